From an optimization exercise on the open Yosys and OpenROAD flow, aimed at small area and a short achievable clock period; shortcuts taken in it are not production practice. RTL that was checked went through simulation tests only; none was proved equivalent to the original. The runs stand in the order in which they began. Some may have run side by side, so a run need not build on the results above it, and the first need not be the original design. Not every run is shown, and edits may drop behaviour that the tests do not exercise. The RTL of runs 2 to 8, 13, 15, 16, 34 and 35 was laid out without a check of its function. In runs 25 to 37 the design's own scripts or RTL, not TritonCTS, make the clock network. The flow treats the clock pin as an ideal source. Dropping or thinning the clock tree relies on that and would not hold on a real chip. Power is estimated from default activity; no workload was simulated.

<file path="flow/run.sh">
#!/bin/bash
# synth_recipe.tcl (not shown) runs the flow's synth.tcl, then flattens the netlist and writes it again
# the make line also repeats each setting of config.mk as NAME=value (left out here)
make -C /OpenROAD-flow-scripts/flow DESIGN_CONFIG=/design/flow/config.mk WORK_HOME=/design/flow/orfs CLKGATE_MAP_FILE= SYNTH_SCRIPT=/design/flow/synth_recipe.tcl finish
</file>
<file path="flow/config.mk">
export PLATFORM = sky130hd
export DESIGN_NAME = adc_correct
export DESIGN_NICKNAME = adc_correct
export VERILOG_FILES = /design/flow/design.v
export SDC_FILE = /design/flow/constraint.sdc
export NUM_CORES = 4
export LEC_CHECK = 0
export CAP_MARGIN = 20
export CORE_MARGIN = 2
export CORE_UTILIZATION = 40
export SLEW_MARGIN = 20
</file>
<file path="flow/constraint.sdc">
create_clock -name core_clock -period 22.0 [get_ports {clk}]
set_input_delay 4.4000 -clock core_clock [delete_from_list [all_inputs] [get_ports {clk}]]
set_output_delay 4.4000 -clock core_clock [all_outputs]
set_load 0.01 [all_outputs]
</file>
<file path="flow/design.v">
module adc_correct (
    input  wire        clk,
    input  wire        rst,           
    input  wire        cfg_we,
    input  wire [4:0]  cfg_addr,      
    input  wire [31:0] cfg_wdata,
    input  wire        swap,          
    output wire        active_half,
    input  wire        in_valid,
    input  wire [15:0] in_code,
    output reg         out_valid,
    output reg  [23:0] out_sample,
    output reg         out_sat
);
    reg        half;                      
    reg [23:0] offset_t [0:1];
    reg [23:0] gain_t   [0:1];
    reg [31:0] lin_t    [0:31];      
    assign active_half = half;
    wire       wr_half  = ~half;
    wire [3:0] lin_idx  = cfg_addr[3:0] - 4'd2;
    wire       gain_bad = (cfg_addr == 5'd1) && (cfg_wdata[23:0] == 24'd0);
    integer h, i;
    always @(posedge clk) begin
        if (rst) begin
            half <= 1'b0;
            for (h = 0; h < 2; h = h + 1) begin
                offset_t[h] <= 24'd0;
                gain_t[h]   <= 24'h40_0000;
                for (i = 0; i < 16; i = i + 1)
                    lin_t[{h[0], i[3:0]}] <= 32'd0;
            end
        end else begin
            if (cfg_we && !gain_bad) begin
                if (cfg_addr == 5'd0)
                    offset_t[wr_half] <= cfg_wdata[23:0];
                else if (cfg_addr == 5'd1)
                    gain_t[wr_half] <= cfg_wdata[23:0];
                else if (cfg_addr >= 5'd2 && cfg_addr <= 5'd17)
                    lin_t[{wr_half, lin_idx}] <= cfg_wdata;
            end
            if (swap)
                half <= ~half;
        end
    end
    reg        s_valid;
    reg [15:0] s_code;
    reg        s_half;
    always @(posedge clk) begin
        if (rst) begin
            s_valid <= 1'b0;
        end else begin
            s_valid <= in_valid;
        end
        s_code <= in_code;
        s_half <= half;
    end
    wire signed [15:0] r      = s_code;
    wire        [3:0]  q      = {~s_code[15], s_code[14:12]};
    wire        [11:0] u      = s_code[11:0];
    wire        [31:0] lin    = lin_t[{s_half, q}];
    wire signed [15:0] lin_d  = lin[15:0];
    wire signed [15:0] lin_s  = lin[31:16];
    wire signed [23:0] ofs    = offset_t[s_half];
    wire        [23:0] gain   = gain_t[s_half];
    wire signed [28:0] slope  = lin_s * $signed({1'b0, u});
    wire signed [28:0] slope_r = slope + 29'sd2048;
    wire signed [28:0] interp = slope_r >>> 12;    
    wire signed [17:0] d      = lin_d + $signed(interp[16:0]);
    wire signed [24:0] x      = $signed({r, 8'd0}) + d;
    wire signed [25:0] y      = x - ofs;
    wire signed [50:0] prod   = y * $signed({1'b0, gain});
    wire signed [50:0] prod_r = prod + 51'sd2097152;
    wire signed [28:0] z      = prod_r >>> 22;
    wire        hi     = z > 29'sd8388607;
    wire        lo     = z < -29'sd8388608;
    wire        rail   = (s_code == 16'h7FFF) || (s_code == 16'h8000);
    always @(posedge clk) begin
        if (rst) begin
            out_valid <= 1'b0;
        end else begin
            out_valid <= s_valid;
        end
        out_sample <= hi ? 24'h7F_FFFF : lo ? 24'h80_0000 : z[23:0];
        out_sat    <= hi | lo | rail;
    end
endmodule
</file>
==> results of run 1 <==
==> metrics by stage <==
stage | utilization | hold WS (ns) | instances | setup WS (ns) | instance area (um^2)
3_5_place_dp | 0.424 | 0.424 | 9388 | 1.40 | 88000
3_3_place_gp | 0.424 | 0.433 | 9387 | 1.84 | 88000
4_1_cts | 0.444 | 0.439 | 9623 | 1.36 | 92100
5_1_grt | 0.444 | 0.460 | 9625 | 0.225 | 92100
6_report | 0.444 | 0.436 | 9626 | 1.61 | 92100
2_1_floorplan | - | 0.392 | 6786 | 3.23 | 83700
==> worst reg2reg max path, delay by kind of cell (launching register included) <==
family / cells / cell delay [ns]
buf+inv: 10 / 2.28
compound gates: 16 / 3.75
mux: 3 / 1.68
flops: 1 / 0.79
xor+xnor: 5 / 1.52
simple gates: 9 / 1.88
fa+ha+maj: 16 / 8.33
==> state kept, by name, summed over array words and instances, names as in the netlist <==
register and count:
gain_t 48, half 1, lin_t 1024, offset_t 48, out_sample 24, out_sat 1
out_valid 1, s_code 16, s_half 1, s_valid 1
==> path summary, 6_finish.rpt <==
check	depth (start not counted)	end
max	59	out_sat$_DFF_P_
min	1	out_valid$_SDFF_PP0_
max reg2reg	59	out_sat$_DFF_P_
min reg2reg	1	out_valid$_SDFF_PP0_
==> layer usage <==
metal / vias to the layer above / GRT usage
li1: 22000 / -
met2: 2176 / 0.407
met3: 539 / 0.0404
met1: 27200 / 0.304
met5: - / 0
met4: 2 / 0.107
==> layout make-up <==
type	instances	area, um^2	share of cell area
Antenna cell	2	5.00	0.0000543
Clock buffer	165	3470	0.0377
Clock inverter	70	659	0.00716
Inverter	976	3670	0.0398
Multi-Input combinational cell	4202	44100	0.479
Sequential cell	1165	34500	0.375
Tap cell	2788	3490	0.0379
Timing Repair Buffer	258	2140	0.0233
==> kinds of logic after synthesis <==
family,synth area share
AND/OR/NAND/NOR,0.141
buffers and inverters,0.0641
flip-flops,0.413
adder cells (fa/ha/maj),0.247
multiplexers,0.0991
AO/OA/AOI/OAI,0.0210
XOR/XNOR,0.0142
==> repair_timing <==
item / CTS / global route
setup buffers: 0 / 0
resized for setup: 0 / 1
setup endpoints to repair: 0 / 1
==> placed cells by master, fill, tap and decap left out, drive strengths merged, types with 83 or more instances in the layout <==
cell type         n
and2           1176
buf             175
clkbuf          165
clkdlybuf4s50    83
edfxtp         1120
fa              854
ha              288
inv             977
mux4            316
nand2           424
nor2            454
xnor2            86
==> Yosys cell counts, drive strengths merged, types with 4 or more instances <==
library cell,count,area (um^2)
a31oi,9,56.3
and2,1176,7360
or2,42,263
xnor2,86,753
edfxtp,1120,33600
nand2b,35,219
xor2,50,438
buf,59,256
fa,854,17100
mux2,57,642
a21oi,65,333
a22oi,6,45.0
a21o,67,503
mux2i,53,531
nor3,14,80.1
nand3,16,80.1
o211ai,7,52.6
nand4,19,119
inv,971,3640
mux4,316,7120
ha,288,3600
clkbuf,384,1440
nor4,22,138
dfxtp,45,901
nand2,424,1590
a211oi,8,60.1
o21ai,41,209
a31o,4,35.0
clkinv,5,18.8
o21bai,10,75.1
a21boi,4,30.0
o21a,7,52.6
nor2b,16,100
nor2,454,1700
and3,12,75.1
==> results.yml, run 1 <==
clock_network:
  cts-hold-fix-buffers: 0
  htreeDepth: 4
  cts_max_path_buffers: 3
  clk-insertion-delay-late_ns: 0.81
  tritoncts: "done"
  cts_inserted_buffers: 132
  cts.reportedPaths.clkPinSlew_ns: 0.06
  cts_root_buf: "sky130_fd_sc_hd__clkbuf_16"
  tritoncts_num_sinks: 1165
placement:
  gp_congestion: 0.894
  hpwlAfterDp_um: 165000
  place.port_buffers: 84
setup_path:
  most_frequent_cell_on_critical_path: "sky130_fd_sc_hd__fa_1"
  crit_required_ns: 22.62
  cpMaxStageDelayCell: "sky130_fd_sc_hd__fa_1"
  startpoint_type: "register"
  r2r_start: "s_code[12]$_DFF_P_"
  worst-endpoint-arrival_ns: 21.00
  cpPeakStageDelay_ns: 0.98
  path_class: "reg -> reg"
  critical-path-top-delay-family: "adder cells"
  critical_path.max_fanout: 36
  timing.critical_path.to_type: "register"
  critical_path.startpoint: "s_code[12]$_DFF_P_"
  critical_path_buf_inv_count: 10
  rrSetupSlack_ns: 1.61
routing:
  firstDrtPassIters: 5
  routed-wl-met2_um: 123000
  routed_wire_length_per_instance_um: 26.1
  drt_iter0_drc: 5185
  route.top_layer_used: "met5"
  routed-wl-met3_um: 19500
  dr_total_vias: 52000
  remaining_drc_errors: 0
  detail_route.vias_per_cell: 5.40
  detail_route.wirelength_um: 251000
  number_of_routed_nets_with_antenna_violations: 0
  detail_route.wirelength.met1_um: 96800
logic_synthesis:
  synth.cell_area_mm2: 0.0837
  number_of_synthesized_register_bits: 1165
  syn_avg_cell_area_um2: 12.3
  synth-main-ff-cell: "sky130_fd_sc_hd__edfxtp_1"
  synth_fp_nets: 7986
  synth_warnings: 1
  sequential_cell_area_fraction_in_the_yosys_report: 0.413
  syn_inst: 6786
  number_of_synthesized_flops_with_an_enable_pin: 1120
  yosys.cell_types.count: 72
  synth_async_sr_flop_share: 0
sta:
  finalCritPeriodShare: 0.927
  timing.final.hold_violations: 0
  fin_crit_period_ns: 20.39
  drv_slew: 0
  max_freq_mhz: 49.1
  max_slew_margin: 0.194
  finalSetupTns_ns: 0
  rsz0062_at_grt: "false"
  skew_ns: 0.0465
  final_setup_violation_count: 0
  worstMarginPinSlew_ns: 1.20
global_routing:
  antenna_found_initial: 16
  grt_max_degree: 46
  global_route_wire_length_before_repair_um: 372000
  groute.usage.overall: 0.241
  first_global_vias: 55700
  grt.overflow.total: 0
min_path:
  hold_path.class: "reg -> reg"
  min_from: "s_valid$_SDFF_PP0_"
floorplan:
  fp.dieArea_mm2: 0.213
  die_w_um: 461
  std_cell_rows: 167
  design.core.area_mm2: 0.207
  io_pins: 85
  initial_utilization: 0.403
  floorplan.die.height_um: 461
layout:
  drive_gt1_frac: 0.123
  layout_overhead_on_the_synthesized_area_pct: 10.1
  final_nets: 7935
  filler_cells_inserted: 18800
job:
  max-cap-violations: 0
outcome:
  status: "no timing/DRC/antenna violations"
Power of run 1 is not shown: default switching activity piles up to over one toggle a cycle in this logic, so the estimate is an artifact.
==> run 2: too many edits to list; what changed since run 1 <==
flow/design.v: 87 -> 1713 lines; modules unchanged: 0
  adc_correct: edited, 87 -> 1713 lines, shown in part
==> module adc_correct, changes in run 2, first 41 of 1758 lines <==
@@ -15,10 +15,17 @@
     reg        half;                      
-    reg [23:0] offset_t [0:1];
-    reg [23:0] gain_t   [0:1];
-    reg [31:0] lin_t    [0:31];      
     assign active_half = half;
-    wire       wr_half  = ~half;
-    wire [3:0] lin_idx  = cfg_addr[3:0] - 4'd2;
-    wire       gain_bad = (cfg_addr == 5'd1) && (cfg_wdata[23:0] == 24'd0);
-    integer h, i;
+    wire       gain_zero = (cfg_wdata[23:0] == 24'd0);
+    wire [3:0] lin_idx   = cfg_addr[3:0] - 4'd2;
+    wire       lin_addr  = (cfg_addr >= 5'd2) && (cfg_addr <= 5'd17);
+    reg [23:0] ofs_t0, ofs_t1, gain_t0, gain_t1;
+    reg        ofs_id0, ofs_id1, gain_id0, gain_id1;    
+    reg [15:0] lin_id0, lin_id1;
+    wire we0 = cfg_we & half;        
+    wire we1 = cfg_we & ~half;
+    wire wo0 = we0 & (cfg_addr == 5'd0);
+    wire wo1 = we1 & (cfg_addr == 5'd0);
+    wire wg0 = we0 & (cfg_addr == 5'd1) & ~gain_zero;
+    wire wg1 = we1 & (cfg_addr == 5'd1) & ~gain_zero;
+    wire [15:0] wl0 = {16{we0 & lin_addr}} & (16'd1 << lin_idx);
+    wire [15:0] wl1 = {16{we1 & lin_addr}} & (16'd1 << lin_idx);
     always @(posedge clk) begin
@@ -26,61 +33,1680 @@
             half <= 1'b0;
-            for (h = 0; h < 2; h = h + 1) begin
-                offset_t[h] <= 24'd0;
-                gain_t[h]   <= 24'h40_0000;
-                for (i = 0; i < 16; i = i + 1)
-                    lin_t[{h[0], i[3:0]}] <= 32'd0;
-            end
+            ofs_id0 <= 1'b1; ofs_id1 <= 1'b1;
+            gain_id0 <= 1'b1; gain_id1 <= 1'b1;
+            lin_id0 <= 16'hFFFF; lin_id1 <= 16'hFFFF;
         end else begin
-            if (cfg_we && !gain_bad) begin
-                if (cfg_addr == 5'd0)
-                    offset_t[wr_half] <= cfg_wdata[23:0];
-                else if (cfg_addr == 5'd1)
==> run 2 against run 1 <==
  * Design area is 12% lower
  * Synthesized cell count is 5.0% lower
  * Worst setup slack better by 13 ns
  * Via count is 3.6% higher
  * Clock-buffer cell count is 16 higher
  * Cell count is 8.7% lower
  * Critical path type unchanged
  * Highest routed layer unchanged
  * Sequential share of layout area is 9.8 points higher
==> results.yml, run 2 <==
setup_path:
  path_class: "reg -> reg"
  startpoint_type: "register"
  critical_path.max_fanout: 68
  cpMaxStageDelayCell: "sky130_fd_sc_hd__nand2_1"
  reg2regPathDepth: 24
  critical-path-top-delay-family: "adder cells"
  worst_r2r_endpoint: "d_z[27]$_DFF_P_"
  most_frequent_cell_on_critical_path: "sky130_fd_sc_hd__fa_1"
  timing.critical_path.to_type: "register"
  r2r_start: "c_gain[15]$_DFF_P_"
  ordered_cell_list_for_the_critical_path: "buf_4, nand2_1, o22ai_1, nor2_1, o21ai_0, fa_1, fa_1, fa_1, inv_1, fa_1, inv_1, fa_1, inv_1, ha_1, nand3_1, nor4_1, a32o_2, and2b_4, a21oi_4, o31ai_4, a31oi_2, o211a_1, or3_1, o211ai_2"
  critical_path_buf_inv_count: 4
  cpPeakStageDelay_ns: 0.68
  rrSetupSlack_ns: 14.31
  worst-endpoint-arrival_ns: 8.38
  crit_required_ns: 22.69
layout:
  layout_overhead_on_the_synthesized_area_pct: 11.6
  seqCellArea_mm2: 0.0385
  layout.cells.most_common_list: "1120 x sky130_fd_sc_hd__edfxtp_1, 598 x sky130_fd_sc_hd__a22oi_1, 512 x sky130_fd_sc_hd__inv_1"
  reg.largest.list: "lin_t0 x512, lin_t1 x512, d_z x28"
  number_of_standard_cells_in_the_final_layout_excluding_fillers: 8791
  filler_cells_inserted: 16300
  layout_commonest_cell: "sky130_fd_sc_hd__edfxtp_1"
  drive_gt1_frac: 0.0909
  final_nets: 6894
  multi_input_area_mm2: 0.0306
  postLayoutCoreUtil: 0.450
logic_synthesis:
  number_of_synthesized_flops_with_an_enable_pin: 1120
  number_of_synthesized_register_bits: 1363
  synth_warnings: 3
  syn_avg_cell_area_um2: 11.3
  yosys.cell_count.top_type: "sky130_fd_sc_hd__edfxtp_1"
  synth_largest_type_area_fraction: 0.461
  yosysTopAreaCell: "sky130_fd_sc_hd__edfxtp_1"
  synth_fp_nets: 7046
  synth_top_cells_by_area: "sky130_fd_sc_hd__edfxtp_1 46%, sky130_fd_sc_hd__fa_1 9.8%, sky130_fd_sc_hd__dfxtp_1 6.7%"
  yosys.cell_types.count: 77
  synth_async_sr_flop_share: 0
  synth.cell_area_mm2: 0.0729
  synth-main-ff-cell: "sky130_fd_sc_hd__edfxtp_1"
  sequential_cell_area_fraction_in_the_yosys_report: 0.528
  synthTopCellsByCount: "1120 x sky130_fd_sc_hd__edfxtp_1, 598 x sky130_fd_sc_hd__a22oi_1, 522 x sky130_fd_sc_hd__clkbuf_1"
  syn_inst: 6450
clock_network:
  clk-insertion-delay-late_ns: 0.80
  cts.reportedPaths.clkPinSlew_ns: 0.06
  cts_inserted_buffers: 143
  postCtsSetupBuffers: 0
  cts_max_path_buffers: 3
  tritoncts_num_sinks: 1363
  cts_root_buf: "sky130_fd_sc_hd__clkbuf_16"
  postCtsResizedCells: 0
  cts-hold-fix-buffers: 0
  tritoncts: "done"
  htreeDepth: 4
sta:
  fin_crit_period_ns: 7.69
  skew_ns: 0.0562
  finalCritPeriodShare: 0.349
  finalSetupTns_ns: 0
  max_slew_margin: 0.221
  final_setup_violation_count: 0
  timing.final.hold_violations: 0
  rsz0062_at_grt: "false"
  setup_slack_ns: 14.31
  hold-worst-slack_ns: 0.313
  drv_slew: 0
  max_freq_mhz: 130
  worstMarginPinSlew_ns: 1.16
routing:
  firstDrtPassIters: 9
  routed_wire_length_per_instance_um: 26.8
  drt_iter0_drc: 7480
  detail_route.vias_per_cell: 6.12
  remaining_drc_errors: 0
  detail_route.wirelength_um: 236000
  number_of_routed_nets_with_antenna_violations: 0
  dr_total_vias: 53800
placement:
  gp_congestion: 0.877
  dpl.cell_count: 8523
  preCtsSetupSlack_ns: 13.81
  place.port_buffers: 84
  hpwlAfterDp_um: 142000
pwr:
  cellLeakagePower_uw: 0.0288
  cellPowerDensity_mw_per_mm2: 96.7
  vdd_drop_max_mv: 0.0804
global_routing:
  antenna_found_initial: 22
  grt.overflow.total: 0
  grt_max_degree: 80
  first_global_vias: 50500
  groute.usage.overall: 0.250
  global_route_wire_length_before_repair_um: 345000
min_path:
  timing.hold.worst_endpoint: "c_gain[20]$_DFF_P_"
  hold_path.class: "reg -> reg"
  hold_depth: 0
  min_from: "b_gain[20]$_SDFF_PP0_"
floorplan:
  design.core.area_mm2: 0.181
  std_cell_rows: 156
  io_pins: 85
  floorplan.die.height_um: 431
  fp.dieArea_mm2: 0.186
  initial_utilization: 0.403
  die_w_um: 431
job:
  max-cap-violations: 0
outcome:
  status: "no timing/DRC/antenna violations"
-- run 2: cell types whose count changed after synthesis, sizes merged, moves of 138 or more --
cell,change
a21oi,+378
a221oi,+199
a22oi,+592
and2,-1123
clkbuf,+138
dfxtp,+198
fa,-496
inv,-453
mux4,-316
o21ai,+295
o22ai,+214
-- run 2: how the worst max path moves through the flow --
stage                       start  cells past startpoint  slack [ns]                      end
6_report       c_gain[15]$_DFF_P_                     24       14.31          d_z[27]$_DFF_P_
5_1_grt        c_gain[16]$_DFF_P_                     23       13.77          d_z[27]$_DFF_P_
4_1_cts        c_gain[15]$_DFF_P_                     24       14.34          d_z[27]$_DFF_P_
3_5_place_dp          cfg_addr[1]                     12       13.81  lin_t1[9][19]$_DFFE_PP_
3_3_place_gp        cfg_wdata[19]                      7       13.62    gain_t1[19]$_DFFE_PP_
2_1_floorplan         cfg_addr[1]                     10       14.36   lin_t1[1][0]$_DFFE_PP_
-- run 2: cell type report --
class | count | share of cell area
antenna | 7 | 0.000215
clock buffer | 181 | 0.0461
clock inverter | 80 | 0.0134
inverter | 518 | 0.0239
multi-input combinational | 3972 | 0.377
sequential | 1363 | 0.473
tap | 2370 | 0.0364
timing repair buffer | 300 | 0.0300
-- run 2: per-stage QoR --
step	area, um^2	total power, uW
3_5_place_dp	76600	5400
4_1_cts	81400	7890
2_1_floorplan	72900	4780
3_3_place_gp	76600	5350
6_report	81400	7870
5_1_grt	81400	8280
-- run 2: cells by family after synthesis --
| logic type | synth area share |
|---|---|
| AO/OA/AOI/OAI | 0.187 |
| XOR/XNOR | 0.0127 |
| AND/OR/NAND/NOR | 0.0747 |
| flip-flops | 0.528 |
| adder cells (fa/ha/maj) | 0.129 |
| buffers and inverters | 0.0575 |
| multiplexers | 0.0104 |
-- run 2: where the power goes --
group	switching, uW	internal [uW]	leakage, uW
Combinational	1450	918	0.0144
Sequential	75.9	2920	0.0121
Clock	1070	1430	0.00230
-- run 2: per-layer routing --
metal  global-route usage  wire length (um)  share of wire  up-vias
li1                     -                 -              -    23400
met1                0.334             92400           0.39    27100
met2                0.415            114000           0.48     2903
met3               0.0407             22200          0.094      386
met4               0.0785              7260          0.031       12
met5                    0                80        0.00034        -
==> inputs of run 3 (changes only) <==
==> flow/flow/run.sh (new file) <==
#!/bin/bash
set -euo pipefail
cd "$(dirname "$0")/.."
bash standard.sh SETUP_SLACK_MARGIN=16 finish > standard_flow.log 2>&1
==> flow/standard.sh (new file) <==
#!/bin/bash
# synth_recipe.tcl (not shown) runs the flow's synth.tcl, then flattens the netlist and writes it again
# the make line also repeats each setting of config.mk as NAME=value (left out here)
make -C /OpenROAD-flow-scripts/flow DESIGN_CONFIG=/design/flow/config.mk WORK_HOME=/design/flow/orfs CLKGATE_MAP_FILE= SYNTH_SCRIPT=/design/flow/synth_recipe.tcl "${@:-finish}"
removed: flow/run.sh
==> run 3 against run 2 <==
  * Die area unchanged
  * Register-to-register slack better by 1.3 ns
  * Global-route usage up 2.3 points
  * Clock-buffer cell count down 3
  * Synthesized cell count unchanged
  * Combinational power up 21%
  * Cell count up 2.9%
  * Non-clock buffer count up 253
  * Maximum frequency up 21%
  * Still clean
  * Power up 4.8%
==> results.yml, run 3 <==
outcome:
  status: "no timing/DRC/antenna violations"
logic_synthesis:
  synth_fp_nets: 7046
  sequential_cell_area_fraction_in_the_yosys_report: 0.528
  synth_warnings: 3
  synth_async_sr_flop_share: 0
  syn_inst: 6450
  yosysTopAreaCell: "sky130_fd_sc_hd__edfxtp_1"
  number_of_synthesized_register_bits: 1363
  synth-main-ff-cell: "sky130_fd_sc_hd__edfxtp_1"
  synth_top_cells_by_area: "sky130_fd_sc_hd__edfxtp_1 46%, sky130_fd_sc_hd__fa_1 9.8%, sky130_fd_sc_hd__dfxtp_1 6.7%"
  yosys.cell_count.top_type: "sky130_fd_sc_hd__edfxtp_1"
  number_of_synthesized_flops_with_an_enable_pin: 1120
  synth.cell_area_mm2: 0.0729
  yosys.cell_types.count: 77
  synth_largest_type_area_fraction: 0.461
  syn_avg_cell_area_um2: 11.3
  synthTopCellsByCount: "1120 x sky130_fd_sc_hd__edfxtp_1, 598 x sky130_fd_sc_hd__a22oi_1, 522 x sky130_fd_sc_hd__clkbuf_1"
clock_network:
  cts_max_path_buffers: 3
  htreeDepth: 4
  cts_inserted_buffers: 144
  cts.reportedPaths.clkPinSlew_ns: 0.08
  cts_root_buf: "sky130_fd_sc_hd__clkbuf_16"
  tritoncts_num_sinks: 1363
  clk-insertion-delay-late_ns: 0.82
  tritoncts: "done"
  cts-hold-fix-buffers: 0
routing:
  dr_total_vias: 57000
  drt_iter0_drc: 8839
  detail_route.wirelength_um: 268000
  detail_route.vias_per_cell: 6.30
  remaining_drc_errors: 0
  routed_wire_length_per_instance_um: 29.6
  firstDrtPassIters: 6
  number_of_routed_nets_with_antenna_violations: 0
setup_path:
  critical-path-top-delay-family: "adder cells"
  startpoint_type: "register"
  path_class: "reg -> reg"
  cpPeakStageDelay_ns: 0.56
  r2r_start: "c_gain[1]$_DFF_P_"
  critical_path.startpoint: "c_gain[1]$_DFF_P_"
  worst-endpoint-arrival_ns: 7.05
  crit_required_ns: 22.69
  critical_path.max_fanout: 7
  critical_path_buf_inv_count: 8
  timing.critical_path.to_type: "register"
  cpMaxStageDelayCell: "sky130_fd_sc_hd__fa_1"
  rrSetupSlack_ns: 15.64
  most_frequent_cell_on_critical_path: "sky130_fd_sc_hd__fa_1"
sta:
  rsz0062_at_grt: "true"
  drv_slew: 0
  finalCritPeriodShare: 0.289
  worstMarginPinSlew_ns: 1.08
  setup_slack_ns: 15.64
  final_setup_violation_count: 0
  max_slew_margin: 0.276
  skew_ns: 0.0811
  fin_crit_period_ns: 6.36
  finalSetupTns_ns: 0
  max_freq_mhz: 157
  timing.final.hold_violations: 0
global_routing:
  antenna_found_initial: 7
  grt.busiest_layer: "met2"
  groute.usage.overall: 0.273
  grt.met2_usage: 0.434
  global_route_wire_length_before_repair_um: 372000
  grt.met3_usage: 0.0565
  first_global_vias: 52800
  grt.overflow.total: 0
  grt_use_met1: 0.360
  grt_max_degree: 59
floorplan:
  fp.dieArea_mm2: 0.186
  floorplan.die.height_um: 431
  die_w_um: 431
  io_pins: 85
  design.core.area_mm2: 0.181
  std_cell_rows: 156
  initial_utilization: 0.403
layout:
  final_nets: 7152
  reg.largest.list: "lin_t0 x512, lin_t1 x512, d_z x28"
  filler_cells_inserted: 15700
  layout_overhead_on_the_synthesized_area_pct: 20.7
  layout_commonest_cell: "sky130_fd_sc_hd__edfxtp_1"
  number_of_standard_cells_in_the_final_layout_excluding_fillers: 9049
  layout.cells.most_common_list: "1120 x sky130_fd_sc_hd__edfxtp_1, 578 x sky130_fd_sc_hd__a22oi_1, 497 x sky130_fd_sc_hd__inv_1"
  drive_gt1_frac: 0.165
pwr:
  cellLeakagePower_uw: 0.0315
  cellPowerDensity_mw_per_mm2: 93.7
  vdd_drop_max_mv: 0.102
placement:
  place.port_buffers: 84
  gp_congestion: 0.869
  dpl.cell_count: 8506
  hpwlAfterDp_um: 142000
  preCtsSetupSlack_ns: 13.54
min_path:
  min_from: "b_gain[8]$_SDFF_PP0_"
  hold_path.class: "reg -> reg"
job:
  max-cap-violations: 0
-- run 3: cell counts after synthesis --
No cell type changed its count.
-- run 3: cells by family (layout without fill, tap and decap cells) --
| family | Yosys count | in the layout | synth area share |
|---|---|---|---|
| AOI/OAI and AO/OA | 2047 | 2047 | 0.187 |
| DFF | 1363 | 1363 | 0.528 |
| and+or+nand+nor | 1206 | 1209 | 0.0747 |
| buffers and inverters | 1115 | 1336 | 0.0575 |
| adders and majority gates | 539 | 539 | 0.129 |
| xor gates and xnor gates | 106 | 106 | 0.0127 |
| muxes | 74 | 74 | 0.0104 |
| other | 0 | 5 | 0 |
-- run 3: final timing paths --
kind,to,depth (start not counted)
setup / recovery,d_z[22]$_DFF_P_,28
hold / removal,c_gain[8]$_DFF_P_,0
setup reg to reg,d_z[22]$_DFF_P_,28
hold reg to reg,c_gain[8]$_DFF_P_,0
-- run 3: layout make-up --
class,count,area (um^2),area share
multi-input combinational,3975,32000,0.363
timing repair buffer,553,7760,0.0881
antenna,5,12.5,0.000142
clock buffer,178,3830,0.0435
timing repair inverter,1,7.51,0.0000853
clock inverter,86,843,0.00958
sequential,1363,38700,0.439
inverter,518,1970,0.0224
tap,2370,2970,0.0337
-- run 3: what timing repair did --
action	in CTS	in global routing
setup buffers	135	51
endpoints found under the hold margin	0	0
cloned	51	37
pin swaps	102	71
endpoints found under the setup margin	1195	896
gates resized for setup	552	218
-- run 3: report_power, final --
group	leakage (uW)	switching, uW	internal, uW	total [uW]
logic	0.0171	1720	1150	2870
registers	0.0121	56.0	2920	2980
clock network	0.00227	1070	1330	2400
-- run 3: metal layers --
metal	wire length, um	part of all wire
met1	98600	0.37
met2	122000	0.46
met3	32400	0.12
met4	15200	0.057
met5	13	0.000048
-- run 3: through the flow --
stage	util	total power (uW)	hold slack, ns	instance area, um^2
after floorplan	-	4820	0.310	73600
after global placement	0.424	5460	0.310	76700
after detailed placement	0.424	5510	0.312	76700
after CTS	0.475	8060	0.310	85900
after global routing	0.487	8640	0.324	88000
final	0.487	8250	0.309	88000
==> run 4: too many edits to list; what changed since run 3 <==
flow/design.v: 1713 -> 1778 lines; modules unchanged: 0
  adc_correct: edited, 1713 -> 1778 lines, shown in part
==> module adc_correct, changes in run 4, first 48 of 1376 lines <==
@@ -16,5 +16,17 @@
     assign active_half = half;
-    wire       gain_zero = (cfg_wdata[23:0] == 24'd0);
-    wire [3:0] lin_idx   = cfg_addr[3:0] - 4'd2;
-    wire       lin_addr  = (cfg_addr >= 5'd2) && (cfg_addr <= 5'd17);
+    wire       gain_ok = |cfg_wdata[23:0];      
+    wire       we0 = cfg_we & half;             
+    wire       we1 = cfg_we & ~half;
+    wire       wo0 = we0 & (cfg_addr == 5'd0);
+    wire       wo1 = we1 & (cfg_addr == 5'd0);
+    wire       wg0 = we0 & (cfg_addr == 5'd1) & gain_ok;
+    wire       wg1 = we1 & (cfg_addr == 5'd1) & gain_ok;
+    wire [15:0] wl0, wl1;
+    genvar gi;
+    generate
+        for (gi = 0; gi < 16; gi = gi + 1) begin : g_wdec
+            assign wl0[gi] = we0 & (cfg_addr == gi + 2);
+            assign wl1[gi] = we1 & (cfg_addr == gi + 2);
+        end
+    endgenerate
     reg [23:0] ofs_t0, ofs_t1, gain_t0, gain_t1;
@@ -22,10 +34,2 @@
     reg [15:0] lin_id0, lin_id1;
-    wire we0 = cfg_we & half;        
-    wire we1 = cfg_we & ~half;
-    wire wo0 = we0 & (cfg_addr == 5'd0);
-    wire wo1 = we1 & (cfg_addr == 5'd0);
-    wire wg0 = we0 & (cfg_addr == 5'd1) & ~gain_zero;
-    wire wg1 = we1 & (cfg_addr == 5'd1) & ~gain_zero;
-    wire [15:0] wl0 = {16{we0 & lin_addr}} & (16'd1 << lin_idx);
-    wire [15:0] wl1 = {16{we1 & lin_addr}} & (16'd1 << lin_idx);
     always @(posedge clk) begin
@@ -54,3 +58,2 @@
     reg [31:0] lin_t1 [0:15];
-    genvar gi;
     generate
@@ -63,5 +66,14 @@
     endgenerate
+    wire [3:0]  q_in = {~in_code[15], in_code[14:12]};
+    wire [15:0] qd_in;
+    generate
+        for (gi = 0; gi < 16; gi = gi + 1) begin : g_qdec
+            assign qd_in[gi] = (q_in == gi);
+        end
+    endgenerate
     reg        a_valid;
     reg [15:0] a_code;
-    reg        a_half;
removed: flow/flow/run.sh
removed: flow/standard.sh
==> flow/run.sh (new file) <==
#!/bin/bash
# synth_recipe.tcl (not shown) runs the flow's synth.tcl, then flattens the netlist and writes it again
# the make line also repeats each setting of config.mk as NAME=value (left out here)
make -C /OpenROAD-flow-scripts/flow DESIGN_CONFIG=/design/flow/config.mk WORK_HOME=/design/flow/orfs CLKGATE_MAP_FILE= SYNTH_SCRIPT=/design/flow/synth_recipe.tcl finish
==> run 4 against run 3 <==
  * Highest routed layer unchanged
  * Area after synthesis decreased by 3.9%
  * Clock power increased by 3%
  * Clock-buffer cell count increased by 23
  * Largest power group unchanged
  * Critical path depth shrank 27
==> results.yml, run 4 <==
setup_path:
  path_class: "reg -> out"
  cpPeakStageDelay_ns: 0.92
  critical-path-top-delay-family: "flip-flops"
  worst-endpoint-arrival_ns: 2.40
  startpoint_type: "register"
  timing.critical_path.to_type: "primary output"
  ordered_cell_list_for_the_critical_path: "clkdlybuf4s50_1"
  critical_path.max_fanout: 19
  reg2regPathDepth: 18
  cpMaxStageDelayCell: "sky130_fd_sc_hd__dfxtp_1"
  critical_path_buf_inv_count: 1
  crit_required_ns: 17.60
  path_depth: 1
logic_synthesis:
  syn_inst: 5238
  yosys.cell_count.top_type: "sky130_fd_sc_hd__edfxtp_1"
  synthTopCellsByCount: "1120 x sky130_fd_sc_hd__edfxtp_1, 786 x sky130_fd_sc_hd__a22oi_1, 521 x sky130_fd_sc_hd__inv_1"
  yosysTopAreaCell: "sky130_fd_sc_hd__edfxtp_1"
  synth_largest_type_area_fraction: 0.480
  synth_top_cells_by_area: "sky130_fd_sc_hd__edfxtp_1 48%, sky130_fd_sc_hd__fa_1 10%, sky130_fd_sc_hd__dfxtp_1 9.3%"
  synth-main-ff-cell: "sky130_fd_sc_hd__edfxtp_1"
  synth_warnings: 3
  number_of_synthesized_flops_with_an_enable_pin: 1120
  synth_async_sr_flop_share: 0
  sequential_cell_area_fraction_in_the_yosys_report: 0.573
  synth_fp_nets: 5833
  number_of_synthesized_register_bits: 1446
  syn_avg_cell_area_um2: 13.4
  yosys.cell_types.count: 83
  synth.cell_area_mm2: 0.0701
clock_network:
  cts_root_buf: "sky130_fd_sc_hd__clkbuf_16"
  tritoncts: "done"
  clk-insertion-delay-late_ns: 0.81
  cts.reportedPaths.clkPinSlew_ns: 0.06
  htreeDepth: 4
  cts_inserted_buffers: 147
  postCtsResizedCells: 0
  cts_max_path_buffers: 3
  postCtsSetupBuffers: 0
  tritoncts_num_sinks: 1446
  cts-hold-fix-buffers: 0
sta:
  drv_slew: 0
  setup_slack_ns: 15.20
  timing.final.hold_violations: 0
  max_slew_margin: 0.243
  worstMarginPinSlew_ns: 1.13
  finalCritPeriodShare: 0.309
  finalSetupTns_ns: 0
  hold-worst-slack_ns: 0.351
  final_setup_violation_count: 0
  rsz0062_at_grt: "false"
  max_freq_mhz: 147
  fin_crit_period_ns: 6.80
  skew_ns: 0.0692
routing:
  detail_route.vias_per_cell: 5.88
  drt_iter0_drc: 5238
  firstDrtPassIters: 6
  detail_route.wirelength_um: 211000
  dr_total_vias: 45400
  remaining_drc_errors: 0
  routed_wire_length_per_instance_um: 27.3
  number_of_routed_nets_with_antenna_violations: 0
global_routing:
  antenna_found_initial: 6
  groute.usage.overall: 0.232
  first_global_vias: 44500
  global_route_wire_length_before_repair_um: 306000
  grt_max_degree: 54
  grt.overflow.total: 0
outcome:
  status: "no timing/DRC/antenna violations"
layout:
  number_of_standard_cells_in_the_final_layout_excluding_fillers: 7716
  layout_overhead_on_the_synthesized_area_pct: 12.3
  drive_gt1_frac: 0.0903
  reg.largest.list: "lin_t0 x512, lin_t1 x512"
  final_instance_area_mm2: 0.0787
  filler_cells_inserted: 15500
  final_nets: 5863
  layout.cells.most_common_list: "1120 x sky130_fd_sc_hd__edfxtp_1, 786 x sky130_fd_sc_hd__a22oi_1, 521 x sky130_fd_sc_hd__inv_1"
  layout_commonest_cell: "sky130_fd_sc_hd__edfxtp_1"
min_path:
  hold_depth: 0
  hold_path.class: "reg -> reg"
floorplan:
  die_w_um: 423
  std_cell_rows: 153
  design.core.area_mm2: 0.174
  floorplan.die.height_um: 423
  fp.dieArea_mm2: 0.179
  initial_utilization: 0.403
  io_pins: 85
placement:
  gp_congestion: 0.836
  dpl_cell_area_mm2: 0.0739
  hpwlAfterDp_um: 126000
  dpl.cell_count: 7444
  preCtsSetupSlack_ns: 14.69
  place.port_buffers: 84
job:
  max-cap-violations: 0
pwr:
  vdd_drop_max_mv: 0.0821
  cellPowerDensity_mw_per_mm2: 93.5
  cellLeakagePower_uw: 0.0278
==> run 4: changes by cell type after synthesis, sizes merged, moves of 56 or more <==
cell    before  now
a221oi     201   72
a22oi      598  786
clkbuf     522  301
o22ai      216    1
xnor2       61  245
a21oi      443   51
xor2        45  255
o21ai      336  135
dfxtp      243  326
nand2      386   83
mux2i       62    6
nor2       426   97
==> run 4: final cells by class <==
| type | instances | area (um^2) | share of cell area |
|---|---|---|---|
| clock inverters | 64 | 773 | 0.00982 |
| inverters | 523 | 1960 | 0.0249 |
| flip-flops and latches | 1446 | 40200 | 0.511 |
| repair buffers | 244 | 2030 | 0.0258 |
| clock buffers | 201 | 4010 | 0.0510 |
| multi-input cells | 2906 | 26800 | 0.341 |
| diodes | 7 | 17.5 | 0.000222 |
| well taps | 2325 | 2910 | 0.0369 |
==> run 4: per-stage QoR <==
step           power, uW  utilization
3_5_place_dp        4970        0.425
4_1_cts             7400        0.452
5_1_grt             7710        0.452
2_1_floorplan       4430            -
6_report            7360        0.452
3_3_place_gp        4940        0.425
==> run 4: final timing paths <==
path | start | to | slack [ns]
setup / recovery | half$_SDFFE_PP0P_ | active_half | 15.20
hold / removal | b_rail$_DFF_P_ | c_rail$_DFF_P_ | 0.35
setup reg to reg | b_u_neg3$_DFF_P_ | c_y[22]$_DFF_P_ | 15.74
hold reg to reg | b_rail$_DFF_P_ | c_rail$_DFF_P_ | 0.35
==> run 4: power by group <==
part	internal, uW	switching (uW)	leakage, uW
clock network	1380	1080	0.00229
logic	644	1100	0.0128
registers	3080	82.0	0.0128
total	5100	2260	0.0278
==> run 4: cells by family after synthesis <==
kind of cell | after synthesis | synth area share
buf+inv | 886 | 0.0479
flops | 1446 | 0.573
compound gates | 1260 | 0.134
fa+ha+maj | 538 | 0.135
simple gates | 595 | 0.0460
xor+xnor | 500 | 0.0625
mux | 13 | 0.00198
==> run 4: routing by layer <==
layer  share of wire  vias to the layer above  global-route usage
li1                -                    19200                   -
met1            0.40                    23400               0.317
met2            0.48                     2370               0.378
met3           0.096                      375              0.0404
met4           0.029                        2              0.0688
met5        0.000076                        -                   0
==> inputs of run 5 (changes only) <==
==> flow/flow/run.sh (new file) <==
#!/bin/bash
set -euo pipefail
cd "$(dirname "$0")/.."
bash standard.sh SETUP_SLACK_MARGIN=16 finish > standard_flow.log 2>&1
==> flow/standard.sh (new file) <==
#!/bin/bash
# synth_recipe.tcl (not shown) runs the flow's synth.tcl, then flattens the netlist and writes it again
# the make line also repeats each setting of config.mk as NAME=value (left out here)
make -C /OpenROAD-flow-scripts/flow DESIGN_CONFIG=/design/flow/config.mk WORK_HOME=/design/flow/orfs CLKGATE_MAP_FILE= SYNTH_SCRIPT=/design/flow/synth_recipe.tcl "${@:-finish}"
removed: flow/run.sh
==> run 5 against run 4 <==
  * Global-route usage is 0.68 points higher
  * Clock-buffer cell count is 7 lower
  * Synthesized cell count stayed put
  * Maximum frequency is 11% higher
  * Critical path type is now in -> reg
  * Critical endpoint is now lin_t1[14][12]$_DFFE_PP_
  * Largest cell class unchanged
  * Highest routed layer unchanged
==> results.yml, run 5 <==
floorplan:
  floorplan.die.height_um: 423
  die_w_um: 423
  initial_utilization: 0.403
  design.core.area_mm2: 0.174
  io_pins: 85
  fp.dieArea_mm2: 0.179
  std_cell_rows: 153
outcome:
  status: "no timing/DRC/antenna violations"
pwr:
  cellPowerDensity_mw_per_mm2: 92.3
  vdd_drop_max_mv: 0.0826
  cellLeakagePower_uw: 0.0280
logic_synthesis:
  syn_inst: 5238
  synth_largest_type_area_fraction: 0.480
  synth_warnings: 3
  synth_async_sr_flop_share: 0
  number_of_synthesized_register_bits: 1446
  number_of_synthesized_flops_with_an_enable_pin: 1120
  synth-main-ff-cell: "sky130_fd_sc_hd__edfxtp_1"
  yosysTopAreaCell: "sky130_fd_sc_hd__edfxtp_1"
  synth_top_cells_by_area: "sky130_fd_sc_hd__edfxtp_1 48%, sky130_fd_sc_hd__fa_1 10%, sky130_fd_sc_hd__dfxtp_1 9.3%"
  synthTopCellsByCount: "1120 x sky130_fd_sc_hd__edfxtp_1, 786 x sky130_fd_sc_hd__a22oi_1, 521 x sky130_fd_sc_hd__inv_1"
  synth_fp_nets: 5833
  synth.cell_area_mm2: 0.0701
  syn_avg_cell_area_um2: 13.4
  yosys.cell_types.count: 83
  yosys.cell_count.top_type: "sky130_fd_sc_hd__edfxtp_1"
  sequential_cell_area_fraction_in_the_yosys_report: 0.573
setup_path:
  critical_path.max_fanout: 32
  cpMaxStageDelayCell: "sky130_fd_sc_hd__clkdlybuf4s50_1"
  startpoint_type: "primary input"
  worst-endpoint-arrival_ns: 6.55
  path_class: "in -> reg"
  ordered_cell_list_for_the_critical_path: "clkdlybuf4s50_1, nor2b_1, nand2_2, nor2_4, buf_6"
  cpPeakStageDelay_ns: 0.55
  timing.critical_path.to_type: "register"
  critical-path-top-delay-family: "simple AND/OR/NAND/NOR gates"
  critical_path_buf_inv_count: 2
  crit_required_ns: 22.42
routing:
  routed_wire_length_per_instance_um: 27.9
  dr_total_vias: 45600
  firstDrtPassIters: 6
  number_of_routed_nets_with_antenna_violations: 0
  remaining_drc_errors: 0
  drt_iter0_drc: 5656
  detail_route.vias_per_cell: 5.89
  detail_route.wirelength_um: 216000
sta:
  final_setup_violation_count: 0
  drv_slew: 0
  rsz0062_at_grt: "true"
  finalCritPeriodShare: 0.279
  max_freq_mhz: 163
  worstMarginPinSlew_ns: 1.13
  skew_ns: 0.0604
  timing.final.hold_violations: 0
  max_slew_margin: 0.242
  finalSetupTns_ns: 0
  setup_slack_ns: 15.87
  fin_crit_period_ns: 6.13
layout:
  layout_overhead_on_the_synthesized_area_pct: 12.7
  final_instance_area_mm2: 0.0790
  number_of_standard_cells_in_the_final_layout_excluding_fillers: 7741
  final_nets: 5888
  drive_gt1_frac: 0.101
  reg.largest.list: "lin_t0 x512, lin_t1 x512"
  layout_commonest_cell: "sky130_fd_sc_hd__edfxtp_1"
  layout.cells.most_common_list: "1120 x sky130_fd_sc_hd__edfxtp_1, 786 x sky130_fd_sc_hd__a22oi_1, 521 x sky130_fd_sc_hd__inv_1"
placement:
  gp_congestion: 0.837
  preCtsSetupSlack_ns: 14.50
  dpl.cell_count: 7445
  place.port_buffers: 84
  hpwlAfterDp_um: 128000
  dpl_cell_area_mm2: 0.0740
global_routing:
  antenna_found_initial: 10
  global_route_wire_length_before_repair_um: 312000
  first_global_vias: 44700
  grt.overflow.total: 0
  groute.usage.overall: 0.239
  grt_max_degree: 54
clock_network:
  cts_inserted_buffers: 148
  clk-insertion-delay-late_ns: 0.83
  tritoncts: "done"
  htreeDepth: 4
  cts-hold-fix-buffers: 0
  cts_max_path_buffers: 3
  tritoncts_num_sinks: 1446
  cts.reportedPaths.clkPinSlew_ns: 0.06
  cts_root_buf: "sky130_fd_sc_hd__clkbuf_16"
job:
  max-cap-violations: 0
min_path:
  hold_path.class: "reg -> reg"
[run 5: repair_timing]
item,4_1_cts,5_1_grt
pin swaps,13,0
endpoints found under the setup margin,715,660
gates resized for setup,50,39
cloned,1,0
setup buffers,20,2
[run 5: worst paths after layout]
check	start	endpoint	slack [ns]	cells after the start
worst max-delay path	cfg_we	lin_t1[14][12]$_DFFE_PP_	15.87	5
worst min-delay path	c_rail$_DFF_P_	d_rail$_DFF_P_	0.32	0
worst max register to register	b_ls[7]$_DFF_P_	c_y[19]$_DFF_P_	16.36	18
worst min register to register	c_rail$_DFF_P_	d_rail$_DFF_P_	0.32	0
[run 5: kinds of logic (layout without fill, tap and decap cells)]
family,Yosys count,count (layout),synth area share
AOI/OAI and AO/OA,1260,1260,0.134
xor gates and xnor gates,500,500,0.0625
adders and majority gates,538,538,0.135
buffers and inverters,886,1059,0.0479
DFF,1446,1446,0.573
muxes,13,13,0.00198
other,0,4,0
and+or+nand+nor,595,596,0.0460
[run 5: where the power goes]
| part | switching (uW) | leakage [uW] | total, uW | internal, uW |
|---|---|---|---|---|
| sequential | 88.5 | 0.0128 | 3170 | 3080 |
| clock | 1110 | 0.00225 | 2420 | 1310 |
| combinational | 1080 | 0.0129 | 1710 | 626 |
[run 5: cell type report]
type	instances	area [um^2]
Inverter	523	1970
Clock buffer	194	3960
Tap cell	2325	2910
Clock inverter	75	703
Sequential cell	1446	40200
Multi-Input combinational cell	2907	26900
Fill cell	15400	95000
Timing Repair Buffer	267	2300
Antenna cell	4	10.0
[run 5: per-layer routing]
layer,part of all wire,global-route usage
met4,0.038,0.0794
met5,0.00025,0
met2,0.47,0.386
met1,0.39,0.322
met3,0.10,0.0473
[run 5: stage by stage]
stage | util | power (uW) | hold slack, ns
2_1_floorplan | - | 4430 | 0.310
6_report | 0.454 | 7290 | 0.319
4_1_cts | 0.453 | 7330 | 0.319
3_3_place_gp | 0.425 | 4930 | 0.317
3_5_place_dp | 0.425 | 4950 | 0.317
5_1_grt | 0.454 | 7630 | 0.323
==> inputs of run 6 (changes only) <==
==> flow/run.sh (new file) <==
#!/bin/bash
# synth_recipe.tcl (not shown) runs the flow's synth.tcl, then flattens the netlist and writes it again
# the make line also repeats each setting of config.mk as NAME=value (left out here)
make -C /OpenROAD-flow-scripts/flow DESIGN_CONFIG=/design/flow/config.mk WORK_HOME=/design/flow/orfs CLKGATE_MAP_FILE= SYNTH_SCRIPT=/design/flow/synth_recipe.tcl finish
--- a/flow/config.mk
+++ b/flow/config.mk
@@ -7,5 +7,6 @@
 export LEC_CHECK = 0
-export CAP_MARGIN = 20
+export ABC_CLOCK_PERIOD_IN_PS = 5000
+export CAP_MARGIN = 60
 export CORE_MARGIN = 2
 export CORE_UTILIZATION = 40
-export SLEW_MARGIN = 20
+export SLEW_MARGIN = 60
removed: flow/flow/run.sh
removed: flow/standard.sh
==> run 6 against run 5 <==
  * Clock power up 2%
  * Cell count down 0.22%
  * Design area up 0.24%
==> results.yml, run 6 <==
sta:
  finalSetupTns_ns: 0
  fin_crit_period_ns: 6.53
  finalCritPeriodShare: 0.297
  max_slew_margin: 0.580
  rsz0062_at_grt: "false"
  worstMarginPinSlew_ns: 0.630
  hold-worst-slack_ns: 0.349
  final_setup_violation_count: 0
  setup_slack_ns: 15.47
  max_freq_mhz: 153
  timing.final.hold_violations: 0
  skew_ns: 0.0758
  drv_slew: 0
logic_synthesis:
  synth_warnings: 3
  yosys.cell_types.count: 83
  number_of_synthesized_flops_with_an_enable_pin: 1120
  synth_top_cells_by_area: "sky130_fd_sc_hd__edfxtp_1 48%, sky130_fd_sc_hd__fa_1 10%, sky130_fd_sc_hd__dfxtp_1 9.3%"
  yosys.cell_count.top_type: "sky130_fd_sc_hd__edfxtp_1"
  syn_avg_cell_area_um2: 13.4
  syn_inst: 5238
  number_of_synthesized_register_bits: 1446
  synth_largest_type_area_fraction: 0.480
  synth_fp_nets: 5833
  yosysTopAreaCell: "sky130_fd_sc_hd__edfxtp_1"
  synth-main-ff-cell: "sky130_fd_sc_hd__edfxtp_1"
  synthTopCellsByCount: "1120 x sky130_fd_sc_hd__edfxtp_1, 786 x sky130_fd_sc_hd__a22oi_1, 521 x sky130_fd_sc_hd__inv_1"
  sequential_cell_area_fraction_in_the_yosys_report: 0.573
  synth.cell_area_mm2: 0.0701
  synth_async_sr_flop_share: 0
clock_network:
  cts_root_buf: "sky130_fd_sc_hd__clkbuf_16"
  tritoncts_num_sinks: 1446
  cts_max_path_buffers: 3
  cts_inserted_buffers: 148
  postCtsResizedCells: 0
  tritoncts: "done"
  cts-hold-fix-buffers: 0
  cts.reportedPaths.clkPinSlew_ns: 0.06
  clk-insertion-delay-late_ns: 0.83
  htreeDepth: 4
  postCtsSetupBuffers: 0
floorplan:
  floorplan.die.height_um: 423
  std_cell_rows: 153
  design.core.area_mm2: 0.174
  fp.dieArea_mm2: 0.179
  die_w_um: 423
  io_pins: 85
  initial_utilization: 0.403
global_routing:
  groute.usage.overall: 0.233
  grt_max_degree: 54
  grt.met2_usage: 0.378
  antenna_found_initial: 10
  grt.met3_usage: 0.0515
  first_global_vias: 44400
  grt_use_met1: 0.312
  grt.busiest_layer: "met2"
  grt.overflow.total: 0
  global_route_wire_length_before_repair_um: 305000
pwr:
  sequentialPowerShare: 0.428
  cellLeakagePower_uw: 0.0280
  fraction_of_power_consumed_by_the_clock_network: 0.333
  netSwitchingPower_uw: 2290
  combinationalPowerShare: 0.239
  vdd_drop_max_mv: 0.0869
  power_report.internal_total_uw: 5090
  cellPowerDensity_mw_per_mm2: 93.3
  swShare: 0.311
  fin_total_pwr_uw: 7390
setup_path:
  crit_required_ns: 22.42
  critical_path.max_fanout: 23
  reg2regPathDepth: 18
  r2r_start: "b_u_neg3$_DFF_P_"
  timing.critical_path.to_type: "register"
  path_class: "in -> reg"
  worst_r2r_endpoint: "c_y[22]$_DFF_P_"
  setup.worst_path.end: "lin_t1[3][18]$_DFFE_PP_"
  critical_path.startpoint: "cfg_we"
  startpoint_type: "primary input"
  worst-endpoint-arrival_ns: 6.95
  rrSetupSlack_ns: 16.24
routing:
  number_of_routed_nets_with_antenna_violations: 0
  detail_route.wirelength_um: 212000
  routed_wire_length_per_instance_um: 27.4
  dr_total_vias: 45200
  detail_route.vias_per_cell: 5.85
  drt_iter0_drc: 5165
  remaining_drc_errors: 0
  firstDrtPassIters: 6
layout:
  final_nets: 5875
  number_of_standard_cells_in_the_final_layout_excluding_fillers: 7724
  layout_overhead_on_the_synthesized_area_pct: 13.0
  reg.largest.list: "lin_t0 x512, lin_t1 x512"
  drive_gt1_frac: 0.103
  filler_cells_inserted: 15500
  layout_commonest_cell: "sky130_fd_sc_hd__edfxtp_1"
  seqCellArea_mm2: 0.0403
  layout.cells.most_common_list: "1120 x sky130_fd_sc_hd__edfxtp_1, 786 x sky130_fd_sc_hd__a22oi_1, 521 x sky130_fd_sc_hd__inv_1"
  multi_input_area_mm2: 0.0269
placement:
  place.port_buffers: 84
  preCtsSetupSlack_ns: 14.81
  hpwlAfterDp_um: 126000
  gp_congestion: 0.836
  dpl.cell_count: 7450
job:
  max-cap-violations: 0
outcome:
  status: "no timing/DRC/antenna violations"
min_path:
  hold_path.class: "reg -> reg"
-- run 6: cell type report --
class	instances	area share
flip-flops and latches	1446	0.509
multi-input cells	2906	0.340
clock buffers	208	0.0511
well taps	2325	0.0367
repair buffers	255	0.0292
inverters	523	0.0248
clock inverters	59	0.00932
diodes	2	0.0000632
-- run 6: worst min-delay path by stage --
stage	start	end	slack, ns	cells after the start
3_5_place_dp	b_rail$_DFF_P_	c_rail$_DFF_P_	0.32	0
4_1_cts	b_rail$_DFF_P_	c_rail$_DFF_P_	0.35	0
5_1_grt	b_rail$_DFF_P_	c_rail$_DFF_P_	0.36	0
2_1_floorplan	b_rail$_DFF_P_	c_rail$_DFF_P_	0.31	0
3_3_place_gp	b_rail$_DFF_P_	c_rail$_DFF_P_	0.32	0
6_report	b_rail$_DFF_P_	c_rail$_DFF_P_	0.35	0
-- run 6: stage by stage --
step                       util  area [um^2]
final                     0.455        79200
after global placement    0.425        73900
after global routing      0.455        79200
after floorplan               -        70100
after CTS                 0.454        79000
after detailed placement  0.427        74200
-- run 6: cell families (layout without fill, tap and decap cells) --
logic type	count (synthesis)	in the layout	synth area share
other	0	2	0
xor gates and xnor gates	500	500	0.0625
muxes	13	13	0.00198
and+or+nand+nor	595	595	0.0460
adders and majority gates	538	538	0.135
DFF	1446	1446	0.573
AOI/OAI and AO/OA	1260	1260	0.134
buffers and inverters	886	1045	0.0479
-- run 6: worst max-delay path, stage by stage --
cell and delay (ns):
sky130_fd_sc_hd__clkdlybuf4s50_1 0.64, sky130_fd_sc_hd__nor2b_1 0.36, sky130_fd_sc_hd__nand2_1 0.40, sky130_fd_sc_hd__nor2_4 0.53, sky130_fd_sc_hd__buf_4 0.59
-- run 6: per-layer routing --
metal,routed length [um],up-vias,share of wire
met1,83100,23200,0.39
met5,84,-,0.00040
met4,6530,12,0.031
li1,-,19300,-
met3,20900,383,0.099
met2,101000,2268,0.48
-- run 6: power groups by stage --
stage                     Combinational [uW]  Sequential (uW)  Clock, uW
after floorplan                         1250             3180          0
after global placement                  1720             3220          0
after detailed placement                1760             3220          0
after CTS                               1770             3160       2490
after global routing                    1970             3170       2590
final                                   1770             3160       2460
==> inputs of run 7 (changes only) <==
--- a/flow/design.v
+++ b/flow/design.v
@@ -15,6 +15,7 @@
     reg        half;                      
+    reg        half_n;                    
     assign active_half = half;
     wire       gain_ok = |cfg_wdata[23:0];      
-    wire       we0 = cfg_we & half;             
-    wire       we1 = cfg_we & ~half;
+    wire       we0 = cfg_we & ~half_n;          
+    wire       we1 = cfg_we & half_n;
     wire       wo0 = we0 & (cfg_addr == 5'd0);
@@ -37,2 +38,3 @@
             half <= 1'b0;
+            half_n <= 1'b1;
             ofs_id0 <= 1'b1; ofs_id1 <= 1'b1;
@@ -42,2 +44,3 @@
             if (swap) half <= ~half;
+            if (swap) half_n <= ~half_n;
             if (wo0) ofs_id0 <= 1'b0;
@@ -81,7 +84,7 @@
         a_code  <= in_code;
-        a_lsel0 <= qd_in & {16{~half}} & ~lin_id0;
-        a_lsel1 <= qd_in & {16{half}}  & ~lin_id1;
-        a_osel  <= {half & ~ofs_id1, ~half & ~ofs_id0};
-        a_gsel  <= {half & ~gain_id1, ~half & ~gain_id0};
-        a_gid   <= half ? gain_id1 : gain_id0;
+        a_lsel0 <= qd_in & {16{half_n}}  & ~lin_id0;
+        a_lsel1 <= qd_in & {16{~half_n}} & ~lin_id1;
+        a_osel  <= {~half_n & ~ofs_id1, half_n & ~ofs_id0};
+        a_gsel  <= {~half_n & ~gain_id1, half_n & ~gain_id0};
+        a_gid   <= half_n ? gain_id0 : gain_id1;
     end
==> flow/flow/run.sh (new file) <==
#!/bin/bash
# The standard layout (standard.sh, unchanged synthesis) with two changes to
# how the layout is optimised; the constraints and clock are the standard flow's own:
#  - repair_timing keeps 16 ns of extra setup slack (sizes for a ~6 ns period)
#  - the port buffers are buf_4 cells instead of the resizer's default pick
set -euo pipefail
cd "$(dirname "$0")/.."
bash standard.sh SETUP_SLACK_MARGIN=16 "BUFFER_PORTS_ARGS=-buffer_cell sky130_fd_sc_hd__buf_4" finish > standard_flow.log 2>&1
==> flow/standard.sh (new file) <==
#!/bin/bash
# synth_recipe.tcl (not shown) runs the flow's synth.tcl, then flattens the netlist and writes it again
# the make line also repeats each setting of config.mk as NAME=value (left out here)
make -C /OpenROAD-flow-scripts/flow DESIGN_CONFIG=/design/flow/config.mk WORK_HOME=/design/flow/orfs CLKGATE_MAP_FILE= SYNTH_SCRIPT=/design/flow/synth_recipe.tcl "${@:-finish}"
--- a/flow/config.mk
+++ b/flow/config.mk
@@ -7,6 +7,5 @@
 export LEC_CHECK = 0
-export ABC_CLOCK_PERIOD_IN_PS = 5000
-export CAP_MARGIN = 60
+export CAP_MARGIN = 20
 export CORE_MARGIN = 2
 export CORE_UTILIZATION = 40
-export SLEW_MARGIN = 60
+export SLEW_MARGIN = 20
removed: flow/run.sh
==> run 7 against run 6 <==
  * Still clean
  * Design area is 1.1% lower
  * Routed wire length is 2.8% higher
  * Critical path depth is 1 lower
  * Largest power group unchanged
==> results.yml, run 7 <==
logic_synthesis:
  synth-main-ff-cell: "sky130_fd_sc_hd__edfxtp_1"
  synth_fp_nets: 5815
  yosys.cell_types.count: 70
  yosysTopAreaCell: "sky130_fd_sc_hd__edfxtp_1"
  synth.cell_area_mm2: 0.0699
  yosys.cell_count.top_type: "sky130_fd_sc_hd__edfxtp_1"
  syn_inst: 5220
  synth_largest_type_area_fraction: 0.481
  number_of_synthesized_flops_with_an_enable_pin: 1120
  sequential_cell_area_fraction_in_the_yosys_report: 0.575
  synth_async_sr_flop_share: 0
  synth_warnings: 3
  synth_top_cells_by_area: "sky130_fd_sc_hd__edfxtp_1 48%, sky130_fd_sc_hd__fa_1 10%, sky130_fd_sc_hd__dfxtp_1 9.4%"
  syn_avg_cell_area_um2: 13.4
  synthTopCellsByCount: "1120 x sky130_fd_sc_hd__edfxtp_1, 787 x sky130_fd_sc_hd__a22oi_1, 519 x sky130_fd_sc_hd__inv_1"
  number_of_synthesized_register_bits: 1447
job:
  max-cap-violations: 0
setup_path:
  cpPeakStageDelay_ns: 0.72
  critical_path.startpoint: "cfg_addr[1]"
  startpoint_type: "primary input"
  timing.critical_path.to_type: "register"
  crit_required_ns: 22.43
  critical_path.max_fanout: 20
  worst-endpoint-arrival_ns: 6.42
  most_frequent_cell_on_critical_path: "sky130_fd_sc_hd__buf_4"
  path_class: "in -> reg"
  cpMaxStageDelayCell: "sky130_fd_sc_hd__or3b_2"
  ordered_cell_list_for_the_critical_path: "buf_4, or3b_2, nor2_4, buf_4"
  r2r_start: "a_lsel0[13]$_DFF_P_"
pwr:
  combinationalPowerShare: 0.221
  swShare: 0.305
  power_report.internal_total_uw: 5080
  cellPowerDensity_mw_per_mm2: 93.2
  fraction_of_power_consumed_by_the_clock_network: 0.340
  sequentialPowerShare: 0.439
  netSwitchingPower_uw: 2220
  cellLeakagePower_uw: 0.0279
  vdd_drop_max_mv: 0.0870
min_path:
  min_from: "b_rail$_DFF_P_"
  hold_path.class: "reg -> reg"
layout:
  number_of_standard_cells_in_the_final_layout_excluding_fillers: 7690
  reg.largest.list: "lin_t0 x512, lin_t1 x512"
  drive_gt1_frac: 0.101
  seqCellArea_mm2: 0.0402
  postLayoutCoreUtil: 0.451
  final_nets: 5832
  layout.cells.most_common_list: "1120 x sky130_fd_sc_hd__edfxtp_1, 787 x sky130_fd_sc_hd__a22oi_1, 519 x sky130_fd_sc_hd__inv_1"
  layout_overhead_on_the_synthesized_area_pct: 12.1
  multi_input_area_mm2: 0.0266
  filler_cells_inserted: 15500
  layout_commonest_cell: "sky130_fd_sc_hd__edfxtp_1"
sta:
  finalSetupTns_ns: 0
  max_freq_mhz: 167
  final_setup_violation_count: 0
  hold-worst-slack_ns: 0.330
  timing.final.hold_violations: 0
  fin_crit_period_ns: 6.00
  skew_ns: 0.0818
  worstMarginPinSlew_ns: 1.00
  drv_slew: 0
  max_slew_margin: 0.332
  finalCritPeriodShare: 0.273
  rsz0062_at_grt: "false"
outcome:
  status: "no timing/DRC/antenna violations"
clock_network:
  cts_max_path_buffers: 3
  cts-hold-fix-buffers: 0
  cts_root_buf: "sky130_fd_sc_hd__clkbuf_16"
  cts.reportedPaths.clkPinSlew_ns: 0.06
  cts_inserted_buffers: 150
  tritoncts_num_sinks: 1447
  tritoncts: "done"
  clk-insertion-delay-late_ns: 0.82
  htreeDepth: 4
routing:
  drt_iter0_drc: 5224
  dr_total_vias: 45300
  routed_wire_length_per_instance_um: 28.3
  detail_route.vias_per_cell: 5.89
  remaining_drc_errors: 0
  number_of_routed_nets_with_antenna_violations: 0
  detail_route.wirelength_um: 218000
  firstDrtPassIters: 5
global_routing:
  global_route_wire_length_before_repair_um: 316000
  grt.overflow.total: 0
  groute.usage.overall: 0.242
  grt_max_degree: 44
  antenna_found_initial: 18
  first_global_vias: 45300
floorplan:
  die_w_um: 422
  floorplan.die.height_um: 422
  fp.dieArea_mm2: 0.178
  io_pins: 85
  initial_utilization: 0.402
  std_cell_rows: 153
  design.core.area_mm2: 0.174
placement:
  gp_congestion: 0.847
  hpwlAfterDp_um: 126000
  place.port_buffers: 84
  dpl.cell_count: 7405
==> run 7: final cells by class <==
type / count / area share
clock buffers: 183 / 0.0509
repair buffers: 228 / 0.0219
multi-input cells: 2889 / 0.340
flip-flops and latches: 1447 / 0.514
clock inverters: 87 / 0.0107
inverters: 521 / 0.0250
well taps: 2325 / 0.0372
diodes: 10 / 0.000320
==> run 7: critical path: cells and delay by family <==
family	cells	cell delay, ns
AND/OR/NAND/NOR	2	1.33
buffers and inverters	2	0.66
==> run 7: worst paths after layout <==
check | slack, ns | depth (start not counted) | to
setup / recovery | 16.00 | 4 | lin_t0[7][27]$_DFFE_PP_
hold / removal | 0.33 | 0 | c_rail$_DFF_P_
setup reg to reg | 16.31 | 17 | b_base[23]$_DFF_P_
hold reg to reg | 0.33 | 0 | c_rail$_DFF_P_
==> run 7: kinds of logic after synthesis <==
group,share of synthesized area
adders and majority gates,0.135
and+or+nand+nor,0.0438
muxes,0.00141
xor gates and xnor gates,0.0634
DFF,0.575
buffers and inverters,0.0476
AOI/OAI and AO/OA,0.134
==> run 7: power groups by stage <==
stage	logic, uW	clock network (uW)	registers (uW)
2_1_floorplan	1160	0	3180
3_3_place_gp	1590	0	3260
3_5_place_dp	1610	0	3260
4_1_cts	1620	2510	3200
5_1_grt	1810	2620	3210
6_report	1620	2480	3200
==> run 7: timing repair <==
item,CTS,global route
gates cloned,0,0
resized for setup,1,9
pin swaps,0,3
setup endpoints to repair,2,62
setup buffers,0,5
==> run 7: metal layers <==
metal / GRT usage / share of wire / vias to the layer above
met1: 0.304 / 0.38 / 23200
met5: 0 / 0.00030 / -
met4: 0.101 / 0.041 / 10
met3: 0.0482 / 0.090 / 557
met2: 0.408 / 0.49 / 2431
li1: - / - / 19100
==> run 7: through the flow <==
| step | power [uW] | area [um^2] | setup slack [ns] |
|---|---|---|---|
| 6_report | 7300 | 78300 | 16.00 |
| 5_1_grt | 7650 | 78300 | 16.00 |
| 4_1_cts | 7330 | 78200 | 16.01 |
| 3_5_place_dp | 4870 | 73400 | 15.15 |
| 3_3_place_gp | 4840 | 73400 | 15.20 |
| 2_1_floorplan | 4340 | 70100 | 15.74 |
==> inputs of run 8 (changes only) <==
--- a/flow/config.mk
+++ b/flow/config.mk
@@ -10,2 +10,3 @@
 export CORE_UTILIZATION = 40
+export CTS_BUF_LIST = sky130_fd_sc_hd__clkbuf_8
 export SLEW_MARGIN = 20
==> run 8 against run 7 <==
  * Still clean on timing, DRC and antenna
  * Routed wire length up 0.40%
  * Cell count up 1.9%
  * Via count up 0.82%
  * Maximum frequency up 1.5%
==> results.yml, run 8 <==
global_routing:
  antenna_found_initial: 21
  first_global_vias: 46000
  grt.overflow.total: 0
  grt_max_degree: 44
  groute.usage.overall: 0.243
  global_route_wire_length_before_repair_um: 317000
floorplan:
  fp.dieArea_mm2: 0.178
  std_cell_rows: 153
  design.core.area_mm2: 0.174
  floorplan.die.height_um: 422
  initial_utilization: 0.402
  io_pins: 85
  die_w_um: 422
setup_path:
  path_class: "in -> reg"
  timing.critical_path.to_type: "register"
  crit_required_ns: 22.60
  worst-endpoint-arrival_ns: 6.51
  startpoint_type: "primary input"
  critical_path.max_fanout: 18
layout:
  layout_commonest_cell: "sky130_fd_sc_hd__edfxtp_1"
  seqCellArea_mm2: 0.0402
  final_nets: 5906
  layout_overhead_on_the_synthesized_area_pct: 11.6
  drive_gt1_frac: 0.114
  filler_cells_inserted: 15700
  reg.largest.list: "lin_t0 x512, lin_t1 x512"
  postLayoutCoreUtil: 0.449
  multi_input_area_mm2: 0.0266
  layout.cells.most_common_list: "1120 x sky130_fd_sc_hd__edfxtp_1, 787 x sky130_fd_sc_hd__a22oi_1, 600 x sky130_fd_sc_hd__inv_1"
logic_synthesis:
  synth.cell_area_mm2: 0.0699
  synth_largest_type_area_fraction: 0.481
  synth_warnings: 3
  yosys.cell_types.count: 70
  synth_fp_nets: 5815
  syn_avg_cell_area_um2: 13.4
  number_of_synthesized_flops_with_an_enable_pin: 1120
  synth_top_cells_by_area: "sky130_fd_sc_hd__edfxtp_1 48%, sky130_fd_sc_hd__fa_1 10%, sky130_fd_sc_hd__dfxtp_1 9.4%"
  yosysTopAreaCell: "sky130_fd_sc_hd__edfxtp_1"
  sequential_cell_area_fraction_in_the_yosys_report: 0.575
  syn_inst: 5220
  number_of_synthesized_register_bits: 1447
  synthTopCellsByCount: "1120 x sky130_fd_sc_hd__edfxtp_1, 787 x sky130_fd_sc_hd__a22oi_1, 519 x sky130_fd_sc_hd__inv_1"
  synth_async_sr_flop_share: 0
  yosys.cell_count.top_type: "sky130_fd_sc_hd__edfxtp_1"
  synth-main-ff-cell: "sky130_fd_sc_hd__edfxtp_1"
clock_network:
  cts_root_buf: "sky130_fd_sc_hd__clkbuf_8"
  cts_max_path_buffers: 3
  cts_inserted_buffers: 229
  tritoncts_num_sinks: 1447
  postCtsSetupBuffers: 0
  htreeDepth: 4
  tritoncts: "done"
  cts.reportedPaths.clkPinSlew_ns: 0.06
  clk-insertion-delay-late_ns: 1.00
outcome:
  status: "no timing/DRC/antenna violations"
sta:
  finalSetupTns_ns: 0
  max_freq_mhz: 169
  worstMarginPinSlew_ns: 0.989
  rsz0062_at_grt: "false"
  fin_crit_period_ns: 5.91
  drv_slew: 0
  finalCritPeriodShare: 0.269
  max_slew_margin: 0.340
  final_setup_violation_count: 0
  timing.final.hold_violations: 0
  skew_ns: 0.130
routing:
  route.top_layer_used: "met5"
  dr_total_vias: 45700
  remaining_drc_errors: 0
  detail_route.wirelength.met1_um: 83200
  detail_route.wirelength_um: 219000
  firstDrtPassIters: 6
  number_of_routed_nets_with_antenna_violations: 0
  detail_route.vias_per_cell: 5.83
  routed_wire_length_per_instance_um: 27.9
  drt_iter0_drc: 5662
  routed-wl-met2_um: 107000
  routed-wl-met3_um: 19300
placement:
  hpwlAfterDp_um: 126000
  place.port_buffers: 84
  gp_congestion: 0.847
min_path:
  hold_path.class: "reg -> reg"
pwr:
  cellPowerDensity_mw_per_mm2: 90.3
  vdd_drop_max_mv: 0.0714
  cellLeakagePower_uw: 0.0281
job:
  max-cap-violations: 0
## run 8: worst max-delay path, cell delays in order
cell and delay (ns):
sky130_fd_sc_hd__buf_4 0.10, sky130_fd_sc_hd__nor2b_1 0.25, sky130_fd_sc_hd__nand3_1 0.49, sky130_fd_sc_hd__nor2_4 0.71, sky130_fd_sc_hd__buf_4 0.51
## run 8: repair_timing
item                                    4_1_cts  5_1_grt
endpoints found under the hold margin         0        0
gates resized for setup                       1        9
endpoints found under the setup margin        4        6
pin swaps                                     0        0
hold buffers                                  0        0
## run 8: path summary, 6_finish.rpt
kind	start	to	slack [ns]	cells past startpoint
worst max-delay path	cfg_we	lin_t0[10][16]$_DFFE_PP_	16.09	5
worst min-delay path	b_rail$_DFF_P_	c_rail$_DFF_P_	0.33	0
worst max register to register	a_lsel0[13]$_DFF_P_	b_base[23]$_DFF_P_	16.24	17
worst min register to register	b_rail$_DFF_P_	c_rail$_DFF_P_	0.33	0
## run 8: power by group
group | internal [uW] | switching, uW | total, uW
Sequential | 3080 | 122 | 3200
Combinational | 601 | 1010 | 1620
Clock | 1120 | 1100 | 2220
## run 8: stage by stage
stage               instances  cell area (um^2)  total power [uW]  setup WS, ns  hold slack (ns)
floorplan                5220             70100              4340         15.74            0.310
global placement         7405             73400              4840         15.20            0.322
detailed placement       7405             73400              4870         15.15            0.323
CTS                      7829             77900              7080         16.04            0.338
global route             7838             78000              7410         16.04            0.354
finish                   7838             78000              7040         16.09            0.332
## run 8: cell families (layout without fill, tap and decap cells)
family / count (synthesis) / in the layout / share of synthesized area
multiplexers: 9 / 9 / 0.00141
adder cells (fa/ha/maj): 538 / 538 / 0.135
AND/OR/NAND/NOR: 564 / 564 / 0.0438
XOR/XNOR: 506 / 506 / 0.0634
AO/OA/AOI/OAI: 1272 / 1272 / 0.134
buffers and inverters: 884 / 1168 / 0.0476
flip-flops: 1447 / 1447 / 0.575
other: 0 / 9 / 0
## run 8: routing by layer
metal	GRT usage	up-vias
li1	-	19300
met1	0.306	23300
met2	0.407	2499
met3	0.0450	546
met4	0.110	10
met5	0	-
## run 8: layout make-up
cell class / count / share of cell area
Antenna cell: 9 / 0.000289
Clock inverter: 178 / 0.0146
Timing Repair Buffer: 223 / 0.0215
Sequential cell: 1447 / 0.516
Tap cell: 2325 / 0.0373
Multi-Input combinational cell: 2889 / 0.342
Clock buffer: 246 / 0.0434
Inverter: 521 / 0.0251
==> inputs of run 9 (changes only) <==
--- a/flow/design.v
+++ b/flow/design.v
@@ -17,9 +17,19 @@
     assign active_half = half;
-    wire       gain_ok = |cfg_wdata[23:0];      
-    wire       we0 = cfg_we & ~half_n;          
-    wire       we1 = cfg_we & half_n;
-    wire       wo0 = we0 & (cfg_addr == 5'd0);
-    wire       wo1 = we1 & (cfg_addr == 5'd0);
-    wire       wg0 = we0 & (cfg_addr == 5'd1) & gain_ok;
-    wire       wg1 = we1 & (cfg_addr == 5'd1) & gain_ok;
+    reg        w_we;
+    reg        w_h1;                            
+    reg [4:0]  w_addr;
+    reg [31:0] w_data;
+    always @(posedge clk) begin
+        w_we   <= cfg_we & ~rst;
+        w_h1   <= half_n;
+        w_addr <= cfg_addr;
+        w_data <= cfg_wdata;
+    end
+    wire       gain_ok = |w_data[23:0];         
+    wire       we0 = w_we & ~w_h1;
+    wire       we1 = w_we & w_h1;
+    wire       wo0 = we0 & (w_addr == 5'd0);
+    wire       wo1 = we1 & (w_addr == 5'd0);
+    wire       wg0 = we0 & (w_addr == 5'd1) & gain_ok;
+    wire       wg1 = we1 & (w_addr == 5'd1) & gain_ok;
     wire [15:0] wl0, wl1;
@@ -28,4 +38,4 @@
         for (gi = 0; gi < 16; gi = gi + 1) begin : g_wdec
-            assign wl0[gi] = we0 & (cfg_addr == gi + 2);
-            assign wl1[gi] = we1 & (cfg_addr == gi + 2);
+            assign wl0[gi] = we0 & (w_addr == gi + 2);
+            assign wl1[gi] = we1 & (w_addr == gi + 2);
         end
@@ -54,6 +64,6 @@
     always @(posedge clk) begin
-        if (wo0) ofs_t0 <= cfg_wdata[23:0];
-        if (wo1) ofs_t1 <= cfg_wdata[23:0];
-        if (wg0) gain_t0 <= cfg_wdata[23:0];
-        if (wg1) gain_t1 <= cfg_wdata[23:0];
+        if (wo0) ofs_t0 <= w_data[23:0];
+        if (wo1) ofs_t1 <= w_data[23:0];
+        if (wg0) gain_t0 <= w_data[23:0];
+        if (wg1) gain_t1 <= w_data[23:0];
     end
@@ -64,4 +74,4 @@
             always @(posedge clk) begin
-                if (wl0[gi]) lin_t0[gi] <= cfg_wdata;
-                if (wl1[gi]) lin_t1[gi] <= cfg_wdata;
+                if (wl0[gi]) lin_t0[gi] <= w_data;
+                if (wl1[gi]) lin_t1[gi] <= w_data;
             end
@@ -69,7 +79,15 @@
     endgenerate
-    wire [3:0]  q_in = {~in_code[15], in_code[14:12]};
-    wire [15:0] qd_in;
+    reg        a1_valid;
+    reg [15:0] a1_code;
+    reg        a1_hn;                 
+    always @(posedge clk) begin
+        a1_valid <= ~rst & in_valid;
+        a1_code  <= in_code;
+        a1_hn    <= half_n;
+    end
+    wire [3:0]  q_a1 = {~a1_code[15], a1_code[14:12]};
+    wire [15:0] qd_a1;
     generate
         for (gi = 0; gi < 16; gi = gi + 1) begin : g_qdec
-            assign qd_in[gi] = (q_in == gi);
+            assign qd_a1[gi] = (q_a1 == gi);
         end
@@ -82,9 +100,9 @@
     always @(posedge clk) begin
-        a_valid <= ~rst & in_valid;
-        a_code  <= in_code;
-        a_lsel0 <= qd_in & {16{half_n}}  & ~lin_id0;
-        a_lsel1 <= qd_in & {16{~half_n}} & ~lin_id1;
-        a_osel  <= {~half_n & ~ofs_id1, half_n & ~ofs_id0};
-        a_gsel  <= {~half_n & ~gain_id1, half_n & ~gain_id0};
-        a_gid   <= half_n ? gain_id0 : gain_id1;
+        a_valid <= ~rst & a1_valid;
+        a_code  <= a1_code;
+        a_lsel0 <= qd_a1 & {16{a1_hn}}  & ~lin_id0;
+        a_lsel1 <= qd_a1 & {16{~a1_hn}} & ~lin_id1;
+        a_osel  <= {~a1_hn & ~ofs_id1, a1_hn & ~ofs_id0};
+        a_gsel  <= {~a1_hn & ~gain_id1, a1_hn & ~gain_id0};
+        a_gid   <= a1_hn ? gain_id0 : gain_id1;
     end
@@ -100,3 +118,8 @@
                      | {1'b0, a_gid, 22'd0};
-    wire signed [25:0] base = $signed({a_code, 8'd0}) + $signed(lin[15:0]) - $signed(ofs);
+    wire [25:0] op_r = {{2{a_code[15]}}, a_code, 8'd0};
+    wire [25:0] op_d = {{10{lin[15]}}, lin[15:0]};
+    wire [25:0] op_o = ~{{2{ofs[23]}}, ofs};
+    wire [25:0] cs_s = op_r ^ op_d ^ op_o;
+    wire [25:0] cs_c = (op_r & op_d) | (op_r & op_o) | (op_d & op_o);
+    wire [25:0] base = cs_s + {cs_c[24:0], 1'b1};
     wire        rail = (a_code == 16'h7FFF) || (a_code == 16'h8000);
--- a/flow/config.mk
+++ b/flow/config.mk
@@ -10,3 +10,2 @@
 export CORE_UTILIZATION = 40
-export CTS_BUF_LIST = sky130_fd_sc_hd__clkbuf_8
 export SLEW_MARGIN = 20
==> run 9 against run 8 <==
  * First-iteration DRC count grew 4.8%
  * Cell count decreased by 0.22%
  * Maximum frequency up 3.9%
  * Global-route usage up 0.23 points
  * Area after synthesis is 1.7% higher
  * Die area up 1.6%
  * Clock power grew 19%
  * Routed wire length rose by 2.2%
  * Highest routed layer unchanged
==> results.yml, run 9 <==
routing:
  routed_wire_length_per_instance_um: 28.6
  detail_route.wirelength_um: 224000
  remaining_drc_errors: 0
  dr_total_vias: 46000
  firstDrtPassIters: 6
  drt_iter0_drc: 5931
  number_of_routed_nets_with_antenna_violations: 0
  detail_route.vias_per_cell: 5.89
logic_synthesis:
  synth.cell_area_mm2: 0.0710
  yosys.cell_types.count: 66
  yosys.cell_count.top_type: "sky130_fd_sc_hd__edfxtp_1"
  number_of_synthesized_register_bits: 1503
  synth_fp_nets: 5897
  synthSimpleGateAreaFrac: 0.0437
  number_of_synthesized_flops_with_an_enable_pin: 1120
  yosysTopAreaCell: "sky130_fd_sc_hd__edfxtp_1"
  synth_top_cells_by_area: "sky130_fd_sc_hd__edfxtp_1 47%, sky130_fd_sc_hd__dfxtp_1 11%, sky130_fd_sc_hd__fa_1 10%"
  share_of_the_synthesized_area_in_compound_gates_ao_oa_aoi_oai: 0.129
  synth-main-ff-cell: "sky130_fd_sc_hd__edfxtp_1"
  sequential_cell_area_fraction_in_the_yosys_report: 0.581
  synth_largest_type_area_fraction: 0.473
  synthXorXnorAreaFrac: 0.0630
  synth_warnings: 3
  main_combinational_cell_family_by_area_after_synthesis: "adder cells"
  synthTopCellsByCount: "1120 x sky130_fd_sc_hd__edfxtp_1, 758 x sky130_fd_sc_hd__a22oi_1, 555 x sky130_fd_sc_hd__inv_1"
  synth-adder-area-share: 0.133
  synth_async_sr_flop_share: 0
  synthMuxAreaShare: 0.00139
  syn_inst: 5302
  syn_avg_cell_area_um2: 13.4
sta:
  setup_slack_ns: 16.31
  finalCritPeriodShare: 0.259
  worstMarginPinSlew_ns: 1.11
  hold-worst-slack_ns: 0.324
  max_freq_mhz: 176
  drv_slew: 0
  timing.final.hold_violations: 0
  max_slew_margin: 0.256
  fin_crit_period_ns: 5.69
  skew_ns: 0.0875
  finalSetupTns_ns: 0
  final_setup_violation_count: 0
  rsz0062_at_grt: "false"
setup_path:
  startpoint_type: "register"
  critical_path.max_fanout: 16
  reg2regPathDepth: 18
  cpPeakStageDelay_ns: 0.54
  cpMaxStageDelayCell: "sky130_fd_sc_hd__fa_1"
  crit_required_ns: 22.69
  path_class: "reg -> reg"
  ordered_cell_list_for_the_critical_path: "a22oi_1, xnor2_1, fa_1, fa_1, fa_1, inv_1, fa_1, inv_1, ha_1, a21oi_1, o21ai_0, a2111o_1, a21oi_2, nor2b_1, a221o_1, a311o_1, a21oi_1, xnor2_1"
  worst-endpoint-arrival_ns: 6.38
  timing.critical_path.to_type: "register"
  most_frequent_cell_on_critical_path: "sky130_fd_sc_hd__fa_1"
  rrSetupSlack_ns: 16.31
global_routing:
  groute.usage.overall: 0.245
  antenna_found_initial: 5
  grt_max_degree: 54
  grt.overflow.total: 0
  global_route_wire_length_before_repair_um: 322000
  first_global_vias: 46600
placement:
  place.port_buffers: 84
  gp_congestion: 0.835
  preCtsSetupSlack_ns: 15.61
  hpwlAfterDp_um: 125000
  dpl_cell_area_mm2: 0.0748
clock_network:
  htreeDepth: 4
  cts_root_buf: "sky130_fd_sc_hd__clkbuf_16"
  cts_inserted_buffers: 156
  cts.reportedPaths.clkPinSlew_ns: 0.06
  tritoncts_num_sinks: 1503
  postCtsSetupBuffers: 0
  tritoncts: "done"
  cts_max_path_buffers: 3
  clk-insertion-delay-late_ns: 0.82
layout:
  reg.largest.list: "lin_t0 x512, lin_t1 x512, w_data x32"
  multi_input_area_mm2: 0.0265
  final_nets: 5943
  layout.cells.most_common_list: "1120 x sky130_fd_sc_hd__edfxtp_1, 758 x sky130_fd_sc_hd__a22oi_1, 555 x sky130_fd_sc_hd__inv_1"
  filler_cells_inserted: 15700
  layout_commonest_cell: "sky130_fd_sc_hd__edfxtp_1"
  seqCellArea_mm2: 0.0414
  postLayoutCoreUtil: 0.454
  drive_gt1_frac: 0.111
  final_instance_area_mm2: 0.0800
  layout_overhead_on_the_synthesized_area_pct: 12.6
floorplan:
  die_w_um: 425
  floorplan.die.height_um: 425
  io_pins: 85
  initial_utilization: 0.403
  std_cell_rows: 154
  design.core.area_mm2: 0.176
  fp.dieArea_mm2: 0.181
min_path:
  hold_depth: 0
  hold_path.class: "reg -> reg"
job:
  max-cap-violations: 0
pwr:
  cellLeakagePower_uw: 0.0288
  cellPowerDensity_mw_per_mm2: 92.7
  netSwitchingPower_uw: 2210
  power_report.internal_total_uw: 5210
  sequentialPowerShare: 0.436
  combinationalPowerShare: 0.209
  vdd_drop_max_mv: 0.0676
  fraction_of_power_consumed_by_the_clock_network: 0.355
  swShare: 0.298
outcome:
  status: "no timing/DRC/antenna violations"
[run 9: cell types whose count changed in the layout (fill, tap and decap cells not counted), moves of 32 or more]
cell,change
sky130_fd_sc_hd__clkbuf_1,+44
sky130_fd_sc_hd__clkbuf_16,+159
sky130_fd_sc_hd__clkbuf_8,-228
sky130_fd_sc_hd__clkinv_1,-32
sky130_fd_sc_hd__dfxtp_1,+42
sky130_fd_sc_hd__inv_1,-45
[run 9: layout make-up]
class,instances,share of cell area
inverter,557,0.0262
tap,2340,0.0366
sequential,1503,0.517
timing repair buffer,252,0.0236
antenna,1,0.0000313
clock inverter,69,0.00980
clock buffer,221,0.0549
multi-input combinational,2878,0.332
[run 9: metrics by stage]
stage / cells / total power, uW
final: 7821 / 7420
after detailed placement: 7530 / 4840
after global placement: 7530 / 4810
after global routing: 7820 / 7740
after CTS: 7820 / 7450
after floorplan: 5302 / 4320
[run 9: cell families (layout without fill, tap and decap cells)]
kind of cell | count (synthesis) | in the layout
DFF | 1503 | 1503
AOI/OAI and AO/OA | 1250 | 1250
buffers and inverters | 921 | 1099
and+or+nand+nor | 570 | 570
adders and majority gates | 538 | 538
xor gates and xnor gates | 511 | 511
muxes | 9 | 9
other | 0 | 1
[run 9: final timing paths]
kind	from	endpoint
setup reg to reg	b_u_two0$_DFF_P_	c_y[19]$_DFF_P_
hold / removal	c_rail$_DFF_P_	d_rail$_DFF_P_
hold reg to reg	c_rail$_DFF_P_	d_rail$_DFF_P_
setup / recovery	b_u_two0$_DFF_P_	c_y[19]$_DFF_P_
[run 9: power groups by stage]
stage / logic (uW) / clock network [uW] / registers (uW)
floorplan: 1030 / 0 / 3290
global placement: 1520 / 0 / 3290
detailed placement: 1540 / 0 / 3290
CTS: 1550 / 2670 / 3230
global route: 1720 / 2780 / 3240
finish: 1550 / 2640 / 3230
[run 9: timing repair]
action	4_1_cts	5_1_grt
endpoints found under the setup margin	11	10
gates resized for setup	13	22
hold buffers	0	0
[run 9: per-layer routing]
metal | wire, um | global-route usage | part of all wire
met5 | 34 | 0 | 0.00015
met4 | 8030 | 0.0809 | 0.036
met3 | 22000 | 0.0507 | 0.098
met2 | 108000 | 0.413 | 0.48
met1 | 85500 | 0.315 | 0.38
[run 9: worst max-delay path: cells and delay by family (launching register included)]
kind / cells / cell delay [ns]
AOI/OAI and AO/OA: 8 / 2.16
xor gates and xnor gates: 2 / 0.37
DFF: 1 / 0.47
buffers and inverters: 2 / 0.09
and+or+nand+nor: 1 / 0.13
adders and majority gates: 5 / 2.37
==> inputs of run 10 (changes only) <==
--- a/flow/config.mk
+++ b/flow/config.mk
@@ -7,2 +7,3 @@
 export LEC_CHECK = 0
+export ABC_CLOCK_PERIOD_IN_PS = 5000
 export CAP_MARGIN = 20
==> run 10 against run 9 <==
  * Sequential power is essentially flat
  * Highest routed layer unchanged
  * Cell count unchanged
  * Core utilization unchanged
  * Hold slack unchanged
  * Power unchanged
  * Clock power barely moved
  * Clock-buffer cell count is the same
  * Routed wire length is the same
  * Area after synthesis unchanged
  * Sequential cell count unchanged
  * Synthesized cell count is the same
==> results.yml, run 10 <==
outcome:
  status: "no timing/DRC/antenna violations"
sta:
  finalSetupTns_ns: 0
  final_setup_violation_count: 0
  fin_crit_period_ns: 5.69
  worstMarginPinSlew_ns: 1.11
  finalCritPeriodShare: 0.259
  rsz0062_at_grt: "false"
  hold-worst-slack_ns: 0.324
  max_slew_margin: 0.256
  drv_slew: 0
  max_freq_mhz: 176
  timing.final.hold_violations: 0
  skew_ns: 0.0875
logic_synthesis:
  yosys.cell_types.count: 66
  sequential_cell_area_fraction_in_the_yosys_report: 0.581
  yosysTopAreaCell: "sky130_fd_sc_hd__edfxtp_1"
  number_of_synthesized_flops_with_an_enable_pin: 1120
  synth_fp_nets: 5897
  synth-main-ff-cell: "sky130_fd_sc_hd__edfxtp_1"
  number_of_synthesized_register_bits: 1503
  synth_largest_type_area_fraction: 0.473
  syn_avg_cell_area_um2: 13.4
  synthTopCellsByCount: "1120 x sky130_fd_sc_hd__edfxtp_1, 758 x sky130_fd_sc_hd__a22oi_1, 555 x sky130_fd_sc_hd__inv_1"
  yosys.cell_count.top_type: "sky130_fd_sc_hd__edfxtp_1"
  synth_async_sr_flop_share: 0
  syn_inst: 5302
  synth_top_cells_by_area: "sky130_fd_sc_hd__edfxtp_1 47%, sky130_fd_sc_hd__dfxtp_1 11%, sky130_fd_sc_hd__fa_1 10%"
  synth.cell_area_mm2: 0.0710
  synth_warnings: 3
setup_path:
  setup.worst_path.end: "c_y[19]$_DFF_P_"
  path_class: "reg -> reg"
  reg2regPathDepth: 18
  worst-endpoint-arrival_ns: 6.38
  critical_path.startpoint: "b_u_two0$_DFF_P_"
  worst_r2r_endpoint: "c_y[19]$_DFF_P_"
  critical_path.max_fanout: 16
  r2r_start: "b_u_two0$_DFF_P_"
  rrSetupSlack_ns: 16.31
  crit_required_ns: 22.69
  timing.critical_path.to_type: "register"
  startpoint_type: "register"
pwr:
  power_report.internal_total_uw: 5210
  swShare: 0.298
  vdd_drop_max_mv: 0.0676
  cellPowerDensity_mw_per_mm2: 92.7
  fraction_of_power_consumed_by_the_clock_network: 0.355
  netSwitchingPower_uw: 2210
  sequentialPowerShare: 0.436
  cellLeakagePower_uw: 0.0288
  combinationalPowerShare: 0.209
job:
  max-cap-violations: 0
layout:
  layout_commonest_cell: "sky130_fd_sc_hd__edfxtp_1"
  layout_overhead_on_the_synthesized_area_pct: 12.6
  number_of_standard_cells_in_the_final_layout_excluding_fillers: 7821
  final_nets: 5943
  layout.cells.most_common_list: "1120 x sky130_fd_sc_hd__edfxtp_1, 758 x sky130_fd_sc_hd__a22oi_1, 555 x sky130_fd_sc_hd__inv_1"
  seqCellArea_mm2: 0.0414
  multi_input_area_mm2: 0.0265
  postLayoutCoreUtil: 0.454
  reg.largest.list: "lin_t0 x512, lin_t1 x512, w_data x32"
  filler_cells_inserted: 15700
  drive_gt1_frac: 0.111
placement:
  gp_congestion: 0.835
  place.port_buffers: 84
  hpwlAfterDp_um: 125000
  dpl.cell_count: 7530
clock_network:
  cts_max_path_buffers: 3
  postCtsSetupBuffers: 0
  cts_inserted_buffers: 156
  cts.reportedPaths.clkPinSlew_ns: 0.06
  tritoncts_num_sinks: 1503
  tritoncts: "done"
  cts-hold-fix-buffers: 0
  htreeDepth: 4
  clk-insertion-delay-late_ns: 0.82
  postCtsResizedCells: 13
  cts_root_buf: "sky130_fd_sc_hd__clkbuf_16"
routing:
  dr_total_vias: 46000
  firstDrtPassIters: 6
  routed_wire_length_per_instance_um: 28.6
  number_of_routed_nets_with_antenna_violations: 0
  detail_route.wirelength_um: 224000
  drt_iter0_drc: 5931
  remaining_drc_errors: 0
  detail_route.vias_per_cell: 5.89
floorplan:
  design.core.area_mm2: 0.176
  std_cell_rows: 154
  floorplan.die.height_um: 425
  die_w_um: 425
  fp.dieArea_mm2: 0.181
  initial_utilization: 0.403
  io_pins: 85
global_routing:
  global_route_wire_length_before_repair_um: 322000
  first_global_vias: 46600
  groute.usage.overall: 0.245
  grt.overflow.total: 0
  grt_max_degree: 54
  antenna_found_initial: 5
min_path:
  hold_path.class: "reg -> reg"
  hold_depth: 0
run 10: cell counts after synthesis:
No cell type changed its count.
run 10: critical path: stages, from the launching register on:
cell	delay, ns
sky130_fd_sc_hd__dfxtp_2	0.47
sky130_fd_sc_hd__a22oi_1	0.15
sky130_fd_sc_hd__xnor2_1	0.24
sky130_fd_sc_hd__fa_1	0.49
sky130_fd_sc_hd__fa_1	0.52
sky130_fd_sc_hd__fa_1	0.54
sky130_fd_sc_hd__inv_1	0.05
sky130_fd_sc_hd__fa_1	0.50
sky130_fd_sc_hd__inv_1	0.04
sky130_fd_sc_hd__ha_1	0.32
sky130_fd_sc_hd__a21oi_1	0.16
sky130_fd_sc_hd__o21ai_0	0.19
sky130_fd_sc_hd__a2111o_1	0.46
sky130_fd_sc_hd__a21oi_2	0.23
sky130_fd_sc_hd__nor2b_1	0.13
sky130_fd_sc_hd__a221o_1	0.38
sky130_fd_sc_hd__a311o_1	0.41
sky130_fd_sc_hd__a21oi_1	0.18
sky130_fd_sc_hd__xnor2_1	0.13
run 10: layout make-up:
type / instances / share of cell area
Multi-Input combinational cell: 2878 / 0.332
Sequential cell: 1503 / 0.517
Clock buffer: 221 / 0.0549
Antenna cell: 1 / 0.0000313
Inverter: 557 / 0.0262
Clock inverter: 69 / 0.00980
Timing Repair Buffer: 252 / 0.0236
Tap cell: 2340 / 0.0366
run 10: power groups by stage:
| stage | registers [uW] | clock network (uW) | logic (uW) |
|---|---|---|---|
| floorplan | 3290 | 0 | 1030 |
| global placement | 3290 | 0 | 1520 |
| detailed placement | 3290 | 0 | 1540 |
| CTS | 3230 | 2670 | 1550 |
| global route | 3240 | 2780 | 1720 |
| finish | 3230 | 2640 | 1550 |
run 10: how the worst min path moves through the flow:
stage / startpoint / to / slack [ns]
floorplan: a1_code[0]$_DFF_P_ / a_code[0]$_DFF_P_ / 0.31
global placement: a1_code[0]$_DFF_P_ / a_code[0]$_DFF_P_ / 0.32
detailed placement: c_rail$_DFF_P_ / d_rail$_DFF_P_ / 0.31
CTS: c_rail$_DFF_P_ / d_rail$_DFF_P_ / 0.32
global route: a1_code[7]$_DFF_P_ / a_code[7]$_DFF_P_ / 0.34
finish: c_rail$_DFF_P_ / d_rail$_DFF_P_ / 0.32
run 10: cells by family (layout without fill, tap and decap cells):
family                     after synthesis  in the layout  synth area share
xor gates and xnor gates               511            511            0.0630
buffers and inverters                  921           1099            0.0488
muxes                                    9              9           0.00139
AOI/OAI and AO/OA                     1250           1250             0.129
other                                    0              1                 0
adders and majority gates              538            538             0.133
and+or+nand+nor                        570            570            0.0437
DFF                                   1503           1503             0.581
run 10: routing by layer:
layer / global-route usage / wire length, um / share of wire
met5: 0 / 34 / 0.00015
met4: 0.0809 / 8030 / 0.036
met3: 0.0507 / 22000 / 0.098
met2: 0.413 / 108000 / 0.48
met1: 0.315 / 85500 / 0.38
run 10: through the flow:
stage	total power, uW	instance area [um^2]	setup slack [ns]
2_1_floorplan	4320	71000	16.25
3_3_place_gp	4810	74800	15.66
5_1_grt	7740	80000	16.01
3_5_place_dp	4840	74800	15.61
6_report	7420	80000	16.31
4_1_cts	7450	80000	16.00
==> inputs of run 11 (changes only) <==
--- a/flow/config.mk
+++ b/flow/config.mk
@@ -7,3 +7,2 @@
 export LEC_CHECK = 0
-export ABC_CLOCK_PERIOD_IN_PS = 5000
 export CAP_MARGIN = 20
@@ -11,2 +10,4 @@
 export CORE_UTILIZATION = 40
+export CTS_CLUSTER_DIAMETER = 80
+export CTS_CLUSTER_SIZE = 30
 export SLEW_MARGIN = 20
==> run 11 against run 10 <==
  * Design area decreased by 2.8%
  * Sequential share of layout area grew 1.5 points
  * Core utilization decreased by 1.3 points
  * Synthesized cell count unchanged
  * Critical endpoint unchanged
  * Non-clock buffer count unchanged
  * Global-route usage fell by 0.29 points
  * Cell count fell by 1.8%
  * Sequential power hardly changed
  * Routed wire length down 1.0%
  * Hold slack better by 0.0019 ns
  * Combinational power about the same
  * Maximum frequency decreased by 0.82%
==> results.yml, run 11 <==
sta:
  timing.final.hold_violations: 0
  fin_crit_period_ns: 5.73
  finalCritPeriodShare: 0.261
  drv_slew: 0
  worstMarginPinSlew_ns: 1.18
  rsz0062_at_grt: "false"
  skew_ns: 0.0994
  max_slew_margin: 0.212
  final_setup_violation_count: 0
  finalSetupTns_ns: 0
  max_freq_mhz: 174
logic_synthesis:
  synth_largest_type_area_fraction: 0.473
  synth_warnings: 3
  synth_async_sr_flop_share: 0
  synth-main-ff-cell: "sky130_fd_sc_hd__edfxtp_1"
  number_of_synthesized_register_bits: 1503
  yosysTopAreaCell: "sky130_fd_sc_hd__edfxtp_1"
  yosys.cell_types.count: 66
  number_of_synthesized_flops_with_an_enable_pin: 1120
  syn_inst: 5302
  synth_top_cells_by_area: "sky130_fd_sc_hd__edfxtp_1 47%, sky130_fd_sc_hd__dfxtp_1 11%, sky130_fd_sc_hd__fa_1 10%"
  synth.cell_area_mm2: 0.0710
  synth_fp_nets: 5897
  syn_avg_cell_area_um2: 13.4
  yosys.cell_count.top_type: "sky130_fd_sc_hd__edfxtp_1"
  synthTopCellsByCount: "1120 x sky130_fd_sc_hd__edfxtp_1, 758 x sky130_fd_sc_hd__a22oi_1, 555 x sky130_fd_sc_hd__inv_1"
  sequential_cell_area_fraction_in_the_yosys_report: 0.581
clock_network:
  cts_root_buf: "sky130_fd_sc_hd__clkbuf_16"
  cts_max_path_buffers: 3
  cts_inserted_buffers: 80
  htreeDepth: 3
  cts.reportedPaths.clkPinSlew_ns: 0.09
  tritoncts: "done"
  postCtsSetupBuffers: 0
  clk-insertion-delay-late_ns: 0.77
  tritoncts_num_sinks: 1503
pwr:
  fin_total_pwr_uw: 6620
  power_report.internal_total_uw: 4510
  swShare: 0.319
  combinationalPowerShare: 0.234
  cellLeakagePower_uw: 0.0277
  vdd_drop_max_mv: 0.0619
  sequentialPowerShare: 0.488
  fraction_of_power_consumed_by_the_clock_network: 0.278
  netSwitchingPower_uw: 2110
  cellPowerDensity_mw_per_mm2: 85.0
setup_path:
  path_class: "reg -> reg"
  worst-endpoint-arrival_ns: 6.41
  rrSetupSlack_ns: 16.27
  setup.worst_path.end: "c_y[19]$_DFF_P_"
  r2r_start: "b_ls[4]$_DFF_P_"
  reg2regPathDepth: 19
  crit_required_ns: 22.68
  timing.critical_path.to_type: "register"
  startpoint_type: "register"
  worst_r2r_endpoint: "c_y[19]$_DFF_P_"
  ordered_cell_list_for_the_critical_path: "a22oi_1, xor2_1, fa_1, fa_1, inv_1, fa_1, inv_1, fa_1, inv_1, ha_1, nand2_1, o21ai_0, a2111o_1, a21oi_2, nor2b_1, a221o_1, a311o_1, a21oi_1, xnor2_1"
  critical_path.max_fanout: 13
  cpMaxStageDelayCell: "sky130_fd_sc_hd__dfxtp_1"
  most_frequent_cell_on_critical_path: "sky130_fd_sc_hd__fa_1"
  cpPeakStageDelay_ns: 0.65
  critical_path.startpoint: "b_ls[4]$_DFF_P_"
placement:
  hpwlAfterDp_um: 125000
  place.port_buffers: 84
  gp_congestion: 0.835
  dpl.cell_count: 7530
floorplan:
  std_cell_rows: 154
  fp.dieArea_mm2: 0.181
  die_w_um: 425
  floorplan.die.height_um: 425
  io_pins: 85
  design.core.area_mm2: 0.176
  initial_utilization: 0.403
outcome:
  status: "no timing/DRC/antenna violations"
routing:
  routed_wire_length_per_instance_um: 28.8
  detail_route.vias_per_cell: 5.93
  firstDrtPassIters: 6
  dr_total_vias: 45600
  remaining_drc_errors: 0
  drt_iter0_drc: 5591
  detail_route.wirelength_um: 221000
  number_of_routed_nets_with_antenna_violations: 0
min_path:
  hold_path.class: "reg -> reg"
global_routing:
  first_global_vias: 45700
  grt_max_degree: 54
  global_route_wire_length_before_repair_um: 319000
  antenna_found_initial: 8
  groute.usage.overall: 0.242
  grt.overflow.total: 0
layout:
  layout_commonest_cell: "sky130_fd_sc_hd__edfxtp_1"
  number_of_standard_cells_in_the_final_layout_excluding_fillers: 7681
  layout_overhead_on_the_synthesized_area_pct: 9.53
  filler_cells_inserted: 15800
  postLayoutCoreUtil: 0.441
  final_nets: 5867
  layout.cells.most_common_list: "1120 x sky130_fd_sc_hd__edfxtp_1, 758 x sky130_fd_sc_hd__a22oi_1, 555 x sky130_fd_sc_hd__inv_1"
  reg.largest.list: "lin_t0 x512, lin_t1 x512, w_data x32"
  drive_gt1_frac: 0.0952
job:
  max-cap-violations: 0
run 11: cell counts after synthesis:
Identical to the previous run, type by type.
run 11: critical path, delay by kind of cell (launching register included):
kind / cells / cell delay (ns)
adders and majority gates: 5 / 2.36
AOI/OAI and AO/OA: 7 / 2.03
DFF: 1 / 0.65
xor gates and xnor gates: 2 / 0.33
and+or+nand+nor: 2 / 0.21
buffers and inverters: 3 / 0.15
run 11: timing repair:
action | CTS | global route
pin swaps | 0 | 0
hold endpoints to repair | 0 | 0
hold buffers | 0 | 0
gates resized for setup | 9 | 21
endpoints found under the setup margin | 11 | 9
run 11: per-layer routing:
metal / up-vias / track usage / routed length [um]
met5: - / 0 / 54
met3: 494 / 0.0489 / 22400
met4: 8 / 0.0795 / 8190
met2: 2570 / 0.408 / 107000
li1: 19100 / - / -
met1: 23400 / 0.313 / 84000
run 11: logic make-up after synthesis:
group	count (synthesis)	share of synthesized area
AO/OA/AOI/OAI	1250	0.129
XOR/XNOR	511	0.0630
adder cells (fa/ha/maj)	538	0.133
buffers and inverters	921	0.0488
flip-flops	1503	0.581
multiplexers	9	0.00139
AND/OR/NAND/NOR	570	0.0437
run 11: cell type report:
type | count | area, um^2 | area share
Clock inverter | 53 | 866 | 0.0111
Tap cell | 2340 | 2930 | 0.0376
Clock buffer | 95 | 2110 | 0.0271
Sequential cell | 1503 | 41400 | 0.532
Timing Repair Buffer | 252 | 1890 | 0.0243
Antenna cell | 3 | 7.51 | 0.0000965
Multi-Input combinational cell | 2878 | 26500 | 0.341
Inverter | 557 | 2100 | 0.0269
run 11: worst min-delay path by stage:
stage / from / endpoint / slack (ns) / depth (start not counted)
after global placement: a1_code[0]$_DFF_P_ / a_code[0]$_DFF_P_ / 0.32 / 0
after detailed placement: c_rail$_DFF_P_ / d_rail$_DFF_P_ / 0.31 / 0
after global routing: a1_code[2]$_DFF_P_ / a_code[2]$_DFF_P_ / 0.34 / 0
after floorplan: a1_code[0]$_DFF_P_ / a_code[0]$_DFF_P_ / 0.31 / 0
after CTS: c_rail$_DFF_P_ / d_rail$_DFF_P_ / 0.33 / 0
final: c_rail$_DFF_P_ / d_rail$_DFF_P_ / 0.33 / 0
run 11: per-stage QoR:
| stage | hold slack, ns | setup slack [ns] | area [um^2] |
|---|---|---|---|
| final | 0.325 | 16.27 | 77800 |
| after global routing | 0.342 | 15.97 | 77800 |
| after CTS | 0.326 | 16.02 | 77800 |
| after detailed placement | 0.313 | 15.61 | 74800 |
| after global placement | 0.316 | 15.66 | 74800 |
| after floorplan | 0.310 | 16.25 | 71000 |
run 11: power by group through the flow:
stage / Clock [uW] / Sequential [uW] / Combinational [uW]
floorplan: 0 / 3290 / 1030
global placement: 0 / 3290 / 1520
detailed placement: 0 / 3290 / 1540
CTS: 1870 / 3230 / 1550
global route: 1960 / 3240 / 1720
finish: 1840 / 3230 / 1550
==> run 12: too many edits to list; what changed since run 11 <==
flow/design.v: 1804 -> 1804 lines; modules unchanged: 0
  adc_correct: edited, 1804 -> 1804 lines, shown in part
==> module adc_correct as of run 12, first 52 of 1804 lines <==
module adc_correct (
    input  wire        clk,
    input  wire        rst,           
    input  wire        cfg_we,
    input  wire [4:0]  cfg_addr,      
    input  wire [31:0] cfg_wdata,
    input  wire        swap,          
    output wire        active_half,
    input  wire        in_valid,
    input  wire [15:0] in_code,
    output reg         out_valid,
    output reg  [23:0] out_sample,
    output reg         out_sat
);
    reg        half;                      
    reg        half_n;                    
    assign active_half = half;
    reg        w_we;
    reg        w_h1;                            
    reg [4:0]  w_addr;
    reg [31:0] w_data;
    always @(posedge clk) begin
        w_we   <= cfg_we & ~rst;
        w_h1   <= half_n;
        w_addr <= cfg_addr;
        w_data <= cfg_wdata;
    end
    wire       gain_ok = |w_data[23:0];         
    wire       we0 = w_we & ~w_h1;
    wire       we1 = w_we & w_h1;
    wire       wo0 = we0 & (w_addr == 5'd0);
    wire       wo1 = we1 & (w_addr == 5'd0);
    wire       wg0 = we0 & (w_addr == 5'd1) & gain_ok;
    wire       wg1 = we1 & (w_addr == 5'd1) & gain_ok;
    wire [15:0] wl0, wl1;
    genvar gi;
    generate
        for (gi = 0; gi < 16; gi = gi + 1) begin : g_wdec
            assign wl0[gi] = we0 & (w_addr == gi + 2);
            assign wl1[gi] = we1 & (w_addr == gi + 2);
        end
    endgenerate
    reg [23:0] ofs_t0, ofs_t1, gain_t0, gain_t1;
    reg        ofs_id0, ofs_id1, gain_id0, gain_id1;    
    reg [15:0] lin_id0, lin_id1;
    always @(posedge clk) begin
        if (rst) begin
            half <= 1'b0;
            half_n <= 1'b1;
            ofs_id0 <= 1'b1; ofs_id1 <= 1'b1;
            gain_id0 <= 1'b1; gain_id1 <= 1'b1;
            lin_id0 <= 16'hFFFF; lin_id1 <= 16'hFFFF;
==> run 12 against run 11 <==
  * Hold slack gained 0.0092 ns
  * Synthesized cell count decreased by 3.4%
  * Sequential share of layout area is 0.87 points higher
  * Combinational power is 3% lower
  * Still clean on timing, DRC and antenna
  * Register-to-register slack better by 0.12 ns
  * Maximum frequency is 1.8% higher
  * Cell count fell by 2.9%
  * Clock power shrank 9.8%
  * Power fell by 3.2%
==> results.yml, run 12 <==
sta:
  final_setup_violation_count: 0
  max_slew_margin: 0.240
  rsz0062_at_grt: "false"
  finalCritPeriodShare: 0.256
  max_freq_mhz: 177
  drv_slew: 0
  worstMarginPinSlew_ns: 1.14
  finalSetupTns_ns: 0
  fin_crit_period_ns: 5.64
  skew_ns: 0.0851
  timing.final.hold_violations: 0
pwr:
  fin_total_pwr_uw: 6400
  cellPowerDensity_mw_per_mm2: 83.6
  vdd_drop_max_mv: 0.0760
  cellLeakagePower_uw: 0.0257
setup_path:
  critical_path_buf_inv_count: 1
  critical_path.max_fanout: 2
  crit_required_ns: 17.60
  ordered_cell_list_for_the_critical_path: "buf_4"
  path_class: "reg -> out"
  reg2regPathDepth: 18
  rrSetupSlack_ns: 16.39
  worst_r2r_endpoint: "c_y[25]$_DFF_P_"
  critical_path.startpoint: "half$_SDFFE_PP0P_"
  cpPeakStageDelay_ns: 0.37
  critical-path-top-delay-family: "flip-flops"
  r2r_start: "b_u_two3$_DFF_P_"
  timing.critical_path.to_type: "primary output"
  setup.worst_path.end: "active_half"
  cpMaxStageDelayCell: "sky130_fd_sc_hd__dfxtp_1"
  worst-endpoint-arrival_ns: 1.24
  startpoint_type: "register"
  path_depth: 1
layout:
  reg.largest.list: "lin_t0 x512, lin_t1 x512, w_data x32"
  layout_overhead_on_the_synthesized_area_pct: 8.76
  layout.cells.most_common_list: "1120 x sky130_fd_sc_hd__edfxtp_1, 762 x sky130_fd_sc_hd__a22oi_1, 385 x sky130_fd_sc_hd__inv_1"
  final_nets: 5670
  drive_gt1_frac: 0.0900
  filler_cells_inserted: 15500
  layout_commonest_cell: "sky130_fd_sc_hd__edfxtp_1"
logic_synthesis:
  synth_top_cells_by_area: "sky130_fd_sc_hd__edfxtp_1 48%, sky130_fd_sc_hd__dfxtp_1 11%, sky130_fd_sc_hd__fa_1 10%"
  sequential_cell_area_fraction_in_the_yosys_report: 0.587
  syn_avg_cell_area_um2: 13.7
  synth_async_sr_flop_share: 0
  synth.cell_area_mm2: 0.0704
  synth-main-ff-cell: "sky130_fd_sc_hd__edfxtp_1"
  yosys.cell_types.count: 66
  synth_fp_nets: 5716
  synth_largest_type_area_fraction: 0.478
  number_of_synthesized_flops_with_an_enable_pin: 1120
  yosys.cell_count.top_type: "sky130_fd_sc_hd__edfxtp_1"
  number_of_synthesized_register_bits: 1503
  synthTopCellsByCount: "1120 x sky130_fd_sc_hd__edfxtp_1, 762 x sky130_fd_sc_hd__a22oi_1, 385 x sky130_fd_sc_hd__inv_1"
  yosysTopAreaCell: "sky130_fd_sc_hd__edfxtp_1"
  syn_inst: 5121
  synth_warnings: 3
min_path:
  hold_path.class: "reg -> reg"
  min_from: "c_rail$_DFF_P_"
clock_network:
  cts_max_path_buffers: 3
  cts-hold-fix-buffers: 0
  cts_inserted_buffers: 72
  tritoncts: "done"
  cts.reportedPaths.clkPinSlew_ns: 0.10
  cts_root_buf: "sky130_fd_sc_hd__clkbuf_16"
  htreeDepth: 3
  tritoncts_num_sinks: 1503
  clk-insertion-delay-late_ns: 0.74
global_routing:
  global_route_wire_length_before_repair_um: 313000
  first_global_vias: 44200
  grt_max_degree: 54
  groute.usage.overall: 0.239
  antenna_found_initial: 9
  grt.overflow.total: 0
floorplan:
  initial_utilization: 0.404
  std_cell_rows: 153
  die_w_um: 423
  design.core.area_mm2: 0.174
  fp.dieArea_mm2: 0.179
  floorplan.die.height_um: 423
  io_pins: 85
routing:
  detail_route.wirelength_um: 218000
  drt_iter0_drc: 5387
  detail_route.vias_per_cell: 5.96
  routed_wire_length_per_instance_um: 29.2
  firstDrtPassIters: 5
  dr_total_vias: 44500
  remaining_drc_errors: 0
  number_of_routed_nets_with_antenna_violations: 0
outcome:
  status: "no timing/DRC/antenna violations"
placement:
  gp_congestion: 0.858
  place.port_buffers: 84
  hpwlAfterDp_um: 123000
job:
  max-cap-violations: 0
[run 12: changes by cell type after synthesis, moves of 5 or more]
cell	change
sky130_fd_sc_hd__or3_1	+6
sky130_fd_sc_hd__buf_1	+9
sky130_fd_sc_hd__nand2b_1	-9
sky130_fd_sc_hd__o21a_1	+12
sky130_fd_sc_hd__a21oi_1	-9
sky130_fd_sc_hd__nor2b_1	-9
sky130_fd_sc_hd__clkbuf_1	-15
sky130_fd_sc_hd__mux2i_1	+6
sky130_fd_sc_hd__xnor2_1	-44
sky130_fd_sc_hd__o21ai_0	-7
sky130_fd_sc_hd__xor2_1	+34
sky130_fd_sc_hd__mux2_2	-5
sky130_fd_sc_hd__inv_1	-170
sky130_fd_sc_hd__nor3_1	+6
[run 12: logic make-up after synthesis]
group / count (synthesis) / synth area share
flops: 1503 / 0.587
compound gates: 1256 / 0.131
buf+inv: 745 / 0.0402
simple gates: 568 / 0.0439
fa+ha+maj: 537 / 0.134
xor+xnor: 502 / 0.0626
mux: 10 / 0.00146
[run 12: worst min path at each step]
stage / depth (start not counted) / endpoint
2_1_floorplan: 0 / a_code[0]$_DFF_P_
3_3_place_gp: 0 / c_rail$_DFF_P_
5_1_grt: 0 / d_rail$_DFF_P_
3_5_place_dp: 0 / a_code[9]$_DFF_P_
6_report: 0 / d_rail$_DFF_P_
4_1_cts: 0 / d_rail$_DFF_P_
[run 12: power breakdown]
group	total (uW)	leakage (uW)	internal [uW]	switching [uW]
Sequential	3240	0.0133	3170	70.6
Combinational	1500	0.0113	543	957
Clock	1660	0.00118	686	975
Total	6400	0.0257	4400	2000
[run 12: what timing repair did]
action | CTS | global route
setup endpoints to repair | 0 | 7
resized for setup | 0 | 19
setup buffers | 0 | 0
[run 12: layer usage]
metal / vias to the layer above / GRT usage / share of wire
li1: 18700 / - / -
met1: 22900 / 0.308 / 0.38
met2: 2393 / 0.404 / 0.49
met3: 458 / 0.0439 / 0.094
met4: 2 / 0.0797 / 0.038
met5: - / 0 / 0.000060
[run 12: layout make-up]
cell class                      instances  area (um^2)  area share
Clock inverter                         35          518     0.00677
Sequential cell                      1503        41400       0.541
Clock buffer                           98         1980      0.0259
Timing Repair Buffer                  239         1800      0.0235
Antenna cell                            2         5.00   0.0000654
Inverter                              386         1450      0.0189
Multi-Input combinational cell       2873        26500       0.346
Tap cell                             2325         2910      0.0380
[run 12: through the flow]
stage	cells	cell area, um^2	utilization	hold WS (ns)	setup slack (ns)
finish	7461	76500	0.439	0.335	16.36
global route	7460	76500	0.439	0.338	16.01
CTS	7458	76500	0.439	0.336	16.07
detailed placement	7325	74000	0.424	0.313	16.11
global placement	7325	74000	0.424	0.313	16.15
floorplan	5121	70400	-	0.310	16.52
==> inputs of run 13 (changes only) <==
--- a/flow/design.v
+++ b/flow/design.v
@@ -17,19 +17,9 @@
     assign active_half = half;
-    reg        w_we;
-    reg        w_h1;                            
-    reg [4:0]  w_addr;
-    reg [31:0] w_data;
-    always @(posedge clk) begin
-        w_we   <= cfg_we & ~rst;
-        w_h1   <= half_n;
-        w_addr <= cfg_addr;
-        w_data <= cfg_wdata;
-    end
-    wire       gain_ok = |w_data[23:0];         
-    wire       we0 = w_we & ~w_h1;
-    wire       we1 = w_we & w_h1;
-    wire       wo0 = we0 & (w_addr == 5'd0);
-    wire       wo1 = we1 & (w_addr == 5'd0);
-    wire       wg0 = we0 & (w_addr == 5'd1) & gain_ok;
-    wire       wg1 = we1 & (w_addr == 5'd1) & gain_ok;
+    wire       gain_ok = |cfg_wdata[23:0];      
+    wire       we0 = cfg_we & ~half_n;          
+    wire       we1 = cfg_we & half_n;
+    wire       wo0 = we0 & (cfg_addr == 5'd0);
+    wire       wo1 = we1 & (cfg_addr == 5'd0);
+    wire       wg0 = we0 & (cfg_addr == 5'd1) & gain_ok;
+    wire       wg1 = we1 & (cfg_addr == 5'd1) & gain_ok;
     wire [15:0] wl0, wl1;
@@ -38,4 +28,4 @@
         for (gi = 0; gi < 16; gi = gi + 1) begin : g_wdec
-            assign wl0[gi] = we0 & (w_addr == gi + 2);
-            assign wl1[gi] = we1 & (w_addr == gi + 2);
+            assign wl0[gi] = we0 & (cfg_addr == gi + 2);
+            assign wl1[gi] = we1 & (cfg_addr == gi + 2);
         end
@@ -64,6 +54,6 @@
     always @(posedge clk) begin
-        if (wo0) ofs_t0 <= w_data[23:0];
-        if (wo1) ofs_t1 <= w_data[23:0];
-        if (wg0) gain_t0 <= w_data[23:0];
-        if (wg1) gain_t1 <= w_data[23:0];
+        if (wo0) ofs_t0 <= cfg_wdata[23:0];
+        if (wo1) ofs_t1 <= cfg_wdata[23:0];
+        if (wg0) gain_t0 <= cfg_wdata[23:0];
+        if (wg1) gain_t1 <= cfg_wdata[23:0];
     end
@@ -74,4 +64,4 @@
             always @(posedge clk) begin
-                if (wl0[gi]) lin_t0[gi] <= w_data;
-                if (wl1[gi]) lin_t1[gi] <= w_data;
+                if (wl0[gi]) lin_t0[gi] <= cfg_wdata;
+                if (wl1[gi]) lin_t1[gi] <= cfg_wdata;
             end
@@ -79,15 +69,7 @@
     endgenerate
-    reg        a1_valid;
-    reg [15:0] a1_code;
-    reg        a1_hn;                 
-    always @(posedge clk) begin
-        a1_valid <= ~rst & in_valid;
-        a1_code  <= in_code;
-        a1_hn    <= half_n;
-    end
-    wire [3:0]  q_a1 = {~a1_code[15], a1_code[14:12]};
-    wire [15:0] qd_a1;
+    wire [3:0]  q_in = {~in_code[15], in_code[14:12]};
+    wire [15:0] qd_in;
     generate
         for (gi = 0; gi < 16; gi = gi + 1) begin : g_qdec
-            assign qd_a1[gi] = (q_a1 == gi);
+            assign qd_in[gi] = (q_in == gi);
         end
@@ -100,9 +82,9 @@
     always @(posedge clk) begin
-        a_valid <= ~rst & a1_valid;
-        a_code  <= a1_code;
-        a_lsel0 <= qd_a1 & {16{a1_hn}}  & ~lin_id0;
-        a_lsel1 <= qd_a1 & {16{~a1_hn}} & ~lin_id1;
-        a_osel  <= {~a1_hn & ~ofs_id1, a1_hn & ~ofs_id0};
-        a_gsel  <= {~a1_hn & ~gain_id1, a1_hn & ~gain_id0};
-        a_gid   <= a1_hn ? gain_id0 : gain_id1;
+        a_valid <= ~rst & in_valid;
+        a_code  <= in_code;
+        a_lsel0 <= qd_in & {16{half_n}}  & ~lin_id0;
+        a_lsel1 <= qd_in & {16{~half_n}} & ~lin_id1;
+        a_osel  <= {~half_n & ~ofs_id1, half_n & ~ofs_id0};
+        a_gsel  <= {~half_n & ~gain_id1, half_n & ~gain_id0};
+        a_gid   <= half_n ? gain_id0 : gain_id1;
     end
==> flow/flow/run.sh (replaced) <==
#!/bin/bash
# The standard layout (standard.sh, unchanged synthesis) with two changes to
# how the layout is optimised; the constraints and clock are the standard flow's own:
#  - repair_timing keeps 16.4 ns of extra setup slack (sizes for a ~6 ns period)
#  - the port buffers are buf_4 cells instead of the resizer's default pick
set -euo pipefail
cd "$(dirname "$0")/.."
bash standard.sh SETUP_SLACK_MARGIN=16.4 "BUFFER_PORTS_ARGS=-buffer_cell sky130_fd_sc_hd__buf_4" finish > standard_flow.log 2>&1
==> run 13 against run 12 <==
  * Cell count down 1.3%
  * Design area down 1.2%
  * Non-clock buffer count up 16
  * Worst setup slack worse by 0.016 ns
  * Die area down 1.7%
  * Still clean on timing, DRC and antenna
  * Clock power down 6%
  * Routed wire length down 2.6%
  * Critical endpoint is now gain_t1[8]$_DFFE_PP_
  * Core utilization up 0.14 points
==> results.yml, run 13 <==
pwr:
  vdd_drop_max_mv: 0.0733
  cellPowerDensity_mw_per_mm2: 84.8
  combinationalPowerShare: 0.267
  cellLeakagePower_uw: 0.0255
  fraction_of_power_consumed_by_the_clock_network: 0.244
  swShare: 0.324
  fin_total_pwr_uw: 6410
  sequentialPowerShare: 0.489
  netSwitchingPower_uw: 2080
  power_report.internal_total_uw: 4330
routing:
  routed-wl-met3_um: 20000
  remaining_drc_errors: 0
  detail_route.wirelength_um: 212000
  drt_iter0_drc: 5600
  detail_route.vias_per_cell: 5.98
  number_of_routed_nets_with_antenna_violations: 0
  routed_wire_length_per_instance_um: 28.8
  dr_total_vias: 44000
  routed-wl-met2_um: 101000
  firstDrtPassIters: 6
  detail_route.wirelength.met1_um: 84100
  route.top_layer_used: "met5"
clock_network:
  cts.reportedPaths.clkPinSlew_ns: 0.10
  tritoncts_num_sinks: 1447
  clk-insertion-delay-late_ns: 0.75
  cts_inserted_buffers: 68
  cts_root_buf: "sky130_fd_sc_hd__clkbuf_16"
  cts-hold-fix-buffers: 0
  htreeDepth: 3
  tritoncts: "done"
  cts_max_path_buffers: 3
placement:
  dpl_cell_area_mm2: 0.0728
  hpwlAfterDp_um: 126000
  gp_congestion: 0.839
  place.port_buffers: 84
sta:
  finalSetupTns_ns: 0
  skew_ns: 0.0971
  fin_crit_period_ns: 5.65
  hold-worst-slack_ns: 0.336
  rsz0062_at_grt: "true"
  worstMarginPinSlew_ns: 1.08
  final_setup_violation_count: 0
  max_slew_margin: 0.281
  timing.final.hold_violations: 0
  drv_slew: 0
  finalCritPeriodShare: 0.257
  max_freq_mhz: 177
logic_synthesis:
  syn_inst: 5050
  number_of_synthesized_register_bits: 1447
  synthTopCellsByCount: "1120 x sky130_fd_sc_hd__edfxtp_1, 753 x sky130_fd_sc_hd__a22oi_1, 374 x sky130_fd_sc_hd__inv_1"
  synth_warnings: 3
  sequential_cell_area_fraction_in_the_yosys_report: 0.581
  synth_largest_type_area_fraction: 0.486
  synth-main-ff-cell: "sky130_fd_sc_hd__edfxtp_1"
  syn_avg_cell_area_um2: 13.7
  synth_top_cells_by_area: "sky130_fd_sc_hd__edfxtp_1 49%, sky130_fd_sc_hd__fa_1 10%, sky130_fd_sc_hd__dfxtp_1 9.5%"
  synth.cell_area_mm2: 0.0692
  synth_fp_nets: 5645
  yosysTopAreaCell: "sky130_fd_sc_hd__edfxtp_1"
  yosys.cell_types.count: 64
  number_of_synthesized_flops_with_an_enable_pin: 1120
  yosys.cell_count.top_type: "sky130_fd_sc_hd__edfxtp_1"
  synth_async_sr_flop_share: 0
layout:
  reg.largest.list: "lin_t0 x512, lin_t1 x512"
  postLayoutCoreUtil: 0.440
  layout.cells.most_common_list: "1120 x sky130_fd_sc_hd__edfxtp_1, 753 x sky130_fd_sc_hd__a22oi_1, 374 x sky130_fd_sc_hd__inv_1"
  final_instance_area_mm2: 0.0756
  final_nets: 5609
  layout_overhead_on_the_synthesized_area_pct: 9.31
  layout_commonest_cell: "sky130_fd_sc_hd__edfxtp_1"
  drive_gt1_frac: 0.104
global_routing:
  grt.overflow.total: 0
  groute.usage.overall: 0.239
  grt_max_degree: 54
  first_global_vias: 43200
  global_route_wire_length_before_repair_um: 306000
  antenna_found_initial: 6
floorplan:
  fp.dieArea_mm2: 0.176
  io_pins: 85
  die_w_um: 420
  design.core.area_mm2: 0.172
  std_cell_rows: 152
  floorplan.die.height_um: 420
  initial_utilization: 0.403
setup_path:
  path_class: "in -> reg"
  startpoint_type: "primary input"
  timing.critical_path.to_type: "register"
  critical_path.max_fanout: 24
  worst-endpoint-arrival_ns: 6.01
  crit_required_ns: 22.36
job:
  max-cap-violations: 0
min_path:
  hold_path.class: "reg -> reg"
outcome:
  status: "no timing/DRC/antenna violations"
[run 13: cell count changes after synthesis, moves of 6 or more]
cell                      change
sky130_fd_sc_hd__o21ai_1     +28
sky130_fd_sc_hd__dfxtp_1     -56
sky130_fd_sc_hd__o21a_1       -6
sky130_fd_sc_hd__a21oi_1      +9
sky130_fd_sc_hd__o21ai_0     -31
sky130_fd_sc_hd__a21o_1      +14
sky130_fd_sc_hd__nor2_1       +8
sky130_fd_sc_hd__a22o_1       +6
sky130_fd_sc_hd__a22oi_1      -9
sky130_fd_sc_hd__inv_1       -11
[run 13: worst paths after layout]
kind,slack [ns],from,cells after the start,to
max reg2reg,16.63,a_lsel0[3]$_DFF_P_,18,b_base[24]$_DFF_P_
min,0.34,b_rail$_DFF_P_,0,c_rail$_DFF_P_
min reg2reg,0.34,b_rail$_DFF_P_,0,c_rail$_DFF_P_
max,16.35,cfg_addr[1],4,gain_t1[8]$_DFFE_PP_
[run 13: critical path: stages]
cell and delay [ns]:
sky130_fd_sc_hd__buf_4 0.13, sky130_fd_sc_hd__or3b_4 0.57, sky130_fd_sc_hd__o21bai_4 0.29, sky130_fd_sc_hd__nor2_4 0.59
[run 13: layout make-up]
type                    count  area [um^2]
inverters                 376         1410
flip-flops and latches   1447        40300
well taps                2310         2890
repair buffers            255         2100
clock buffers              82         1800
diodes                      2         5.00
fillers                 15400        96100
clock inverters            28          445
multi-input cells        2866        26600
[run 13: per-stage QoR]
step | setup slack, ns | instances
6_report | 16.35 | 7366
3_5_place_dp | 15.12 | 7228
4_1_cts | 16.37 | 7353
5_1_grt | 16.34 | 7365
3_3_place_gp | 15.15 | 7227
2_1_floorplan | 16.02 | 5050
[run 13: power by group through the flow]
stage / Sequential, uW / Clock, uW / Combinational (uW)
after floorplan: 3180 / 0 / 1170
after global placement: 3190 / 0 / 1670
after detailed placement: 3190 / 0 / 1690
after CTS: 3130 / 1580 / 1710
after global routing: 3150 / 1670 / 1900
final: 3130 / 1560 / 1710
[run 13: layer usage]
metal  GRT usage  vias to the layer above
met5           0                        -
met4      0.0711                        2
met3      0.0375                      399
met2       0.391                     2425
met1       0.327                    22700
li1            -                    18500
[run 13: timing repair]
| item | 4_1_cts | 5_1_grt |
|---|---|---|
| pin swaps | 9 | 5 |
| setup buffers | 15 | 11 |
| gates resized for setup | 69 | 38 |
| endpoints found under the setup margin | 342 | 218 |
[run 13: cell families (layout without fill, tap and decap cells)]
group,Yosys count,after routing,share of synthesized area
AOI/OAI and AO/OA,1251,1251,0.133
xor gates and xnor gates,502,502,0.0637
adders and majority gates,537,537,0.136
buffers and inverters,737,741,0.0405
DFF,1447,1447,0.581
muxes,10,10,0.00148
other,0,2,0
and+or+nand+nor,566,566,0.0437
==> inputs of run 14 (changes only) <==
==> flow/design.v: back to that of run 12 <==
==> run 14 against run 13 <==
  * Global-route usage barely moved
  * Clock power rose by 6%
  * Sequential share of layout area rose by 0.73 points
  * Sequential power rose by 4%
  * Design area rose by 1.4%
  * Area after synthesis rose by 1.7%
  * Maximum frequency rose by 0.90%
  * Largest power group unchanged
  * Largest cell class unchanged
  * Core utilization fell by 0.082 points
  * First-iteration DRC count fell by 3.6%
  * Clock-buffer cell count rose by 16
==> results.yml, run 14 <==
logic_synthesis:
  synth_largest_type_area_fraction: 0.478
  synth_top_cells_by_area: "sky130_fd_sc_hd__edfxtp_1 48%, sky130_fd_sc_hd__dfxtp_1 11%, sky130_fd_sc_hd__fa_1 10%"
  number_of_synthesized_register_bits: 1503
  sequential_cell_area_fraction_in_the_yosys_report: 0.587
  synthTopCellsByCount: "1120 x sky130_fd_sc_hd__edfxtp_1, 762 x sky130_fd_sc_hd__a22oi_1, 385 x sky130_fd_sc_hd__inv_1"
  synth-main-ff-cell: "sky130_fd_sc_hd__edfxtp_1"
  synth_async_sr_flop_share: 0
  synth_fp_nets: 5716
  syn_avg_cell_area_um2: 13.7
  yosysTopAreaCell: "sky130_fd_sc_hd__edfxtp_1"
  number_of_synthesized_flops_with_an_enable_pin: 1120
  syn_inst: 5121
  yosys.cell_count.top_type: "sky130_fd_sc_hd__edfxtp_1"
  yosys.cell_types.count: 66
  synth_warnings: 3
  synth.cell_area_mm2: 0.0704
setup_path:
  crit_required_ns: 17.60
  path_class: "reg -> out"
  critical-path-top-delay-family: "flip-flops"
  startpoint_type: "register"
  r2r_start: "b_ls[12]$_DFF_P_"
  critical_path_buf_inv_count: 1
  setup.worst_path.end: "out_valid"
  path_depth: 1
  critical_path.startpoint: "out_valid$_DFF_P_"
  reg2regPathDepth: 18
  critical_path.max_fanout: 1
  cpMaxStageDelayCell: "sky130_fd_sc_hd__dfxtp_2"
  timing.critical_path.to_type: "primary output"
  cpPeakStageDelay_ns: 0.34
  rrSetupSlack_ns: 16.67
  ordered_cell_list_for_the_critical_path: "buf_6"
  worst_r2r_endpoint: "c_y[25]$_DFF_P_"
  worst-endpoint-arrival_ns: 1.20
sta:
  timing.final.hold_violations: 0
  final_setup_violation_count: 0
  skew_ns: 0.0862
  finalCritPeriodShare: 0.255
  rsz0062_at_grt: "true"
  max_freq_mhz: 179
  drv_slew: 0
  finalSetupTns_ns: 0
  max_slew_margin: 0.292
  worstMarginPinSlew_ns: 1.06
  fin_crit_period_ns: 5.60
  hold-worst-slack_ns: 0.335
min_path:
  hold_path.class: "reg -> reg"
placement:
  hpwlAfterDp_um: 123000
  dpl_cell_area_mm2: 0.0740
  gp_congestion: 0.858
  place.port_buffers: 84
routing:
  remaining_drc_errors: 0
  routed_wire_length_per_instance_um: 29.1
  drt_iter0_drc: 5399
  firstDrtPassIters: 7
  dr_total_vias: 44500
  number_of_routed_nets_with_antenna_violations: 0
  detail_route.vias_per_cell: 5.96
  detail_route.wirelength_um: 217000
global_routing:
  antenna_found_initial: 11
  groute.usage.overall: 0.239
  global_route_wire_length_before_repair_um: 313000
  first_global_vias: 44200
  grt.busiest_layer: "met2"
  grt.met2_usage: 0.404
  grt.overflow.total: 0
  grt_max_degree: 54
  grt_use_met1: 0.308
  grt.met3_usage: 0.0439
layout:
  postLayoutCoreUtil: 0.439
  layout.cells.most_common_list: "1120 x sky130_fd_sc_hd__edfxtp_1, 762 x sky130_fd_sc_hd__a22oi_1, 385 x sky130_fd_sc_hd__inv_1"
  filler_cells_inserted: 15500
  final_nets: 5671
  final_instance_area_mm2: 0.0766
  layout_commonest_cell: "sky130_fd_sc_hd__edfxtp_1"
  drive_gt1_frac: 0.0937
  layout_overhead_on_the_synthesized_area_pct: 8.89
  reg.largest.list: "lin_t0 x512, lin_t1 x512, w_data x32"
clock_network:
  cts_max_path_buffers: 3
  cts_root_buf: "sky130_fd_sc_hd__clkbuf_16"
  tritoncts_num_sinks: 1503
  cts_inserted_buffers: 72
  cts.reportedPaths.clkPinSlew_ns: 0.11
  clk-insertion-delay-late_ns: 0.74
  htreeDepth: 3
  tritoncts: "done"
floorplan:
  io_pins: 85
  initial_utilization: 0.404
  die_w_um: 423
  floorplan.die.height_um: 423
  fp.dieArea_mm2: 0.179
  std_cell_rows: 153
  design.core.area_mm2: 0.174
pwr:
  cellPowerDensity_mw_per_mm2: 83.7
  vdd_drop_max_mv: 0.0758
  cellLeakagePower_uw: 0.0258
outcome:
  status: "no timing/DRC/antenna violations"
job:
  max-cap-violations: 0
run 14: worst min path at each step:
stage / from / endpoint / slack [ns] / cells after the start
final: c_rail$_DFF_P_ / d_rail$_DFF_P_ / 0.33 / 0
after global routing: c_rail$_DFF_P_ / d_rail$_DFF_P_ / 0.34 / 0
after CTS: c_rail$_DFF_P_ / d_rail$_DFF_P_ / 0.34 / 0
after detailed placement: a1_code[9]$_DFF_P_ / a_code[9]$_DFF_P_ / 0.31 / 0
after global placement: b_rail$_DFF_P_ / c_rail$_DFF_P_ / 0.31 / 0
after floorplan: a1_code[0]$_DFF_P_ / a_code[0]$_DFF_P_ / 0.31 / 0
run 14: per-stage QoR:
stage          std cells  total power (uW)  setup WS (ns)
6_report            7461              6410          16.40
2_1_floorplan       5121              4320          16.52
3_3_place_gp        7325              4780          16.15
5_1_grt             7461              6690          16.36
3_5_place_dp        7325              4800          16.11
4_1_cts             7459              6420          16.36
run 14: area by class of cell:
cell class	instances	area (um^2)	share of cell area
multi-input cells	2873	26500	0.346
clock buffers	98	1980	0.0259
repair buffers	240	1820	0.0238
clock inverters	35	518	0.00676
flip-flops and latches	1503	41400	0.541
well taps	2325	2910	0.0380
diodes	1	2.50	0.0000327
inverters	386	1450	0.0189
run 14: cell families after synthesis:
logic type	share of synthesized area
AO/OA/AOI/OAI	0.131
buffers and inverters	0.0402
AND/OR/NAND/NOR	0.0439
adder cells (fa/ha/maj)	0.134
XOR/XNOR	0.0626
multiplexers	0.00146
flip-flops	0.587
run 14: per-layer routing:
| metal | share of wire | wire (um) | up-vias |
|---|---|---|---|
| li1 | - | - | 18800 |
| met1 | 0.38 | 83100 | 23000 |
| met2 | 0.49 | 106000 | 2355 |
| met3 | 0.092 | 20000 | 427 |
| met4 | 0.036 | 7900 | 2 |
| met5 | 0.000060 | 13 | - |
run 14: report_power, final:
group          internal [uW]  leakage [uW]  switching (uW)  total (uW)
sequential              3170        0.0133            70.8        3240
clock                    686       0.00118             973        1660
combinational            548        0.0113             963        1510
total                   4400        0.0258            2010        6410
run 14: repair_timing:
item                       in CTS  in global routing
gates resized for setup        28                 33
setup buffers                   1                  0
setup endpoints to repair      14                 13
pin swaps                       0                  2
hold buffers                    0                  0
==> inputs of run 15 (changes only) <==
--- a/flow/design.v
+++ b/flow/design.v
@@ -79,17 +79,15 @@
     endgenerate
-    reg        a1_valid;
-    reg [15:0] a1_code;
-    reg        a1_hn;                 
-    always @(posedge clk) begin
-        a1_valid <= ~rst & in_valid;
-        a1_code  <= in_code;
-        a1_hn    <= half_n;
-    end
-    wire [3:0]  q_a1 = {~a1_code[15], a1_code[14:12]};
-    wire [15:0] qd_a1;
+    wire [3:0]  q_in = {~in_code[15], in_code[14:12]};
+    wire [15:0] qd_in;
     generate
         for (gi = 0; gi < 16; gi = gi + 1) begin : g_qdec
-            assign qd_a1[gi] = (q_a1 == gi);
+            assign qd_in[gi] = (q_in == gi);
         end
     endgenerate
+    wire [15:0] lin_idn0 = lin_id0 & ~wl0;
+    wire [15:0] lin_idn1 = lin_id1 & ~wl1;
+    wire        ofs_idn0 = ofs_id0 & ~wo0;
+    wire        ofs_idn1 = ofs_id1 & ~wo1;
+    wire        gain_idn0 = gain_id0 & ~wg0;
+    wire        gain_idn1 = gain_id1 & ~wg1;
     reg        a_valid;
@@ -100,9 +98,9 @@
     always @(posedge clk) begin
-        a_valid <= ~rst & a1_valid;
-        a_code  <= a1_code;
-        a_lsel0 <= qd_a1 & {16{a1_hn}}  & ~lin_id0;
-        a_lsel1 <= qd_a1 & {16{~a1_hn}} & ~lin_id1;
-        a_osel  <= {~a1_hn & ~ofs_id1, a1_hn & ~ofs_id0};
-        a_gsel  <= {~a1_hn & ~gain_id1, a1_hn & ~gain_id0};
-        a_gid   <= a1_hn ? gain_id0 : gain_id1;
+        a_valid <= ~rst & in_valid;
+        a_code  <= in_code;
+        a_lsel0 <= qd_in & {16{half_n}}  & ~lin_idn0;
+        a_lsel1 <= qd_in & {16{~half_n}} & ~lin_idn1;
+        a_osel  <= {~half_n & ~ofs_idn1, half_n & ~ofs_idn0};
+        a_gsel  <= {~half_n & ~gain_idn1, half_n & ~gain_idn0};
+        a_gid   <= half_n ? gain_idn0 : gain_idn1;
     end
==> run 15 against run 14 <==
  * Clock skew shrank 0.0098 ns
  * Still clean
  * Die area shrank 0.50%
  * Cell count shrank 0.25%
  * Area after synthesis shrank 0.50%
  * Via count shrank 1.2%
  * Largest cell class unchanged
  * Routed wire length shrank 1.9%
  * Sequential share of layout area shrank 0.27 points
  * Critical path depth is the same
  * Design area shrank 0.32%
  * Hold slack gained 0.0072 ns
  * Clock power shrank 7%
==> results.yml, run 15 <==
clock_network:
  tritoncts_num_sinks: 1486
  htreeDepth: 3
  cts_inserted_buffers: 66
  cts.reportedPaths.clkPinSlew_ns: 0.11
  clk-insertion-delay-late_ns: 0.74
  cts_root_buf: "sky130_fd_sc_hd__clkbuf_16"
  cts_max_path_buffers: 3
  tritoncts: "done"
  cts-hold-fix-buffers: 0
routing:
  drt_iter0_drc: 5455
  number_of_routed_nets_with_antenna_violations: 0
  remaining_drc_errors: 0
  dr_total_vias: 44000
  firstDrtPassIters: 6
  detail_route.vias_per_cell: 5.91
  routed_wire_length_per_instance_um: 28.7
  detail_route.wirelength_um: 213000
setup_path:
  critical_path_buf_inv_count: 1
  cpPeakStageDelay_ns: 0.34
  critical-path-top-delay-family: "flip-flops"
  timing.critical_path.to_type: "primary output"
  startpoint_type: "register"
  critical_path.max_fanout: 2
  cpMaxStageDelayCell: "sky130_fd_sc_hd__dfxtp_2"
  path_class: "reg -> out"
  ordered_cell_list_for_the_critical_path: "buf_6"
  worst-endpoint-arrival_ns: 1.17
  crit_required_ns: 17.60
global_routing:
  grt_max_degree: 54
  antenna_found_initial: 7
  global_route_wire_length_before_repair_um: 305000
  grt.overflow.total: 0
  first_global_vias: 43600
  groute.usage.overall: 0.233
sta:
  skew_ns: 0.0764
  rsz0062_at_grt: "true"
  max_freq_mhz: 179
  fin_crit_period_ns: 5.57
  drv_slew: 0
  finalSetupTns_ns: 0
  finalCritPeriodShare: 0.253
  timing.final.hold_violations: 0
  max_slew_margin: 0.301
  final_setup_violation_count: 0
  worstMarginPinSlew_ns: 1.04
  setup_slack_ns: 16.43
layout:
  layout_overhead_on_the_synthesized_area_pct: 9.09
  reg.largest.list: "lin_t0 x512, lin_t1 x512, w_data x32"
  number_of_standard_cells_in_the_final_layout_excluding_fillers: 7442
  layout_commonest_cell: "sky130_fd_sc_hd__edfxtp_1"
  n_antenna_cell: 0
  drive_gt1_frac: 0.0993
  final_nets: 5658
  layout.cells.most_common_list: "1120 x sky130_fd_sc_hd__edfxtp_1, 755 x sky130_fd_sc_hd__a22oi_1, 371 x sky130_fd_sc_hd__inv_1"
pwr:
  vdd_drop_max_mv: 0.0752
  fraction_of_power_consumed_by_the_clock_network: 0.241
  combinationalPowerShare: 0.260
  netSwitchingPower_uw: 1990
  power_report.internal_total_uw: 4420
  cellLeakagePower_uw: 0.0261
  cellPowerDensity_mw_per_mm2: 83.9
  sequentialPowerShare: 0.499
  swShare: 0.310
logic_synthesis:
  synthTopCellsByCount: "1120 x sky130_fd_sc_hd__edfxtp_1, 767 x sky130_fd_sc_hd__a22oi_1, 373 x sky130_fd_sc_hd__inv_1"
  yosys.cell_types.count: 62
  syn_avg_cell_area_um2: 13.8
  synth-main-ff-cell: "sky130_fd_sc_hd__edfxtp_1"
  synth.cell_area_mm2: 0.0700
  synth_fp_nets: 5669
  synth_warnings: 3
  number_of_synthesized_flops_with_an_enable_pin: 1120
  synth_largest_type_area_fraction: 0.480
  yosys.cell_count.top_type: "sky130_fd_sc_hd__edfxtp_1"
  syn_inst: 5074
  yosysTopAreaCell: "sky130_fd_sc_hd__edfxtp_1"
  synth_top_cells_by_area: "sky130_fd_sc_hd__edfxtp_1 48%, sky130_fd_sc_hd__dfxtp_1 10%, sky130_fd_sc_hd__fa_1 10%"
  sequential_cell_area_fraction_in_the_yosys_report: 0.585
  number_of_synthesized_register_bits: 1486
  synth_async_sr_flop_share: 0
placement:
  place.port_buffers: 84
  dpl.cell_count: 7298
  hpwlAfterDp_um: 125000
  gp_congestion: 0.875
  preCtsSetupSlack_ns: 15.99
floorplan:
  design.core.area_mm2: 0.174
  floorplan.die.height_um: 422
  die_w_um: 422
  io_pins: 85
  fp.dieArea_mm2: 0.178
  std_cell_rows: 153
  initial_utilization: 0.403
outcome:
  status: "no timing/DRC/antenna violations"
job:
  max-cap-violations: 0
min_path:
  hold_path.class: "reg -> reg"
[run 15: cell count changes in the layout (fill, tap and decap cells not counted), sizes merged, moves of 8 or more]
cell	delta
a21o	+39
and2	+10
and3	+26
buf	+36
dfxtp	-17
inv	-20
nor2	-16
nor2b	+8
nor3	-32
o21a	-9
o21ai	-25
[run 15: logic make-up (layout without fill, tap and decap cells)]
kind of cell	Yosys count	after routing	synth area share
XOR/XNOR	509	509	0.0637
buffers and inverters	730	773	0.0392
AND/OR/NAND/NOR	550	550	0.0433
multiplexers	10	10	0.00147
adder cells (fa/ha/maj)	537	537	0.135
flip-flops	1486	1486	0.585
AO/OA/AOI/OAI	1252	1252	0.133
[run 15: power groups by stage]
stage	logic, uW	clock network (uW)	registers [uW]
6_report	1670	1540	3200
3_3_place_gp	1610	0	3260
2_1_floorplan	1150	0	3270
4_1_cts	1650	1560	3200
5_1_grt	1850	1650	3210
3_5_place_dp	1630	0	3270
[run 15: repair_timing]
action	CTS	global route
pin swaps	5	7
setup endpoints to repair	14	11
endpoints found under the hold margin	0	0
setup buffers	0	22
resized for setup	48	31
[run 15: area by class of cell]
cell class | count | area [um^2]
fillers | 15700 | 97400
clock buffers | 103 | 1860
inverters | 374 | 1400
multi-input cells | 2858 | 26700
flip-flops and latches | 1486 | 41100
repair buffers | 277 | 2100
clock inverters | 19 | 333
well taps | 2325 | 2910
[run 15: final timing paths]
| path | startpoint | to | slack, ns | depth (start not counted) |
|---|---|---|---|---|
| setup / recovery | half$_SDFFE_PP0P_ | active_half | 16.43 | 1 |
| hold / removal | c_rail$_DFF_P_ | d_rail$_DFF_P_ | 0.34 | 0 |
| setup reg to reg | b_u_one1$_DFF_P_ | c_y[23]$_DFF_P_ | 16.59 | 18 |
| hold reg to reg | c_rail$_DFF_P_ | d_rail$_DFF_P_ | 0.34 | 0 |
[run 15: layer usage]
metal | vias up | global-route usage | wire (um)
met5 | - | 0 | 20
met4 | 4 | 0.0834 | 8770
met3 | 453 | 0.0396 | 19300
met2 | 2226 | 0.395 | 103000
met1 | 22600 | 0.302 | 82000
li1 | 18700 | - | -
[run 15: metrics by stage]
stage	cell area (um^2)	power (uW)	hold WS, ns	utilization
floorplan	70000	4410	0.310	-
global placement	73800	4880	0.315	0.424
detailed placement	73800	4890	0.319	0.424
CTS	76100	6410	0.344	0.438
global route	76400	6710	0.347	0.439
finish	76400	6410	0.342	0.439
==> inputs of run 16 (changes only) <==
--- a/flow/config.mk
+++ b/flow/config.mk
@@ -9,3 +9,3 @@
 export CORE_MARGIN = 2
-export CORE_UTILIZATION = 40
+export CORE_UTILIZATION = 52
 export CTS_CLUSTER_DIAMETER = 80
==> run 16 against run 15 <==
  * Sequential power about the same
  * Non-clock buffer count down 25
  * Via count up 0.46%
  * Global-route usage up 7.6 points
  * Clock-buffer cell count down 6
  * Core utilization up 13 points
  * Combinational power about the same
  * Design area down 0.88%
  * Sequential cell count unchanged
  * Cell count down 7.7%
  * Synthesized cell count unchanged
  * First-iteration DRC count down 2.7%
  * Highest routed layer unchanged
==> results.yml, run 16 <==
pwr:
  vdd_drop_max_mv: 0.0583
  cellPowerDensity_mw_per_mm2: 85.8
  cellLeakagePower_uw: 0.0261
  fin_total_pwr_uw: 6500
sta:
  drv_slew: 0
  setup_slack_ns: 16.42
  finalCritPeriodShare: 0.254
  hold-worst-slack_ns: 0.329
  finalSetupTns_ns: 0
  worstMarginPinSlew_ns: 1.05
  fin_crit_period_ns: 5.58
  rsz0062_at_grt: "true"
  timing.final.hold_violations: 0
  skew_ns: 0.0582
  max_slew_margin: 0.292
  max_freq_mhz: 179
  final_setup_violation_count: 0
logic_synthesis:
  synth_async_sr_flop_share: 0
  syn_avg_cell_area_um2: 13.8
  synth_largest_type_area_fraction: 0.480
  synth_warnings: 3
  syn_inst: 5074
  yosys.cell_count.top_type: "sky130_fd_sc_hd__edfxtp_1"
  yosysTopAreaCell: "sky130_fd_sc_hd__edfxtp_1"
  synth_fp_nets: 5669
  synth_top_cells_by_area: "sky130_fd_sc_hd__edfxtp_1 48%, sky130_fd_sc_hd__dfxtp_1 10%, sky130_fd_sc_hd__fa_1 10%"
  synth.cell_area_mm2: 0.0700
  number_of_synthesized_flops_with_an_enable_pin: 1120
  number_of_synthesized_register_bits: 1486
  sequential_cell_area_fraction_in_the_yosys_report: 0.585
  synthTopCellsByCount: "1120 x sky130_fd_sc_hd__edfxtp_1, 767 x sky130_fd_sc_hd__a22oi_1, 373 x sky130_fd_sc_hd__inv_1"
  synth-main-ff-cell: "sky130_fd_sc_hd__edfxtp_1"
  yosys.cell_types.count: 62
setup_path:
  timing.critical_path.to_type: "primary output"
  critical_path.max_fanout: 2
  cpMaxStageDelayCell: "sky130_fd_sc_hd__dfxtp_2"
  ordered_cell_list_for_the_critical_path: "buf_6"
  rrSetupSlack_ns: 16.54
  worst-endpoint-arrival_ns: 1.18
  critical-path-top-delay-family: "flip-flops"
  worst_r2r_endpoint: "c_y[17]$_DFF_P_"
  path_class: "reg -> out"
  crit_required_ns: 17.60
  startpoint_type: "register"
  critical_path.startpoint: "half$_SDFFE_PP0P_"
  r2r_start: "b_u_one0$_DFF_P_"
  reg2regPathDepth: 20
  cpPeakStageDelay_ns: 0.36
  critical_path_buf_inv_count: 1
floorplan:
  std_cell_rows: 134
  io_pins: 85
  die_w_um: 371
  design.core.area_mm2: 0.134
  fp.dieArea_mm2: 0.138
  initial_utilization: 0.524
  floorplan.die.height_um: 371
routing:
  detail_route.vias_per_cell: 6.43
  firstDrtPassIters: 6
  remaining_drc_errors: 0
  routed_wire_length_per_instance_um: 31.1
  detail_route.wirelength_um: 213000
  number_of_routed_nets_with_antenna_violations: 0
  drt_iter0_drc: 5310
  dr_total_vias: 44200
global_routing:
  grt_max_degree: 54
  global_route_wire_length_before_repair_um: 306000
  first_global_vias: 43300
  antenna_found_initial: 7
  grt.met2_usage: 0.521
  groute.usage.overall: 0.310
  grt_use_met1: 0.407
  grt.busiest_layer: "met2"
  grt.met3_usage: 0.0491
  grt.overflow.total: 0
clock_network:
  cts-hold-fix-buffers: 0
  htreeDepth: 3
  cts_max_path_buffers: 3
  tritoncts_num_sinks: 1486
  clk-insertion-delay-late_ns: 0.72
  cts_root_buf: "sky130_fd_sc_hd__clkbuf_16"
  cts.reportedPaths.clkPinSlew_ns: 0.11
  tritoncts: "done"
  cts_inserted_buffers: 71
layout:
  layout.cells.most_common_list: "1120 x sky130_fd_sc_hd__edfxtp_1, 760 x sky130_fd_sc_hd__a22oi_1, 371 x sky130_fd_sc_hd__inv_1"
  filler_cells_inserted: 10900
  reg.largest.list: "lin_t0 x512, lin_t1 x512, w_data x32"
  final_nets: 5638
  postLayoutCoreUtil: 0.567
  layout_overhead_on_the_synthesized_area_pct: 8.14
  layout_commonest_cell: "sky130_fd_sc_hd__edfxtp_1"
  drive_gt1_frac: 0.0986
min_path:
  hold_path.class: "reg -> reg"
  min_from: "c_rail$_DFF_P_"
  timing.hold.worst_endpoint: "d_rail$_DFF_P_"
  hold_depth: 0
placement:
  hpwlAfterDp_um: 124000
  place.port_buffers: 84
  preCtsSetupSlack_ns: 15.94
  gp_congestion: 0.831
job:
  max-cap-violations: 0
outcome:
  status: "no timing/DRC/antenna violations"
[run 16: cell counts after synthesis]
Identical to the previous run, type by type.
[run 16: routing by layer]
layer  vias up  wire length [um]  part of all wire
li1      18600                 -                 -
met1     22700             81300              0.38
met2      2371            104000              0.49
met3       462             19100             0.089
met4         8              8980             0.042
met5         -                59           0.00028
[run 16: area by class of cell]
class / count / area [um^2] / area share
Antenna cell: 2 / 5.00 / 0.0000661
Multi-Input combinational cell: 2858 / 26600 / 0.352
Sequential cell: 1486 / 41100 / 0.543
Tap cell: 1768 / 2210 / 0.0292
Clock buffer: 97 / 1960 / 0.0259
Clock inverter: 32 / 480 / 0.00635
Timing Repair Buffer: 252 / 1930 / 0.0254
Inverter: 374 / 1400 / 0.0185
[run 16: timing repair]
item,4_1_cts,5_1_grt
setup buffers,3,6
endpoints found under the setup margin,16,19
pin swaps,5,7
gates resized for setup,54,29
[run 16: logic make-up (layout without fill, tap and decap cells)]
logic type / count (synthesis) / count (layout) / synth area share
other: 0 / 2 / 0
DFF: 1486 / 1486 / 0.585
and+or+nand+nor: 550 / 550 / 0.0433
xor gates and xnor gates: 509 / 509 / 0.0637
muxes: 10 / 10 / 0.00147
adders and majority gates: 537 / 537 / 0.135
AOI/OAI and AO/OA: 1252 / 1252 / 0.133
buffers and inverters: 730 / 755 / 0.0392
[run 16: worst max path at each step]
| stage | cells past startpoint | endpoint | slack (ns) |
|---|---|---|---|
| final | 1 | active_half | 16.42 |
| after global routing | 20 | c_y[25]$_DFF_P_ | 16.34 |
| after CTS | 1 | active_half | 16.38 |
| after detailed placement | 19 | c_y[17]$_DFF_P_ | 15.94 |
| after global placement | 19 | c_y[17]$_DFF_P_ | 16.08 |
| after floorplan | 19 | c_y[17]$_DFF_P_ | 16.40 |
[run 16: metrics by stage]
stage,area (um^2),std cells
global placement,73000,6729
floorplan,70000,5074
finish,75700,6869
CTS,75600,6861
detailed placement,73000,6729
global route,75700,6867
[run 16: worst reg2reg max path, cell delays in order, from the launching register on]
cell                        delay, ns
sky130_fd_sc_hd__dfxtp_4         0.41
sky130_fd_sc_hd__a22oi_2         0.22
sky130_fd_sc_hd__xor2_1          0.12
sky130_fd_sc_hd__fa_1            0.54
sky130_fd_sc_hd__inv_1           0.05
sky130_fd_sc_hd__fa_1            0.50
sky130_fd_sc_hd__inv_1           0.06
sky130_fd_sc_hd__fa_1            0.44
sky130_fd_sc_hd__fa_1            0.52
sky130_fd_sc_hd__inv_1           0.06
sky130_fd_sc_hd__ha_4            0.26
sky130_fd_sc_hd__a21oi_1         0.14
sky130_fd_sc_hd__o21ai_0         0.14
sky130_fd_sc_hd__or4_1           0.49
sky130_fd_sc_hd__o21ba_2         0.27
sky130_fd_sc_hd__o22ai_4         0.23
sky130_fd_sc_hd__o2111ai_4       0.21
sky130_fd_sc_hd__a21oi_2         0.26
sky130_fd_sc_hd__o21a_1          0.21
sky130_fd_sc_hd__o21bai_1        0.09
sky130_fd_sc_hd__xor2_1          0.14
[run 16: power by group]
group	internal (uW)	switching [uW]
Combinational	647	1010
Clock	681	946
Sequential	3140	68.0
==> inputs of run 17 (changes only) <==
--- a/flow/design.v
+++ b/flow/design.v
@@ -114,4 +114,2 @@
     wire [23:0] ofs  = ({24{a_osel[0]}} & ofs_t0)  | ({24{a_osel[1]}} & ofs_t1);
-    wire [23:0] gain = ({24{a_gsel[0]}} & gain_t0) | ({24{a_gsel[1]}} & gain_t1)
-                     | {1'b0, a_gid, 22'd0};
     wire [25:0] op_r = {{2{a_code[15]}}, a_code, 8'd0};
@@ -126,3 +124,4 @@
     reg [15:0] b_ls;
-    reg [23:0] b_gain;
+    reg [1:0]  b_gsel;                
+    reg        b_gid;
     reg        b_rail;
@@ -132,3 +131,4 @@
         b_ls    <= lin[31:16];
-        b_gain  <= gain;
+        b_gsel  <= a_gsel;
+        b_gid   <= a_gid;
         b_rail  <= rail;
@@ -614,2 +614,4 @@
     wire [25:0] y = sum1[37:12];
+    wire [23:0] gain = ({24{b_gsel[0]}} & gain_t0) | ({24{b_gsel[1]}} & gain_t1)
+                     | {1'b0, b_gid, 22'd0};
     reg        c_valid;
@@ -658,39 +660,39 @@
         c_rail  <= b_rail;
-        c_g_one0 <= b_gain[0] ^ 1'b0;
-        c_g_two0 <= (b_gain[1] & ~b_gain[0] & ~1'b0) | (~b_gain[1] & b_gain[0] & 1'b0);
-        c_g_neg0 <= b_gain[1];
-        c_g_one1 <= b_gain[2] ^ b_gain[1];
-        c_g_two1 <= (b_gain[3] & ~b_gain[2] & ~b_gain[1]) | (~b_gain[3] & b_gain[2] & b_gain[1]);
-        c_g_neg1 <= b_gain[3];
-        c_g_one2 <= b_gain[4] ^ b_gain[3];
-        c_g_two2 <= (b_gain[5] & ~b_gain[4] & ~b_gain[3]) | (~b_gain[5] & b_gain[4] & b_gain[3]);
-        c_g_neg2 <= b_gain[5];
-        c_g_one3 <= b_gain[6] ^ b_gain[5];
-        c_g_two3 <= (b_gain[7] & ~b_gain[6] & ~b_gain[5]) | (~b_gain[7] & b_gain[6] & b_gain[5]);
-        c_g_neg3 <= b_gain[7];
-        c_g_one4 <= b_gain[8] ^ b_gain[7];
-        c_g_two4 <= (b_gain[9] & ~b_gain[8] & ~b_gain[7]) | (~b_gain[9] & b_gain[8] & b_gain[7]);
-        c_g_neg4 <= b_gain[9];
-        c_g_one5 <= b_gain[10] ^ b_gain[9];
-        c_g_two5 <= (b_gain[11] & ~b_gain[10] & ~b_gain[9]) | (~b_gain[11] & b_gain[10] & b_gain[9]);
-        c_g_neg5 <= b_gain[11];
-        c_g_one6 <= b_gain[12] ^ b_gain[11];
-        c_g_two6 <= (b_gain[13] & ~b_gain[12] & ~b_gain[11]) | (~b_gain[13] & b_gain[12] & b_gain[11]);
-        c_g_neg6 <= b_gain[13];
-        c_g_one7 <= b_gain[14] ^ b_gain[13];
-        c_g_two7 <= (b_gain[15] & ~b_gain[14] & ~b_gain[13]) | (~b_gain[15] & b_gain[14] & b_gain[13]);
-        c_g_neg7 <= b_gain[15];
-        c_g_one8 <= b_gain[16] ^ b_gain[15];
-        c_g_two8 <= (b_gain[17] & ~b_gain[16] & ~b_gain[15]) | (~b_gain[17] & b_gain[16] & b_gain[15]);
-        c_g_neg8 <= b_gain[17];
-        c_g_one9 <= b_gain[18] ^ b_gain[17];
-        c_g_two9 <= (b_gain[19] & ~b_gain[18] & ~b_gain[17]) | (~b_gain[19] & b_gain[18] & b_gain[17]);
-        c_g_neg9 <= b_gain[19];
-        c_g_one10 <= b_gain[20] ^ b_gain[19];
-        c_g_two10 <= (b_gain[21] & ~b_gain[20] & ~b_gain[19]) | (~b_gain[21] & b_gain[20] & b_gain[19]);
-        c_g_neg10 <= b_gain[21];
-        c_g_one11 <= b_gain[22] ^ b_gain[21];
-        c_g_two11 <= (b_gain[23] & ~b_gain[22] & ~b_gain[21]) | (~b_gain[23] & b_gain[22] & b_gain[21]);
-        c_g_neg11 <= b_gain[23];
-        c_g_one12 <= 1'b0 ^ b_gain[23];
+        c_g_one0 <= gain[0] ^ 1'b0;
+        c_g_two0 <= (gain[1] & ~gain[0] & ~1'b0) | (~gain[1] & gain[0] & 1'b0);
+        c_g_neg0 <= gain[1];
+        c_g_one1 <= gain[2] ^ gain[1];
+        c_g_two1 <= (gain[3] & ~gain[2] & ~gain[1]) | (~gain[3] & gain[2] & gain[1]);
+        c_g_neg1 <= gain[3];
+        c_g_one2 <= gain[4] ^ gain[3];
+        c_g_two2 <= (gain[5] & ~gain[4] & ~gain[3]) | (~gain[5] & gain[4] & gain[3]);
+        c_g_neg2 <= gain[5];
+        c_g_one3 <= gain[6] ^ gain[5];
+        c_g_two3 <= (gain[7] & ~gain[6] & ~gain[5]) | (~gain[7] & gain[6] & gain[5]);
+        c_g_neg3 <= gain[7];
+        c_g_one4 <= gain[8] ^ gain[7];
+        c_g_two4 <= (gain[9] & ~gain[8] & ~gain[7]) | (~gain[9] & gain[8] & gain[7]);
+        c_g_neg4 <= gain[9];
+        c_g_one5 <= gain[10] ^ gain[9];
+        c_g_two5 <= (gain[11] & ~gain[10] & ~gain[9]) | (~gain[11] & gain[10] & gain[9]);
+        c_g_neg5 <= gain[11];
+        c_g_one6 <= gain[12] ^ gain[11];
+        c_g_two6 <= (gain[13] & ~gain[12] & ~gain[11]) | (~gain[13] & gain[12] & gain[11]);
+        c_g_neg6 <= gain[13];
+        c_g_one7 <= gain[14] ^ gain[13];
+        c_g_two7 <= (gain[15] & ~gain[14] & ~gain[13]) | (~gain[15] & gain[14] & gain[13]);
+        c_g_neg7 <= gain[15];
+        c_g_one8 <= gain[16] ^ gain[15];
+        c_g_two8 <= (gain[17] & ~gain[16] & ~gain[15]) | (~gain[17] & gain[16] & gain[15]);
+        c_g_neg8 <= gain[17];
+        c_g_one9 <= gain[18] ^ gain[17];
+        c_g_two9 <= (gain[19] & ~gain[18] & ~gain[17]) | (~gain[19] & gain[18] & gain[17]);
+        c_g_neg9 <= gain[19];
+        c_g_one10 <= gain[20] ^ gain[19];
+        c_g_two10 <= (gain[21] & ~gain[20] & ~gain[19]) | (~gain[21] & gain[20] & gain[19]);
+        c_g_neg10 <= gain[21];
+        c_g_one11 <= gain[22] ^ gain[21];
+        c_g_two11 <= (gain[23] & ~gain[22] & ~gain[21]) | (~gain[23] & gain[22] & gain[21]);
+        c_g_neg11 <= gain[23];
+        c_g_one12 <= 1'b0 ^ gain[23];
     end
--- a/flow/config.mk
+++ b/flow/config.mk
@@ -9,4 +9,4 @@
 export CORE_MARGIN = 2
-export CORE_UTILIZATION = 52
-export CTS_CLUSTER_DIAMETER = 80
+export CORE_UTILIZATION = 40
+export CTS_CLUSTER_DIAMETER = 60
 export CTS_CLUSTER_SIZE = 30
==> run 17 against run 16 <==
  * Global-route usage shrank 7.0 points
  * Critical path depth is the same
  * Clock power grew 29%
  * Still clean
  * Combinational power shrank 2%
  * First-iteration DRC count grew 3.1%
  * Cell count grew 9.1%
  * Clock skew grew 0.049 ns
  * Design area grew 2.1%
  * Clock-buffer cell count grew 14
  * Die area grew 29%
  * Largest power group unchanged
  * Critical path type unchanged
  * Sequential power is essentially flat
==> results.yml, run 17 <==
logic_synthesis:
  synth_largest_type_area_fraction: 0.483
  sequential_cell_area_fraction_in_the_yosys_report: 0.582
  synth_warnings: 3
  share_of_the_synthesized_area_in_compound_gates_ao_oa_aoi_oai: 0.133
  synth_fp_nets: 5683
  syn_avg_cell_area_um2: 13.7
  syn_inst: 5088
  synthTopCellsByCount: "1120 x sky130_fd_sc_hd__edfxtp_1, 787 x sky130_fd_sc_hd__a22oi_1, 391 x sky130_fd_sc_hd__inv_1"
  synth_top_cells_by_area: "sky130_fd_sc_hd__edfxtp_1 48%, sky130_fd_sc_hd__fa_1 10%, sky130_fd_sc_hd__dfxtp_1 9.9%"
  number_of_synthesized_flops_with_an_enable_pin: 1120
  yosys.cell_count.top_type: "sky130_fd_sc_hd__edfxtp_1"
  yosys.cell_types.count: 75
  synthMuxAreaShare: 0.00147
  synth_async_sr_flop_share: 0
  synthSimpleGateAreaFrac: 0.0444
  synth.cell_area_mm2: 0.0696
  synthXorXnorAreaFrac: 0.0633
  synth-adder-area-share: 0.135
  yosysTopAreaCell: "sky130_fd_sc_hd__edfxtp_1"
  synth-main-ff-cell: "sky130_fd_sc_hd__edfxtp_1"
  number_of_synthesized_register_bits: 1465
  main_combinational_cell_family_by_area_after_synthesis: "adder cells"
setup_path:
  cpMaxStageDelayCell: "sky130_fd_sc_hd__dfxtp_2"
  startpoint_type: "register"
  ordered_cell_list_for_the_critical_path: "buf_6"
  path_class: "reg -> out"
  worst-endpoint-arrival_ns: 1.23
  timing.critical_path.to_type: "primary output"
  rrSetupSlack_ns: 16.61
  cpPeakStageDelay_ns: 0.33
  critical_path_buf_inv_count: 1
  critical-path-top-delay-family: "flip-flops"
  crit_required_ns: 17.60
  critical_path.max_fanout: 2
floorplan:
  die_w_um: 421
  design.core.area_mm2: 0.173
  floorplan.die.height_um: 421
  initial_utilization: 0.402
  std_cell_rows: 153
  fp.dieArea_mm2: 0.177
  io_pins: 85
job:
  max-cap-violations: 0
layout:
  layout_overhead_on_the_synthesized_area_pct: 11.0
  layout.cells.most_common_list: "1120 x sky130_fd_sc_hd__edfxtp_1, 785 x sky130_fd_sc_hd__a22oi_1, 389 x sky130_fd_sc_hd__inv_1"
  number_of_standard_cells_in_the_final_layout_excluding_fillers: 7496
  reg.largest.list: "lin_t0 x512, lin_t1 x512, w_data x32"
  drive_gt1_frac: 0.113
  final_nets: 5673
  layout_commonest_cell: "sky130_fd_sc_hd__edfxtp_1"
global_routing:
  first_global_vias: 44100
  groute.usage.overall: 0.240
  global_route_wire_length_before_repair_um: 312000
  grt.overflow.total: 0
  antenna_found_initial: 11
  grt_max_degree: 54
min_path:
  hold_path.class: "reg -> reg"
pwr:
  combinationalPowerShare: 0.234
  power_report.internal_total_uw: 4770
  swShare: 0.311
  cellLeakagePower_uw: 0.0264
  cellPowerDensity_mw_per_mm2: 89.6
  sequentialPowerShare: 0.461
  vdd_drop_max_mv: 0.0939
  netSwitchingPower_uw: 2150
  fraction_of_power_consumed_by_the_clock_network: 0.305
clock_network:
  cts-hold-fix-buffers: 0
  cts.reportedPaths.clkPinSlew_ns: 0.09
  tritoncts: "done"
  cts_max_path_buffers: 3
  htreeDepth: 3
  clk-insertion-delay-late_ns: 0.80
  cts_root_buf: "sky130_fd_sc_hd__clkbuf_16"
  tritoncts_num_sinks: 1465
  cts_inserted_buffers: 101
sta:
  worstMarginPinSlew_ns: 1.09
  max_freq_mhz: 178
  finalSetupTns_ns: 0
  finalCritPeriodShare: 0.256
  rsz0062_at_grt: "true"
  max_slew_margin: 0.269
  timing.final.hold_violations: 0
  drv_slew: 0
  skew_ns: 0.108
  final_setup_violation_count: 0
  fin_crit_period_ns: 5.63
placement:
  hpwlAfterDp_um: 123000
  place.port_buffers: 84
  dpl.cell_count: 7298
  gp_congestion: 0.831
routing:
  routed_wire_length_per_instance_um: 28.8
  number_of_routed_nets_with_antenna_violations: 0
  detail_route.wirelength_um: 216000
  dr_total_vias: 44400
  remaining_drc_errors: 0
  detail_route.vias_per_cell: 5.92
  drt_iter0_drc: 5473
  firstDrtPassIters: 6
outcome:
  status: "no timing/DRC/antenna violations"
==> run 17: changes by cell type after synthesis, moves of 17 or more <==
cell / change
sky130_fd_sc_hd__a22oi_1: +20
sky130_fd_sc_hd__nand2_1: +22
sky130_fd_sc_hd__nor2_1: +19
sky130_fd_sc_hd__xor2_1: -17
sky130_fd_sc_hd__inv_1: +18
sky130_fd_sc_hd__a22o_1: -21
sky130_fd_sc_hd__dfxtp_1: -21
==> run 17: power by group through the flow <==
stage / sequential (uW) / clock (uW) / combinational [uW]
3_3_place_gp: 3240 / 0 / 1580
6_report: 3190 / 2110 / 1620
3_5_place_dp: 3250 / 0 / 1590
5_1_grt: 3210 / 2230 / 1810
4_1_cts: 3190 / 2140 / 1620
2_1_floorplan: 3230 / 0 / 1160
==> run 17: worst paths after layout <==
kind                     startpoint              end  cells after the start
setup reg to reg   b_u_one0$_DFF_P_  c_y[17]$_DFF_P_                     19
hold / removal       b_rail$_DFF_P_   c_rail$_DFF_P_                      0
setup / recovery  half$_SDFFE_PP0P_      active_half                      1
hold reg to reg      b_rail$_DFF_P_   c_rail$_DFF_P_                      0
==> run 17: repair_timing <==
item                                    4_1_cts  5_1_grt
setup buffers                                 1        1
pin swaps                                     0        3
gates resized for setup                      80       22
gates cloned                                  0        0
endpoints found under the setup margin       44       43
endpoints found under the hold margin         0        0
==> run 17: stage by stage <==
stage	area, um^2	power, uW	util	worst slack [ns]	hold WS, ns
after CTS	77200	6950	0.445	16.31	0.331
after global routing	77300	7250	0.446	16.32	0.344
after floorplan	69600	4380	-	16.50	0.310
after detailed placement	73300	4840	0.423	15.94	0.312
final	77300	6920	0.446	16.37	0.332
after global placement	73300	4830	0.423	15.99	0.312
==> run 17: cell type report <==
cell class / instances / area (um^2)
antenna: 5 / 12.5
clock buffer: 111 / 2650
clock inverter: 80 / 1080
fill: 15500 / 96100
inverter: 392 / 1470
multi-input combinational: 2875 / 26600
sequential: 1465 / 40700
tap: 2325 / 2910
timing repair buffer: 243 / 1930
==> run 17: kinds of logic after synthesis <==
kind of cell,count (synthesis)
AOI/OAI and AO/OA,1252
buffers and inverters,748
muxes,10
DFF,1465
xor gates and xnor gates,503
and+or+nand+nor,573
adders and majority gates,537
==> run 17: routing by layer <==
layer | global-route usage | wire, um | vias to the layer above
met5 | 0 | 68 | -
met4 | 0.0819 | 8230 | 10
met3 | 0.0404 | 19900 | 462
met2 | 0.396 | 103000 | 2419
met1 | 0.321 | 84400 | 22700
li1 | - | - | 18800
==> inputs of run 18 (changes only) <==
--- a/flow/config.mk
+++ b/flow/config.mk
@@ -10,4 +10,4 @@
 export CORE_UTILIZATION = 40
-export CTS_CLUSTER_DIAMETER = 60
-export CTS_CLUSTER_SIZE = 30
+export CTS_CLUSTER_DIAMETER = 70
+export CTS_CLUSTER_SIZE = 36
 export SLEW_MARGIN = 20
==> run 18 against run 17 <==
  * Routed wire length is essentially flat
  * Non-clock buffer count unchanged
  * Area after synthesis unchanged
  * Synthesized cell count stayed put
  * Register-to-register slack about the same
  * Largest power group unchanged
==> results.yml, run 18 <==
outcome:
  status: "no timing/DRC/antenna violations"
setup_path:
  worst_r2r_endpoint: "b_base[22]$_DFF_P_"
  cpPeakStageDelay_ns: 0.33
  r2r_start: "a_lsel0[14]$_DFF_P_"
  rrSetupSlack_ns: 16.61
  startpoint_type: "register"
  reg2regPathDepth: 16
  critical-path-top-delay-family: "flip-flops"
  path_class: "reg -> out"
  worst-endpoint-arrival_ns: 1.18
  timing.critical_path.to_type: "primary output"
  ordered_cell_list_for_the_critical_path: "buf_6"
  cpMaxStageDelayCell: "sky130_fd_sc_hd__dfxtp_2"
  critical_path_buf_inv_count: 1
  crit_required_ns: 17.60
  critical_path.max_fanout: 2
sta:
  max_freq_mhz: 179
  rsz0062_at_grt: "true"
  final_setup_violation_count: 0
  skew_ns: 0.104
  worstMarginPinSlew_ns: 1.10
  timing.final.hold_violations: 0
  finalSetupTns_ns: 0
  fin_crit_period_ns: 5.58
  max_slew_margin: 0.264
  drv_slew: 0
  finalCritPeriodShare: 0.254
floorplan:
  initial_utilization: 0.402
  io_pins: 85
  design.core.area_mm2: 0.173
  fp.dieArea_mm2: 0.177
  floorplan.die.height_um: 421
  die_w_um: 421
  std_cell_rows: 153
global_routing:
  grt_max_degree: 54
  antenna_found_initial: 9
  grt.overflow.total: 0
  groute.usage.overall: 0.240
  global_route_wire_length_before_repair_um: 312000
  first_global_vias: 43900
pwr:
  fraction_of_power_consumed_by_the_clock_network: 0.299
  power_report.internal_total_uw: 4700
  sequentialPowerShare: 0.465
  fin_total_pwr_uw: 6870
  cellLeakagePower_uw: 0.0263
  netSwitchingPower_uw: 2160
  cellPowerDensity_mw_per_mm2: 89.0
  combinationalPowerShare: 0.236
  vdd_drop_max_mv: 0.0821
  swShare: 0.315
logic_synthesis:
  sequential_cell_area_fraction_in_the_yosys_report: 0.582
  number_of_synthesized_flops_with_an_enable_pin: 1120
  synth-main-ff-cell: "sky130_fd_sc_hd__edfxtp_1"
  synthTopCellsByCount: "1120 x sky130_fd_sc_hd__edfxtp_1, 787 x sky130_fd_sc_hd__a22oi_1, 391 x sky130_fd_sc_hd__inv_1"
  yosys.cell_types.count: 75
  yosysTopAreaCell: "sky130_fd_sc_hd__edfxtp_1"
  synth_async_sr_flop_share: 0
  syn_inst: 5088
  synth_fp_nets: 5683
  yosys.cell_count.top_type: "sky130_fd_sc_hd__edfxtp_1"
  number_of_synthesized_register_bits: 1465
  synth_warnings: 3
  synth_top_cells_by_area: "sky130_fd_sc_hd__edfxtp_1 48%, sky130_fd_sc_hd__fa_1 10%, sky130_fd_sc_hd__dfxtp_1 9.9%"
  synth_largest_type_area_fraction: 0.483
  syn_avg_cell_area_um2: 13.7
  synth.cell_area_mm2: 0.0696
clock_network:
  cts.reportedPaths.clkPinSlew_ns: 0.08
  tritoncts_num_sinks: 1465
  cts_inserted_buffers: 94
  tritoncts: "done"
  htreeDepth: 3
  cts_root_buf: "sky130_fd_sc_hd__clkbuf_16"
  clk-insertion-delay-late_ns: 0.79
  cts_max_path_buffers: 3
min_path:
  min_from: "b_rail$_DFF_P_"
  hold_depth: 0
  hold_path.class: "reg -> reg"
  timing.hold.worst_endpoint: "c_rail$_DFF_P_"
routing:
  firstDrtPassIters: 6
  detail_route.vias_per_cell: 5.92
  remaining_drc_errors: 0
  drt_iter0_drc: 5300
  number_of_routed_nets_with_antenna_violations: 0
  detail_route.wirelength_um: 216000
  routed_wire_length_per_instance_um: 28.8
  dr_total_vias: 44300
placement:
  hpwlAfterDp_um: 123000
  place.port_buffers: 84
  gp_congestion: 0.831
layout:
  layout.cells.most_common_list: "1120 x sky130_fd_sc_hd__edfxtp_1, 785 x sky130_fd_sc_hd__a22oi_1, 389 x sky130_fd_sc_hd__inv_1"
  reg.largest.list: "lin_t0 x512, lin_t1 x512, w_data x32"
  drive_gt1_frac: 0.112
  layout_commonest_cell: "sky130_fd_sc_hd__edfxtp_1"
  layout_overhead_on_the_synthesized_area_pct: 10.8
  filler_cells_inserted: 15600
  final_nets: 5666
job:
  max-cap-violations: 0
-- run 18: power by group through the flow --
stage               clock [uW]  combinational [uW]  sequential [uW]
floorplan                    0                1160             3230
global placement             0                1580             3240
detailed placement           0                1590             3250
CTS                       2080                1620             3190
global route              2170                1820             3210
finish                    2050                1620             3190
-- run 18: stage by stage --
stage	instance area [um^2]	setup WS, ns	utilization	instances	hold WS, ns
2_1_floorplan	69600	16.50	-	5088	0.310
3_3_place_gp	73300	15.99	0.423	7298	0.312
3_5_place_dp	73300	15.94	0.423	7298	0.312
4_1_cts	77100	16.37	0.444	7474	0.329
5_1_grt	77100	16.37	0.445	7475	0.337
6_report	77100	16.42	0.445	7479	0.328
-- run 18: cells by family (layout without fill, tap and decap cells) --
kind of cell               after synthesis  after routing  synth area share
DFF                                   1465           1465             0.582
other                                    0              4                 0
muxes                                   10             10           0.00147
buffers and inverters                  748            810            0.0404
adders and majority gates              537            537             0.135
AOI/OAI and AO/OA                     1252           1252             0.133
and+or+nand+nor                        573            573            0.0444
xor gates and xnor gates               503            503            0.0633
-- run 18: cell type report --
class / instances / area, um^2 / area share
Sequential cell: 1465 / 40700 / 0.528
Multi-Input combinational cell: 2875 / 26600 / 0.344
Tap cell: 2325 / 2910 / 0.0377
Clock buffer: 95 / 2380 / 0.0308
Timing Repair Buffer: 243 / 1930 / 0.0250
Inverter: 392 / 1470 / 0.0191
Clock inverter: 80 / 1180 / 0.0153
Antenna cell: 4 / 10.0 / 0.000130
-- run 18: worst max-delay path by stage --
| stage | start | endpoint | slack, ns | cells after the start |
|---|---|---|---|---|
| after floorplan | b_u_one2$_DFF_P_ | c_y[22]$_DFF_P_ | 16.50 | 21 |
| after global placement | b_u_neg2$_DFF_P_ | c_y[22]$_DFF_P_ | 15.99 | 18 |
| after detailed placement | b_u_neg2$_DFF_P_ | c_y[22]$_DFF_P_ | 15.94 | 18 |
| after CTS | out_sample[17]$_SDFF_PP1_ | out_sample[17] | 16.37 | 1 |
| after global routing | half$_SDFFE_PP0P_ | active_half | 16.37 | 1 |
| final | half$_SDFFE_PP0P_ | active_half | 16.42 | 1 |
-- run 18: what timing repair did --
action / in CTS / in global routing
hold buffers: 0 / 0
gates resized for setup: 81 / 24
pin swaps: 0 / 4
setup buffers: 1 / 1
endpoints found under the setup margin: 42 / 37
-- run 18: metal layers --
| metal | vias to the layer above | part of all wire | track usage | wire [um] |
|---|---|---|---|---|
| met3 | 420 | 0.086 | 0.0378 | 18600 |
| li1 | 18800 | - | - | - |
| met1 | 22800 | 0.40 | 0.320 | 85300 |
| met4 | 10 | 0.037 | 0.0826 | 8010 |
| met5 | - | 0.00033 | 0 | 71 |
| met2 | 2275 | 0.48 | 0.398 | 104000 |
==> inputs of run 19 (changes only) <==
--- a/flow/config.mk
+++ b/flow/config.mk
@@ -10,4 +10,4 @@
 export CORE_UTILIZATION = 40
-export CTS_CLUSTER_DIAMETER = 70
-export CTS_CLUSTER_SIZE = 36
+export CTS_CLUSTER_DIAMETER = 80
+export CTS_CLUSTER_SIZE = 30
 export SLEW_MARGIN = 20
==> run 19 against run 18 <==
  * Cell count shrank 0.29%
  * Routed wire length decreased by 0.27%
  * Worst setup slack gained 0.022 ns
  * Critical path type unchanged
  * Via count fell by 0.72%
  * Sequential power about the same
  * Largest power group unchanged
  * Sequential cell count is the same
  * Highest routed layer unchanged
  * Synthesized cell count unchanged
  * Maximum frequency increased by 0.40%
  * Design area is 1.0% lower
==> results.yml, run 19 <==
floorplan:
  design.core.area_mm2: 0.173
  initial_utilization: 0.402
  std_cell_rows: 153
  io_pins: 85
  fp.dieArea_mm2: 0.177
  die_w_um: 421
  floorplan.die.height_um: 421
min_path:
  hold_path.class: "reg -> reg"
  hold_depth: 0
pwr:
  cellPowerDensity_mw_per_mm2: 85.8
  cellLeakagePower_uw: 0.0260
  vdd_drop_max_mv: 0.0749
logic_synthesis:
  synth_async_sr_flop_share: 0
  synth_fp_nets: 5683
  syn_avg_cell_area_um2: 13.7
  synth-main-ff-cell: "sky130_fd_sc_hd__edfxtp_1"
  synth_largest_type_area_fraction: 0.483
  yosysTopAreaCell: "sky130_fd_sc_hd__edfxtp_1"
  number_of_synthesized_flops_with_an_enable_pin: 1120
  number_of_synthesized_register_bits: 1465
  syn_inst: 5088
  synth.cell_area_mm2: 0.0696
  yosys.cell_count.top_type: "sky130_fd_sc_hd__edfxtp_1"
  synthTopCellsByCount: "1120 x sky130_fd_sc_hd__edfxtp_1, 787 x sky130_fd_sc_hd__a22oi_1, 391 x sky130_fd_sc_hd__inv_1"
  yosys.cell_types.count: 75
  synth_top_cells_by_area: "sky130_fd_sc_hd__edfxtp_1 48%, sky130_fd_sc_hd__fa_1 10%, sky130_fd_sc_hd__dfxtp_1 9.9%"
  sequential_cell_area_fraction_in_the_yosys_report: 0.582
  synth_warnings: 3
global_routing:
  grt_max_degree: 54
  groute.usage.overall: 0.239
  first_global_vias: 43700
  global_route_wire_length_before_repair_um: 311000
  grt.overflow.total: 0
  antenna_found_initial: 13
sta:
  worstMarginPinSlew_ns: 1.10
  rsz0062_at_grt: "true"
  finalSetupTns_ns: 0
  fin_crit_period_ns: 5.56
  drv_slew: 0
  skew_ns: 0.0632
  max_slew_margin: 0.265
  hold-worst-slack_ns: 0.331
  final_setup_violation_count: 0
  max_freq_mhz: 180
  finalCritPeriodShare: 0.253
  timing.final.hold_violations: 0
setup_path:
  critical_path.max_fanout: 2
  cpMaxStageDelayCell: "sky130_fd_sc_hd__dfxtp_2"
  critical-path-top-delay-family: "flip-flops"
  reg2regPathDepth: 18
  critical_path_buf_inv_count: 1
  worst-endpoint-arrival_ns: 1.16
  path_depth: 1
  startpoint_type: "register"
  path_class: "reg -> out"
  timing.critical_path.to_type: "primary output"
  ordered_cell_list_for_the_critical_path: "buf_6"
  crit_required_ns: 17.60
  cpPeakStageDelay_ns: 0.33
clock_network:
  htreeDepth: 3
  tritoncts_num_sinks: 1465
  cts-hold-fix-buffers: 0
  tritoncts: "done"
  cts.reportedPaths.clkPinSlew_ns: 0.09
  cts_max_path_buffers: 3
  cts_inserted_buffers: 77
  clk-insertion-delay-late_ns: 0.75
  cts_root_buf: "sky130_fd_sc_hd__clkbuf_16"
routing:
  dr_total_vias: 44000
  detail_route.wirelength_um: 215000
  drt_iter0_drc: 5548
  remaining_drc_errors: 0
  firstDrtPassIters: 6
  detail_route.vias_per_cell: 5.90
  number_of_routed_nets_with_antenna_violations: 0
  routed_wire_length_per_instance_um: 28.9
outcome:
  status: "no timing/DRC/antenna violations"
layout:
  drive_gt1_frac: 0.105
  layout_commonest_cell: "sky130_fd_sc_hd__edfxtp_1"
  layout_overhead_on_the_synthesized_area_pct: 9.66
  reg.largest.list: "lin_t0 x512, lin_t1 x512, w_data x32"
  layout.cells.most_common_list: "1120 x sky130_fd_sc_hd__edfxtp_1, 784 x sky130_fd_sc_hd__a22oi_1, 389 x sky130_fd_sc_hd__inv_1"
  final_nets: 5662
placement:
  place.port_buffers: 84
  hpwlAfterDp_um: 123000
  gp_congestion: 0.831
job:
  max-cap-violations: 0
-- run 19: cell families (layout without fill, tap and decap cells) --
group / count (synthesis) / in the layout / synth area share
AOI/OAI and AO/OA: 1252 / 1252 / 0.133
xor gates and xnor gates: 503 / 503 / 0.0633
adders and majority gates: 537 / 537 / 0.135
buffers and inverters: 748 / 788 / 0.0404
DFF: 1465 / 1465 / 0.582
muxes: 10 / 10 / 0.00147
other: 0 / 4 / 0
and+or+nand+nor: 573 / 573 / 0.0444
-- run 19: through the flow --
step | instances | setup WS (ns) | cell area (um^2) | power, uW | util
6_report | 7457 | 16.44 | 76400 | 6550 | 0.440
2_1_floorplan | 5088 | 16.50 | 69600 | 4380 | -
4_1_cts | 7439 | 16.39 | 76200 | 6560 | 0.439
3_5_place_dp | 7298 | 15.94 | 73300 | 4840 | 0.423
3_3_place_gp | 7298 | 15.99 | 73300 | 4830 | 0.423
5_1_grt | 7453 | 16.34 | 76400 | 6870 | 0.440
-- run 19: path summary, 6_finish.rpt --
| check | start | endpoint | slack (ns) |
|---|---|---|---|
| max | half$_SDFFE_PP0P_ | active_half | 16.44 |
| min | c_rail$_DFF_P_ | d_rail$_DFF_P_ | 0.33 |
| max reg2reg | b_ls[13]$_DFF_P_ | c_y[25]$_DFF_P_ | 16.61 |
| min reg2reg | c_rail$_DFF_P_ | d_rail$_DFF_P_ | 0.33 |
-- run 19: area by class of cell --
class	instances	area, um^2
Fill cell	15700	97100
Tap cell	2325	2910
Sequential cell	1465	40700
Timing Repair Buffer	256	2010
Antenna cell	4	10.0
Clock buffer	94	2050
Multi-Input combinational cell	2875	26600
Inverter	392	1470
Clock inverter	46	636
-- run 19: power breakdown --
part	switching (uW)	internal, uW
Combinational	975	659
Clock	1000	726
Sequential	79.2	3110
Total	2060	4490
-- run 19: metal layers --
layer  vias up  GRT usage  routed length (um)
li1      18700          -                   -
met3       480     0.0401               19500
met2      2261      0.397              103000
met5         -          0                 109
met4        16     0.0839                8480
met1     22500      0.317               84300
-- run 19: worst register-to-register path: stages, from the launching register on --
cell and delay (ns):
sky130_fd_sc_hd__dfxtp_2 0.51, sky130_fd_sc_hd__a22oi_1 0.16, sky130_fd_sc_hd__xor2_1 0.18, sky130_fd_sc_hd__fa_1 0.54, sky130_fd_sc_hd__inv_1 0.05, sky130_fd_sc_hd__fa_1 0.49
sky130_fd_sc_hd__inv_1 0.06, sky130_fd_sc_hd__fa_1 0.47, sky130_fd_sc_hd__fa_1 0.49, sky130_fd_sc_hd__inv_1 0.04, sky130_fd_sc_hd__ha_1 0.23, sky130_fd_sc_hd__or4_4 0.57
sky130_fd_sc_hd__a2111oi_4 0.39, sky130_fd_sc_hd__nor3_2 0.11, sky130_fd_sc_hd__o21bai_2 0.23, sky130_fd_sc_hd__nand2_2 0.13, sky130_fd_sc_hd__a211o_1 0.32, sky130_fd_sc_hd__a21oi_2 0.16
sky130_fd_sc_hd__xnor2_1 0.13
-- run 19: timing repair --
action                                  4_1_cts  5_1_grt
setup buffers                                 1       14
gates resized for setup                      71       28
endpoints found under the setup margin       40       22
pin swaps                                     1        4
hold endpoints to repair                      0        0
==> inputs of run 20 (changes only) <==
--- a/flow/config.mk
+++ b/flow/config.mk
@@ -10,3 +10,3 @@
 export CORE_UTILIZATION = 40
-export CTS_CLUSTER_DIAMETER = 80
+export CTS_CLUSTER_DIAMETER = 100
 export CTS_CLUSTER_SIZE = 30
==> run 20 against run 19 <==
  * Synthesized cell count unchanged
  * Register-to-register slack improved by 0.04 ns
  * Critical path depth is the same
  * Clock skew shrank 0.0045 ns
  * Core utilization shrank 0.45 points
  * Global-route usage decreased by 0.16 points
  * Non-clock buffer count did not move
  * Clock-buffer cell count rose by 1
  * Power is 4.6% lower
  * Sequential power barely moved
  * Cell count down 0.44%
  * Critical path type unchanged
  * Critical endpoint is now out_sample[17]
  * Highest routed layer unchanged
==> results.yml, run 20 <==
pwr:
  netSwitchingPower_uw: 1940
  power_report.internal_total_uw: 4300
  vdd_drop_max_mv: 0.0767
  fraction_of_power_consumed_by_the_clock_network: 0.228
  cellPowerDensity_mw_per_mm2: 82.6
  swShare: 0.311
  combinationalPowerShare: 0.261
  sequentialPowerShare: 0.511
  cellLeakagePower_uw: 0.0256
layout:
  number_of_standard_cells_in_the_final_layout_excluding_fillers: 7424
  drive_gt1_frac: 0.0977
  layout_commonest_cell: "sky130_fd_sc_hd__edfxtp_1"
  final_instance_area_mm2: 0.0756
  layout.cells.most_common_list: "1120 x sky130_fd_sc_hd__edfxtp_1, 784 x sky130_fd_sc_hd__a22oi_1, 389 x sky130_fd_sc_hd__inv_1"
  filler_cells_inserted: 15700
  reg.largest.list: "lin_t0 x512, lin_t1 x512, w_data x32"
  final_nets: 5644
  layout_overhead_on_the_synthesized_area_pct: 8.54
logic_synthesis:
  yosys.cell_types.count: 75
  synthTopCellsByCount: "1120 x sky130_fd_sc_hd__edfxtp_1, 787 x sky130_fd_sc_hd__a22oi_1, 391 x sky130_fd_sc_hd__inv_1"
  yosys.cell_count.top_type: "sky130_fd_sc_hd__edfxtp_1"
  synthMuxAreaShare: 0.00147
  synthXorXnorAreaFrac: 0.0633
  share_of_the_synthesized_area_in_compound_gates_ao_oa_aoi_oai: 0.133
  synth-main-ff-cell: "sky130_fd_sc_hd__edfxtp_1"
  synthSimpleGateAreaFrac: 0.0444
  synth.cell_area_mm2: 0.0696
  synth_warnings: 3
  synth_top_cells_by_area: "sky130_fd_sc_hd__edfxtp_1 48%, sky130_fd_sc_hd__fa_1 10%, sky130_fd_sc_hd__dfxtp_1 9.9%"
  syn_inst: 5088
  number_of_synthesized_register_bits: 1465
  synth_largest_type_area_fraction: 0.483
  sequential_cell_area_fraction_in_the_yosys_report: 0.582
  synth-adder-area-share: 0.135
  number_of_synthesized_flops_with_an_enable_pin: 1120
  synth_async_sr_flop_share: 0
  synth_fp_nets: 5683
  yosysTopAreaCell: "sky130_fd_sc_hd__edfxtp_1"
  syn_avg_cell_area_um2: 13.7
  main_combinational_cell_family_by_area_after_synthesis: "adder cells"
setup_path:
  critical_path.max_fanout: 1
  r2r_start: "b_u_two2$_DFF_P_"
  path_class: "reg -> out"
  reg2regPathDepth: 19
  critical_path_buf_inv_count: 1
  setup.worst_path.end: "out_sample[17]"
  cpMaxStageDelayCell: "sky130_fd_sc_hd__dfxtp_2"
  crit_required_ns: 17.60
  startpoint_type: "register"
  critical-path-top-delay-family: "flip-flops"
  timing.critical_path.to_type: "primary output"
  ordered_cell_list_for_the_critical_path: "buf_6"
  rrSetupSlack_ns: 16.65
  path_depth: 1
  worst-endpoint-arrival_ns: 1.19
  cpPeakStageDelay_ns: 0.35
  worst_r2r_endpoint: "c_y[25]$_DFF_P_"
  critical_path.startpoint: "out_sample[17]$_SDFF_PP1_"
sta:
  rsz0062_at_grt: "true"
  worstMarginPinSlew_ns: 1.09
  timing.final.hold_violations: 0
  skew_ns: 0.0586
  drv_slew: 0
  fin_crit_period_ns: 5.59
  finalSetupTns_ns: 0
  max_slew_margin: 0.270
  max_freq_mhz: 179
  final_setup_violation_count: 0
  finalCritPeriodShare: 0.254
placement:
  hpwlAfterDp_um: 123000
  dpl.cell_count: 7298
  dpl_cell_area_mm2: 0.0733
  gp_congestion: 0.831
  place.port_buffers: 84
job:
  max-cap-violations: 0
global_routing:
  grt.overflow.total: 0
  groute.usage.overall: 0.238
  first_global_vias: 43500
  antenna_found_initial: 12
  global_route_wire_length_before_repair_um: 310000
  grt_max_degree: 54
floorplan:
  std_cell_rows: 153
  design.core.area_mm2: 0.173
  floorplan.die.height_um: 421
  initial_utilization: 0.402
  die_w_um: 421
  io_pins: 85
  fp.dieArea_mm2: 0.177
clock_network:
  tritoncts: "done"
  cts_max_path_buffers: 3
  cts.reportedPaths.clkPinSlew_ns: 0.11
  cts_root_buf: "sky130_fd_sc_hd__clkbuf_16"
  htreeDepth: 2
  cts_inserted_buffers: 59
  tritoncts_num_sinks: 1465
  cts-hold-fix-buffers: 0
  clk-insertion-delay-late_ns: 0.78
routing:
  routed_wire_length_per_instance_um: 28.9
  detail_route.wirelength_um: 215000
  firstDrtPassIters: 6
  dr_total_vias: 43900
  drt_iter0_drc: 5502
  number_of_routed_nets_with_antenna_violations: 0
  remaining_drc_errors: 0
  detail_route.vias_per_cell: 5.91
min_path:
  hold_path.class: "reg -> reg"
  min_from: "b_rail$_DFF_P_"
outcome:
  status: "no timing/DRC/antenna violations"
run 20: area by class of cell:
class / count / area (um^2) / share of cell area
flip-flops and latches: 1465 / 40700 / 0.539
multi-input cells: 2875 / 26600 / 0.352
well taps: 2325 / 2910 / 0.0385
repair buffers: 256 / 2030 / 0.0268
clock buffers: 95 / 1620 / 0.0215
inverters: 392 / 1470 / 0.0195
clock inverters: 14 / 258 / 0.00341
diodes: 2 / 5.00 / 0.0000662
run 20: power by group through the flow:
stage	combinational (uW)	sequential (uW)	clock, uW
floorplan	1160	3230	0
global placement	1580	3240	0
detailed placement	1590	3250	0
CTS	1620	3190	1450
global route	1830	3200	1530
finish	1630	3190	1420
run 20: cell families (layout without fill, tap and decap cells):
kind of cell / after synthesis / count (layout)
buf+inv: 748 / 757
mux: 10 / 10
xor+xnor: 503 / 503
other cells: 0 / 2
flops: 1465 / 1465
compound gates: 1252 / 1252
fa+ha+maj: 537 / 537
simple gates: 573 / 573
run 20: layer usage:
metal / track usage / up-vias / wire [um] / part of all wire
li1: - / 18600 / - / -
met1: 0.318 / 22600 / 84200 / 0.39
met2: 0.395 / 2269 / 103000 / 0.48
met3: 0.0369 / 418 / 19300 / 0.090
met4: 0.0796 / 16 / 8150 / 0.038
met5: 0 / - / 105 / 0.00049
run 20: worst min path at each step:
stage | end | slack [ns] | depth (start not counted)
after floorplan | b_gid$_DFF_P_ | 0.31 | 0
after global placement | b_gsel[1]$_DFF_P_ | 0.31 | 0
after detailed placement | b_gid$_DFF_P_ | 0.31 | 0
after CTS | c_rail$_DFF_P_ | 0.34 | 0
after global routing | c_rail$_DFF_P_ | 0.36 | 0
final | c_rail$_DFF_P_ | 0.34 | 0
run 20: stage by stage:
stage | power (uW) | setup slack [ns] | utilization | hold WS [ns]
2_1_floorplan | 4380 | 16.50 | - | 0.310
3_3_place_gp | 4830 | 15.99 | 0.423 | 0.312
3_5_place_dp | 4840 | 15.94 | 0.423 | 0.312
4_1_cts | 6260 | 16.36 | 0.435 | 0.339
5_1_grt | 6560 | 16.35 | 0.436 | 0.356
6_report | 6250 | 16.41 | 0.436 | 0.338
run 20: what timing repair did:
action | 4_1_cts | 5_1_grt
setup endpoints to repair | 42 | 41
pin swaps | 1 | 6
setup buffers | 1 | 14
resized for setup | 83 | 32
==> inputs of run 21 (changes only) <==
--- a/flow/config.mk
+++ b/flow/config.mk
@@ -10,4 +10,5 @@
 export CORE_UTILIZATION = 40
-export CTS_CLUSTER_DIAMETER = 100
-export CTS_CLUSTER_SIZE = 30
+export CTS_CLUSTER_DIAMETER = 90
+export CTS_CLUSTER_SIZE = 26
+export GPL_ROUTABILITY_DRIVEN = 0
 export SLEW_MARGIN = 20
==> run 21 against run 20 <==
  * Worst setup slack gained 0.021 ns
  * Core utilization grew 0.15 points
  * Critical path depth is the same
  * Routed wire length grew 0.21%
  * Via count grew 0.97%
  * Critical endpoint is now active_half
  * Cell count grew 0.19%
  * Largest power group unchanged
  * Register-to-register slack is essentially flat
  * Still clean on timing, DRC and antenna
  * Design area grew 0.35%
  * Clock power grew 11%
  * Area after synthesis is the same
  * Maximum frequency grew 0.37%
==> results.yml, run 21 <==
outcome:
  status: "no timing/DRC/antenna violations"
clock_network:
  cts.reportedPaths.clkPinSlew_ns: 0.10
  cts_inserted_buffers: 70
  tritoncts_num_sinks: 1465
  htreeDepth: 3
  cts_root_buf: "sky130_fd_sc_hd__clkbuf_16"
  tritoncts: "done"
  cts_max_path_buffers: 3
  clk-insertion-delay-late_ns: 0.75
  cts-hold-fix-buffers: 0
sta:
  timing.final.hold_violations: 0
  max_freq_mhz: 180
  fin_crit_period_ns: 5.57
  worstMarginPinSlew_ns: 1.15
  hold-worst-slack_ns: 0.330
  skew_ns: 0.0420
  final_setup_violation_count: 0
  finalCritPeriodShare: 0.253
  max_slew_margin: 0.230
  drv_slew: 0
  finalSetupTns_ns: 0
  rsz0062_at_grt: "true"
min_path:
  min_from: "a_gsel[1]$_DFF_P_"
  hold_depth: 0
  timing.hold.worst_endpoint: "b_gsel[1]$_DFF_P_"
  hold_path.class: "reg -> reg"
layout:
  drive_gt1_frac: 0.0965
  layout_overhead_on_the_synthesized_area_pct: 8.92
  layout.cells.most_common_list: "1120 x sky130_fd_sc_hd__edfxtp_1, 782 x sky130_fd_sc_hd__a22oi_1, 389 x sky130_fd_sc_hd__inv_1"
  reg.largest.list: "lin_t0 x512, lin_t1 x512, w_data x32"
  final_nets: 5645
  layout_commonest_cell: "sky130_fd_sc_hd__edfxtp_1"
logic_synthesis:
  synth_top_cells_by_area: "sky130_fd_sc_hd__edfxtp_1 48%, sky130_fd_sc_hd__fa_1 10%, sky130_fd_sc_hd__dfxtp_1 9.9%"
  synth_fp_nets: 5683
  synth-main-ff-cell: "sky130_fd_sc_hd__edfxtp_1"
  synth_largest_type_area_fraction: 0.483
  yosys.cell_types.count: 75
  synthTopCellsByCount: "1120 x sky130_fd_sc_hd__edfxtp_1, 787 x sky130_fd_sc_hd__a22oi_1, 391 x sky130_fd_sc_hd__inv_1"
  syn_inst: 5088
  synth_async_sr_flop_share: 0
  sequential_cell_area_fraction_in_the_yosys_report: 0.582
  yosys.cell_count.top_type: "sky130_fd_sc_hd__edfxtp_1"
  number_of_synthesized_register_bits: 1465
  synth_warnings: 3
  yosysTopAreaCell: "sky130_fd_sc_hd__edfxtp_1"
  number_of_synthesized_flops_with_an_enable_pin: 1120
  synth.cell_area_mm2: 0.0696
  syn_avg_cell_area_um2: 13.7
setup_path:
  critical-path-top-delay-family: "flip-flops"
  cpMaxStageDelayCell: "sky130_fd_sc_hd__dfxtp_2"
  cpPeakStageDelay_ns: 0.34
  critical_path.max_fanout: 2
  r2r_start: "b_ls[15]$_DFF_P_"
  worst_r2r_endpoint: "c_y[25]$_DFF_P_"
  rrSetupSlack_ns: 16.66
  ordered_cell_list_for_the_critical_path: "buf_6"
  reg2regPathDepth: 18
  timing.critical_path.to_type: "primary output"
  path_class: "reg -> out"
  crit_required_ns: 17.60
  startpoint_type: "register"
  worst-endpoint-arrival_ns: 1.17
  critical_path_buf_inv_count: 1
placement:
  hpwlAfterDp_um: 123000
  place.port_buffers: 84
global_routing:
  global_route_wire_length_before_repair_um: 312000
  groute.usage.overall: 0.239
  antenna_found_initial: 14
  first_global_vias: 43800
  grt.overflow.total: 0
  grt_max_degree: 54
routing:
  detail_route.vias_per_cell: 5.96
  drt_iter0_drc: 5653
  firstDrtPassIters: 6
  number_of_routed_nets_with_antenna_violations: 0
  remaining_drc_errors: 0
  dr_total_vias: 44300
  routed_wire_length_per_instance_um: 28.9
  detail_route.wirelength_um: 215000
floorplan:
  io_pins: 85
  std_cell_rows: 153
  fp.dieArea_mm2: 0.177
  floorplan.die.height_um: 421
  die_w_um: 421
  initial_utilization: 0.402
  design.core.area_mm2: 0.173
pwr:
  cellLeakagePower_uw: 0.0257
  vdd_drop_max_mv: 0.0678
  cellPowerDensity_mw_per_mm2: 84.3
job:
  max-cap-violations: 0
==> run 21: cell count changes in the layout (fill, tap and decap cells not counted), moves of 4 or more <==
| cell | change |
|---|---|
| sky130_fd_sc_hd__dfxtp_1 | +12 |
| sky130_fd_sc_hd__dfxtp_2 | -9 |
| sky130_fd_sc_hd__clkbuf_16 | +12 |
| sky130_fd_sc_hd__diode_2 | +4 |
| sky130_fd_sc_hd__buf_6 | -9 |
==> run 21: final cells by class <==
| type | count | area (um^2) |
|---|---|---|
| fill | 15900 | 97600 |
| timing repair buffer | 246 | 1920 |
| antenna | 6 | 15.0 |
| clock buffer | 109 | 1920 |
| clock inverter | 20 | 354 |
| multi-input combinational | 2875 | 26600 |
| tap | 2325 | 2910 |
| inverter | 392 | 1470 |
| sequential | 1465 | 40700 |
==> run 21: routing by layer <==
metal  share of wire  vias up  global-route usage
met5         0.00030        -                   0
met4           0.033       10              0.0704
met3           0.095      392              0.0387
met2            0.48     2421               0.400
met1            0.39    22900               0.321
li1                -    18700                   -
==> run 21: per-stage QoR <==
step           area [um^2]  std cells  setup WS [ns]  utilization  total power [uW]
2_1_floorplan        69600       5088          16.50            -              4380
3_3_place_gp         73300       7296          15.99        0.423              4830
3_5_place_dp         73300       7296          15.95        0.423              4840
4_1_cts              75700       7426          16.38        0.436              6410
5_1_grt              75800       7435          16.37        0.437              6720
6_report             75900       7438          16.43        0.437              6390
==> run 21: how the worst max path moves through the flow <==
stage,from,to,slack (ns),depth (start not counted)
6_report,half$_SDFFE_PP0P_,active_half,16.43,1
5_1_grt,b_ls[12]$_DFF_P_,c_y[25]$_DFF_P_,16.37,17
4_1_cts,half$_SDFFE_PP0P_,active_half,16.38,1
3_5_place_dp,b_u_neg2$_DFF_P_,c_y[22]$_DFF_P_,15.95,18
3_3_place_gp,b_u_neg2$_DFF_P_,c_y[22]$_DFF_P_,15.99,18
2_1_floorplan,b_u_one2$_DFF_P_,c_y[22]$_DFF_P_,16.50,21
==> run 21: cell families (layout without fill, tap and decap cells) <==
kind of cell    count (synthesis)  after routing  synth area share
compound gates               1252           1252             0.133
xor+xnor                      503            503            0.0633
fa+ha+maj                     537            537             0.135
buf+inv                       748            767            0.0404
flops                        1465           1465             0.582
mux                            10             10           0.00147
other cells                     0              6                 0
simple gates                  573            573            0.0444
==> run 21: report_power, final <==
part / internal (uW) / total [uW] / switching (uW)
Clock: 669 / 1580 / 914
Combinational: 650 / 1620 / 972
Sequential: 3110 / 3190 / 80.8
Total: 4430 / 6390 / 1970
==> run 21: repair_timing <==
item | in CTS | in global routing
setup buffers | 1 | 6
pin swaps | 0 | 4
resized for setup | 43 | 51
gates cloned | 0 | 0
setup endpoints to repair | 25 | 27
==> inputs of run 22 (changes only) <==
--- a/flow/config.mk
+++ b/flow/config.mk
@@ -12,3 +12,3 @@
 export CTS_CLUSTER_SIZE = 26
-export GPL_ROUTABILITY_DRIVEN = 0
+export GPL_TIMING_DRIVEN = 0
 export SLEW_MARGIN = 20
==> run 22 against run 21 <==
  * Area after synthesis unchanged
  * Critical path type unchanged
  * Combinational power increased by 13%
  * Sequential power about the same
  * Largest power group unchanged
  * Register-to-register slack got worse by 0.25 ns
  * First-iteration DRC count increased by 22%
  * Non-clock buffer count increased by 280
  * Maximum frequency decreased by 0.65%
  * Cell count increased by 3.7%
  * Synthesized cell count unchanged
  * Clock skew increased by 0.011 ns
==> results.yml, run 22 <==
sta:
  final_setup_violation_count: 0
  finalSetupTns_ns: 0
  fin_crit_period_ns: 5.61
  drv_slew: 0
  skew_ns: 0.0530
  max_freq_mhz: 178
  setup_slack_ns: 16.39
  worstMarginPinSlew_ns: 1.31
  max_slew_margin: 0.128
  rsz0062_at_grt: "true"
  timing.final.hold_violations: 0
  hold-worst-slack_ns: 0.336
  finalCritPeriodShare: 0.255
floorplan:
  fp.dieArea_mm2: 0.177
  design.core.area_mm2: 0.173
  io_pins: 85
  std_cell_rows: 153
  die_w_um: 421
  initial_utilization: 0.402
  floorplan.die.height_um: 421
placement:
  place.port_buffers: 84
  preCtsSetupSlack_ns: 15.37
  hpwlAfterDp_um: 175000
  gp_congestion: 0.973
layout:
  drive_gt1_frac: 0.118
  layout_overhead_on_the_synthesized_area_pct: 12.9
  reg.largest.list: "lin_t0 x512, lin_t1 x512, w_data x32"
  layout.cells.most_common_list: "1120 x sky130_fd_sc_hd__edfxtp_1, 777 x sky130_fd_sc_hd__a22oi_1, 387 x sky130_fd_sc_hd__inv_1"
  postLayoutCoreUtil: 0.453
  final_nets: 5929
  filler_cells_inserted: 15600
  layout_commonest_cell: "sky130_fd_sc_hd__edfxtp_1"
clock_network:
  cts_root_buf: "sky130_fd_sc_hd__clkbuf_16"
  tritoncts: "done"
  htreeDepth: 3
  clk-insertion-delay-late_ns: 0.77
  cts-hold-fix-buffers: 0
  cts_max_path_buffers: 3
  cts.reportedPaths.clkPinSlew_ns: 0.10
  cts_inserted_buffers: 74
  tritoncts_num_sinks: 1465
setup_path:
  timing.critical_path.to_type: "primary output"
  critical-path-top-delay-family: "flip-flops"
  path_class: "reg -> out"
  cpMaxStageDelayCell: "sky130_fd_sc_hd__dfxtp_2"
  worst-endpoint-arrival_ns: 1.21
  reg2regPathDepth: 16
  cpPeakStageDelay_ns: 0.34
  r2r_start: "a_lsel1[11]$_DFF_P_"
  rrSetupSlack_ns: 16.41
  worst_r2r_endpoint: "b_base[22]$_DFF_P_"
  ordered_cell_list_for_the_critical_path: "buf_6"
  startpoint_type: "register"
  critical_path.max_fanout: 2
  crit_required_ns: 17.60
  critical_path_buf_inv_count: 1
pwr:
  power_report.internal_total_uw: 4500
  vdd_drop_max_mv: 0.0785
  swShare: 0.324
  netSwitchingPower_uw: 2160
  fraction_of_power_consumed_by_the_clock_network: 0.248
  sequentialPowerShare: 0.477
  cellLeakagePower_uw: 0.0269
  cellPowerDensity_mw_per_mm2: 84.8
  combinationalPowerShare: 0.274
logic_synthesis:
  sequential_cell_area_fraction_in_the_yosys_report: 0.582
  number_of_synthesized_register_bits: 1465
  synth-main-ff-cell: "sky130_fd_sc_hd__edfxtp_1"
  synth.cell_area_mm2: 0.0696
  yosys.cell_count.top_type: "sky130_fd_sc_hd__edfxtp_1"
  synthTopCellsByCount: "1120 x sky130_fd_sc_hd__edfxtp_1, 787 x sky130_fd_sc_hd__a22oi_1, 391 x sky130_fd_sc_hd__inv_1"
  yosys.cell_types.count: 75
  synth_async_sr_flop_share: 0
  synth_top_cells_by_area: "sky130_fd_sc_hd__edfxtp_1 48%, sky130_fd_sc_hd__fa_1 10%, sky130_fd_sc_hd__dfxtp_1 9.9%"
  syn_avg_cell_area_um2: 13.7
  synth_warnings: 3
  syn_inst: 5088
  number_of_synthesized_flops_with_an_enable_pin: 1120
  yosysTopAreaCell: "sky130_fd_sc_hd__edfxtp_1"
  synth_fp_nets: 5683
  synth_largest_type_area_fraction: 0.483
global_routing:
  antenna_found_initial: 13
  groute.usage.overall: 0.273
  first_global_vias: 45600
  global_route_wire_length_before_repair_um: 345000
  grt.overflow.total: 0
  grt_max_degree: 38
outcome:
  status: "no timing/DRC/antenna violations"
min_path:
  timing.hold.worst_endpoint: "b_gid$_DFF_P_"
  min_from: "a_gid$_DFF_P_"
  hold_depth: 0
  hold_path.class: "reg -> reg"
routing:
  dr_total_vias: 46800
  remaining_drc_errors: 0
  detail_route.wirelength_um: 247000
  firstDrtPassIters: 6
  detail_route.vias_per_cell: 6.06
  number_of_routed_nets_with_antenna_violations: 0
  drt_iter0_drc: 6872
  routed_wire_length_per_instance_um: 32.0
job:
  max-cap-violations: 0
==> run 22: cell counts after synthesis <==
No cell type changed its count.
==> run 22: worst register-to-register path, cell delays in order, from the launching register on <==
cell and delay, ns:
sky130_fd_sc_hd__dfxtp_1 0.52, sky130_fd_sc_hd__clkbuf_2 0.44, sky130_fd_sc_hd__clkbuf_4 0.38, sky130_fd_sc_hd__a22oi_1 0.31
sky130_fd_sc_hd__nand4_1 0.41, sky130_fd_sc_hd__or4_4 0.67, sky130_fd_sc_hd__ha_1 0.35, sky130_fd_sc_hd__ha_1 0.36
sky130_fd_sc_hd__a211o_1 0.18, sky130_fd_sc_hd__a21oi_1 0.13, sky130_fd_sc_hd__nor4_2 0.38, sky130_fd_sc_hd__o2111ai_1 0.19
sky130_fd_sc_hd__a21o_1 0.23, sky130_fd_sc_hd__a21o_1 0.21, sky130_fd_sc_hd__a31oi_2 0.30, sky130_fd_sc_hd__nor4_1 0.09
sky130_fd_sc_hd__a311o_1 0.32
==> run 22: cell families after synthesis <==
logic type / share of synthesized area
AO/OA/AOI/OAI: 0.133
XOR/XNOR: 0.0633
adder cells (fa/ha/maj): 0.135
buffers and inverters: 0.0404
flip-flops: 0.582
multiplexers: 0.00147
AND/OR/NAND/NOR: 0.0444
==> run 22: power groups by stage <==
stage | logic (uW) | registers, uW | clock network [uW]
6_report | 1830 | 3180 | 1650
5_1_grt | 2000 | 3190 | 1760
4_1_cts | 1770 | 3180 | 1670
3_5_place_dp | 1720 | 3240 | 0
3_3_place_gp | 1690 | 3250 | 0
2_1_floorplan | 1160 | 3230 | 0
==> run 22: layout make-up <==
class                   count  area, um^2  area share
clock buffers             105        2020      0.0257
repair buffers            170        2620      0.0334
multi-input cells        2875       26800       0.340
plain buffers             356        1760      0.0224
inverters                 392        1480      0.0188
flip-flops and latches   1465       40600       0.517
clock inverters            23         423     0.00538
diodes                      3        7.51   0.0000955
well taps                2325        2910      0.0370
==> run 22: metrics by stage <==
step | area, um^2 | power (uW) | instances
floorplan | 69600 | 4380 | 5088
global placement | 73200 | 4940 | 7497
detailed placement | 75400 | 4960 | 7578
CTS | 78300 | 6620 | 7710
global route | 78600 | 6950 | 7711
finish | 78600 | 6660 | 7714
==> run 22: worst max-delay path by stage <==
stage                     slack, ns               from  cells after the start         endpoint
final                         16.39  half$_SDFFE_PP0P_                      1      active_half
after global routing          16.36  half$_SDFFE_PP0P_                      1      active_half
after CTS                     16.35  half$_SDFFE_PP0P_                      1      active_half
after detailed placement      15.37   b_u_neg2$_DFF_P_                     19  c_y[22]$_DFF_P_
after global placement        15.37   b_u_neg2$_DFF_P_                     19  c_y[22]$_DFF_P_
after floorplan               16.50   b_u_one2$_DFF_P_                     21  c_y[22]$_DFF_P_
==> run 22: layer usage <==
metal,part of all wire,vias up,track usage
met5,0.00034,-,0
met4,0.053,12,0.119
met3,0.11,595,0.0592
met2,0.46,2973,0.433
met1,0.38,23900,0.361
li1,-,19300,-
==> run 22: timing repair <==
action	4_1_cts	5_1_grt
pin swaps	5	15
gates resized for setup	193	232
cloned	0	0
setup endpoints to repair	56	45
setup buffers	4	1
==> inputs of run 23 (changes only) <==
--- a/flow/config.mk
+++ b/flow/config.mk
@@ -12,3 +12,2 @@
 export CTS_CLUSTER_SIZE = 26
-export GPL_TIMING_DRIVEN = 0
 export SLEW_MARGIN = 20
==> run 23 against run 22 <==
  * Hold slack is essentially flat
  * Design area shrank 3.6%
  * Still clean on timing, DRC and antenna
  * Combinational power shrank 11%
==> results.yml, run 23 <==
setup_path:
  critical-path-top-delay-family: "flip-flops"
  r2r_start: "b_u_one0$_DFF_P_"
  critical_path.startpoint: "half$_SDFFE_PP0P_"
  cpPeakStageDelay_ns: 0.34
  critical_path_buf_inv_count: 1
  crit_required_ns: 17.60
  ordered_cell_list_for_the_critical_path: "buf_6"
  cpMaxStageDelayCell: "sky130_fd_sc_hd__dfxtp_2"
  path_class: "reg -> out"
  rrSetupSlack_ns: 16.64
  critical_path.max_fanout: 2
  worst-endpoint-arrival_ns: 1.16
  timing.critical_path.to_type: "primary output"
  startpoint_type: "register"
pwr:
  cellLeakagePower_uw: 0.0257
  cellPowerDensity_mw_per_mm2: 84.2
  vdd_drop_max_mv: 0.0788
logic_synthesis:
  synth_fp_nets: 5683
  yosysTopAreaCell: "sky130_fd_sc_hd__edfxtp_1"
  syn_avg_cell_area_um2: 13.7
  number_of_synthesized_flops_with_an_enable_pin: 1120
  synth-main-ff-cell: "sky130_fd_sc_hd__edfxtp_1"
  synth_top_cells_by_area: "sky130_fd_sc_hd__edfxtp_1 48%, sky130_fd_sc_hd__fa_1 10%, sky130_fd_sc_hd__dfxtp_1 9.9%"
  yosys.cell_count.top_type: "sky130_fd_sc_hd__edfxtp_1"
  yosys.cell_types.count: 75
  synth_async_sr_flop_share: 0
  synth.cell_area_mm2: 0.0696
  synthTopCellsByCount: "1120 x sky130_fd_sc_hd__edfxtp_1, 787 x sky130_fd_sc_hd__a22oi_1, 391 x sky130_fd_sc_hd__inv_1"
  syn_inst: 5088
  synth_warnings: 3
  number_of_synthesized_register_bits: 1465
  sequential_cell_area_fraction_in_the_yosys_report: 0.582
  synth_largest_type_area_fraction: 0.483
job:
  max-cap-violations: 0
sta:
  skew_ns: 0.0531
  finalSetupTns_ns: 0
  final_setup_violation_count: 0
  rsz0062_at_grt: "true"
  finalCritPeriodShare: 0.253
  fin_crit_period_ns: 5.56
  setup_slack_ns: 16.44
  max_slew_margin: 0.257
  timing.final.hold_violations: 0
  drv_slew: 0
  max_freq_mhz: 180
  worstMarginPinSlew_ns: 1.11
clock_network:
  htreeDepth: 3
  cts_inserted_buffers: 71
  tritoncts_num_sinks: 1465
  cts.reportedPaths.clkPinSlew_ns: 0.10
  clk-insertion-delay-late_ns: 0.74
  tritoncts: "done"
  cts-hold-fix-buffers: 0
  cts_max_path_buffers: 3
  cts_root_buf: "sky130_fd_sc_hd__clkbuf_16"
global_routing:
  grt.overflow.total: 0
  global_route_wire_length_before_repair_um: 311000
  antenna_found_initial: 14
  first_global_vias: 43700
  grt_max_degree: 54
  groute.usage.overall: 0.239
routing:
  detail_route.wirelength_um: 215000
  routed_wire_length_per_instance_um: 29.0
  number_of_routed_nets_with_antenna_violations: 0
  dr_total_vias: 44000
  remaining_drc_errors: 0
  firstDrtPassIters: 5
  detail_route.vias_per_cell: 5.93
  drt_iter0_drc: 5595
floorplan:
  io_pins: 85
  fp.dieArea_mm2: 0.177
  design.core.area_mm2: 0.173
  floorplan.die.height_um: 421
  std_cell_rows: 153
  die_w_um: 421
  initial_utilization: 0.402
placement:
  place.port_buffers: 84
  gp_congestion: 0.831
  preCtsSetupSlack_ns: 15.94
  hpwlAfterDp_um: 123000
layout:
  layout.cells.most_common_list: "1120 x sky130_fd_sc_hd__edfxtp_1, 785 x sky130_fd_sc_hd__a22oi_1, 389 x sky130_fd_sc_hd__inv_1"
  drive_gt1_frac: 0.0952
  layout_commonest_cell: "sky130_fd_sc_hd__edfxtp_1"
  layout_overhead_on_the_synthesized_area_pct: 8.83
  final_nets: 5643
  reg.largest.list: "lin_t0 x512, lin_t1 x512, w_data x32"
outcome:
  status: "no timing/DRC/antenna violations"
min_path:
  hold_path.class: "reg -> reg"
  min_from: "b_rail$_DFF_P_"
## run 23: cell counts after synthesis
Identical to the previous run, type by type.
## run 23: logic make-up after synthesis
logic type / synth area share
and+or+nand+nor: 0.0444
adders and majority gates: 0.135
muxes: 0.00147
AOI/OAI and AO/OA: 0.133
DFF: 0.582
xor gates and xnor gates: 0.0633
buffers and inverters: 0.0404
## run 23: stage by stage
step | instances | hold slack, ns | power [uW] | util | area (um^2)
2_1_floorplan | 5088 | 0.310 | 4380 | - | 69600
3_3_place_gp | 7298 | 0.312 | 4830 | 0.423 | 73300
3_5_place_dp | 7298 | 0.312 | 4840 | 0.423 | 73300
4_1_cts | 7421 | 0.336 | 6400 | 0.436 | 75700
5_1_grt | 7424 | 0.355 | 6700 | 0.437 | 75800
6_report | 7427 | 0.336 | 6380 | 0.437 | 75800
## run 23: area by class of cell
type / instances / area (um^2)
Antenna cell: 5 / 12.5
Clock buffer: 103 / 1920
Clock inverter: 19 / 335
Fill cell: 15700 / 97600
Inverter: 392 / 1470
Multi-Input combinational cell: 2875 / 26600
Sequential cell: 1465 / 40700
Tap cell: 2325 / 2910
Timing Repair Buffer: 243 / 1890
## run 23: report_power, final
part	leakage (uW)	internal, uW	switching (uW)
Combinational	0.0117	648	971
Clock	0.00107	653	920
Sequential	0.0130	3110	79.3
## run 23: per-layer routing
metal	routed length, um	vias to the layer above	global-route usage	share of wire
li1	-	18700	-	-
met1	82900	22500	0.318	0.39
met2	103000	2363	0.394	0.48
met3	20500	450	0.0409	0.096
met4	8800	16	0.0865	0.041
met5	128	-	0	0.00060
## run 23: repair_timing
action / CTS / global route
setup buffers: 1 / 1
endpoints found under the setup margin: 22 / 31
gates resized for setup: 46 / 41
pin swaps: 0 / 4
## run 23: final timing paths
check	to	depth (start not counted)
setup reg to reg	c_y[25]$_DFF_P_	19
hold / removal	c_rail$_DFF_P_	0
setup / recovery	active_half	1
hold reg to reg	c_rail$_DFF_P_	0
## run 23: worst reg2reg max path: stages (launching register included)
cell                        delay, ns
sky130_fd_sc_hd__dfxtp_4         0.42
sky130_fd_sc_hd__a22oi_2         0.21
sky130_fd_sc_hd__xor2_1          0.12
sky130_fd_sc_hd__fa_1            0.56
sky130_fd_sc_hd__inv_1           0.05
sky130_fd_sc_hd__fa_1            0.49
sky130_fd_sc_hd__inv_1           0.06
sky130_fd_sc_hd__fa_1            0.41
sky130_fd_sc_hd__fa_1            0.51
sky130_fd_sc_hd__inv_1           0.04
sky130_fd_sc_hd__ha_1            0.34
sky130_fd_sc_hd__a21o_1          0.23
sky130_fd_sc_hd__or4_4           0.43
sky130_fd_sc_hd__a2111oi_4       0.31
sky130_fd_sc_hd__nor3_2          0.13
sky130_fd_sc_hd__o21bai_2        0.24
sky130_fd_sc_hd__nand2_2         0.13
sky130_fd_sc_hd__a211o_1         0.32
sky130_fd_sc_hd__a21oi_2         0.16
sky130_fd_sc_hd__xnor2_1         0.12
==> inputs of run 24 (changes only) <==
==> flow/flow/run.sh (replaced) <==
#!/bin/bash
# The standard layout (standard.sh, unchanged synthesis) with changes to
# how the layout is optimised; the constraints and clock are the standard flow's own:
#  - repair_timing keeps 16.4 ns of extra setup slack (sizes for a ~5.6 ns period)
#  - the port buffers are buf_4 cells instead of the resizer's default pick
set -euo pipefail
cd "$(dirname "$0")/.."
bash standard.sh SETUP_SLACK_MARGIN=16.4 \
  "BUFFER_PORTS_ARGS=-buffer_cell sky130_fd_sc_hd__buf_4" \
  "CTS_ARGS=-sink_clustering_enable -repair_clock_nets -sink_clustering_size 26 -sink_clustering_max_diameter 90 -dont_use_dummy_load" \
  finish > standard_flow.log 2>&1
==> run 24 against run 23 <==
  * Register-to-register slack is essentially flat
  * Hold slack improved by 0.0010 ns
  * Clock skew grew 0.050 ns
  * Critical path depth is the same
  * First-iteration DRC count grew 1.4%
  * Worst setup slack better by 0.032 ns
  * Global-route usage about the same
  * Clock power fell by 9.6%
  * Largest cell class unchanged
==> results.yml, run 24 <==
logic_synthesis:
  main_combinational_cell_family_by_area_after_synthesis: "adder cells"
  yosysTopAreaCell: "sky130_fd_sc_hd__edfxtp_1"
  synth_fp_nets: 5683
  synthTopCellsByCount: "1120 x sky130_fd_sc_hd__edfxtp_1, 787 x sky130_fd_sc_hd__a22oi_1, 391 x sky130_fd_sc_hd__inv_1"
  synth-adder-area-share: 0.135
  syn_inst: 5088
  yosys.cell_count.top_type: "sky130_fd_sc_hd__edfxtp_1"
  synth_async_sr_flop_share: 0
  yosys.cell_types.count: 75
  synth-main-ff-cell: "sky130_fd_sc_hd__edfxtp_1"
  sequential_cell_area_fraction_in_the_yosys_report: 0.582
  number_of_synthesized_register_bits: 1465
  synth_warnings: 3
  synth_largest_type_area_fraction: 0.483
  synthSimpleGateAreaFrac: 0.0444
  synthXorXnorAreaFrac: 0.0633
  synth.cell_area_mm2: 0.0696
  syn_avg_cell_area_um2: 13.7
  synth_top_cells_by_area: "sky130_fd_sc_hd__edfxtp_1 48%, sky130_fd_sc_hd__fa_1 10%, sky130_fd_sc_hd__dfxtp_1 9.9%"
  synthMuxAreaShare: 0.00147
  share_of_the_synthesized_area_in_compound_gates_ao_oa_aoi_oai: 0.133
  number_of_synthesized_flops_with_an_enable_pin: 1120
sta:
  worstMarginPinSlew_ns: 1.10
  rsz0062_at_grt: "false"
  finalSetupTns_ns: 0
  fin_crit_period_ns: 5.53
  setup_slack_ns: 16.47
  timing.final.hold_violations: 0
  max_freq_mhz: 181
  final_setup_violation_count: 0
  skew_ns: 0.103
  max_slew_margin: 0.263
  finalCritPeriodShare: 0.251
  drv_slew: 0
global_routing:
  first_global_vias: 43600
  grt.overflow.total: 0
  antenna_found_initial: 13
  groute.usage.overall: 0.239
  global_route_wire_length_before_repair_um: 311000
  grt_max_degree: 54
min_path:
  hold_path.class: "reg -> reg"
  hold_depth: 0
  min_from: "b_rail$_DFF_P_"
  timing.hold.worst_endpoint: "c_rail$_DFF_P_"
setup_path:
  cpPeakStageDelay_ns: 0.33
  worst_r2r_endpoint: "c_y[25]$_DFF_P_"
  r2r_start: "b_u_one0$_DFF_P_"
  critical_path.startpoint: "half$_SDFFE_PP0P_"
  ordered_cell_list_for_the_critical_path: "buf_4"
  cpMaxStageDelayCell: "sky130_fd_sc_hd__dfxtp_2"
  path_class: "reg -> out"
  critical-path-top-delay-family: "flip-flops"
  startpoint_type: "register"
  reg2regPathDepth: 19
  timing.critical_path.to_type: "primary output"
  crit_required_ns: 17.60
  critical_path_buf_inv_count: 1
  critical_path.max_fanout: 2
  rrSetupSlack_ns: 16.63
  worst-endpoint-arrival_ns: 1.13
pwr:
  cellPowerDensity_mw_per_mm2: 82.5
  fin_total_pwr_uw: 6210
  cellLeakagePower_uw: 0.0255
  vdd_drop_max_mv: 0.0768
clock_network:
  cts_root_buf: "sky130_fd_sc_hd__clkbuf_16"
  cts.reportedPaths.clkPinSlew_ns: 0.10
  cts_inserted_buffers: 71
  cts_max_path_buffers: 3
  clk-insertion-delay-late_ns: 0.74
  htreeDepth: 3
  tritoncts: "done"
  tritoncts_num_sinks: 1465
routing:
  remaining_drc_errors: 0
  routed_wire_length_per_instance_um: 29.2
  detail_route.vias_per_cell: 5.96
  firstDrtPassIters: 7
  drt_iter0_drc: 5672
  number_of_routed_nets_with_antenna_violations: 0
  dr_total_vias: 44000
  detail_route.wirelength_um: 215000
layout:
  layout_overhead_on_the_synthesized_area_pct: 8.03
  layout.cells.most_common_list: "1120 x sky130_fd_sc_hd__edfxtp_1, 785 x sky130_fd_sc_hd__a22oi_1, 389 x sky130_fd_sc_hd__inv_1"
  final_instance_area_mm2: 0.0752
  drive_gt1_frac: 0.0894
  reg.largest.list: "lin_t0 x512, lin_t1 x512, w_data x32"
  final_nets: 5643
  filler_cells_inserted: 15700
  layout_commonest_cell: "sky130_fd_sc_hd__edfxtp_1"
placement:
  place.port_buffers: 84
  preCtsSetupSlack_ns: 15.94
  dpl_cell_area_mm2: 0.0733
  gp_congestion: 0.831
  hpwlAfterDp_um: 123000
floorplan:
  floorplan.die.height_um: 421
  std_cell_rows: 153
  initial_utilization: 0.402
  design.core.area_mm2: 0.173
  die_w_um: 421
  io_pins: 85
  fp.dieArea_mm2: 0.177
outcome:
  status: "no timing/DRC/antenna violations"
job:
  max-cap-violations: 0
## run 24: cell counts after synthesis
Identical to the previous run, type by type.
## run 24: area by class of cell
| type | count | area [um^2] | share of cell area |
|---|---|---|---|
| diodes | 6 | 15.0 | 0.000200 |
| multi-input cells | 2875 | 26600 | 0.353 |
| repair buffers | 243 | 1820 | 0.0242 |
| clock buffers | 71 | 1780 | 0.0236 |
| inverters | 392 | 1470 | 0.0196 |
| flip-flops and latches | 1465 | 40700 | 0.541 |
| well taps | 2325 | 2910 | 0.0387 |
## run 24: cell families after synthesis
family | count (synthesis)
multiplexers | 10
AO/OA/AOI/OAI | 1252
flip-flops | 1465
XOR/XNOR | 503
AND/OR/NAND/NOR | 573
adder cells (fa/ha/maj) | 537
buffers and inverters | 748
## run 24: metrics by stage
stage / instances / hold WS [ns] / util
floorplan: 5088 / 0.310 / -
global placement: 7298 / 0.312 / 0.423
detailed placement: 7298 / 0.312 / 0.423
CTS: 7369 / 0.336 / 0.433
global route: 7373 / 0.355 / 0.434
finish: 7377 / 0.337 / 0.434
## run 24: worst max path at each step
| stage | endpoint | slack (ns) | depth (start not counted) |
|---|---|---|---|
| 2_1_floorplan | c_y[22]$_DFF_P_ | 16.50 | 21 |
| 3_3_place_gp | c_y[22]$_DFF_P_ | 15.99 | 18 |
| 3_5_place_dp | c_y[22]$_DFF_P_ | 15.94 | 18 |
| 4_1_cts | c_y[17]$_DFF_P_ | 16.40 | 19 |
| 5_1_grt | c_y[25]$_DFF_P_ | 16.38 | 18 |
| 6_report | active_half | 16.47 | 1 |
## run 24: layer usage
layer	routed length [um]	GRT usage	share of wire	vias up
met5	74	0	0.00034	-
met4	8890	0.0857	0.041	10
met3	19300	0.0389	0.090	464
met2	102000	0.394	0.48	2317
met1	84500	0.318	0.39	22600
li1	-	-	-	18600
## run 24: power by group
part	internal (uW)	switching, uW	leakage, uW	total (uW)
Clock	579	839	0.000875	1420
Combinational	639	969	0.0116	1610
Sequential	3100	77.1	0.0130	3180
## run 24: repair_timing
item                       4_1_cts  5_1_grt
setup endpoints to repair       16       15
hold buffers                     0        0
resized for setup               35       20
pin swaps                        0        4
setup buffers                    0        2
==> inputs of run 25 (changes only) <==
==> flow/flow/run.sh (replaced) <==
#!/bin/bash
# The standard layout (standard.sh, unchanged synthesis), with changes to
# how the layout is optimised; the constraints and clock are the standard flow's own:
#  - repair_timing keeps 16.6 ns of extra setup slack (sizes for a ~5.4 ns period)
#  - the port buffers are buf_4 cells instead of the resizer's default pick
#  - after CTS, flow/post_cts.tcl replaces TritonCTS's three-level clock tree
#    with a balanced two-level one (4 roots on the clock port, 20-register
#    leaf clusters) and repairs timing again
set -euo pipefail
cd "$(dirname "$0")/.."
bash standard.sh SETUP_SLACK_MARGIN=16.6 \
  "BUFFER_PORTS_ARGS=-buffer_cell sky130_fd_sc_hd__buf_4" \
  "POST_CTS_TCL=$PWD/flow/post_cts.tcl" \
  finish > standard_flow.log 2>&1
==> flow/flow/build_tree.tcl (new file) <==
# Custom two-level clock tree: the clock port drives NROOT clkbuf_16 roots,
# each root drives the leaf clkbuf_16 buffers of its region, each leaf drives
# a cluster of at most LEAFMAX register clock pins. Clusters come from
# recursive median bisection of the pin positions.
proc ct_bisect {items depth maxn} {
  # items: list of {iterm x y}; returns list of clusters
  if {[llength $items] <= $maxn} { return [list $items] }
  set xs [lsort -integer [lmap it $items {lindex $it 1}]]
  set ys [lsort -integer [lmap it $items {lindex $it 2}]]
  set dx [expr {[lindex $xs end] - [lindex $xs 0]}]
  set dy [expr {[lindex $ys end] - [lindex $ys 0]}]
  set k [expr {$dx >= $dy ? 1 : 2}]
  set s [lsort -integer -index $k $items]
  set h [expr {[llength $s] / 2}]
  return [concat [ct_bisect [lrange $s 0 [expr {$h-1}]] [expr {$depth+1}] $maxn] \
                 [ct_bisect [lrange $s $h end] [expr {$depth+1}] $maxn]]
}
proc ct_centroid {items} {
  set sx 0; set sy 0
  foreach it $items { set sx [expr {$sx + [lindex $it 1]}]; set sy [expr {$sy + [lindex $it 2]}] }
  set n [llength $items]
  return [list [expr {$sx / $n}] [expr {$sy / $n}]]
}
proc ct_build {nroot leafmax} {
  set db [ord::get_db]
  set block [ord::get_db_block]
  set master [$db findMaster sky130_fd_sc_hd__clkbuf_16]
  set clk [$block findNet clk]
  set sinks {}
  foreach it [$clk getITerms] {
    if {[$it isInputSignal]} {
      set xy [$it getAvgXY]
      lappend sinks [list $it [lindex $xy 1] [lindex $xy 2]]
    }
  }
  puts "ct: [llength $sinks] sinks"
  # leaf clusters
  set clusters [ct_bisect $sinks 0 $leafmax]
  puts "ct: [llength $clusters] leaf clusters"
  # leaves as items for root grouping
  set leaves {}
  set i 0
  foreach c $clusters {
    set xy [ct_centroid $c]
    lappend leaves [list $i [lindex $xy 0] [lindex $xy 1]]
    incr i
  }
  set per [expr {int(ceil(double([llength $leaves]) / $nroot))}]
  set groups [ct_bisect $leaves 0 $per]
  puts "ct: [llength $groups] root groups"
  set r 0
  foreach g $groups {
    set rxy [ct_centroid $g]
    set rinst [odb::dbInst_create $block $master "ctroot_$r"]
    $rinst setLocation [lindex $rxy 0] [lindex $rxy 1]
    $rinst setPlacementStatus PLACED
    [$rinst findITerm A] connect $clk
    set rnet [odb::dbNet_create $block "ctroot_net_$r"]
    $rnet setSigType CLOCK
    [$rinst findITerm X] connect $rnet
    foreach l $g {
      set li [lindex $l 0]
      set linst [odb::dbInst_create $block $master "ctleaf_$li"]
      $linst setLocation [lindex $l 1] [lindex $l 2]
      $linst setPlacementStatus PLACED
      [$linst findITerm A] connect $rnet
      set lnet [odb::dbNet_create $block "ctleaf_net_$li"]
      $lnet setSigType CLOCK
      [$linst findITerm X] connect $lnet
      foreach s [lindex $clusters $li] {
        set it [lindex $s 0]
        $it disconnect
        $it connect $lnet
      }
    }
    incr r
  }
}
==> flow/flow/post_cts.tcl (new file) <==
# POST_CTS hook: replace TritonCTS's three-level clock tree with a balanced
# two-level one.  The clock port drives 4 clkbuf_16 roots; each root drives
# the clkbuf_16 leaves of its quarter of the registers; each leaf drives a
# cluster of at most 20 register clock pins (recursive median bisection of
# the pin positions).  Every register sees the same two buffer levels.
# Timing is then repaired as cts.tcl does and the placement legalised.
source [file join [file dirname [info script]] build_tree.tcl]

proc ct_rip {} {
  set block [ord::get_db_block]
  set clk [$block findNet clk]
  set sinks {}
  set dead_insts {}
  set dead_nets {}
  set frontier [list $clk]
  while {[llength $frontier]} {
    set net [lindex $frontier 0]
    set frontier [lrange $frontier 1 end]
    foreach it [$net getITerms] {
      if {![$it isInputSignal]} continue
      set inst [$it getInst]
      set m [[$inst getMaster] getName]
      if {[regexp {__(clkbuf|clkinv|buf|inv|clkdlybuf\w*|dlygate\w*)_\d+$} $m]} {
        lappend dead_insts $inst
        foreach ot [$inst getITerms] {
          if {[$ot isOutputSignal] && [$ot getNet] ne "NULL"} {
            lappend frontier [$ot getNet]
            lappend dead_nets [$ot getNet]
          }
        }
      } else {
        lappend sinks $it
      }
    }
  }
  puts "ct_rip: [llength $dead_insts] clock tree cells removed, [llength $sinks] sinks"
  foreach it $sinks { $it disconnect }
  foreach inst $dead_insts { odb::dbInst_destroy $inst }
  foreach net $dead_nets { odb::dbNet_destroy $net }
  foreach it $sinks { $it connect $clk }
}

ct_rip
ct_build 4 20
set_propagated_clock [all_clocks]
log_cmd detailed_placement
log_cmd estimate_parasitics -placement
report_clock_latency
repair_timing_helper
log_cmd detailed_placement
check_placement -verbose
log_cmd estimate_parasitics -placement
report_clock_latency
==> run 25 against run 24 <==
  * Still clean
  * Synthesized cell count did not move
  * Critical path depth is the same
  * Via count rose by 1.3%
  * Hold slack got worse by 0.0091 ns
  * Power increased by 10%
  * Sequential cell count stayed put
  * Area after synthesis did not move
  * Clock skew is 0.042 ns lower
  * Cell count rose by 1.3%
  * Routed wire length grew 0.84%
  * Die area stayed put
  * Critical path type unchanged
  * Largest cell class unchanged
  * Largest power group unchanged
  * Highest routed layer unchanged
==> results.yml, run 25 <==
setup_path:
  critical_path_buf_inv_count: 1
  timing.critical_path.to_type: "primary output"
  cpPeakStageDelay_ns: 0.32
  ordered_cell_list_for_the_critical_path: "buf_6"
  path_class: "reg -> out"
  startpoint_type: "register"
  critical-path-top-delay-family: "flip-flops"
  rrSetupSlack_ns: 16.77
  critical_path.max_fanout: 1
  crit_required_ns: 17.60
  worst-endpoint-arrival_ns: 1.08
  cpMaxStageDelayCell: "sky130_fd_sc_hd__dfxtp_2"
layout:
  seqCellArea_mm2: 0.0407
  postLayoutCoreUtil: 0.445
  layout.cells.most_common_list: "1120 x sky130_fd_sc_hd__edfxtp_1, 779 x sky130_fd_sc_hd__a22oi_1, 389 x sky130_fd_sc_hd__inv_1"
  multi_input_area_mm2: 0.0267
  number_of_standard_cells_in_the_final_layout_excluding_fillers: 7471
  final_nets: 5734
  layout_overhead_on_the_synthesized_area_pct: 10.9
  layout_commonest_cell: "sky130_fd_sc_hd__edfxtp_1"
  filler_cells_inserted: 15600
  reg.largest.list: "lin_t0 x512, lin_t1 x512, w_data x32"
  drive_gt1_frac: 0.114
routing:
  number_of_routed_nets_with_antenna_violations: 0
  detail_route.vias_per_cell: 5.96
  firstDrtPassIters: 7
  dr_total_vias: 44500
  routed_wire_length_per_instance_um: 29.0
  drt_iter0_drc: 5503
  remaining_drc_errors: 0
  detail_route.wirelength_um: 217000
sta:
  finalSetupTns_ns: 0
  hold-worst-slack_ns: 0.328
  timing.final.hold_violations: 0
  worstMarginPinSlew_ns: 1.19
  drv_slew: 0
  rsz0062_at_grt: "true"
  skew_ns: 0.0606
  setup_slack_ns: 16.52
  max_slew_margin: 0.204
  finalCritPeriodShare: 0.249
  final_setup_violation_count: 0
  max_freq_mhz: 183
  fin_crit_period_ns: 5.48
logic_synthesis:
  synth_fp_nets: 5683
  synth_largest_type_area_fraction: 0.483
  synthTopCellsByCount: "1120 x sky130_fd_sc_hd__edfxtp_1, 787 x sky130_fd_sc_hd__a22oi_1, 391 x sky130_fd_sc_hd__inv_1"
  synth_async_sr_flop_share: 0
  yosysTopAreaCell: "sky130_fd_sc_hd__edfxtp_1"
  synth_top_cells_by_area: "sky130_fd_sc_hd__edfxtp_1 48%, sky130_fd_sc_hd__fa_1 10%, sky130_fd_sc_hd__dfxtp_1 9.9%"
  synth.cell_area_mm2: 0.0696
  number_of_synthesized_flops_with_an_enable_pin: 1120
  yosys.cell_types.count: 75
  syn_avg_cell_area_um2: 13.7
  synth-main-ff-cell: "sky130_fd_sc_hd__edfxtp_1"
  yosys.cell_count.top_type: "sky130_fd_sc_hd__edfxtp_1"
  number_of_synthesized_register_bits: 1465
  syn_inst: 5088
  sequential_cell_area_fraction_in_the_yosys_report: 0.582
  synth_warnings: 3
placement:
  dpl.cell_count: 7302
  place.port_buffers: 84
  preCtsSetupSlack_ns: 15.90
  hpwlAfterDp_um: 125000
  gp_congestion: 0.835
global_routing:
  groute.usage.overall: 0.240
  grt_max_degree: 54
  antenna_found_initial: 8
  grt.overflow.total: 0
  first_global_vias: 44700
  global_route_wire_length_before_repair_um: 314000
clock_network:
  cts.reportedPaths.clkPinSlew_ns: 0.06
  tritoncts_num_sinks: 1465
  clk-insertion-delay-late_ns: 0.67
pwr:
  cellPowerDensity_mw_per_mm2: 88.4
  vdd_drop_max_mv: 0.126
  cellLeakagePower_uw: 0.0264
floorplan:
  std_cell_rows: 153
  io_pins: 85
  design.core.area_mm2: 0.173
  floorplan.die.height_um: 421
  initial_utilization: 0.402
  fp.dieArea_mm2: 0.177
  die_w_um: 421
job:
  max-cap-violations: 0
min_path:
  hold_path.class: "reg -> reg"
outcome:
  status: "no timing/DRC/antenna violations"
run 25: cell types whose count changed in the layout (fill, tap and decap cells not counted), moves of 3 or more:
cell	previous run	this run
sky130_fd_sc_hd__clkbuf_16	71	132
sky130_fd_sc_hd__buf_6	0	28
sky130_fd_sc_hd__a22oi_1	785	779
sky130_fd_sc_hd__dfxtp_1	279	252
sky130_fd_sc_hd__dfxtp_2	47	76
sky130_fd_sc_hd__ha_1	176	173
sky130_fd_sc_hd__a22oi_2	2	8
run 25: metrics by stage:
step	power [uW]	cell area (um^2)
3_3_place_gp	4830	73300
3_5_place_dp	4830	73300
6_report	6830	77300
2_1_floorplan	4380	69600
5_1_grt	7150	77200
run 25: cell families after synthesis:
| group | after synthesis | share of synthesized area |
|---|---|---|
| buffers and inverters | 748 | 0.0404 |
| and+or+nand+nor | 573 | 0.0444 |
| muxes | 10 | 0.00147 |
| AOI/OAI and AO/OA | 1252 | 0.133 |
| DFF | 1465 | 0.582 |
| adders and majority gates | 537 | 0.135 |
| xor gates and xnor gates | 503 | 0.0633 |
run 25: worst register-to-register path: stages (launching register included):
cell	delay (ns)
sky130_fd_sc_hd__dfxtp_2	0.55
sky130_fd_sc_hd__buf_4	0.45
sky130_fd_sc_hd__a22o_1	0.29
sky130_fd_sc_hd__a221oi_1	0.27
sky130_fd_sc_hd__nand3_1	0.12
sky130_fd_sc_hd__or4_1	0.61
sky130_fd_sc_hd__fa_1	0.49
sky130_fd_sc_hd__ha_1	0.36
sky130_fd_sc_hd__nand3_1	0.10
sky130_fd_sc_hd__nor4_1	0.53
sky130_fd_sc_hd__o2111ai_1	0.21
sky130_fd_sc_hd__a21o_1	0.23
sky130_fd_sc_hd__a21o_1	0.20
sky130_fd_sc_hd__a31oi_2	0.30
sky130_fd_sc_hd__nor4_1	0.08
sky130_fd_sc_hd__a311o_1	0.33
run 25: final timing paths:
path                   endpoint                      start  cells past startpoint
max              out_sample[17]  out_sample[17]$_SDFF_PP1_                      1
min reg2reg      d_rail$_DFF_P_             c_rail$_DFF_P_                      0
max reg2reg  b_base[22]$_DFF_P_        a_lsel0[10]$_DFF_P_                     15
min              d_rail$_DFF_P_             c_rail$_DFF_P_                      0
run 25: final cells by class:
cell class / count / share of cell area
Inverter: 392 / 0.0191
Timing Repair Buffer: 273 / 0.0279
Antenna cell: 7 / 0.000227
Sequential cell: 1465 / 0.527
Multi-Input combinational cell: 2875 / 0.345
Buffer: 132 / 0.0428
Tap cell: 2325 / 0.0377
Clock inverter: 2 / 0.000486
run 25: where the power goes:
| group | switching (uW) | internal (uW) | leakage, uW |
|---|---|---|---|
| logic | 972 | 682 | 0.0118 |
| registers | 90.9 | 3110 | 0.0130 |
| clock network | 924 | 1040 | 0.00164 |
run 25: layer usage:
layer,GRT usage,share of wire
met5,0,0.00026
met2,0.403,0.48
met1,0.318,0.39
met3,0.0385,0.090
met4,0.0776,0.037
==> inputs of run 26 (changes only) <==
--- a/flow/flow/run.sh
+++ b/flow/flow/run.sh
@@ -6,3 +6,3 @@
 #  - after CTS, flow/post_cts.tcl replaces TritonCTS's three-level clock tree
-#    with a balanced two-level one (4 roots on the clock port, 20-register
+#    with a balanced two-level one (4 roots on the clock port, 23-register
 #    leaf clusters) and repairs timing again
--- a/flow/flow/post_cts.tcl
+++ b/flow/flow/post_cts.tcl
@@ -3,3 +3,3 @@
 # the clkbuf_16 leaves of its quarter of the registers; each leaf drives a
-# cluster of at most 20 register clock pins (recursive median bisection of
+# cluster of at most 23 register clock pins (recursive median bisection of
 # the pin positions).  Every register sees the same two buffer levels.
@@ -43,3 +43,3 @@
 ct_rip
-ct_build 4 20
+ct_build 4 23
 set_propagated_clock [all_clocks]
==> run 26 against run 25 <==
  * Still clean
  * First-iteration DRC count is 3.2% lower
  * Core utilization is 0.96 points lower
  * Design area is 2.2% lower
  * Sequential power hardly changed
  * Die area stayed put
  * Power is 8.9% lower
  * Global-route usage is 0.23 points lower
  * Routed wire length is 0.68% lower
  * Cell count is 0.99% lower
  * Maximum frequency is 1.9% higher
  * Sequential share of layout area is 1.2 points higher
  * Largest power group unchanged
  * Highest routed layer unchanged
==> results.yml, run 26 <==
placement:
  hpwlAfterDp_um: 125000
  gp_congestion: 0.835
  dpl_cell_area_mm2: 0.0733
  place.port_buffers: 84
  dpl.cell_count: 7302
logic_synthesis:
  synth-main-ff-cell: "sky130_fd_sc_hd__edfxtp_1"
  synth_async_sr_flop_share: 0
  sequential_cell_area_fraction_in_the_yosys_report: 0.582
  synth_fp_nets: 5683
  synth_warnings: 3
  syn_inst: 5088
  yosys.cell_count.top_type: "sky130_fd_sc_hd__edfxtp_1"
  synth.cell_area_mm2: 0.0696
  synth_top_cells_by_area: "sky130_fd_sc_hd__edfxtp_1 48%, sky130_fd_sc_hd__fa_1 10%, sky130_fd_sc_hd__dfxtp_1 9.9%"
  synthTopCellsByCount: "1120 x sky130_fd_sc_hd__edfxtp_1, 787 x sky130_fd_sc_hd__a22oi_1, 391 x sky130_fd_sc_hd__inv_1"
  number_of_synthesized_register_bits: 1465
  number_of_synthesized_flops_with_an_enable_pin: 1120
  syn_avg_cell_area_um2: 13.7
  synth_largest_type_area_fraction: 0.483
  yosysTopAreaCell: "sky130_fd_sc_hd__edfxtp_1"
  yosys.cell_types.count: 75
sta:
  finalCritPeriodShare: 0.244
  worstMarginPinSlew_ns: 1.19
  skew_ns: 0.0539
  finalSetupTns_ns: 0
  timing.final.hold_violations: 0
  drv_slew: 0
  max_freq_mhz: 186
  fin_crit_period_ns: 5.37
  final_setup_violation_count: 0
  max_slew_margin: 0.205
  rsz0062_at_grt: "true"
setup_path:
  crit_required_ns: 17.60
  timing.critical_path.to_type: "primary output"
  path_class: "reg -> out"
  cpMaxStageDelayCell: "sky130_fd_sc_hd__dfxtp_2"
  r2r_start: "b_u_one0$_DFF_P_"
  critical_path.max_fanout: 1
  worst-endpoint-arrival_ns: 0.97
  cpPeakStageDelay_ns: 0.34
  critical_path_buf_inv_count: 1
  critical_path.startpoint: "out_sample[21]$_SDFF_PP1_"
  critical-path-top-delay-family: "flip-flops"
  ordered_cell_list_for_the_critical_path: "buf_6"
  startpoint_type: "register"
floorplan:
  initial_utilization: 0.402
  std_cell_rows: 153
  design.core.area_mm2: 0.173
  die_w_um: 421
  io_pins: 85
  floorplan.die.height_um: 421
  fp.dieArea_mm2: 0.177
layout:
  reg.largest.list: "lin_t0 x512, lin_t1 x512, w_data x32"
  filler_cells_inserted: 15700
  final_instance_area_mm2: 0.0756
  layout.cells.most_common_list: "1120 x sky130_fd_sc_hd__edfxtp_1, 779 x sky130_fd_sc_hd__a22oi_1, 388 x sky130_fd_sc_hd__inv_1"
  layout_overhead_on_the_synthesized_area_pct: 8.54
  drive_gt1_frac: 0.101
  layout_commonest_cell: "sky130_fd_sc_hd__edfxtp_1"
  final_nets: 5662
  number_of_standard_cells_in_the_final_layout_excluding_fillers: 7397
outcome:
  status: "no timing/DRC/antenna violations"
pwr:
  vdd_drop_max_mv: 0.0782
  cellPowerDensity_mw_per_mm2: 82.3
  cellLeakagePower_uw: 0.0256
global_routing:
  global_route_wire_length_before_repair_um: 311000
  groute.usage.overall: 0.238
  grt.overflow.total: 0
  antenna_found_initial: 8
  first_global_vias: 43900
  grt_max_degree: 54
clock_network:
  tritoncts_num_sinks: 1465
  clk-insertion-delay-late_ns: 0.54
  cts.reportedPaths.clkPinSlew_ns: 0.10
routing:
  detail_route.wirelength_um: 215000
  number_of_routed_nets_with_antenna_violations: 0
  detail_route.vias_per_cell: 5.96
  dr_total_vias: 44100
  drt_iter0_drc: 5328
  firstDrtPassIters: 8
  remaining_drc_errors: 0
  routed_wire_length_per_instance_um: 29.1
job:
  max-cap-violations: 0
min_path:
  hold_path.class: "reg -> reg"
  min_from: "a_gsel[1]$_DFF_P_"
==> run 26: changes by cell type in the layout (fill, tap and decap cells not counted), sizes merged <==
cell / change
clkbuf: -63
buf: -9
diode: -2
==> run 26: through the flow <==
| step | util | power [uW] | hold WS, ns | setup WS [ns] |
|---|---|---|---|---|
| 2_1_floorplan | - | 4380 | 0.310 | 16.61 |
| 6_report | 0.436 | 6220 | 0.333 | 16.63 |
| 3_3_place_gp | 0.423 | 4830 | 0.312 | 15.91 |
| 5_1_grt | 0.436 | 6530 | 0.338 | 16.47 |
| 3_5_place_dp | 0.423 | 4830 | 0.312 | 15.90 |
==> run 26: area by class of cell <==
| class | count | area [um^2] | share of cell area |
|---|---|---|---|
| inverter | 392 | 1470 | 0.0195 |
| clock inverter | 2 | 37.5 | 0.000497 |
| buffer | 68 | 1700 | 0.0225 |
| antenna | 5 | 12.5 | 0.000166 |
| multi-input combinational | 2875 | 26600 | 0.353 |
| sequential | 1465 | 40700 | 0.538 |
| tap | 2325 | 2910 | 0.0385 |
| timing repair buffer | 265 | 2110 | 0.0279 |
==> run 26: final timing paths <==
check                       to  slack (ns)  cells after the start
max             out_sample[21]       16.63                      1
min          b_gsel[1]$_DFF_P_        0.33                      0
max reg2reg    c_y[25]$_DFF_P_       16.69                     17
min reg2reg  b_gsel[1]$_DFF_P_        0.33                      0
==> run 26: layer usage <==
layer	wire, um	GRT usage	up-vias
met5	69	0	-
met4	8050	0.0719	10
met3	19300	0.0363	410
met2	103000	0.402	2227
met1	84700	0.317	22800
li1	-	-	18600
==> run 26: cells by family (layout without fill, tap and decap cells) <==
logic type,after synthesis,in the layout,synth area share
multiplexers,10,10,0.00147
buffers and inverters,748,727,0.0404
flip-flops,1465,1465,0.582
other,0,5,0
adder cells (fa/ha/maj),537,537,0.135
AND/OR/NAND/NOR,573,573,0.0444
AO/OA/AOI/OAI,1252,1252,0.133
XOR/XNOR,503,503,0.0633
==> run 26: power breakdown <==
| part | internal [uW] | total, uW | switching (uW) |
|---|---|---|---|
| clock network | 560 | 1380 | 821 |
| logic | 669 | 1640 | 968 |
| registers | 3110 | 3200 | 91.8 |
==> inputs of run 27 (changes only) <==
--- a/flow/flow/run.sh
+++ b/flow/flow/run.sh
@@ -6,3 +6,3 @@
 #  - after CTS, flow/post_cts.tcl replaces TritonCTS's three-level clock tree
-#    with a balanced two-level one (4 roots on the clock port, 23-register
+#    with a balanced two-level one (4 roots on the clock port, 26-register
 #    leaf clusters) and repairs timing again
--- a/flow/flow/post_cts.tcl
+++ b/flow/flow/post_cts.tcl
@@ -3,3 +3,3 @@
 # the clkbuf_16 leaves of its quarter of the registers; each leaf drives a
-# cluster of at most 23 register clock pins (recursive median bisection of
+# cluster of at most 26 register clock pins (recursive median bisection of
 # the pin positions).  Every register sees the same two buffer levels.
@@ -43,3 +43,3 @@
 ct_rip
-ct_build 4 23
+ct_build 4 26
 set_propagated_clock [all_clocks]
==> run 27 against run 26 <==
  * Combinational power hardly changed
  * Sequential share of layout area stayed put
  * Synthesized cell count stayed put
  * Hold slack stayed put
  * Design area stayed put
  * Largest cell class unchanged
  * Routed wire length stayed put
  * Via count stayed put
  * Critical path type unchanged
  * Cell count stayed put
  * Maximum frequency stayed put
==> results.yml, run 27 <==
logic_synthesis:
  number_of_synthesized_flops_with_an_enable_pin: 1120
  sequential_cell_area_fraction_in_the_yosys_report: 0.582
  synth.cell_area_mm2: 0.0696
  syn_inst: 5088
  synth-main-ff-cell: "sky130_fd_sc_hd__edfxtp_1"
  synth_fp_nets: 5683
  syn_avg_cell_area_um2: 13.7
  yosysTopAreaCell: "sky130_fd_sc_hd__edfxtp_1"
  synth_top_cells_by_area: "sky130_fd_sc_hd__edfxtp_1 48%, sky130_fd_sc_hd__fa_1 10%, sky130_fd_sc_hd__dfxtp_1 9.9%"
  synth_largest_type_area_fraction: 0.483
  number_of_synthesized_register_bits: 1465
  yosys.cell_count.top_type: "sky130_fd_sc_hd__edfxtp_1"
  synthTopCellsByCount: "1120 x sky130_fd_sc_hd__edfxtp_1, 787 x sky130_fd_sc_hd__a22oi_1, 391 x sky130_fd_sc_hd__inv_1"
  synth_warnings: 3
  synth_async_sr_flop_share: 0
  yosys.cell_types.count: 75
floorplan:
  floorplan.die.height_um: 421
  std_cell_rows: 153
  design.core.area_mm2: 0.173
  die_w_um: 421
  initial_utilization: 0.402
  fp.dieArea_mm2: 0.177
  io_pins: 85
sta:
  fin_crit_period_ns: 5.37
  rsz0062_at_grt: "true"
  worstMarginPinSlew_ns: 1.19
  drv_slew: 0
  final_setup_violation_count: 0
  skew_ns: 0.0539
  timing.final.hold_violations: 0
  finalSetupTns_ns: 0
  max_freq_mhz: 186
  finalCritPeriodShare: 0.244
  max_slew_margin: 0.205
min_path:
  min_from: "a_gsel[1]$_DFF_P_"
  hold_depth: 0
  timing.hold.worst_endpoint: "b_gsel[1]$_DFF_P_"
  hold_path.class: "reg -> reg"
global_routing:
  first_global_vias: 43900
  antenna_found_initial: 8
  global_route_wire_length_before_repair_um: 311000
  grt.overflow.total: 0
  grt_max_degree: 54
  groute.usage.overall: 0.238
clock_network:
  tritoncts_num_sinks: 1465
  clk-insertion-delay-late_ns: 0.54
  cts.reportedPaths.clkPinSlew_ns: 0.10
setup_path:
  path_class: "reg -> out"
  rrSetupSlack_ns: 16.69
  startpoint_type: "register"
  reg2regPathDepth: 17
  critical-path-top-delay-family: "flip-flops"
  crit_required_ns: 17.60
  critical_path_buf_inv_count: 1
  timing.critical_path.to_type: "primary output"
  critical_path.max_fanout: 1
  cpPeakStageDelay_ns: 0.34
  ordered_cell_list_for_the_critical_path: "buf_6"
  r2r_start: "b_u_one0$_DFF_P_"
  worst-endpoint-arrival_ns: 0.97
  cpMaxStageDelayCell: "sky130_fd_sc_hd__dfxtp_2"
  worst_r2r_endpoint: "c_y[25]$_DFF_P_"
pwr:
  combinationalPowerShare: 0.263
  fraction_of_power_consumed_by_the_clock_network: 0.222
  cellPowerDensity_mw_per_mm2: 82.3
  cellLeakagePower_uw: 0.0256
  fin_total_pwr_uw: 6220
  sequentialPowerShare: 0.515
  power_report.internal_total_uw: 4340
  swShare: 0.302
  vdd_drop_max_mv: 0.0782
  netSwitchingPower_uw: 1880
layout:
  layout_commonest_cell: "sky130_fd_sc_hd__edfxtp_1"
  multi_input_area_mm2: 0.0266
  reg.largest.list: "lin_t0 x512, lin_t1 x512, w_data x32"
  layout.cells.most_common_list: "1120 x sky130_fd_sc_hd__edfxtp_1, 779 x sky130_fd_sc_hd__a22oi_1, 388 x sky130_fd_sc_hd__inv_1"
  filler_cells_inserted: 15700
  layout_overhead_on_the_synthesized_area_pct: 8.54
  drive_gt1_frac: 0.101
  final_nets: 5662
  seqCellArea_mm2: 0.0407
placement:
  gp_congestion: 0.835
  place.port_buffers: 84
  hpwlAfterDp_um: 125000
routing:
  remaining_drc_errors: 0
  drt_iter0_drc: 5328
  detail_route.vias_per_cell: 5.96
  detail_route.wirelength_um: 215000
  firstDrtPassIters: 8
  dr_total_vias: 44100
  routed_wire_length_per_instance_um: 29.1
  number_of_routed_nets_with_antenna_violations: 0
outcome:
  status: "no timing/DRC/antenna violations"
job:
  max-cap-violations: 0
run 27: cell counts after synthesis:
Identical to the previous run, type by type.
run 27: kinds of logic (layout without fill, tap and decap cells):
family                     count (synthesis)  after routing  synth area share
other                                      0              5                 0
buffers and inverters                    748            727            0.0404
adders and majority gates                537            537             0.135
xor gates and xnor gates                 503            503            0.0633
AOI/OAI and AO/OA                       1252           1252             0.133
and+or+nand+nor                          573            573            0.0444
DFF                                     1465           1465             0.582
muxes                                     10             10           0.00147
run 27: stage by stage:
stage          setup slack (ns)  hold WS, ns  std cells  instance area [um^2]  utilization
2_1_floorplan             16.61        0.310       5088                 69600            -
3_3_place_gp              15.91        0.312       7302                 73300        0.423
3_5_place_dp              15.90        0.312       7302                 73300        0.423
5_1_grt                   16.47        0.338       7392                 75600        0.436
6_report                  16.63        0.333       7397                 75600        0.436
run 27: routing by layer:
metal / up-vias / global-route usage / wire [um]
met5: - / 0 / 69
met4: 10 / 0.0719 / 8050
met3: 410 / 0.0363 / 19300
met2: 2227 / 0.402 / 103000
met1: 22800 / 0.317 / 84700
li1: 18600 / - / -
run 27: area by class of cell:
class,count,share of cell area
inverter,392,0.0195
clock inverter,2,0.000497
timing repair buffer,265,0.0279
antenna,5,0.000166
sequential,1465,0.538
buffer,68,0.0225
tap,2325,0.0385
multi-input combinational,2875,0.353
run 27: how the worst max path moves through the flow:
| stage | startpoint | to | cells after the start |
|---|---|---|---|
| 2_1_floorplan | b_u_one2$_DFF_P_ | c_y[22]$_DFF_P_ | 21 |
| 3_3_place_gp | b_u_neg2$_DFF_P_ | c_y[22]$_DFF_P_ | 18 |
| 3_5_place_dp | b_u_neg2$_DFF_P_ | c_y[22]$_DFF_P_ | 18 |
| 5_1_grt | b_u_one2$_DFF_P_ | c_y[9]$_DFF_P_ | 21 |
| 6_report | out_sample[21]$_SDFF_PP1_ | out_sample[21] | 1 |
run 27: power by group through the flow:
stage               sequential [uW]  clock (uW)  combinational, uW
floorplan                      3230           0               1160
global placement               3260           0               1570
detailed placement             3260           0               1580
global route                   3210        1480               1830
finish                         3200        1380               1640
==> inputs of run 28 (changes only) <==
--- a/flow/config.mk
+++ b/flow/config.mk
@@ -7,3 +7,3 @@
 export LEC_CHECK = 0
-export CAP_MARGIN = 20
+export CAP_MARGIN = 10
 export CORE_MARGIN = 2
@@ -12,2 +12,2 @@
 export CTS_CLUSTER_SIZE = 26
-export SLEW_MARGIN = 20
+export SLEW_MARGIN = 10
==> run 28 against run 27 <==
  * Area after synthesis unchanged
  * Maximum frequency did not move
  * Cell count did not move
  * Routed wire length stayed put
  * Sequential power is essentially flat
  * Worst setup slack unchanged
  * Die area did not move
  * Global-route usage unchanged
  * Via count stayed put
  * Clock skew did not move
==> results.yml, run 28 <==
pwr:
  combinationalPowerShare: 0.263
  netSwitchingPower_uw: 1880
  cellLeakagePower_uw: 0.0256
  vdd_drop_max_mv: 0.0782
  power_report.internal_total_uw: 4340
  fraction_of_power_consumed_by_the_clock_network: 0.222
  swShare: 0.302
  fin_total_pwr_uw: 6220
  sequentialPowerShare: 0.515
  cellPowerDensity_mw_per_mm2: 82.3
layout:
  layout.cells.most_common_list: "1120 x sky130_fd_sc_hd__edfxtp_1, 779 x sky130_fd_sc_hd__a22oi_1, 388 x sky130_fd_sc_hd__inv_1"
  drive_gt1_frac: 0.101
  layout_overhead_on_the_synthesized_area_pct: 8.54
  reg.largest.list: "lin_t0 x512, lin_t1 x512, w_data x32"
  layout_commonest_cell: "sky130_fd_sc_hd__edfxtp_1"
  final_instance_area_mm2: 0.0756
  final_nets: 5662
sta:
  finalCritPeriodShare: 0.244
  fin_crit_period_ns: 5.37
  timing.final.hold_violations: 0
  max_freq_mhz: 186
  finalSetupTns_ns: 0
  max_slew_margin: 0.205
  rsz0062_at_grt: "true"
  worstMarginPinSlew_ns: 1.19
  skew_ns: 0.0539
  final_setup_violation_count: 0
  setup_slack_ns: 16.63
  drv_slew: 0
  hold-worst-slack_ns: 0.333
routing:
  remaining_drc_errors: 0
  routed-wl-met3_um: 19300
  detail_route.vias_per_cell: 5.96
  route.top_layer_used: "met5"
  firstDrtPassIters: 8
  routed_wire_length_per_instance_um: 29.1
  detail_route.wirelength_um: 215000
  routed-wl-met2_um: 103000
  number_of_routed_nets_with_antenna_violations: 0
  dr_total_vias: 44100
  detail_route.wirelength.met1_um: 84700
  drt_iter0_drc: 5328
clock_network:
  cts.reportedPaths.clkPinSlew_ns: 0.10
  clk-insertion-delay-late_ns: 0.54
  tritoncts_num_sinks: 1465
floorplan:
  design.core.area_mm2: 0.173
  initial_utilization: 0.402
  fp.dieArea_mm2: 0.177
  die_w_um: 421
  std_cell_rows: 153
  floorplan.die.height_um: 421
  io_pins: 85
setup_path:
  startpoint_type: "register"
  critical_path.max_fanout: 1
  path_class: "reg -> out"
  worst-endpoint-arrival_ns: 0.97
  cpMaxStageDelayCell: "sky130_fd_sc_hd__dfxtp_2"
  critical-path-top-delay-family: "flip-flops"
  cpPeakStageDelay_ns: 0.34
  ordered_cell_list_for_the_critical_path: "buf_6"
  timing.critical_path.to_type: "primary output"
  critical_path_buf_inv_count: 1
  crit_required_ns: 17.60
logic_synthesis:
  synth_fp_nets: 5683
  number_of_synthesized_register_bits: 1465
  yosys.cell_count.top_type: "sky130_fd_sc_hd__edfxtp_1"
  syn_avg_cell_area_um2: 13.7
  synth.cell_area_mm2: 0.0696
  synth_warnings: 3
  sequential_cell_area_fraction_in_the_yosys_report: 0.582
  number_of_synthesized_flops_with_an_enable_pin: 1120
  syn_inst: 5088
  synth-main-ff-cell: "sky130_fd_sc_hd__edfxtp_1"
  synth_async_sr_flop_share: 0
  synthTopCellsByCount: "1120 x sky130_fd_sc_hd__edfxtp_1, 787 x sky130_fd_sc_hd__a22oi_1, 391 x sky130_fd_sc_hd__inv_1"
  yosysTopAreaCell: "sky130_fd_sc_hd__edfxtp_1"
  synth_largest_type_area_fraction: 0.483
  yosys.cell_types.count: 75
  synth_top_cells_by_area: "sky130_fd_sc_hd__edfxtp_1 48%, sky130_fd_sc_hd__fa_1 10%, sky130_fd_sc_hd__dfxtp_1 9.9%"
outcome:
  status: "no timing/DRC/antenna violations"
placement:
  gp_congestion: 0.835
  place.port_buffers: 84
  dpl_cell_area_mm2: 0.0733
  hpwlAfterDp_um: 125000
  preCtsSetupSlack_ns: 15.90
global_routing:
  grt.overflow.total: 0
  global_route_wire_length_before_repair_um: 311000
  antenna_found_initial: 8
  first_global_vias: 43900
  grt_max_degree: 54
  groute.usage.overall: 0.238
min_path:
  hold_path.class: "reg -> reg"
job:
  max-cap-violations: 0
## run 28: power by group through the flow
stage	sequential, uW	combinational [uW]	clock (uW)
after floorplan	3230	1160	0
after global placement	3260	1570	0
after detailed placement	3260	1580	0
after global routing	3210	1830	1480
final	3200	1640	1380
## run 28: final cells by class
type | count | area, um^2
flip-flops and latches | 1465 | 40700
diodes | 5 | 12.5
well taps | 2325 | 2910
plain buffers | 68 | 1700
inverters | 392 | 1470
repair buffers | 265 | 2110
fillers | 15700 | 97900
clock inverters | 2 | 37.5
multi-input cells | 2875 | 26600
## run 28: metrics by stage
stage	std cells	utilization
after floorplan	5088	-
after global placement	7302	0.423
after detailed placement	7302	0.423
after global routing	7392	0.436
final	7397	0.436
## run 28: metal layers
layer,vias to the layer above,GRT usage
li1,18600,-
met1,22800,0.317
met2,2227,0.402
met3,410,0.0363
met4,10,0.0719
met5,-,0
## run 28: worst paths after layout
path                            cells past startpoint  slack, ns                 startpoint                 to
worst max-delay path                                1      16.63  out_sample[21]$_SDFF_PP1_     out_sample[21]
worst min-delay path                                0       0.33          a_gsel[1]$_DFF_P_  b_gsel[1]$_DFF_P_
worst max register to register                     17      16.69           b_u_one0$_DFF_P_    c_y[25]$_DFF_P_
worst min register to register                      0       0.33          a_gsel[1]$_DFF_P_  b_gsel[1]$_DFF_P_
## run 28: kinds of logic after synthesis
family,synth area share
compound gates,0.133
xor+xnor,0.0633
fa+ha+maj,0.135
buf+inv,0.0404
flops,0.582
mux,0.00147
simple gates,0.0444
==> inputs of run 29 (changes only) <==
--- a/flow/flow/run.sh
+++ b/flow/flow/run.sh
@@ -4,3 +4,3 @@
 #  - repair_timing keeps 16.6 ns of extra setup slack (sizes for a ~5.4 ns period)
-#  - the port buffers are buf_4 cells instead of the resizer's default pick
+#  - the port buffers are buf_2 cells instead of the resizer's default pick
 #  - after CTS, flow/post_cts.tcl replaces TritonCTS's three-level clock tree
@@ -11,3 +11,3 @@
 bash standard.sh SETUP_SLACK_MARGIN=16.6 \
-  "BUFFER_PORTS_ARGS=-buffer_cell sky130_fd_sc_hd__buf_4" \
+  "BUFFER_PORTS_ARGS=-buffer_cell sky130_fd_sc_hd__buf_2" \
   "POST_CTS_TCL=$PWD/flow/post_cts.tcl" \
--- a/flow/config.mk
+++ b/flow/config.mk
@@ -7,3 +7,3 @@
 export LEC_CHECK = 0
-export CAP_MARGIN = 10
+export CAP_MARGIN = 20
 export CORE_MARGIN = 2
@@ -12,2 +12,2 @@
 export CTS_CLUSTER_SIZE = 26
-export SLEW_MARGIN = 10
+export SLEW_MARGIN = 20
==> run 29 against run 28 <==
  * Synthesized cell count did not move
  * Worst setup slack improved by 0.0035 ns
  * Area after synthesis stayed put
  * Register-to-register slack gained 0.04 ns
  * Critical endpoint is now active_half
==> results.yml, run 29 <==
outcome:
  status: "no timing/DRC/antenna violations"
placement:
  hpwlAfterDp_um: 124000
  gp_congestion: 0.827
  place.port_buffers: 84
global_routing:
  global_route_wire_length_before_repair_um: 309000
  grt_max_degree: 54
  grt_use_met1: 0.312
  grt.overflow.total: 0
  first_global_vias: 43500
  grt.busiest_layer: "met2"
  grt.met2_usage: 0.400
  antenna_found_initial: 10
  grt.met3_usage: 0.0323
  groute.usage.overall: 0.237
pwr:
  vdd_drop_max_mv: 0.0797
  cellLeakagePower_uw: 0.0255
  fin_total_pwr_uw: 6190
  cellPowerDensity_mw_per_mm2: 82.1
layout:
  layout_overhead_on_the_synthesized_area_pct: 8.17
  layout.cells.most_common_list: "1120 x sky130_fd_sc_hd__edfxtp_1, 781 x sky130_fd_sc_hd__a22oi_1, 389 x sky130_fd_sc_hd__inv_1"
  reg.largest.list: "lin_t0 x512, lin_t1 x512, w_data x32"
  drive_gt1_frac: 0.0995
  filler_cells_inserted: 15800
  final_nets: 5661
  layout_commonest_cell: "sky130_fd_sc_hd__edfxtp_1"
logic_synthesis:
  synth.cell_area_mm2: 0.0696
  synth_fp_nets: 5683
  yosysTopAreaCell: "sky130_fd_sc_hd__edfxtp_1"
  yosys.cell_types.count: 75
  number_of_synthesized_register_bits: 1465
  synth-adder-area-share: 0.135
  main_combinational_cell_family_by_area_after_synthesis: "adder cells"
  sequential_cell_area_fraction_in_the_yosys_report: 0.582
  synthSimpleGateAreaFrac: 0.0444
  synthXorXnorAreaFrac: 0.0633
  synthTopCellsByCount: "1120 x sky130_fd_sc_hd__edfxtp_1, 787 x sky130_fd_sc_hd__a22oi_1, 391 x sky130_fd_sc_hd__inv_1"
  number_of_synthesized_flops_with_an_enable_pin: 1120
  synth_warnings: 3
  synth_async_sr_flop_share: 0
  synthMuxAreaShare: 0.00147
  synth_top_cells_by_area: "sky130_fd_sc_hd__edfxtp_1 48%, sky130_fd_sc_hd__fa_1 10%, sky130_fd_sc_hd__dfxtp_1 9.9%"
  synth_largest_type_area_fraction: 0.483
  syn_avg_cell_area_um2: 13.7
  synth-main-ff-cell: "sky130_fd_sc_hd__edfxtp_1"
  yosys.cell_count.top_type: "sky130_fd_sc_hd__edfxtp_1"
  share_of_the_synthesized_area_in_compound_gates_ao_oa_aoi_oai: 0.133
  syn_inst: 5088
setup_path:
  worst_r2r_endpoint: "c_y[25]$_DFF_P_"
  critical_path.max_fanout: 2
  path_class: "reg -> out"
  cpPeakStageDelay_ns: 0.34
  worst-endpoint-arrival_ns: 0.97
  critical_path_buf_inv_count: 1
  timing.critical_path.to_type: "primary output"
  crit_required_ns: 17.60
  critical-path-top-delay-family: "flip-flops"
  r2r_start: "b_u_neg3$_DFF_P_"
  reg2regPathDepth: 19
  startpoint_type: "register"
  ordered_cell_list_for_the_critical_path: "buf_6"
  cpMaxStageDelayCell: "sky130_fd_sc_hd__dfxtp_2"
  rrSetupSlack_ns: 16.73
sta:
  finalCritPeriodShare: 0.244
  final_setup_violation_count: 0
  worstMarginPinSlew_ns: 1.11
  rsz0062_at_grt: "true"
  finalSetupTns_ns: 0
  drv_slew: 0
  skew_ns: 0.0501
  fin_crit_period_ns: 5.37
  timing.final.hold_violations: 0
  max_freq_mhz: 186
  max_slew_margin: 0.258
clock_network:
  clk-insertion-delay-late_ns: 0.53
  cts.reportedPaths.clkPinSlew_ns: 0.10
  tritoncts_num_sinks: 1465
floorplan:
  io_pins: 85
  fp.dieArea_mm2: 0.177
  die_w_um: 421
  floorplan.die.height_um: 421
  design.core.area_mm2: 0.173
  initial_utilization: 0.402
  std_cell_rows: 153
job:
  max-cap-violations: 0
routing:
  detail_route.vias_per_cell: 5.97
  remaining_drc_errors: 0
  firstDrtPassIters: 7
  dr_total_vias: 44200
  number_of_routed_nets_with_antenna_violations: 0
  routed_wire_length_per_instance_um: 29.1
  drt_iter0_drc: 5272
  detail_route.wirelength_um: 216000
min_path:
  hold_path.class: "reg -> reg"
  timing.hold.worst_endpoint: "c_rail$_DFF_P_"
  hold_depth: 0
  min_from: "b_rail$_DFF_P_"
run 29: worst max path at each step:
stage                                 start         endpoint  depth (start not counted)
final                     half$_SDFFE_PP0P_      active_half                          1
after global routing       b_ls[11]$_DFF_P_  c_y[25]$_DFF_P_                         19
after detailed placement   b_u_neg2$_DFF_P_  c_y[22]$_DFF_P_                         18
after global placement     b_u_neg2$_DFF_P_  c_y[22]$_DFF_P_                         18
after floorplan            b_u_one2$_DFF_P_  c_y[22]$_DFF_P_                         21
run 29: layer usage:
layer  part of all wire  routed length (um)
met2               0.48              104000
met1               0.39               83900
met3              0.088               18900
met4              0.040                8610
met5            0.00032                  69
run 29: through the flow:
step	hold WS, ns	util	area [um^2]	setup WS [ns]	std cells
after floorplan	0.310	-	69600	16.61	5088
after detailed placement	0.313	0.421	73100	15.96	7298
after global routing	0.341	0.434	75300	16.48	7395
final	0.334	0.434	75300	16.63	7397
after global placement	0.311	0.421	73100	15.95	7298
run 29: cell families (layout without fill, tap and decap cells):
| family | Yosys count | in the layout |
|---|---|---|
| buf+inv | 748 | 727 |
| flops | 1465 | 1465 |
| simple gates | 573 | 573 |
| other cells | 0 | 5 |
| mux | 10 | 10 |
| fa+ha+maj | 537 | 537 |
| compound gates | 1252 | 1252 |
| xor+xnor | 503 | 503 |
run 29: final cells by class:
cell class	count	area [um^2]	share of cell area
antenna	5	12.5	0.000166
buffer	68	1700	0.0226
clock inverter	3	22.5	0.000299
inverter	392	1470	0.0196
multi-input combinational	2875	26700	0.354
sequential	1465	40700	0.540
tap	2325	2910	0.0386
timing repair buffer	264	1860	0.0247
run 29: where the power goes:
part | switching (uW) | leakage, uW | internal, uW
clock network | 821 | 0.000838 | 549
logic | 976 | 0.0117 | 647
registers | 85.8 | 0.0130 | 3110
==> inputs of run 30 (changes only) <==
--- a/flow/flow/run.sh
+++ b/flow/flow/run.sh
@@ -3,3 +3,3 @@
 # how the layout is optimised; the constraints and clock are the standard flow's own:
-#  - repair_timing keeps 16.6 ns of extra setup slack (sizes for a ~5.4 ns period)
+#  - repair_timing keeps 16.75 ns of extra setup slack (sizes for a ~5.4 ns period)
 #  - the port buffers are buf_2 cells instead of the resizer's default pick
@@ -10,3 +10,3 @@
 cd "$(dirname "$0")/.."
-bash standard.sh SETUP_SLACK_MARGIN=16.6 \
+bash standard.sh SETUP_SLACK_MARGIN=16.75 \
   "BUFFER_PORTS_ARGS=-buffer_cell sky130_fd_sc_hd__buf_2" \
--- a/flow/config.mk
+++ b/flow/config.mk
@@ -9,3 +9,3 @@
 export CORE_MARGIN = 2
-export CORE_UTILIZATION = 40
+export CORE_UTILIZATION = 55
 export CTS_CLUSTER_DIAMETER = 90
==> run 30 against run 29 <==
  * Sequential power hardly changed
  * Area after synthesis is the same
  * Via count is 0.60% lower
  * Critical path depth is the same
  * Sequential share of layout area up 0.41 points
  * Global-route usage increased by 8.9 points
  * Largest power group unchanged
  * Design area shrank 0.75%
  * Clock power hardly changed
==> results.yml, run 30 <==
outcome:
  status: "no timing/DRC/antenna violations"
sta:
  skew_ns: 0.0337
  final_setup_violation_count: 0
  finalSetupTns_ns: 0
  rsz0062_at_grt: "true"
  drv_slew: 0
  max_freq_mhz: 186
  hold-worst-slack_ns: 0.332
  worstMarginPinSlew_ns: 1.14
  max_slew_margin: 0.238
  fin_crit_period_ns: 5.37
  timing.final.hold_violations: 0
  finalCritPeriodShare: 0.244
setup_path:
  worst-endpoint-arrival_ns: 0.97
  timing.critical_path.to_type: "primary output"
  ordered_cell_list_for_the_critical_path: "buf_6"
  critical_path_buf_inv_count: 1
  crit_required_ns: 17.60
  critical-path-top-delay-family: "flip-flops"
  cpMaxStageDelayCell: "sky130_fd_sc_hd__dfxtp_2"
  startpoint_type: "register"
  cpPeakStageDelay_ns: 0.36
  critical_path.max_fanout: 2
  path_class: "reg -> out"
logic_synthesis:
  synth_warnings: 3
  number_of_synthesized_flops_with_an_enable_pin: 1120
  synthTopCellsByCount: "1120 x sky130_fd_sc_hd__edfxtp_1, 787 x sky130_fd_sc_hd__a22oi_1, 391 x sky130_fd_sc_hd__inv_1"
  sequential_cell_area_fraction_in_the_yosys_report: 0.582
  synth_async_sr_flop_share: 0
  synth_fp_nets: 5683
  number_of_synthesized_register_bits: 1465
  yosysTopAreaCell: "sky130_fd_sc_hd__edfxtp_1"
  synth-main-ff-cell: "sky130_fd_sc_hd__edfxtp_1"
  syn_avg_cell_area_um2: 13.7
  synth.cell_area_mm2: 0.0696
  yosys.cell_count.top_type: "sky130_fd_sc_hd__edfxtp_1"
  synth_top_cells_by_area: "sky130_fd_sc_hd__edfxtp_1 48%, sky130_fd_sc_hd__fa_1 10%, sky130_fd_sc_hd__dfxtp_1 9.9%"
  synth_largest_type_area_fraction: 0.483
  syn_inst: 5088
  yosys.cell_types.count: 75
layout:
  layout_overhead_on_the_synthesized_area_pct: 7.36
  final_nets: 5675
  reg.largest.list: "lin_t0 x512, lin_t1 x512, w_data x32"
  seqCellArea_mm2: 0.0407
  layout.cells.most_common_list: "1120 x sky130_fd_sc_hd__edfxtp_1, 770 x sky130_fd_sc_hd__a22oi_1, 386 x sky130_fd_sc_hd__inv_1"
  multi_input_area_mm2: 0.0268
  drive_gt1_frac: 0.106
  final_instance_area_mm2: 0.0748
  filler_cells_inserted: 9952
  layout_commonest_cell: "sky130_fd_sc_hd__edfxtp_1"
  postLayoutCoreUtil: 0.595
global_routing:
  first_global_vias: 44200
  groute.usage.overall: 0.326
  grt_max_degree: 45
  antenna_found_initial: 10
  grt.overflow.total: 0
  global_route_wire_length_before_repair_um: 307000
pwr:
  sequentialPowerShare: 0.515
  netSwitchingPower_uw: 1870
  combinationalPowerShare: 0.268
  swShare: 0.301
  cellLeakagePower_uw: 0.0256
  power_report.internal_total_uw: 4330
  fraction_of_power_consumed_by_the_clock_network: 0.217
  cellPowerDensity_mw_per_mm2: 82.9
  vdd_drop_max_mv: 0.0962
  fin_total_pwr_uw: 6200
clock_network:
  tritoncts_num_sinks: 1465
  clk-insertion-delay-late_ns: 0.52
  cts.reportedPaths.clkPinSlew_ns: 0.09
job:
  max-cap-violations: 0
floorplan:
  fp.dieArea_mm2: 0.129
  die_w_um: 360
  initial_utilization: 0.555
  std_cell_rows: 130
  floorplan.die.height_um: 360
  design.core.area_mm2: 0.126
  io_pins: 85
routing:
  detail_route.vias_per_cell: 6.51
  drt_iter0_drc: 5055
  detail_route.wirelength_um: 212000
  remaining_drc_errors: 0
  dr_total_vias: 43900
  routed_wire_length_per_instance_um: 31.4
  number_of_routed_nets_with_antenna_violations: 0
  firstDrtPassIters: 6
placement:
  gp_congestion: 0.855
  hpwlAfterDp_um: 122000
  dpl_cell_area_mm2: 0.0722
  place.port_buffers: 84
min_path:
  hold_path.class: "reg -> reg"
[run 30: cell count changes in the layout (fill, tap and decap cells not counted), sizes merged]
cell,delta
buf,+17
inv,+1
diode,+5
clkinvlp,-3
clkbuf,-3
clkinv,-1
[run 30: per-layer routing]
| metal | vias to the layer above | share of wire | wire length, um | global-route usage |
|---|---|---|---|---|
| met3 | 429 | 0.085 | 18000 | 0.0473 |
| li1 | 18700 | - | - | - |
| met4 | 6 | 0.043 | 9110 | 0.125 |
| met2 | 2191 | 0.50 | 105000 | 0.561 |
| met5 | - | 0.00019 | 41 | 0 |
| met1 | 22600 | 0.38 | 79500 | 0.419 |
[run 30: path summary, 6_finish.rpt]
| kind | from | to | slack, ns | depth (start not counted) |
|---|---|---|---|---|
| worst min register to register | a_gsel[1]$_DFF_P_ | b_gsel[1]$_DFF_P_ | 0.33 | 0 |
| worst max-delay path | half$_SDFFE_PP0P_ | active_half | 16.63 | 1 |
| worst max register to register | a_lsel0[10]$_DFF_P_ | b_base[22]$_DFF_P_ | 16.83 | 15 |
| worst min-delay path | a_gsel[1]$_DFF_P_ | b_gsel[1]$_DFF_P_ | 0.33 | 0 |
[run 30: cell type report]
| class | count | share of cell area |
|---|---|---|
| Sequential cell | 1465 | 0.544 |
| Multi-Input combinational cell | 2875 | 0.359 |
| Tap cell | 1650 | 0.0276 |
| Timing Repair Buffer | 278 | 0.0263 |
| Buffer | 68 | 0.0228 |
| Inverter | 392 | 0.0197 |
| Antenna cell | 10 | 0.000335 |
[run 30: stage by stage]
step / setup WS [ns] / std cells
after floorplan: 16.75 / 5088
after global placement: 16.13 / 6621
after detailed placement: 16.07 / 6621
after global routing: 16.59 / 6732
final: 16.63 / 6738
[run 30: cell families (layout without fill, tap and decap cells)]
logic type               after synthesis  in the layout  share of synthesized area
multiplexers                          10             10                    0.00147
AO/OA/AOI/OAI                       1252           1252                      0.133
flip-flops                          1465           1465                      0.582
XOR/XNOR                             503            503                     0.0633
buffers and inverters                748            738                     0.0404
AND/OR/NAND/NOR                      573            573                     0.0444
other                                  0             10                          0
adder cells (fa/ha/maj)              537            537                      0.135
[run 30: power by group through the flow]
stage | clock, uW | combinational, uW | sequential, uW
global route | 1450 | 1870 | 3210
detailed placement | 0 | 1570 | 3260
finish | 1350 | 1660 | 3190
floorplan | 0 | 1160 | 3230
global placement | 0 | 1550 | 3260
==> inputs of run 31 (changes only) <==
--- a/flow/flow/run.sh
+++ b/flow/flow/run.sh
@@ -3,3 +3,3 @@
 # how the layout is optimised; the constraints and clock are the standard flow's own:
-#  - repair_timing keeps 16.75 ns of extra setup slack (sizes for a ~5.4 ns period)
+#  - repair_timing keeps 16.65 ns of extra setup slack (sizes for a ~5.4 ns period)
 #  - the port buffers are buf_2 cells instead of the resizer's default pick
@@ -10,3 +10,3 @@
 cd "$(dirname "$0")/.."
-bash standard.sh SETUP_SLACK_MARGIN=16.75 \
+bash standard.sh SETUP_SLACK_MARGIN=16.65 \
   "BUFFER_PORTS_ARGS=-buffer_cell sky130_fd_sc_hd__buf_2" \
--- a/flow/config.mk
+++ b/flow/config.mk
@@ -9,3 +9,3 @@
 export CORE_MARGIN = 2
-export CORE_UTILIZATION = 55
+export CORE_UTILIZATION = 65
 export CTS_CLUSTER_DIAMETER = 90
==> run 31 against run 30 <==
  * Still clean on timing, DRC and antenna
  * Power decreased by 1.1%
  * Cell count is 4.1% lower
  * Register-to-register slack got worse by 0.07 ns
  * Routed wire length down 3.9%
  * Die area is 15% lower
  * Worst setup slack better by 0.028 ns
  * Hold slack improved by 0.0032 ns
  * Core utilization is 10 points higher
  * Sequential share of layout area grew 0.51 points
  * Design area down 0.91%
  * Via count increased by 1.2%
  * Sequential power is essentially flat
  * Highest routed layer unchanged
==> results.yml, run 31 <==
routing:
  detail_route.wirelength_um: 204000
  drt_iter0_drc: 5912
  firstDrtPassIters: 6
  remaining_drc_errors: 0
  detail_route.vias_per_cell: 6.87
  routed_wire_length_per_instance_um: 31.5
  dr_total_vias: 44400
  number_of_routed_nets_with_antenna_violations: 0
pwr:
  fraction_of_power_consumed_by_the_clock_network: 0.217
  vdd_drop_max_mv: 0.101
  cellLeakagePower_uw: 0.0255
  sequentialPowerShare: 0.525
  cellPowerDensity_mw_per_mm2: 82.8
  netSwitchingPower_uw: 1830
  power_report.internal_total_uw: 4300
  swShare: 0.299
  combinationalPowerShare: 0.258
global_routing:
  groute.usage.overall: 0.371
  global_route_wire_length_before_repair_um: 296000
  antenna_found_initial: 14
  grt_max_degree: 54
  first_global_vias: 43600
  grt.overflow.total: 0
setup_path:
  crit_required_ns: 17.60
  critical_path.startpoint: "half$_SDFFE_PP0P_"
  worst-endpoint-arrival_ns: 0.95
  cpMaxStageDelayCell: "sky130_fd_sc_hd__dfxtp_2"
  path_class: "reg -> out"
  ordered_cell_list_for_the_critical_path: "buf_6"
  timing.critical_path.to_type: "primary output"
  cpPeakStageDelay_ns: 0.33
  r2r_start: "b_u_one0$_DFF_P_"
  startpoint_type: "register"
  critical_path.max_fanout: 2
  critical_path_buf_inv_count: 1
  critical-path-top-delay-family: "flip-flops"
layout:
  drive_gt1_frac: 0.0964
  final_nets: 5650
  layout_commonest_cell: "sky130_fd_sc_hd__edfxtp_1"
  layout_overhead_on_the_synthesized_area_pct: 6.38
  reg.largest.list: "lin_t0 x512, lin_t1 x512, w_data x32"
  layout.cells.most_common_list: "1120 x sky130_fd_sc_hd__edfxtp_1, 780 x sky130_fd_sc_hd__a22oi_1, 388 x sky130_fd_sc_hd__inv_1"
  final_instance_area_mm2: 0.0741
logic_synthesis:
  synth_largest_type_area_fraction: 0.483
  synth_async_sr_flop_share: 0
  yosysTopAreaCell: "sky130_fd_sc_hd__edfxtp_1"
  synth_warnings: 3
  syn_avg_cell_area_um2: 13.7
  synth-main-ff-cell: "sky130_fd_sc_hd__edfxtp_1"
  yosys.cell_count.top_type: "sky130_fd_sc_hd__edfxtp_1"
  syn_inst: 5088
  number_of_synthesized_flops_with_an_enable_pin: 1120
  synthTopCellsByCount: "1120 x sky130_fd_sc_hd__edfxtp_1, 787 x sky130_fd_sc_hd__a22oi_1, 391 x sky130_fd_sc_hd__inv_1"
  number_of_synthesized_register_bits: 1465
  yosys.cell_types.count: 75
  synth_top_cells_by_area: "sky130_fd_sc_hd__edfxtp_1 48%, sky130_fd_sc_hd__fa_1 10%, sky130_fd_sc_hd__dfxtp_1 9.9%"
  synth.cell_area_mm2: 0.0696
  synth_fp_nets: 5683
  sequential_cell_area_fraction_in_the_yosys_report: 0.582
sta:
  fin_crit_period_ns: 5.35
  skew_ns: 0.0385
  max_slew_margin: 0.230
  drv_slew: 0
  worstMarginPinSlew_ns: 1.15
  finalSetupTns_ns: 0
  max_freq_mhz: 187
  final_setup_violation_count: 0
  setup_slack_ns: 16.65
  timing.final.hold_violations: 0
  finalCritPeriodShare: 0.243
  rsz0062_at_grt: "true"
floorplan:
  design.core.area_mm2: 0.107
  die_w_um: 331
  floorplan.die.height_um: 331
  io_pins: 85
  fp.dieArea_mm2: 0.110
  std_cell_rows: 120
  initial_utilization: 0.653
min_path:
  hold_path.class: "reg -> reg"
  min_from: "b_rail$_DFF_P_"
clock_network:
  clk-insertion-delay-late_ns: 0.51
  cts.reportedPaths.clkPinSlew_ns: 0.09
  tritoncts_num_sinks: 1465
placement:
  hpwlAfterDp_um: 117000
  preCtsSetupSlack_ns: 15.82
  dpl_cell_area_mm2: 0.0719
  gp_congestion: 0.882
  place.port_buffers: 84
outcome:
  status: "no timing/DRC/antenna violations"
job:
  max-cap-violations: 0
run 31: worst reg2reg max path, stage by stage (launching register included):
cell and delay [ns]:
sky130_fd_sc_hd__dfxtp_4 0.40, sky130_fd_sc_hd__a22oi_2 0.20, sky130_fd_sc_hd__xor2_1 0.12, sky130_fd_sc_hd__fa_1 0.55, sky130_fd_sc_hd__inv_1 0.05, sky130_fd_sc_hd__fa_1 0.47
sky130_fd_sc_hd__inv_1 0.05, sky130_fd_sc_hd__fa_1 0.41, sky130_fd_sc_hd__fa_1 0.51, sky130_fd_sc_hd__inv_1 0.06, sky130_fd_sc_hd__ha_4 0.25, sky130_fd_sc_hd__a21o_1 0.21
sky130_fd_sc_hd__or4_4 0.43, sky130_fd_sc_hd__a2111oi_4 0.20, sky130_fd_sc_hd__buf_4 0.19, sky130_fd_sc_hd__nor3_2 0.07, sky130_fd_sc_hd__o21bai_2 0.19, sky130_fd_sc_hd__nand2_2 0.14
sky130_fd_sc_hd__a211o_1 0.35, sky130_fd_sc_hd__buf_4 0.14, sky130_fd_sc_hd__xor2_1 0.12
run 31: power by group through the flow:
stage	clock network (uW)	registers [uW]	logic, uW
after global routing	1420	3230	1780
after global placement	0	3280	1510
final	1330	3220	1580
after floorplan	0	3230	1160
after detailed placement	0	3280	1530
run 31: final timing paths:
| kind | endpoint | slack (ns) | depth (start not counted) |
|---|---|---|---|
| worst max-delay path | active_half | 16.65 | 1 |
| worst min-delay path | c_rail$_DFF_P_ | 0.33 | 0 |
| worst max register to register | c_y[24]$_DFF_P_ | 16.76 | 20 |
| worst min register to register | c_rail$_DFF_P_ | 0.33 | 0 |
run 31: cells by family (layout without fill, tap and decap cells):
logic type	after synthesis	count (layout)	share of synthesized area
muxes	10	10	0.00147
DFF	1465	1465	0.582
xor gates and xnor gates	503	503	0.0633
buffers and inverters	748	713	0.0404
adders and majority gates	537	537	0.135
and+or+nand+nor	573	573	0.0444
other	0	9	0
AOI/OAI and AO/OA	1252	1252	0.133
run 31: per-layer routing:
metal  share of wire  track usage  vias up  wire length, um
li1                -            -    18600                -
met5         0.00011     0.000868        -               23
met4           0.051        0.157        4            10300
met1            0.35        0.480    22400            71700
met2            0.48        0.623     2890            98500
met3            0.11       0.0662      555            23000
run 31: final cells by class:
cell class              instances  area, um^2
flip-flops and latches       1465       40700
fillers                      7449       32500
multi-input cells            2875       26700
repair buffers                253        1780
well taps                    1403        1760
plain buffers                  68        1700
inverters                     392        1470
diodes                          9        22.5
run 31: through the flow:
| step | hold slack [ns] | cells | total power [uW] | utilization |
|---|---|---|---|---|
| 3_5_place_dp | 0.317 | 6375 | 4810 | 0.675 |
| 5_1_grt | 0.342 | 6457 | 6430 | 0.695 |
| 6_report | 0.335 | 6465 | 6130 | 0.695 |
| 3_3_place_gp | 0.311 | 6375 | 4780 | 0.675 |
| 2_1_floorplan | 0.310 | 5088 | 4380 | - |
==> inputs of run 32 (changes only) <==
--- a/flow/config.mk
+++ b/flow/config.mk
@@ -9,3 +9,3 @@
 export CORE_MARGIN = 2
-export CORE_UTILIZATION = 65
+export CORE_UTILIZATION = 72
 export CTS_CLUSTER_DIAMETER = 90
==> run 32 against run 31 <==
  * Core utilization increased by 7.2 points
  * Global-route usage increased by 3.6 points
  * Sequential cell count unchanged
  * Critical path type unchanged
==> results.yml, run 32 <==
outcome:
  status: "no timing/DRC/antenna violations"
layout:
  reg.largest.list: "lin_t0 x512, lin_t1 x512, w_data x32"
  drive_gt1_frac: 0.0965
  filler_cells_inserted: 5858
  layout.cells.most_common_list: "1120 x sky130_fd_sc_hd__edfxtp_1, 782 x sky130_fd_sc_hd__a22oi_1, 389 x sky130_fd_sc_hd__inv_1"
  layout_overhead_on_the_synthesized_area_pct: 6.07
  final_nets: 5646
  layout_commonest_cell: "sky130_fd_sc_hd__edfxtp_1"
  final_instance_area_mm2: 0.0739
sta:
  finalCritPeriodShare: 0.243
  final_setup_violation_count: 0
  max_freq_mhz: 187
  rsz0062_at_grt: "true"
  fin_crit_period_ns: 5.35
  max_slew_margin: 0.255
  timing.final.hold_violations: 0
  finalSetupTns_ns: 0
  drv_slew: 0
  worstMarginPinSlew_ns: 1.11
  skew_ns: 0.0471
setup_path:
  startpoint_type: "register"
  cpPeakStageDelay_ns: 0.33
  critical_path_buf_inv_count: 1
  path_class: "reg -> out"
  ordered_cell_list_for_the_critical_path: "buf_2"
  critical_path.max_fanout: 1
  critical-path-top-delay-family: "flip-flops"
  crit_required_ns: 17.60
  timing.critical_path.to_type: "primary output"
  cpMaxStageDelayCell: "sky130_fd_sc_hd__dfxtp_1"
  worst-endpoint-arrival_ns: 0.95
global_routing:
  global_route_wire_length_before_repair_um: 292000
  grt.overflow.total: 0
  first_global_vias: 44400
  groute.usage.overall: 0.407
  antenna_found_initial: 6
  grt_max_degree: 54
floorplan:
  floorplan.die.height_um: 315
  std_cell_rows: 114
  initial_utilization: 0.723
  design.core.area_mm2: 0.0963
  io_pins: 85
  fp.dieArea_mm2: 0.0992
  die_w_um: 315
logic_synthesis:
  yosysTopAreaCell: "sky130_fd_sc_hd__edfxtp_1"
  synth.cell_area_mm2: 0.0696
  synthTopCellsByCount: "1120 x sky130_fd_sc_hd__edfxtp_1, 787 x sky130_fd_sc_hd__a22oi_1, 391 x sky130_fd_sc_hd__inv_1"
  synth-main-ff-cell: "sky130_fd_sc_hd__edfxtp_1"
  synth_warnings: 3
  syn_inst: 5088
  number_of_synthesized_register_bits: 1465
  yosys.cell_count.top_type: "sky130_fd_sc_hd__edfxtp_1"
  synth_largest_type_area_fraction: 0.483
  yosys.cell_types.count: 75
  sequential_cell_area_fraction_in_the_yosys_report: 0.582
  syn_avg_cell_area_um2: 13.7
  synth_top_cells_by_area: "sky130_fd_sc_hd__edfxtp_1 48%, sky130_fd_sc_hd__fa_1 10%, sky130_fd_sc_hd__dfxtp_1 9.9%"
  number_of_synthesized_flops_with_an_enable_pin: 1120
  synth_fp_nets: 5683
  synth_async_sr_flop_share: 0
routing:
  detail_route.vias_per_cell: 7.11
  dr_total_vias: 45000
  remaining_drc_errors: 0
  drt_iter0_drc: 6076
  routed_wire_length_per_instance_um: 31.6
  firstDrtPassIters: 9
  number_of_routed_nets_with_antenna_violations: 0
  detail_route.wirelength_um: 200000
placement:
  hpwlAfterDp_um: 113000
  place.port_buffers: 84
  dpl_cell_area_mm2: 0.0717
  gp_congestion: 0.931
clock_network:
  tritoncts_num_sinks: 1465
  clk-insertion-delay-late_ns: 0.52
  cts.reportedPaths.clkPinSlew_ns: 0.09
pwr:
  vdd_drop_max_mv: 0.0780
  cellPowerDensity_mw_per_mm2: 83.1
  cellLeakagePower_uw: 0.0254
min_path:
  hold_path.class: "reg -> reg"
job:
  max-cap-violations: 0
==> run 32: cell counts after synthesis <==
Identical to the previous run, type by type.
==> run 32: worst paths after layout <==
check	start	to	slack, ns	cells after the start
setup / recovery	out_sample[22]$_SDFF_PP1_	out_sample[22]	16.65	1
hold / removal	a_gid$_DFF_P_	b_gid$_DFF_P_	0.33	0
setup reg to reg	a_lsel0[9]$_DFF_P_	b_base[22]$_DFF_P_	16.81	15
hold reg to reg	a_gid$_DFF_P_	b_gid$_DFF_P_	0.33	0
==> run 32: cells by family after synthesis <==
group	Yosys count	share of synthesized area
adder cells (fa/ha/maj)	537	0.135
flip-flops	1465	0.582
XOR/XNOR	503	0.0633
buffers and inverters	748	0.0404
AO/OA/AOI/OAI	1252	0.133
AND/OR/NAND/NOR	573	0.0444
multiplexers	10	0.00147
==> run 32: stage by stage <==
step,cells,total power [uW],setup slack (ns),hold WS [ns],utilization
after global routing,6326,6430,16.58,0.339,0.767
after detailed placement,6237,4790,15.91,0.315,0.745
after floorplan,5088,4380,16.67,0.310,-
final,6330,6140,16.65,0.334,0.767
after global placement,6237,4750,15.99,0.311,0.744
==> run 32: power by group <==
group	total [uW]	switching [uW]	internal, uW
registers	3250	147	3110
clock network	1320	775	547
logic	1560	911	651
==> run 32: routing by layer <==
layer | global-route usage | vias up | share of wire | wire, um
met5 | 0 | - | 0.00012 | 23
met4 | 0.218 | 4 | 0.063 | 12600
met3 | 0.0914 | 746 | 0.13 | 26300
met2 | 0.660 | 3357 | 0.48 | 95000
met1 | 0.515 | 22300 | 0.33 | 65900
li1 | - | 18600 | - | -
==> run 32: area by class of cell <==
class	count	area (um^2)	area share
Timing Repair Buffer	249	1720	0.0232
Sequential cell	1465	40700	0.551
Antenna cell	5	12.5	0.000169
Multi-Input combinational cell	2875	26700	0.361
Buffer	68	1700	0.0230
Tap cell	1276	1600	0.0216
Inverter	392	1470	0.0199
==> inputs of run 33 (changes only) <==
--- a/flow/flow/run.sh
+++ b/flow/flow/run.sh
@@ -3,3 +3,3 @@
 # how the layout is optimised; the constraints and clock are the standard flow's own:
-#  - repair_timing keeps 16.65 ns of extra setup slack (sizes for a ~5.4 ns period)
+#  - repair_timing keeps 16.6 ns of extra setup slack (sizes for a ~5.4 ns period)
 #  - the port buffers are buf_2 cells instead of the resizer's default pick
@@ -10,3 +10,3 @@
 cd "$(dirname "$0")/.."
-bash standard.sh SETUP_SLACK_MARGIN=16.65 \
+bash standard.sh SETUP_SLACK_MARGIN=16.6 \
   "BUFFER_PORTS_ARGS=-buffer_cell sky130_fd_sc_hd__buf_2" \
--- a/flow/config.mk
+++ b/flow/config.mk
@@ -9,3 +9,3 @@
 export CORE_MARGIN = 2
-export CORE_UTILIZATION = 72
+export CORE_UTILIZATION = 55
 export CTS_CLUSTER_DIAMETER = 90
==> run 33 against run 32 <==
  * Design area grew 0.57%
  * Register-to-register slack lost 0.06 ns
  * Area after synthesis is the same
  * Largest power group unchanged
  * Clock power is essentially flat
  * Sequential share of layout area shrank 0.33 points
  * Power is essentially flat
  * Clock skew shrank 0.0087 ns
  * Via count shrank 2.3%
  * First-iteration DRC count shrank 15%
==> results.yml, run 33 <==
layout:
  layout.cells.most_common_list: "1120 x sky130_fd_sc_hd__edfxtp_1, 783 x sky130_fd_sc_hd__a22oi_1, 388 x sky130_fd_sc_hd__inv_1"
  reg.largest.list: "lin_t0 x512, lin_t1 x512, w_data x32"
  drive_gt1_frac: 0.0942
  filler_cells_inserted: 9990
  postLayoutCoreUtil: 0.592
  final_nets: 5651
  layout_overhead_on_the_synthesized_area_pct: 6.68
  layout_commonest_cell: "sky130_fd_sc_hd__edfxtp_1"
min_path:
  hold_path.class: "reg -> reg"
setup_path:
  crit_required_ns: 17.60
  startpoint_type: "register"
  critical_path_buf_inv_count: 1
  critical-path-top-delay-family: "flip-flops"
  cpMaxStageDelayCell: "sky130_fd_sc_hd__dfxtp_2"
  timing.critical_path.to_type: "primary output"
  cpPeakStageDelay_ns: 0.34
  worst-endpoint-arrival_ns: 0.95
  critical_path.max_fanout: 1
  ordered_cell_list_for_the_critical_path: "buf_6"
  path_class: "reg -> out"
routing:
  remaining_drc_errors: 0
  number_of_routed_nets_with_antenna_violations: 0
  detail_route.vias_per_cell: 6.56
  firstDrtPassIters: 5
  dr_total_vias: 44000
  routed_wire_length_per_instance_um: 31.6
  drt_iter0_drc: 5143
  detail_route.wirelength_um: 212000
logic_synthesis:
  synthMuxAreaShare: 0.00147
  yosys.cell_count.top_type: "sky130_fd_sc_hd__edfxtp_1"
  yosys.cell_types.count: 75
  share_of_the_synthesized_area_in_compound_gates_ao_oa_aoi_oai: 0.133
  syn_inst: 5088
  synth_top_cells_by_area: "sky130_fd_sc_hd__edfxtp_1 48%, sky130_fd_sc_hd__fa_1 10%, sky130_fd_sc_hd__dfxtp_1 9.9%"
  synthTopCellsByCount: "1120 x sky130_fd_sc_hd__edfxtp_1, 787 x sky130_fd_sc_hd__a22oi_1, 391 x sky130_fd_sc_hd__inv_1"
  main_combinational_cell_family_by_area_after_synthesis: "adder cells"
  synth_fp_nets: 5683
  yosysTopAreaCell: "sky130_fd_sc_hd__edfxtp_1"
  synth-adder-area-share: 0.135
  number_of_synthesized_register_bits: 1465
  synth-main-ff-cell: "sky130_fd_sc_hd__edfxtp_1"
  number_of_synthesized_flops_with_an_enable_pin: 1120
  synth_async_sr_flop_share: 0
  synthXorXnorAreaFrac: 0.0633
  sequential_cell_area_fraction_in_the_yosys_report: 0.582
  synth.cell_area_mm2: 0.0696
  synth_largest_type_area_fraction: 0.483
  synthSimpleGateAreaFrac: 0.0444
  syn_avg_cell_area_um2: 13.7
  synth_warnings: 3
floorplan:
  io_pins: 85
  initial_utilization: 0.555
  std_cell_rows: 130
  die_w_um: 360
  design.core.area_mm2: 0.126
  fp.dieArea_mm2: 0.129
  floorplan.die.height_um: 360
sta:
  rsz0062_at_grt: "true"
  finalSetupTns_ns: 0
  final_setup_violation_count: 0
  fin_crit_period_ns: 5.35
  drv_slew: 0
  max_freq_mhz: 187
  worstMarginPinSlew_ns: 1.11
  skew_ns: 0.0385
  finalCritPeriodShare: 0.243
  max_slew_margin: 0.257
  timing.final.hold_violations: 0
  hold-worst-slack_ns: 0.335
pwr:
  cellLeakagePower_uw: 0.0254
  vdd_drop_max_mv: 0.0862
  cellPowerDensity_mw_per_mm2: 82.7
global_routing:
  grt.overflow.total: 0
  first_global_vias: 43800
  global_route_wire_length_before_repair_um: 309000
  groute.usage.overall: 0.328
  antenna_found_initial: 9
  grt_max_degree: 54
clock_network:
  tritoncts_num_sinks: 1465
  cts.reportedPaths.clkPinSlew_ns: 0.09
  clk-insertion-delay-late_ns: 0.52
placement:
  hpwlAfterDp_um: 122000
  place.port_buffers: 84
  gp_congestion: 0.868
outcome:
  status: "no timing/DRC/antenna violations"
job:
  max-cap-violations: 0
-- run 33: logic make-up (layout without fill, tap and decap cells) --
kind of cell / count (synthesis) / count (layout)
flip-flops: 1465 / 1465
AO/OA/AOI/OAI: 1252 / 1252
buffers and inverters: 748 / 714
AND/OR/NAND/NOR: 573 / 573
adder cells (fa/ha/maj): 537 / 537
XOR/XNOR: 503 / 503
multiplexers: 10 / 10
other: 0 / 4
-- run 33: layout make-up --
| cell class | count | area, um^2 | area share |
|---|---|---|---|
| sequential | 1465 | 40700 | 0.548 |
| multi-input combinational | 2875 | 26700 | 0.359 |
| tap | 1650 | 2060 | 0.0278 |
| timing repair buffer | 254 | 1720 | 0.0231 |
| buffer | 68 | 1700 | 0.0229 |
| inverter | 392 | 1470 | 0.0198 |
| antenna | 4 | 10.0 | 0.000135 |
-- run 33: worst paths after layout --
check | startpoint | to | slack (ns) | depth (start not counted)
setup / recovery | out_sat$_DFF_P_ | out_sat | 16.65 | 1
hold / removal | a_gsel[0]$_DFF_P_ | b_gsel[0]$_DFF_P_ | 0.33 | 0
setup reg to reg | b_ls[2]$_DFF_P_ | c_y[25]$_DFF_P_ | 16.75 | 16
hold reg to reg | a_gsel[0]$_DFF_P_ | b_gsel[0]$_DFF_P_ | 0.33 | 0
-- run 33: metal layers --
layer	up-vias	GRT usage	part of all wire
met5	-	0	0.00015
met2	2142	0.563	0.50
met3	392	0.0382	0.084
met1	22800	0.433	0.38
met4	4	0.116	0.040
li1	18600	-	-
-- run 33: power by group --
part | internal, uW | leakage, uW | switching [uW]
Sequential | 3110 | 0.0130 | 112
Combinational | 638 | 0.0116 | 942
Clock | 547 | 0.000838 | 798
Total | 4290 | 0.0254 | 1850
-- run 33: stage by stage --
step / instances / worst slack, ns / cell area (um^2) / power, uW
finish: 6708 / 16.65 / 74300 / 6140
global route: 6704 / 16.53 / 74300 / 6460
detailed placement: 6621 / 15.80 / 72200 / 4820
global placement: 6621 / 15.85 / 72200 / 4810
floorplan: 5088 / 16.61 / 69600 / 4380
==> inputs of run 34 (changes only) <==
--- a/flow/design.v
+++ b/flow/design.v
@@ -1785,4 +1785,4 @@
     reg        d_valid;
-    reg [27:0] d_ha, d_hb;
-    reg        d_c;
+    reg [27:0] d_zh;                  
+    reg        d_c;                   
     reg        d_rail;
@@ -1790,4 +1790,3 @@
         d_valid <= ~rst & c_valid;
-        d_ha    <= t2_A[49:22];
-        d_hb    <= t2_B[49:22];
+        d_zh    <= t2_A[49:22] + t2_B[49:22];
         d_c     <= low2[22];
@@ -1795,3 +1794,3 @@
     end
-    wire [27:0] z  = d_ha + d_hb + {27'd0, d_c};
+    wire [27:0] z  = d_zh + {27'd0, d_c};
     wire        hi = ~z[27] & (|z[26:23]);
==> run 34 against run 33 <==
  * Die area is 0.38% lower
  * Routed wire length is 6.7% higher
  * Sequential share of layout area is 2.2 points lower
  * Synthesized cell count is 0.26% higher
  * Hold slack worse by 0.0018 ns
  * Maximum frequency is 4.8% lower
  * Clock skew is 0.015 ns higher
  * Power is 13% higher
  * Clock power hardly changed
  * Core utilization is 1.9 points higher
  * Critical endpoint is now d_zh[27]$_DFF_P_
==> results.yml, run 34 <==
outcome:
  status: "no timing/DRC/antenna violations"
sta:
  skew_ns: 0.0538
  drv_slew: 0
  setup_slack_ns: 16.38
  finalCritPeriodShare: 0.256
  final_setup_violation_count: 0
  rsz0062_at_grt: "true"
  max_slew_margin: 0.180
  timing.final.hold_violations: 0
  max_freq_mhz: 178
  fin_crit_period_ns: 5.62
  finalSetupTns_ns: 0
  worstMarginPinSlew_ns: 1.23
logic_synthesis:
  synthTopCellsByCount: "1120 x sky130_fd_sc_hd__edfxtp_1, 786 x sky130_fd_sc_hd__a22oi_1, 385 x sky130_fd_sc_hd__inv_1"
  synth_async_sr_flop_share: 0
  synth_top_cells_by_area: "sky130_fd_sc_hd__edfxtp_1 48%, sky130_fd_sc_hd__fa_1 10%, sky130_fd_sc_hd__dfxtp_1 9.1%"
  syn_avg_cell_area_um2: 13.6
  syn_inst: 5101
  number_of_synthesized_flops_with_an_enable_pin: 1120
  yosys.cell_count.top_type: "sky130_fd_sc_hd__edfxtp_1"
  yosysTopAreaCell: "sky130_fd_sc_hd__edfxtp_1"
  number_of_synthesized_register_bits: 1437
  synth_largest_type_area_fraction: 0.485
  synth_fp_nets: 5698
  synth.cell_area_mm2: 0.0694
  synth_warnings: 3
  synth-main-ff-cell: "sky130_fd_sc_hd__edfxtp_1"
  yosys.cell_types.count: 77
  sequential_cell_area_fraction_in_the_yosys_report: 0.576
global_routing:
  groute.usage.overall: 0.348
  grt_max_degree: 54
  global_route_wire_length_before_repair_um: 324000
  antenna_found_initial: 8
  grt.overflow.total: 0
  first_global_vias: 44400
min_path:
  timing.hold.worst_endpoint: "b_gsel[1]$_DFF_P_"
  hold_depth: 0
  min_from: "a_gsel[1]$_DFF_P_"
  hold_path.class: "reg -> reg"
routing:
  dr_total_vias: 45200
  drt_iter0_drc: 5769
  detail_route.wirelength_um: 226000
  remaining_drc_errors: 0
  routed_wire_length_per_instance_um: 33.3
  number_of_routed_nets_with_antenna_violations: 0
  firstDrtPassIters: 7
  detail_route.vias_per_cell: 6.64
layout:
  layout.cells.most_common_list: "1120 x sky130_fd_sc_hd__edfxtp_1, 738 x sky130_fd_sc_hd__a22oi_1, 376 x sky130_fd_sc_hd__inv_1"
  final_nets: 5745
  reg.largest.list: "lin_t0 x512, lin_t1 x512, w_data x32"
  layout_commonest_cell: "sky130_fd_sc_hd__edfxtp_1"
  filler_cells_inserted: 9672
  layout_overhead_on_the_synthesized_area_pct: 10.4
  drive_gt1_frac: 0.136
setup_path:
  ordered_cell_list_for_the_critical_path: "buf_12, a22oi_2, xor2_1, fa_2, fa_2, fa_1, fa_1, fa_1, inv_1, ha_1, a211oi_2, o211ai_1, a32oi_2, o41a_1, o21a_1, o211ai_1, a21o_1, a21oi_2, xnor2_1"
  most_frequent_cell_on_critical_path: "sky130_fd_sc_hd__fa_1"
  path_class: "reg -> reg"
  startpoint_type: "register"
  reg2regPathDepth: 19
  critical_path_buf_inv_count: 2
  worst-endpoint-arrival_ns: 6.03
  rrSetupSlack_ns: 16.38
  timing.critical_path.to_type: "register"
  r2r_start: "c_g_one2$_DFF_P_"
  critical_path.startpoint: "c_g_one2$_DFF_P_"
  critical_path.max_fanout: 13
  worst_r2r_endpoint: "d_zh[27]$_DFF_P_"
  crit_required_ns: 22.41
  cpPeakStageDelay_ns: 0.54
  path_depth: 19
  critical-path-top-delay-family: "adder cells"
  cpMaxStageDelayCell: "sky130_fd_sc_hd__fa_1"
pwr:
  sequentialPowerShare: 0.453
  swShare: 0.332
  netSwitchingPower_uw: 2310
  fraction_of_power_consumed_by_the_clock_network: 0.196
  power_report.internal_total_uw: 4650
  cellLeakagePower_uw: 0.0262
  combinationalPowerShare: 0.351
  cellPowerDensity_mw_per_mm2: 90.8
  vdd_drop_max_mv: 0.0855
floorplan:
  io_pins: 85
  die_w_um: 359
  design.core.area_mm2: 0.125
  fp.dieArea_mm2: 0.129
  std_cell_rows: 130
  floorplan.die.height_um: 359
  initial_utilization: 0.553
clock_network:
  cts.reportedPaths.clkPinSlew_ns: 0.12
  clk-insertion-delay-late_ns: 0.54
  tritoncts_num_sinks: 1437
placement:
  gp_congestion: 0.859
  preCtsSetupSlack_ns: 15.45
  place.port_buffers: 84
  hpwlAfterDp_um: 126000
job:
  max-cap-violations: 0
## run 34: cell types whose count changed in the layout (fill, tap and decap cells not counted), moves of 34 or more
cell / previous run / this run
sky130_fd_sc_hd__dfxtp_1: 273 / 221
sky130_fd_sc_hd__a22oi_2: 4 / 48
sky130_fd_sc_hd__buf_12: 0 / 41
sky130_fd_sc_hd__fa_2: 1 / 35
sky130_fd_sc_hd__a22oi_1: 783 / 738
sky130_fd_sc_hd__fa_1: 360 / 325
## run 34: metrics by stage
stage          cell area, um^2  hold slack (ns)  cells  power (uW)  utilization
2_1_floorplan            69600            0.310   5101        4480            -
3_3_place_gp             72000            0.313   6642        5100        0.574
3_5_place_dp             72000            0.312   6642        5110        0.574
5_1_grt                  76600            0.341   6798        7240        0.611
6_report                 76600            0.333   6799        6960        0.611
## run 34: cells by family (layout without fill, tap and decap cells)
| family | Yosys count | in the layout | share of synthesized area |
|---|---|---|---|
| DFF | 1437 | 1437 | 0.576 |
| AOI/OAI and AO/OA | 1249 | 1249 | 0.133 |
| buffers and inverters | 744 | 790 | 0.0403 |
| and+or+nand+nor | 595 | 595 | 0.0462 |
| adders and majority gates | 539 | 539 | 0.136 |
| xor gates and xnor gates | 527 | 527 | 0.0665 |
| muxes | 10 | 10 | 0.00148 |
| other | 0 | 2 | 0 |
## run 34: per-layer routing
metal | up-vias | GRT usage | wire, um
met5 | - | 0 | 90
met4 | 12 | 0.132 | 10600
met3 | 518 | 0.0527 | 20500
met2 | 2520 | 0.593 | 111000
met1 | 23300 | 0.452 | 84100
li1 | 18800 | - | -
## run 34: power groups by stage
stage          clock network [uW]  registers [uW]  logic, uW
2_1_floorplan                   0            3170       1310
3_3_place_gp                    0            3190       1920
3_5_place_dp                    0            3190       1930
5_1_grt                      1450            3170       2620
6_report                     1360            3150       2440
## run 34: worst reg2reg max path, cell delays in order, from the launching register on
cell and delay, ns:
sky130_fd_sc_hd__dfxtp_4 0.37, sky130_fd_sc_hd__buf_12 0.15, sky130_fd_sc_hd__a22oi_2 0.18, sky130_fd_sc_hd__xor2_1 0.24
sky130_fd_sc_hd__fa_2 0.50, sky130_fd_sc_hd__fa_2 0.39, sky130_fd_sc_hd__fa_1 0.51, sky130_fd_sc_hd__fa_1 0.45
sky130_fd_sc_hd__fa_1 0.54, sky130_fd_sc_hd__inv_1 0.05, sky130_fd_sc_hd__ha_1 0.31, sky130_fd_sc_hd__a211oi_2 0.09
sky130_fd_sc_hd__o211ai_1 0.30, sky130_fd_sc_hd__a32oi_2 0.21, sky130_fd_sc_hd__o41a_1 0.40, sky130_fd_sc_hd__o21a_1 0.24
sky130_fd_sc_hd__o211ai_1 0.24, sky130_fd_sc_hd__a21o_1 0.17, sky130_fd_sc_hd__a21oi_2 0.05, sky130_fd_sc_hd__xnor2_1 0.12
## run 34: how the worst max path moves through the flow
| stage | slack, ns | endpoint |
|---|---|---|
| 2_1_floorplan | 16.55 | d_zh[27]$_DFF_P_ |
| 3_3_place_gp | 15.58 | d_zh[26]$_DFF_P_ |
| 3_5_place_dp | 15.45 | d_zh[26]$_DFF_P_ |
| 5_1_grt | 16.15 | d_zh[26]$_DFF_P_ |
| 6_report | 16.38 | d_zh[27]$_DFF_P_ |
## run 34: final cells by class
type,instances,area [um^2],share of cell area
Buffer,68,1700,0.0222
Multi-Input combinational cell,2920,27500,0.359
Timing Repair Buffer,334,3580,0.0468
Tap cell,1650,2060,0.0270
Sequential cell,1437,40200,0.525
Inverter,387,1460,0.0190
Antenna cell,2,5.00,0.0000654
Clock inverter,1,30.0,0.000392
==> inputs of run 35 (changes only) <==
--- a/flow/design.v
+++ b/flow/design.v
@@ -86,4 +86,2 @@
     endgenerate
-    wire [15:0] lin_idn0 = lin_id0 & ~wl0;
-    wire [15:0] lin_idn1 = lin_id1 & ~wl1;
     wire        ofs_idn0 = ofs_id0 & ~wo0;
@@ -94,3 +92,4 @@
     reg [15:0] a_code;
-    reg [15:0] a_lsel0, a_lsel1;      
+    reg [15:0] a_qd;                  
+    reg [1:0]  a_hsel;                
     reg [1:0]  a_osel, a_gsel;        
@@ -100,4 +99,4 @@
         a_code  <= in_code;
-        a_lsel0 <= qd_in & {16{half_n}}  & ~lin_idn0;
-        a_lsel1 <= qd_in & {16{~half_n}} & ~lin_idn1;
+        a_qd    <= qd_in;
+        a_hsel  <= {~half_n, half_n};
         a_osel  <= {~half_n & ~ofs_idn1, half_n & ~ofs_idn0};
@@ -106,2 +105,4 @@
     end
+    wire [15:0] a_lsel0 = a_qd & {16{a_hsel[0]}} & ~lin_id0;
+    wire [15:0] a_lsel1 = a_qd & {16{a_hsel[1]}} & ~lin_id1;
     reg  [31:0] lin;
@@ -1785,4 +1786,4 @@
     reg        d_valid;
-    reg [27:0] d_zh;                  
-    reg        d_c;                   
+    reg [27:0] d_ha, d_hb;
+    reg        d_c;
     reg        d_rail;
@@ -1790,3 +1791,4 @@
         d_valid <= ~rst & c_valid;
-        d_zh    <= t2_A[49:22] + t2_B[49:22];
+        d_ha    <= t2_A[49:22];
+        d_hb    <= t2_B[49:22];
         d_c     <= low2[22];
@@ -1794,3 +1796,3 @@
     end
-    wire [27:0] z  = d_zh + {27'd0, d_c};
+    wire [27:0] z  = d_ha + d_hb + {27'd0, d_c};
     wire        hi = ~z[27] & (|z[26:23]);
==> run 35 against run 34 <==
  * Routed wire length decreased by 6.5%
  * Clock power barely moved
  * First-iteration DRC count fell by 3.5%
  * Sequential cell count grew 13
  * Critical path type is now reg -> out
  * Critical endpoint is now out_sample[22]
  * Largest cell class unchanged
==> results.yml, run 35 <==
floorplan:
  die_w_um: 359
  std_cell_rows: 130
  fp.dieArea_mm2: 0.129
  floorplan.die.height_um: 359
  initial_utilization: 0.553
  io_pins: 85
  design.core.area_mm2: 0.125
logic_synthesis:
  synth.cell_area_mm2: 0.0694
  synthTopCellsByCount: "1120 x sky130_fd_sc_hd__edfxtp_1, 707 x sky130_fd_sc_hd__a22oi_1, 393 x sky130_fd_sc_hd__inv_1"
  syn_inst: 5077
  sequential_cell_area_fraction_in_the_yosys_report: 0.580
  synth_largest_type_area_fraction: 0.485
  yosys.cell_types.count: 70
  number_of_synthesized_register_bits: 1450
  number_of_synthesized_flops_with_an_enable_pin: 1120
  synth_warnings: 3
  yosys.cell_count.top_type: "sky130_fd_sc_hd__edfxtp_1"
  syn_avg_cell_area_um2: 13.7
  yosysTopAreaCell: "sky130_fd_sc_hd__edfxtp_1"
  synth-main-ff-cell: "sky130_fd_sc_hd__edfxtp_1"
  synth_async_sr_flop_share: 0
  synth_fp_nets: 5672
  synth_top_cells_by_area: "sky130_fd_sc_hd__edfxtp_1 48%, sky130_fd_sc_hd__fa_1 10%, sky130_fd_sc_hd__dfxtp_1 9.5%"
placement:
  hpwlAfterDp_um: 125000
  gp_congestion: 0.880
  dpl_cell_area_mm2: 0.0721
  place.port_buffers: 84
  preCtsSetupSlack_ns: 15.87
  dpl.cell_count: 6605
routing:
  detail_route.vias_per_cell: 6.52
  routed_wire_length_per_instance_um: 31.7
  dr_total_vias: 43600
  remaining_drc_errors: 0
  detail_route.wirelength_um: 212000
  drt_iter0_drc: 5567
  firstDrtPassIters: 6
  number_of_routed_nets_with_antenna_violations: 0
setup_path:
  critical_path.max_fanout: 1
  timing.critical_path.to_type: "primary output"
  worst-endpoint-arrival_ns: 0.99
  crit_required_ns: 17.60
  path_class: "reg -> out"
  cpMaxStageDelayCell: "sky130_fd_sc_hd__dfxtp_2"
  ordered_cell_list_for_the_critical_path: "buf_6"
  startpoint_type: "register"
  critical_path_buf_inv_count: 1
  cpPeakStageDelay_ns: 0.33
  critical-path-top-delay-family: "flip-flops"
global_routing:
  grt_max_degree: 54
  global_route_wire_length_before_repair_um: 306000
  groute.usage.overall: 0.326
  grt.met3_usage: 0.0432
  antenna_found_initial: 8
  grt.busiest_layer: "met2"
  first_global_vias: 43700
  grt.overflow.total: 0
  grt.met2_usage: 0.557
  grt_use_met1: 0.424
pwr:
  vdd_drop_max_mv: 0.0887
  power_report.internal_total_uw: 4250
  sequentialPowerShare: 0.511
  cellLeakagePower_uw: 0.0252
  netSwitchingPower_uw: 1920
  combinationalPowerShare: 0.271
  fraction_of_power_consumed_by_the_clock_network: 0.218
  cellPowerDensity_mw_per_mm2: 83.1
  swShare: 0.312
layout:
  number_of_standard_cells_in_the_final_layout_excluding_fillers: 6691
  final_instance_area_mm2: 0.0743
  reg.largest.list: "lin_t0 x512, lin_t1 x512, w_data x32"
  layout_overhead_on_the_synthesized_area_pct: 7.10
  layout.cells.most_common_list: "1120 x sky130_fd_sc_hd__edfxtp_1, 705 x sky130_fd_sc_hd__a22oi_1, 393 x sky130_fd_sc_hd__inv_1"
  filler_cells_inserted: 9831
  final_nets: 5633
  drive_gt1_frac: 0.0969
  multi_input_area_mm2: 0.0269
  seqCellArea_mm2: 0.0403
  layout_commonest_cell: "sky130_fd_sc_hd__edfxtp_1"
sta:
  worstMarginPinSlew_ns: 1.02
  finalSetupTns_ns: 0
  drv_slew: 0
  setup_slack_ns: 16.61
  fin_crit_period_ns: 5.39
  finalCritPeriodShare: 0.245
  max_freq_mhz: 186
  timing.final.hold_violations: 0
  final_setup_violation_count: 0
  max_slew_margin: 0.318
  rsz0062_at_grt: "true"
  hold-worst-slack_ns: 0.329
  skew_ns: 0.0538
job:
  max-cap-violations: 0
clock_network:
  clk-insertion-delay-late_ns: 0.54
  cts.reportedPaths.clkPinSlew_ns: 0.11
  tritoncts_num_sinks: 1450
outcome:
  status: "no timing/DRC/antenna violations"
min_path:
  hold_path.class: "reg -> reg"
[run 35: logic make-up after synthesis]
| logic type | Yosys count | share of synthesized area |
|---|---|---|
| AO/OA/AOI/OAI | 1249 | 0.135 |
| XOR/XNOR | 505 | 0.0637 |
| adder cells (fa/ha/maj) | 537 | 0.136 |
| buffers and inverters | 765 | 0.0415 |
| flip-flops | 1450 | 0.580 |
| multiplexers | 10 | 0.00148 |
| AND/OR/NAND/NOR | 561 | 0.0428 |
[run 35: per-stage QoR]
stage / total power, uW / util
2_1_floorplan: 4320 / -
3_3_place_gp: 4800 / 0.575
3_5_place_dp: 4820 / 0.575
5_1_grt: 6450 / 0.593
6_report: 6170 / 0.593
[run 35: final cells by class]
type,instances,area share
Tap cell,1650,0.0278
Timing Repair Buffer,262,0.0250
Sequential cell,1450,0.543
Multi-Input combinational cell,2862,0.361
Antenna cell,5,0.000168
Buffer,68,0.0229
Inverter,394,0.0199
[run 35: layer usage]
metal / routed length [um] / share of wire
met1: 80200 / 0.38
met3: 18200 / 0.086
met4: 9300 / 0.044
met2: 104000 / 0.49
met5: 30 / 0.00014
[run 35: path summary, 6_finish.rpt]
path / cells after the start / endpoint / startpoint / slack (ns)
min: 0 / b_gsel[0]$_DFF_P_ / a_gsel[0]$_DFF_P_ / 0.33
min reg2reg: 0 / b_gsel[0]$_DFF_P_ / a_gsel[0]$_DFF_P_ / 0.33
max: 1 / out_sample[22] / out_sample[22]$_SDFF_PP1_ / 16.61
max reg2reg: 19 / c_y[25]$_DFF_P_ / b_u_one4$_DFF_P_ / 16.76
[run 35: power by group through the flow]
stage | clock network [uW] | logic, uW | registers (uW)
detailed placement | 0 | 1610 | 3210
global placement | 0 | 1590 | 3210
global route | 1440 | 1850 | 3160
floorplan | 0 | 1120 | 3200
finish | 1350 | 1670 | 3150
==> inputs of run 36 (changes only) <==
--- a/flow/design.v
+++ b/flow/design.v
@@ -86,2 +86,4 @@
     endgenerate
+    wire [15:0] lin_idn0 = lin_id0 & ~wl0;
+    wire [15:0] lin_idn1 = lin_id1 & ~wl1;
     wire        ofs_idn0 = ofs_id0 & ~wo0;
@@ -92,4 +94,3 @@
     reg [15:0] a_code;
-    reg [15:0] a_qd;                  
-    reg [1:0]  a_hsel;                
+    reg [15:0] a_lsel0, a_lsel1;      
     reg [1:0]  a_osel, a_gsel;        
@@ -99,4 +100,4 @@
         a_code  <= in_code;
-        a_qd    <= qd_in;
-        a_hsel  <= {~half_n, half_n};
+        a_lsel0 <= qd_in & {16{half_n}}  & ~lin_idn0;
+        a_lsel1 <= qd_in & {16{~half_n}} & ~lin_idn1;
         a_osel  <= {~half_n & ~ofs_idn1, half_n & ~ofs_idn0};
@@ -105,4 +106,2 @@
     end
-    wire [15:0] a_lsel0 = a_qd & {16{a_hsel[0]}} & ~lin_id0;
-    wire [15:0] a_lsel1 = a_qd & {16{a_hsel[1]}} & ~lin_id1;
     reg  [31:0] lin;
--- a/flow/config.mk
+++ b/flow/config.mk
@@ -12,2 +12,3 @@
 export CTS_CLUSTER_SIZE = 26
+export PLACE_DENSITY = 0.72
 export SLEW_MARGIN = 20
==> run 36 against run 35 <==
  * Still clean on timing, DRC and antenna
  * Clock skew down 0.015 ns
  * Area after synthesis up 0.36%
  * Global-route usage down 1.8 points
  * Critical path depth unchanged
  * Cell count up 0.12%
  * Sequential share of layout area up 0.51 points
  * Worst setup slack better by 0.036 ns
  * Synthesized cell count up 0.22%
  * Combinational power down 5%
  * Design area about the same
  * Core utilization down 0.13 points
  * Sequential power up 1%
==> results.yml, run 36 <==
logic_synthesis:
  number_of_synthesized_flops_with_an_enable_pin: 1120
  yosysTopAreaCell: "sky130_fd_sc_hd__edfxtp_1"
  synth_warnings: 3
  yosys.cell_count.top_type: "sky130_fd_sc_hd__edfxtp_1"
  yosys.cell_types.count: 75
  synth_largest_type_area_fraction: 0.483
  number_of_synthesized_register_bits: 1465
  synth_async_sr_flop_share: 0
  synth.cell_area_mm2: 0.0696
  sequential_cell_area_fraction_in_the_yosys_report: 0.582
  synth_top_cells_by_area: "sky130_fd_sc_hd__edfxtp_1 48%, sky130_fd_sc_hd__fa_1 10%, sky130_fd_sc_hd__dfxtp_1 9.9%"
  syn_inst: 5088
  synthTopCellsByCount: "1120 x sky130_fd_sc_hd__edfxtp_1, 787 x sky130_fd_sc_hd__a22oi_1, 391 x sky130_fd_sc_hd__inv_1"
  synth-main-ff-cell: "sky130_fd_sc_hd__edfxtp_1"
  synth_fp_nets: 5683
  syn_avg_cell_area_um2: 13.7
routing:
  routed-wl-met3_um: 22200
  detail_route.wirelength_um: 200000
  detail_route.wirelength.met1_um: 71000
  routed-wl-met2_um: 96100
  number_of_routed_nets_with_antenna_violations: 0
  dr_total_vias: 44400
  remaining_drc_errors: 0
  drt_iter0_drc: 5976
  route.top_layer_used: "met5"
  detail_route.vias_per_cell: 6.63
  firstDrtPassIters: 5
  routed_wire_length_per_instance_um: 29.9
setup_path:
  cpMaxStageDelayCell: "sky130_fd_sc_hd__dfxtp_2"
  critical-path-top-delay-family: "flip-flops"
  timing.critical_path.to_type: "primary output"
  path_class: "reg -> out"
  reg2regPathDepth: 15
  rrSetupSlack_ns: 16.76
  crit_required_ns: 17.60
  r2r_start: "a_lsel0[10]$_DFF_P_"
  worst-endpoint-arrival_ns: 0.95
  startpoint_type: "register"
  worst_r2r_endpoint: "b_base[22]$_DFF_P_"
  critical_path_buf_inv_count: 1
  ordered_cell_list_for_the_critical_path: "buf_6"
  critical_path.max_fanout: 1
  cpPeakStageDelay_ns: 0.33
sta:
  timing.final.hold_violations: 0
  max_slew_margin: 0.291
  fin_crit_period_ns: 5.35
  finalCritPeriodShare: 0.243
  rsz0062_at_grt: "true"
  finalSetupTns_ns: 0
  worstMarginPinSlew_ns: 1.06
  skew_ns: 0.0392
  max_freq_mhz: 187
  final_setup_violation_count: 0
  drv_slew: 0
job:
  max-cap-violations: 0
layout:
  layout.cells.most_common_list: "1120 x sky130_fd_sc_hd__edfxtp_1, 782 x sky130_fd_sc_hd__a22oi_1, 389 x sky130_fd_sc_hd__inv_1"
  reg.largest.list: "lin_t0 x512, lin_t1 x512, w_data x32"
  number_of_standard_cells_in_the_final_layout_excluding_fillers: 6699
  layout_overhead_on_the_synthesized_area_pct: 6.63
  postLayoutCoreUtil: 0.591
  layout_commonest_cell: "sky130_fd_sc_hd__edfxtp_1"
  drive_gt1_frac: 0.0937
  final_nets: 5642
outcome:
  status: "no timing/DRC/antenna violations"
placement:
  dpl.cell_count: 6618
  hpwlAfterDp_um: 114000
  place.port_buffers: 84
  gp_congestion: 0.876
clock_network:
  tritoncts_num_sinks: 1465
  clk-insertion-delay-late_ns: 0.53
  cts.reportedPaths.clkPinSlew_ns: 0.11
global_routing:
  global_route_wire_length_before_repair_um: 295000
  grt_max_degree: 54
  grt.overflow.total: 0
  antenna_found_initial: 10
  first_global_vias: 44400
  groute.usage.overall: 0.308
min_path:
  min_from: "a_gid$_DFF_P_"
  hold_depth: 0
  timing.hold.worst_endpoint: "b_gid$_DFF_P_"
  hold_path.class: "reg -> reg"
pwr:
  cellPowerDensity_mw_per_mm2: 82.6
  cellLeakagePower_uw: 0.0254
  vdd_drop_max_mv: 0.100
  fin_total_pwr_uw: 6130
floorplan:
  design.core.area_mm2: 0.126
  io_pins: 85
  die_w_um: 360
  initial_utilization: 0.555
  floorplan.die.height_um: 360
  fp.dieArea_mm2: 0.129
  std_cell_rows: 130
-- run 36: cell types whose count changed in the layout (fill, tap and decap cells not counted), moves of 22 or more --
cell                       previous run  this run
sky130_fd_sc_hd__or3_1               26         4
sky130_fd_sc_hd__and3_1               3        31
sky130_fd_sc_hd__nand3_1             50        83
sky130_fd_sc_hd__a221oi_1           114        74
sky130_fd_sc_hd__a22oi_1            705       782
sky130_fd_sc_hd__nand4_1            106        83
sky130_fd_sc_hd__dfxtp_2             26        58
sky130_fd_sc_hd__a22o_1             128        88
sky130_fd_sc_hd__or4_1                7        29
-- run 36: how the worst max path moves through the flow --
| stage | start | endpoint | slack (ns) | cells after the start |
|---|---|---|---|---|
| 2_1_floorplan | b_u_one2$_DFF_P_ | c_y[22]$_DFF_P_ | 16.61 | 21 |
| 5_1_grt | b_ls[7]$_DFF_P_ | c_y[25]$_DFF_P_ | 16.58 | 19 |
| 6_report | out_sample[13]$_SDFF_PP1_ | out_sample[13] | 16.65 | 1 |
| 3_5_place_dp | b_u_neg2$_DFF_P_ | c_y[22]$_DFF_P_ | 15.94 | 18 |
| 3_3_place_gp | b_u_neg2$_DFF_P_ | c_y[22]$_DFF_P_ | 16.03 | 18 |
-- run 36: area by class of cell --
class	instances	area [um^2]
Multi-Input combinational cell	2875	26600
Sequential cell	1465	40700
Buffer	68	1700
Tap cell	1650	2060
Timing Repair Buffer	245	1670
Inverter	392	1470
Antenna cell	3	7.51
Clock inverter	1	30.0
Fill cell	9699	51300
-- run 36: cell families after synthesis --
kind of cell | share of synthesized area
buffers and inverters | 0.0404
AOI/OAI and AO/OA | 0.133
and+or+nand+nor | 0.0444
xor gates and xnor gates | 0.0633
muxes | 0.00147
DFF | 0.582
adders and majority gates | 0.135
-- run 36: routing by layer --
layer	global-route usage	vias to the layer above
met5	0	-
met4	0.144	14
met3	0.0560	633
met2	0.512	2777
met1	0.393	22400
li1	-	18600
-- run 36: report_power, final --
part | switching [uW] | total, uW | internal (uW) | leakage [uW]
clock | 794 | 1350 | 559 | 0.000852
combinational | 953 | 1590 | 638 | 0.0116
sequential | 84.2 | 3190 | 3110 | 0.0130
-- run 36: per-stage QoR --
stage	hold WS (ns)	setup WS, ns	cell area [um^2]
2_1_floorplan	0.310	16.61	69600
3_3_place_gp	0.311	16.03	72200
3_5_place_dp	0.312	15.94	72200
5_1_grt	0.335	16.58	74200
6_report	0.332	16.65	74300
==> inputs of run 37 (changes only) <==
--- a/flow/config.mk
+++ b/flow/config.mk
@@ -12,3 +12,3 @@
 export CTS_CLUSTER_SIZE = 26
-export PLACE_DENSITY = 0.72
+export PLACE_DENSITY = 0.5
 export SLEW_MARGIN = 20
==> run 37 against run 36 <==
  * Synthesized cell count did not move
  * Clock skew fell by 0.0041 ns
  * Register-to-register slack improved by 0.06 ns
==> results.yml, run 37 <==
layout:
  drive_gt1_frac: 0.0984
  layout_overhead_on_the_synthesized_area_pct: 7.07
  multi_input_area_mm2: 0.0267
  seqCellArea_mm2: 0.0407
  number_of_standard_cells_in_the_final_layout_excluding_fillers: 6733
  filler_cells_inserted: 9991
  final_nets: 5674
  layout.cells.most_common_list: "1120 x sky130_fd_sc_hd__edfxtp_1, 782 x sky130_fd_sc_hd__a22oi_1, 389 x sky130_fd_sc_hd__inv_1"
  reg.largest.list: "lin_t0 x512, lin_t1 x512, w_data x32"
  layout_commonest_cell: "sky130_fd_sc_hd__edfxtp_1"
floorplan:
  design.core.area_mm2: 0.126
  fp.dieArea_mm2: 0.129
  io_pins: 85
  die_w_um: 360
  std_cell_rows: 130
  initial_utilization: 0.555
  floorplan.die.height_um: 360
setup_path:
  crit_required_ns: 17.60
  ordered_cell_list_for_the_critical_path: "buf_6"
  timing.critical_path.to_type: "primary output"
  critical_path_buf_inv_count: 1
  cpPeakStageDelay_ns: 0.34
  worst-endpoint-arrival_ns: 0.96
  critical-path-top-delay-family: "flip-flops"
  path_class: "reg -> out"
  startpoint_type: "register"
  critical_path.max_fanout: 2
  cpMaxStageDelayCell: "sky130_fd_sc_hd__dfxtp_2"
routing:
  dr_total_vias: 44100
  number_of_routed_nets_with_antenna_violations: 0
  firstDrtPassIters: 9
  remaining_drc_errors: 0
  detail_route.vias_per_cell: 6.54
  drt_iter0_drc: 5527
  detail_route.wirelength_um: 216000
  routed_wire_length_per_instance_um: 32.0
global_routing:
  groute.usage.overall: 0.333
  antenna_found_initial: 10
  first_global_vias: 43600
  global_route_wire_length_before_repair_um: 312000
  grt.overflow.total: 0
  grt_max_degree: 45
placement:
  hpwlAfterDp_um: 125000
  gp_congestion: 0.852
  dpl.cell_count: 6633
  place.port_buffers: 84
sta:
  rsz0062_at_grt: "true"
  final_setup_violation_count: 0
  finalSetupTns_ns: 0
  fin_crit_period_ns: 5.36
  max_freq_mhz: 186
  drv_slew: 0
  max_slew_margin: 0.273
  finalCritPeriodShare: 0.244
  timing.final.hold_violations: 0
  skew_ns: 0.0350
  worstMarginPinSlew_ns: 1.09
clock_network:
  cts.reportedPaths.clkPinSlew_ns: 0.09
  tritoncts_num_sinks: 1465
  clk-insertion-delay-late_ns: 0.53
logic_synthesis:
  synth_warnings: 3
  synth_largest_type_area_fraction: 0.483
  syn_avg_cell_area_um2: 13.7
  synth_top_cells_by_area: "sky130_fd_sc_hd__edfxtp_1 48%, sky130_fd_sc_hd__fa_1 10%, sky130_fd_sc_hd__dfxtp_1 9.9%"
  synthTopCellsByCount: "1120 x sky130_fd_sc_hd__edfxtp_1, 787 x sky130_fd_sc_hd__a22oi_1, 391 x sky130_fd_sc_hd__inv_1"
  synth.cell_area_mm2: 0.0696
  synth-main-ff-cell: "sky130_fd_sc_hd__edfxtp_1"
  synth_async_sr_flop_share: 0
  synth_fp_nets: 5683
  yosys.cell_count.top_type: "sky130_fd_sc_hd__edfxtp_1"
  sequential_cell_area_fraction_in_the_yosys_report: 0.582
  yosys.cell_types.count: 75
  yosysTopAreaCell: "sky130_fd_sc_hd__edfxtp_1"
  number_of_synthesized_register_bits: 1465
  syn_inst: 5088
  number_of_synthesized_flops_with_an_enable_pin: 1120
min_path:
  hold_path.class: "reg -> reg"
pwr:
  vdd_drop_max_mv: 0.0797
  cellPowerDensity_mw_per_mm2: 83.0
  cellLeakagePower_uw: 0.0256
job:
  max-cap-violations: 0
outcome:
  status: "no timing/DRC/antenna violations"
-- run 37: path summary, 6_finish.rpt --
kind                     start           endpoint  slack (ns)  depth (start not counted)
min reg2reg  a_gsel[0]$_DFF_P_  b_gsel[0]$_DFF_P_        0.33                          0
max          half$_SDFFE_PP0P_        active_half       16.64                          1
max reg2reg   b_u_one2$_DFF_P_    c_y[25]$_DFF_P_       16.82                         19
min          a_gsel[0]$_DFF_P_  b_gsel[0]$_DFF_P_        0.33                          0
-- run 37: worst reg2reg max path, delay by kind of cell (launching register included) --
kind,cells,cell delay (ns)
DFF,1,0.39
adders and majority gates,5,2.19
xor gates and xnor gates,2,0.23
buffers and inverters,4,0.29
AOI/OAI and AO/OA,5,1.20
and+or+nand+nor,3,0.81
-- run 37: cell families after synthesis --
family,share of synthesized area
flip-flops,0.582
AO/OA/AOI/OAI,0.133
buffers and inverters,0.0404
AND/OR/NAND/NOR,0.0444
adder cells (fa/ha/maj),0.135
XOR/XNOR,0.0633
multiplexers,0.00147
-- run 37: metrics by stage --
step / power, uW / util / setup slack, ns / area (um^2) / hold WS [ns]
after floorplan: 4380 / - / 16.61 / 69600 / 0.310
after global placement: 4820 / 0.576 / 15.85 / 72300 / 0.310
after detailed placement: 4830 / 0.576 / 15.80 / 72300 / 0.312
after global routing: 6510 / 0.594 / 16.56 / 74500 / 0.337
final: 6190 / 0.594 / 16.64 / 74600 / 0.334
-- run 37: cell type report --
class / instances / area share
Timing Repair Buffer: 277 / 0.0256
Buffer: 68 / 0.0228
Tap cell: 1650 / 0.0277
Clock inverter: 2 / 0.000806
Inverter: 392 / 0.0197
Antenna cell: 4 / 0.000134
Multi-Input combinational cell: 2875 / 0.358
Sequential cell: 1465 / 0.545
-- run 37: routing by layer --
layer / up-vias / GRT usage / share of wire
met3: 379 / 0.0478 / 0.089
met2: 2150 / 0.561 / 0.49
met1: 22900 / 0.448 / 0.38
met5: - / 0 / 0.00014
li1: 18700 / - / -
met4: 6 / 0.107 / 0.037
-- run 37: power by group --
group,total [uW],internal (uW),switching [uW]
logic,1630,648,982
registers,3180,3100,79.0
clock network,1380,571,806
total,6190,4320,1870

==> what the ideal ports hide <==
The flow's constraints put no driver on any port. The routed layouts listed below were extracted and timed again, unchanged, in two steps.
Step 1 (the two cells are an assumption about what drives the block):
set clk [get_ports {clk}]
set_driving_cell -lib_cell sky130_fd_sc_hd__clkbuf_16 $clk
set_driving_cell -lib_cell sky130_fd_sc_hd__buf_2 [delete_from_list [all_inputs] $clk]
Step 2, shift: input delay + t, output delay - t, t = (earliest + latest rising clock arrival at the registers) / 2. This alone moves slack from input paths to output paths.
a / b / c = ideal / step 1 / step 2; a / b = the first two.
| run | t, ns | slack for setup (ns) | hold slack, ns | worst slew at a driven data input, ns |
|---|---|---|---|---|
| run 1 | 0.868 | 1.613 / 1.613 / 1.613 | 0.436 / 0.436 / 0.436 | 0.15 |
| run 2 | 0.861 | 14.313 / 14.313 / 13.690 | 0.313 / 0.313 / 0.313 | 0.12 |
| run 3 | 0.857 | 15.641 / 15.641 / 15.036 | 0.309 / 0.309 / 0.309 | 0.07 |
| run 4 | 0.871 | 15.200 / 15.111 / 14.574 | 0.351 / 0.351 / 0.351 | 0.10 |
| run 5 | 0.899 | 15.867 / 15.835 / 15.042 | 0.319 / 0.319 / 0.319 | 0.10 |
| run 6 | 0.870 | 15.467 / 15.405 / 14.650 | 0.349 / 0.349 / 0.349 | 0.10 |
| run 7 | 0.851 | 16.004 / 16.017 / 15.167 | 0.330 / 0.330 / 0.330 | 0.17 |
| run 8 | 1.012 | 16.090 / 16.073 / 15.078 | 0.332 / 0.332 / 0.332 | 0.19 |
| run 9 | 0.859 | 16.312 / 16.244 / 16.312 | 0.324 / 0.324 / 0.324 | 0.07 |
| run 10 | 0.859 | 16.312 / 16.244 / 16.312 | 0.324 / 0.324 / 0.324 | 0.07 |
| run 11 | 0.804 | 16.265 / 16.253 / 16.265 | 0.325 / 0.325 / 0.325 | 0.07 |
| run 12 | 0.795 | 16.365 / 16.272 / 16.386 | 0.335 / 0.335 / 0.335 | 0.09 |
| run 13 | 0.797 | 16.348 / 16.326 / 15.622 | 0.336 / 0.336 / 0.336 | 0.14 |
| run 14 | 0.797 | 16.399 / 16.305 / 16.667 | 0.335 / 0.335 / 0.335 | 0.09 |
| run 15 | 0.790 | 16.426 / 16.333 / 16.530 | 0.342 / 0.342 / 0.342 | 0.10 |
| run 16 | 0.776 | 16.420 / 16.340 / 16.479 | 0.329 / 0.329 / 0.329 | 0.09 |
| run 17 | 0.826 | 16.368 / 16.287 / 16.441 | 0.332 / 0.332 / 0.332 | 0.15 |
| run 18 | 0.825 | 16.417 / 16.335 / 16.436 | 0.328 / 0.328 / 0.328 | 0.13 |
| run 19 | 0.794 | 16.440 / 16.363 / 16.440 | 0.331 / 0.331 / 0.331 | 0.15 |
| run 20 | 0.816 | 16.410 / 16.333 / 16.434 | 0.338 / 0.338 / 0.338 | 0.14 |
| run 21 | 0.795 | 16.431 / 16.350 / 16.434 | 0.330 / 0.330 / 0.330 | 0.14 |
| run 22 | 0.822 | 16.394 / 16.309 / 16.413 | 0.336 / 0.336 / 0.336 | 0.08 |
| run 23 | 0.795 | 16.438 / 16.355 / 16.460 | 0.336 / 0.336 / 0.336 | 0.14 |
| run 24 | 0.761 | 16.469 / 16.385 / 16.443 | 0.337 / 0.337 / 0.337 | 0.14 |
| run 25 | 0.799 | 16.522 / 16.364 / 16.461 | 0.328 / 0.328 / 0.328 | 0.11 |
| run 26 | 0.674 | 16.626 / 16.468 / 16.480 | 0.333 / 0.333 / 0.333 | 0.12 |
| run 27 | 0.674 | 16.626 / 16.468 / 16.480 | 0.333 / 0.333 / 0.333 | 0.12 |
| run 28 | 0.674 | 16.626 / 16.468 / 16.480 | 0.333 / 0.333 / 0.333 | 0.12 |
| run 29 | 0.673 | 16.630 / 16.470 / 16.401 | 0.334 / 0.334 / 0.334 | 0.13 |
| run 30 | 0.659 | 16.627 / 16.472 / 16.516 | 0.332 / 0.332 / 0.332 | 0.06 |
| run 31 | 0.643 | 16.655 / 16.511 / 16.452 | 0.335 / 0.335 / 0.335 | 0.11 |
| run 32 | 0.641 | 16.653 / 16.505 / 16.418 | 0.334 / 0.334 / 0.334 | 0.06 |
| run 33 | 0.651 | 16.646 / 16.493 / 16.439 | 0.335 / 0.335 / 0.335 | 0.07 |
| run 34 | 0.665 | 16.379 / 16.379 / 16.216 | 0.333 / 0.333 / 0.333 | 0.11 |
| run 35 | 0.661 | 16.610 / 16.458 / 16.737 | 0.329 / 0.329 / 0.329 | 0.07 |
| run 36 | 0.649 | 16.646 / 16.499 / 16.475 | 0.332 / 0.332 / 0.332 | 0.05 |
| run 37 | 0.665 | 16.637 / 16.478 / 16.481 | 0.334 / 0.334 / 0.334 | 0.06 |
After both steps setup and hold are still met in every run listed. The setup slack of run 8, which loses most, moves by -0.017 ns with the drivers and by -1.012 ns with both steps.
